From an optimization exercise on the open Yosys and OpenROAD flow, aimed at small area, a short achievable clock period and few clock cycles per item; shortcuts taken in it are not production practice. At most, simulation tests tie the RTL to the original design; equivalence was not proved. The runs stand in the order in which they began. Some may have run side by side, so a run need not build on the results above it, and the first need not be the original design. Not every run is shown, and edits may drop behaviour that the tests do not exercise. No functional check of the RTL was part of runs 3 to 10, 13, 16 and 17. No driver is modelled on the clock port, so clocking that relies on it looks cheaper here than on a real chip. Power and IR drop assume default switching activity.

==> flow/config.mk <==
export PLATFORM = sky130hd
export DESIGN_NAME = ras_strip_enc
export DESIGN_NICKNAME = ras_strip_enc
export VERILOG_FILES = /design/flow/design.v
export SDC_FILE = /design/flow/constraint.sdc
export NUM_CORES = 8
export LEC_CHECK = 0
export CAP_MARGIN = 20
export CORE_MARGIN = 2
export CORE_UTILIZATION = 30
export SLEW_MARGIN = 20
==> flow/constraint.sdc <==
create_clock -name core_clock -period 18.0 [get_ports {clk}]
set_input_delay 3.6000 -clock core_clock [delete_from_list [all_inputs] [get_ports {clk}]]
set_output_delay 3.6000 -clock core_clock [all_outputs]
set_load 0.01 [all_outputs]
==> flow/design.v <==
module ras_strip_enc #(
    parameter MAXW = 32                  
) (
    input  wire        clk,
    input  wire        rst,              
    input  wire        in_valid,
    output wire        in_ready,
    input  wire [15:0] in_data,          
    input  wire        in_sof,           
    input  wire        in_eof,           
    input  wire [4:0]  cfg_depth,        
    input  wire        cfg_mosaic,       
    input  wire [5:0]  cfg_width,        
    output wire        out_valid,
    input  wire        out_ready,
    output wire [7:0]  out_data,
    output wire        out_last          
);
    localparam ESC = 24;
    localparam LBA = $clog2(2 * MAXW);    
    localparam S_IN   = 2'd0;
    localparam S_CODE = 2'd1;
    localparam S_OUT  = 2'd2;
    reg [1:0]  state;
    reg [4:0]  depth;
    reg        mosaic;
    reg [5:0]  width;
    reg [5:0]  col;                      
    reg [1:0]  row;                      
    reg        row_odd;                  
    reg [15:0] lbuf [0:2*MAXW-1];        
    reg [15:0] left1, left2;             
    reg [15:0] up1, up2;                 
    reg [21:0] ctx_a [0:63];
    reg [6:0]  ctx_n [0:63];
    reg [5:0]  cur_ctx;
    reg [15:0] cur_m;
    reg        cur_eof;
    reg [47:0] acc;
    reg [5:0]  acc_bits;
    reg        eof_pend;
    wire        is_first  = in_sof;
    wire [4:0]  s_depth   = is_first ? cfg_depth  : depth;
    wire        s_mosaic  = is_first ? cfg_mosaic : mosaic;
    wire [5:0]  s_col     = is_first ? 6'd0 : col;
    wire [1:0]  s_row     = is_first ? 2'd0 : row;
    wire        s_odd     = is_first ? 1'b0 : row_odd;
    wire [16:0] mask_full = (17'd1 << s_depth) - 17'd1;
    wire [15:0] mask      = mask_full[15:0];
    wire [15:0] x         = in_data & mask;
    wire [1:0]  step      = s_mosaic ? 2'd2 : 2'd1;
    wire        top       = s_row < step;
    wire        lft       = s_col < {4'd0, step};
    wire        bank      = s_mosaic & s_odd;
    wire [LBA-1:0] lb_addr = bank ? MAXW + s_col : s_col;
    wire [15:0] a         = s_mosaic ? left2 : left1;
    wire [15:0] b         = lbuf[lb_addr];
    wire [15:0] d         = s_mosaic ? up2 : up1;
    wire [15:0] min_ab    = (a < b) ? a : b;
    wire [15:0] max_ab    = (a < b) ? b : a;
    reg  [15:0] pred;
    reg  [16:0] grad;
    always @(*) begin
        if (top && lft) begin
            pred = 16'd1 << (s_depth - 5'd1);
            grad = 17'd0;
        end else if (top) begin
            pred = a;
            grad = 17'd0;
        end else if (lft) begin
            pred = b;
            grad = 17'd0;
        end else begin
            if (d >= max_ab)
                pred = min_ab;
            else if (d <= min_ab)
                pred = max_ab;
            else
                pred = a + b - d;
            grad = ((a > d) ? {1'b0, a - d} : {1'b0, d - a})
                 + ((b > d) ? {1'b0, b - d} : {1'b0, d - b});
        end
    end
    reg  [3:0]  gclass;
    integer gi;
    always @(*) begin
        gclass = 4'd0;
        for (gi = 0; gi < 17; gi = gi + 1)
            if (grad[gi])
                gclass = (gi >= 14) ? 4'd15 : gi[3:0] + 4'd1;
    end
    wire [1:0]  colour    = s_mosaic ? {s_odd, s_col[0]} : 2'd0;
    wire [5:0]  ctx       = {colour, gclass};
    wire [15:0] diff      = (x - pred) & mask;
    wire [4:0]  msb       = s_depth - 5'd1;
    wire        neg       = diff[msb[3:0]];
    wire [16:0] m_full    = neg ? ((17'd2 << s_depth) - 17'd1 - {diff, 1'b0})
                                : {diff, 1'b0};
    wire [21:0] ca        = ctx_a[cur_ctx];
    wire [6:0]  cn        = ctx_n[cur_ctx];
    reg  [4:0]  k;
    integer ki;
    always @(*) begin
        k = depth;                               
        for (ki = 16; ki >= 0; ki = ki - 1)
            if (({16'd0, cn} << ki) >= {1'b0, ca} && ki < depth)
                k = ki[4:0];
    end
    wire [15:0] q         = cur_m >> k;
    wire        esc       = q >= ESC;
    reg  [39:0] code;
    reg  [5:0]  code_len;
    always @(*) begin
        if (esc) begin
            code     = ({16'd0, 24'hFFFFFF} << depth) | {24'd0, cur_m};
            code_len = 6'd24 + {1'b0, depth};
        end else begin
            code     = (((40'd1 << q[4:0]) - 40'd1) << (k + 5'd1))
                     | ({24'd0, cur_m} & ((40'd1 << k) - 40'd1));
            code_len = q[5:0] + 6'd1 + {1'b0, k};
        end
    end
    wire [21:0] a_sum     = ca + {6'd0, cur_m};
    wire [6:0]  n_sum     = cn + 7'd1;
    wire        have_byte = eof_pend ? (acc_bits != 6'd0) : (acc_bits >= 6'd8);
    assign in_ready = (state == S_IN);
    assign out_valid = (state == S_OUT) && have_byte;
    assign out_data  = acc[47:40];
    assign out_last  = eof_pend && (acc_bits <= 6'd8);
    integer i;
    always @(posedge clk) begin
        if (rst) begin
            state    <= S_IN;
            acc      <= 48'd0;
            acc_bits <= 6'd0;
            eof_pend <= 1'b0;
            col      <= 6'd0;
            row      <= 2'd0;
            row_odd  <= 1'b0;
        end else begin
            case (state)
            S_IN: if (in_valid) begin
                if (in_sof) begin
                    depth  <= cfg_depth;
                    mosaic <= cfg_mosaic;
                    width  <= cfg_width;
                    for (i = 0; i < 64; i = i + 1) begin
                        ctx_a[i] <= 22'd1 << (cfg_depth - 5'd6);
                        ctx_n[i] <= 7'd1;
                    end
                end
                cur_ctx  <= ctx;
                cur_m    <= m_full[15:0];
                cur_eof  <= in_eof;
                lbuf[lb_addr] <= x;
                left1    <= x;
                left2    <= left1;
                up1      <= b;
                up2      <= up1;
                if (s_col + 6'd1 == (is_first ? cfg_width : width)) begin
                    col     <= 6'd0;
                    row     <= (s_row == 2'd2) ? 2'd2 : s_row + 2'd1;
                    row_odd <= ~s_odd;
                end else begin
                    col     <= s_col + 6'd1;
                    row     <= s_row;
                    row_odd <= s_odd;
                end
                state <= S_CODE;
            end
            S_CODE: begin
                if (n_sum == 7'd64) begin
                    ctx_a[cur_ctx] <= (a_sum + 22'd1) >> 1;
                    ctx_n[cur_ctx] <= 7'd32;
                end else begin
                    ctx_a[cur_ctx] <= a_sum;
                    ctx_n[cur_ctx] <= n_sum;
                end
                acc      <= acc | (({code, 8'd0} << (6'd40 - code_len)) >> acc_bits);
                acc_bits <= acc_bits + code_len;
                eof_pend <= cur_eof;
                state    <= S_OUT;
            end
            S_OUT: begin
                if (!have_byte) begin
                    state    <= S_IN;
                    eof_pend <= 1'b0;
                end else if (out_ready) begin
                    acc      <= acc << 8;
                    acc_bits <= (acc_bits > 6'd8) ? acc_bits - 6'd8 : 6'd0;
                    if (out_last) begin
                        state    <= S_IN;
                        eof_pend <= 1'b0;
                    end
                end
            end
            default: state <= S_IN;
            endcase
        end
    end
endmodule
==> flow/run.sh <==
#!/bin/bash
# synth_recipe.tcl (not shown) runs the flow's synth.tcl, then flattens the netlist and writes it again
# the make line also repeats each setting of config.mk as NAME=value (left out here)
make -C /OpenROAD-flow-scripts/flow DESIGN_CONFIG=/design/flow/config.mk WORK_HOME=/design/flow/orfs CLKGATE_MAP_FILE= SYNTH_SCRIPT=/design/flow/synth_recipe.tcl finish
==> key figures, run 1 <==
Worst setup path
  • CP max stage delay: 0.70 ns
  • Crit path DAT: 17.76 ns
  • Crit path launch type: primary input
  • Worst EP required: 18.76 ns
  • Slowest-stage cell, CP: nor2_4
  • Setup Crit Path Kind: in2reg
  • Critical path capture point type: flip-flop
  • Crit-path most repeated cell: a21o_1
  • Critical path origin: in_sof
  • Worst-path maximum fanout: 27
  • R2R Path Start: cur_ctx[2]$_SDFFCE_PP1P_

Run
  • Max cap viols: 0

Logic synthesis
  • Ys flop type: edfxtp_1
  • Cells after synthesis: 14,900
  • Sequential share of the synthesized area: 56.4%
  • Syn nets: 15,300
  • Synth top area share: 55.6%
  • Post-synth ARST share: 0%
  • Yosys warns: 1
  • Yosys cell types: 125
  • Dominant cell type by area after synthesis: edfxtp_1
  • Synth area leaders: edfxtp_1 (56%), o21ai_0 (5.7%), nand2_1 (5.6%), mux2i_1 (2.7%), ha_1 (2.6%)
  • Synth Cell Area: 161,000 µm²
  • Mean area per synthesized cell: 10.8 µm²
  • Yosys reg bits: 3,045
  • EDFF count, synth: 2,979

Drt
  • Final wirelength: 668 mm
  • Via-to-Cell Ratio: 5.96
  • DR iter-0 viols: 21,400
  • Vias: 132,000
  • WL per Instance: 30.1 µm
  • Remaining DRCs: 0
  • Drt first pass iters: 9
  • Post-detailed-route count of antenna-violating nets: 0

Pwr
  • Worst VDD drop: 0.000364 V
  • Power Density: 198 nW/µm²
  • Leak: 60.3 nW

Global route
  • Vias in the first global route: 124,000
  • Total global routing overflow: 0
  • Initial antenna violation count: 60
  • GRT Util Overall: 23.6%
  • Pin count of the biggest net entering global routing: 72
  • Global-route wire length before repair: 937 mm

Final layout
  • Area Growth Syn to Fin: 13.6%
  • Most common cell after layout, fill and taps aside: edfxtp_1
  • Most frequent cells in the layout: edfxtp_1 (2,979), nand2_1 (2,335), o21ai_0 (1,836)
  • Final cell count without fillers: 22,200
  • # nets final: 15,200
  • Share of layout cells above drive strength 1: 12.1%

Worst hold path
  • Hold path start: up1[2]$_DFFE_PP_
  • Min-delay worst type: reg2reg

CTS
  • Clock slew seen by the registers of the worst setup and hold paths: 0.07 ns
  • CTS Root Cell: clkbuf_16
  • CTS H-tree lvls: 5
  • CTS Hold Bufs: 0
  • Clk Latency, worst-skew pair: 1.08 ns
  • CTS Buf Count: 331
  • CTS Buffer Depth: 4
  • CTS tree: built
  • CTS sink count: 3,045

Floorplan
  • # IOs: 45
  • Initial core utilization: 30.2%
  • DIE HEIGHT: 736 µm
  • Core Area: 533,000 µm²
  • Row count: 268
  • Chip width: 736 µm
  • Die area: 542,000 µm²

Timing
  • Worst-Margin Slew: 1.36 ns
  • Clock Skew: 0.162 ns
  • Setup Viol. Count Final: 0
  • Unrepaired setup endpoints after global routing: false
  • Hold Vio Cnt, Final: 0
  • Fmax: 58.8 MHz
  • Final Cycle Share: 94.5%
  • Max_slew headroom: 9.08%
  • Final Max Slew Viols: 0
  • Setup TNS: 0 ns
  • Minimum clock period: 17.00 ns

Outcome
  • Status: timing/DRC/antenna clean

Placed design
  • DP Wirelength: 426 mm
  • Post-Place Cells: 21,600
  • GPL Wtd Cong: 0.969
  • Port-buffer cells: 44
power breakdown:
group | switching (W) | leakage [nW] | total, W | internal [W]
combinational | 0.0142 | 27.4 | 0.0212 | 0.00696
clock | 0.00305 | 5.16 | 0.00686 | 0.00381
sequential | 0.0000912 | 27.7 | 0.00811 | 0.00802
layer usage:
| layer | track usage (%) | vias to the layer above | part of all wire, % |
|---|---|---|---|
| met1 | 31.2 | 65000 | 38 |
| met4 | 11.6 | 41 | 5.8 |
| met2 | 35.6 | 9507 | 43 |
| li1 | - | 56100 | - |
| met5 | 0 | - | 0.048 |
| met3 | 6.24 | 1819 | 13 |
worst max-delay path: cells and delay by family:
kind / cells / cell delay, ns
AND/OR/NAND/NOR: 14 / 2.32
AO/OA/AOI/OAI: 47 / 9.19
XOR/XNOR: 2 / 0.31
buffers and inverters: 5 / 1.34
adder cells (fa/ha/maj): 3 / 0.92
synthesized netlist by cell type (155+ instances only):
cell      count
a21oi_1     597
a221oi_1    241
a22oi_1     363
a31oi_1     170
clkbuf_1   1010
edfxtp_1   2979
ha_1        329
inv_1       221
mux2_2      155
mux2i_1     438
nand2_1    2401
nand3_1     206
nor2_1     1064
nor3_1      182
o21ai_0    1838
o22ai_1     177
stage by stage:
stage / total power (W) / setup slack, ns / utilization (%) / hold WS (ns) / cell area [µm²]
after floorplan: 0.0197 / 0.236 / - / 0.426 / 161000
after global placement: 0.0286 / -0.285 / 32.2 / 0.430 / 172000
after detailed placement: 0.0285 / -0.0451 / 32.2 / 0.431 / 172000
final: 0.0362 / 0.996 / 34.3 / 0.400 / 183000
after CTS: 0.0354 / 0.981 / 34.2 / 0.404 / 183000
after global routing: 0.0374 / 0.106 / 34.2 / 0.422 / 183000
registers in the layout (all words and copies together) (netlist names):
signal	count
row_odd	1
cur_ctx	6
eof_pend	1
depth	5
up2	16
width	6
ctx_n	448
up1	16
lbuf	1024
acc	48
ctx_a	1408
cur_m	16
left1	16
state	2
acc_bits	6
mosaic	1
col	6
cur_eof	1
left2	16
row	2
area by class of cell:
type                    instances  area, µm²
clock inverters               202       1990
fillers                     52700     351000
multi-input cells           10400      64800
inverters                     233        888
flip-flops and latches       3045      90800
repair buffers                798       6640
clock buffers                 396       8590
diodes                         27       67.6
well taps                    7155       8950
path summary, 6_finish.rpt:
path	end	slack, ns	cells after the start
worst max register to register	acc[10]$_SDFFE_PP0P_	1.83	46
worst max-delay path	cur_m[6]$_DFFE_PP_	1.0	71
worst min register to register	up2[2]$_DFFE_PP_	0.40	0
worst min-delay path	up2[2]$_DFFE_PP_	0.40	0
kinds of logic after synthesis:
logic type	count (synthesis)	share of synthesized area (%)
and+or+nand+nor	4508	12.1
buffers and inverters	1531	3.90
xor gates and xnor gates	166	0.904
muxes	703	5.19
adders and majority gates	353	2.86
DFF	3045	56.4
AOI/OAI and AO/OA	4637	18.6
what timing repair did:
action                     4_1_cts  5_1_grt
setup buffers                    0        0
setup endpoints to repair        0        5
gates resized for setup          0        1
Testbench counts, summed over its fixed seeds: cycles 492,713, items 127,122.
==> run 2: changes to the inputs <==
==> flow/design.v (replaced) <==
module ras_strip_enc #(
    parameter MAXW = 32                  
) (
    input  wire        clk,
    input  wire        rst,              
    input  wire        in_valid,
    output wire        in_ready,
    input  wire [15:0] in_data,          
    input  wire        in_sof,           
    input  wire        in_eof,           
    input  wire [4:0]  cfg_depth,        
    input  wire        cfg_mosaic,       
    input  wire [5:0]  cfg_width,        
    output wire        out_valid,
    input  wire        out_ready,
    output wire [7:0]  out_data,
    output wire        out_last          
);
    localparam ESC = 24;
    localparam LBN = 2 * MAXW;           
    reg         adv;                     
    assign in_ready = adv;
    integer i;
    reg         v1;
    reg [15:0]  x1r;                     
    reg         sof1, eof1;
    reg [4:0]   depth1;
    reg         mos1;
    reg [5:0]   w1;
    reg [7:0]   hmask1;                  
    reg [5:0]   col1;
    reg [1:0]   row1;                    
    reg         odd1;
    wire        take    = adv & in_valid;
    wire        wrap1   = (col1 + 6'd1 == w1);
    always @(posedge clk) begin
        if (rst)
            v1 <= 1'b0;
        else if (adv)
            v1 <= in_valid;
        if (take) begin
            x1r  <= in_data;
            sof1 <= in_sof;
            eof1 <= in_eof;
            if (in_sof) begin
                depth1 <= cfg_depth;
                mos1   <= cfg_mosaic;
                w1     <= cfg_width;
                for (i = 0; i < 8; i = i + 1)
                    hmask1[i] <= (cfg_depth > i + 8);
                col1   <= 6'd0;
                row1   <= 2'd0;
                odd1   <= 1'b0;
            end else if (wrap1) begin
                col1   <= 6'd0;
                row1   <= (row1 == 2'd2) ? 2'd2 : row1 + 2'd1;
                odd1   <= ~odd1;
            end else begin
                col1   <= col1 + 6'd1;
            end
        end
    end
    wire [15:0] x1 = x1r & {hmask1, 8'hFF};
    reg  [15:0] lb [0:LBN-1];
    reg  [15:0] left1, left2;            
    reg  [15:0] up1, up2;                
    wire        sh1 = adv & v1;
    reg  [LBN-1:0] ins;
    always @(*) begin
        for (i = 0; i < LBN; i = i + 1) begin
            if (i < MAXW)
                ins[i] = (!mos1 && w1 == i + 1) || (mos1 && (i % 2 == 1) && w1 == (i + 1) / 2);
            else if (i % 2 == 1)
                ins[i] = mos1 && w1 == (i + 1) / 2;
            else
                ins[i] = 1'b0;
        end
    end
    always @(posedge clk) begin
        if (sh1) begin
            for (i = 0; i < LBN - 1; i = i + 1)
                lb[i] <= ins[i] ? x1 : lb[i + 1];
            lb[LBN - 1] <= x1;
            left1 <= x1;
            left2 <= left1;
            up1   <= lb[0];
            up2   <= up1;
        end
    end
    wire [15:0] a1 = mos1 ? left2 : left1;
    wire [15:0] b1 = lb[0];
    wire [15:0] d1 = mos1 ? up2 : up1;
    wire [1:0]  st1 = mos1 ? 2'd2 : 2'd1;
    wire        top1 = row1 < st1;
    wire        lft1 = col1 < {4'd0, st1};
    wire [15:0] half1 = 16'd1 << (depth1 - 5'd1);
    wire [15:0] e_a   = x1 - a1;
    wire [15:0] e_b   = x1 - b1;
    wire [15:0] e_h   = x1 - half1;
    wire [15:0] e_med = x1 - a1 - b1 + d1;
    wire        a_lt_b = a1 < b1;
    wire        d_ge_a = d1 >= a1;
    wire        d_ge_b = d1 >= b1;
    wire        d_le_a = d1 <= a1;
    wire        d_le_b = d1 <= b1;
    reg  [15:0] e1;
    always @(*) begin
        if (top1 && lft1)
            e1 = e_h;
        else if (top1)
            e1 = e_a;
        else if (lft1)
            e1 = e_b;
        else if (d_ge_a && d_ge_b)
            e1 = a_lt_b ? e_a : e_b;         
        else if (d_le_a && d_le_b)
            e1 = a_lt_b ? e_b : e_a;         
        else
            e1 = e_med;                      
    end
    wire        flat1 = top1 | lft1;
    wire [15:0] gad1  = flat1 ? 16'd0 : (d_le_a ? a1 - d1 : d1 - a1);
    wire [15:0] gbd1  = flat1 ? 16'd0 : (d_le_b ? b1 - d1 : d1 - b1);
    wire [1:0]  colour1 = mos1 ? {odd1, col1[0]} : 2'd0;
    reg         v2, sof2, eof2;
    reg [15:0]  e2, gad2, gbd2;
    reg [1:0]   colour2;
    reg [4:0]   depth2;
    reg [7:0]   hmask2;
    always @(posedge clk) begin
        if (rst)
            v2 <= 1'b0;
        else if (adv)
            v2 <= v1;
        if (adv) begin
            sof2    <= sof1;
            eof2    <= eof1;
            e2      <= e1;
            gad2    <= gad1;
            gbd2    <= gbd1;
            colour2 <= colour1;
            depth2  <= depth1;
            hmask2  <= hmask1;
        end
    end
    wire [15:0] em2  = e2 & {hmask2, 8'hFF};
    wire [4:0]  msb2 = depth2 - 5'd1;
    wire        neg2 = em2[msb2[3:0]];
    wire [15:0] m2   = ({em2[14:0], 1'b0} ^ {16{neg2}}) & {hmask2, 8'hFF};
    wire [16:0] g2 = {1'b0, gad2} + {1'b0, gbd2};
    reg  [3:0]  gclass2;
    always @(*) begin
        gclass2 = 4'd0;
        for (i = 0; i < 17; i = i + 1)
            if (g2[i])
                gclass2 = (i >= 14) ? 4'd15 : i + 1;
    end
    reg         v3, sof3, eof3;
    reg [15:0]  m3;
    reg [5:0]   ctx3;
    reg [4:0]   depth3;
    always @(posedge clk) begin
        if (rst)
            v3 <= 1'b0;
        else if (adv)
            v3 <= v2;
        if (adv) begin
            sof3   <= sof2;
            eof3   <= eof2;
            m3     <= m2;
            ctx3   <= {colour2, gclass2};
            depth3 <= depth2;
        end
    end
    reg  [21:0] ctx_a [0:63];
    reg  [5:0]  ctx_n [0:63];            
    reg  [63:0] ctx_v;                   
    reg         v4, eof4;
    reg [21:0]  a4;
    reg [5:0]   n4;
    reg [15:0]  m4;
    reg [5:0]   ctx4;
    reg [4:0]   depth4;
    wire        half4   = (n4 == 6'd63);
    wire [22:0] asum4   = {1'b0, a4} + {7'd0, m4} + {22'd0, half4};
    wire [21:0] anew4   = half4 ? asum4[22:1] : asum4[21:0];
    wire [5:0]  nnew4   = half4 ? 6'd32 : n4 + 6'd1;
    wire        fwd3    = v4 && !sof3 && (ctx4 == ctx3);
    wire        hit3    = ctx_v[ctx3] && !sof3;
    wire [21:0] ainit3  = 22'd1 << (depth3 - 5'd6);
    wire [21:0] ard3    = fwd3 ? anew4 : (hit3 ? ctx_a[ctx3] : ainit3);
    wire [5:0]  nrd3    = fwd3 ? nnew4 : (hit3 ? ctx_n[ctx3] : 6'd1);
    always @(posedge clk) begin
        if (rst)
            v4 <= 1'b0;
        else if (adv)
            v4 <= v3;
        if (adv) begin
            eof4   <= eof3;
            a4     <= ard3;
            n4     <= nrd3;
            m4     <= m3;
            ctx4   <= ctx3;
            depth4 <= depth3;
        end
        if (adv && v4) begin
            ctx_a[ctx4] <= anew4;
            ctx_n[ctx4] <= nnew4;
        end
        if (adv && v3 && sof3)
            ctx_v <= 64'd0;
        else if (adv && v4)
            ctx_v[ctx4] <= 1'b1;
    end
    reg  [15:0] t4;
    always @(*) begin
        for (i = 0; i < 16; i = i + 1)
            t4[i] = (({16'd0, n4} << i) < a4) && (i < depth4);
    end
    wire [4:0]  k4;
    assign k4[4] = t4[15];
    assign k4[3] = t4[7] & ~t4[15];
    assign k4[2] = (t4[3] & ~t4[7]) | (t4[11] & ~t4[15]);
    assign k4[1] = (t4[1] & ~t4[3]) | (t4[5] & ~t4[7]) | (t4[9] & ~t4[11])
                 | (t4[13] & ~t4[15]);
    assign k4[0] = (t4[0] & ~t4[1]) | (t4[2] & ~t4[3]) | (t4[4] & ~t4[5])
                 | (t4[6] & ~t4[7]) | (t4[8] & ~t4[9]) | (t4[10] & ~t4[11])
                 | (t4[12] & ~t4[13]) | (t4[14] & ~t4[15]);
    reg         v5, eof5;
    reg [15:0]  m5;
    reg [4:0]   k5;
    reg [4:0]   depth5;
    always @(posedge clk) begin
        if (rst)
            v5 <= 1'b0;
        else if (adv)
            v5 <= v4;
        if (adv) begin
            eof5   <= eof4;
            m5     <= m4;
            k5     <= k4;
            depth5 <= depth4;
        end
    end
    wire [15:0] q5     = m5 >> k5;
    wire        esc5   = q5 >= ESC;
    wire [15:0] fk5    = m5 << (5'd16 - k5);
    wire [15:0] fd5    = m5 << (5'd16 - depth5);
    wire [15:0] field5 = esc5 ? fd5 : fk5;
    wire [4:0]  qe5    = esc5 ? 5'd24 : q5[4:0];
    wire [5:0]  len5   = esc5 ? 6'd24 + {1'b0, depth5}
                               : {1'b0, q5[4:0]} + {1'b0, k5} + 6'd1;
    reg         v6, eof6, esc6;
    reg [4:0]   qe6;
    reg [15:0]  field6;
    reg [5:0]   len6;
    always @(posedge clk) begin
        if (rst)
            v6 <= 1'b0;
        else if (adv)
            v6 <= v5;
        if (adv) begin
            eof6   <= eof5;
            esc6   <= esc5;
            qe6    <= qe5;
            field6 <= field5;
            len6   <= len5;
        end
    end
    wire [39:0] ones6  = ~({40{1'b1}} >> qe6);
    wire [5:0]  fsh6   = {1'b0, qe6} + {5'd0, !esc6};
    wire [39:0] code6  = ones6 | ({field6, 24'd0} >> fsh6);
    reg         v7, eof7;
    reg [39:0]  code7;
    reg [5:0]   len7;
    always @(posedge clk) begin
        if (rst)
            v7 <= 1'b0;
        else if (adv)
            v7 <= v6;
        if (adv) begin
            eof7  <= eof6;
            code7 <= code6;
            len7  <= len6;
        end
    end
    reg  [63:0] acc;
    reg  [6:0]  occ;
    reg  [7:0]  lastf;
    reg         hv, tv;
    reg  [7:0]  hd, td;
    reg         hl, tl;
    wire        push   = (occ >= 7'd8) && !tv;
    wire        app    = adv && v7;
    wire [6:0]  sh     = push ? occ - 7'd8 : occ;
    wire [63:0] acc_s  = push ? {acc[55:0], 8'd0} : acc;
    wire [7:0]  lst_s  = push ? {1'b0, lastf[7:1]} : lastf;
    wire [63:0] cins   = {code7, 24'd0} >> sh[4:0];
    wire [6:0]  occ_a  = sh + {1'b0, len7};
    wire [6:0]  occ_r  = (occ_a + 7'd7) & 7'h78;
    wire [6:0]  occ_n  = app ? (eof7 ? occ_r : occ_a) : sh;
    wire [2:0]  lidx   = occ_r[5:3] - 3'd1;
    always @(posedge clk) begin
        if (rst) begin
            acc   <= 64'd0;
            occ   <= 7'd0;
            lastf <= 8'd0;
            adv   <= 1'b1;
        end else begin
            acc   <= app ? (acc_s | cins) : acc_s;
            occ   <= occ_n;
            lastf <= (app && eof7) ? (lst_s | (8'd1 << lidx)) : lst_s;
            adv   <= (occ_n <= 7'd24);
        end
    end
    wire        load_h = !hv || out_ready;
    always @(posedge clk) begin
        if (rst) begin
            hv <= 1'b0;
            tv <= 1'b0;
        end else if (load_h) begin
            hv <= tv || push;
            tv <= 1'b0;
        end else if (push) begin
            tv <= 1'b1;
        end
        if (load_h) begin
            hd <= tv ? td : acc[63:56];
            hl <= tv ? tl : lastf[0];
        end else if (push) begin
            td <= acc[63:56];
            tl <= lastf[0];
        end
    end
    assign out_valid = hv;
    assign out_data  = hd;
    assign out_last  = hl;
endmodule
==> run 2 against run 1 <==
  * Fmax grew to 2.6 times the previous value
  * Non-clock buffer count shrank 548
  * Critical path depth shrank 48
  * Via count shrank 39%
  * Critical endpoint is now e2[14]$_DFFE_PP_
==> key figures, run 2 <==
Outcome
  • Status: timing/DRC/antenna clean

Floorplan
  • DIE HEIGHT: 696 µm (-5.5%)
  • Chip width: 696 µm (-5.5%)
  • Row count: 254 (-5.2%)
  • Initial core utilization: 30.1% (-0.11 points)
  • Core Area: 478,000 µm² (-10%)
  • Die area: 484,000 µm² (-11%)
  • # IOs: 45 (unchanged)

Worst setup path
  • Flop2flop setup slack: 11.43 ns (+9.60 ns)
  • Slowest-stage cell, CP: edfxtp_1
  • Reg2Reg Depth: 23 (-50%)
  • Crit path cell chain: buf_4 > mux2i_1 > inv_1 > ha_1 > inv_1 > fa_1 > a21o_1 > a21oi_1 > o21ai_0 > a41oi_1 > xor2_1 > fa_1 > inv_1 > ha_1 > and3_1 > a21oi_1 > o21ai_0 > o41ai_1 > o21ai_0 > xor2_1 > nand2_1 > o2111a_1 > a211oi_1
  • Worst EP required: 18.79 ns (+0.03 ns)
  • Reg2reg end: e2[14]$_DFFE_PP_
  • CP max stage delay: 0.73 ns (+0.03 ns)
  • Crit path launch type: flip-flop
  • Crit path DAT: 7.36 ns (-10.40 ns)
  • R2R Path Start: mos1$_DFFE_PP_
  • Setup Crit Path Kind: reg2reg
  • Worst-path maximum fanout: 37 (+37%)
  • Critical path capture point type: flip-flop

Logic synthesis
  • Multiplexer share of the synthesized area: 14.6% (+9.4 points)
  • Synth top area share: 66.2% (+11 points)
  • Most frequent cell after synthesis: edfxtp_1
  • Cells after synthesis: 8,876 (-41%)
  • Synth Cell Area: 144,000 µm² (-11%)
  • Dominant cell type by area after synthesis: edfxtp_1
  • Post-synth ARST share: 0% (unchanged)
  • Syn nets: 9,228 (-40%)
  • Commonest cells in the netlist: edfxtp_1 (3,166), nand2_1 (925), mux4_2 (658)
  • Xor and xnor area share after synthesis: 1.07% (+0.17 points)
  • Complex-gate fraction of the synthesized area: 5.69% (-13 points)
  • Yosys cell types: 100 (-20%)
  • Mean area per synthesized cell: 16.2 µm² (+50%)
  • EDFF count, synth: 3,166 (+6.3%)
  • Simple-Gate Fraction of Synth Area: 5.53% (-6.6 points)
  • Synth area leaders: edfxtp_1 (66%), mux4_2 (10%), mux2_2 (2.8%), ha_1 (2.5%), nand2_1 (2.4%)
  • Largest family of logic cells by synthesized area: multiplexers
  • Sequential share of the synthesized area: 68.4% (+12 points)
  • Adder-Cell Fraction of Synth Area: 2.91% (+0.051 points)
  • Yosys reg bits: 3,319 (+9.0%)
  • Yosys warns: 2 (+1)
  • Ys flop type: edfxtp_1

Final layout
  • Area Growth Syn to Fin: 14.1%
  • Biggest regs: ctx_a (1408), lb (992), ctx_n (384)
  • Most common cell after layout, fill and taps aside: edfxtp_1
  • Storage cell area: 98,100 µm² (+8.1%)
  • Most frequent cells in the layout: edfxtp_1 (3,166), nand2_1 (911), mux4_2 (658)
  • Largest Register: ctx_a
  • # nets final: 9,339 (-38%)
  • Number of flip-flops in the largest register: 1,408 (unchanged)
  • Layout Utilization: 34.3% (about the same)
  • Fill count: 44,900 (-15%)
  • Share of layout cells above drive strength 1: 20.2% (+8.1 points)
  • Final instance area: 164,000 µm² (-10%)
  • Multi-input logic area: 43,600 µm² (-33%)

Timing
  • Final Cycle Share: 36.5% (-58 points)
  • Hold_ws: 0.373 ns (-0.0265 ns)
  • Final Max Slew Viols: 0 (unchanged)
  • Worst-Margin Slew: 1.26 ns (-0.108 ns)
  • Setup TNS: 0 ns (unchanged)
  • Minimum clock period: 6.57 ns (-10.44 ns)
  • Clock Skew: 0.0764 ns (-0.0858 ns)
  • Setup Viol. Count Final: 0 (unchanged)
  • Unrepaired setup endpoints after global routing: false
  • Hold Vio Cnt, Final: 0 (unchanged)
  • Max_slew headroom: 16.3% (+7.2 points)
  • Fmax: 152 MHz (+160%)

Pwr
  • Leak: 54.8 nW (-9.1%)
  • P_int: 0.0184 W (-2.2%)
  • P_sw: 0.00967 W (-44%)
  • Sw Share: 34.5% (-14 points)
  • Worst VDD drop: 0.000329 V (-9.5%)
  • Power Density: 171 nW/µm² (-13%)
  • Clock power share: 25.4% (+6.4 points)
  • Logic pwr share: 32.9% (-26 points)
  • Sequential Power Share: 41.7% (+19 points)

Global route
  • Vias in the first global route: 80,400 (-35%)
  • Total global routing overflow: 0 (unchanged)
  • Pin count of the biggest net entering global routing: 210 (+190%)
  • Initial antenna violation count: 28 (-53%)
  • GRT Util Overall: 15.3% (-8.3 points)
  • Global-route wire length before repair: 555 mm (-41%)

CTS
  • CTS sink count: 3,319 (+9.0%)
  • CTS Root Cell: clkbuf_16
  • CTS tree: built
  • Post-CTS Setup Bufs: 0 (unchanged)
  • CTS H-tree lvls: 5 (unchanged)
  • CTS Buf Count: 347 (+4.8%)
  • Clk Latency, worst-skew pair: 0.98 ns (-0.10 ns)
  • CTS Hold Bufs: 0 (unchanged)
  • Clock slew seen by the registers of the worst setup and hold paths: 0.06 ns (about the same)
  • CTS Buffer Depth: 4 (unchanged)
  • # resized after CTS: 0 (unchanged)

Placed design
  • Area of placed instances: 152,000 µm² (-11%)
  • DP Wirelength: 223 mm (-48%)
  • GPL Wtd Cong: 0.916 (-5.4%)
  • Port-buffer cells: 44 (unchanged)

Worst hold path
  • Min-delay worst type: reg2reg
  • Hold path depth: 0 (unchanged)
  • End point of the worst hold path: lb[58][12]$_DFFE_PP_
  • Hold path start: lb[59][12]$_DFFE_PP_

Drt
  • Drt first pass iters: 6 (-3)
  • WL per Instance: 24.2 µm (-20%)
  • DR iter-0 viols: 9,338 (-56%)
  • Final wirelength: 379 mm (-43%)
  • Vias: 80,600 (-39%)
  • Post-detailed-route count of antenna-violating nets: 0 (unchanged)
  • Remaining DRCs: 0 (unchanged)
  • Via-to-Cell Ratio: 5.14 (-14%)

Run
  • Max cap viols: 0 (unchanged)
[run 2: cell count changes after synthesis, moves of 152 or more]
cell / change
nand2_1: -1476
o21ai_0: -1252
nor2_1: -618
clkbuf_1: -616
mux4_2: +571
a21oi_1: -354
a22oi_1: -351
mux2i_1: -249
a221oi_1: -235
mux2_2: +208
edfxtp_1: +187
o22ai_1: -152
[run 2: cells by family (layout without fill, tap and decap cells)]
| logic type | after synthesis | count (layout) |
|---|---|---|
| XOR/XNOR | 174 | 174 |
| buffers and inverters | 672 | 1060 |
| AND/OR/NAND/NOR | 1837 | 1837 |
| AO/OA/AOI/OAI | 1338 | 1338 |
| multiplexers | 1218 | 1218 |
| flip-flops | 3319 | 3319 |
| adder cells (fa/ha/maj) | 318 | 318 |
| other | 0 | 2 |
[run 2: cell type report]
class                      instances  share of cell area, %
inverter                         184                  0.423
tap                             6400                   4.89
clock inverter                   189                   1.22
timing repair buffer             250                   1.31
sequential                      3319                   59.9
multi-input combinational       4885                   26.6
antenna                            2                0.00306
clock buffer                     437                   5.63
[run 2: stage by stage]
step,total power [W],std cells,setup WS [ns]
floorplan,0.0179,8876,3.71
global placement,0.0207,15000,11.48
detailed placement,0.0210,15000,11.56
CTS,0.0282,15700,11.50
global route,0.0293,15700,10.91
finish,0.0280,15700,11.43
[run 2: worst max-delay path by stage]
stage,to,slack (ns),startpoint
floorplan,lb[0][0]$_DFFE_PP_,3.71,adv$_SDFF_PP1_
global placement,e2[12]$_DFFE_PP_,11.48,mos1$_DFFE_PP_
detailed placement,e2[14]$_DFFE_PP_,11.56,mos1$_DFFE_PP_
CTS,e2[14]$_DFFE_PP_,11.50,mos1$_DFFE_PP_
global route,e2[14]$_DFFE_PP_,10.91,mos1$_DFFE_PP_
finish,e2[14]$_DFFE_PP_,11.43,mos1$_DFFE_PP_
[run 2: power by group through the flow]
stage                     combinational [W]  clock (W)  sequential (W)
after floorplan                     0.00598          0          0.0119
after global placement              0.00889          0          0.0119
after detailed placement            0.00916          0          0.0119
after CTS                           0.00919    0.00726          0.0117
after global routing                 0.0100    0.00755          0.0118
final                               0.00922    0.00712          0.0117
[run 2: routing by layer]
metal  track usage (%)  share of wire, %  vias up
met5                 0             0.014        -
met4              4.52               3.1        8
met3              2.25               7.1      661
met2              24.8                47     3239
met1              21.2                43    41800
li1                  -                 -    34900
[run 2: critical path: cells and delay by family (launching register included)]
kind | cells | cell delay (ns)
DFF | 1 | 0.73
AOI/OAI and AO/OA | 10 | 2.26
and+or+nand+nor | 2 | 0.28
xor gates and xnor gates | 2 | 0.49
buffers and inverters | 4 | 0.92
muxes | 1 | 0.26
adders and majority gates | 4 | 1.34
Testbench counts for the RTL of run 2, summed over its fixed seeds: cycles 136,424, items 127,122.
==> run 3: changes to the inputs <==
==> flow/design.v (replaced) <==
module ras_strip_enc #(
    parameter MAXW = 32                  
) (
    input  wire        clk,
    input  wire        rst,              
    input  wire        in_valid,
    output wire        in_ready,
    input  wire [15:0] in_data,          
    input  wire        in_sof,           
    input  wire        in_eof,           
    input  wire [4:0]  cfg_depth,        
    input  wire        cfg_mosaic,       
    input  wire [5:0]  cfg_width,        
    output wire        out_valid,
    input  wire        out_ready,
    output wire [7:0]  out_data,
    output wire        out_last          
);
    localparam ESC = 24;
    reg         adv;                     
    assign in_ready = adv;
    integer i;
    reg         v1;
    reg [15:0]  x1r;                     
    reg         sof1, eof1;
    reg [4:0]   depth1;
    reg         mos1;
    reg [5:0]   w1;
    reg [7:0]   hmask1;                  
    reg [5:0]   col1;
    reg [1:0]   row1;                    
    reg         odd1;
    wire        take    = adv & in_valid;
    wire        wrap1   = (col1 + 6'd1 == w1);
    always @(posedge clk) begin
        if (rst)
            v1 <= 1'b0;
        else if (adv)
            v1 <= in_valid;
        if (take) begin
            x1r  <= in_data;
            sof1 <= in_sof;
            eof1 <= in_eof;
            if (in_sof) begin
                depth1 <= cfg_depth;
                mos1   <= cfg_mosaic;
                w1     <= cfg_width;
                for (i = 0; i < 8; i = i + 1)
                    hmask1[i] <= (cfg_depth > i + 8);
                col1   <= 6'd0;
                row1   <= 2'd0;
                odd1   <= 1'b0;
            end else if (wrap1) begin
                col1   <= 6'd0;
                row1   <= (row1 == 2'd2) ? 2'd2 : row1 + 2'd1;
                odd1   <= ~odd1;
            end else begin
                col1   <= col1 + 6'd1;
            end
        end
    end
    wire [15:0] mask1 = {hmask1, 8'hFF};
    wire [15:0] x1    = x1r & mask1;
    wire [6:0]  sw1   = mos1 ? {w1, 1'b0} : {1'b0, w1};
    wire [5:0]  dsel1 = sw1[5:0] - 6'd1;
    wire        sh1   = adv & v1;
    reg  [15:0] seg32 [0:31];
    reg  [15:0] seg16 [0:15];
    reg  [15:0] seg8  [0:7];
    reg  [15:0] seg4  [0:3];
    reg  [15:0] seg2  [0:1];
    reg  [15:0] seg1;
    wire [15:0] o32 = dsel1[5] ? seg32[31] : x1;
    wire [15:0] o16 = dsel1[4] ? seg16[15] : o32;
    wire [15:0] o8  = dsel1[3] ? seg8[7]   : o16;
    wire [15:0] o4  = dsel1[2] ? seg4[3]   : o8;
    wire [15:0] o2  = dsel1[1] ? seg2[1]   : o4;
    reg  [6:0]  osel;
    wire [5:0]  wm1 = cfg_width - 6'd1;
    always @(posedge clk) begin
        if (take && in_sof) begin
            osel[0] <= cfg_mosaic || wm1[0];
            osel[1] <= !cfg_mosaic && wm1[1:0] == 2'b10;
            osel[2] <= !cfg_mosaic && wm1[2:0] == 3'b100;
            osel[3] <= !cfg_mosaic && wm1[3:0] == 4'b1000;
            osel[4] <= !cfg_mosaic && wm1[4:0] == 5'b10000;
            osel[5] <= !cfg_mosaic && wm1[5:0] == 6'b100000;
            osel[6] <= !cfg_mosaic && wm1[5:0] == 6'b000000;
        end
    end
    wire [15:0] bn = ({16{osel[0]}} & seg1)      | ({16{osel[1]}} & seg2[1])
                   | ({16{osel[2]}} & seg4[3])   | ({16{osel[3]}} & seg8[7])
                   | ({16{osel[4]}} & seg16[15]) | ({16{osel[5]}} & seg32[31])
                   | ({16{osel[6]}} & x1);
    reg  [15:0] na1, nb1, left1, up1;
    reg  [15:0] pre1;                    
    reg         altb1, dgea1, dgeb1, dlea1, dleb1;
    reg  [15:0] gad1, gbd1;              
    wire [15:0] an = mos1 ? left1 : x1;
    wire [15:0] dn = mos1 ? up1 : nb1;
    always @(posedge clk) begin
        if (sh1) begin
            seg32[0] <= x1;
            for (i = 1; i < 32; i = i + 1)
                seg32[i] <= seg32[i - 1];
            seg16[0] <= o32;
            for (i = 1; i < 16; i = i + 1)
                seg16[i] <= seg16[i - 1];
            seg8[0] <= o16;
            for (i = 1; i < 8; i = i + 1)
                seg8[i] <= seg8[i - 1];
            seg4[0] <= o8;
            for (i = 1; i < 4; i = i + 1)
                seg4[i] <= seg4[i - 1];
            seg2[0] <= o4;
            seg2[1] <= seg2[0];
            seg1    <= o2;
            left1 <= x1;
            up1   <= nb1;
            na1   <= an;
            nb1   <= bn;
            pre1  <= dn - an - bn;
            altb1 <= an < bn;
            dgea1 <= dn >= an;
            dgeb1 <= dn >= bn;
            dlea1 <= dn <= an;
            dleb1 <= dn <= bn;
            gad1  <= (dn <= an) ? an - dn : dn - an;
            gbd1  <= (dn <= bn) ? bn - dn : dn - bn;
        end
    end
    wire [1:0]  st1  = mos1 ? 2'd2 : 2'd1;
    wire        top1 = row1 < st1;
    wire        lft1 = col1 < {4'd0, st1};
    wire [15:0] e_a   = x1r - na1;
    wire [15:0] e_b   = x1r - nb1;
    wire [15:0] e_med = x1r + pre1;
    wire [15:0] msbh1 = mask1 & ~{1'b0, mask1[15:1]};    
    wire [15:0] e_h   = x1r ^ msbh1;                     
    reg  [15:0] e1;
    always @(*) begin
        if (top1 && lft1)
            e1 = e_h;
        else if (top1)
            e1 = e_a;
        else if (lft1)
            e1 = e_b;
        else if (dgea1 && dgeb1)
            e1 = altb1 ? e_a : e_b;          
        else if (dlea1 && dleb1)
            e1 = altb1 ? e_b : e_a;          
        else
            e1 = e_med;                      
    end
    wire        neg1  = |(e1 & msbh1);
    wire [15:0] m1    = ({e1[14:0], 1'b0} ^ {16{neg1}}) & mask1;
    wire        flat1 = top1 | lft1;
    wire [16:0] g1    = {1'b0, gad1} + {1'b0, gbd1};
    reg  [3:0]  gclass1;
    always @(*) begin
        gclass1 = 4'd0;
        for (i = 0; i < 17; i = i + 1)
            if (g1[i])
                gclass1 = (i >= 14) ? 4'd15 : i + 1;
        if (flat1)
            gclass1 = 4'd0;
    end
    wire [1:0]  colour1 = mos1 ? {odd1, col1[0]} : 2'd0;
    wire [5:0]  ctx1    = {colour1, gclass1};
    reg         v2, sof2, eof2;
    reg [15:0]  m2;
    reg [5:0]   ctx2;
    reg [63:0]  ctxh2;                   
    reg [4:0]   depth2;
    always @(posedge clk) begin
        if (rst)
            v2 <= 1'b0;
        else if (adv)
            v2 <= v1;
        if (adv) begin
            sof2   <= sof1;
            eof2   <= eof1;
            m2     <= m1;
            ctx2   <= ctx1;
            ctxh2  <= 64'd1 << ctx1;
            depth2 <= depth1;
        end
    end
    reg  [21:0] ctx_a [0:63];
    reg  [5:0]  ctx_n [0:63];            
    reg  [63:0] ctx_v;                   
    reg  [21:0] rda2;
    reg  [5:0]  rdn2;
    always @(*) begin
        rda2 = 22'd0;
        rdn2 = 6'd0;
        for (i = 0; i < 64; i = i + 1) begin
            rda2 = rda2 | ({22{ctxh2[i]}} & ctx_a[i]);
            rdn2 = rdn2 | ({6{ctxh2[i]}} & ctx_n[i]);
        end
    end
    reg         v3, eof3;
    reg [21:0]  a3;
    reg [5:0]   n3;
    reg [15:0]  m3;
    reg [5:0]   ctx3;
    reg [4:0]   depth3;
    wire        half3   = (n3 == 6'd63);
    wire [22:0] asum3   = {1'b0, a3} + {7'd0, m3} + {22'd0, half3};
    wire [21:0] anew3   = half3 ? asum3[22:1] : asum3[21:0];
    wire [5:0]  nnew3   = half3 ? 6'd32 : n3 + 6'd1;
    wire        fwd2    = v3 && !sof2 && (ctx3 == ctx2);
    wire        hit2    = |(ctx_v & ctxh2) && !sof2;
    wire [21:0] ainit2  = 22'd1 << (depth2 - 5'd6);
    wire [21:0] ard2    = fwd2 ? anew3 : (hit2 ? rda2 : ainit2);
    wire [5:0]  nrd2    = fwd2 ? nnew3 : (hit2 ? rdn2 : 6'd1);
    always @(posedge clk) begin
        if (rst)
            v3 <= 1'b0;
        else if (adv)
            v3 <= v2;
        if (adv) begin
            eof3   <= eof2;
            a3     <= ard2;
            n3     <= nrd2;
            m3     <= m2;
            ctx3   <= ctx2;
            depth3 <= depth2;
        end
        if (adv && v3) begin
            ctx_a[ctx3] <= anew3;
            ctx_n[ctx3] <= nnew3;
        end
        if (adv && v2 && sof2)
            ctx_v <= 64'd0;
        else if (adv && v3)
            ctx_v[ctx3] <= 1'b1;
    end
    reg  [15:0] t3;
    reg  [5:0]  lo3;
    always @(*) begin
        for (i = 0; i < 16; i = i + 1) begin
            lo3   = a3 >> i;
            t3[i] = (i < depth3) && ((a3 >> (i + 6)) != 0 || lo3 > n3
                    || (lo3 == n3 && (a3 & ((22'd1 << i) - 22'd1)) != 0));
        end
    end
    wire [4:0]  k3;
    assign k3[4] = t3[15];
    assign k3[3] = t3[7] & ~t3[15];
    assign k3[2] = (t3[3] & ~t3[7]) | (t3[11] & ~t3[15]);
    assign k3[1] = (t3[1] & ~t3[3]) | (t3[5] & ~t3[7]) | (t3[9] & ~t3[11])
                 | (t3[13] & ~t3[15]);
    assign k3[0] = (t3[0] & ~t3[1]) | (t3[2] & ~t3[3]) | (t3[4] & ~t3[5])
                 | (t3[6] & ~t3[7]) | (t3[8] & ~t3[9]) | (t3[10] & ~t3[11])
                 | (t3[12] & ~t3[13]) | (t3[14] & ~t3[15]);
    reg         v4, eof4;
    reg [15:0]  m4;
    reg [4:0]   k4;
    reg [4:0]   depth4;
    always @(posedge clk) begin
        if (rst)
            v4 <= 1'b0;
        else if (adv)
            v4 <= v3;
        if (adv) begin
            eof4   <= eof3;
            m4     <= m3;
            k4     <= k3;
            depth4 <= depth3;
        end
    end
    wire [15:0] q4     = m4 >> k4;
    wire        esc4   = q4 >= ESC;
    wire [15:0] fk4    = m4 << (5'd16 - k4);
    wire [15:0] fd4    = m4 << (5'd16 - depth4);
    wire [15:0] field4 = esc4 ? fd4 : fk4;
    wire [4:0]  qe4    = esc4 ? 5'd24 : q4[4:0];
    wire [5:0]  len4   = esc4 ? 6'd24 + {1'b0, depth4}
                               : {1'b0, q4[4:0]} + {1'b0, k4} + 6'd1;
    reg         v5, eof5, esc5;
    reg [4:0]   qe5;
    reg [15:0]  field5;
    reg [5:0]   len5;
    always @(posedge clk) begin
        if (rst)
            v5 <= 1'b0;
        else if (adv)
            v5 <= v4;
        if (adv) begin
            eof5   <= eof4;
            esc5   <= esc4;
            qe5    <= qe4;
            field5 <= field4;
            len5   <= len4;
        end
    end
    wire [39:0] ones5  = ~({40{1'b1}} >> qe5);
    wire [5:0]  fsh5   = {1'b0, qe5} + {5'd0, !esc5};
    wire [39:0] code5  = ones5 | ({field5, 24'd0} >> fsh5);
    reg         v6, eof6;
    reg [39:0]  code6;
    reg [5:0]   len6;
    always @(posedge clk) begin
        if (rst)
            v6 <= 1'b0;
        else if (adv)
            v6 <= v5;
        if (adv) begin
            eof6  <= eof5;
            code6 <= code5;
            len6  <= len5;
        end
    end
    reg  [63:0] acc;
    reg  [6:0]  occ;
    reg  [7:0]  lastf;
    reg         hv, tv;
    reg  [7:0]  hd, td;
    reg         hl, tl;
    wire        push   = (occ >= 7'd8) && !tv;
    wire        app    = adv && v6;
    wire [6:0]  sh     = push ? occ - 7'd8 : occ;
    wire [63:0] acc_s  = push ? {acc[55:0], 8'd0} : acc;
    wire [7:0]  lst_s  = push ? {1'b0, lastf[7:1]} : lastf;
    wire [63:0] cins   = {code6, 24'd0} >> sh[4:0];
    wire [6:0]  occ_a  = sh + {1'b0, len6};
    wire [6:0]  occ_r  = (occ_a + 7'd7) & 7'h78;
    wire [6:0]  occ_n  = app ? (eof6 ? occ_r : occ_a) : sh;
    wire [2:0]  lidx   = occ_r[5:3] - 3'd1;
    always @(posedge clk) begin
        if (rst) begin
            acc   <= 64'd0;
            occ   <= 7'd0;
            lastf <= 8'd0;
            adv   <= 1'b1;
        end else begin
            acc   <= app ? (acc_s | cins) : acc_s;
            occ   <= occ_n;
            lastf <= (app && eof6) ? (lst_s | (8'd1 << lidx)) : lst_s;
            adv   <= (occ_n <= 7'd24);
        end
    end
    wire        load_h = !hv || out_ready;
    always @(posedge clk) begin
        if (rst) begin
            hv <= 1'b0;
            tv <= 1'b0;
        end else if (load_h) begin
            hv <= tv || push;
            tv <= 1'b0;
        end else if (push) begin
            tv <= 1'b1;
        end
        if (load_h) begin
            hd <= tv ? td : acc[63:56];
            hl <= tv ? tl : lastf[0];
        end else if (push) begin
            td <= acc[63:56];
            tl <= lastf[0];
        end
    end
    assign out_valid = hv;
    assign out_data  = hd;
    assign out_last  = hl;
endmodule
==> run 3 against run 2 <==
  * Register-to-register slack better by 0.41 ns
  * Clock skew down 0.0039 ns
  * Total power decreased by 0.14%
  * Global-route usage is 4.1 points higher
  * Design area shrank 5.1%
  * Critical path depth shrank 11
  * Synthesized area decreased by 6.3%
  * Largest power group unchanged
  * Critical endpoint is now field5[12]$_SDFFCE_PP0P_
  * Synthesized cell count decreased by 3.4%
  * Worst hold slack better by 0.026 ns
  * Combinational power decreased by 3.3%
==> key figures, run 3 <==
Outcome
  • Status: timing/DRC/antenna clean

Final layout
  • Share of layout cells above drive strength 1: 11.9% (-8.3 points)
  • Most frequent cells in the layout: edfxtp_1 (3,225), nand2_1 (484), a22oi_1 (456)
  • Biggest regs: ctx_a (1408), seg32 (512), ctx_n (384)
  • Largest Register: ctx_a
  • Area Growth Syn to Fin: 15.5%
  • Number of flip-flops in the largest register: 1,408 (unchanged)
  • Final instance area: 155,000 µm² (-5.1%)
  • Most common cell after layout, fill and taps aside: edfxtp_1
  • # nets final: 9,169 (-1.8%)
  • Fill count: 42,000 (-6.4%)
  • Layout Utilization: 34.9% (+0.57 points)

Worst setup path
  • Reg2reg end: field5[12]$_SDFFCE_PP0P_
  • Crit path DAT: 6.79 ns (-0.57 ns)
  • Worst EP required: 18.63 ns (-0.16 ns)
  • Worst-path maximum fanout: 23 (-38%)
  • Setup Crit Path Kind: reg2reg
  • Flop2flop setup slack: 11.84 ns (+0.41 ns)
  • Reg2Reg Depth: 12 (-48%)
  • R2R Path Start: k4[0]$_DFFE_PP_
  • Critical path origin: k4[0]$_DFFE_PP_
  • Critical path capture point type: flip-flop
  • Crit path launch type: flip-flop
  • CP endpoint: field5[12]$_SDFFCE_PP0P_

CTS
  • Clock slew seen by the registers of the worst setup and hold paths: 0.06 ns (about the same)
  • CTS Hold Bufs: 0 (unchanged)
  • CTS tree: built
  • Clk Latency, worst-skew pair: 0.97 ns (about the same)
  • # resized after CTS: 0 (unchanged)
  • CTS H-tree lvls: 5 (unchanged)
  • CTS Root Cell: clkbuf_16
  • Post-CTS Setup Bufs: 0 (unchanged)
  • CTS Buf Count: 345 (-0.58%)
  • CTS sink count: 3,377 (+1.7%)
  • CTS Buffer Depth: 4 (unchanged)

Placed design
  • GPL Wtd Cong: 0.886 (-3.4%)
  • Port-buffer cells: 44 (unchanged)
  • DP Wirelength: 267 mm (+19%)
  • Area of placed instances: 144,000 µm² (-5.8%)

Logic synthesis
  • Commonest cells in the netlist: edfxtp_1 (3,225), nor2_1 (525), nand2_1 (484)
  • Synth area leaders: edfxtp_1 (72%), ha_1 (2.7%), a22oi_1 (2.5%), dfxtp_1 (2.3%), a221oi_1 (1.9%)
  • Post-synth ARST share: 0% (unchanged)
  • Yosys warns: 6 (+4)
  • Ys flop type: edfxtp_1
  • EDFF count, synth: 3,225 (+1.9%)
  • Yosys cell types: 91 (-9.0%)
  • Dominant cell type by area after synthesis: edfxtp_1
  • Synth top area share: 72.0% (+5.8 points)
  • Syn nets: 8,915 (-3.4%)
  • Yosys reg bits: 3,377 (+1.7%)
  • Most frequent cell after synthesis: edfxtp_1
  • Cells after synthesis: 8,577 (-3.4%)
  • Synth Cell Area: 134,000 µm² (-6.3%)
  • Mean area per synthesized cell: 15.7 µm² (-3.1%)
  • Sequential share of the synthesized area: 74.3% (+5.9 points)

Timing
  • Final Cycle Share: 34.2% (-2.3 points)
  • Final Max Slew Viols: 0 (unchanged)
  • Fmax: 162 MHz (+6.6%)
  • Hold Vio Cnt, Final: 0 (unchanged)
  • Worst-Margin Slew: 1.28 ns (+0.0262 ns)
  • Unrepaired setup endpoints after global routing: false
  • Setup TNS: 0 ns (unchanged)
  • Minimum clock period: 6.16 ns (-0.408 ns)
  • Setup Viol. Count Final: 0 (unchanged)
  • Clock Skew: 0.0725 ns (-0.00392 ns)
  • Max_slew headroom: 14.6% (-1.7 points)
  • Hold_ws: 0.399 ns (+0.0261 ns)

Floorplan
  • Chip width: 674 µm (-3.2%)
  • Die area: 454,000 µm² (-6.3%)
  • Core Area: 446,000 µm² (-6.7%)
  • DIE HEIGHT: 674 µm (-3.2%)
  • # IOs: 45 (unchanged)
  • Initial core utilization: 30.2% (+0.12 points)
  • Row count: 245 (-3.5%)

Run
  • Max cap viols: 0 (unchanged)

Global route
  • Vias in the first global route: 80,800 (+0.53%)
  • Pin count of the biggest net entering global routing: 221 (+5.2%)
  • Initial antenna violation count: 51 (+82%)
  • Global-route wire length before repair: 629 mm (+13%)
  • GRT Util Overall: 19.4% (+4.1 points)
  • Total global routing overflow: 0 (unchanged)

Pwr
  • Worst VDD drop: 0.000382 V (+16%)
  • Leak: 51.5 nW (-6.1%)
  • Power Density: 180 nW/µm² (+5.3%)
  • Pwr Total: 0.0280 W (-0.14%)

Drt
  • Vias: 86,000 (+6.7%)
  • Post-detailed-route count of antenna-violating nets: 0 (unchanged)
  • DR iter-0 viols: 14,200 (+52%)
  • Via-to-Cell Ratio: 5.70 (+11%)
  • Remaining DRCs: 0 (unchanged)
  • Drt first pass iters: 6 (unchanged)
  • Final wirelength: 459 mm (+21%)
  • WL per Instance: 30.4 µm (+26%)

Worst hold path
  • Hold path depth: 0 (unchanged)
  • Min-delay worst type: reg2reg
run 3: kinds of logic after synthesis:
logic type,synth area share (%)
AO/OA/AOI/OAI,11.0
XOR/XNOR,1.19
adder cells (fa/ha/maj),2.90
buffers and inverters,1.73
flip-flops,74.3
multiplexers,2.97
AND/OR/NAND/NOR,5.94
run 3: worst min-delay path by stage:
stage	start	to	slack [ns]
6_report	seg32[16][7]$_DFFE_PP_	seg32[17][7]$_DFFE_PP_	0.40
5_1_grt	seg32[16][7]$_DFFE_PP_	seg32[17][7]$_DFFE_PP_	0.39
4_1_cts	seg32[16][7]$_DFFE_PP_	seg32[17][7]$_DFFE_PP_	0.37
3_5_place_dp	m2[4]$_DFFE_PP_	m3[4]$_DFFE_PP_	0.40
3_3_place_gp	seg32[30][15]$_DFFE_PP_	seg32[31][15]$_DFFE_PP_	0.40
2_1_floorplan	depth1[0]$_DFFE_PP_	depth2[0]$_DFFE_PP_	0.40
run 3: metal layers:
metal  global-route usage [%]  wire length, µm  up-vias
met5                    0.340              365        -
met4                     11.6            33400       22
met3                     5.81            62400     1634
met2                     29.0           196000     6326
met1                     24.8           167000    43300
li1                         -                -    34700
run 3: critical path: stages (launching register included):
cell       delay, ns
edfxtp_1        0.80
clkinv_1        0.69
mux2_2          0.51
o2111a_1        0.15
o2111ai_1       0.38
o221a_2         0.52
o22a_1          0.79
ha_1            0.88
mux4_2          0.59
mux2i_1         0.20
nor2_1          0.06
a21oi_1         0.18
a211oi_1        0.10
run 3: power by group:
part,switching (W),internal (W),total [W]
sequential,0.000650,0.0112,0.0118
clock,0.00311,0.00416,0.00727
combinational,0.00647,0.00245,0.00892
run 3: area by class of cell:
type / instances / area (µm²) / area share (%)
sequential: 3377 / 99900 / 64.3
multi-input combinational: 4587 / 33100 / 21.3
clock buffer: 429 / 9090 / 5.85
tap: 5928 / 7420 / 4.77
timing repair buffer: 318 / 2620 / 1.69
clock inverter: 200 / 2330 / 1.50
inverter: 202 / 758 / 0.488
antenna: 48 / 120 / 0.0773
run 3: per-stage QoR:
stage               instances  setup slack [ns]
finish                  15100             11.84
global route            15100             11.35
CTS                     15000             11.81
detailed placement      14400             11.82
global placement        14400             11.84
floorplan                8577              3.40
==> run 4: changes to the inputs <==
--- a/flow/config.mk
+++ b/flow/config.mk
@@ -5,7 +5,7 @@
 export SDC_FILE = /design/flow/constraint.sdc
 export NUM_CORES = 8
 export LEC_CHECK = 0
-export CAP_MARGIN = 20
+export CAP_MARGIN = 50
 export CORE_MARGIN = 2
 export CORE_UTILIZATION = 30
-export SLEW_MARGIN = 20
+export SLEW_MARGIN = 70
==> run 4 against run 3 <==
  * Still clean
  * Sequential power barely moved
  * Clock skew decreased by 0.0038 ns
  * Critical path depth fell by 11
  * Register-to-register slack improved by 0.93 ns
  * Synthesized cell count is the same
  * First-iteration DRC count is 0.54% higher
  * Setup slack improved by 0.51 ns
  * Synthesized area is the same
==> key figures, run 4 <==
CTS
  • CTS Buffer Depth: 4 (unchanged)
  • Clock slew seen by the registers of the worst setup and hold paths: 0.06 ns (about the same)
  • CTS Root Cell: clkbuf_16
  • Post-CTS Setup Bufs: 0 (unchanged)
  • CTS H-tree lvls: 5 (unchanged)
  • CTS Hold Bufs: 0 (unchanged)
  • CTS Buf Count: 341 (-1.2%)
  • Clk Latency, worst-skew pair: 0.97 ns (about the same)
  • # resized after CTS: 0 (unchanged)
  • CTS tree: built
  • CTS sink count: 3,377 (unchanged)

Global route
  • Global-route wire length before repair: 638 mm (+1.5%)
  • Total global routing overflow: 0 (unchanged)
  • GRT Util Overall: 19.7% (+0.24 points)
  • Pin count of the biggest net entering global routing: 67 (-70%)
  • Initial antenna violation count: 45 (-12%)
  • Vias in the first global route: 82,600 (+2.3%)

Worst hold path
  • Hold path start: seg32[19][7]$_DFFE_PP_
  • Hold path depth: 0 (unchanged)
  • Min-delay worst type: reg2reg
  • End point of the worst hold path: seg32[20][7]$_DFFE_PP_

Logic synthesis
  • Ys flop type: edfxtp_1
  • Synth Cell Area: 134,000 µm² (unchanged)
  • Yosys cell types: 91 (unchanged)
  • Yosys reg bits: 3,377 (unchanged)
  • Synth top area share: 72.0% (unchanged)
  • Cells after synthesis: 8,577 (unchanged)
  • Sequential share of the synthesized area: 74.3% (unchanged)
  • Mean area per synthesized cell: 15.7 µm² (unchanged)
  • Dominant cell type by area after synthesis: edfxtp_1
  • EDFF count, synth: 3,225 (unchanged)
  • Syn nets: 8,915 (unchanged)
  • Yosys warns: 6 (unchanged)
  • Post-synth ARST share: 0% (unchanged)
  • Synth area leaders: edfxtp_1 (72%), ha_1 (2.7%), a22oi_1 (2.5%), dfxtp_1 (2.3%), a221oi_1 (1.9%)
  • Commonest cells in the netlist: edfxtp_1 (3,225), nor2_1 (525), nand2_1 (484)
  • Most frequent cell after synthesis: edfxtp_1

Final layout
  • # nets final: 9,527 (+3.9%)
  • Biggest regs: ctx_a (1408), seg32 (512), ctx_n (384)
  • Most common cell after layout, fill and taps aside: edfxtp_1
  • Area Growth Syn to Fin: 19.6%
  • Most frequent cells in the layout: edfxtp_1 (3,225), nand2_1 (475), a22oi_1 (456)
  • Share of layout cells above drive strength 1: 16.3% (+4.4 points)
  • Largest Register: ctx_a
  • Number of flip-flops in the largest register: 1,408 (unchanged)
  • Layout Utilization: 36.1% (+1.2 points)

Worst setup path
  • R2R Path Start: mos1$_DFFE_PP_
  • Crit path DAT: 2.05 ns (-4.74 ns)
  • Flop2flop setup slack: 12.77 ns (+0.93 ns)
  • Critical path origin: adv$_SDFF_PP1_
  • CP max stage delay: 0.71 ns (-0.17 ns)
  • Crit path launch type: flip-flop
  • Slowest-stage cell, CP: clkdlybuf4s50_1
  • Critical path's top delay family: buffers and inverters
  • Worst EP required: 14.40 ns (-4.23 ns)
  • Setup Crit Path Kind: reg2out
  • Reg2Reg Depth: 21 (+9)
  • Worst Path Buf+Inv: 1 (unchanged)
  • Worst-path maximum fanout: 4 (-83%)
  • Critical path capture point type: primary output
  • Crit path cell chain: clkdlybuf4s50_1
  • Reg2reg end: pre1[15]$_DFFE_PP_

Floorplan
  • Row count: 245 (unchanged)
  • # IOs: 45 (unchanged)
  • Chip width: 674 µm (unchanged)
  • Initial core utilization: 30.2% (unchanged)
  • Die area: 454,000 µm² (unchanged)
  • Core Area: 446,000 µm² (unchanged)
  • DIE HEIGHT: 674 µm (unchanged)

Drt
  • DR iter-0 viols: 14,300 (+0.54%)
  • Drt first pass iters: 9 (+3)
  • Remaining DRCs: 0 (unchanged)
  • Final wirelength: 464 mm (+0.97%)
  • Vias: 87,500 (+1.8%)
  • Post-detailed-route count of antenna-violating nets: 0 (unchanged)
  • Via-to-Cell Ratio: 5.67 (-0.48%)
  • WL per Instance: 30.0 µm (-1.3%)

Timing
  • Minimum clock period: 5.65 ns (-0.509 ns)
  • Fmax: 177 MHz (+9.0%)
  • Worst-Margin Slew: 0.516 ns (-0.765 ns)
  • Final Max Slew Viols: 0 (unchanged)
  • Setup TNS: 0 ns (unchanged)
  • Hold_ws: 0.400 ns (+0.000563 ns)
  • Hold Vio Cnt, Final: 0 (unchanged)
  • Clock Skew: 0.0687 ns (-0.00376 ns)
  • Unrepaired setup endpoints after global routing: false
  • Setup Viol. Count Final: 0 (unchanged)
  • Final Cycle Share: 31.4% (-2.8 points)
  • Max_slew headroom: 65.6% (+51 points)

Pwr
  • Power Density: 178 nW/µm² (-1.1%)
  • Worst VDD drop: 0.000244 V (-36%)
  • Leak: 54.0 nW (+4.9%)

Outcome
  • Status: timing/DRC/antenna clean

Placed design
  • DP Wirelength: 296 mm (+11%)
  • GPL Wtd Cong: 0.886 (unchanged)
  • Port-buffer cells: 44 (unchanged)

Run
  • Max cap viols: 0 (unchanged)
run 4: cell counts after synthesis:
Identical to the previous run, type by type.
run 4: how the worst max path moves through the flow:
| stage | end | depth (start not counted) |
|---|---|---|
| 6_report | in_ready | 1 |
| 3_5_place_dp | pre1[15]$_DFFE_PP_ | 21 |
| 4_1_cts | in_ready | 1 |
| 3_3_place_gp | field5[8]$_SDFFCE_PP0P_ | 12 |
| 2_1_floorplan | altb1$_DFFE_PP_ | 2 |
| 5_1_grt | in_ready | 1 |
run 4: stage by stage:
stage	area, µm²	setup slack [ns]	total power (W)	instances
after CTS	160000	12.24	0.0282	15400
after detailed placement	149000	12.64	0.0212	14700
after floorplan	134000	3.40	0.0170	8577
after global placement	144000	11.84	0.0203	14400
after global routing	161000	12.30	0.0295	15400
final	161000	12.35	0.0287	15400
run 4: power breakdown:
part | internal [W] | switching, W | total (W)
sequential | 0.0111 | 0.000479 | 0.0116
combinational | 0.00312 | 0.00691 | 0.0100
clock | 0.00399 | 0.00304 | 0.00703
total | 0.0182 | 0.0104 | 0.0287
run 4: cell type report:
cell class | count | area [µm²]
antenna | 50 | 125
sequential | 3377 | 99900
fill | 41500 | 285000
tap | 5928 | 7420
inverter | 202 | 767
timing repair buffer | 680 | 7700
multi-input combinational | 4587 | 34000
clock inverter | 193 | 1920
clock buffer | 419 | 8970
run 4: per-layer routing:
layer | wire length [µm] | share of wire (%) | track usage (%) | vias up
li1 | - | - | - | 35400
met5 | 289 | 0.062 | 0.0638 | -
met2 | 197000 | 43 | 29.1 | 6482
met4 | 35500 | 7.7 | 12.2 | 30
met3 | 61800 | 13 | 5.69 | 1689
met1 | 169000 | 36 | 25.3 | 43900
run 4: cell families (layout without fill, tap and decap cells):
| family | count (synthesis) | after routing | synth area share, % |
|---|---|---|---|
| adder cells (fa/ha/maj) | 304 | 304 | 2.90 |
| AND/OR/NAND/NOR | 1707 | 1707 | 5.94 |
| AO/OA/AOI/OAI | 2020 | 2020 | 11.0 |
| XOR/XNOR | 182 | 182 | 1.19 |
| buffers and inverters | 613 | 1494 | 1.73 |
| multiplexers | 374 | 374 | 2.97 |
| other | 0 | 50 | 0 |
| flip-flops | 3377 | 3377 | 74.3 |
==> run 5: changes to the inputs <==
--- a/flow/design.v
+++ b/flow/design.v
@@ -18,7 +18,8 @@
 );
     localparam ESC = 24;
     reg         adv;                     
-    assign in_ready = adv;
+    reg         rdy;                     
+    assign in_ready = rdy;
     integer i;
     reg         v1;
     reg [15:0]  x1r;                     
@@ -30,13 +31,13 @@
     reg [5:0]   col1;
     reg [1:0]   row1;                    
     reg         odd1;
-    wire        take    = adv & in_valid;
+    wire        take    = rdy & in_valid;
     wire        wrap1   = (col1 + 6'd1 == w1);
     always @(posedge clk) begin
         if (rst)
             v1 <= 1'b0;
         else if (adv)
-            v1 <= in_valid;
+            v1 <= take;
         if (take) begin
             x1r  <= in_data;
             sof1 <= in_sof;
@@ -95,9 +96,11 @@
     reg  [15:0] na1, nb1, left1, up1;
     reg  [15:0] pre1;                    
     reg         altb1, dgea1, dgeb1, dlea1, dleb1;
-    reg  [15:0] gad1, gbd1;              
+    reg  [15:0] ad1, bd1;                
     wire [15:0] an = mos1 ? left1 : x1;
     wire [15:0] dn = mos1 ? up1 : nb1;
+    wire [15:0] pre_s = dn ^ ~an ^ ~bn;
+    wire [15:0] pre_c = (dn & ~an) | (dn & ~bn) | (~an & ~bn);
     always @(posedge clk) begin
         if (sh1) begin
             seg32[0] <= x1;
@@ -119,14 +122,14 @@
             up1   <= nb1;
             na1   <= an;
             nb1   <= bn;
-            pre1  <= dn - an - bn;
+            pre1  <= pre_s + {pre_c[14:0], 1'b1} + 16'd1;
             altb1 <= an < bn;
             dgea1 <= dn >= an;
             dgeb1 <= dn >= bn;
             dlea1 <= dn <= an;
             dleb1 <= dn <= bn;
-            gad1  <= (dn <= an) ? an - dn : dn - an;
-            gbd1  <= (dn <= bn) ? bn - dn : dn - bn;
+            ad1   <= an - dn;
+            bd1   <= bn - dn;
         end
     end
     wire [1:0]  st1  = mos1 ? 2'd2 : 2'd1;
@@ -152,10 +155,11 @@
         else
             e1 = e_med;                      
     end
-    wire        neg1  = |(e1 & msbh1);
-    wire [15:0] m1    = ({e1[14:0], 1'b0} ^ {16{neg1}}) & mask1;
     wire        flat1 = top1 | lft1;
-    wire [16:0] g1    = {1'b0, gad1} + {1'b0, gbd1};
+    wire        sa1   = !dlea1;          
+    wire        sb1   = !dleb1;          
+    wire [16:0] g1    = {1'b0, ad1 ^ {16{sa1}}} + {1'b0, bd1 ^ {16{sb1}}}
+                      + {15'd0, sa1} + {15'd0, sb1};
     reg  [3:0]  gclass1;
     always @(*) begin
         gclass1 = 4'd0;
@@ -168,7 +172,8 @@
     wire [1:0]  colour1 = mos1 ? {odd1, col1[0]} : 2'd0;
     wire [5:0]  ctx1    = {colour1, gclass1};
     reg         v2, sof2, eof2;
-    reg [15:0]  m2;
+    reg [15:0]  e2;
+    reg [7:0]   hmask2;
     reg [5:0]   ctx2;
     reg [63:0]  ctxh2;                   
     reg [4:0]   depth2;
@@ -180,12 +185,17 @@
         if (adv) begin
             sof2   <= sof1;
             eof2   <= eof1;
-            m2     <= m1;
+            e2     <= e1;
+            hmask2 <= hmask1;
             ctx2   <= ctx1;
             ctxh2  <= 64'd1 << ctx1;
             depth2 <= depth1;
         end
     end
+    wire [15:0] mask2 = {hmask2, 8'hFF};
+    wire [15:0] msbh2 = mask2 & ~{1'b0, mask2[15:1]};    
+    wire        neg2  = |(e2 & msbh2);
+    wire [15:0] m2    = ({e2[14:0], 1'b0} ^ {16{neg2}}) & mask2;
     reg  [21:0] ctx_a [0:63];
     reg  [5:0]  ctx_n [0:63];            
     reg  [63:0] ctx_v;                   
@@ -202,10 +212,10 @@
     reg         v3, eof3;
     reg [21:0]  a3;
     reg [5:0]   n3;
+    reg         half3;                   
     reg [15:0]  m3;
     reg [5:0]   ctx3;
     reg [4:0]   depth3;
-    wire        half3   = (n3 == 6'd63);
     wire [22:0] asum3   = {1'b0, a3} + {7'd0, m3} + {22'd0, half3};
     wire [21:0] anew3   = half3 ? asum3[22:1] : asum3[21:0];
     wire [5:0]  nnew3   = half3 ? 6'd32 : n3 + 6'd1;
@@ -223,6 +233,7 @@
             eof3   <= eof2;
             a3     <= ard2;
             n3     <= nrd2;
+            half3  <= (nrd2 == 6'd63);
             m3     <= m2;
             ctx3   <= ctx2;
             depth3 <= depth2;
@@ -254,7 +265,14 @@
     assign k3[0] = (t3[0] & ~t3[1]) | (t3[2] & ~t3[3]) | (t3[4] & ~t3[5])
                  | (t3[6] & ~t3[7]) | (t3[8] & ~t3[9]) | (t3[10] & ~t3[11])
                  | (t3[12] & ~t3[13]) | (t3[14] & ~t3[15]);
-    reg         v4, eof4;
+    reg         esc3;
+    always @(*) begin
+        esc3 = 1'b0;
+        for (i = 0; i <= 16; i = i + 1)
+            if ((i == 0 || t3[i - 1]) && (i == 16 || !t3[i]) && {8'd0, m3} >= (ESC << i))
+                esc3 = 1'b1;
+    end
+    reg         v4, eof4, esc4;
     reg [15:0]  m4;
     reg [4:0]   k4;
     reg [4:0]   depth4;
@@ -265,21 +283,22 @@
             v4 <= v3;
         if (adv) begin
             eof4   <= eof3;
+            esc4   <= esc3;
             m4     <= m3;
             k4     <= k3;
             depth4 <= depth3;
         end
     end
     wire [15:0] q4     = m4 >> k4;
-    wire        esc4   = q4 >= ESC;
     wire [15:0] fk4    = m4 << (5'd16 - k4);
     wire [15:0] fd4    = m4 << (5'd16 - depth4);
     wire [15:0] field4 = esc4 ? fd4 : fk4;
     wire [4:0]  qe4    = esc4 ? 5'd24 : q4[4:0];
     wire [5:0]  len4   = esc4 ? 6'd24 + {1'b0, depth4}
                                : {1'b0, q4[4:0]} + {1'b0, k4} + 6'd1;
-    reg         v5, eof5, esc5;
-    reg [4:0]   qe5;
+    wire [4:0]  fsh4   = esc4 ? 5'd24 : q4[4:0] + 5'd1;
+    reg         v5, eof5;
+    reg [4:0]   qe5, fsh5;
     reg [15:0]  field5;
     reg [5:0]   len5;
     always @(posedge clk) begin
@@ -289,14 +308,13 @@
             v5 <= v4;
         if (adv) begin
             eof5   <= eof4;
-            esc5   <= esc4;
             qe5    <= qe4;
+            fsh5   <= fsh4;
             field5 <= field4;
             len5   <= len4;
         end
     end
     wire [39:0] ones5  = ~({40{1'b1}} >> qe5);
-    wire [5:0]  fsh5   = {1'b0, qe5} + {5'd0, !esc5};
     wire [39:0] code5  = ones5 | ({field5, 24'd0} >> fsh5);
     reg         v6, eof6;
     reg [39:0]  code6;
@@ -334,7 +352,9 @@
             occ   <= 7'd0;
             lastf <= 8'd0;
             adv   <= 1'b1;
+            rdy   <= 1'b0;
         end else begin
+            rdy   <= (occ_n <= 7'd24);
             acc   <= app ? (acc_s | cins) : acc_s;
             occ   <= occ_n;
             lastf <= (app && eof6) ? (lst_s | (8'd1 << lidx)) : lst_s;
==> flow/flow/run.sh (new file) <==
#!/bin/bash
# The standard layout (standard.sh: the standard flow's synthesis and ORFS flow), with
# two changes to how the layout is optimised, none to the constraints:
#  - repair_timing is asked for extra setup slack (SETUP_SLACK_MARGIN), so
#    that it keeps sizing and buffering paths well below the clock period;
#  - the port buffers are buf_4 cells.
# Each step's output goes to a log file of its own in this folder.
set -euo pipefail
export SETUP_SLACK_MARGIN=12.5
export BUFFER_PORTS_ARGS="-buffer_cell sky130_fd_sc_hd__buf_4"
bash standard.sh synth > synth.log 2>&1
bash standard.sh floorplan > floorplan.log 2>&1
bash standard.sh place > place.log 2>&1
bash standard.sh cts > cts.log 2>&1
bash standard.sh route > route.log 2>&1
bash standard.sh finish > finish.log 2>&1
==> flow/standard.sh (new file) <==
#!/bin/bash
# synth_recipe.tcl (not shown) runs the flow's synth.tcl, then flattens the netlist and writes it again
# the make line also repeats each setting of config.mk as NAME=value (left out here)
make -C /OpenROAD-flow-scripts/flow DESIGN_CONFIG=/design/flow/config.mk WORK_HOME=/design/flow/orfs CLKGATE_MAP_FILE= SYNTH_SCRIPT=/design/flow/synth_recipe.tcl "${@:-finish}"
--- a/flow/config.mk
+++ b/flow/config.mk
@@ -7,5 +7,5 @@
 export LEC_CHECK = 0
 export CAP_MARGIN = 50
 export CORE_MARGIN = 2
-export CORE_UTILIZATION = 30
+export CORE_UTILIZATION = 40
 export SLEW_MARGIN = 70
removed: flow/run.sh
==> run 5 against run 4 <==
  * Wire length decreased by 3.6%
  * Total power decreased by 9.8%
  * Synthesized area increased by 0.49%
  * Flip-flop and latch count increased by 15
  * Largest power group unchanged
  * Worst hold slack got worse by 0.049 ns
  * Critical path depth unchanged
  * Setup slack improved by 0.40 ns
  * Critical path type unchanged
  * Synthesized cell count decreased by 1.0%
  * Fmax increased by 7.7%
  * Highest routed layer unchanged
  * Global-route usage increased by 5.8 points
  * Sequential share of layout area increased by 1.0 points
  * Still clean on timing, DRC and antenna
==> key figures, run 5 <==
Placed design
  • DP Wirelength: 278 mm (-5.9%)
  • Port-buffer cells: 44 (unchanged)
  • GPL Wtd Cong: 0.904 (+2.1%)
  • Post-Place Cells: 13,200 (-11%)

Logic synthesis
  • Complex-gate fraction of the synthesized area: 10.5% (-0.46 points)
  • Mean area per synthesized cell: 15.9 µm² (+1.5%)
  • Xor and xnor area share after synthesis: 1.34% (+0.15 points)
  • Adder-Cell Fraction of Synth Area: 3.18% (+0.28 points)
  • Yosys cell types: 97 (+6.6%)
  • Sequential share of the synthesized area: 74.2% (about the same)
  • Commonest cells in the netlist: edfxtp_1 (3,239), a22oi_1 (552), nor2_1 (435)
  • Synth top area share: 72.0% (about the same)
  • Yosys reg bits: 3,392 (+0.44%)
  • Cells after synthesis: 8,488 (-1.0%)
  • Syn nets: 8,850 (-0.73%)
  • Multiplexer share of the synthesized area: 2.88% (-0.093 points)
  • Ys flop type: edfxtp_1
  • EDFF count, synth: 3,239 (+0.43%)
  • Largest family of logic cells by synthesized area: compound AO/OA/AOI/OAI gates
  • Simple-Gate Fraction of Synth Area: 6.09% (+0.15 points)
  • Dominant cell type by area after synthesis: edfxtp_1
  • Synth Cell Area: 135,000 µm² (+0.49%)
  • Synth area leaders: edfxtp_1 (72%), a22oi_1 (3.1%), ha_1 (2.8%), dfxtp_1 (2.3%), a221oi_1 (1.5%)
  • Most frequent cell after synthesis: edfxtp_1
  • Post-synth ARST share: 0% (unchanged)
  • Yosys warns: 8 (+2)

Final layout
  • Number of flip-flops in the largest register: 1,408 (unchanged)
  • Biggest regs: ctx_a (1408), seg32 (496), ctx_n (384)
  • Share of layout cells above drive strength 1: 16.6% (+0.32 points)
  • Fill count: 28,400 (-31%)
  • Final cell count without fillers: 13,800 (-10%)
  • # nets final: 9,381 (-1.5%)
  • Largest Register: ctx_a
  • Area Growth Syn to Fin: 17.6%
  • Most frequent cells in the layout: edfxtp_1 (3,239), a22oi_1 (552), nand2_1 (414)
  • Most common cell after layout, fill and taps aside: edfxtp_1

Timing
  • Max_slew headroom: 65.6% (about the same)
  • Clock Skew: 0.131 ns (+0.0624 ns)
  • Setup TNS: 0 ns (unchanged)
  • Minimum clock period: 5.25 ns (-0.403 ns)
  • Setup Viol. Count Final: 0 (unchanged)
  • Hold Vio Cnt, Final: 0 (unchanged)
  • Final Cycle Share: 29.1% (-2.2 points)
  • Fmax: 191 MHz (+7.7%)
  • Worst-Margin Slew: 0.515 ns (-0.000816 ns)
  • Final Max Slew Viols: 0 (unchanged)
  • Unrepaired setup endpoints after global routing: false

Drt
  • Remaining DRCs: 0 (unchanged)
  • Drt first pass iters: 8 (-1)
  • WL per Instance: 32.4 µm (+7.7%)
  • Via-to-Cell Ratio: 6.17 (+8.8%)
  • DR iter-0 viols: 13,300 (-6.4%)
  • Post-detailed-route count of antenna-violating nets: 0 (unchanged)
  • Vias: 85,200 (-2.6%)
  • Final wirelength: 447 mm (-3.6%)

Pwr
  • Worst VDD drop: 0.000240 V (-1.5%)
  • Sequential Power Share: 43.0% (+2.5 points)
  • P_sw: 0.00881 W (-16%)
  • P_int: 0.0170 W (-6.5%)
  • Logic pwr share: 29.7% (-5.3 points)
  • Power Density: 163 nW/µm² (-8.7%)
  • Leak: 53.1 nW (-1.7%)
  • Sw Share: 34.1% (-2.3 points)
  • Clock power share: 27.3% (+2.8 points)

Worst setup path
  • Worst Path Buf+Inv: 1 (unchanged)
  • Slowest-stage cell, CP: dfxtp_2
  • Crit path launch type: flip-flop
  • Crit path DAT: 1.65 ns (-0.40 ns)
  • Critical path's top delay family: flip-flops
  • CP max stage delay: 0.51 ns (-0.20 ns)
  • Crit path cell chain: buf_4
  • Critical path origin: rdy$_SDFF_PP0_
  • Critical path capture point type: primary output
  • Flop2flop setup slack: 12.99 ns (+0.22 ns)
  • Setup Crit Path Kind: reg2out
  • Worst-path maximum fanout: 3 (-1)
  • Worst EP required: 14.40 ns (about the same)
  • R2R Path Start: occ[1]$_SDFF_PP0_

CTS
  • CTS sink count: 3,392 (+0.44%)
  • CTS tree: built
  • Clock slew seen by the registers of the worst setup and hold paths: 0.06 ns (about the same)
  • Clk Latency, worst-skew pair: 0.98 ns (about the same)
  • CTS Root Cell: clkbuf_16
  • CTS Buf Count: 345 (+1.2%)
  • Post-CTS Setup Bufs: 0 (unchanged)
  • CTS Buffer Depth: 4 (unchanged)
  • # resized after CTS: 0 (unchanged)
  • CTS H-tree lvls: 5 (unchanged)
  • CTS Hold Bufs: 0 (unchanged)

Global route
  • Global-route wire length before repair: 616 mm (-3.4%)
  • Total global routing overflow: 0 (unchanged)
  • Pin count of the biggest net entering global routing: 75 (+12%)
  • Vias in the first global route: 79,900 (-3.4%)
  • GRT Util Overall: 25.5% (+5.8 points)
  • Initial antenna violation count: 17 (-62%)

Floorplan
  • Core Area: 336,000 µm² (-25%)
  • Initial core utilization: 40.2% (+10 points)
  • Chip width: 585 µm (-13%)
  • Row count: 213 (-13%)
  • # IOs: 45 (unchanged)
  • Die area: 342,000 µm² (-24%)
  • DIE HEIGHT: 585 µm (-13%)

Outcome
  • Status: timing/DRC/antenna clean

Worst hold path
  • Hold path start: seg16[6][12]$_DFFE_PP_
  • Min-delay worst type: reg2reg

Run
  • Max cap viols: 0 (unchanged)
[run 5: path summary, 6_finish.rpt]
kind | end | cells past startpoint
max | in_ready | 1
min | seg16[7][12]$_DFFE_PP_ | 0
max reg2reg | adv$_SDFF_PP1_ | 17
min reg2reg | seg16[7][12]$_DFFE_PP_ | 0
[run 5: kinds of logic (layout without fill, tap and decap cells)]
logic type               after synthesis  in the layout
buffers and inverters                619           1427
AO/OA/AOI/OAI                       1935           1935
flip-flops                          3392           3392
adder cells (fa/ha/maj)              328            328
AND/OR/NAND/NOR                     1691           1691
multiplexers                         321            321
XOR/XNOR                             202            202
other                                  0              7
[run 5: routing by layer]
| metal | track usage, % | up-vias | share of wire [%] |
|---|---|---|---|
| met4 | 13.5 | 6 | 6.8 |
| met5 | 0 | - | 0.011 |
| met1 | 33.9 | 43000 | 37 |
| met3 | 6.51 | 1479 | 13 |
| met2 | 38.4 | 5879 | 43 |
| li1 | - | 34900 | - |
[run 5: layout make-up]
| class | count | area, µm² | area share, % |
|---|---|---|---|
| tap | 4515 | 5650 | 3.56 |
| clock buffer | 425 | 9060 | 5.70 |
| multi-input combinational | 4477 | 34300 | 21.6 |
| inverter | 215 | 811 | 0.510 |
| clock inverter | 199 | 2000 | 1.26 |
| antenna | 7 | 17.5 | 0.0110 |
| timing repair buffer | 588 | 6730 | 4.23 |
| sequential | 3392 | 100000 | 63.2 |
[run 5: power groups by stage]
stage	clock network, W	logic [W]	registers (W)
finish	0.00705	0.00769	0.0111
global placement	0	0.00642	0.0114
floorplan	0	0.00394	0.0113
detailed placement	0	0.00721	0.0113
CTS	0.00714	0.00723	0.0111
global route	0.00743	0.00803	0.0111
[run 5: stage by stage]
stage | utilization [%] | power (W) | worst slack, ns | hold slack (ns) | area [µm²]
floorplan | - | 0.0153 | 7.32 | 0.400 | 135000
global placement | 42.3 | 0.0179 | 12.06 | 0.400 | 142000
detailed placement | 43.7 | 0.0185 | 13.11 | 0.405 | 147000
CTS | 47.0 | 0.0255 | 12.66 | 0.359 | 158000
global route | 47.2 | 0.0266 | 12.64 | 0.368 | 159000
finish | 47.2 | 0.0258 | 12.75 | 0.351 | 159000
==> run 6: changes to the inputs <==
==> flow/run.sh (new file) <==
#!/bin/bash
# synth_recipe.tcl (not shown) runs the flow's synth.tcl, then flattens the netlist and writes it again
# the make line also repeats each setting of config.mk as NAME=value (left out here)
make -C /OpenROAD-flow-scripts/flow DESIGN_CONFIG=/design/flow/config.mk WORK_HOME=/design/flow/orfs CLKGATE_MAP_FILE= SYNTH_SCRIPT=/design/flow/synth_recipe.tcl finish
--- a/flow/config.mk
+++ b/flow/config.mk
@@ -8,4 +8,5 @@
 export CAP_MARGIN = 50
 export CORE_MARGIN = 2
 export CORE_UTILIZATION = 40
+export CTS_CLUSTER_SIZE = 30
 export SLEW_MARGIN = 70
removed: flow/flow/run.sh
removed: flow/standard.sh
==> run 6 against run 5 <==
  * Still clean on timing, DRC and antenna
  * Synthesized area stayed put
  * Design area is 0.33% higher
  * Total power up 0.57%
  * Non-clock buffer count rose by 19
  * Wire length rose by 1.0%
  * Flip-flop and latch count did not move
  * Synthesized cell count stayed put
  * Utilization grew 0.16 points
  * Sequential power about the same
  * Worst hold slack improved by 0.0052 ns
  * Largest cell class unchanged
==> key figures, run 6 <==
Final layout
  • Largest Register: ctx_a
  • Area Growth Syn to Fin: 17.9%
  • Number of flip-flops in the largest register: 1,408 (unchanged)
  • # nets final: 9,401 (+0.21%)
  • Final instance area: 159,000 µm² (+0.33%)
  • Most common cell after layout, fill and taps aside: edfxtp_1
  • Biggest regs: ctx_a (1408), seg32 (496), ctx_n (384)
  • Share of layout cells above drive strength 1: 16.3% (-0.30 points)
  • Multi-input logic area: 34,200 µm² (about the same)
  • Storage cell area: 100,000 µm² (about the same)
  • Fill count: 28,300 (-0.46%)
  • Most frequent cells in the layout: edfxtp_1 (3,239), a22oi_1 (552), nand2_1 (413)

Timing
  • Final Cycle Share: 30.7% (+1.5 points)
  • Setup Viol. Count Final: 0 (unchanged)
  • Fin worst setup slack: 12.48 ns (-0.271 ns)
  • Max_slew headroom: 65.4% (-0.27 points)
  • Final Max Slew Viols: 0 (unchanged)
  • Worst-Margin Slew: 0.520 ns (+0.00410 ns)
  • Hold_ws: 0.356 ns (+0.00524 ns)
  • Fmax: 181 MHz (-4.9%)
  • Unrepaired setup endpoints after global routing: false
  • Clock Skew: 0.169 ns (+0.0378 ns)
  • Hold Vio Cnt, Final: 0 (unchanged)
  • Setup TNS: 0 ns (unchanged)
  • Minimum clock period: 5.52 ns (+0.271 ns)

Pwr
  • Leak: 53.3 nW (+0.29%)
  • Sequential Power Share: 42.7% (-0.3 points)
  • Logic pwr share: 29.9% (+0.2 points)
  • Power Density: 163 nW/µm² (+0.23%)
  • Clock power share: 27.4% (about the same)
  • P_sw: 0.00888 W (+0.80%)
  • P_int: 0.0171 W (+0.45%)
  • Sw Share: 34.1% (+0.078 points)
  • Worst VDD drop: 0.000208 V (-13%)

Logic synthesis
  • Commonest cells in the netlist: edfxtp_1 (3,239), a22oi_1 (552), nor2_1 (435)
  • EDFF count, synth: 3,239 (unchanged)
  • Dominant cell type by area after synthesis: edfxtp_1
  • Sequential share of the synthesized area: 74.2% (unchanged)
  • Ys flop type: edfxtp_1
  • Post-synth ARST share: 0% (unchanged)
  • Yosys cell types: 97 (unchanged)
  • Synth Cell Area: 135,000 µm² (unchanged)
  • Synth area leaders: edfxtp_1 (72%), a22oi_1 (3.1%), ha_1 (2.8%), dfxtp_1 (2.3%), a221oi_1 (1.5%)
  • Mean area per synthesized cell: 15.9 µm² (unchanged)
  • Yosys warns: 8 (unchanged)
  • Yosys reg bits: 3,392 (unchanged)
  • Cells after synthesis: 8,488 (unchanged)
  • Syn nets: 8,850 (unchanged)
  • Synth top area share: 72.0% (unchanged)
  • Most frequent cell after synthesis: edfxtp_1

Worst setup path
  • Critical path's top delay family: buffers and inverters
  • Worst EP required: 14.40 ns (about the same)
  • Reg2reg end: adv$_SDFF_PP1_
  • Worst-path maximum fanout: 3 (unchanged)
  • Critical path capture point type: primary output
  • Slowest-stage cell, CP: clkdlybuf4s50_1
  • Crit path cell chain: clkdlybuf4s50_1
  • Setup Crit Path Kind: reg2out
  • Worst Path Buf+Inv: 1 (unchanged)
  • R2R Path Start: occ[1]$_SDFF_PP0_
  • Critical Path Stages: 1 (unchanged)
  • Crit path launch type: flip-flop
  • Crit path DAT: 1.92 ns (+0.27 ns)
  • CP endpoint: in_ready
  • Critical path origin: rdy$_SDFF_PP0_
  • CP max stage delay: 0.58 ns (+0.07 ns)
  • Flop2flop setup slack: 13.02 ns (+0.03 ns)
  • Reg2Reg Depth: 16 (-1)

Placed design
  • Area of placed instances: 148,000 µm² (+0.26%)
  • GPL Wtd Cong: 0.910 (+0.67%)
  • Placement Setup Slack: 12.64 ns (-0.467 ns)
  • Port-buffer cells: 44 (unchanged)
  • DP Wirelength: 282 mm (+1.5%)

Drt
  • Vias: 85,800 (+0.61%)
  • Final wirelength: 452 mm (+1.0%)
  • Post-detailed-route count of antenna-violating nets: 0 (unchanged)
  • Drt first pass iters: 6 (-2)
  • Via-to-Cell Ratio: 6.19 (+0.35%)
  • DR iter-0 viols: 13,100 (-1.5%)
  • Remaining DRCs: 0 (unchanged)
  • WL per Instance: 32.6 µm (+0.77%)

Run
  • Max cap viols: 0 (unchanged)

CTS
  • Clock slew seen by the registers of the worst setup and hold paths: 0.06 ns (about the same)
  • CTS Root Cell: clkbuf_16
  • CTS tree: built
  • # resized after CTS: 0 (unchanged)
  • CTS Hold Bufs: 0 (unchanged)
  • Clk Latency, worst-skew pair: 1.00 ns (+0.02 ns)
  • CTS H-tree lvls: 5 (unchanged)
  • CTS Buf Count: 346 (+0.29%)
  • Post-CTS Setup Bufs: 0 (unchanged)
  • CTS sink count: 3,392 (unchanged)
  • CTS Buffer Depth: 4 (unchanged)

Floorplan
  • DIE HEIGHT: 585 µm (unchanged)
  • Die area: 342,000 µm² (unchanged)
  • Row count: 213 (unchanged)
  • Initial core utilization: 40.2% (unchanged)
  • # IOs: 45 (unchanged)
  • Chip width: 585 µm (unchanged)
  • Core Area: 336,000 µm² (unchanged)

Worst hold path
  • Hold path start: seg32[20][0]$_DFFE_PP_
  • Min-delay worst type: reg2reg

Global route
  • Total global routing overflow: 0 (unchanged)
  • Initial antenna violation count: 17 (unchanged)
  • Global-route wire length before repair: 621 mm (+0.77%)
  • GRT Util Overall: 25.7% (+0.22 points)
  • Pin count of the biggest net entering global routing: 76 (+1.3%)
  • Vias in the first global route: 80,700 (+1.1%)

Outcome
  • Status: timing/DRC/antenna clean
[run 6: logic make-up after synthesis]
| logic type | synth area share (%) |
|---|---|
| and+or+nand+nor | 6.09 |
| AOI/OAI and AO/OA | 10.5 |
| muxes | 2.88 |
| DFF | 74.2 |
| xor gates and xnor gates | 1.34 |
| adders and majority gates | 3.18 |
| buffers and inverters | 1.74 |
[run 6: area by class of cell]
cell class / count / area share (%)
Sequential cell: 3392 / 63.0
Multi-Input combinational cell: 4477 / 21.5
Clock buffer: 424 / 5.72
Timing Repair Buffer: 607 / 4.50
Tap cell: 4515 / 3.54
Clock inverter: 209 / 1.28
Inverter: 215 / 0.507
Antenna cell: 15 / 0.0236
[run 6: worst min path at each step]
stage / end / slack, ns / cells past startpoint
after CTS: seg32[21][0]$_DFFE_PP_ / 0.35 / 0
final: seg32[21][0]$_DFFE_PP_ / 0.36 / 0
after detailed placement: len6[2]$_DFFE_PP_ / 0.40 / 0
after floorplan: depth2[0]$_DFFE_PP_ / 0.40 / 0
after global routing: seg32[21][0]$_DFFE_PP_ / 0.36 / 0
after global placement: seg4[3][2]$_DFFE_PP_ / 0.40 / 0
[run 6: metrics by stage]
step / total power [W] / utilization, % / std cells
floorplan: 0.0153 / - / 8488
global placement: 0.0179 / 42.3 / 12900
detailed placement: 0.0185 / 43.9 / 13200
CTS: 0.0256 / 47.2 / 13800
global route: 0.0267 / 47.4 / 13800
finish: 0.0260 / 47.4 / 13900
[run 6: power groups by stage]
stage	sequential [W]	clock [W]	combinational, W
floorplan	0.0114	0	0.00394
global placement	0.0114	0	0.00644
detailed placement	0.0113	0	0.00724
CTS	0.0111	0.00720	0.00726
global route	0.0111	0.00749	0.00809
finish	0.0111	0.00712	0.00777
[run 6: per-layer routing]
metal	global-route usage, %	routed length [µm]	vias up
li1	-	-	35000
met1	33.7	165000	43000
met2	38.3	195000	6196
met3	6.85	58900	1619
met4	15.3	32800	10
met5	0.0280	73	-
==> run 7: changes to the inputs <==
--- a/flow/design.v
+++ b/flow/design.v
@@ -175,7 +175,6 @@
     reg [15:0]  e2;
     reg [7:0]   hmask2;
     reg [5:0]   ctx2;
-    reg [63:0]  ctxh2;                   
     reg [4:0]   depth2;
     always @(posedge clk) begin
         if (rst)
@@ -188,7 +187,6 @@
             e2     <= e1;
             hmask2 <= hmask1;
             ctx2   <= ctx1;
-            ctxh2  <= 64'd1 << ctx1;
             depth2 <= depth1;
         end
     end
@@ -199,6 +197,7 @@
     reg  [21:0] ctx_a [0:63];
     reg  [5:0]  ctx_n [0:63];            
     reg  [63:0] ctx_v;                   
+    wire [63:0] ctxh2 = 64'd1 << ctx2;   
     reg  [21:0] rda2;
     reg  [5:0]  rdn2;
     always @(*) begin
@@ -336,29 +335,31 @@
     reg         hv, tv;
     reg  [7:0]  hd, td;
     reg         hl, tl;
-    wire        push   = (occ >= 7'd8) && !tv;
+    reg         ge8;                     
+    wire        push   = ge8 && !tv;
     wire        app    = adv && v6;
-    wire [6:0]  sh     = push ? occ - 7'd8 : occ;
-    wire [63:0] acc_s  = push ? {acc[55:0], 8'd0} : acc;
-    wire [7:0]  lst_s  = push ? {1'b0, lastf[7:1]} : lastf;
-    wire [63:0] cins   = {code6, 24'd0} >> sh[4:0];
-    wire [6:0]  occ_a  = sh + {1'b0, len6};
-    wire [6:0]  occ_r  = (occ_a + 7'd7) & 7'h78;
-    wire [6:0]  occ_n  = app ? (eof6 ? occ_r : occ_a) : sh;
+    wire [63:0] acc_a  = app ? (acc | ({code6, 24'd0} >> occ[4:0])) : acc;
+    wire [6:0]  occ_a  = occ + (app ? {1'b0, len6} : 7'd0);
+    wire [6:0]  occ_r  = (app && eof6) ? {occ_a[6:3] + {3'd0, occ_a[2:0] != 3'd0}, 3'd0}
+                                       : occ_a;
     wire [2:0]  lidx   = occ_r[5:3] - 3'd1;
+    wire [7:0]  lst_a  = (app && eof6) ? (lastf | (8'd1 << lidx)) : lastf;
+    wire        fit_n  = push ? (occ_r <= 7'd32) : (occ_r <= 7'd24);
     always @(posedge clk) begin
         if (rst) begin
             acc   <= 64'd0;
             occ   <= 7'd0;
+            ge8   <= 1'b0;
             lastf <= 8'd0;
             adv   <= 1'b1;
             rdy   <= 1'b0;
         end else begin
-            rdy   <= (occ_n <= 7'd24);
-            acc   <= app ? (acc_s | cins) : acc_s;
-            occ   <= occ_n;
-            lastf <= (app && eof6) ? (lst_s | (8'd1 << lidx)) : lst_s;
-            adv   <= (occ_n <= 7'd24);
+            acc   <= push ? {acc_a[55:0], 8'd0} : acc_a;
+            occ   <= push ? occ_r - 7'd8 : occ_r;
+            ge8   <= push ? (occ_r >= 7'd16) : (occ_r >= 7'd8);
+            lastf <= push ? {1'b0, lst_a[7:1]} : lst_a;
+            adv   <= fit_n;
+            rdy   <= fit_n;
         end
     end
     wire        load_h = !hv || out_ready;
==> flow/flow/run.sh (new file) <==
#!/bin/bash
# The standard layout (standard.sh: the standard flow's synthesis and ORFS flow, all
# steps), with one change to how it is made: the buffers that ORFS puts on
# every input and output port are buf_4 cells (BUFFER_PORTS_ARGS).
# Each step's output goes to a log file of its own in this folder.
set -euo pipefail
export BUFFER_PORTS_ARGS="-buffer_cell sky130_fd_sc_hd__buf_4"
bash standard.sh synth > synth.log 2>&1
bash standard.sh floorplan > floorplan.log 2>&1
bash standard.sh place > place.log 2>&1
bash standard.sh cts > cts.log 2>&1
bash standard.sh route > route.log 2>&1
bash standard.sh finish > finish.log 2>&1
==> flow/standard.sh (new file) <==
#!/bin/bash
# synth_recipe.tcl (not shown) runs the flow's synth.tcl, then flattens the netlist and writes it again
# the make line also repeats each setting of config.mk as NAME=value (left out here)
make -C /OpenROAD-flow-scripts/flow DESIGN_CONFIG=/design/flow/config.mk WORK_HOME=/design/flow/orfs CLKGATE_MAP_FILE= SYNTH_SCRIPT=/design/flow/synth_recipe.tcl "${@:-finish}"
--- a/flow/config.mk
+++ b/flow/config.mk
@@ -8,5 +8,4 @@
 export CAP_MARGIN = 50
 export CORE_MARGIN = 2
 export CORE_UTILIZATION = 40
-export CTS_CLUSTER_SIZE = 30
 export SLEW_MARGIN = 70
removed: flow/run.sh
==> run 7 against run 6 <==
  * Non-clock buffer count increased by 86
  * Global-route usage decreased by 0.27 points
  * First-iteration DRC count decreased by 3.3%
  * Still clean
  * Die area decreased by 1.2%
  * Sequential share of layout area decreased by 0.57 points
==> key figures, run 7 <==
Logic synthesis
  • Mean area per synthesized cell: 15.5 µm² (-2.7%)
  • Synth top area share: 71.4% (-0.58 points)
  • Sequential share of the synthesized area: 73.7% (-0.54 points)
  • Ys flop type: edfxtp_1
  • Syn nets: 8,993 (+1.6%)
  • Yosys reg bits: 3,329 (-1.9%)
  • Synth Cell Area: 134,000 µm² (-1.2%)
  • Yosys cell types: 101 (+4.1%)
  • Dominant cell type by area after synthesis: edfxtp_1
  • Post-synth ARST share: 0% (unchanged)
  • Yosys warns: 8 (unchanged)
  • Cells after synthesis: 8,625 (+1.6%)
  • Commonest cells in the netlist: edfxtp_1 (3,175), a22oi_1 (913), nand2_1 (578)
  • Most frequent cell after synthesis: edfxtp_1
  • Synth area leaders: edfxtp_1 (71%), a22oi_1 (5.1%), ha_1 (2.9%), dfxtp_1 (2.3%), nand2_1 (1.6%)
  • EDFF count, synth: 3,175 (-2.0%)

Placed design
  • Port-buffer cells: 44 (unchanged)
  • GPL Wtd Cong: 0.905 (-0.55%)
  • DP Wirelength: 282 mm (about the same)

Final layout
  • Most frequent cells in the layout: edfxtp_1 (3,175), a22oi_1 (913), nand2_1 (573)
  • Area Growth Syn to Fin: 18.2%
  • Largest Register: ctx_a
  • Most common cell after layout, fill and taps aside: edfxtp_1
  • Share of layout cells above drive strength 1: 17.6% (+1.3 points)
  • Number of flip-flops in the largest register: 1,408 (unchanged)
  • # nets final: 9,632 (+2.5%)
  • Biggest regs: ctx_a (1408), seg32 (496), ctx_n (384)
  • Fill count: 27,900 (-1.3%)

Worst setup path
  • Crit path DAT: 1.64 ns (-0.28 ns)
  • Critical path's top delay family: flip-flops
  • CP max stage delay: 0.53 ns (-0.05 ns)
  • Worst-path maximum fanout: 3 (unchanged)
  • Slowest-stage cell, CP: dfxtp_2
  • Critical path capture point type: primary output
  • Setup Crit Path Kind: reg2out
  • Crit path launch type: flip-flop
  • Crit path cell chain: buf_4
  • Worst Path Buf+Inv: 1 (unchanged)
  • Worst EP required: 14.40 ns (about the same)

Floorplan
  • Core Area: 333,000 µm² (-1.0%)
  • Die area: 338,000 µm² (-1.2%)
  • DIE HEIGHT: 582 µm (-0.59%)
  • # IOs: 45 (unchanged)
  • Chip width: 582 µm (-0.59%)
  • Initial core utilization: 40.1% (-0.063 points)
  • Row count: 212 (-0.47%)

CTS
  • CTS sink count: 3,329 (-1.9%)
  • Clock slew seen by the registers of the worst setup and hold paths: 0.06 ns (about the same)
  • Post-CTS Setup Bufs: 0 (unchanged)
  • CTS tree: built
  • CTS H-tree lvls: 5 (unchanged)
  • CTS Root Cell: clkbuf_16
  • # resized after CTS: 0 (unchanged)
  • CTS Hold Bufs: 0 (unchanged)
  • CTS Buf Count: 341 (-1.4%)
  • Clk Latency, worst-skew pair: 1.00 ns (about the same)
  • CTS Buffer Depth: 4 (unchanged)

Run
  • Max cap viols: 0 (unchanged)

Global route
  • Vias in the first global route: 80,800 (+0.16%)
  • Pin count of the biggest net entering global routing: 71 (-6.6%)
  • Initial antenna violation count: 15 (-2)
  • Total global routing overflow: 0 (unchanged)
  • GRT Util Overall: 25.4% (-0.27 points)
  • Global-route wire length before repair: 614 mm (-1.1%)

Drt
  • WL per Instance: 31.8 µm (-2.6%)
  • Drt first pass iters: 8 (+2)
  • DR iter-0 viols: 12,700 (-3.3%)
  • Vias: 85,200 (-0.61%)
  • Remaining DRCs: 0 (unchanged)
  • Via-to-Cell Ratio: 6.12 (-1.2%)
  • Post-detailed-route count of antenna-violating nets: 0 (unchanged)
  • Final wirelength: 443 mm (-2.0%)

Timing
  • Fmax: 191 MHz (+5.4%)
  • Final Cycle Share: 29.1% (-1.6 points)
  • Minimum clock period: 5.24 ns (-0.280 ns)
  • Setup TNS: 0 ns (unchanged)
  • Final Max Slew Viols: 0 (unchanged)
  • Setup Viol. Count Final: 0 (unchanged)
  • Max_slew headroom: 64.8% (-0.61 points)
  • Hold Vio Cnt, Final: 0 (unchanged)
  • Unrepaired setup endpoints after global routing: false
  • Worst-Margin Slew: 0.529 ns (+0.00908 ns)
  • Clock Skew: 0.137 ns (-0.0314 ns)

Outcome
  • Status: timing/DRC/antenna clean

Pwr
  • Leak: 54.4 nW (+2.0%)
  • Pwr Total: 0.0256 W (-1.4%)
  • Power Density: 162 nW/µm² (-0.37%)
  • Worst VDD drop: 0.000133 V (-36%)

Worst hold path
  • Min-delay worst type: reg2reg
run 7: changes by cell type in the layout (fill, tap and decap cells not counted), moves of 31 or more:
| cell | delta |
|---|---|
| a221oi_1 | -189 |
| edfxtp_1 | -64 |
| nor2_1 | +33 |
| nand4_1 | -34 |
| buf_2 | +54 |
| buf_4 | +105 |
| nand3_1 | -59 |
| a211oi_1 | +31 |
| a22oi_1 | +361 |
| clkdlybuf4s50_1 | -43 |
| a22o_1 | -193 |
| nor2_4 | +36 |
| nand2_1 | +160 |
run 7: final timing paths:
| kind | depth (start not counted) | slack [ns] | endpoint | startpoint |
|---|---|---|---|---|
| max | 1 | 12.76 | in_ready | rdy$_SDFF_PP0_ |
| min | 0 | 0.35 | seg32[29][8]$_DFFE_PP_ | seg32[28][8]$_DFFE_PP_ |
| max reg2reg | 15 | 13.33 | ctx_a[17][18]$_DFFE_PP_ | a3[0]$_DFFE_PP_ |
| min reg2reg | 0 | 0.35 | seg32[29][8]$_DFFE_PP_ | seg32[28][8]$_DFFE_PP_ |
run 7: cell type report:
class	instances	area [µm²]	area share, %
sequential	3329	98400	62.4
clock buffer	418	8930	5.66
tap	4387	5490	3.48
timing repair buffer	693	7260	4.60
clock inverter	206	2070	1.31
antenna	7	17.5	0.0111
inverter	226	862	0.546
multi-input combinational	4673	34700	22.0
run 7: layer usage:
layer | global-route usage, % | vias to the layer above | share of wire [%]
met3 | 6.34 | 1448 | 13
li1 | - | 35200 | -
met4 | 13.8 | 10 | 6.8
met2 | 37.8 | 5912 | 43
met5 | 0 | - | 0.028
met1 | 34.2 | 42600 | 37
run 7: metrics by stage:
step,instance area [µm²],worst slack (ns),instances,util (%),hold WS (ns)
5_1_grt,158000,12.70,13900,47.4,0.357
4_1_cts,157000,12.69,13900,47.1,0.338
6_report,158000,12.76,13900,47.4,0.346
3_5_place_dp,146000,13.14,13300,43.8,0.405
2_1_floorplan,134000,1.22,8625,-,0.400
3_3_place_gp,141000,12.68,12900,42.3,0.400
run 7: cells by family after synthesis:
kind of cell	share of synthesized area, %
AOI/OAI and AO/OA	10.3
xor gates and xnor gates	1.31
adders and majority gates	3.27
buffers and inverters	1.85
DFF	73.7
muxes	2.90
and+or+nand+nor	6.71
run 7: power breakdown:
group	internal, W	switching [W]	total [W]
Sequential	0.0107	0.000404	0.0111
Combinational	0.00245	0.00503	0.00749
Clock	0.00399	0.00303	0.00702
==> run 8: changes to the inputs <==
==> flow/run.sh (new file) <==
#!/bin/bash
# synth_recipe.tcl (not shown) runs the flow's synth.tcl, then flattens the netlist and writes it again
# the make line also repeats each setting of config.mk as NAME=value (left out here)
make -C /OpenROAD-flow-scripts/flow DESIGN_CONFIG=/design/flow/config.mk WORK_HOME=/design/flow/orfs CLKGATE_MAP_FILE= SYNTH_SCRIPT=/design/flow/synth_recipe.tcl finish
removed: flow/flow/run.sh
removed: flow/standard.sh
==> run 8 against run 7 <==
  * Still clean
  * Register-to-register slack gained 0.13 ns
  * First-iteration DRC count shrank 0.13%
  * Sequential share of layout area shrank 0.17 points
  * Critical path type unchanged
  * Largest cell class unchanged
==> key figures, run 8 <==
Outcome
  • Status: timing/DRC/antenna clean

Run
  • Max cap viols: 0 (unchanged)

Floorplan
  • Core Area: 333,000 µm² (unchanged)
  • Die area: 338,000 µm² (unchanged)
  • Initial core utilization: 40.1% (unchanged)
  • DIE HEIGHT: 582 µm (unchanged)
  • # IOs: 45 (unchanged)
  • Row count: 212 (unchanged)
  • Chip width: 582 µm (unchanged)

Final layout
  • Biggest regs: ctx_a (1408), seg32 (496), ctx_n (384)
  • Largest Register: ctx_a
  • Most frequent cells in the layout: edfxtp_1 (3,175), a22oi_1 (913), nand2_1 (572)
  • Number of flip-flops in the largest register: 1,408 (unchanged)
  • # nets final: 9,636 (+0.042%)
  • Most common cell after layout, fill and taps aside: edfxtp_1
  • Share of layout cells above drive strength 1: 17.2% (-0.36 points)
  • Area Growth Syn to Fin: 18.5%

Pwr
  • Clock power share: 27.3% (about the same)
  • Worst VDD drop: 0.000175 V (+32%)
  • Sequential Power Share: 43.8% (+0.4 points)
  • Logic pwr share: 29.0% (-0.2 points)
  • Sw Share: 33.0% (about the same)
  • P_int: 0.0171 W (-0.70%)
  • Power Density: 161 nW/µm² (-0.98%)
  • Leak: 54.4 nW (+0.13%)
  • P_sw: 0.00840 W (-0.74%)

Placed design
  • GPL Wtd Cong: 0.903 (-0.29%)
  • DP Wirelength: 288 mm (+2.0%)
  • Port-buffer cells: 44 (unchanged)

Global route
  • Total global routing overflow: 0 (unchanged)
  • GRT Util Overall: 25.8% (+0.38 points)
  • Global-route wire length before repair: 620 mm (+0.91%)
  • Initial antenna violation count: 21 (+6)
  • Vias in the first global route: 81,300 (+0.57%)
  • Pin count of the biggest net entering global routing: 71 (unchanged)

Logic synthesis
  • Dominant cell type by area after synthesis: edfxtp_1
  • Adder-Cell Fraction of Synth Area: 3.27% (unchanged)
  • Synth area leaders: edfxtp_1 (71%), a22oi_1 (5.1%), ha_1 (2.9%), dfxtp_1 (2.3%), nand2_1 (1.6%)
  • Multiplexer share of the synthesized area: 2.90% (unchanged)
  • Synth Cell Area: 134,000 µm² (unchanged)
  • Xor and xnor area share after synthesis: 1.31% (unchanged)
  • Cells after synthesis: 8,625 (unchanged)
  • Ys flop type: edfxtp_1
  • Mean area per synthesized cell: 15.5 µm² (unchanged)
  • Sequential share of the synthesized area: 73.7% (unchanged)
  • Commonest cells in the netlist: edfxtp_1 (3,175), a22oi_1 (913), nand2_1 (578)
  • Complex-gate fraction of the synthesized area: 10.3% (unchanged)
  • Yosys warns: 8 (unchanged)
  • Largest family of logic cells by synthesized area: compound AO/OA/AOI/OAI gates
  • Most frequent cell after synthesis: edfxtp_1
  • Simple-Gate Fraction of Synth Area: 6.71% (unchanged)
  • Yosys reg bits: 3,329 (unchanged)
  • Yosys cell types: 101 (unchanged)
  • Syn nets: 8,993 (unchanged)
  • EDFF count, synth: 3,175 (unchanged)
  • Synth top area share: 71.4% (unchanged)
  • Post-synth ARST share: 0% (unchanged)

Timing
  • Clock Skew: 0.111 ns (-0.0268 ns)
  • Setup Viol. Count Final: 0 (unchanged)
  • Hold Vio Cnt, Final: 0 (unchanged)
  • Hold_ws: 0.403 ns (+0.0578 ns)
  • Unrepaired setup endpoints after global routing: false
  • Max_slew headroom: 65.6% (+0.82 points)
  • Final Max Slew Viols: 0 (unchanged)
  • Setup TNS: 0 ns (unchanged)
  • Minimum clock period: 5.63 ns (+0.394 ns)
  • Fmax: 178 MHz (-7.0%)
  • Final Cycle Share: 31.3% (+2.2 points)
  • Worst-Margin Slew: 0.516 ns (-0.0123 ns)

CTS
  • # resized after CTS: 0 (unchanged)
  • CTS tree: built
  • CTS sink count: 3,329 (unchanged)
  • CTS Hold Bufs: 0 (unchanged)
  • CTS Buf Count: 340 (-0.29%)
  • Clock slew seen by the registers of the worst setup and hold paths: 0.06 ns (about the same)
  • CTS Root Cell: clkbuf_16
  • Post-CTS Setup Bufs: 0 (unchanged)
  • Clk Latency, worst-skew pair: 0.96 ns (-0.04 ns)
  • CTS H-tree lvls: 5 (unchanged)
  • CTS Buffer Depth: 4 (unchanged)

Drt
  • Final wirelength: 449 mm (+1.5%)
  • Remaining DRCs: 0 (unchanged)
  • Drt first pass iters: 7 (-1)
  • Post-detailed-route count of antenna-violating nets: 0 (unchanged)
  • Via-to-Cell Ratio: 6.17 (+0.83%)
  • DR iter-0 viols: 12,700 (-0.13%)
  • WL per Instance: 32.3 µm (+1.6%)
  • Vias: 85,900 (+0.80%)

Worst setup path
  • Critical path's top delay family: buffers and inverters
  • Crit path launch type: flip-flop
  • Worst-path maximum fanout: 3 (unchanged)
  • Crit path DAT: 2.03 ns (+0.39 ns)
  • Worst Path Buf+Inv: 1 (unchanged)
  • Setup Crit Path Kind: reg2out
  • Worst EP required: 14.40 ns (about the same)
  • Critical path capture point type: primary output
  • Slowest-stage cell, CP: clkdlybuf4s50_1
  • Crit path cell chain: clkdlybuf4s50_1
  • CP max stage delay: 0.63 ns (+0.10 ns)
  • Flop2flop setup slack: 13.46 ns (+0.13 ns)

Worst hold path
  • Min-delay worst type: reg2reg
run 8: layout make-up:
cell class | instances | area (µm²)
Fill cell | 28000 | 175000
Sequential cell | 3329 | 98400
Multi-Input combinational cell | 4673 | 34800
Clock buffer | 421 | 8970
Timing Repair Buffer | 698 | 7790
Tap cell | 4387 | 5490
Clock inverter | 188 | 1860
Inverter | 226 | 858
Antenna cell | 12 | 30.0
run 8: metal layers:
metal / up-vias / share of wire, % / GRT usage (%)
met5: - / 0.032 / 0
met4: 20 / 6.4 / 13.5
met3: 1459 / 13 / 6.74
met2: 6022 / 43 / 38.5
met1: 43200 / 37 / 34.6
li1: 35200 / - / -
run 8: logic make-up after synthesis:
family	after synthesis
flip-flops	3329
AO/OA/AOI/OAI	1926
AND/OR/NAND/NOR	1893
buffers and inverters	623
adder cells (fa/ha/maj)	334
multiplexers	320
XOR/XNOR	200
run 8: worst paths after layout:
kind / start / end / cells after the start
max: rdy$_SDFF_PP0_ / in_ready / 1
min: seg4[0][6]$_DFFE_PP_ / seg4[1][6]$_DFFE_PP_ / 0
max reg2reg: mos1$_DFFE_PP_ / pre1[15]$_DFFE_PP_ / 17
min reg2reg: seg4[0][6]$_DFFE_PP_ / seg4[1][6]$_DFFE_PP_ / 0
run 8: power by group through the flow:
stage / logic [W] / clock network, W / registers [W]
finish: 0.00737 / 0.00694 / 0.0111
global route: 0.00788 / 0.00730 / 0.0112
CTS: 0.00697 / 0.00702 / 0.0112
detailed placement: 0.00695 / 0 / 0.0113
global placement: 0.00603 / 0 / 0.0115
floorplan: 0.00394 / 0 / 0.0115
run 8: worst register-to-register path, stage by stage, from the launching register on:
cell and delay, ns:
edfxtp_1 0.37, buf_8 0.34, inv_1 0.19, a21boi_2 0.29, inv_1 0.17, fa_1 0.57, ha_1 0.17, inv_1 0.07
fa_1 0.46, a21o_1 0.18, a21oi_1 0.22, o21ai_0 0.13, a21oi_1 0.26, o21a_1 0.21, o211ai_1 0.15, a31o_2 0.26
a21oi_1 0.16, xnor2_1 0.08
run 8: metrics by stage:
stage	utilization, %	total power, W	setup slack, ns	std cells	instance area (µm²)
floorplan	-	0.0154	1.22	8625	134000
global placement	42.3	0.0176	12.53	12900	141000
detailed placement	44.0	0.0183	12.76	13300	147000
CTS	47.3	0.0252	12.29	13900	157000
global route	47.5	0.0264	12.27	13900	158000
finish	47.5	0.0255	12.37	13900	158000
==> run 9: changes to the inputs <==
==> flow/flow/run.sh (new file) <==
#!/bin/bash
# The standard layout (standard.sh: the standard flow's synthesis and ORFS flow, all
# steps), with one change to how it is made: the buffers that ORFS puts on
# every input and output port are buf_4 cells (BUFFER_PORTS_ARGS).
# Each step's output goes to a log file of its own in this folder.
set -euo pipefail
export BUFFER_PORTS_ARGS="-buffer_cell sky130_fd_sc_hd__buf_4"
bash standard.sh synth > synth.log 2>&1
bash standard.sh floorplan > floorplan.log 2>&1
bash standard.sh place > place.log 2>&1
bash standard.sh cts > cts.log 2>&1
bash standard.sh route > route.log 2>&1
bash standard.sh finish > finish.log 2>&1
==> flow/standard.sh (new file) <==
#!/bin/bash
# synth_recipe.tcl (not shown) runs the flow's synth.tcl, then flattens the netlist and writes it again
# the make line also repeats each setting of config.mk as NAME=value (left out here)
make -C /OpenROAD-flow-scripts/flow DESIGN_CONFIG=/design/flow/config.mk WORK_HOME=/design/flow/orfs CLKGATE_MAP_FILE= SYNTH_SCRIPT=/design/flow/synth_recipe.tcl "${@:-finish}"
--- a/flow/config.mk
+++ b/flow/config.mk
@@ -8,4 +8,7 @@
 export CAP_MARGIN = 50
 export CORE_MARGIN = 2
 export CORE_UTILIZATION = 40
+export CTS_BUF_LIST = sky130_fd_sc_hd__clkbuf_4 sky130_fd_sc_hd__clkbuf_8 sky130_fd_sc_hd__clkbuf_16
+export CTS_CLUSTER_DIAMETER = 100
+export CTS_CLUSTER_SIZE = 30
 export SLEW_MARGIN = 70
removed: flow/run.sh
==> run 9 against run 8 <==
  * Still clean
  * Fmax grew 9.2%
  * Total power shrank 11%
  * First-iteration DRC count shrank 1.9%
  * Flip-flop and latch count is the same
  * Wire length shrank 3.0%
  * Register-to-register slack gained 0.05 ns
  * Combinational power grew 2%
  * Clock skew grew 0.014 ns
  * Sequential share of layout area grew 2.9 points
==> key figures, run 9 <==
Outcome
  • Status: timing/DRC/antenna clean

Worst hold path
  • Hold path start: sof1$_DFFE_PP_
  • Min-delay worst type: reg2reg
  • End point of the worst hold path: sof2$_DFFE_PP_
  • Hold path depth: 0 (unchanged)

Timing
  • Setup TNS: 0 ns (unchanged)
  • Clock Skew: 0.124 ns (+0.0138 ns)
  • Final Max Slew Viols: 0 (unchanged)
  • Max_slew headroom: 66.2% (+0.63 points)
  • Hold_ws: 0.362 ns (-0.0416 ns)
  • Setup Viol. Count Final: 0 (unchanged)
  • Minimum clock period: 5.15 ns (-0.476 ns)
  • Fmax: 194 MHz (+9.2%)
  • Final Cycle Share: 28.6% (-2.6 points)
  • Fin worst setup slack: 12.85 ns (+0.476 ns)
  • Unrepaired setup endpoints after global routing: false
  • Hold Vio Cnt, Final: 0 (unchanged)
  • Worst-Margin Slew: 0.507 ns (-0.00946 ns)

Pwr
  • Worst VDD drop: 0.000138 V (-21%)
  • P_sw: 0.00786 W (-6.4%)
  • Power Density: 150 nW/µm² (-6.9%)
  • Leak: 51.2 nW (-5.9%)
  • Sequential Power Share: 49.0% (+5.2 points)
  • Clock power share: 17.9% (-9.4 points)
  • P_int: 0.0148 W (-13%)
  • Sw Share: 34.7% (+1.7 points)
  • Logic pwr share: 33.1% (+4.1 points)

Global route
  • Global-route wire length before repair: 603 mm (-2.6%)
  • Busiest metal layer after global routing: met2
  • Pin count of the biggest net entering global routing: 71 (unchanged)
  • GRT Util Overall: 25.0% (-0.80 points)
  • Initial antenna violation count: 11 (-48%)
  • Total global routing overflow: 0 (unchanged)
  • M2 GR Usage: 37.7% (-0.74 points)
  • Met1 usage: 33.9% (-0.68 points)
  • M3 GR Usage: 5.81% (-0.94 points)
  • Vias in the first global route: 78,500 (-3.5%)

Worst setup path
  • Crit path launch type: flip-flop
  • CP max stage delay: 0.52 ns (-0.11 ns)
  • Critical path capture point type: primary output
  • Flop2flop setup slack: 13.51 ns (+0.05 ns)
  • Reg2Reg Depth: 18 (+1)
  • Critical path origin: rdy$_SDFF_PP0_
  • Crit path DAT: 1.56 ns (-0.47 ns)
  • Setup Crit Path Kind: reg2out
  • Slowest-stage cell, CP: dfxtp_2
  • Worst EP required: 14.40 ns (about the same)
  • Critical path's top delay family: flip-flops
  • Crit path cell chain: buf_4
  • R2R Path Start: mos1$_DFFE_PP_
  • Worst-path maximum fanout: 3 (unchanged)
  • Worst Path Buf+Inv: 1 (unchanged)
  • Reg2reg end: pre1[15]$_DFFE_PP_

Run
  • Max cap viols: 0 (unchanged)

Logic synthesis
  • Syn nets: 8,993 (unchanged)
  • Most frequent cell after synthesis: edfxtp_1
  • Synth Cell Area: 134,000 µm² (unchanged)
  • Synth top area share: 71.4% (unchanged)
  • Post-synth ARST share: 0% (unchanged)
  • Yosys reg bits: 3,329 (unchanged)
  • Synth area leaders: edfxtp_1 (71%), a22oi_1 (5.1%), ha_1 (2.9%), dfxtp_1 (2.3%), nand2_1 (1.6%)
  • Yosys cell types: 101 (unchanged)
  • Commonest cells in the netlist: edfxtp_1 (3,175), a22oi_1 (913), nand2_1 (578)
  • Cells after synthesis: 8,625 (unchanged)
  • Dominant cell type by area after synthesis: edfxtp_1
  • Mean area per synthesized cell: 15.5 µm² (unchanged)
  • Ys flop type: edfxtp_1
  • Yosys warns: 8 (unchanged)
  • EDFF count, synth: 3,175 (unchanged)
  • Sequential share of the synthesized area: 73.7% (unchanged)

Floorplan
  • Die area: 338,000 µm² (unchanged)
  • Row count: 212 (unchanged)
  • Chip width: 582 µm (unchanged)
  • Core Area: 333,000 µm² (unchanged)
  • DIE HEIGHT: 582 µm (unchanged)
  • # IOs: 45 (unchanged)
  • Initial core utilization: 40.1% (unchanged)

Final layout
  • Area Growth Syn to Fin: 13.3%
  • Most common cell after layout, fill and taps aside: edfxtp_1
  • Number of flip-flops in the largest register: 1,408 (unchanged)
  • Fill count: 28,500 (+2.0%)
  • Most frequent cells in the layout: edfxtp_1 (3,175), a22oi_1 (913), nand2_1 (573)
  • Share of layout cells above drive strength 1: 15.5% (-1.7 points)
  • # nets final: 9,436 (-2.1%)
  • Biggest regs: ctx_a (1408), seg32 (496), ctx_n (384)
  • Final instance area: 151,000 µm² (-4.4%)
  • Final cell count without fillers: 13,500 (-2.9%)
  • Largest Register: ctx_a

CTS
  • Clk Latency, worst-skew pair: 0.97 ns (about the same)
  • # resized after CTS: 0 (unchanged)
  • CTS sink count: 3,329 (unchanged)
  • CTS H-tree lvls: 4 (-1)
  • CTS tree: built
  • CTS Buf Count: 144 (-58%)
  • CTS Root Cell: clkbuf_16
  • CTS Hold Bufs: 0 (unchanged)
  • Clock slew seen by the registers of the worst setup and hold paths: 0.11 ns (+0.05 ns)
  • CTS Buffer Depth: 4 (unchanged)
  • Post-CTS Setup Bufs: 0 (unchanged)

Drt
  • DR iter-0 viols: 12,500 (-1.9%)
  • WL per Instance: 32.2 µm (about the same)
  • Remaining DRCs: 0 (unchanged)
  • Final wirelength: 436 mm (-3.0%)
  • Via-to-Cell Ratio: 6.16 (about the same)
  • Vias: 83,400 (-3.0%)
  • Drt first pass iters: 6 (-1)
  • Post-detailed-route count of antenna-violating nets: 0 (unchanged)

Placed design
  • GPL Wtd Cong: 0.905 (+0.29%)
  • Area of placed instances: 146,000 µm² (-0.46%)
  • Placement Setup Slack: 13.14 ns (+0.378 ns)
  • Post-Place Cells: 13,300 (-0.098%)
  • Port-buffer cells: 44 (unchanged)
  • DP Wirelength: 282 mm (-2.0%)
==> run 9: cell counts after synthesis <==
Identical to the previous run, type by type.
==> run 9: metrics by stage <==
stage          total power [W]  util (%)
5_1_grt                 0.0235      45.4
3_5_place_dp            0.0183      43.8
2_1_floorplan           0.0154         -
6_report                0.0227      45.4
4_1_cts                 0.0223      45.2
3_3_place_gp            0.0176      42.3
==> run 9: metal layers <==
layer / part of all wire [%] / vias to the layer above
li1: - / 34600
met1: 38 / 42000
met2: 43 / 5522
met3: 12 / 1250
met4: 6.2 / 12
met5: 0.066 / -
==> run 9: final cells by class <==
class | instances | area, µm² | share of cell area, %
diodes | 9 | 22.5 | 0.0149
clock buffers | 171 | 3840 | 2.54
inverters | 226 | 862 | 0.570
clock inverters | 38 | 543 | 0.359
multi-input cells | 4673 | 34700 | 23.0
well taps | 4387 | 5490 | 3.63
flip-flops and latches | 3329 | 98400 | 65.1
repair buffers | 694 | 7340 | 4.85
==> run 9: cell families (layout without fill, tap and decap cells) <==
kind of cell / count (synthesis) / in the layout / synth area share [%]
multiplexers: 320 / 320 / 2.90
XOR/XNOR: 200 / 200 / 1.31
AO/OA/AOI/OAI: 1926 / 1926 / 10.3
buffers and inverters: 623 / 1129 / 1.85
AND/OR/NAND/NOR: 1893 / 1893 / 6.71
adder cells (fa/ha/maj): 334 / 334 / 3.27
flip-flops: 3329 / 3329 / 73.7
other: 0 / 9 / 0
==> run 9: how the worst max path moves through the flow <==
| stage | cells after the start | slack (ns) | endpoint |
|---|---|---|---|
| after detailed placement | 5 | 13.14 | lastf[5]$_SDFF_PP0_ |
| after global routing | 1 | 12.76 | in_ready |
| after floorplan | 1 | 1.22 | ad1[0]$_DFFE_PP_ |
| final | 1 | 12.85 | in_ready |
| after CTS | 1 | 12.75 | in_ready |
| after global placement | 3 | 12.68 | lastf[5]$_SDFF_PP0_ |
==> run 9: power by group through the flow <==
stage	clock network, W	registers [W]	logic (W)
floorplan	0	0.0115	0.00394
global placement	0	0.0115	0.00613
detailed placement	0	0.0113	0.00704
CTS	0.00411	0.0111	0.00706
global route	0.00434	0.0112	0.00799
finish	0.00405	0.0111	0.00749
==> run 10: changes to the inputs <==
--- a/flow/config.mk
+++ b/flow/config.mk
@@ -8,7 +8,5 @@
 export CAP_MARGIN = 50
 export CORE_MARGIN = 2
 export CORE_UTILIZATION = 40
-export CTS_BUF_LIST = sky130_fd_sc_hd__clkbuf_4 sky130_fd_sc_hd__clkbuf_8 sky130_fd_sc_hd__clkbuf_16
-export CTS_CLUSTER_DIAMETER = 100
-export CTS_CLUSTER_SIZE = 30
+export CTS_BUF_LIST = sky130_fd_sc_hd__clkbuf_8
 export SLEW_MARGIN = 70
==> run 10 against run 9 <==
  * Fmax fell by 5.2%
  * Synthesized cell count did not move
  * Flip-flop and latch count is the same
  * Total power increased by 9.8%
  * Cell count increased by 5.6%
  * Utilization up 1.7 points
  * Sequential share of layout area decreased by 2.4 points
  * Critical endpoint unchanged
  * Global-route usage up 0.54 points
  * Clock skew rose by 0.089 ns
==> key figures, run 10 <==
CTS
  • CTS tree: built
  • CTS Buffer Depth: 4 (unchanged)
  • CTS Hold Bufs: 0 (unchanged)
  • Clock slew seen by the registers of the worst setup and hold paths: 0.06 ns (-0.05 ns)
  • # resized after CTS: 0 (unchanged)
  • Post-CTS Setup Bufs: 0 (unchanged)
  • Clk Latency, worst-skew pair: 1.28 ns (+0.31 ns)
  • CTS Root Cell: clkbuf_8
  • CTS Buf Count: 548 (+280%)
  • CTS H-tree lvls: 6 (+2)
  • CTS sink count: 3,329 (unchanged)

Worst setup path
  • Worst EP required: 14.40 ns (about the same)
  • Slowest-stage cell, CP: dfxtp_2
  • Setup Crit Path Kind: reg2out
  • Flop2flop setup slack: 13.44 ns (-0.07 ns)
  • CP max stage delay: 0.50 ns (-0.02 ns)
  • Reg2reg end: ctx_a[2][20]$_DFFE_PP_
  • Critical path's top delay family: flip-flops
  • Worst-path maximum fanout: 3 (unchanged)
  • Reg2Reg Depth: 15 (-3)
  • Worst Path Buf+Inv: 1 (unchanged)
  • Crit path cell chain: buf_4
  • Crit path DAT: 1.84 ns (+0.28 ns)
  • Crit path launch type: flip-flop
  • Critical path capture point type: primary output
  • R2R Path Start: a3[0]$_DFFE_PP_

Logic synthesis
  • Dominant cell type by area after synthesis: edfxtp_1
  • Synth top area share: 71.4% (unchanged)
  • Sequential share of the synthesized area: 73.7% (unchanged)
  • Yosys warns: 8 (unchanged)
  • Yosys reg bits: 3,329 (unchanged)
  • Post-synth ARST share: 0% (unchanged)
  • Ys flop type: edfxtp_1
  • Synth Cell Area: 134,000 µm² (unchanged)
  • Commonest cells in the netlist: edfxtp_1 (3,175), a22oi_1 (913), nand2_1 (578)
  • Cells after synthesis: 8,625 (unchanged)
  • Mean area per synthesized cell: 15.5 µm² (unchanged)
  • Synth area leaders: edfxtp_1 (71%), a22oi_1 (5.1%), ha_1 (2.9%), dfxtp_1 (2.3%), nand2_1 (1.6%)
  • EDFF count, synth: 3,175 (unchanged)
  • Syn nets: 8,993 (unchanged)
  • Yosys cell types: 101 (unchanged)
  • Most frequent cell after synthesis: edfxtp_1

Floorplan
  • Die area: 338,000 µm² (unchanged)
  • # IOs: 45 (unchanged)
  • Chip width: 582 µm (unchanged)
  • Core Area: 333,000 µm² (unchanged)
  • Row count: 212 (unchanged)
  • Initial core utilization: 40.1% (unchanged)
  • DIE HEIGHT: 582 µm (unchanged)

Timing
  • Setup TNS: 0 ns (unchanged)
  • Max_slew headroom: 65.2% (-0.98 points)
  • Final Max Slew Viols: 0 (unchanged)
  • Setup Viol. Count Final: 0 (unchanged)
  • Hold Vio Cnt, Final: 0 (unchanged)
  • Minimum clock period: 5.44 ns (+0.282 ns)
  • Fin worst setup slack: 12.56 ns (-0.282 ns)
  • Fmax: 184 MHz (-5.2%)
  • Clock Skew: 0.214 ns (+0.0891 ns)
  • Worst-Margin Slew: 0.522 ns (+0.0147 ns)
  • Unrepaired setup endpoints after global routing: false
  • Final Cycle Share: 30.2% (+1.6 points)

Run
  • Max cap viols: 0 (unchanged)

Placed design
  • Port-buffer cells: 44 (unchanged)
  • Placement Setup Slack: 13.14 ns (unchanged)
  • GPL Wtd Cong: 0.905 (unchanged)
  • Area of placed instances: 146,000 µm² (unchanged)
  • DP Wirelength: 282 mm (unchanged)
  • Post-Place Cells: 13,300 (unchanged)

Global route
  • Initial antenna violation count: 8 (-3)
  • Pin count of the biggest net entering global routing: 71 (unchanged)
  • GRT Util Overall: 25.5% (+0.54 points)
  • Vias in the first global route: 82,600 (+5.3%)
  • Total global routing overflow: 0 (unchanged)
  • Global-route wire length before repair: 618 mm (+2.4%)

Pwr
  • Leak: 54.9 nW (+7.1%)
  • Worst VDD drop: 0.000133 V (-3.5%)
  • Power Density: 158 nW/µm² (+5.8%)

Final layout
  • Biggest regs: ctx_a (1408), seg32 (496), ctx_n (384)
  • Fill count: 28,200 (-1.2%)
  • Final cell count without fillers: 14,300 (+5.6%)
  • Most common cell after layout, fill and taps aside: edfxtp_1
  • Share of layout cells above drive strength 1: 19.0% (+3.5 points)
  • Final instance area: 157,000 µm² (+3.8%)
  • Area Growth Syn to Fin: 17.5%
  • Largest Register: ctx_a
  • Most frequent cells in the layout: edfxtp_1 (3,175), a22oi_1 (913), nand2_1 (573), clkbuf_8 (573), inv_1 (408)
  • Number of flip-flops in the largest register: 1,408 (unchanged)
  • # nets final: 9,839 (+4.3%)

Drt
  • DR iter-0 viols: 12,600 (+1.5%)
  • Drt first pass iters: 9 (+3)
  • Remaining DRCs: 0 (unchanged)
  • Post-detailed-route count of antenna-violating nets: 0 (unchanged)
  • Final wirelength: 445 mm (+2.0%)
  • Vias: 86,500 (+3.7%)
  • WL per Instance: 31.2 µm (-3.3%)
  • Via-to-Cell Ratio: 6.06 (-1.7%)

Outcome
  • Status: timing/DRC/antenna clean

Worst hold path
  • Hold path start: seg32[28][8]$_DFFE_PP_
  • Hold path depth: 0 (unchanged)
  • Min-delay worst type: reg2reg
  • End point of the worst hold path: seg32[29][8]$_DFFE_PP_
## run 10: kinds of logic (layout without fill, tap and decap cells)
kind of cell               after synthesis  in the layout  share of synthesized area [%]
and+or+nand+nor                       1893           1893                           6.71
adders and majority gates              334            334                           3.27
xor gates and xnor gates               200            200                           1.31
AOI/OAI and AO/OA                     1926           1926                           10.3
other                                    0             16                              0
muxes                                  320            320                           2.90
buffers and inverters                  623           1873                           1.85
DFF                                   3329           3329                           73.7
## run 10: metrics by stage
stage	power (W)	hold WS [ns]	util (%)
final	0.0249	0.321	47.1
after global routing	0.0258	0.309	47.1
after CTS	0.0246	0.316	46.9
after detailed placement	0.0183	0.405	43.8
after global placement	0.0176	0.400	42.3
after floorplan	0.0154	0.400	-
## run 10: area by class of cell
class / count / area (µm²) / area share, %
diodes: 16 / 40.0 / 0.0255
clock buffers: 567 / 7800 / 4.97
clock inverters: 387 / 2280 / 1.45
inverters: 226 / 862 / 0.549
multi-input cells: 4673 / 34700 / 22.1
flip-flops and latches: 3329 / 98400 / 62.7
well taps: 4387 / 5490 / 3.50
repair buffers: 693 / 7310 / 4.66
## run 10: worst max path at each step
| stage | end | cells after the start | start | slack (ns) |
|---|---|---|---|---|
| 2_1_floorplan | ad1[0]$_DFFE_PP_ | 1 | adv$_SDFF_PP1_ | 1.22 |
| 3_3_place_gp | lastf[5]$_SDFF_PP0_ | 3 | rst | 12.68 |
| 3_5_place_dp | lastf[5]$_SDFF_PP0_ | 5 | rst | 13.14 |
| 4_1_cts | in_ready | 1 | rdy$_SDFF_PP0_ | 12.44 |
| 5_1_grt | in_ready | 1 | rdy$_SDFF_PP0_ | 12.47 |
| 6_report | in_ready | 1 | rdy$_SDFF_PP0_ | 12.56 |
## run 10: layer usage
layer,GRT usage (%),routed length [µm],vias up
met1,34.2,168000,43300
met2,37.9,192000,6049
met5,0.439,261,-
li1,-,-,35700
met4,13.7,28900,8
met3,6.68,55300,1398
## run 10: power by group
group / leakage (nW) / switching, W / internal (W) / total [W]
Sequential: 30.5 / 0.000402 / 0.0107 / 0.0111
Clock: 5.82 / 0.00311 / 0.00313 / 0.00624
Combinational: 18.6 / 0.00504 / 0.00246 / 0.00750
Total: 54.9 / 0.00855 / 0.0163 / 0.0249
==> run 11: changes to the inputs <==
--- a/flow/design.v
+++ b/flow/design.v
@@ -18,8 +18,11 @@
 );
     localparam ESC = 24;
     reg         adv;                     
+    reg         fresh;                   
     reg         rdy;                     
     assign in_ready = rdy;
+    always @(posedge clk)
+        fresh <= rst;
     integer i;
     reg         v1;
     reg [15:0]  x1r;                     
@@ -31,7 +34,7 @@
     reg [5:0]   col1;
     reg [1:0]   row1;                    
     reg         odd1;
-    wire        take    = rdy & in_valid;
+    wire        take    = adv & !fresh & in_valid;      
     wire        wrap1   = (col1 + 6'd1 == w1);
     always @(posedge clk) begin
         if (rst)
@@ -173,7 +176,6 @@
     wire [5:0]  ctx1    = {colour1, gclass1};
     reg         v2, sof2, eof2;
     reg [15:0]  e2;
-    reg [7:0]   hmask2;
     reg [5:0]   ctx2;
     reg [4:0]   depth2;
     always @(posedge clk) begin
@@ -185,12 +187,14 @@
             sof2   <= sof1;
             eof2   <= eof1;
             e2     <= e1;
-            hmask2 <= hmask1;
             ctx2   <= ctx1;
             depth2 <= depth1;
         end
     end
-    wire [15:0] mask2 = {hmask2, 8'hFF};
+    reg  [15:0] mask2;                   
+    always @(*)
+        for (i = 0; i < 16; i = i + 1)
+            mask2[i] = (i < 8) || (depth2 > i);
     wire [15:0] msbh2 = mask2 & ~{1'b0, mask2[15:1]};    
     wire        neg2  = |(e2 & msbh2);
     wire [15:0] m2    = ({e2[14:0], 1'b0} ^ {16{neg2}}) & mask2;
--- a/flow/config.mk
+++ b/flow/config.mk
@@ -8,5 +8,7 @@
 export CAP_MARGIN = 50
 export CORE_MARGIN = 2
 export CORE_UTILIZATION = 40
-export CTS_BUF_LIST = sky130_fd_sc_hd__clkbuf_8
+export CTS_BUF_LIST = sky130_fd_sc_hd__clkbuf_4 sky130_fd_sc_hd__clkbuf_8 sky130_fd_sc_hd__clkbuf_16
+export CTS_CLUSTER_DIAMETER = 80
+export CTS_CLUSTER_SIZE = 25
 export SLEW_MARGIN = 70
==> run 11 against run 10 <==
  * Still clean
  * Critical path depth unchanged
  * Via count down 5.5%
  * Utilization decreased by 1.5 points
  * Die area down 0.32%
  * Synthesized area down 0.32%
  * Non-clock buffer count fell by 114
  * Clock skew down 0.11 ns
  * Largest cell class unchanged
  * Highest routed layer unchanged
==> key figures, run 11 <==
Run
  • Max cap viols: 0 (unchanged)

Timing
  • Fmax: 198 MHz (+7.8%)
  • Setup TNS: 0 ns (unchanged)
  • Final Max Slew Viols: 0 (unchanged)
  • Unrepaired setup endpoints after global routing: false
  • Minimum clock period: 5.05 ns (-0.392 ns)
  • Worst-Margin Slew: 0.567 ns (+0.0454 ns)
  • Max_slew headroom: 62.0% (-3.2 points)
  • Fin worst setup slack: 12.95 ns (+0.392 ns)
  • Final Cycle Share: 28.0% (-2.2 points)
  • Hold Vio Cnt, Final: 0 (unchanged)
  • Clock Skew: 0.0989 ns (-0.115 ns)
  • Setup Viol. Count Final: 0 (unchanged)

Global route
  • Vias in the first global route: 76,400 (-7.6%)
  • Global-route wire length before repair: 578 mm (-6.5%)
  • Pin count of the biggest net entering global routing: 71 (unchanged)
  • Initial antenna violation count: 24 (+16)
  • GRT Util Overall: 23.8% (-1.7 points)
  • Total global routing overflow: 0 (unchanged)

Pwr
  • Worst VDD drop: 0.000225 V (+69%)
  • Sw Share: 33.8% (-0.56 points)
  • P_sw: 0.00752 W (-12%)
  • Logic pwr share: 31.2% (+1.0 points)
  • P_int: 0.0147 W (-9.9%)
  • Power Density: 147 nW/µm² (-7.2%)
  • Leak: 51.0 nW (-7.0%)
  • Clock power share: 19.7% (-5.4 points)
  • Sequential Power Share: 49.2% (+4.4 points)

Logic synthesis
  • EDFF count, synth: 3,167 (-0.25%)
  • Ys flop type: edfxtp_1
  • Simple-Gate Fraction of Synth Area: 6.56% (-0.15 points)
  • Largest family of logic cells by synthesized area: compound AO/OA/AOI/OAI gates
  • Complex-gate fraction of the synthesized area: 10.1% (-0.14 points)
  • Commonest cells in the netlist: edfxtp_1 (3,167), a22oi_1 (808), nor2_1 (488)
  • Synth top area share: 71.4% (about the same)
  • Yosys reg bits: 3,322 (-0.21%)
  • Yosys cell types: 96 (-5.0%)
  • Xor and xnor area share after synthesis: 1.34% (+0.024 points)
  • Adder-Cell Fraction of Synth Area: 3.31% (+0.039 points)
  • Post-synth ARST share: 0% (unchanged)
  • Multiplexer share of the synthesized area: 3.14% (+0.24 points)
  • Yosys warns: 8 (unchanged)
  • Synth area leaders: edfxtp_1 (71%), a22oi_1 (4.6%), ha_1 (2.9%), dfxtp_1 (2.3%), nor2_1 (1.4%)
  • Mean area per synthesized cell: 15.7 µm² (+1.1%)
  • Syn nets: 8,873 (-1.3%)
  • Sequential share of the synthesized area: 73.8% (about the same)
  • Cells after synthesis: 8,502 (-1.4%)
  • Dominant cell type by area after synthesis: edfxtp_1
  • Most frequent cell after synthesis: edfxtp_1
  • Synth Cell Area: 133,000 µm² (-0.32%)

Final layout
  • Area Growth Syn to Fin: 13.6%
  • Number of flip-flops in the largest register: 1,408 (unchanged)
  • Most common cell after layout, fill and taps aside: edfxtp_1
  • Largest Register: ctx_a
  • Biggest regs: ctx_a (1408), seg32 (496), ctx_n (384)
  • Share of layout cells above drive strength 1: 15.2% (-3.8 points)
  • Most frequent cells in the layout: edfxtp_1 (3,167), a22oi_1 (808), nand2_1 (456)
  • # nets final: 9,227 (-6.2%)

Worst setup path
  • Worst-path maximum fanout: 1 (-2)
  • Crit path cell chain: buf_4
  • Setup Crit Path Kind: reg2out
  • Worst Path Buf+Inv: 1 (unchanged)
  • Worst EP required: 14.40 ns (about the same)
  • Flop2flop setup slack: 13.29 ns (-0.15 ns)
  • Slowest-stage cell, CP: edfxtp_1
  • Crit path launch type: flip-flop
  • Critical path capture point type: primary output
  • Critical path's top delay family: flip-flops
  • CP max stage delay: 0.39 ns (-0.11 ns)
  • Crit path DAT: 1.45 ns (-0.39 ns)

Drt
  • Via-to-Cell Ratio: 6.15 (+1.5%)
  • Final wirelength: 415 mm (-6.8%)
  • WL per Instance: 31.2 µm (about the same)
  • Vias: 81,700 (-5.5%)
  • Drt first pass iters: 8 (-1)
  • Remaining DRCs: 0 (unchanged)
  • M1 WL: 159 mm (-5.3%)
  • Routed wl met2: 181 mm (-5.8%)
  • DR iter-0 viols: 12,400 (-1.5%)
  • Highest metal layer with signal wires: met5
  • Post-detailed-route count of antenna-violating nets: 0 (unchanged)
  • Met3 WL: 50.0 mm (-9.6%)

CTS
  • Clock slew seen by the registers of the worst setup and hold paths: 0.09 ns (+0.03 ns)
  • CTS Buf Count: 172 (-69%)
  • Clk Latency, worst-skew pair: 0.93 ns (-0.35 ns)
  • # resized after CTS: 0 (unchanged)
  • CTS tree: built
  • CTS H-tree lvls: 4 (-2)
  • CTS Root Cell: clkbuf_16
  • CTS Hold Bufs: 0 (unchanged)
  • CTS Buffer Depth: 4 (unchanged)
  • CTS sink count: 3,322 (-0.21%)
  • Post-CTS Setup Bufs: 0 (unchanged)

Floorplan
  • DIE HEIGHT: 581 µm (-0.16%)
  • Row count: 211 (-0.47%)
  • # IOs: 45 (unchanged)
  • Core Area: 331,000 µm² (-0.63%)
  • Initial core utilization: 40.2% (+0.13 points)
  • Die area: 337,000 µm² (-0.32%)
  • Chip width: 581 µm (-0.16%)

Placed design
  • Placement Setup Slack: 12.75 ns (-0.390 ns)
  • Port-buffer cells: 44 (unchanged)
  • DP Wirelength: 266 mm (-5.9%)
  • GPL Wtd Cong: 0.902 (-0.39%)

Worst hold path
  • Min-delay worst type: reg2reg

Outcome
  • Status: timing/DRC/antenna clean
-- run 11: cell count changes after synthesis, moves of 18 or more --
cell      change
nand2_1     -106
a22oi_1     -105
and2_1       +45
a222oi_1     +42
clkbuf_1     -41
buf_2        +32
buf_1        +24
inv_1        -19
nor3_1       -18
-- run 11: power groups by stage --
stage,combinational (W),clock [W],sequential [W]
floorplan,0.00368,0,0.0112
global placement,0.00565,0,0.0113
detailed placement,0.00642,0,0.0111
CTS,0.00644,0.00443,0.0110
global route,0.00736,0.00467,0.0110
finish,0.00693,0.00437,0.0109
-- run 11: kinds of logic (layout without fill, tap and decap cells) --
| group | count (synthesis) | count (layout) |
|---|---|---|
| xor+xnor | 203 | 203 |
| simple gates | 1800 | 1800 |
| fa+ha+maj | 337 | 337 |
| other cells | 0 | 11 |
| mux | 343 | 343 |
| flops | 3322 | 3322 |
| buf+inv | 606 | 1021 |
| compound gates | 1891 | 1891 |
-- run 11: final timing paths --
check                           depth (start not counted)                     end                   start
worst min-delay path                                    0  seg32[17][1]$_DFFE_PP_  seg32[16][1]$_DFFE_PP_
worst min register to register                          0  seg32[17][1]$_DFFE_PP_  seg32[16][1]$_DFFE_PP_
worst max register to register                         14         a3[7]$_DFFE_PP_   ctx2[4]$_SDFFCE_PN0P_
worst max-delay path                                    1             out_data[1]         hd[1]$_DFFE_PP_
-- run 11: layer usage --
metal | vias to the layer above | global-route usage (%)
li1 | 34100 | -
met5 | - | 0
met2 | 5215 | 35.8
met1 | 41400 | 32.8
met3 | 1027 | 5.16
met4 | 18 | 11.3
-- run 11: layout make-up --
class	instances	area, µm²
Antenna cell	11	27.5
Clock buffer	184	4440
Clock inverter	51	677
Fill cell	28200	180000
Inverter	207	797
Multi-Input combinational cell	4574	34600
Sequential cell	3322	98200
Tap cell	4366	5460
Timing Repair Buffer	579	6910
-- run 11: through the flow --
stage               hold WS [ns]  area, µm²  power [W]  cells  util (%)
floorplan                  0.400     133000     0.0148   8502         -
detailed placement         0.405     145000     0.0176  13000      43.8
global route               0.406     151000     0.0230  13300      45.7
CTS                        0.376     150000     0.0218  13200      45.4
finish                     0.393     151000     0.0222  13300      45.7
global placement           0.401     140000     0.0169  12700      42.3
Testbench counts for the RTL of run 11, summed over its fixed seeds: cycles 136,416, items 127,122.
==> run 12: changes to the inputs <==
--- a/flow/config.mk
+++ b/flow/config.mk
@@ -5,10 +5,10 @@
 export SDC_FILE = /design/flow/constraint.sdc
 export NUM_CORES = 8
 export LEC_CHECK = 0
-export CAP_MARGIN = 50
+export CAP_MARGIN = 30
 export CORE_MARGIN = 2
 export CORE_UTILIZATION = 40
 export CTS_BUF_LIST = sky130_fd_sc_hd__clkbuf_4 sky130_fd_sc_hd__clkbuf_8 sky130_fd_sc_hd__clkbuf_16
 export CTS_CLUSTER_DIAMETER = 80
 export CTS_CLUSTER_SIZE = 25
-export SLEW_MARGIN = 70
+export SLEW_MARGIN = 40
==> run 12 against run 11 <==
  * Total power shrank 3.4%
  * Non-clock buffer count is 285 lower
  * Cell count down 2.1%
  * Synthesized area is the same
  * Wire length down 1.2%
  * Synthesized cell count is the same
  * Highest routed layer unchanged
==> key figures, run 12 <==
Final layout
  • Layout Utilization: 44.1% (-1.6 points)
  • Most frequent cells in the layout: edfxtp_1 (3,167), a22oi_1 (808), nand2_1 (468)
  • Number of flip-flops in the largest register: 1,408 (unchanged)
  • Multi-input logic area: 33,500 µm² (-3.2%)
  • Final instance area: 146,000 µm² (-3.6%)
  • Most common cell after layout, fill and taps aside: edfxtp_1
  • Biggest regs: ctx_a (1408), seg32 (496), ctx_n (384)
  • Largest Register: ctx_a
  • Share of layout cells above drive strength 1: 10.8% (-4.4 points)
  • Area Growth Syn to Fin: 9.49%
  • Storage cell area: 98,200 µm² (about the same)
  • # nets final: 8,941 (-3.1%)
  • Fill count: 28,700 (+1.8%)

Drt
  • Via-to-Cell Ratio: 6.17 (+0.29%)
  • DR iter-0 viols: 12,200 (-1.9%)
  • WL per Instance: 31.5 µm (+0.97%)
  • Final wirelength: 410 mm (-1.2%)
  • Remaining DRCs: 0 (unchanged)
  • Drt first pass iters: 7 (-1)
  • Post-detailed-route count of antenna-violating nets: 0 (unchanged)
  • Vias: 80,200 (-1.9%)

Timing
  • Fin worst setup slack: 12.96 ns (+0.00560 ns)
  • Max_slew headroom: 34.3% (-28 points)
  • Clock Skew: 0.0966 ns (-0.00227 ns)
  • Worst-Margin Slew: 0.986 ns (+0.419 ns)
  • Setup TNS: 0 ns (unchanged)
  • Hold Vio Cnt, Final: 0 (unchanged)
  • Unrepaired setup endpoints after global routing: false
  • Setup Viol. Count Final: 0 (unchanged)
  • Fmax: 198 MHz (+0.11%)
  • Final Max Slew Viols: 0 (unchanged)
  • Final Cycle Share: 28.0% (-0.031 points)
  • Minimum clock period: 5.04 ns (-0.00560 ns)

Pwr
  • Pwr Total: 0.0215 W (-3.4%)
  • Clock power share: 20.4% (+0.7 points)
  • Worst VDD drop: 0.000306 V (+36%)
  • Logic pwr share: 28.1% (-3.1 points)
  • Power Density: 147 nW/µm² (+0.22%)
  • P_int: 0.0142 W (-3.1%)
  • Leak: 48.8 nW (-4.4%)
  • Sequential Power Share: 51.5% (+2.3 points)
  • Sw Share: 33.6% (-0.19 points)
  • P_sw: 0.00722 W (-3.9%)

Worst setup path
  • Critical path origin: hd[1]$_DFFE_PP_
  • Reg2Reg Depth: 17 (+3)
  • Setup Crit Path Kind: reg2out
  • R2R Path Start: mos1$_DFFE_PP_
  • Crit path cell chain: buf_4
  • Crit path launch type: flip-flop
  • Critical path capture point type: primary output
  • Critical Path Stages: 1 (unchanged)
  • Crit path DAT: 1.44 ns (about the same)
  • Slowest-stage cell, CP: edfxtp_1
  • Worst Path Buf+Inv: 1 (unchanged)
  • Worst EP required: 14.40 ns (about the same)
  • Critical path's top delay family: flip-flops
  • Worst-path maximum fanout: 1 (unchanged)
  • CP max stage delay: 0.39 ns (about the same)

Placed design
  • DP Wirelength: 242 mm (-9.0%)
  • Area of placed instances: 140,000 µm² (-3.1%)
  • Placement Setup Slack: 12.59 ns (-0.160 ns)
  • GPL Wtd Cong: 0.902 (unchanged)
  • Port-buffer cells: 44 (unchanged)

Logic synthesis
  • Ys flop type: edfxtp_1
  • Cells after synthesis: 8,502 (unchanged)
  • Synth Cell Area: 133,000 µm² (unchanged)
  • Synth top area share: 71.4% (unchanged)
  • Most frequent cell after synthesis: edfxtp_1
  • Sequential share of the synthesized area: 73.8% (unchanged)
  • Mean area per synthesized cell: 15.7 µm² (unchanged)
  • Syn nets: 8,873 (unchanged)
  • Commonest cells in the netlist: edfxtp_1 (3,167), a22oi_1 (808), nor2_1 (488)
  • Yosys cell types: 96 (unchanged)
  • Post-synth ARST share: 0% (unchanged)
  • Yosys warns: 8 (unchanged)
  • Yosys reg bits: 3,322 (unchanged)
  • Synth area leaders: edfxtp_1 (71%), a22oi_1 (4.6%), ha_1 (2.9%), dfxtp_1 (2.3%), nor2_1 (1.4%)
  • EDFF count, synth: 3,167 (unchanged)
  • Dominant cell type by area after synthesis: edfxtp_1

CTS
  • CTS H-tree lvls: 4 (unchanged)
  • CTS Hold Bufs: 0 (unchanged)
  • CTS sink count: 3,322 (unchanged)
  • # resized after CTS: 0 (unchanged)
  • Post-CTS Setup Bufs: 0 (unchanged)
  • CTS Buf Count: 171 (-0.58%)
  • Clk Latency, worst-skew pair: 0.92 ns (about the same)
  • Clock slew seen by the registers of the worst setup and hold paths: 0.09 ns (about the same)
  • CTS tree: built
  • CTS Root Cell: clkbuf_16
  • CTS Buffer Depth: 4 (unchanged)

Global route
  • Global-route wire length before repair: 569 mm (-1.5%)
  • Vias in the first global route: 74,700 (-2.3%)
  • Pin count of the biggest net entering global routing: 118 (+66%)
  • Initial antenna violation count: 23 (-4.2%)
  • Total global routing overflow: 0 (unchanged)
  • GRT Util Overall: 23.5% (-0.28 points)

Floorplan
  • # IOs: 45 (unchanged)
  • Row count: 211 (unchanged)
  • Initial core utilization: 40.2% (unchanged)
  • Chip width: 581 µm (unchanged)
  • Die area: 337,000 µm² (unchanged)
  • DIE HEIGHT: 581 µm (unchanged)
  • Core Area: 331,000 µm² (unchanged)

Worst hold path
  • Hold path depth: 0 (unchanged)
  • Min-delay worst type: reg2reg
  • Hold path start: seg32[12][11]$_DFFE_PP_

Outcome
  • Status: timing/DRC/antenna clean

Run
  • Max cap viols: 0 (unchanged)
run 12: through the flow:
| step | hold slack [ns] | cells |
|---|---|---|
| after floorplan | 0.400 | 8502 |
| final | 0.374 | 13000 |
| after CTS | 0.339 | 13000 |
| after global routing | 0.369 | 13000 |
| after detailed placement | 0.405 | 12800 |
| after global placement | 0.401 | 12700 |
run 12: final timing paths:
check	slack, ns	end
worst max-delay path	12.96	out_data[1]
worst min-delay path	0.37	seg32[13][11]$_DFFE_PP_
worst max register to register	13.02	pre1[15]$_DFFE_PP_
worst min register to register	0.37	seg32[13][11]$_DFFE_PP_
run 12: logic make-up after synthesis:
| group | after synthesis | synth area share, % |
|---|---|---|
| xor+xnor | 203 | 1.34 |
| compound gates | 1891 | 10.1 |
| flops | 3322 | 73.8 |
| simple gates | 1800 | 6.56 |
| buf+inv | 606 | 1.77 |
| mux | 343 | 3.14 |
| fa+ha+maj | 337 | 3.31 |
run 12: final cells by class:
cell class                 instances  area share [%]
timing repair buffer             294            1.80
tap                             4366            3.75
multi-input combinational       4574            23.0
inverter                         207           0.533
antenna                           11          0.0189
sequential                      3322            67.4
clock buffer                     185            3.09
clock inverter                    50           0.422
run 12: routing by layer:
metal  up-vias  part of all wire [%]  track usage (%)
met4        20                   5.6             10.5
met3       989                    12             5.13
met5         -                 0.029                0
li1      33500                     -                -
met2      4939                    44             35.5
met1     40800                    39             32.6
run 12: power groups by stage:
stage                     sequential [W]  combinational [W]  clock (W)
after floorplan                   0.0112            0.00368          0
after global placement            0.0113            0.00565          0
after detailed placement          0.0113            0.00588          0
after CTS                         0.0111            0.00590    0.00444
after global routing              0.0111            0.00650    0.00468
final                             0.0111            0.00603    0.00437
run 12: worst register-to-register path: stages (launching register included):
cell      delay [ns]
edfxtp_1        0.35
buf_4           0.47
inv_1           0.15
a21boi_0        0.55
inv_1           0.24
fa_1            0.59
ha_1            0.19
inv_1           0.07
fa_1            0.45
a21o_1          0.18
a21oi_1         0.20
o21ai_0         0.13
a21oi_1         0.23
o21bai_1        0.14
a211oi_1        0.34
o31ai_1         0.13
a21oi_1         0.19
xnor2_1         0.09
==> run 13: changes to the inputs <==
--- a/flow/design.v
+++ b/flow/design.v
@@ -269,15 +269,22 @@
                  | (t3[6] & ~t3[7]) | (t3[8] & ~t3[9]) | (t3[10] & ~t3[11])
                  | (t3[12] & ~t3[13]) | (t3[14] & ~t3[15]);
     reg         esc3;
+    reg  [4:0]  q3;
+    reg  [20:0] mx3;
     always @(*) begin
         esc3 = 1'b0;
+        q3   = 5'd0;
+        mx3  = {5'd0, m3};
         for (i = 0; i <= 16; i = i + 1)
-            if ((i == 0 || t3[i - 1]) && (i == 16 || !t3[i]) && {8'd0, m3} >= (ESC << i))
-                esc3 = 1'b1;
+            if ((i == 0 || t3[i - 1]) && (i == 16 || !t3[i])) begin
+                if ({8'd0, m3} >= (ESC << i))
+                    esc3 = 1'b1;
+                q3 = q3 | mx3[i +: 5];
+            end
     end
     reg         v4, eof4, esc4;
     reg [15:0]  m4;
-    reg [4:0]   k4;
+    reg [4:0]   k4, q4;
     reg [4:0]   depth4;
     always @(posedge clk) begin
         if (rst)
@@ -289,20 +296,21 @@
             esc4   <= esc3;
             m4     <= m3;
             k4     <= k3;
+            q4     <= q3;
             depth4 <= depth3;
         end
     end
-    wire [15:0] q4     = m4 >> k4;
     wire [15:0] fk4    = m4 << (5'd16 - k4);
     wire [15:0] fd4    = m4 << (5'd16 - depth4);
     wire [15:0] field4 = esc4 ? fd4 : fk4;
-    wire [4:0]  qe4    = esc4 ? 5'd24 : q4[4:0];
+    wire [4:0]  qe4    = esc4 ? 5'd24 : q4;
+    wire [4:0]  fsh4   = esc4 ? 5'd24 : q4 + 5'd1;
     wire [5:0]  len4   = esc4 ? 6'd24 + {1'b0, depth4}
-                               : {1'b0, q4[4:0]} + {1'b0, k4} + 6'd1;
-    wire [4:0]  fsh4   = esc4 ? 5'd24 : q4[4:0] + 5'd1;
+                               : {1'b0, q4} + {1'b0, k4} + 6'd1;
+    wire [39:0] ones4  = ~({40{1'b1}} >> qe4);
+    wire [39:0] code4  = ones4 | ({field4, 24'd0} >> fsh4);
     reg         v5, eof5;
-    reg [4:0]   qe5, fsh5;
-    reg [15:0]  field5;
+    reg [39:0]  code5;
     reg [5:0]   len5;
     always @(posedge clk) begin
         if (rst)
@@ -310,27 +318,9 @@
         else if (adv)
             v5 <= v4;
         if (adv) begin
-            eof5   <= eof4;
-            qe5    <= qe4;
-            fsh5   <= fsh4;
-            field5 <= field4;
-            len5   <= len4;
-        end
-    end
-    wire [39:0] ones5  = ~({40{1'b1}} >> qe5);
-    wire [39:0] code5  = ones5 | ({field5, 24'd0} >> fsh5);
-    reg         v6, eof6;
-    reg [39:0]  code6;
-    reg [5:0]   len6;
-    always @(posedge clk) begin
-        if (rst)
-            v6 <= 1'b0;
-        else if (adv)
-            v6 <= v5;
-        if (adv) begin
-            eof6  <= eof5;
-            code6 <= code5;
-            len6  <= len5;
+            eof5  <= eof4;
+            code5 <= code4;
+            len5  <= len4;
         end
     end
     reg  [63:0] acc;
@@ -341,13 +331,13 @@
     reg         hl, tl;
     reg         ge8;                     
     wire        push   = ge8 && !tv;
-    wire        app    = adv && v6;
-    wire [63:0] acc_a  = app ? (acc | ({code6, 24'd0} >> occ[4:0])) : acc;
-    wire [6:0]  occ_a  = occ + (app ? {1'b0, len6} : 7'd0);
-    wire [6:0]  occ_r  = (app && eof6) ? {occ_a[6:3] + {3'd0, occ_a[2:0] != 3'd0}, 3'd0}
+    wire        app    = adv && v5;
+    wire [63:0] acc_a  = app ? (acc | ({code5, 24'd0} >> occ[4:0])) : acc;
+    wire [6:0]  occ_a  = occ + (app ? {1'b0, len5} : 7'd0);
+    wire [6:0]  occ_r  = (app && eof5) ? {occ_a[6:3] + {3'd0, occ_a[2:0] != 3'd0}, 3'd0}
                                        : occ_a;
     wire [2:0]  lidx   = occ_r[5:3] - 3'd1;
-    wire [7:0]  lst_a  = (app && eof6) ? (lastf | (8'd1 << lidx)) : lastf;
+    wire [7:0]  lst_a  = (app && eof5) ? (lastf | (8'd1 << lidx)) : lastf;
     wire        fit_n  = push ? (occ_r <= 7'd32) : (occ_r <= 7'd24);
     always @(posedge clk) begin
         if (rst) begin
==> run 13 against run 12 <==
  * Total power is 2.7% higher
  * Worst hold slack better by 0.045 ns
  * Design area fell by 0.33%
  * Synthesized area shrank 0.66%
  * Wire length up 5.7%
  * First-iteration DRC count is 8.0% higher
  * Critical path depth is 19 higher
  * Cell count up 0.97%
  * Clock skew up 0.0062 ns
  * Clock-buffer cell count up 5
  * Non-clock buffer count increased by 11
  * Utilization about the same
  * Largest cell class unchanged
==> key figures, run 13 <==
Pwr
  • P_int: 0.0143 W (+0.44%)
  • Sw Share: 35.1% (+1.4 points)
  • Worst VDD drop: 0.000321 V (+5.1%)
  • P_sw: 0.00773 W (+7.0%)
  • Leak: 47.9 nW (-1.8%)
  • Power Density: 152 nW/µm² (+3.0%)
  • Sequential Power Share: 50.4% (-1.1 points)
  • Logic pwr share: 30.1% (+2.0 points)
  • Pwr Total: 0.0220 W (+2.7%)
  • Clock power share: 19.5% (-0.9 points)

Drt
  • Drt first pass iters: 8 (+1)
  • Vias: 82,300 (+2.6%)
  • DR iter-0 viols: 13,200 (+8.0%)
  • Post-detailed-route count of antenna-violating nets: 0 (unchanged)
  • WL per Instance: 33.0 µm (+4.6%)
  • Via-to-Cell Ratio: 6.27 (+1.6%)
  • Final wirelength: 433 mm (+5.7%)
  • Remaining DRCs: 0 (unchanged)

Final layout
  • Final instance area: 145,000 µm² (-0.33%)
  • Largest Register: ctx_a
  • # nets final: 9,053 (+1.3%)
  • Biggest regs: ctx_a (1408), seg32 (496), ctx_n (384)
  • Fill count: 28,700 (+0.056%)
  • Layout Utilization: 44.1% (about the same)
  • Number of flip-flops in the largest register: 1,408 (unchanged)
  • Share of layout cells above drive strength 1: 10.9% (+0.16 points)
  • Most common cell after layout, fill and taps aside: edfxtp_1
  • Most frequent cells in the layout: edfxtp_1 (3,139), a22oi_1 (927), nand2_1 (526)
  • Area Growth Syn to Fin: 9.85%

Placed design
  • GPL Wtd Cong: 0.878 (-2.6%)
  • DP Wirelength: 253 mm (+4.9%)
  • Port-buffer cells: 44 (unchanged)
  • Area of placed instances: 140,000 µm² (-0.24%)
  • Placement Setup Slack: 12.33 ns (-0.256 ns)

Global route
  • Initial antenna violation count: 21 (-8.7%)
  • Pin count of the biggest net entering global routing: 109 (-7.6%)
  • Total global routing overflow: 0 (unchanged)
  • Vias in the first global route: 76,400 (+2.3%)
  • GRT Util Overall: 25.1% (+1.7 points)
  • Global-route wire length before repair: 595 mm (+4.5%)

Logic synthesis
  • Simple-Gate Fraction of Synth Area: 6.63% (+0.076 points)
  • Commonest cells in the netlist: edfxtp_1 (3,139), a22oi_1 (927), nor2_1 (533)
  • Sequential share of the synthesized area: 73.6% (-0.16 points)
  • Synth Cell Area: 132,000 µm² (-0.66%)
  • Post-synth ARST share: 0% (unchanged)
  • Cells after synthesis: 8,577 (+0.88%)
  • Largest family of logic cells by synthesized area: compound AO/OA/AOI/OAI gates
  • Mean area per synthesized cell: 15.4 µm² (-1.5%)
  • Ys flop type: edfxtp_1
  • Complex-gate fraction of the synthesized area: 10.4% (+0.31 points)
  • Most frequent cell after synthesis: edfxtp_1
  • Synth area leaders: edfxtp_1 (71%), a22oi_1 (5.3%), ha_1 (3.0%), dfxtp_1 (2.3%), nor2_1 (1.5%)
  • Yosys cell types: 91 (-5.2%)
  • Multiplexer share of the synthesized area: 2.74% (-0.40 points)
  • EDFF count, synth: 3,139 (-0.88%)
  • Xor and xnor area share after synthesis: 1.41% (+0.074 points)
  • Dominant cell type by area after synthesis: edfxtp_1
  • Adder-Cell Fraction of Synth Area: 3.35% (+0.041 points)
  • Yosys warns: 8 (unchanged)
  • Synth top area share: 71.3% (-0.16 points)
  • Yosys reg bits: 3,293 (-0.87%)
  • Syn nets: 8,950 (+0.87%)

Worst setup path
  • Setup Crit Path Kind: reg2reg
  • CP max stage delay: 0.48 ns (+0.09 ns)
  • Crit path cell chain: buf_4 > clkinv_1 > buf_4 > a21boi_0 > inv_1 > fa_1 > inv_1 > ha_1 > inv_1 > fa_1 > a21o_1 > a21oi_1 > o21ai_0 > a21oi_1 > o21bai_1 > a211oi_1 > o21ai_0 > a31o_2 > a21oi_1 > xnor2_1
  • Worst-path maximum fanout: 42 (+41)
  • Worst EP required: 18.60 ns (+4.20 ns)
  • Critical path capture point type: flip-flop
  • Crit path launch type: flip-flop
  • Slowest-stage cell, CP: buf_4
  • Crit path DAT: 6.03 ns (+4.59 ns)

Floorplan
  • Core Area: 330,000 µm² (-0.32%)
  • Row count: 211 (unchanged)
  • DIE HEIGHT: 579 µm (-0.33%)
  • Initial core utilization: 40.1% (-0.14 points)
  • Die area: 335,000 µm² (-0.65%)
  • # IOs: 45 (unchanged)
  • Chip width: 579 µm (-0.33%)

CTS
  • Clock slew seen by the registers of the worst setup and hold paths: 0.10 ns (about the same)
  • CTS Hold Bufs: 0 (unchanged)
  • CTS Buf Count: 167 (-2.3%)
  • Clk Latency, worst-skew pair: 0.92 ns (about the same)
  • Post-CTS Setup Bufs: 0 (unchanged)
  • CTS sink count: 3,293 (-0.87%)
  • CTS Root Cell: clkbuf_16
  • # resized after CTS: 0 (unchanged)
  • CTS tree: built
  • CTS H-tree lvls: 4 (unchanged)
  • CTS Buffer Depth: 4 (unchanged)

Timing
  • Minimum clock period: 5.43 ns (+0.387 ns)
  • Max_slew headroom: 32.8% (-1.5 points)
  • Clock Skew: 0.103 ns (+0.00618 ns)
  • Fin worst setup slack: 12.57 ns (-0.387 ns)
  • Worst-Margin Slew: 1.01 ns (+0.0219 ns)
  • Setup Viol. Count Final: 0 (unchanged)
  • Final Max Slew Viols: 0 (unchanged)
  • Final Cycle Share: 30.2% (+2.2 points)
  • Hold Vio Cnt, Final: 0 (unchanged)
  • Setup TNS: 0 ns (unchanged)
  • Unrepaired setup endpoints after global routing: false
  • Fmax: 184 MHz (-7.1%)

Worst hold path
  • Min-delay worst type: reg2reg

Run
  • Max cap viols: 0 (unchanged)

Outcome
  • Status: timing/DRC/antenna clean
==> run 13: metrics by stage <==
stage               hold WS [ns]  cells
CTS                        0.422  13100
floorplan                  0.400   8577
detailed placement         0.405  12900
finish                     0.419  13100
global route               0.421  13100
global placement           0.400  12900
==> run 13: cells by family after synthesis <==
kind of cell               count (synthesis)
adders and majority gates                339
DFF                                     3293
AOI/OAI and AO/OA                       1955
and+or+nand+nor                         1860
buffers and inverters                    635
xor gates and xnor gates                 212
muxes                                    283
==> run 13: critical path, delay by kind of cell, from the launching register on <==
family | cells | cell delay [ns]
DFF | 1 | 0.34
adders and majority gates | 3 | 1.13
buffers and inverters | 6 | 1.29
AOI/OAI and AO/OA | 10 | 2.24
xor gates and xnor gates | 1 | 0.09
==> run 13: power groups by stage <==
| stage | clock network [W] | registers (W) | logic (W) |
|---|---|---|---|
| 6_report | 0.00430 | 0.0111 | 0.00664 |
| 3_5_place_dp | 0 | 0.0113 | 0.00648 |
| 4_1_cts | 0.00435 | 0.0111 | 0.00650 |
| 2_1_floorplan | 0 | 0.0112 | 0.00397 |
| 3_3_place_gp | 0 | 0.0113 | 0.00624 |
| 5_1_grt | 0.00460 | 0.0112 | 0.00710 |
==> run 13: area by class of cell <==
class / instances / area [µm²] / area share, %
inverters: 264 / 991 / 0.682
clock inverters: 44 / 563 / 0.388
well taps: 4366 / 5460 / 3.76
flip-flops and latches: 3293 / 97400 / 67.0
repair buffers: 305 / 2650 / 1.83
diodes: 24 / 60.1 / 0.0413
multi-input cells: 4649 / 33700 / 23.2
clock buffers: 190 / 4430 / 3.05
==> run 13: path summary, 6_finish.rpt <==
check | startpoint | end | slack (ns) | cells after the start
min reg2reg | seg16[8][13]$_DFFE_PP_ | seg16[9][13]$_DFFE_PP_ | 0.42 | 0
max reg2reg | mos1$_DFFE_PP_ | pre1[15]$_DFFE_PP_ | 12.57 | 20
min | seg16[8][13]$_DFFE_PP_ | seg16[9][13]$_DFFE_PP_ | 0.42 | 0
max | mos1$_DFFE_PP_ | pre1[15]$_DFFE_PP_ | 12.57 | 20
==> run 13: layer usage <==
metal	part of all wire, %	GRT usage (%)
met5	0.014	0
met4	5.7	11.9
met3	12	5.74
met2	43	37.5
met1	39	34.9
==> run 14: changes to the inputs <==
--- a/flow/design.v
+++ b/flow/design.v
@@ -97,13 +97,10 @@
                    | ({16{osel[4]}} & seg16[15]) | ({16{osel[5]}} & seg32[31])
                    | ({16{osel[6]}} & x1);
     reg  [15:0] na1, nb1, left1, up1;
-    reg  [15:0] pre1;                    
-    reg         altb1, dgea1, dgeb1, dlea1, dleb1;
-    reg  [15:0] ad1, bd1;                
+    reg         altb1;                   
+    reg  [16:0] ad1, bd1;                
     wire [15:0] an = mos1 ? left1 : x1;
     wire [15:0] dn = mos1 ? up1 : nb1;
-    wire [15:0] pre_s = dn ^ ~an ^ ~bn;
-    wire [15:0] pre_c = (dn & ~an) | (dn & ~bn) | (~an & ~bn);
     always @(posedge clk) begin
         if (sh1) begin
             seg32[0] <= x1;
@@ -125,14 +122,9 @@
             up1   <= nb1;
             na1   <= an;
             nb1   <= bn;
-            pre1  <= pre_s + {pre_c[14:0], 1'b1} + 16'd1;
             altb1 <= an < bn;
-            dgea1 <= dn >= an;
-            dgeb1 <= dn >= bn;
-            dlea1 <= dn <= an;
-            dleb1 <= dn <= bn;
-            ad1   <= an - dn;
-            bd1   <= bn - dn;
+            ad1   <= {1'b0, an} - {1'b0, dn};
+            bd1   <= {1'b0, bn} - {1'b0, dn};
         end
     end
     wire [1:0]  st1  = mos1 ? 2'd2 : 2'd1;
@@ -140,9 +132,15 @@
     wire        lft1 = col1 < {4'd0, st1};
     wire [15:0] e_a   = x1r - na1;
     wire [15:0] e_b   = x1r - nb1;
-    wire [15:0] e_med = x1r + pre1;
+    wire [15:0] med_s = x1r ^ ~na1 ^ ~bd1[15:0];
+    wire [15:0] med_c = (x1r & ~na1) | (x1r & ~bd1[15:0]) | (~na1 & ~bd1[15:0]);
+    wire [15:0] e_med = med_s + {med_c[14:0], 1'b1} + 16'd1;
     wire [15:0] msbh1 = mask1 & ~{1'b0, mask1[15:1]};    
     wire [15:0] e_h   = x1r ^ msbh1;                     
+    wire        sa1   = ad1[16];                         
+    wire        sb1   = bd1[16];                         
+    wire        dgea1 = sa1 || ad1[15:0] == 16'd0;       
+    wire        dgeb1 = sb1 || bd1[15:0] == 16'd0;       
     reg  [15:0] e1;
     always @(*) begin
         if (top1 && lft1)
@@ -153,15 +151,13 @@
             e1 = e_b;
         else if (dgea1 && dgeb1)
             e1 = altb1 ? e_a : e_b;          
-        else if (dlea1 && dleb1)
+        else if (!sa1 && !sb1)
             e1 = altb1 ? e_b : e_a;          
         else
             e1 = e_med;                      
     end
     wire        flat1 = top1 | lft1;
-    wire        sa1   = !dlea1;          
-    wire        sb1   = !dleb1;          
-    wire [16:0] g1    = {1'b0, ad1 ^ {16{sa1}}} + {1'b0, bd1 ^ {16{sb1}}}
+    wire [16:0] g1    = {1'b0, ad1[15:0] ^ {16{sa1}}} + {1'b0, bd1[15:0] ^ {16{sb1}}}
                       + {15'd0, sa1} + {15'd0, sb1};
     reg  [3:0]  gclass1;
     always @(*) begin
@@ -284,8 +280,7 @@
     end
     reg         v4, eof4, esc4;
     reg [15:0]  m4;
-    reg [4:0]   k4, q4;
-    reg [4:0]   depth4;
+    reg [4:0]   kk4, q4;                 
     always @(posedge clk) begin
         if (rst)
             v4 <= 1'b0;
@@ -295,18 +290,14 @@
             eof4   <= eof3;
             esc4   <= esc3;
             m4     <= m3;
-            k4     <= k3;
+            kk4    <= esc3 ? depth3 : k3;
             q4     <= q3;
-            depth4 <= depth3;
         end
     end
-    wire [15:0] fk4    = m4 << (5'd16 - k4);
-    wire [15:0] fd4    = m4 << (5'd16 - depth4);
-    wire [15:0] field4 = esc4 ? fd4 : fk4;
+    wire [15:0] field4 = m4 << (5'd16 - kk4);               
     wire [4:0]  qe4    = esc4 ? 5'd24 : q4;
     wire [4:0]  fsh4   = esc4 ? 5'd24 : q4 + 5'd1;
-    wire [5:0]  len4   = esc4 ? 6'd24 + {1'b0, depth4}
-                               : {1'b0, q4} + {1'b0, k4} + 6'd1;
+    wire [5:0]  len4   = {1'b0, fsh4} + {1'b0, kk4};
     wire [39:0] ones4  = ~({40{1'b1}} >> qe4);
     wire [39:0] code4  = ones4 | ({field4, 24'd0} >> fsh4);
     reg         v5, eof5;
@@ -326,11 +317,8 @@
     reg  [63:0] acc;
     reg  [6:0]  occ;
     reg  [7:0]  lastf;
-    reg         hv, tv;
-    reg  [7:0]  hd, td;
-    reg         hl, tl;
     reg         ge8;                     
-    wire        push   = ge8 && !tv;
+    wire        push   = ge8 && out_ready;
     wire        app    = adv && v5;
     wire [63:0] acc_a  = app ? (acc | ({code5, 24'd0} >> occ[4:0])) : acc;
     wire [6:0]  occ_a  = occ + (app ? {1'b0, len5} : 7'd0);
@@ -356,26 +344,7 @@
             rdy   <= fit_n;
         end
     end
-    wire        load_h = !hv || out_ready;
-    always @(posedge clk) begin
-        if (rst) begin
-            hv <= 1'b0;
-            tv <= 1'b0;
-        end else if (load_h) begin
-            hv <= tv || push;
-            tv <= 1'b0;
-        end else if (push) begin
-            tv <= 1'b1;
-        end
-        if (load_h) begin
-            hd <= tv ? td : acc[63:56];
-            hl <= tv ? tl : lastf[0];
-        end else if (push) begin
-            td <= acc[63:56];
-            tl <= lastf[0];
-        end
-    end
-    assign out_valid = hv;
-    assign out_data  = hd;
-    assign out_last  = hl;
+    assign out_valid = ge8;
+    assign out_data  = acc[63:56];
+    assign out_last  = lastf[0];
 endmodule
==> flow/config.mk (replaced) <==
export PLATFORM = sky130hd
export DESIGN_NAME = ras_strip_enc
export DESIGN_NICKNAME = ras_strip_enc
export VERILOG_FILES = /design/flow/design.v
export SDC_FILE = /design/flow/constraint.sdc
export NUM_CORES = 8
export LEC_CHECK = 0
export CAP_MARGIN = 20
export CORE_MARGIN = 2
export CORE_UTILIZATION = 50
export CTS_BUF_LIST = sky130_fd_sc_hd__clkbuf_4 sky130_fd_sc_hd__clkbuf_8 sky130_fd_sc_hd__clkbuf_16
export CTS_CLUSTER_DIAMETER = 80
export CTS_CLUSTER_SIZE = 25
export SLEW_MARGIN = 30
==> run 14 against run 13 <==
  * Synthesized cell count decreased by 2.7%
  * Utilization increased by 11 points
  * Clock-buffer cell count decreased by 12
  * Still clean
  * Critical path type unchanged
==> key figures, run 14 <==
Timing
  • Minimum clock period: 5.09 ns (-0.337 ns)
  • Worst-Margin Slew: 1.10 ns (+0.0956 ns)
  • Hold Vio Cnt, Final: 0 (unchanged)
  • Unrepaired setup endpoints after global routing: false
  • Setup TNS: 0 ns (unchanged)
  • Max_slew headroom: 26.4% (-6.4 points)
  • Setup Viol. Count Final: 0 (unchanged)
  • Final Max Slew Viols: 0 (unchanged)
  • Clock Skew: 0.0814 ns (-0.0214 ns)
  • Final Cycle Share: 28.3% (-1.9 points)
  • Hold_ws: 0.411 ns (-0.00788 ns)
  • Fmax: 196 MHz (+6.6%)

Final layout
  • Storage cell area: 96,100 µm² (-1.3%)
  • Largest Register: ctx_a
  • Area Growth Syn to Fin: 8.96%
  • Share of layout cells above drive strength 1: 10.9% (-0.046 points)
  • Fill count: 20,400 (-29%)
  • Number of flip-flops in the largest register: 1,408 (unchanged)
  • Most common cell after layout, fill and taps aside: edfxtp_1
  • Biggest regs: ctx_a (1408), seg32 (496), ctx_n (384)
  • Most frequent cells in the layout: edfxtp_1 (3,098), a22oi_1 (924), nand2_1 (499)
  • # nets final: 8,770 (-3.1%)
  • Multi-input logic area: 32,900 µm² (-2.4%)
  • Final instance area: 142,000 µm² (-2.6%)
  • Final cell count without fillers: 11,900 (-9.3%)

Logic synthesis
  • Syn nets: 8,673 (-3.1%)
  • Cells after synthesis: 8,343 (-2.7%)
  • EDFF count, synth: 3,098 (-1.3%)
  • Synth area leaders: edfxtp_1 (72%), a22oi_1 (5.3%), ha_1 (2.6%), dfxtp_1 (2.3%), nor2_1 (1.5%)
  • Mean area per synthesized cell: 15.6 µm² (+0.97%)
  • Yosys warns: 8 (unchanged)
  • Post-synth ARST share: 0% (unchanged)
  • Synth top area share: 71.6% (+0.35 points)
  • Synth Cell Area: 130,000 µm² (-1.8%)
  • Commonest cells in the netlist: edfxtp_1 (3,098), a22oi_1 (924), nor2_1 (509)
  • Yosys reg bits: 3,250 (-1.3%)
  • Most frequent cell after synthesis: edfxtp_1
  • Yosys cell types: 93 (+2.2%)
  • Dominant cell type by area after synthesis: edfxtp_1
  • Ys flop type: edfxtp_1
  • Sequential share of the synthesized area: 74.0% (+0.36 points)

Global route
  • Busiest metal layer after global routing: met2
  • Vias in the first global route: 75,100 (-1.7%)
  • Total global routing overflow: 0 (unchanged)
  • Initial antenna violation count: 25 (+19%)
  • M2 GR Usage: 46.2% (+8.7 points)
  • Pin count of the biggest net entering global routing: 207 (+90%)
  • Met1 usage: 43.8% (+8.9 points)
  • M3 GR Usage: 7.75% (+2.0 points)
  • Global-route wire length before repair: 581 mm (-2.4%)
  • GRT Util Overall: 31.3% (+6.2 points)

CTS
  • CTS Hold Bufs: 0 (unchanged)
  • CTS Buffer Depth: 3 (-1)
  • # resized after CTS: 0 (unchanged)
  • CTS H-tree lvls: 4 (unchanged)
  • CTS sink count: 3,250 (-1.3%)
  • Clk Latency, worst-skew pair: 0.91 ns (about the same)
  • CTS tree: built
  • CTS Buf Count: 164 (-1.8%)
  • Clock slew seen by the registers of the worst setup and hold paths: 0.09 ns (about the same)
  • Post-CTS Setup Bufs: 0 (unchanged)
  • CTS Root Cell: clkbuf_16

Drt
  • Final wirelength: 421 mm (-2.7%)
  • Remaining DRCs: 0 (unchanged)
  • Post-detailed-route count of antenna-violating nets: 0 (unchanged)
  • DR iter-0 viols: 13,000 (-1.2%)
  • WL per Instance: 35.3 µm (+7.2%)
  • Drt first pass iters: 6 (-2)
  • Via-to-Cell Ratio: 6.78 (+8.2%)
  • Vias: 80,800 (-1.8%)

Worst setup path
  • Slowest-stage cell, CP: buf_4
  • Critical path's top delay family: simple AND/OR/NAND/NOR gates
  • R2R Path Start: ctx2[0]$_SDFFCE_PP0P_
  • Reg2reg end: a3[2]$_DFFE_PP_
  • Critical Path Stages: 12 (-40%)
  • Critical path capture point type: flip-flop
  • CP max stage delay: 0.79 ns (+0.31 ns)
  • Worst Path Buf+Inv: 3 (-3)
  • Worst-path maximum fanout: 33 (-21%)
  • Crit path cell chain: buf_4 > nand4bb_1 > nor2_4 > buf_4 > a2111oi_0 > and4_1 > nand4_1 > nand2b_1 > buf_4 > a31oi_2 > a21oi_1 > a21oi_1
  • Worst EP required: 18.61 ns (about the same)
  • Crit-path most repeated cell: buf_4
  • Flop2flop setup slack: 12.91 ns (+0.34 ns)
  • Setup Crit Path Kind: reg2reg
  • Crit path DAT: 5.70 ns (-0.33 ns)
  • Crit path launch type: flip-flop
  • Reg2Reg Depth: 12 (-40%)

Floorplan
  • Initial core utilization: 50.1% (+10 points)
  • Die area: 264,000 µm² (-21%)
  • Chip width: 514 µm (-11%)
  • # IOs: 45 (unchanged)
  • DIE HEIGHT: 514 µm (-11%)
  • Row count: 187 (-11%)
  • Core Area: 259,000 µm² (-21%)

Placed design
  • DP Wirelength: 249 mm (-1.9%)
  • GPL Wtd Cong: 0.889 (+1.2%)
  • Area of placed instances: 136,000 µm² (-2.7%)
  • Port-buffer cells: 44 (unchanged)
  • Post-Place Cells: 11,700 (-9.3%)

Worst hold path
  • End point of the worst hold path: seg8[4][6]$_DFFE_PP_
  • Hold path start: seg8[3][6]$_DFFE_PP_
  • Hold path depth: 0 (unchanged)
  • Min-delay worst type: reg2reg

Run
  • Max cap viols: 0 (unchanged)

Pwr
  • Leak: 47.4 nW (-1.1%)
  • Power Density: 140 nW/µm² (-7.7%)
  • Worst VDD drop: 0.000286 V (-11%)

Outcome
  • Status: timing/DRC/antenna clean
[run 14: metrics by stage]
step	power [W]	setup slack, ns	utilization [%]
after floorplan	0.0136	5.80	-
after global placement	0.0155	12.28	52.5
after detailed placement	0.0156	12.60	52.6
after CTS	0.0197	12.84	54.6
after global routing	0.0205	12.76	54.6
final	0.0198	12.91	54.6
[run 14: power breakdown]
group	switching, W	internal (W)
Combinational	0.00373	0.00150
Clock	0.00246	0.00179
Sequential	0.000386	0.00997
[run 14: layer usage]
metal,share of wire [%],vias to the layer above
met5,0.031,-
met4,5.9,20
met3,13,1224
met2,43,5577
met1,38,40900
li1,-,33100
[run 14: worst max-delay path by stage]
| stage | startpoint | to | slack, ns |
|---|---|---|---|
| floorplan | adv$_SDFF_PP1_ | ad1[0]$_DFFE_PP_ | 5.80 |
| global placement | in_valid | osel[1]$_DFFE_PP_ | 12.28 |
| detailed placement | in_valid | w1[2]$_DFFE_PP_ | 12.60 |
| CTS | ge8$_SDFF_PP0_ | out_valid | 12.84 |
| global route | bd1[16]$_DFFE_PP_ | ctx2[2]$_SDFFCE_PP0P_ | 12.76 |
| finish | ctx2[0]$_SDFFCE_PP0P_ | a3[2]$_DFFE_PP_ | 12.91 |
[run 14: worst register-to-register path, stage by stage, from the launching register on]
cell and delay [ns]:
edfxtp_1 0.38, buf_4 0.26, nand4bb_1 0.55, nor2_4 0.63
buf_4 0.80, a2111oi_0 0.23, and4_1 0.24, nand4_1 0.15
nand2b_1 0.07, buf_4 0.24, a31oi_2 0.77, a21oi_1 0.13
a21oi_1 0.38
[run 14: final cells by class]
cell class,instances,area share (%)
Antenna cell,10,0.0177
Tap cell,3402,3.01
Inverter,164,0.435
Timing Repair Buffer,310,1.81
Clock inverter,54,0.576
Clock buffer,178,3.00
Multi-Input combinational cell,4550,23.3
Sequential cell,3250,67.9
[run 14: logic make-up after synthesis]
group                    share of synthesized area (%)
adder cells (fa/ha/maj)                           2.99
flip-flops                                        74.0
multiplexers                                      2.76
XOR/XNOR                                          1.28
AND/OR/NAND/NOR                                   6.95
AO/OA/AOI/OAI                                     10.4
buffers and inverters                             1.63
Testbench counts for the RTL of run 14, summed over its fixed seeds: cycles 136,400, items 127,122.
==> run 15: changes to the inputs <==
==> flow/config.mk (replaced) <==
export PLATFORM = sky130hd
export DESIGN_NAME = ras_strip_enc
export DESIGN_NICKNAME = ras_strip_enc
export VERILOG_FILES = /design/flow/design.v
export SDC_FILE = /design/flow/constraint.sdc
export NUM_CORES = 8
export LEC_CHECK = 0
export CAP_MARGIN = 30
export CORE_MARGIN = 2
export CORE_UTILIZATION = 40
export CTS_BUF_LIST = sky130_fd_sc_hd__clkbuf_4 sky130_fd_sc_hd__clkbuf_8 sky130_fd_sc_hd__clkbuf_16
export CTS_CLUSTER_DIAMETER = 80
export CTS_CLUSTER_SIZE = 25
export SLEW_MARGIN = 40
==> run 15 against run 14 <==
  * Worst hold slack got worse by 0.027 ns
  * Wire length increased by 0.84%
  * Critical path depth decreased by 11
  * Cell count increased by 7.8%
  * Fmax increased by 0.61%
  * Flip-flop and latch count unchanged
  * Synthesized area unchanged
  * Critical path type is now reg2out
  * Clock-buffer cell count increased by 4
  * Utilization decreased by 10 points
  * Critical endpoint is now out_valid
  * Total power increased by 0.28%
  * Largest cell class unchanged
==> key figures, run 15 <==
Logic synthesis
  • Synth Cell Area: 130,000 µm² (unchanged)
  • Ys flop type: edfxtp_1
  • Synth top area share: 71.6% (unchanged)
  • Yosys reg bits: 3,250 (unchanged)
  • Syn nets: 8,673 (unchanged)
  • EDFF count, synth: 3,098 (unchanged)
  • Commonest cells in the netlist: edfxtp_1 (3,098), a22oi_1 (924), nor2_1 (509)
  • Synth area leaders: edfxtp_1 (72%), a22oi_1 (5.3%), ha_1 (2.6%), dfxtp_1 (2.3%), nor2_1 (1.5%)
  • Post-synth ARST share: 0% (unchanged)
  • Yosys warns: 8 (unchanged)
  • Sequential share of the synthesized area: 74.0% (unchanged)
  • Yosys cell types: 93 (unchanged)
  • Dominant cell type by area after synthesis: edfxtp_1
  • Mean area per synthesized cell: 15.6 µm² (unchanged)
  • Cells after synthesis: 8,343 (unchanged)
  • Most frequent cell after synthesis: edfxtp_1

Outcome
  • Status: timing/DRC/antenna clean

Final layout
  • Area Growth Syn to Fin: 10.1%
  • Biggest regs: ctx_a (1408), seg32 (496), ctx_n (384)
  • Share of layout cells above drive strength 1: 11.1% (+0.22 points)
  • Number of flip-flops in the largest register: 1,408 (unchanged)
  • # nets final: 8,775 (+0.057%)
  • Most common cell after layout, fill and taps aside: edfxtp_1
  • Largest Register: ctx_a
  • Most frequent cells in the layout: edfxtp_1 (3,098), a22oi_1 (924), nand2_1 (498)

Drt
  • WL per Instance: 33.0 µm (-6.5%)
  • Via-to-Cell Ratio: 6.28 (-7.4%)
  • Vias: 80,700 (-0.11%)
  • DR iter-0 viols: 13,900 (+6.5%)
  • Remaining DRCs: 0 (unchanged)
  • Drt first pass iters: 11 (+5)
  • Post-detailed-route count of antenna-violating nets: 0 (unchanged)
  • Final wirelength: 424 mm (+0.84%)

Floorplan
  • Row count: 209 (+12%)
  • Initial core utilization: 40.1% (-10 points)
  • Chip width: 574 µm (+12%)
  • # IOs: 45 (unchanged)
  • Core Area: 324,000 µm² (+25%)
  • Die area: 329,000 µm² (+25%)
  • DIE HEIGHT: 574 µm (+12%)

Timing
  • Clock Skew: 0.0888 ns (+0.00739 ns)
  • Setup TNS: 0 ns (unchanged)
  • Hold_ws: 0.384 ns (-0.0272 ns)
  • Fmax: 198 MHz (+0.61%)
  • Final Max Slew Viols: 0 (unchanged)
  • Setup Viol. Count Final: 0 (unchanged)
  • Max_slew headroom: 31.4% (+4.9 points)
  • Unrepaired setup endpoints after global routing: false
  • Hold Vio Cnt, Final: 0 (unchanged)
  • Minimum clock period: 5.06 ns (-0.0309 ns)
  • Final Cycle Share: 28.1% (-0.17 points)
  • Worst-Margin Slew: 1.02 ns (-0.0788 ns)

CTS
  • CTS sink count: 3,250 (unchanged)
  • CTS Buffer Depth: 4 (+1)
  • CTS Hold Bufs: 0 (unchanged)
  • Clk Latency, worst-skew pair: 0.92 ns (about the same)
  • CTS Buf Count: 165 (+0.61%)
  • CTS tree: built
  • Clock slew seen by the registers of the worst setup and hold paths: 0.09 ns (about the same)
  • CTS H-tree lvls: 4 (unchanged)
  • # resized after CTS: 0 (unchanged)
  • CTS Root Cell: clkbuf_16
  • Post-CTS Setup Bufs: 0 (unchanged)

Worst setup path
  • Worst EP required: 14.40 ns (-4.21 ns)
  • Critical path capture point type: primary output
  • Critical path's top delay family: flip-flops
  • Worst Path Buf+Inv: 1 (-2)
  • CP max stage delay: 0.45 ns (-0.34 ns)
  • Crit path cell chain: buf_4
  • Slowest-stage cell, CP: dfxtp_1
  • Crit path launch type: flip-flop
  • Worst-path maximum fanout: 4 (-88%)
  • Setup Crit Path Kind: reg2out
  • Crit path DAT: 1.46 ns (-4.24 ns)

Pwr
  • Power Density: 139 nW/µm² (-0.72%)
  • Worst VDD drop: 0.000244 V (-15%)
  • Leak: 47.4 nW (+0.16%)

Global route
  • Initial antenna violation count: 18 (-28%)
  • Total global routing overflow: 0 (unchanged)
  • Global-route wire length before repair: 585 mm (+0.73%)
  • Pin count of the biggest net entering global routing: 115 (-44%)
  • GRT Util Overall: 24.9% (-6.4 points)
  • Vias in the first global route: 75,400 (+0.41%)

Worst hold path
  • Min-delay worst type: reg2reg

Placed design
  • DP Wirelength: 250 mm (+0.35%)
  • GPL Wtd Cong: 0.874 (-1.7%)
  • Port-buffer cells: 44 (unchanged)

Run
  • Max cap viols: 0 (unchanged)
## run 15: kinds of logic after synthesis
group,share of synthesized area (%)
AOI/OAI and AO/OA,10.4
xor gates and xnor gates,1.28
adders and majority gates,2.99
buffers and inverters,1.63
DFF,74.0
muxes,2.76
and+or+nand+nor,6.95
## run 15: power by group
group          internal, W  switching [W]
sequential         0.00997       0.000388
combinational      0.00151        0.00379
clock              0.00180        0.00243
total               0.0133        0.00660
## run 15: path summary, 6_finish.rpt
check,from,end,slack [ns],cells after the start
worst max-delay path,ge8$_SDFF_PP0_,out_valid,12.94,1
worst max register to register,ctx2[5]$_SDFFCE_PN0P_,a3[15]$_DFFE_PP_,13.20,10
worst min register to register,seg16[9][5]$_DFFE_PP_,seg16[10][5]$_DFFE_PP_,0.38,0
worst min-delay path,seg16[9][5]$_DFFE_PP_,seg16[10][5]$_DFFE_PP_,0.38,0
## run 15: layer usage
metal / share of wire [%] / GRT usage [%]
met1: 38 / 33.4
met2: 44 / 38.1
met3: 12 / 5.88
met4: 6.1 / 12.3
met5: 0.041 / 0.230
## run 15: final cells by class
type,instances,area (µm²)
timing repair buffer,314,2870
sequential,3250,96100
fill,28400,181000
tap,4325,5410
clock inverter,49,623
antenna,19,47.5
clock buffer,182,4290
multi-input combinational,4550,33000
inverter,164,616
## run 15: per-stage QoR
stage | total power [W] | instance area (µm²) | std cells | util (%) | setup slack (ns)
detailed placement | 0.0157 | 138000 | 12600 | 42.6 | 12.53
global placement | 0.0155 | 137000 | 12600 | 42.4 | 12.22
global route | 0.0206 | 143000 | 12800 | 44.1 | 12.87
finish | 0.0199 | 143000 | 12900 | 44.2 | 12.94
CTS | 0.0198 | 143000 | 12800 | 44.1 | 12.87
floorplan | 0.0136 | 130000 | 8343 | - | 5.80
==> run 16: changes to the inputs <==
--- a/flow/design.v
+++ b/flow/design.v
@@ -280,7 +280,8 @@
     end
     reg         v4, eof4, esc4;
     reg [15:0]  m4;
-    reg [4:0]   kk4, q4;                 
+    reg [4:0]   kk4;                     
+    reg [4:0]   fsh4;                    
     always @(posedge clk) begin
         if (rst)
             v4 <= 1'b0;
@@ -291,14 +292,14 @@
             esc4   <= esc3;
             m4     <= m3;
             kk4    <= esc3 ? depth3 : k3;
-            q4     <= q3;
+            fsh4   <= esc3 ? 5'd24 : q3 + 5'd1;
         end
     end
-    wire [15:0] field4 = m4 << (5'd16 - kk4);               
-    wire [4:0]  qe4    = esc4 ? 5'd24 : q4;
-    wire [4:0]  fsh4   = esc4 ? 5'd24 : q4 + 5'd1;
+    wire [31:0] mk4    = {m4, 16'd0} >> kk4;
+    wire [15:0] field4 = mk4[15:0];                          
     wire [5:0]  len4   = {1'b0, fsh4} + {1'b0, kk4};
-    wire [39:0] ones4  = ~({40{1'b1}} >> qe4);
+    wire [39:0] onef4  = ~({40{1'b1}} >> fsh4);              
+    wire [39:0] ones4  = esc4 ? onef4 : {onef4[38:0], 1'b0};  
     wire [39:0] code4  = ones4 | ({field4, 24'd0} >> fsh4);
     reg         v5, eof5;
     reg [39:0]  code5;
@@ -318,7 +319,7 @@
     reg  [6:0]  occ;
     reg  [7:0]  lastf;
     reg         ge8;                     
-    wire        push   = ge8 && out_ready;
+    wire        push   = (occ[6:3] != 4'd0) && out_ready;      
     wire        app    = adv && v5;
     wire [63:0] acc_a  = app ? (acc | ({code5, 24'd0} >> occ[4:0])) : acc;
     wire [6:0]  occ_a  = occ + (app ? {1'b0, len5} : 7'd0);
==> run 16 against run 15 <==
  * Clock power barely moved
  * Worst hold slack got worse by 0.013 ns
  * Setup slack got worse by 0.11 ns
  * Sequential share of layout area grew 0.24 points
  * Synthesized cell count down 0.41%
  * Clock-buffer cell count increased by 2
  * Critical path type is now reg2reg
  * Critical endpoint is now seg32[26][8]$_DFFE_PP_
  * Largest power group unchanged
==> key figures, run 16 <==
Timing
  • Setup Viol. Count Final: 0 (unchanged)
  • Hold Vio Cnt, Final: 0 (unchanged)
  • Unrepaired setup endpoints after global routing: false
  • Max_slew headroom: 32.2% (+0.79 points)
  • Setup TNS: 0 ns (unchanged)
  • Fmax: 193 MHz (-2.2%)
  • Clock Skew: 0.129 ns (+0.0402 ns)
  • Final Max Slew Viols: 0 (unchanged)
  • Minimum clock period: 5.17 ns (+0.113 ns)
  • Final Cycle Share: 28.7% (+0.63 points)
  • Worst-Margin Slew: 1.01 ns (-0.0163 ns)

Global route
  • Global-route wire length before repair: 578 mm (-1.2%)
  • Vias in the first global route: 74,300 (-1.5%)
  • Total global routing overflow: 0 (unchanged)
  • Initial antenna violation count: 20 (+2)
  • Pin count of the biggest net entering global routing: 184 (+60%)
  • GRT Util Overall: 25.0% (+0.062 points)

Logic synthesis
  • Post-synth ARST share: 0% (unchanged)
  • Ys flop type: edfxtp_1
  • Synth area leaders: edfxtp_1 (72%), a22oi_1 (5.4%), ha_1 (2.6%), dfxtp_1 (2.4%), nand2_1 (1.5%)
  • Commonest cells in the netlist: edfxtp_1 (3,098), a22oi_1 (938), nand2_1 (517)
  • Yosys reg bits: 3,250 (unchanged)
  • Mean area per synthesized cell: 15.6 µm² (about the same)
  • Synth top area share: 71.9% (+0.30 points)
  • Cells after synthesis: 8,309 (-0.41%)
  • Most frequent cell after synthesis: edfxtp_1
  • Dominant cell type by area after synthesis: edfxtp_1
  • Syn nets: 8,638 (-0.40%)
  • Yosys warns: 8 (unchanged)
  • Synth Cell Area: 129,000 µm² (-0.41%)
  • Sequential share of the synthesized area: 74.3% (+0.30 points)
  • Yosys cell types: 92 (-1.1%)
  • EDFF count, synth: 3,098 (unchanged)

Worst setup path
  • Critical path capture point type: flip-flop
  • Crit path launch type: flip-flop
  • Worst EP required: 18.48 ns (+4.08 ns)
  • Slowest-stage cell, CP: dfxtp_4
  • Crit-path most repeated cell: buf_16
  • CP max stage delay: 0.71 ns (+0.26 ns)
  • Setup Crit Path Kind: reg2reg
  • Crit path cell chain: and2_4 > buf_12 > buf_16 > buf_6 > buf_6 > buf_12 > buf_16 > buf_16
  • Worst Path Buf+Inv: 7 (+6)
  • Worst-path maximum fanout: 116 (+112)
  • Crit path DAT: 5.65 ns (+4.19 ns)
  • Critical path's top delay family: buffers and inverters

CTS
  • # resized after CTS: 0 (unchanged)
  • CTS sink count: 3,250 (unchanged)
  • CTS H-tree lvls: 4 (unchanged)
  • CTS Hold Bufs: 0 (unchanged)
  • CTS Root Cell: clkbuf_16
  • Clk Latency, worst-skew pair: 0.92 ns (about the same)
  • CTS tree: built
  • Clock slew seen by the registers of the worst setup and hold paths: 0.10 ns (about the same)
  • CTS Buffer Depth: 4 (unchanged)
  • Post-CTS Setup Bufs: 0 (unchanged)
  • CTS Buf Count: 166 (+0.61%)

Drt
  • Post-detailed-route count of antenna-violating nets: 0 (unchanged)
  • Vias: 80,100 (-0.83%)
  • Drt first pass iters: 13 (+2)
  • Via-to-Cell Ratio: 6.25 (-0.42%)
  • Final wirelength: 421 mm (-0.73%)
  • DR iter-0 viols: 13,000 (-6.0%)
  • Remaining DRCs: 0 (unchanged)
  • WL per Instance: 32.9 µm (-0.33%)

Final layout
  • Share of layout cells above drive strength 1: 11.2% (+0.059 points)
  • Final instance area: 142,000 µm² (-0.36%)
  • Area Growth Syn to Fin: 10.1% (about the same)
  • # nets final: 8,739 (-0.41%)
  • Most common cell after layout, fill and taps aside: edfxtp_1
  • Biggest regs: ctx_a (1408), seg32 (496), ctx_n (384)
  • Number of flip-flops in the largest register: 1,408 (unchanged)
  • Largest Register: ctx_a
  • Most frequent cells in the layout: edfxtp_1 (3,098), a22oi_1 (938), nand2_1 (514)

Placed design
  • DP Wirelength: 246 mm (-1.2%)
  • GPL Wtd Cong: 0.895 (+2.4%)
  • Area of placed instances: 137,000 µm² (-0.49%)
  • Port-buffer cells: 44 (unchanged)

Floorplan
  • Core Area: 321,000 µm² (-0.72%)
  • DIE HEIGHT: 573 µm (-0.20%)
  • Die area: 328,000 µm² (-0.41%)
  • # IOs: 45 (unchanged)
  • Initial core utilization: 40.2% (+0.12 points)
  • Chip width: 573 µm (-0.20%)
  • Row count: 208 (-0.48%)

Run
  • Max cap viols: 0 (unchanged)

Worst hold path
  • Min-delay worst type: reg2reg

Outcome
  • Status: timing/DRC/antenna clean

Pwr
  • Power Density: 134 nW/µm² (-3.7%)
  • Worst VDD drop: 0.000216 V (-11%)
  • Leak: 46.4 nW (-2.1%)
==> run 16: power by group <==
| part | internal, W | total (W) | switching, W |
|---|---|---|---|
| sequential | 0.00989 | 0.0103 | 0.000370 |
| combinational | 0.00130 | 0.00456 | 0.00326 |
| clock | 0.00181 | 0.00426 | 0.00245 |
| total | 0.0130 | 0.0191 | 0.00607 |
==> run 16: through the flow <==
stage	hold slack [ns]	std cells	setup slack (ns)	power (W)	utilization, %
4_1_cts	0.388	12800	12.63	0.0190	44.2
3_5_place_dp	0.405	12500	12.64	0.0148	42.7
3_3_place_gp	0.400	12500	12.65	0.0147	42.5
6_report	0.371	12800	12.83	0.0191	44.3
2_1_floorplan	0.400	8309	5.81	0.0132	-
5_1_grt	0.387	12800	12.39	0.0197	44.3
==> run 16: path summary, 6_finish.rpt <==
path                            cells after the start                    from                      to  slack, ns
worst max-delay path                                8          adv$_SDFF_PP1_  seg32[26][8]$_DFFE_PP_      12.83
worst min register to register                      0  seg32[28][8]$_DFFE_PP_  seg32[29][8]$_DFFE_PP_       0.37
worst max register to register                      8          adv$_SDFF_PP1_  seg32[26][8]$_DFFE_PP_      12.83
worst min-delay path                                0  seg32[28][8]$_DFFE_PP_  seg32[29][8]$_DFFE_PP_       0.37
==> run 16: cell families after synthesis <==
kind of cell	after synthesis	synth area share, %
flip-flops	3250	74.3
AO/OA/AOI/OAI	1875	10.2
multiplexers	292	2.82
buffers and inverters	581	1.73
AND/OR/NAND/NOR	1821	6.68
XOR/XNOR	195	1.32
adder cells (fa/ha/maj)	295	2.99
==> run 16: cell type report <==
cell class / count / area, µm²
antenna: 23 / 57.6
clock buffer: 184 / 4310
clock inverter: 47 / 687
fill: 27900 / 179000
inverter: 211 / 793
multi-input combinational: 4478 / 32400
sequential: 3250 / 96100
tap: 4305 / 5390
timing repair buffer: 303 / 2740
==> run 16: metal layers <==
| layer | global-route usage [%] | routed length [µm] |
|---|---|---|
| met3 | 6.36 | 55000 |
| met4 | 12.4 | 25200 |
| met5 | 0.191 | 118 |
| met2 | 36.6 | 179000 |
| met1 | 34.6 | 162000 |
==> run 16: worst register-to-register path, cell delays in order (launching register included) <==
cell and delay (ns):
dfxtp_4 0.71, and2_4 0.60, buf_12 0.46, buf_16 0.46, buf_6 0.70, buf_6 0.63, buf_12 0.43, buf_16 0.34
buf_16 0.37
==> run 17: changes to the inputs <==
--- a/flow/design.v
+++ b/flow/design.v
@@ -194,9 +194,8 @@
     wire [15:0] msbh2 = mask2 & ~{1'b0, mask2[15:1]};    
     wire        neg2  = |(e2 & msbh2);
     wire [15:0] m2    = ({e2[14:0], 1'b0} ^ {16{neg2}}) & mask2;
-    reg  [21:0] ctx_a [0:63];
+    reg  [21:0] ctx_a [0:63];            
     reg  [5:0]  ctx_n [0:63];            
-    reg  [63:0] ctx_v;                   
     wire [63:0] ctxh2 = 64'd1 << ctx2;   
     reg  [21:0] rda2;
     reg  [5:0]  rdn2;
@@ -209,20 +208,23 @@
         end
     end
     reg         v3, eof3;
-    reg [21:0]  a3;
+    reg [21:0]  a3;                      
     reg [5:0]   n3;
     reg         half3;                   
     reg [15:0]  m3;
     reg [5:0]   ctx3;
     reg [4:0]   depth3;
-    wire [22:0] asum3   = {1'b0, a3} + {7'd0, m3} + {22'd0, half3};
+    wire        new3    = (n3 == 6'd0);
+    wire [21:0] a3e     = new3 ? (22'd1 << (depth3 - 5'd6)) - 22'd1 : a3;
+    wire [5:0]  n3e     = new3 ? 6'd1 : n3;
+    wire [22:0] asum3   = {1'b0, a3e} + {7'd0, m3};
     wire [21:0] anew3   = half3 ? asum3[22:1] : asum3[21:0];
-    wire [5:0]  nnew3   = half3 ? 6'd32 : n3 + 6'd1;
+    wire [5:0]  nnew3   = half3 ? 6'd32 : n3e + 6'd1;
+    wire        clr3    = adv && v2 && sof2;
+    wire [5:0]  nwr3    = nnew3 & {6{!clr3}};
     wire        fwd2    = v3 && !sof2 && (ctx3 == ctx2);
-    wire        hit2    = |(ctx_v & ctxh2) && !sof2;
-    wire [21:0] ainit2  = 22'd1 << (depth2 - 5'd6);
-    wire [21:0] ard2    = fwd2 ? anew3 : (hit2 ? rda2 : ainit2);
-    wire [5:0]  nrd2    = fwd2 ? nnew3 : (hit2 ? rdn2 : 6'd1);
+    wire [21:0] ard2    = fwd2 ? anew3 : rda2;
+    wire [5:0]  nrd2    = fwd2 ? nnew3 : (sof2 ? 6'd0 : rdn2);
     always @(posedge clk) begin
         if (rst)
             v3 <= 1'b0;
@@ -237,22 +239,18 @@
             ctx3   <= ctx2;
             depth3 <= depth2;
         end
-        if (adv && v3) begin
+        if (adv && v3)
             ctx_a[ctx3] <= anew3;
-            ctx_n[ctx3] <= nnew3;
-        end
-        if (adv && v2 && sof2)
-            ctx_v <= 64'd0;
-        else if (adv && v3)
-            ctx_v[ctx3] <= 1'b1;
+        for (i = 0; i < 64; i = i + 1)
+            if (clr3 || (adv && v3 && ctx3 == i))
+                ctx_n[i] <= nwr3;
     end
     reg  [15:0] t3;
     reg  [5:0]  lo3;
     always @(*) begin
         for (i = 0; i < 16; i = i + 1) begin
-            lo3   = a3 >> i;
-            t3[i] = (i < depth3) && ((a3 >> (i + 6)) != 0 || lo3 > n3
-                    || (lo3 == n3 && (a3 & ((22'd1 << i) - 22'd1)) != 0));
+            lo3   = a3e >> i;
+            t3[i] = (i < depth3) && ((a3e >> (i + 6)) != 0 || lo3 >= n3e);
         end
     end
     wire [4:0]  k3;
@@ -298,11 +296,10 @@
     wire [31:0] mk4    = {m4, 16'd0} >> kk4;
     wire [15:0] field4 = mk4[15:0];                          
     wire [5:0]  len4   = {1'b0, fsh4} + {1'b0, kk4};
-    wire [39:0] onef4  = ~({40{1'b1}} >> fsh4);              
-    wire [39:0] ones4  = esc4 ? onef4 : {onef4[38:0], 1'b0};  
-    wire [39:0] code4  = ones4 | ({field4, 24'd0} >> fsh4);
+    wire [4:0]  qe4    = fsh4 - {4'd0, !esc4};               
     reg         v5, eof5;
-    reg [39:0]  code5;
+    reg [15:0]  field5;
+    reg [4:0]   qe5, fsh5;
     reg [5:0]   len5;
     always @(posedge clk) begin
         if (rst)
@@ -310,9 +307,11 @@
         else if (adv)
             v5 <= v4;
         if (adv) begin
-            eof5  <= eof4;
-            code5 <= code4;
-            len5  <= len4;
+            eof5   <= eof4;
+            field5 <= field4;
+            qe5    <= qe4;
+            fsh5   <= fsh4;
+            len5   <= len4;
         end
     end
     reg  [63:0] acc;
@@ -321,7 +320,11 @@
     reg         ge8;                     
     wire        push   = (occ[6:3] != 4'd0) && out_ready;      
     wire        app    = adv && v5;
-    wire [63:0] acc_a  = app ? (acc | ({code5, 24'd0} >> occ[4:0])) : acc;
+    wire [5:0]  endu   = {1'b0, occ[4:0]} + {1'b0, qe5};
+    wire [5:0]  startf = {1'b0, occ[4:0]} + {1'b0, fsh5};
+    wire [63:0] ones5  = ~({64{1'b1}} >> endu) & ({64{1'b1}} >> occ[4:0]);
+    wire [63:0] fld5   = {field5, 48'd0} >> startf;
+    wire [63:0] acc_a  = app ? (acc | ones5 | fld5) : acc;
     wire [6:0]  occ_a  = occ + (app ? {1'b0, len5} : 7'd0);
     wire [6:0]  occ_r  = (app && eof5) ? {occ_a[6:3] + {3'd0, occ_a[2:0] != 3'd0}, 3'd0}
                                        : occ_a;
==> run 17 against run 16 <==
  * Critical path depth increased by 18
  * Sequential share of layout area increased by 0.61 points
  * Setup slack got worse by 2.2 ns
  * Register-to-register slack got worse by 2.2 ns
  * Design area decreased by 2.7%
  * First-iteration DRC count about the same
  * Via count decreased by 3.4%
  * Sequential power increased by 16%
  * Synthesized area decreased by 2.8%
  * Synthesized cell count decreased by 8.0%
  * Combinational power increased by 69%
  * Critical endpoint is now fsh4[4]$_SDFFCE_PP1P_
==> key figures, run 17 <==
CTS
  • CTS Buf Count: 163 (-1.8%)
  • CTS Root Cell: clkbuf_16
  • CTS sink count: 3,172 (-2.4%)
  • CTS H-tree lvls: 4 (unchanged)
  • # resized after CTS: 0 (unchanged)
  • Post-CTS Setup Bufs: 0 (unchanged)
  • Clk Latency, worst-skew pair: 0.96 ns (+0.04 ns)
  • CTS Buffer Depth: 4 (unchanged)
  • CTS tree: built
  • Clock slew seen by the registers of the worst setup and hold paths: 0.09 ns (about the same)
  • CTS Hold Bufs: 0 (unchanged)

Drt
  • Met3 WL: 56.1 mm (+1.9%)
  • Highest metal layer with signal wires: met5
  • M1 WL: 162 mm (+0.24%)
  • Routed wl met2: 177 mm (-1.4%)
  • Post-detailed-route count of antenna-violating nets: 0 (unchanged)
  • Remaining DRCs: 0 (unchanged)
  • Drt first pass iters: 8 (-5)
  • Via-to-Cell Ratio: 6.43 (+2.7%)
  • DR iter-0 viols: 13,100 (+0.084%)
  • WL per Instance: 34.9 µm (+6.1%)
  • Vias: 77,300 (-3.4%)
  • Final wirelength: 420 mm (-0.25%)

Pwr
  • Power Density: 171 nW/µm² (+28%)
  • Worst VDD drop: 0.000357 V (+65%)
  • Leak: 45.0 nW (-3.0%)
  • Pwr Total: 0.0237 W (+24%)

Floorplan
  • Core Area: 312,000 µm² (-2.8%)
  • # IOs: 45 (unchanged)
  • Row count: 205 (-1.4%)
  • Chip width: 565 µm (-1.4%)
  • Initial core utilization: 40.2% (about the same)
  • Die area: 319,000 µm² (-2.8%)
  • DIE HEIGHT: 565 µm (-1.4%)

Timing
  • Worst-Margin Slew: 1.00 ns (-0.00783 ns)
  • Unrepaired setup endpoints after global routing: false
  • Max_slew headroom: 33.3% (+1.1 points)
  • Hold Vio Cnt, Final: 0 (unchanged)
  • Setup TNS: 0 ns (unchanged)
  • Clock Skew: 0.140 ns (+0.0112 ns)
  • Minimum clock period: 7.35 ns (+2.18 ns)
  • Final Cycle Share: 40.8% (+12 points)
  • Setup Viol. Count Final: 0 (unchanged)
  • Final Max Slew Viols: 0 (unchanged)
  • Fmax: 136 MHz (-30%)
  • Fin worst setup slack: 10.65 ns (-2.18 ns)

Placed design
  • Port-buffer cells: 44 (unchanged)
  • GPL Wtd Cong: 0.933 (+4.2%)
  • Placement Setup Slack: 10.65 ns (-1.99 ns)
  • Area of placed instances: 134,000 µm² (-2.5%)
  • DP Wirelength: 249 mm (+1.2%)

Worst setup path
  • Crit-path most repeated cell: ha_1
  • Crit path launch type: flip-flop
  • Crit path DAT: 7.96 ns (+2.31 ns)
  • Worst Path Buf+Inv: 4 (-3)
  • Critical path's top delay family: simple AND/OR/NAND/NOR gates
  • Worst EP required: 18.61 ns (+0.13 ns)
  • Slowest-stage cell, CP: edfxtp_1
  • CP max stage delay: 0.89 ns (+0.18 ns)
  • Critical path origin: depth3[4]$_DFFE_PP_
  • Setup Crit Path Kind: reg2reg
  • Critical path capture point type: flip-flop
  • Worst-path maximum fanout: 20 (-83%)
  • R2R Path Start: depth3[4]$_DFFE_PP_

Final layout
  • Most common cell after layout, fill and taps aside: edfxtp_1
  • Largest Register: ctx_a
  • Share of layout cells above drive strength 1: 12.4% (+1.3 points)
  • Final instance area: 139,000 µm² (-2.7%)
  • Number of flip-flops in the largest register: 1,408 (unchanged)
  • Layout Utilization: 44.4% (+0.061 points)
  • Biggest regs: ctx_a (1408), seg32 (496), ctx_n (384)
  • Most frequent cells in the layout: edfxtp_1 (3,084), a221oi_1 (422), a22o_1 (401)
  • # nets final: 8,168 (-6.5%)
  • Area Growth Syn to Fin: 10.3%

Logic synthesis
  • Most frequent cell after synthesis: edfxtp_1
  • Ys flop type: edfxtp_1
  • Synth Cell Area: 126,000 µm² (-2.8%)
  • Synth top area share: 73.7% (+1.7 points)
  • Synth area leaders: edfxtp_1 (74%), a221oi_1 (2.9%), a22o_1 (2.8%), ha_1 (2.8%), dfxtp_1 (1.4%)
  • Post-synth ARST share: 0% (unchanged)
  • Dominant cell type by area after synthesis: edfxtp_1
  • Mean area per synthesized cell: 16.4 µm² (+5.7%)
  • Cells after synthesis: 7,643 (-8.0%)
  • Yosys cell types: 104 (+13%)
  • Syn nets: 7,982 (-7.6%)
  • Sequential share of the synthesized area: 75.1% (+0.79 points)
  • Commonest cells in the netlist: edfxtp_1 (3,084), a221oi_1 (422), nor2_1 (419)
  • EDFF count, synth: 3,084 (-0.45%)
  • Yosys warns: 9 (+1)
  • Yosys reg bits: 3,172 (-2.4%)

Global route
  • Total global routing overflow: 0 (unchanged)
  • Pin count of the biggest net entering global routing: 120 (-35%)
  • Global-route wire length before repair: 572 mm (-0.90%)
  • GRT Util Overall: 25.7% (+0.66 points)
  • Vias in the first global route: 71,500 (-3.8%)
  • Initial antenna violation count: 33 (+65%)

Worst hold path
  • Min-delay worst type: reg2reg
  • Hold path start: seg32[6][4]$_DFFE_PP_

Run
  • Max cap viols: 0 (unchanged)

Outcome
  • Status: timing/DRC/antenna clean
-- run 17: cell count changes in the layout (fill, tap and decap cells not counted), moves of 98 or more --
cell	before	now
nor3_1	200	100
a22o_1	16	401
a22oi_1	938	165
a21oi_1	273	175
nand2_1	514	233
a221oi_1	10	422
-- run 17: layout make-up --
| class | count | area, µm² |
|---|---|---|
| clock buffers | 169 | 4160 |
| repair buffers | 356 | 2860 |
| multi-input cells | 3944 | 30700 |
| flip-flops and latches | 3172 | 94400 |
| well taps | 4140 | 5180 |
| diodes | 15 | 37.5 |
| clock inverters | 50 | 639 |
| inverters | 192 | 723 |
| fillers | 27000 | 174000 |
-- run 17: routing by layer --
| layer | track usage [%] | vias to the layer above |
|---|---|---|
| li1 | - | 31200 |
| met1 | 35.5 | 39400 |
| met2 | 37.2 | 5461 |
| met3 | 7.14 | 1268 |
| met4 | 12.5 | 26 |
| met5 | 0.506 | - |
-- run 17: worst paths after layout --
kind	to	slack [ns]	depth (start not counted)
worst min-delay path	seg32[7][4]$_DFFE_PP_	0.37	0
worst max register to register	fsh4[4]$_SDFFCE_PP1P_	10.65	26
worst min register to register	seg32[7][4]$_DFFE_PP_	0.37	0
worst max-delay path	fsh4[4]$_SDFFCE_PP1P_	10.65	26
-- run 17: kinds of logic after synthesis --
logic type,count (synthesis),synth area share (%)
DFF,3172,75.1
AOI/OAI and AO/OA,1880,11.5
and+or+nand+nor,1356,5.33
buffers and inverters,527,1.62
adders and majority gates,305,3.19
muxes,216,2.00
xor gates and xnor gates,187,1.31
-- run 17: power breakdown --
part	leakage (nW)	internal (W)	switching [W]
registers	28.9	0.0114	0.000428
clock network	2.34	0.00175	0.00239
logic	13.8	0.00197	0.00574
-- run 17: worst reg2reg max path: stages (launching register included) --
cell and delay (ns):
edfxtp_1 0.89, inv_2 0.29, xnor2_1 0.68, nor2_1 0.20, nand3_1 0.14, ha_1 0.35
o211ai_2 0.24, a211oi_1 0.32, xor2_1 0.19, mux2_2 0.38, inv_1 0.19, ha_1 0.29
nand2b_1 0.14, a21o_1 0.17, a21o_1 0.17, a21oi_1 0.16, o21ai_0 0.10, o41ai_1 0.38
buf_4 0.26, nor3_1 0.07, and4b_1 0.29, nand4_1 0.14, nor4b_1 0.43, inv_1 0.12
ha_1 0.24, or3b_1 0.17, nand4_1 0.08
-- run 17: through the flow --
stage	hold slack (ns)	instances
3_5_place_dp	0.405	11800
6_report	0.374	12000
3_3_place_gp	0.400	11800
4_1_cts	0.352	12000
5_1_grt	0.350	12000
2_1_floorplan	0.400	7643
==> run 18: changes to the inputs <==
--- a/flow/design.v
+++ b/flow/design.v
@@ -214,17 +214,16 @@
     reg [15:0]  m3;
     reg [5:0]   ctx3;
     reg [4:0]   depth3;
-    wire        new3    = (n3 == 6'd0);
-    wire [21:0] a3e     = new3 ? (22'd1 << (depth3 - 5'd6)) - 22'd1 : a3;
-    wire [5:0]  n3e     = new3 ? 6'd1 : n3;
-    wire [22:0] asum3   = {1'b0, a3e} + {7'd0, m3};
+    wire [22:0] asum3   = {1'b0, a3} + {7'd0, m3};
     wire [21:0] anew3   = half3 ? asum3[22:1] : asum3[21:0];
-    wire [5:0]  nnew3   = half3 ? 6'd32 : n3e + 6'd1;
+    wire [5:0]  nnew3   = half3 ? 6'd32 : n3 + 6'd1;
     wire        clr3    = adv && v2 && sof2;
     wire [5:0]  nwr3    = nnew3 & {6{!clr3}};
     wire        fwd2    = v3 && !sof2 && (ctx3 == ctx2);
-    wire [21:0] ard2    = fwd2 ? anew3 : rda2;
-    wire [5:0]  nrd2    = fwd2 ? nnew3 : (sof2 ? 6'd0 : rdn2);
+    wire        hit2    = (rdn2 != 6'd0) && !sof2;
+    wire [21:0] ainit2  = (22'd1 << (depth2 - 5'd6)) - 22'd1;
+    wire [21:0] ard2    = fwd2 ? anew3 : (hit2 ? rda2 : ainit2);
+    wire [5:0]  nrd2    = fwd2 ? nnew3 : (hit2 ? rdn2 : 6'd1);
     always @(posedge clk) begin
         if (rst)
             v3 <= 1'b0;
@@ -249,8 +248,8 @@
     reg  [5:0]  lo3;
     always @(*) begin
         for (i = 0; i < 16; i = i + 1) begin
-            lo3   = a3e >> i;
-            t3[i] = (i < depth3) && ((a3e >> (i + 6)) != 0 || lo3 >= n3e);
+            lo3   = a3 >> i;
+            t3[i] = (i < depth3) && ((a3 >> (i + 6)) != 0 || lo3 >= n3);
         end
     end
     wire [4:0]  k3;
==> run 18 against run 17 <==
  * Clock-buffer cell count is 12 higher
  * Via count grew 1.6%
  * Flip-flop and latch count unchanged
  * Critical path depth down 25
  * Fmax rose by 45%
  * Wire length shrank 2.7%
  * Die area grew 0.61%
  * Setup slack improved by 2.3 ns
  * Synthesized area is 0.61% higher
  * Sequential share of layout area is 0.38 points lower
  * Total power fell by 4.0%
  * Largest cell class unchanged
  * Largest power group unchanged
  * Highest routed layer unchanged
==> key figures, run 18 <==
Timing
  • Worst-Margin Slew: 1.02 ns (+0.0150 ns)
  • Final Max Slew Viols: 0 (unchanged)
  • Clock Skew: 0.0887 ns (-0.0515 ns)
  • Fmax: 197 MHz (+45%)
  • Setup TNS: 0 ns (unchanged)
  • Max_slew headroom: 31.9% (-1.4 points)
  • Final Cycle Share: 28.2% (-13 points)
  • Minimum clock period: 5.08 ns (-2.27 ns)
  • Fin worst setup slack: 12.92 ns (+2.27 ns)
  • Unrepaired setup endpoints after global routing: false
  • Hold Vio Cnt, Final: 0 (unchanged)
  • Setup Viol. Count Final: 0 (unchanged)

Worst hold path
  • Hold path start: seg32[2][3]$_DFFE_PP_
  • End point of the worst hold path: seg32[3][3]$_DFFE_PP_
  • Hold path depth: 0 (unchanged)
  • Min-delay worst type: reg2reg

Global route
  • GRT Util Overall: 24.8% (-0.89 points)
  • Vias in the first global route: 73,000 (+2.2%)
  • Total global routing overflow: 0 (unchanged)
  • Pin count of the biggest net entering global routing: 170 (+42%)
  • Initial antenna violation count: 22 (-33%)
  • Global-route wire length before repair: 568 mm (-0.79%)

Placed design
  • DP Wirelength: 245 mm (-1.9%)
  • Port-buffer cells: 44 (unchanged)
  • Area of placed instances: 134,000 µm² (+0.33%)
  • GPL Wtd Cong: 0.942 (+0.96%)
  • Placement Setup Slack: 12.57 ns (+1.92 ns)

Logic synthesis
  • Xor and xnor area share after synthesis: 1.39% (+0.083 points)
  • Most frequent cell after synthesis: edfxtp_1
  • Sequential share of the synthesized area: 74.6% (-0.46 points)
  • Mean area per synthesized cell: 15.8 µm² (-4.0%)
  • Commonest cells in the netlist: edfxtp_1 (3,084), nand3_1 (517), nor2_1 (406)
  • Syn nets: 8,352 (+4.6%)
  • Complex-gate fraction of the synthesized area: 9.93% (-1.6 points)
  • Cells after synthesis: 8,012 (+4.8%)
  • Largest family of logic cells by synthesized area: compound AO/OA/AOI/OAI gates
  • Yosys warns: 9 (unchanged)
  • Synth top area share: 73.2% (-0.45 points)
  • Multiplexer share of the synthesized area: 1.75% (-0.25 points)
  • EDFF count, synth: 3,084 (unchanged)
  • Ys flop type: edfxtp_1
  • Yosys cell types: 87 (-16%)
  • Simple-Gate Fraction of Synth Area: 7.33% (+2.0 points)
  • Dominant cell type by area after synthesis: edfxtp_1
  • Synth area leaders: edfxtp_1 (73%), ha_1 (2.8%), nand3_1 (2.0%), a22oi_1 (1.9%), a221oi_1 (1.7%)
  • Yosys reg bits: 3,172 (unchanged)
  • Synth Cell Area: 126,000 µm² (+0.61%)
  • Post-synth ARST share: 0% (unchanged)
  • Adder-Cell Fraction of Synth Area: 3.19% (about the same)

CTS
  • CTS H-tree lvls: 4 (unchanged)
  • Clk Latency, worst-skew pair: 0.92 ns (-0.04 ns)
  • Clock slew seen by the registers of the worst setup and hold paths: 0.09 ns (about the same)
  • CTS tree: built
  • Post-CTS Setup Bufs: 0 (unchanged)
  • CTS sink count: 3,172 (unchanged)
  • CTS Buffer Depth: 4 (unchanged)
  • CTS Buf Count: 168 (+3.1%)
  • CTS Root Cell: clkbuf_16
  • CTS Hold Bufs: 0 (unchanged)
  • # resized after CTS: 0 (unchanged)

Outcome
  • Status: timing/DRC/antenna clean

Drt
  • Drt first pass iters: 9 (+1)
  • DR iter-0 viols: 13,500 (+3.1%)
  • Via-to-Cell Ratio: 6.36 (-1.0%)
  • Vias: 78,600 (+1.6%)
  • Remaining DRCs: 0 (unchanged)
  • Post-detailed-route count of antenna-violating nets: 0 (unchanged)
  • WL per Instance: 33.1 µm (-5.2%)
  • Final wirelength: 409 mm (-2.7%)

Floorplan
  • Chip width: 566 µm (+0.30%)
  • Row count: 206 (+0.49%)
  • # IOs: 45 (unchanged)
  • DIE HEIGHT: 566 µm (+0.30%)
  • Initial core utilization: 40.2% (-0.049 points)
  • Core Area: 315,000 µm² (+0.74%)
  • Die area: 321,000 µm² (+0.61%)

Worst setup path
  • Slowest-stage cell, CP: dfxtp_1
  • CP max stage delay: 0.47 ns (-0.42 ns)
  • Reg2Reg Depth: 13 (-50%)
  • Critical path capture point type: primary output
  • Critical path's top delay family: flip-flops
  • R2R Path Start: adv$_SDFF_PP1_
  • Flop2flop setup slack: 13.35 ns (+2.70 ns)
  • Worst Path Buf+Inv: 1 (-3)
  • Reg2reg end: lastf[5]$_SDFF_PP0_
  • Worst-path maximum fanout: 2 (-90%)
  • Crit path cell chain: buf_4
  • Crit path DAT: 1.48 ns (-6.48 ns)
  • Worst EP required: 14.40 ns (-4.21 ns)
  • Crit path launch type: flip-flop
  • Setup Crit Path Kind: reg2out

Final layout
  • Layout Utilization: 44.3% (-0.075 points)
  • Most frequent cells in the layout: edfxtp_1 (3,084), nand3_1 (512), buf_4 (335)
  • Share of layout cells above drive strength 1: 12.3% (-0.15 points)
  • Area Growth Syn to Fin: 10.2% (about the same)
  • Most common cell after layout, fill and taps aside: edfxtp_1
  • Biggest regs: ctx_a (1408), seg32 (496), ctx_n (384)
  • Number of flip-flops in the largest register: 1,408 (unchanged)
  • Fill count: 27,200 (+0.80%)
  • Final instance area: 139,000 µm² (+0.56%)
  • # nets final: 8,454 (+3.5%)
  • Largest Register: ctx_a

Pwr
  • Pwr Total: 0.0227 W (-4.0%)
  • Power Density: 163 nW/µm² (-4.6%)
  • Worst VDD drop: 0.000461 V (+29%)
  • Leak: 45.1 nW (+0.14%)

Run
  • Max cap viols: 0 (unchanged)
==> run 18: cell types whose count changed after synthesis, moves of 20 or more <==
cell and delta:
nor3_1 -20, o21a_1 +23, clkbuf_1 +66, nand4_1 +72
a22o_1 -172, buf_1 +23, a221oi_1 -172, inv_1 -25
a21o_1 -23, nand3_1 +433, a22oi_1 +158, nor4_1 +33
a21boi_0 -20
==> run 18: layout make-up <==
type                            instances  area [µm²]  share of cell area (%)
Sequential cell                      3172       94400                    67.7
Antenna cell                           19        47.5                  0.0341
Clock buffer                          181        4380                    3.14
Inverter                              165         619                   0.444
Clock inverter                         53         763                   0.547
Multi-Input combinational cell       4247       31200                    22.3
Timing Repair Buffer                  360        2880                    2.06
Tap cell                             4160        5200                    3.73
==> run 18: worst max-delay path by stage <==
| stage | start | end | slack (ns) | depth (start not counted) |
|---|---|---|---|---|
| CTS | acc[58]$_SDFFE_PP0P_ | out_data[2] | 12.83 | 1 |
| detailed placement | in_valid | depth1[4]$_DFFE_PP_ | 12.57 | 6 |
| floorplan | adv$_SDFF_PP1_ | ad1[0]$_DFFE_PP_ | 0.04 | 3 |
| finish | acc[58]$_SDFFE_PP0P_ | out_data[2] | 12.92 | 1 |
| global route | acc[58]$_SDFFE_PP0P_ | out_data[2] | 12.84 | 1 |
| global placement | in_valid | depth1[0]$_DFFE_PP_ | 12.59 | 6 |
==> run 18: kinds of logic (layout without fill, tap and decap cells) <==
family | Yosys count | in the layout
adder cells (fa/ha/maj) | 307 | 307
AO/OA/AOI/OAI | 1705 | 1705
multiplexers | 192 | 192
flip-flops | 3172 | 3172
other | 0 | 19
buffers and inverters | 593 | 759
AND/OR/NAND/NOR | 1842 | 1842
XOR/XNOR | 201 | 201
==> run 18: per-stage QoR <==
step	std cells	hold WS, ns
after floorplan	8012	0.400
after detailed placement	12100	0.405
after global routing	12300	0.389
after CTS	12300	0.375
final	12400	0.384
after global placement	12100	0.400
==> run 18: worst register-to-register path, cell delays in order, from the launching register on <==
cell     delay [ns]
dfxtp_4        0.60
buf_4          0.67
and3_1         0.27
ha_1           0.18
fa_1           0.43
or3_1          0.43
ha_1           0.25
ha_1           0.29
mux2_2         0.33
inv_1          0.15
ha_1           0.26
xor2_1         0.33
a31oi_1        0.17
o22ai_1        0.21
==> run 18: power by group <==
group          total (W)  internal (W)  switching [W]
combinational    0.00709       0.00178        0.00530
clock            0.00430       0.00187        0.00243
sequential        0.0113        0.0109       0.000455
total             0.0227        0.0145        0.00819
==> run 18: layer usage <==
metal | GRT usage (%) | up-vias | wire length (µm) | part of all wire (%)
li1 | - | 32200 | - | -
met1 | 33.9 | 39600 | 156000 | 38
met2 | 37.0 | 5581 | 177000 | 43
met3 | 6.13 | 1167 | 51700 | 13
met4 | 11.8 | 12 | 24500 | 6.0
met5 | 0 | - | 80 | 0.020
Testbench counts for the RTL of run 18, summed over its fixed seeds: cycles 136,400, items 127,122.
==> run 19: changes to the inputs <==
--- a/flow/config.mk
+++ b/flow/config.mk
@@ -5,10 +5,10 @@
 export SDC_FILE = /design/flow/constraint.sdc
 export NUM_CORES = 8
 export LEC_CHECK = 0
-export CAP_MARGIN = 30
+export CAP_MARGIN = 20
 export CORE_MARGIN = 2
 export CORE_UTILIZATION = 40
 export CTS_BUF_LIST = sky130_fd_sc_hd__clkbuf_4 sky130_fd_sc_hd__clkbuf_8 sky130_fd_sc_hd__clkbuf_16
 export CTS_CLUSTER_DIAMETER = 80
 export CTS_CLUSTER_SIZE = 25
-export SLEW_MARGIN = 40
+export SLEW_MARGIN = 20
==> run 19 against run 18 <==
  * Total power decreased by 0.58%
  * Critical path depth unchanged
  * Sequential power hardly changed
  * Global-route usage hardly changed
  * Flip-flop and latch count unchanged
  * Clock-buffer cell count fell by 5
  * Via count shrank 0.12%
  * Utilization decreased by 0.17 points
  * Combinational power shrank 1%
  * Cell count decreased by 0.16%
  * Register-to-register slack worse by 0.39 ns
  * Clock skew down 0.00096 ns
  * Critical endpoint unchanged
  * Largest power group unchanged
  * Highest routed layer unchanged
==> key figures, run 19 <==
Final layout
  • Most common cell after layout, fill and taps aside: edfxtp_1
  • Most frequent cells in the layout: edfxtp_1 (3,084), nand3_1 (516), buf_4 (343)
  • # nets final: 8,441 (-0.15%)
  • Fill count: 27,400 (+0.53%)
  • Share of layout cells above drive strength 1: 11.6% (-0.65 points)
  • Area Growth Syn to Fin: 9.79%
  • Number of flip-flops in the largest register: 1,408 (unchanged)
  • Layout Utilization: 44.1% (-0.17 points)
  • Biggest regs: ctx_a (1408), seg32 (496), ctx_n (384)
  • Largest Register: ctx_a

Drt
  • Post-detailed-route count of antenna-violating nets: 0 (unchanged)
  • Drt first pass iters: 6 (-3)
  • WL per Instance: 33.2 µm (+0.29%)
  • Final wirelength: 410 mm (+0.12%)
  • Via-to-Cell Ratio: 6.36 (about the same)
  • DR iter-0 viols: 13,200 (-2.2%)
  • Remaining DRCs: 0 (unchanged)
  • Vias: 78,500 (-0.12%)

Timing
  • Minimum clock period: 5.11 ns (+0.0247 ns)
  • Final Max Slew Viols: 0 (unchanged)
  • Hold_ws: 0.361 ns (-0.0233 ns)
  • Fin worst setup slack: 12.89 ns (-0.0247 ns)
  • Unrepaired setup endpoints after global routing: false
  • Final Cycle Share: 28.4% (+0.14 points)
  • Max_slew headroom: 16.7% (-15 points)
  • Setup Viol. Count Final: 0 (unchanged)
  • Fmax: 196 MHz (-0.48%)
  • Clock Skew: 0.0877 ns (-0.000961 ns)
  • Setup TNS: 0 ns (unchanged)
  • Worst-Margin Slew: 1.24 ns (+0.225 ns)
  • Hold Vio Cnt, Final: 0 (unchanged)

Placed design
  • GPL Wtd Cong: 0.942 (unchanged)
  • Placement Setup Slack: 12.59 ns (+0.0185 ns)
  • DP Wirelength: 244 mm (-0.23%)
  • Port-buffer cells: 44 (unchanged)

Logic synthesis
  • Cells after synthesis: 8,012 (unchanged)
  • Sequential share of the synthesized area: 74.6% (unchanged)
  • Post-synth ARST share: 0% (unchanged)
  • Synth top area share: 73.2% (unchanged)
  • Most frequent cell after synthesis: edfxtp_1
  • Yosys reg bits: 3,172 (unchanged)
  • Dominant cell type by area after synthesis: edfxtp_1
  • Ys flop type: edfxtp_1
  • Yosys warns: 9 (unchanged)
  • Synth area leaders: edfxtp_1 (73%), ha_1 (2.8%), nand3_1 (2.0%), a22oi_1 (1.9%), a221oi_1 (1.7%)
  • Mean area per synthesized cell: 15.8 µm² (unchanged)
  • Syn nets: 8,352 (unchanged)
  • Synth Cell Area: 126,000 µm² (unchanged)
  • EDFF count, synth: 3,084 (unchanged)
  • Yosys cell types: 87 (unchanged)
  • Commonest cells in the netlist: edfxtp_1 (3,084), nand3_1 (517), nor2_1 (406)

Floorplan
  • # IOs: 45 (unchanged)
  • DIE HEIGHT: 566 µm (unchanged)
  • Core Area: 315,000 µm² (unchanged)
  • Row count: 206 (unchanged)
  • Initial core utilization: 40.2% (unchanged)
  • Chip width: 566 µm (unchanged)
  • Die area: 321,000 µm² (unchanged)

CTS
  • CTS Buffer Depth: 4 (unchanged)
  • CTS Root Cell: clkbuf_16
  • Post-CTS Setup Bufs: 0 (unchanged)
  • CTS Buf Count: 165 (-1.8%)
  • Clk Latency, worst-skew pair: 0.91 ns (about the same)
  • CTS H-tree lvls: 4 (unchanged)
  • CTS Hold Bufs: 0 (unchanged)
  • # resized after CTS: 0 (unchanged)
  • CTS sink count: 3,172 (unchanged)
  • Clock slew seen by the registers of the worst setup and hold paths: 0.10 ns (about the same)
  • CTS tree: built

Worst hold path
  • Min-delay worst type: reg2reg
  • Hold path depth: 0 (unchanged)
  • Hold path start: seg16[9][4]$_DFFE_PP_
  • End point of the worst hold path: seg16[10][4]$_DFFE_PP_

Worst setup path
  • Reg2Reg Depth: 5 (-8)
  • Critical path capture point type: primary output
  • Slowest-stage cell, CP: dfxtp_1
  • Worst-path maximum fanout: 2 (unchanged)
  • Flop2flop setup slack: 12.96 ns (-0.39 ns)
  • Crit path DAT: 1.51 ns (+0.03 ns)
  • Worst EP required: 14.40 ns (about the same)
  • R2R Path Start: adv$_SDFF_PP1_
  • Crit path cell chain: buf_4
  • Crit path launch type: flip-flop
  • CP max stage delay: 0.46 ns (about the same)
  • Setup Crit Path Kind: reg2out
  • Worst Path Buf+Inv: 1 (unchanged)
  • Reg2reg end: seg4[3][7]$_DFFE_PP_
  • Critical path's top delay family: flip-flops

Pwr
  • Sequential Power Share: 50.2% (+0.3 points)
  • Logic pwr share: 31.0% (-0.2 points)
  • P_sw: 0.00812 W (-0.80%)
  • P_int: 0.0145 W (-0.46%)
  • Power Density: 163 nW/µm² (-0.19%)
  • Clock power share: 18.8% (about the same)
  • Leak: 44.9 nW (-0.43%)
  • Worst VDD drop: 0.000367 V (-20%)
  • Sw Share: 35.9% (-0.079 points)

Global route
  • Initial antenna violation count: 24 (+9.1%)
  • Pin count of the biggest net entering global routing: 213 (+25%)
  • Total global routing overflow: 0 (unchanged)
  • Global-route wire length before repair: 568 mm (about the same)
  • GRT Util Overall: 24.8% (about the same)
  • Vias in the first global route: 72,900 (-0.19%)

Outcome
  • Status: timing/DRC/antenna clean

Run
  • Max cap viols: 0 (unchanged)
==> run 19: worst max path at each step <==
stage	start	endpoint	slack, ns	cells after the start
after floorplan	adv$_SDFF_PP1_	ad1[0]$_DFFE_PP_	0.04	3
after global placement	in_valid	depth1[0]$_DFFE_PP_	12.59	6
after detailed placement	in_valid	depth1[2]$_DFFE_PP_	12.59	6
after CTS	acc[58]$_SDFFE_PP0P_	out_data[2]	12.80	1
after global routing	adv$_SDFF_PP1_	seg2[0][7]$_DFFE_PP_	12.47	5
final	acc[58]$_SDFFE_PP0P_	out_data[2]	12.89	1
==> run 19: cell families after synthesis <==
family          synth area share, %
xor+xnor                       1.39
mux                            1.75
buf+inv                        1.81
flops                          74.6
compound gates                 9.93
simple gates                   7.33
fa+ha+maj                      3.19
==> run 19: metrics by stage <==
step	cell area, µm²	power (W)	cells
final	139000	0.0226	12300
after global routing	139000	0.0234	12300
after CTS	139000	0.0225	12300
after detailed placement	134000	0.0183	12100
after global placement	134000	0.0180	12100
after floorplan	126000	0.0155	8012
==> run 19: routing by layer <==
layer / GRT usage (%) / wire (µm) / up-vias
met3: 6.36 / 52900 / 1229
met4: 12.3 / 25700 / 14
met2: 36.9 / 176000 / 5654
met1: 33.7 / 155000 / 39400
li1: - / - / 32100
met5: 0 / 86 / -
==> run 19: final cells by class <==
cell class	instances	area (µm²)	share of cell area, %
Antenna cell	15	37.5	0.0270
Clock buffer	176	4280	3.08
Clock inverter	52	718	0.517
Inverter	165	619	0.446
Multi-Input combinational cell	4247	31000	22.3
Sequential cell	3172	94400	68.0
Tap cell	4160	5200	3.75
Timing Repair Buffer	350	2680	1.93
==> run 19: power by group through the flow <==
stage	Combinational (W)	Sequential [W]	Clock [W]
2_1_floorplan	0.00403	0.0115	0
3_3_place_gp	0.00653	0.0115	0
3_5_place_dp	0.00681	0.0115	0
4_1_cts	0.00683	0.0114	0.00430
5_1_grt	0.00747	0.0114	0.00454
6_report	0.00701	0.0114	0.00424
==> run 20: changes to the inputs <==
--- a/flow/design.v
+++ b/flow/design.v
@@ -217,13 +217,13 @@
     wire [22:0] asum3   = {1'b0, a3} + {7'd0, m3};
     wire [21:0] anew3   = half3 ? asum3[22:1] : asum3[21:0];
     wire [5:0]  nnew3   = half3 ? 6'd32 : n3 + 6'd1;
-    wire        clr3    = adv && v2 && sof2;
-    wire [5:0]  nwr3    = nnew3 & {6{!clr3}};
+    wire        clr     = adv && v1 && sof1;
+    wire        wr3     = adv && v3 && !(v2 && sof2);
+    wire [21:0] awr3    = clr ? (22'd1 << (depth1 - 5'd6)) - 22'd1 : anew3;
+    wire [5:0]  nwr3    = clr ? 6'd1 : nnew3;
     wire        fwd2    = v3 && !sof2 && (ctx3 == ctx2);
-    wire        hit2    = (rdn2 != 6'd0) && !sof2;
-    wire [21:0] ainit2  = (22'd1 << (depth2 - 5'd6)) - 22'd1;
-    wire [21:0] ard2    = fwd2 ? anew3 : (hit2 ? rda2 : ainit2);
-    wire [5:0]  nrd2    = fwd2 ? nnew3 : (hit2 ? rdn2 : 6'd1);
+    wire [21:0] ard2    = fwd2 ? anew3 : rda2;
+    wire [5:0]  nrd2    = fwd2 ? nnew3 : rdn2;
     always @(posedge clk) begin
         if (rst)
             v3 <= 1'b0;
@@ -238,11 +238,11 @@
             ctx3   <= ctx2;
             depth3 <= depth2;
         end
-        if (adv && v3)
-            ctx_a[ctx3] <= anew3;
         for (i = 0; i < 64; i = i + 1)
-            if (clr3 || (adv && v3 && ctx3 == i))
+            if (clr || (wr3 && ctx3 == i)) begin
+                ctx_a[i] <= awr3;
                 ctx_n[i] <= nwr3;
+            end
     end
     reg  [15:0] t3;
     reg  [5:0]  lo3;
--- a/flow/config.mk
+++ b/flow/config.mk
@@ -5,10 +5,10 @@
 export SDC_FILE = /design/flow/constraint.sdc
 export NUM_CORES = 8
 export LEC_CHECK = 0
-export CAP_MARGIN = 20
+export CAP_MARGIN = 30
 export CORE_MARGIN = 2
 export CORE_UTILIZATION = 40
 export CTS_BUF_LIST = sky130_fd_sc_hd__clkbuf_4 sky130_fd_sc_hd__clkbuf_8 sky130_fd_sc_hd__clkbuf_16
 export CTS_CLUSTER_DIAMETER = 80
 export CTS_CLUSTER_SIZE = 25
-export SLEW_MARGIN = 20
+export SLEW_MARGIN = 40
==> run 20 against run 19 <==
  * Clock-buffer cell count is 1 lower
  * Sequential share of layout area is 0.30 points higher
  * Flip-flop and latch count stayed put
  * Register-to-register slack better by 0.17 ns
  * Global-route usage is 0.40 points higher
  * Critical path type unchanged
  * First-iteration DRC count is 3.9% lower
  * Non-clock buffer count is 37 lower
  * Largest cell class unchanged
  * Via count is 2.6% lower
  * Clock power is 2% lower
==> key figures, run 20 <==
Timing
  • Fmax: 198 MHz (+0.92%)
  • Setup TNS: 0 ns (unchanged)
  • Minimum clock period: 5.06 ns (-0.0467 ns)
  • Final Cycle Share: 28.1% (-0.26 points)
  • Setup Viol. Count Final: 0 (unchanged)
  • Max_slew headroom: 33.9% (+17 points)
  • Clock Skew: 0.124 ns (+0.0360 ns)
  • Hold Vio Cnt, Final: 0 (unchanged)
  • Worst-Margin Slew: 0.992 ns (-0.249 ns)
  • Unrepaired setup endpoints after global routing: false
  • Final Max Slew Viols: 0 (unchanged)

Floorplan
  • Row count: 205 (-0.49%)
  • Die area: 317,000 µm² (-1.1%)
  • Initial core utilization: 40.2% (about the same)
  • Chip width: 563 µm (-0.55%)
  • DIE HEIGHT: 563 µm (-0.55%)
  • Core Area: 311,000 µm² (-1.1%)
  • # IOs: 45 (unchanged)

Pwr
  • Leak: 45.5 nW (+1.4%)
  • Worst VDD drop: 0.000394 V (+7.4%)
  • P_int: 0.0147 W (+1.5%)
  • Logic pwr share: 30.4% (-0.6 points)
  • Clock power share: 18.2% (-0.6 points)
  • Sequential Power Share: 51.5% (+1.3 points)
  • P_sw: 0.00808 W (-0.49%)
  • Sw Share: 35.5% (-0.45 points)
  • Power Density: 165 nW/µm² (+1.2%)

Worst setup path
  • Setup Crit Path Kind: reg2out
  • CP max stage delay: 0.40 ns (-0.06 ns)
  • Crit path DAT: 1.46 ns (-0.05 ns)
  • Critical path's top delay family: flip-flops
  • Worst Path Buf+Inv: 1 (unchanged)
  • Crit path cell chain: buf_4
  • Worst EP required: 14.40 ns (about the same)
  • Critical path capture point type: primary output
  • Slowest-stage cell, CP: dfxtp_1
  • Worst-path maximum fanout: 2 (unchanged)
  • Flop2flop setup slack: 13.13 ns (+0.17 ns)
  • Crit path launch type: flip-flop

Final layout
  • Most common cell after layout, fill and taps aside: edfxtp_1
  • Number of flip-flops in the largest register: 1,408 (unchanged)
  • Area Growth Syn to Fin: 10.5%
  • Share of layout cells above drive strength 1: 10.7% (-0.91 points)
  • Most frequent cells in the layout: edfxtp_1 (3,084), a22oi_1 (928), nand2_1 (502)
  • Biggest regs: ctx_a (1408), seg32 (496), ctx_n (384)
  • # nets final: 8,314 (-1.5%)
  • Largest Register: ctx_a
  • Final instance area: 138,000 µm² (-0.45%)

Global route
  • Global-route wire length before repair: 563 mm (-0.80%)
  • Initial antenna violation count: 15 (-38%)
  • Pin count of the biggest net entering global routing: 116 (-46%)
  • GRT Util Overall: 25.2% (+0.40 points)
  • Vias in the first global route: 71,600 (-1.8%)
  • Total global routing overflow: 0 (unchanged)

Drt
  • Vias: 76,400 (-2.6%)
  • Via-to-Cell Ratio: 6.27 (-1.4%)
  • WL per Instance: 33.6 µm (+1.3%)
  • Remaining DRCs: 0 (unchanged)
  • Final wirelength: 410 mm (about the same)
  • DR iter-0 viols: 12,700 (-3.9%)
  • Post-detailed-route count of antenna-violating nets: 0 (unchanged)
  • Drt first pass iters: 8 (+2)

CTS
  • CTS sink count: 3,172 (unchanged)
  • Clk Latency, worst-skew pair: 0.95 ns (+0.04 ns)
  • CTS Buf Count: 163 (-1.2%)
  • CTS Hold Bufs: 0 (unchanged)
  • CTS H-tree lvls: 4 (unchanged)
  • CTS Buffer Depth: 4 (unchanged)
  • CTS Root Cell: clkbuf_16
  • # resized after CTS: 0 (unchanged)
  • Post-CTS Setup Bufs: 0 (unchanged)
  • Clock slew seen by the registers of the worst setup and hold paths: 0.10 ns (about the same)
  • CTS tree: built

Logic synthesis
  • Dominant cell type by area after synthesis: edfxtp_1
  • Yosys warns: 10 (+1)
  • Post-synth ARST share: 0% (unchanged)
  • Adder-Cell Fraction of Synth Area: 3.20% (+0.0069 points)
  • Sequential share of the synthesized area: 75.4% (+0.84 points)
  • Synth top area share: 74.0% (+0.82 points)
  • Ys flop type: edfxtp_1
  • Multiplexer share of the synthesized area: 1.78% (+0.032 points)
  • Xor and xnor area share after synthesis: 1.39% (-0.0053 points)
  • Yosys reg bits: 3,172 (unchanged)
  • Commonest cells in the netlist: edfxtp_1 (3,084), a22oi_1 (928), nand2_1 (504)
  • Synth area leaders: edfxtp_1 (74%), a22oi_1 (5.6%), ha_1 (2.8%), nand2_1 (1.5%), dfxtp_1 (1.4%)
  • Largest family of logic cells by synthesized area: compound AO/OA/AOI/OAI gates
  • Synth Cell Area: 125,000 µm² (-1.1%)
  • Most frequent cell after synthesis: edfxtp_1
  • Cells after synthesis: 7,839 (-2.2%)
  • Mean area per synthesized cell: 16.0 µm² (+1.1%)
  • Syn nets: 8,176 (-2.1%)
  • Simple-Gate Fraction of Synth Area: 5.96% (-1.4 points)
  • EDFF count, synth: 3,084 (unchanged)
  • Complex-gate fraction of the synthesized area: 10.7% (+0.76 points)
  • Yosys cell types: 89 (+2.3%)

Outcome
  • Status: timing/DRC/antenna clean

Placed design
  • Area of placed instances: 133,000 µm² (-0.29%)
  • Port-buffer cells: 44 (unchanged)
  • DP Wirelength: 238 mm (-2.4%)
  • GPL Wtd Cong: 0.909 (-3.5%)

Worst hold path
  • Min-delay worst type: reg2reg

Run
  • Max cap viols: 0 (unchanged)
-- run 20: final timing paths --
path	from	to	cells past startpoint
worst min-delay path	seg16[14][3]$_DFFE_PP_	seg16[15][3]$_DFFE_PP_	0
worst max register to register	depth1[1]$_DFFE_PP_	ctx_a[20][10]$_DFFE_PP_	13
worst max-delay path	acc[62]$_SDFFE_PP0P_	out_data[6]	1
worst min register to register	seg16[14][3]$_DFFE_PP_	seg16[15][3]$_DFFE_PP_	0
-- run 20: area by class of cell --
| class | instances | area, µm² |
|---|---|---|
| sequential | 3172 | 94400 |
| multi-input combinational | 4169 | 30400 |
| inverter | 158 | 593 |
| tap | 4140 | 5180 |
| antenna | 10 | 25.0 |
| clock buffer | 175 | 4220 |
| clock inverter | 46 | 578 |
| timing repair buffer | 313 | 2860 |
| fill | 27100 | 173000 |
-- run 20: metrics by stage --
step	total power [W]	setup slack [ns]	util [%]	hold WS (ns)	cells
after floorplan	0.0157	4.80	-	0.400	7839
after global placement	0.0183	12.39	42.6	0.400	11900
after detailed placement	0.0186	12.67	42.8	0.405	12000
after CTS	0.0227	12.87	44.4	0.334	12200
after global routing	0.0236	12.75	44.4	0.356	12200
final	0.0228	12.94	44.4	0.346	12200
-- run 20: layer usage --
metal | GRT usage [%] | share of wire [%]
met2 | 37.9 | 43
met3 | 6.03 | 13
met4 | 11.8 | 5.7
met5 | 0 | 0.0051
met1 | 34.5 | 38
-- run 20: power by group through the flow --
stage	sequential, W	combinational [W]	clock, W
finish	0.0117	0.00691	0.00414
global route	0.0118	0.00735	0.00442
CTS	0.0117	0.00674	0.00419
detailed placement	0.0119	0.00673	0
global placement	0.0119	0.00643	0
floorplan	0.0119	0.00381	0
-- run 20: cell families after synthesis --
logic type                 after synthesis
muxes                                  198
xor gates and xnor gates               198
AOI/OAI and AO/OA                     1905
adders and majority gates              304
and+or+nand+nor                       1564
DFF                                   3172
buffers and inverters                  498
Testbench counts for the RTL of run 20, summed over its fixed seeds: cycles 136,400, items 127,122.
==> run 21: changes to the inputs <==
==> flow/flow/run.sh (replaced) <==
#!/bin/bash
# The standard layout (standard.sh: the standard flow's synthesis and ORFS flow, all
# steps), with two changes to how it is made, none to the constraints:
#  - the buffers that ORFS puts on every input and output port are buf_4
#    cells (BUFFER_PORTS_ARGS);
#  - after clock tree synthesis, io_cells.tcl gives the output ports' buffers
#    and the flip-flops that drive them a stronger drive (same cell types).
# Each step's output goes to a log file of its own in this folder.
set -euo pipefail
export BUFFER_PORTS_ARGS="-buffer_cell sky130_fd_sc_hd__buf_4"
export POST_CTS_TCL="$PWD/flow/io_cells.tcl"
bash standard.sh synth > synth.log 2>&1
bash standard.sh floorplan > floorplan.log 2>&1
bash standard.sh place > place.log 2>&1
bash standard.sh cts > cts.log 2>&1
bash standard.sh route > route.log 2>&1
bash standard.sh finish > finish.log 2>&1
==> flow/flow/io_cells.tcl (new file) <==
# Faster cells on the paths to the output ports: each output port's buffer
# becomes a buf_8, and a plain flip-flop that drives such a buffer gets the
# strongest drive of its kind (same cell type, so the same register).
set block [ord::get_db_block]
set changed 0
foreach bterm [$block getBTerms] {
  if {[$bterm getIoType] != "OUTPUT"} { continue }
  set net [$bterm getNet]
  foreach iterm [$net getITerms] {
    if {![$iterm isOutputSignal]} { continue }
    set buf [$iterm getInst]
    set bm [[$buf getMaster] getName]
    if {[string match "sky130_fd_sc_hd__buf_*" $bm] && $bm != "sky130_fd_sc_hd__buf_8"} {
      replace_cell [$buf getName] sky130_fd_sc_hd__buf_8
      incr changed
    }
    foreach bin [$buf getITerms] {
      if {![$bin isInputSignal]} { continue }
      set n2 [$bin getNet]
      if {$n2 == "NULL"} { continue }
      foreach it2 [$n2 getITerms] {
        if {![$it2 isOutputSignal]} { continue }
        set ff [$it2 getInst]
        set fm [[$ff getMaster] getName]
        if {[regexp {^sky130_fd_sc_hd__dfxtp_[12]$} $fm]} {
          replace_cell [$ff getName] sky130_fd_sc_hd__dfxtp_4
          incr changed
        }
      }
    }
  }
}
puts "io_cells: $changed cells replaced"
detailed_placement
==> run 21 against run 20 <==
  * Sequential share of layout area about the same
  * Sequential power about the same
  * Clock skew down 0.0012 ns
  * Clock-buffer cell count unchanged
  * First-iteration DRC count down 1.2%
  * Worst hold slack about the same
  * Utilization about the same
  * Setup slack better by 0.059 ns
  * Total power up 0.11%
==> key figures, run 21 <==
Final layout
  • Share of layout cells above drive strength 1: 10.8% (+0.14 points)
  • Largest Register: ctx_a
  • Biggest regs: ctx_a (1408), seg32 (496), ctx_n (384)
  • Most frequent cells in the layout: edfxtp_1 (3,084), a22oi_1 (928), nand2_1 (502)
  • Most common cell after layout, fill and taps aside: edfxtp_1
  • Area Growth Syn to Fin: 10.6% (about the same)
  • # nets final: 8,314 (unchanged)
  • Number of flip-flops in the largest register: 1,408 (unchanged)

Logic synthesis
  • Simple-Gate Fraction of Synth Area: 5.96% (unchanged)
  • Most frequent cell after synthesis: edfxtp_1
  • EDFF count, synth: 3,084 (unchanged)
  • Dominant cell type by area after synthesis: edfxtp_1
  • Sequential share of the synthesized area: 75.4% (unchanged)
  • Largest family of logic cells by synthesized area: compound AO/OA/AOI/OAI gates
  • Yosys reg bits: 3,172 (unchanged)
  • Mean area per synthesized cell: 16.0 µm² (unchanged)
  • Multiplexer share of the synthesized area: 1.78% (unchanged)
  • Xor and xnor area share after synthesis: 1.39% (unchanged)
  • Yosys warns: 10 (unchanged)
  • Synth top area share: 74.0% (unchanged)
  • Complex-gate fraction of the synthesized area: 10.7% (unchanged)
  • Syn nets: 8,176 (unchanged)
  • Commonest cells in the netlist: edfxtp_1 (3,084), a22oi_1 (928), nand2_1 (504)
  • Adder-Cell Fraction of Synth Area: 3.20% (unchanged)
  • Ys flop type: edfxtp_1
  • Post-synth ARST share: 0% (unchanged)
  • Synth Cell Area: 125,000 µm² (unchanged)
  • Yosys cell types: 89 (unchanged)
  • Cells after synthesis: 7,839 (unchanged)
  • Synth area leaders: edfxtp_1 (74%), a22oi_1 (5.6%), ha_1 (2.8%), nand2_1 (1.5%), dfxtp_1 (1.4%)

Floorplan
  • DIE HEIGHT: 563 µm (unchanged)
  • Row count: 205 (unchanged)
  • Chip width: 563 µm (unchanged)
  • Initial core utilization: 40.2% (unchanged)
  • Core Area: 311,000 µm² (unchanged)
  • # IOs: 45 (unchanged)
  • Die area: 317,000 µm² (unchanged)

Timing
  • Worst-Margin Slew: 0.982 ns (-0.00957 ns)
  • Clock Skew: 0.123 ns (-0.00121 ns)
  • Setup TNS: 0 ns (unchanged)
  • Setup Viol. Count Final: 0 (unchanged)
  • Minimum clock period: 5.00 ns (-0.0591 ns)
  • Max_slew headroom: 34.5% (+0.64 points)
  • Unrepaired setup endpoints after global routing: false
  • Final Cycle Share: 27.8% (-0.33 points)
  • Fmax: 200 MHz (+1.2%)
  • Hold Vio Cnt, Final: 0 (unchanged)
  • Final Max Slew Viols: 0 (unchanged)

Global route
  • Vias in the first global route: 71,600 (+0.029%)
  • Initial antenna violation count: 15 (unchanged)
  • GRT Util Overall: 25.2% (about the same)
  • Total global routing overflow: 0 (unchanged)
  • Pin count of the biggest net entering global routing: 116 (unchanged)
  • Global-route wire length before repair: 563 mm (about the same)

CTS
  • CTS sink count: 3,172 (unchanged)
  • Clock slew seen by the registers of the worst setup and hold paths: 0.10 ns (about the same)
  • Clk Latency, worst-skew pair: 0.96 ns (about the same)
  • CTS tree: built

Worst setup path
  • Worst Path Buf+Inv: 1 (unchanged)
  • Crit path launch type: flip-flop
  • CP endpoint: out_data[6]
  • Setup Crit Path Kind: reg2out
  • Reg2reg end: ctx_a[20][10]$_DFFE_PP_
  • Slowest-stage cell, CP: dfxtp_4
  • Critical path's top delay family: flip-flops
  • Reg2Reg Depth: 13 (unchanged)
  • R2R Path Start: depth1[1]$_DFFE_PP_
  • Critical path capture point type: primary output
  • Critical path origin: acc[62]$_SDFFE_PP0P_
  • Worst EP required: 14.40 ns (about the same)
  • Crit path cell chain: buf_8
  • Worst-path maximum fanout: 2 (unchanged)
  • Flop2flop setup slack: 13.10 ns (-0.03 ns)
  • Crit path DAT: 1.40 ns (-0.06 ns)
  • CP max stage delay: 0.37 ns (-0.03 ns)
  • Critical Path Stages: 1 (unchanged)

Run
  • Max cap viols: 0 (unchanged)

Drt
  • WL per Instance: 33.6 µm (about the same)
  • DR iter-0 viols: 12,500 (-1.2%)
  • Final wirelength: 410 mm (about the same)
  • Remaining DRCs: 0 (unchanged)
  • Via-to-Cell Ratio: 6.29 (+0.19%)
  • Drt first pass iters: 9 (+1)
  • Post-detailed-route count of antenna-violating nets: 0 (unchanged)
  • Vias: 76,600 (+0.22%)

Pwr
  • Leak: 45.6 nW (about the same)
  • Pwr Total: 0.0228 W (+0.11%)
  • Worst VDD drop: 0.000393 V (-0.45%)
  • Power Density: 165 nW/µm² (about the same)

Outcome
  • Status: timing/DRC/antenna clean

Placed design
  • GPL Wtd Cong: 0.909 (unchanged)
  • DP Wirelength: 238 mm (unchanged)
  • Port-buffer cells: 44 (unchanged)

Worst hold path
  • Min-delay worst type: reg2reg
[run 21: cell types whose count changed in the layout (fill, tap and decap cells not counted), sizes merged]
cell,previous run,this run
diode,10,14
[run 21: metrics by stage]
step	setup slack [ns]	hold slack, ns	cell area [µm²]	instances	utilization, %
after floorplan	4.80	0.400	125000	7839	-
final	13.00	0.346	138000	12200	44.4
after detailed placement	12.67	0.405	133000	12000	42.8
after global placement	12.39	0.400	133000	11900	42.6
after global routing	12.75	0.356	138000	12200	44.4
[run 21: how the worst min path moves through the flow]
| stage | from | endpoint | slack [ns] | depth (start not counted) |
|---|---|---|---|---|
| finish | seg16[14][3]$_DFFE_PP_ | seg16[15][3]$_DFFE_PP_ | 0.35 | 0 |
| global route | seg16[14][3]$_DFFE_PP_ | seg16[15][3]$_DFFE_PP_ | 0.36 | 0 |
| detailed placement | seg16[10][13]$_DFFE_PP_ | seg16[11][13]$_DFFE_PP_ | 0.40 | 0 |
| global placement | seg16[5][15]$_DFFE_PP_ | seg16[6][15]$_DFFE_PP_ | 0.40 | 0 |
| floorplan | eof1$_DFFE_PP_ | eof2$_DFFE_PP_ | 0.40 | 0 |
[run 21: routing by layer]
| layer | track usage (%) | wire [µm] | vias up |
|---|---|---|---|
| met1 | 34.5 | 156000 | 38800 |
| met2 | 37.9 | 178000 | 5350 |
| met3 | 6.03 | 52200 | 1119 |
| met4 | 11.8 | 23400 | 8 |
| li1 | - | - | 31300 |
| met5 | 0 | 76 | - |
[run 21: power breakdown]
part	leakage (nW)	total (W)	internal [W]	switching, W
Combinational	14.2	0.00693	0.00176	0.00516
Clock	2.35	0.00414	0.00176	0.00237
Sequential	29.1	0.0117	0.0112	0.000549
Total	45.6	0.0228	0.0147	0.00809
[run 21: cells by family after synthesis]
| family | count (synthesis) |
|---|---|
| AOI/OAI and AO/OA | 1905 |
| and+or+nand+nor | 1564 |
| xor gates and xnor gates | 198 |
| DFF | 3172 |
| muxes | 198 |
| adders and majority gates | 304 |
| buffers and inverters | 498 |
[run 21: layout make-up]
class | instances | area [µm²]
Clock buffer | 175 | 4220
Inverter | 158 | 593
Timing Repair Buffer | 313 | 2950
Sequential cell | 3172 | 94400
Fill cell | 27100 | 173000
Multi-Input combinational cell | 4169 | 30400
Tap cell | 4140 | 5180
Clock inverter | 46 | 578
Antenna cell | 14 | 35.0
==> run 22: changes to the inputs <==
==> flow/flow/run.sh (replaced) <==
#!/bin/bash
# The standard layout (standard.sh: the standard flow's synthesis and ORFS flow, all
# steps), with one change to how it is made: the buffers that ORFS puts on
# every input and output port are buf_4 cells (BUFFER_PORTS_ARGS).
# Each step's output goes to a log file of its own in this folder.
set -euo pipefail
export BUFFER_PORTS_ARGS="-buffer_cell sky130_fd_sc_hd__buf_4"
bash standard.sh synth > synth.log 2>&1
bash standard.sh floorplan > floorplan.log 2>&1
bash standard.sh place > place.log 2>&1
bash standard.sh cts > cts.log 2>&1
bash standard.sh route > route.log 2>&1
bash standard.sh finish > finish.log 2>&1
--- a/flow/config.mk
+++ b/flow/config.mk
@@ -7,7 +7,7 @@
 export LEC_CHECK = 0
 export CAP_MARGIN = 30
 export CORE_MARGIN = 2
-export CORE_UTILIZATION = 40
+export CORE_UTILIZATION = 50
 export CTS_BUF_LIST = sky130_fd_sc_hd__clkbuf_4 sky130_fd_sc_hd__clkbuf_8 sky130_fd_sc_hd__clkbuf_16
 export CTS_CLUSTER_DIAMETER = 80
 export CTS_CLUSTER_SIZE = 25
removed: flow/flow/io_cells.tcl
==> run 22 against run 21 <==
  * Die area decreased by 20%
  * Still clean on timing, DRC and antenna
  * Clock skew shrank 0.058 ns
  * Largest cell class unchanged
  * Design area shrank 1.0%
  * Clock power shrank 2%
  * Highest routed layer unchanged
  * Global-route usage up 6.1 points
  * Fmax about the same
==> key figures, run 22 <==
Placed design
  • GPL Wtd Cong: 0.912 (+0.33%)
  • Port-buffer cells: 44 (unchanged)
  • Post-Place Cells: 11,100 (-6.8%)
  • DP Wirelength: 240 mm (+0.86%)

Floorplan
  • Core Area: 249,000 µm² (-20%)
  • Chip width: 504 µm (-10%)
  • Row count: 183 (-11%)
  • Initial core utilization: 50.3% (+10 points)
  • DIE HEIGHT: 504 µm (-10%)
  • Die area: 254,000 µm² (-20%)
  • # IOs: 45 (unchanged)

Global route
  • Initial antenna violation count: 12 (-3)
  • Pin count of the biggest net entering global routing: 171 (+47%)
  • Global-route wire length before repair: 560 mm (-0.52%)
  • Total global routing overflow: 0 (unchanged)
  • Vias in the first global route: 71,800 (+0.33%)
  • GRT Util Overall: 31.3% (+6.1 points)

Final layout
  • # nets final: 8,307 (-0.084%)
  • Area Growth Syn to Fin: 9.53%
  • Biggest regs: ctx_a (1408), seg32 (496), ctx_n (384)
  • Largest Register: ctx_a
  • Share of layout cells above drive strength 1: 10.7% (-0.16 points)
  • Most common cell after layout, fill and taps aside: edfxtp_1
  • Layout Utilization: 55.1% (+11 points)
  • Most frequent cells in the layout: edfxtp_1 (3,084), a22oi_1 (928), nand2_1 (502)
  • Final cell count without fillers: 11,400 (-6.8%)
  • Number of flip-flops in the largest register: 1,408 (unchanged)

Logic synthesis
  • Dominant cell type by area after synthesis: edfxtp_1
  • EDFF count, synth: 3,084 (unchanged)
  • Yosys reg bits: 3,172 (unchanged)
  • Synth area leaders: edfxtp_1 (74%), a22oi_1 (5.6%), ha_1 (2.8%), nand2_1 (1.5%), dfxtp_1 (1.4%)
  • Most frequent cell after synthesis: edfxtp_1
  • Syn nets: 8,176 (unchanged)
  • Synth top area share: 74.0% (unchanged)
  • Cells after synthesis: 7,839 (unchanged)
  • Post-synth ARST share: 0% (unchanged)
  • Yosys cell types: 89 (unchanged)
  • Commonest cells in the netlist: edfxtp_1 (3,084), a22oi_1 (928), nand2_1 (504)
  • Yosys warns: 10 (unchanged)
  • Synth Cell Area: 125,000 µm² (unchanged)
  • Mean area per synthesized cell: 16.0 µm² (unchanged)
  • Sequential share of the synthesized area: 75.4% (unchanged)
  • Ys flop type: edfxtp_1

Pwr
  • Power Density: 166 nW/µm² (+0.46%)
  • Pwr Total: 0.0227 W (-0.54%)
  • Worst VDD drop: 0.000338 V (-14%)
  • Leak: 45.4 nW (-0.28%)

Timing
  • Unrepaired setup endpoints after global routing: false
  • Max_slew headroom: 33.6% (-0.90 points)
  • Final Max Slew Viols: 0 (unchanged)
  • Minimum clock period: 5.00 ns (+0.000100 ns)
  • Setup TNS: 0 ns (unchanged)
  • Setup Viol. Count Final: 0 (unchanged)
  • Worst-Margin Slew: 0.996 ns (+0.0135 ns)
  • Hold Vio Cnt, Final: 0 (unchanged)
  • Final Cycle Share: 27.8% (about the same)
  • Hold_ws: 0.378 ns (+0.0324 ns)
  • Fmax: 200 MHz (about the same)
  • Clock Skew: 0.0649 ns (-0.0576 ns)

Worst hold path
  • End point of the worst hold path: seg32[17][12]$_DFFE_PP_
  • Hold path depth: 0 (unchanged)
  • Min-delay worst type: reg2reg
  • Hold path start: seg32[16][12]$_DFFE_PP_

CTS
  • CTS H-tree lvls: 4
  • CTS Hold Bufs: 0
  • # resized after CTS: 0
  • CTS tree: built
  • Clock slew seen by the registers of the worst setup and hold paths: 0.09 ns (about the same)
  • CTS Buf Count: 157
  • CTS sink count: 3,172 (unchanged)
  • CTS Buffer Depth: 3
  • CTS Root Cell: clkbuf_16
  • Post-CTS Setup Bufs: 0
  • Clk Latency, worst-skew pair: 0.91 ns (-0.05 ns)

Drt
  • Final wirelength: 404 mm (-1.4%)
  • WL per Instance: 35.6 µm (+5.8%)
  • Post-detailed-route count of antenna-violating nets: 0 (unchanged)
  • DR iter-0 viols: 12,200 (-2.8%)
  • Via-to-Cell Ratio: 6.69 (+6.4%)
  • Remaining DRCs: 0 (unchanged)
  • Drt first pass iters: 6 (-3)
  • Vias: 76,000 (-0.77%)

Worst setup path
  • Worst-path maximum fanout: 2 (unchanged)
  • Worst Path Buf+Inv: 1 (unchanged)
  • Critical Path Stages: 1 (unchanged)
  • Critical path's top delay family: flip-flops
  • Crit path cell chain: buf_4
  • Worst EP required: 14.40 ns (about the same)
  • Reg2Reg Depth: 16 (+3)
  • Slowest-stage cell, CP: dfxtp_1
  • Flop2flop setup slack: 13.18 ns (+0.08 ns)
  • Reg2reg end: ctx2[2]$_SDFFCE_PP0P_
  • CP max stage delay: 0.39 ns (+0.02 ns)
  • R2R Path Start: bd1[16]$_DFFE_PP_
  • Setup Crit Path Kind: reg2out
  • Crit path launch type: flip-flop
  • Critical path capture point type: primary output
  • Crit path DAT: 1.40 ns (about the same)

Run
  • Max cap viols: 0 (unchanged)

Outcome
  • Status: timing/DRC/antenna clean
-- run 22: final cells by class --
type,instances,area (µm²)
Clock buffer,169,4070
Sequential cell,3172,94400
Timing Repair Buffer,312,2710
Tap cell,3330,4170
Inverter,158,593
Multi-Input combinational cell,4169,30400
Antenna cell,3,7.51
Fill cell,19600,112000
Clock inverter,48,674
-- run 22: worst max-delay path by stage --
stage,startpoint,endpoint,slack (ns)
2_1_floorplan,adv$_SDFF_PP1_,ctx_a[0][1]$_DFFE_PP_,4.80
3_3_place_gp,in_valid,mos1$_DFFE_PP_,12.66
3_5_place_dp,in_valid,osel[2]$_DFFE_PP_,12.62
4_1_cts,acc[60]$_SDFFE_PP0P_,out_data[4],12.88
5_1_grt,bd1[16]$_DFFE_PP_,ctx2[3]$_SDFFCE_PP0P_,12.77
6_report,acc[60]$_SDFFE_PP0P_,out_data[4],13.00
-- run 22: per-stage QoR --
step,setup WS (ns),cell area [µm²]
after floorplan,4.80,125000
after global placement,12.66,132000
after detailed placement,12.62,132000
after CTS,12.88,137000
after global routing,12.77,137000
final,13.00,137000
-- run 22: report_power, final --
| part | switching, W | internal, W |
|---|---|---|
| Sequential | 0.000556 | 0.0112 |
| Combinational | 0.00515 | 0.00171 |
| Clock | 0.00237 | 0.00170 |
-- run 22: layer usage --
metal	track usage (%)	part of all wire, %
met1	43.4	38
met4	15.8	6.3
met2	46.5	44
met5	0	0.012
met3	7.07	12
-- run 22: logic make-up after synthesis --
logic type | Yosys count | share of synthesized area (%)
compound gates | 1905 | 10.7
xor+xnor | 198 | 1.39
fa+ha+maj | 304 | 3.20
buf+inv | 498 | 1.54
flops | 3172 | 75.4
mux | 198 | 1.78
simple gates | 1564 | 5.96
==> run 23: changes to the inputs <==
--- a/flow/config.mk
+++ b/flow/config.mk
@@ -7,7 +7,7 @@
 export LEC_CHECK = 0
 export CAP_MARGIN = 30
 export CORE_MARGIN = 2
-export CORE_UTILIZATION = 50
+export CORE_UTILIZATION = 60
 export CTS_BUF_LIST = sky130_fd_sc_hd__clkbuf_4 sky130_fd_sc_hd__clkbuf_8 sky130_fd_sc_hd__clkbuf_16
 export CTS_CLUSTER_DIAMETER = 80
 export CTS_CLUSTER_SIZE = 25
==> run 23 against run 22 <==
  * Synthesized cell count unchanged
  * Largest power group unchanged
  * Sequential share of layout area increased by 0.23 points
  * Design area decreased by 0.34%
  * Fmax increased by 0.15%
  * Non-clock buffer count increased by 4
  * Utilization increased by 11 points
  * First-iteration DRC count increased by 8.5%
  * Total power decreased by 0.20%
  * Clock skew increased by 0.0044 ns
==> key figures, run 23 <==
Outcome
  • Status: timing/DRC/antenna clean

Logic synthesis
  • Synth Cell Area: 125,000 µm² (unchanged)
  • Commonest cells in the netlist: edfxtp_1 (3,084), a22oi_1 (928), nand2_1 (504)
  • Most frequent cell after synthesis: edfxtp_1
  • Synth top area share: 74.0% (unchanged)
  • Yosys warns: 10 (unchanged)
  • Sequential share of the synthesized area: 75.4% (unchanged)
  • Yosys reg bits: 3,172 (unchanged)
  • Yosys cell types: 89 (unchanged)
  • Cells after synthesis: 7,839 (unchanged)
  • Mean area per synthesized cell: 16.0 µm² (unchanged)
  • Dominant cell type by area after synthesis: edfxtp_1
  • Synth area leaders: edfxtp_1 (74%), a22oi_1 (5.6%), ha_1 (2.8%), nand2_1 (1.5%), dfxtp_1 (1.4%)
  • Syn nets: 8,176 (unchanged)
  • Ys flop type: edfxtp_1
  • Post-synth ARST share: 0% (unchanged)
  • EDFF count, synth: 3,084 (unchanged)

Global route
  • Global-route wire length before repair: 545 mm (-2.6%)
  • Vias in the first global route: 70,700 (-1.6%)
  • Total global routing overflow: 0 (unchanged)
  • Pin count of the biggest net entering global routing: 136 (-20%)
  • GRT Util Overall: 37.2% (+6.0 points)
  • Initial antenna violation count: 12 (unchanged)

CTS
  • Post-CTS Setup Bufs: 0 (unchanged)
  • CTS Buf Count: 158 (+0.64%)
  • Clk Latency, worst-skew pair: 0.91 ns (about the same)
  • Clock slew seen by the registers of the worst setup and hold paths: 0.10 ns (about the same)
  • CTS Buffer Depth: 3 (unchanged)
  • CTS H-tree lvls: 4 (unchanged)
  • CTS Hold Bufs: 0 (unchanged)
  • CTS sink count: 3,172 (unchanged)
  • # resized after CTS: 0 (unchanged)
  • CTS tree: built
  • CTS Root Cell: clkbuf_16

Worst hold path
  • Hold path depth: 0 (unchanged)
  • Hold path start: seg8[3][8]$_DFFE_PP_
  • End point of the worst hold path: seg8[4][8]$_DFFE_PP_
  • Min-delay worst type: reg2reg

Worst setup path
  • Worst EP required: 14.40 ns (about the same)
  • R2R Path Start: m3[0]$_DFFE_PP_
  • Crit path launch type: flip-flop
  • Critical path capture point type: primary output
  • Worst Path Buf+Inv: 1 (unchanged)
  • Reg2reg end: ctx_a[51][18]$_DFFE_PP_
  • Reg2Reg Depth: 14 (-2)
  • Critical path's top delay family: flip-flops
  • Crit path cell chain: buf_4
  • CP max stage delay: 0.38 ns (about the same)
  • Setup Crit Path Kind: reg2out
  • Slowest-stage cell, CP: dfxtp_1
  • Crit path DAT: 1.40 ns (about the same)
  • Worst-path maximum fanout: 1 (-1)
  • Flop2flop setup slack: 13.17 ns (about the same)

Drt
  • Drt first pass iters: 8 (+2)
  • Post-detailed-route count of antenna-violating nets: 0 (unchanged)
  • DR iter-0 viols: 13,200 (+8.5%)
  • WL per Instance: 36.7 µm (+3.1%)
  • Via-to-Cell Ratio: 7.06 (+5.5%)
  • Final wirelength: 397 mm (-1.7%)
  • Vias: 76,400 (+0.55%)
  • Remaining DRCs: 0 (unchanged)

Timing
  • Minimum clock period: 5.00 ns (-0.00720 ns)
  • Final Cycle Share: 27.8% (-0.040 points)
  • Setup Viol. Count Final: 0 (unchanged)
  • Clock Skew: 0.0693 ns (+0.00436 ns)
  • Max_slew headroom: 33.5% (-0.15 points)
  • Unrepaired setup endpoints after global routing: false
  • Hold_ws: 0.397 ns (+0.0189 ns)
  • Worst-Margin Slew: 0.998 ns (+0.00225 ns)
  • Final Max Slew Viols: 0 (unchanged)
  • Hold Vio Cnt, Final: 0 (unchanged)
  • Setup TNS: 0 ns (unchanged)
  • Fmax: 200 MHz (+0.15%)

Floorplan
  • DIE HEIGHT: 461 µm (-8.6%)
  • Die area: 212,000 µm² (-17%)
  • Core Area: 207,000 µm² (-17%)
  • Initial core utilization: 60.4% (+10 points)
  • Chip width: 461 µm (-8.6%)
  • # IOs: 45 (unchanged)
  • Row count: 167 (-8.7%)

Pwr
  • Power Density: 166 nW/µm² (+0.14%)
  • Leak: 45.5 nW (+0.19%)
  • Worst VDD drop: 0.000262 V (-23%)

Final layout
  • Most frequent cells in the layout: edfxtp_1 (3,084), a22oi_1 (928), nand2_1 (502)
  • Biggest regs: ctx_a (1408), seg32 (496), ctx_n (384)
  • Number of flip-flops in the largest register: 1,408 (unchanged)
  • Area Growth Syn to Fin: 9.16%
  • # nets final: 8,312 (+0.060%)
  • Largest Register: ctx_a
  • Most common cell after layout, fill and taps aside: edfxtp_1
  • Layout Utilization: 65.9% (+11 points)
  • Share of layout cells above drive strength 1: 10.8% (+0.064 points)

Placed design
  • Port-buffer cells: 44 (unchanged)
  • GPL Wtd Cong: 0.897 (-1.6%)
  • DP Wirelength: 235 mm (-2.1%)

Run
  • Max cap viols: 0 (unchanged)
==> run 23: where the power goes <==
part | leakage [nW] | internal, W | total, W | switching [W]
registers | 29.0 | 0.0112 | 0.0117 | 0.000543
clock network | 2.37 | 0.00172 | 0.00409 | 0.00237
logic | 14.1 | 0.00171 | 0.00681 | 0.00510
total | 45.5 | 0.0146 | 0.0226 | 0.00802
==> run 23: logic make-up after synthesis <==
kind of cell | after synthesis | share of synthesized area, %
buffers and inverters | 498 | 1.54
adder cells (fa/ha/maj) | 304 | 3.20
XOR/XNOR | 198 | 1.39
flip-flops | 3172 | 75.4
AO/OA/AOI/OAI | 1905 | 10.7
multiplexers | 198 | 1.78
AND/OR/NAND/NOR | 1564 | 5.96
==> run 23: stage by stage <==
step | worst slack, ns | area (µm²) | power (W) | instances
after floorplan | 4.80 | 125000 | 0.0157 | 7839
after global placement | 12.58 | 131000 | 0.0183 | 10600
after detailed placement | 12.57 | 132000 | 0.0185 | 10600
after CTS | 12.97 | 136000 | 0.0225 | 10800
after global routing | 12.79 | 137000 | 0.0234 | 10800
final | 13.00 | 137000 | 0.0226 | 10800
==> run 23: area by class of cell <==
class                      count  area (µm²)
timing repair buffer         316        2700
fill                       14400       70500
sequential                  3172       94400
inverter                     158         593
clock inverter                42         846
multi-input combinational   4169       30400
tap                         2788        3490
antenna                       15        37.5
clock buffer                 170        4070
==> run 23: how the worst max path moves through the flow <==
stage / startpoint / end / slack [ns] / depth (start not counted)
after floorplan: adv$_SDFF_PP1_ / ctx_a[0][1]$_DFFE_PP_ / 4.80 / 4
after global placement: in_valid / depth1[0]$_DFFE_PP_ / 12.58 / 6
after detailed placement: in_valid / depth1[0]$_DFFE_PP_ / 12.57 / 6
after CTS: rdy$_SDFF_PP0_ / in_ready / 12.97 / 1
after global routing: mos1$_DFFE_PP_ / bd1[15]$_DFFE_PP_ / 12.79 / 14
final: rdy$_SDFF_PP0_ / in_ready / 13.00 / 1
==> run 23: per-layer routing <==
metal | track usage, % | vias up | wire length (µm)
li1 | - | 31300 | -
met1 | 51.0 | 38200 | 143000
met2 | 54.8 | 5655 | 172000
met3 | 9.72 | 1314 | 54200
met4 | 20.5 | 4 | 28000
met5 | 0 | - | 27
==> run 24: changes to the inputs <==
--- a/flow/config.mk
+++ b/flow/config.mk
@@ -7,8 +7,8 @@
 export LEC_CHECK = 0
 export CAP_MARGIN = 30
 export CORE_MARGIN = 2
-export CORE_UTILIZATION = 60
+export CORE_UTILIZATION = 50
 export CTS_BUF_LIST = sky130_fd_sc_hd__clkbuf_4 sky130_fd_sc_hd__clkbuf_8 sky130_fd_sc_hd__clkbuf_16
-export CTS_CLUSTER_DIAMETER = 80
-export CTS_CLUSTER_SIZE = 25
+export CTS_CLUSTER_DIAMETER = 60
+export CTS_CLUSTER_SIZE = 32
 export SLEW_MARGIN = 40
==> run 24 against run 23 <==
  * Synthesized cell count is the same
  * First-iteration DRC count shrank 6.0%
  * Design area grew 1.8%
  * Highest routed layer unchanged
  * Global-route usage shrank 5.9 points
  * Clock skew grew 0.026 ns
  * Cell count grew 6.0%
  * Fmax shrank 0.58%
  * Register-to-register slack gained 0.08 ns
  * Largest power group unchanged
  * Synthesized area is the same
  * Worst hold slack lost 0.0044 ns
  * Setup slack lost 0.029 ns
==> key figures, run 24 <==
Timing
  • Worst-Margin Slew: 0.958 ns (-0.0404 ns)
  • Setup Viol. Count Final: 0 (unchanged)
  • Setup TNS: 0 ns (unchanged)
  • Clock Skew: 0.0955 ns (+0.0262 ns)
  • Max_slew headroom: 36.2% (+2.7 points)
  • Hold Vio Cnt, Final: 0 (unchanged)
  • Final Max Slew Viols: 0 (unchanged)
  • Fmax: 199 MHz (-0.58%)
  • Minimum clock period: 5.02 ns (+0.0293 ns)
  • Unrepaired setup endpoints after global routing: false
  • Final Cycle Share: 27.9% (+0.16 points)

Floorplan
  • Core Area: 249,000 µm² (+20%)
  • DIE HEIGHT: 504 µm (+9.5%)
  • Die area: 254,000 µm² (+20%)
  • # IOs: 45 (unchanged)
  • Initial core utilization: 50.3% (-10 points)
  • Row count: 183 (+9.6%)
  • Chip width: 504 µm (+9.5%)

CTS
  • CTS sink count: 3,172 (unchanged)
  • CTS Hold Bufs: 0 (unchanged)
  • CTS tree: built
  • Clock slew seen by the registers of the worst setup and hold paths: 0.11 ns (about the same)
  • CTS Buf Count: 179 (+13%)
  • Post-CTS Setup Bufs: 0 (unchanged)
  • CTS Buffer Depth: 3 (unchanged)
  • CTS H-tree lvls: 4 (unchanged)
  • CTS Root Cell: clkbuf_16
  • Clk Latency, worst-skew pair: 0.93 ns (+0.02 ns)
  • # resized after CTS: 0 (unchanged)

Pwr
  • Pwr Total: 0.0235 W (+4.0%)
  • Leak: 46.4 nW (+1.8%)
  • Worst VDD drop: 0.000335 V (+28%)
  • Power Density: 169 nW/µm² (+2.1%)

Worst setup path
  • Worst-path maximum fanout: 3 (+2)
  • Slowest-stage cell, CP: dfxtp_1
  • CP max stage delay: 0.39 ns (about the same)
  • Worst EP required: 14.40 ns (about the same)
  • Crit path cell chain: buf_4
  • Setup Crit Path Kind: reg2out
  • Crit path DAT: 1.42 ns (+0.02 ns)
  • Critical path capture point type: primary output
  • Crit path launch type: flip-flop
  • Worst Path Buf+Inv: 1 (unchanged)
  • Critical path's top delay family: flip-flops

Logic synthesis
  • Cells after synthesis: 7,839 (unchanged)
  • Synth top area share: 74.0% (unchanged)
  • Yosys warns: 10 (unchanged)
  • Syn nets: 8,176 (unchanged)
  • Most frequent cell after synthesis: edfxtp_1
  • Post-synth ARST share: 0% (unchanged)
  • Yosys cell types: 89 (unchanged)
  • EDFF count, synth: 3,084 (unchanged)
  • Synth Cell Area: 125,000 µm² (unchanged)
  • Sequential share of the synthesized area: 75.4% (unchanged)
  • Ys flop type: edfxtp_1
  • Yosys reg bits: 3,172 (unchanged)
  • Dominant cell type by area after synthesis: edfxtp_1
  • Synth area leaders: edfxtp_1 (74%), a22oi_1 (5.6%), ha_1 (2.8%), nand2_1 (1.5%), dfxtp_1 (1.4%)
  • Commonest cells in the netlist: edfxtp_1 (3,084), a22oi_1 (928), nand2_1 (504)
  • Mean area per synthesized cell: 16.0 µm² (unchanged)

Drt
  • Via-to-Cell Ratio: 6.66 (-5.6%)
  • DR iter-0 viols: 12,400 (-6.0%)
  • Vias: 76,500 (+0.082%)
  • Remaining DRCs: 0 (unchanged)
  • Post-detailed-route count of antenna-violating nets: 0 (unchanged)
  • WL per Instance: 35.2 µm (-4.0%)
  • Final wirelength: 405 mm (+1.8%)
  • Drt first pass iters: 6 (-2)

Placed design
  • DP Wirelength: 240 mm (+2.1%)
  • GPL Wtd Cong: 0.912 (+1.6%)
  • Port-buffer cells: 44 (unchanged)

Global route
  • GRT Util Overall: 31.3% (-5.9 points)
  • Vias in the first global route: 72,200 (+2.0%)
  • Pin count of the biggest net entering global routing: 171 (+26%)
  • Total global routing overflow: 0 (unchanged)
  • Initial antenna violation count: 9 (-3)
  • Global-route wire length before repair: 561 mm (+2.8%)

Final layout
  • Share of layout cells above drive strength 1: 12.0% (+1.3 points)
  • Number of flip-flops in the largest register: 1,408 (unchanged)
  • Most common cell after layout, fill and taps aside: edfxtp_1
  • Largest Register: ctx_a
  • Most frequent cells in the layout: edfxtp_1 (3,084), a22oi_1 (928), nand2_1 (502)
  • Area Growth Syn to Fin: 11.1%
  • Fill count: 19,400 (+35%)
  • # nets final: 8,329 (+0.20%)
  • Biggest regs: ctx_a (1408), seg32 (496), ctx_n (384)

Run
  • Max cap viols: 0 (unchanged)

Outcome
  • Status: timing/DRC/antenna clean

Worst hold path
  • Min-delay worst type: reg2reg
[run 24: cell counts after synthesis]
No cell type changed its count.
[run 24: area by class of cell]
| type | instances | area (µm²) | share of cell area [%] |
|---|---|---|---|
| Inverter | 158 | 593 | 0.427 |
| Timing Repair Buffer | 312 | 2710 | 1.95 |
| Antenna cell | 5 | 12.5 | 0.00900 |
| Sequential cell | 3172 | 94400 | 67.9 |
| Clock inverter | 154 | 2210 | 1.59 |
| Clock buffer | 183 | 4540 | 3.27 |
| Multi-Input combinational cell | 4169 | 30400 | 21.9 |
| Tap cell | 3330 | 4170 | 3.00 |
[run 24: metrics by stage]
stage / hold WS, ns / area (µm²) / util, % / instances / setup WS [ns]
floorplan: 0.400 / 125000 / - / 7839 / 4.80
global placement: 0.400 / 132000 / 52.9 / 11100 / 12.66
detailed placement: 0.405 / 132000 / 53.1 / 11100 / 12.62
CTS: 0.381 / 139000 / 55.9 / 11500 / 12.86
global route: 0.398 / 139000 / 55.9 / 11500 / 12.80
finish: 0.393 / 139000 / 55.9 / 11500 / 12.98
[run 24: layer usage]
metal	share of wire (%)	global-route usage, %	up-vias
met5	0.017	0	-
met4	6.3	15.8	8
li1	-	-	31500
met2	44	46.7	5168
met3	12	6.96	1126
met1	38	43.5	38700
[run 24: logic make-up (layout without fill, tap and decap cells)]
kind of cell               count (synthesis)  after routing  synth area share (%)
xor gates and xnor gates                 198            198                  1.39
buffers and inverters                    498            807                  1.54
other                                      0              5                     0
and+or+nand+nor                         1564           1564                  5.96
AOI/OAI and AO/OA                       1905           1905                  10.7
adders and majority gates                304            304                  3.20
DFF                                     3172           3172                  75.4
muxes                                    198            198                  1.78
[run 24: final timing paths]
check                           from                       to  slack (ns)  cells after the start
max             acc[61]$_SDFFE_PP0P_              out_data[5]       12.98                      1
min          seg32[12][13]$_DFFE_PP_  seg32[13][13]$_DFFE_PP_        0.39                      0
max reg2reg           mos1$_DFFE_PP_        bd1[15]$_DFFE_PP_       13.25                     14
min reg2reg  seg32[12][13]$_DFFE_PP_  seg32[13][13]$_DFFE_PP_        0.39                      0
[run 24: report_power, final]
part           switching (W)  internal (W)
sequential          0.000557        0.0112
clock                0.00280       0.00212
combinational        0.00516       0.00171
==> run 25: changes to the inputs <==
--- a/flow/design.v
+++ b/flow/design.v
@@ -319,9 +319,9 @@
     reg         ge8;                     
     wire        push   = (occ[6:3] != 4'd0) && out_ready;      
     wire        app    = adv && v5;
-    wire [5:0]  endu   = {1'b0, occ[4:0]} + {1'b0, qe5};
-    wire [5:0]  startf = {1'b0, occ[4:0]} + {1'b0, fsh5};
-    wire [63:0] ones5  = ~({64{1'b1}} >> endu) & ({64{1'b1}} >> occ[4:0]);
+    wire [6:0]  endu   = {1'b0, occ[5:0]} + {2'b0, qe5};
+    wire [6:0]  startf = {1'b0, occ[5:0]} + {2'b0, fsh5};
+    wire [63:0] ones5  = ~({64{1'b1}} >> endu) & ({64{1'b1}} >> occ[5:0]);
     wire [63:0] fld5   = {field5, 48'd0} >> startf;
     wire [63:0] acc_a  = app ? (acc | ones5 | fld5) : acc;
     wire [6:0]  occ_a  = occ + (app ? {1'b0, len5} : 7'd0);
@@ -329,7 +329,9 @@
                                        : occ_a;
     wire [2:0]  lidx   = occ_r[5:3] - 3'd1;
     wire [7:0]  lst_a  = (app && eof5) ? (lastf | (8'd1 << lidx)) : lastf;
-    wire        fit_n  = push ? (occ_r <= 7'd32) : (occ_r <= 7'd24);
+    wire [5:0]  lnext  = adv ? (v4 ? len4 : 6'd0) : (v5 ? len5 : 6'd0);
+    wire [7:0]  need   = {1'b0, occ_r} + {2'b0, lnext};
+    wire        fit_n  = push ? (need <= 8'd72) : (need <= 8'd64);
     always @(posedge clk) begin
         if (rst) begin
             acc   <= 64'd0;
--- a/flow/config.mk
+++ b/flow/config.mk
@@ -9,6 +9,6 @@
 export CORE_MARGIN = 2
 export CORE_UTILIZATION = 50
 export CTS_BUF_LIST = sky130_fd_sc_hd__clkbuf_4 sky130_fd_sc_hd__clkbuf_8 sky130_fd_sc_hd__clkbuf_16
-export CTS_CLUSTER_DIAMETER = 60
-export CTS_CLUSTER_SIZE = 32
+export CTS_CLUSTER_DIAMETER = 80
+export CTS_CLUSTER_SIZE = 25
 export SLEW_MARGIN = 40
==> run 25 against run 24 <==
  * Global-route usage grew 0.18 points
  * Sequential share of layout area grew 0.56 points
  * Cell count shrank 2.0%
  * Largest cell class unchanged
  * Still clean on timing, DRC and antenna
  * Clock power shrank 16%
  * Critical path depth is the same
  * Critical endpoint is now out_data[0]
==> key figures, run 25 <==
Placed design
  • Area of placed instances: 133,000 µm² (+0.49%)
  • DP Wirelength: 242 mm (+0.60%)
  • GPL Wtd Cong: 0.891 (-2.2%)
  • Post-Place Cells: 11,000 (-1.1%)
  • Port-buffer cells: 44 (unchanged)

CTS
  • CTS tree: built
  • # resized after CTS: 0 (unchanged)
  • Post-CTS Setup Bufs: 0 (unchanged)
  • CTS Root Cell: clkbuf_16
  • CTS H-tree lvls: 4 (unchanged)
  • CTS Buf Count: 159 (-11%)
  • CTS sink count: 3,172 (unchanged)
  • CTS Buffer Depth: 3 (unchanged)
  • Clk Latency, worst-skew pair: 0.88 ns (-0.05 ns)
  • CTS Hold Bufs: 0 (unchanged)
  • Clock slew seen by the registers of the worst setup and hold paths: 0.09 ns (-0.02 ns)

Worst setup path
  • Critical path's top delay family: flip-flops
  • Critical path capture point type: primary output
  • Slowest-stage cell, CP: dfxtp_1
  • Crit path cell chain: buf_4
  • Crit path launch type: flip-flop
  • Worst EP required: 14.40 ns (about the same)
  • Crit path DAT: 1.40 ns (-0.02 ns)
  • CP max stage delay: 0.40 ns (about the same)
  • Setup Crit Path Kind: reg2out
  • Worst-path maximum fanout: 2 (-1)
  • Worst Path Buf+Inv: 1 (unchanged)

Logic synthesis
  • Synth Cell Area: 126,000 µm² (+0.36%)
  • Cells after synthesis: 7,712 (-1.6%)
  • Mean area per synthesized cell: 16.3 µm² (+2.0%)
  • Yosys cell types: 96 (+7.9%)
  • Yosys warns: 10 (unchanged)
  • Syn nets: 8,056 (-1.5%)
  • Yosys reg bits: 3,172 (unchanged)
  • Synth area leaders: edfxtp_1 (74%), a22oi_1 (3.5%), ha_1 (2.8%), a221oi_1 (1.4%), dfxtp_1 (1.4%)
  • Commonest cells in the netlist: edfxtp_1 (3,084), a22oi_1 (584), nor2_1 (316)
  • Ys flop type: edfxtp_1
  • Sequential share of the synthesized area: 75.2% (-0.27 points)
  • Dominant cell type by area after synthesis: edfxtp_1
  • Post-synth ARST share: 0% (unchanged)
  • EDFF count, synth: 3,084 (unchanged)
  • Synth top area share: 73.8% (-0.27 points)
  • Most frequent cell after synthesis: edfxtp_1

Timing
  • Setup TNS: 0 ns (unchanged)
  • Minimum clock period: 5.00 ns (-0.0206 ns)
  • Max_slew headroom: 34.5% (-1.7 points)
  • Unrepaired setup endpoints after global routing: false
  • Clock Skew: 0.0629 ns (-0.0326 ns)
  • Final Cycle Share: 27.8% (-0.11 points)
  • Fmax: 200 MHz (+0.41%)
  • Worst-Margin Slew: 0.983 ns (+0.0250 ns)
  • Setup Viol. Count Final: 0 (unchanged)
  • Final Max Slew Viols: 0 (unchanged)
  • Hold Vio Cnt, Final: 0 (unchanged)

Drt
  • Vias: 76,900 (+0.48%)
  • DR iter-0 viols: 12,400 (-0.28%)
  • Post-detailed-route count of antenna-violating nets: 0 (unchanged)
  • Via-to-Cell Ratio: 6.83 (+2.6%)
  • Drt first pass iters: 6 (unchanged)
  • Final wirelength: 410 mm (+1.4%)
  • Remaining DRCs: 0 (unchanged)
  • WL per Instance: 36.5 µm (+3.5%)

Floorplan
  • Core Area: 249,000 µm² (+0.18%)
  • # IOs: 45 (unchanged)
  • Die area: 255,000 µm² (+0.36%)
  • DIE HEIGHT: 505 µm (+0.18%)
  • Initial core utilization: 50.4% (+0.090 points)
  • Chip width: 505 µm (+0.18%)
  • Row count: 183 (unchanged)

Final layout
  • Most frequent cells in the layout: edfxtp_1 (3,084), a22oi_1 (584), ha_1 (281)
  • # nets final: 8,190 (-1.7%)
  • Area Growth Syn to Fin: 9.84%
  • Final cell count without fillers: 11,200 (-2.0%)
  • Final instance area: 138,000 µm² (-0.82%)
  • Biggest regs: ctx_a (1408), seg32 (496), ctx_n (384)
  • Largest Register: ctx_a
  • Share of layout cells above drive strength 1: 11.3% (-0.67 points)
  • Most common cell after layout, fill and taps aside: edfxtp_1
  • Layout Utilization: 55.3% (-0.56 points)
  • Number of flip-flops in the largest register: 1,408 (unchanged)

Global route
  • GRT Util Overall: 31.5% (+0.18 points)
  • Pin count of the biggest net entering global routing: 177 (+3.5%)
  • Vias in the first global route: 71,400 (-1.0%)
  • Initial antenna violation count: 20 (+11)
  • Total global routing overflow: 0 (unchanged)
  • Global-route wire length before repair: 564 mm (+0.58%)

Pwr
  • Power Density: 153 nW/µm² (-9.6%)
  • Pwr Total: 0.0211 W (-10%)
  • Worst VDD drop: 0.000287 V (-14%)
  • Leak: 45.2 nW (-2.4%)

Run
  • Max cap viols: 0 (unchanged)

Outcome
  • Status: timing/DRC/antenna clean

Worst hold path
  • Min-delay worst type: reg2reg
-- run 25: cell types whose count changed in the layout (fill, tap and decap cells not counted), sizes merged, moves of 21 or more --
cell    before  now
a211oi      84   54
a21oi      241  286
a221oi      36  205
a22o        23  185
a22oi      928  584
clkinv      66   38
inv        233  176
nand2      504  258
nand3       94  163
nor2       370  318
nor4        77   51
o21ai      222  243
o22ai       41   87
-- run 25: power by group --
group	internal, W	switching [W]
clock	0.00177	0.00237
sequential	0.0107	0.000467
combinational	0.00148	0.00430
total	0.0139	0.00714
-- run 25: final timing paths --
check                                               end  cells past startpoint               startpoint  slack, ns
worst max register to register         a3[21]$_DFFE_PP_                     10    ctx2[0]$_SDFFCE_PP0P_      13.15
worst min register to register  seg32[29][10]$_DFFE_PP_                      0  seg32[28][10]$_DFFE_PP_       0.39
worst max-delay path                        out_data[0]                      1     acc[56]$_SDFFE_PP0P_      13.00
worst min-delay path            seg32[29][10]$_DFFE_PP_                      0  seg32[28][10]$_DFFE_PP_       0.39
-- run 25: final cells by class --
class / count / area [µm²]
Fill cell: 19600 / 111000
Sequential cell: 3172 / 94400
Multi-Input combinational cell: 4027 / 30900
Tap cell: 3330 / 4170
Clock buffer: 163 / 4030
Timing Repair Buffer: 324 / 2910
Clock inverter: 60 / 897
Inverter: 162 / 608
Antenna cell: 11 / 27.5
-- run 25: cells by family after synthesis --
logic type               share of synthesized area, %
AO/OA/AOI/OAI                                    11.4
flip-flops                                       75.2
multiplexers                                     1.83
adder cells (fa/ha/maj)                          3.27
buffers and inverters                            1.61
XOR/XNOR                                         1.47
AND/OR/NAND/NOR                                  5.29
-- run 25: layer usage --
metal / up-vias / track usage (%) / share of wire (%)
met5: - / 0 / 0.038
met4: 22 / 14.3 / 5.8
met3: 1129 / 7.98 / 13
met2: 5270 / 47.1 / 44
met1: 39200 / 43.5 / 38
li1: 31300 / - / -
-- run 25: through the flow --
| step | setup slack [ns] | hold slack (ns) |
|---|---|---|
| floorplan | 5.52 | 0.400 |
| global placement | 12.38 | 0.400 |
| detailed placement | 12.35 | 0.405 |
| CTS | 12.90 | 0.375 |
| global route | 12.92 | 0.398 |
| finish | 13.00 | 0.388 |
Testbench counts for the RTL of run 25, summed over its fixed seeds: cycles 135,486, items 127,122.
==> run 26: changes to the inputs <==
--- a/flow/config.mk
+++ b/flow/config.mk
@@ -7,7 +7,7 @@
 export LEC_CHECK = 0
 export CAP_MARGIN = 30
 export CORE_MARGIN = 2
-export CORE_UTILIZATION = 50
+export CORE_UTILIZATION = 45
 export CTS_BUF_LIST = sky130_fd_sc_hd__clkbuf_4 sky130_fd_sc_hd__clkbuf_8 sky130_fd_sc_hd__clkbuf_16
 export CTS_CLUSTER_DIAMETER = 80
 export CTS_CLUSTER_SIZE = 25
==> run 26 against run 25 <==
  * Die area is 11% higher
  * Worst hold slack better by 0.011 ns
  * Sequential power hardly changed
  * Synthesized cell count stayed put
  * Critical path depth stayed put
  * Clock skew is 0.040 ns higher
  * Non-clock buffer count stayed put
  * Flip-flop and latch count stayed put
  * Highest routed layer unchanged
  * Fmax is 0.48% lower
  * Sequential share of layout area hardly changed
  * Global-route usage is 3.2 points lower
  * Combinational power hardly changed
==> key figures, run 26 <==
Worst setup path
  • Crit path DAT: 1.43 ns (+0.03 ns)
  • Crit path cell chain: buf_4
  • Worst-path maximum fanout: 1 (-1)
  • Crit path launch type: flip-flop
  • Critical path capture point type: primary output
  • Worst Path Buf+Inv: 1 (unchanged)
  • CP max stage delay: 0.44 ns (+0.04 ns)
  • Slowest-stage cell, CP: dfxtp_1
  • Critical path's top delay family: flip-flops
  • Setup Crit Path Kind: reg2out
  • Worst EP required: 14.40 ns (about the same)

Timing
  • Final Max Slew Viols: 0 (unchanged)
  • Final Cycle Share: 27.9% (+0.13 points)
  • Fmax: 199 MHz (-0.48%)
  • Clock Skew: 0.103 ns (+0.0398 ns)
  • Unrepaired setup endpoints after global routing: false
  • Minimum clock period: 5.03 ns (+0.0240 ns)
  • Max_slew headroom: 33.1% (-1.4 points)
  • Hold Vio Cnt, Final: 0 (unchanged)
  • Worst-Margin Slew: 1.00 ns (+0.0204 ns)
  • Setup Viol. Count Final: 0 (unchanged)
  • Setup TNS: 0 ns (unchanged)

Final layout
  • Number of flip-flops in the largest register: 1,408 (unchanged)
  • Area Growth Syn to Fin: 9.89% (about the same)
  • Fill count: 22,900 (+16%)
  • Most frequent cells in the layout: edfxtp_1 (3,084), a22oi_1 (584), ha_1 (281)
  • Storage cell area: 94,400 µm² (unchanged)
  • Multi-input logic area: 30,800 µm² (-0.15%)
  • Final instance area: 138,000 µm² (about the same)
  • Largest Register: ctx_a
  • Share of layout cells above drive strength 1: 11.1% (-0.20 points)
  • Most common cell after layout, fill and taps aside: edfxtp_1
  • Biggest regs: ctx_a (1408), seg32 (496), ctx_n (384)
  • # nets final: 8,196 (+0.073%)

Logic synthesis
  • Synth Cell Area: 126,000 µm² (unchanged)
  • Mean area per synthesized cell: 16.3 µm² (unchanged)
  • Yosys reg bits: 3,172 (unchanged)
  • Commonest cells in the netlist: edfxtp_1 (3,084), a22oi_1 (584), nor2_1 (316)
  • Dominant cell type by area after synthesis: edfxtp_1
  • Cells after synthesis: 7,712 (unchanged)
  • Syn nets: 8,056 (unchanged)
  • Yosys cell types: 96 (unchanged)
  • Ys flop type: edfxtp_1
  • Most frequent cell after synthesis: edfxtp_1
  • Post-synth ARST share: 0% (unchanged)
  • Yosys warns: 10 (unchanged)
  • Synth top area share: 73.8% (unchanged)
  • EDFF count, synth: 3,084 (unchanged)
  • Sequential share of the synthesized area: 75.2% (unchanged)
  • Synth area leaders: edfxtp_1 (74%), a22oi_1 (3.5%), ha_1 (2.8%), a221oi_1 (1.4%), dfxtp_1 (1.4%)

Drt
  • Remaining DRCs: 0 (unchanged)
  • Via-to-Cell Ratio: 6.62 (-3.2%)
  • Drt first pass iters: 6 (unchanged)
  • WL per Instance: 35.6 µm (-2.3%)
  • Vias: 76,800 (-0.11%)
  • Final wirelength: 414 mm (+0.81%)
  • Post-detailed-route count of antenna-violating nets: 0 (unchanged)
  • DR iter-0 viols: 12,300 (-0.42%)

CTS
  • Clock slew seen by the registers of the worst setup and hold paths: 0.10 ns (about the same)
  • CTS H-tree lvls: 4 (unchanged)
  • CTS Buf Count: 165 (+3.8%)
  • Clk Latency, worst-skew pair: 0.90 ns (+0.02 ns)
  • CTS sink count: 3,172 (unchanged)
  • CTS Hold Bufs: 0 (unchanged)
  • # resized after CTS: 0 (unchanged)
  • CTS tree: built
  • CTS Buffer Depth: 4 (+1)
  • CTS Root Cell: clkbuf_16
  • Post-CTS Setup Bufs: 0 (unchanged)

Placed design
  • DP Wirelength: 239 mm (-1.4%)
  • Port-buffer cells: 44 (unchanged)
  • GPL Wtd Cong: 0.895 (+0.40%)
  • Area of placed instances: 133,000 µm² (+0.29%)

Global route
  • M2 GR Usage: 42.2% (-5.0 points)
  • GRT Util Overall: 28.3% (-3.2 points)
  • Global-route wire length before repair: 565 mm (+0.22%)
  • Met1 usage: 38.5% (-5.0 points)
  • Busiest metal layer after global routing: met2
  • Initial antenna violation count: 14 (-30%)
  • Pin count of the biggest net entering global routing: 106 (-40%)
  • Vias in the first global route: 71,700 (+0.36%)
  • Total global routing overflow: 0 (unchanged)
  • M3 GR Usage: 6.36% (-1.6 points)

Pwr
  • Worst VDD drop: 0.000310 V (+7.8%)
  • Power Density: 152 nW/µm² (-0.38%)
  • Leak: 45.1 nW (-0.31%)

Floorplan
  • Initial core utilization: 45.3% (-5.1 points)
  • Row count: 193 (+5.5%)
  • # IOs: 45 (unchanged)
  • Die area: 283,000 µm² (+11%)
  • Core Area: 277,000 µm² (+11%)
  • DIE HEIGHT: 532 µm (+5.4%)
  • Chip width: 532 µm (+5.4%)

Worst hold path
  • Min-delay worst type: reg2reg

Outcome
  • Status: timing/DRC/antenna clean

Run
  • Max cap viols: 0 (unchanged)
run 26: cell counts after synthesis:
No cell type changed its count.
run 26: worst paths after layout:
kind,start,endpoint,slack (ns),cells past startpoint
max,rdy$_SDFF_PP0_,in_ready,12.97,1
min,seg16[13][15]$_DFFE_PP_,seg16[14][15]$_DFFE_PP_,0.40,0
max reg2reg,ctx2[0]$_SDFFCE_PP0P_,a3[9]$_DFFE_PP_,13.04,10
min reg2reg,seg16[13][15]$_DFFE_PP_,seg16[14][15]$_DFFE_PP_,0.40,0
run 26: through the flow:
stage | instances | setup slack (ns) | hold WS (ns) | power (W) | util, %
2_1_floorplan | 7712 | 5.52 | 0.400 | 0.0145 | -
3_3_place_gp | 11400 | 12.54 | 0.400 | 0.0167 | 47.9
3_5_place_dp | 11400 | 12.67 | 0.405 | 0.0169 | 48.1
4_1_cts | 11600 | 12.91 | 0.396 | 0.0209 | 49.8
5_1_grt | 11600 | 12.69 | 0.402 | 0.0217 | 49.8
6_report | 11600 | 12.97 | 0.399 | 0.0210 | 49.8
run 26: cell type report:
class	count	share of cell area (%)
sequential	3172	68.4
inverter	162	0.441
multi-input combinational	4027	22.3
tap	3705	3.36
clock buffer	175	3.10
antenna	11	0.0200
clock inverter	31	0.289
timing repair buffer	324	2.03
run 26: report_power, final:
part | internal (W) | total, W | switching (W)
logic | 0.00151 | 0.00577 | 0.00425
registers | 0.0107 | 0.0112 | 0.000465
clock network | 0.00176 | 0.00409 | 0.00233
total | 0.0140 | 0.0210 | 0.00705
run 26: logic make-up (layout without fill, tap and decap cells):
kind of cell               count (synthesis)  in the layout  synth area share, %
other                                      0             11                    0
xor gates and xnor gates                 210            210                 1.47
buffers and inverters                    513            692                 1.61
DFF                                     3172           3172                 75.2
muxes                                    197            197                 1.83
AOI/OAI and AO/OA                       1991           1991                 11.4
and+or+nand+nor                         1317           1317                 5.29
adders and majority gates                312            312                 3.27
run 26: routing by layer:
| layer | vias to the layer above | routed length [µm] | share of wire, % |
|---|---|---|---|
| met5 | - | 116 | 0.028 |
| met4 | 11 | 28300 | 6.8 |
| met3 | 1262 | 51100 | 12 |
| met2 | 5213 | 179000 | 43 |
| met1 | 39000 | 155000 | 37 |
| li1 | 31300 | - | - |
==> run 27: changes to the inputs <==
--- a/flow/config.mk
+++ b/flow/config.mk
@@ -7,7 +7,7 @@
 export LEC_CHECK = 0
 export CAP_MARGIN = 30
 export CORE_MARGIN = 2
-export CORE_UTILIZATION = 45
+export CORE_UTILIZATION = 55
 export CTS_BUF_LIST = sky130_fd_sc_hd__clkbuf_4 sky130_fd_sc_hd__clkbuf_8 sky130_fd_sc_hd__clkbuf_16
 export CTS_CLUSTER_DIAMETER = 80
 export CTS_CLUSTER_SIZE = 25
==> run 27 against run 26 <==
  * Still clean on timing, DRC and antenna
  * Cell count decreased by 5.8%
  * Combinational power hardly changed
  * Critical path depth stayed put
  * First-iteration DRC count up 8.4%
  * Die area fell by 18%
  * Design area decreased by 0.36%
  * Synthesized cell count is the same
  * Largest cell class unchanged
  * Largest power group unchanged
  * Highest routed layer unchanged
==> key figures, run 27 <==
Outcome
  • Status: timing/DRC/antenna clean

Logic synthesis
  • Syn nets: 8,056 (unchanged)
  • Complex-gate fraction of the synthesized area: 11.4% (unchanged)
  • Synth area leaders: edfxtp_1 (74%), a22oi_1 (3.5%), ha_1 (2.8%), a221oi_1 (1.4%), dfxtp_1 (1.4%)
  • Sequential share of the synthesized area: 75.2% (unchanged)
  • Simple-Gate Fraction of Synth Area: 5.29% (unchanged)
  • Cells after synthesis: 7,712 (unchanged)
  • Synth Cell Area: 126,000 µm² (unchanged)
  • Ys flop type: edfxtp_1
  • Yosys warns: 10 (unchanged)
  • Synth top area share: 73.8% (unchanged)
  • Multiplexer share of the synthesized area: 1.83% (unchanged)
  • Dominant cell type by area after synthesis: edfxtp_1
  • Largest family of logic cells by synthesized area: compound AO/OA/AOI/OAI gates
  • Mean area per synthesized cell: 16.3 µm² (unchanged)
  • Yosys cell types: 96 (unchanged)
  • Most frequent cell after synthesis: edfxtp_1
  • Post-synth ARST share: 0% (unchanged)
  • EDFF count, synth: 3,084 (unchanged)
  • Yosys reg bits: 3,172 (unchanged)
  • Adder-Cell Fraction of Synth Area: 3.27% (unchanged)
  • Commonest cells in the netlist: edfxtp_1 (3,084), a22oi_1 (584), nor2_1 (316)
  • Xor and xnor area share after synthesis: 1.47% (unchanged)

Floorplan
  • Core Area: 227,000 µm² (-18%)
  • # IOs: 45 (unchanged)
  • DIE HEIGHT: 482 µm (-9.5%)
  • Chip width: 482 µm (-9.5%)
  • Die area: 232,000 µm² (-18%)
  • Initial core utilization: 55.3% (+10 points)
  • Row count: 175 (-9.3%)

CTS
  • CTS Buf Count: 158 (-4.2%)
  • Post-CTS Setup Bufs: 0 (unchanged)
  • Clock slew seen by the registers of the worst setup and hold paths: 0.09 ns (about the same)
  • Clk Latency, worst-skew pair: 0.91 ns (about the same)
  • CTS Hold Bufs: 0 (unchanged)
  • CTS tree: built
  • CTS H-tree lvls: 4 (unchanged)
  • CTS Buffer Depth: 3 (-1)
  • CTS Root Cell: clkbuf_16
  • CTS sink count: 3,172 (unchanged)
  • # resized after CTS: 0 (unchanged)

Placed design
  • GPL Wtd Cong: 0.929 (+3.8%)
  • Port-buffer cells: 44 (unchanged)
  • Area of placed instances: 132,000 µm² (-0.51%)
  • Post-Place Cells: 10,700 (-6.0%)
  • DP Wirelength: 241 mm (+1.2%)

Worst hold path
  • End point of the worst hold path: seg16[5][12]$_DFFE_PP_
  • Hold path start: seg16[4][12]$_DFFE_PP_
  • Min-delay worst type: reg2reg
  • Hold path depth: 0 (unchanged)

Timing
  • Hold Vio Cnt, Final: 0 (unchanged)
  • Max_slew headroom: 32.0% (-1.1 points)
  • Final Cycle Share: 27.9% (-0.080 points)
  • Final Max Slew Viols: 0 (unchanged)
  • Setup Viol. Count Final: 0 (unchanged)
  • Clock Skew: 0.0722 ns (-0.0305 ns)
  • Fmax: 199 MHz (+0.29%)
  • Unrepaired setup endpoints after global routing: false
  • Minimum clock period: 5.01 ns (-0.0144 ns)
  • Worst-Margin Slew: 1.02 ns (+0.0165 ns)
  • Setup TNS: 0 ns (unchanged)

Drt
  • Via-to-Cell Ratio: 7.08 (+7.0%)
  • Final wirelength: 416 mm (+0.54%)
  • Vias: 77,400 (+0.80%)
  • DR iter-0 viols: 13,400 (+8.4%)
  • Drt first pass iters: 7 (+1)
  • Remaining DRCs: 0 (unchanged)
  • WL per Instance: 38.0 µm (+6.7%)
  • Post-detailed-route count of antenna-violating nets: 0 (unchanged)

Pwr
  • Worst VDD drop: 0.000306 V (-1.1%)
  • Pwr Total: 0.0210 W (-0.11%)
  • P_sw: 0.00710 W (+0.73%)
  • P_int: 0.0139 W (-0.53%)
  • Leak: 45.3 nW (+0.38%)
  • Sequential Power Share: 53.2% (about the same)
  • Logic pwr share: 27.3% (about the same)
  • Clock power share: 19.5% (about the same)
  • Sw Share: 33.8% (+0.28 points)
  • Power Density: 153 nW/µm² (+0.26%)

Worst setup path
  • Critical path origin: acc[58]$_SDFFE_PP0P_
  • Reg2Reg Depth: 11 (+1)
  • Setup Crit Path Kind: reg2out
  • Crit path launch type: flip-flop
  • Crit path DAT: 1.41 ns (-0.02 ns)
  • Crit path cell chain: buf_4
  • Worst Path Buf+Inv: 1 (unchanged)
  • Critical path's top delay family: flip-flops
  • Worst-path maximum fanout: 2 (+1)
  • R2R Path Start: ctx2[0]$_SDFFCE_PP0P_
  • CP max stage delay: 0.38 ns (-0.06 ns)
  • Reg2reg end: half3$_DFFE_PP_
  • Slowest-stage cell, CP: dfxtp_1
  • Worst EP required: 14.40 ns (about the same)
  • Flop2flop setup slack: 13.07 ns (+0.03 ns)
  • Critical path capture point type: primary output

Final layout
  • Final cell count without fillers: 10,900 (-5.8%)
  • Storage cell area: 94,400 µm² (unchanged)
  • Fill count: 16,700 (-27%)
  • Biggest regs: ctx_a (1408), seg32 (496), ctx_n (384)
  • Number of flip-flops in the largest register: 1,408 (unchanged)
  • # nets final: 8,208 (+0.15%)
  • Area Growth Syn to Fin: 9.49%
  • Share of layout cells above drive strength 1: 11.4% (+0.24 points)
  • Final instance area: 137,000 µm² (-0.36%)
  • Most common cell after layout, fill and taps aside: edfxtp_1
  • Multi-input logic area: 30,800 µm² (about the same)
  • Largest Register: ctx_a
  • Most frequent cells in the layout: edfxtp_1 (3,084), a22oi_1 (584), buf_4 (286)

Global route
  • Vias in the first global route: 71,200 (-0.65%)
  • Total global routing overflow: 0 (unchanged)
  • Pin count of the biggest net entering global routing: 165 (+56%)
  • GRT Util Overall: 35.4% (+7.1 points)
  • Global-route wire length before repair: 567 mm (+0.31%)
  • Initial antenna violation count: 19 (+5)

Run
  • Max cap viols: 0 (unchanged)
[run 27: cell counts after synthesis]
Identical to the previous run, type by type.
[run 27: logic make-up after synthesis]
group	Yosys count
AND/OR/NAND/NOR	1317
multiplexers	197
flip-flops	3172
AO/OA/AOI/OAI	1991
buffers and inverters	513
adder cells (fa/ha/maj)	312
XOR/XNOR	210
[run 27: cell type report]
type	count	area share, %
Sequential cell	3172	68.7
Inverter	162	0.442
Multi-Input combinational cell	4027	22.4
Tap cell	3009	2.74
Timing Repair Buffer	343	2.23
Clock buffer	166	2.92
Antenna cell	10	0.0182
Clock inverter	49	0.575
[run 27: routing by layer]
metal	track usage (%)	part of all wire (%)
met4	16.5	5.9
met2	51.7	43
met5	0	0.017
met1	50.2	38
met3	9.09	13
[run 27: power by group through the flow]
stage | combinational (W) | sequential (W) | clock (W)
3_3_place_gp | 0.00540 | 0.0113 | 0
4_1_cts | 0.00560 | 0.0112 | 0.00414
3_5_place_dp | 0.00559 | 0.0113 | 0
6_report | 0.00574 | 0.0112 | 0.00409
2_1_floorplan | 0.00327 | 0.0113 | 0
5_1_grt | 0.00611 | 0.0112 | 0.00437
[run 27: how the worst max path moves through the flow]
stage	to	slack, ns	depth (start not counted)
2_1_floorplan	ctx_a[0][7]$_DFFE_PP_	5.52	5
3_3_place_gp	rdy$_SDFF_PP0_	12.58	10
3_5_place_dp	rdy$_SDFF_PP0_	12.68	10
4_1_cts	out_data[2]	12.94	1
5_1_grt	ad1[15]$_DFFE_PP_	12.68	15
6_report	out_data[2]	12.99	1
[run 27: through the flow]
stage | setup slack, ns | hold slack (ns) | utilization, %
after floorplan | 5.52 | 0.400 | -
after global placement | 12.58 | 0.400 | 58.0
after detailed placement | 12.68 | 0.405 | 58.3
after CTS | 12.94 | 0.382 | 60.5
after global routing | 12.68 | 0.393 | 60.5
final | 12.99 | 0.393 | 60.5
==> run 28: changes to the inputs <==
==> flow/flow/run.sh (replaced) <==
#!/bin/bash
# The standard layout (standard.sh: the standard flow's synthesis and ORFS flow, all
# steps), with two changes to how it is made, none to the constraints:
#  - the buffers that ORFS puts on every input and output port are buf_4
#    cells (BUFFER_PORTS_ARGS);
#  - after clock tree synthesis, io_cells.tcl gives the output ports' buffers
#    and the flip-flops that drive them a stronger drive (same cell types).
# Each step's output goes to a log file of its own in this folder.
set -euo pipefail
export BUFFER_PORTS_ARGS="-buffer_cell sky130_fd_sc_hd__buf_4"
export POST_CTS_TCL="$PWD/flow/io_cells.tcl"
bash standard.sh synth > synth.log 2>&1
bash standard.sh floorplan > floorplan.log 2>&1
bash standard.sh place > place.log 2>&1
bash standard.sh cts > cts.log 2>&1
bash standard.sh route > route.log 2>&1
bash standard.sh finish > finish.log 2>&1
==> flow/flow/io_cells.tcl (new file) <==
# Faster cells on the paths to the output ports: each output port's buffer
# becomes a buf_8, and a plain flip-flop that drives such a buffer gets the
# strongest drive of its kind (same cell type, so the same register).
set block [ord::get_db_block]
set changed 0
foreach bterm [$block getBTerms] {
  if {[$bterm getIoType] != "OUTPUT"} { continue }
  set net [$bterm getNet]
  foreach iterm [$net getITerms] {
    if {![$iterm isOutputSignal]} { continue }
    set buf [$iterm getInst]
    set bm [[$buf getMaster] getName]
    if {[string match "sky130_fd_sc_hd__buf_*" $bm] && $bm != "sky130_fd_sc_hd__buf_8"} {
      replace_cell [$buf getName] sky130_fd_sc_hd__buf_8
      incr changed
    }
    foreach bin [$buf getITerms] {
      if {![$bin isInputSignal]} { continue }
      set n2 [$bin getNet]
      if {$n2 == "NULL"} { continue }
      foreach it2 [$n2 getITerms] {
        if {![$it2 isOutputSignal]} { continue }
        set ff [$it2 getInst]
        set fm [[$ff getMaster] getName]
        if {[regexp {^sky130_fd_sc_hd__dfxtp_[12]$} $fm]} {
          replace_cell [$ff getName] sky130_fd_sc_hd__dfxtp_4
          incr changed
        }
      }
    }
  }
}
puts "io_cells: $changed cells replaced"
detailed_placement
--- a/flow/config.mk
+++ b/flow/config.mk
@@ -7,7 +7,7 @@
 export LEC_CHECK = 0
 export CAP_MARGIN = 30
 export CORE_MARGIN = 2
-export CORE_UTILIZATION = 55
+export CORE_UTILIZATION = 50
 export CTS_BUF_LIST = sky130_fd_sc_hd__clkbuf_4 sky130_fd_sc_hd__clkbuf_8 sky130_fd_sc_hd__clkbuf_16
 export CTS_CLUSTER_DIAMETER = 80
 export CTS_CLUSTER_SIZE = 25
==> run 28 against run 27 <==
  * Combinational power increased by 0.9%
  * Utilization down 5.1 points
  * Register-to-register slack better by 0.16 ns
  * Clock-buffer cell count fell by 3
  * Via count decreased by 0.74%
  * Largest cell class unchanged
==> key figures, run 28 <==
Outcome
  • Status: timing/DRC/antenna clean

Final layout
  • Largest Register: ctx_a
  • # nets final: 8,190 (-0.22%)
  • Most common cell after layout, fill and taps aside: edfxtp_1
  • Most frequent cells in the layout: edfxtp_1 (3,084), a22oi_1 (584), ha_1 (281)
  • Final instance area: 138,000 µm² (+0.40%)
  • Fill count: 19,600 (+18%)
  • Number of flip-flops in the largest register: 1,408 (unchanged)
  • Area Growth Syn to Fin: 9.92%
  • Share of layout cells above drive strength 1: 11.5% (+0.10 points)
  • Biggest regs: ctx_a (1408), seg32 (496), ctx_n (384)

Floorplan
  • Core Area: 249,000 µm² (+9.7%)
  • Die area: 255,000 µm² (+9.9%)
  • Chip width: 505 µm (+4.8%)
  • Initial core utilization: 50.4% (-4.9 points)
  • # IOs: 45 (unchanged)
  • DIE HEIGHT: 505 µm (+4.8%)
  • Row count: 183 (+4.6%)

Placed design
  • Port-buffer cells: 44 (unchanged)
  • GPL Wtd Cong: 0.891 (-4.1%)
  • DP Wirelength: 242 mm (+0.19%)
  • Area of placed instances: 133,000 µm² (+0.22%)

Logic synthesis
  • Mean area per synthesized cell: 16.3 µm² (unchanged)
  • Most frequent cell after synthesis: edfxtp_1
  • Multiplexer share of the synthesized area: 1.83% (unchanged)
  • Yosys warns: 10 (unchanged)
  • Cells after synthesis: 7,712 (unchanged)
  • EDFF count, synth: 3,084 (unchanged)
  • Yosys cell types: 96 (unchanged)
  • Synth Cell Area: 126,000 µm² (unchanged)
  • Simple-Gate Fraction of Synth Area: 5.29% (unchanged)
  • Synth top area share: 73.8% (unchanged)
  • Ys flop type: edfxtp_1
  • Commonest cells in the netlist: edfxtp_1 (3,084), a22oi_1 (584), nor2_1 (316)
  • Syn nets: 8,056 (unchanged)
  • Synth area leaders: edfxtp_1 (74%), a22oi_1 (3.5%), ha_1 (2.8%), a221oi_1 (1.4%), dfxtp_1 (1.4%)
  • Largest family of logic cells by synthesized area: compound AO/OA/AOI/OAI gates
  • Yosys reg bits: 3,172 (unchanged)
  • Adder-Cell Fraction of Synth Area: 3.27% (unchanged)
  • Sequential share of the synthesized area: 75.2% (unchanged)
  • Dominant cell type by area after synthesis: edfxtp_1
  • Complex-gate fraction of the synthesized area: 11.4% (unchanged)
  • Post-synth ARST share: 0% (unchanged)
  • Xor and xnor area share after synthesis: 1.47% (unchanged)

Worst setup path
  • Crit path DAT: 1.36 ns (-0.05 ns)
  • Critical path's top delay family: flip-flops
  • Setup Crit Path Kind: reg2out
  • Worst Path Buf+Inv: 1 (unchanged)
  • CP max stage delay: 0.37 ns (about the same)
  • Crit path launch type: flip-flop
  • Worst EP required: 14.40 ns (about the same)
  • Flop2flop setup slack: 13.23 ns (+0.16 ns)
  • Crit path cell chain: buf_8
  • Worst-path maximum fanout: 1 (-1)
  • Critical path capture point type: primary output
  • Slowest-stage cell, CP: dfxtp_4

Global route
  • GRT Util Overall: 31.5% (-4.0 points)
  • Total global routing overflow: 0 (unchanged)
  • Initial antenna violation count: 20 (+1)
  • Vias in the first global route: 71,400 (+0.31%)
  • Global-route wire length before repair: 564 mm (-0.52%)
  • Pin count of the biggest net entering global routing: 177 (+7.3%)

Timing
  • Minimum clock period: 4.96 ns (-0.0551 ns)
  • Worst-Margin Slew: 1.00 ns (-0.0162 ns)
  • Max_slew headroom: 33.1% (+1.1 points)
  • Unrepaired setup endpoints after global routing: false
  • Final Cycle Share: 27.5% (-0.31 points)
  • Final Max Slew Viols: 0 (unchanged)
  • Hold_ws: 0.384 ns (-0.00847 ns)
  • Clock Skew: 0.0668 ns (-0.00542 ns)
  • Fmax: 202 MHz (+1.1%)
  • Setup TNS: 0 ns (unchanged)
  • Setup Viol. Count Final: 0 (unchanged)
  • Hold Vio Cnt, Final: 0 (unchanged)

Drt
  • WL per Instance: 36.5 µm (-4.0%)
  • DR iter-0 viols: 12,200 (-8.5%)
  • Remaining DRCs: 0 (unchanged)
  • Via-to-Cell Ratio: 6.83 (-3.4%)
  • Final wirelength: 410 mm (-1.3%)
  • Vias: 76,800 (-0.74%)
  • Drt first pass iters: 6 (-1)
  • Post-detailed-route count of antenna-violating nets: 0 (unchanged)

CTS
  • Clk Latency, worst-skew pair: 0.88 ns (-0.03 ns)
  • CTS sink count: 3,172 (unchanged)
  • CTS tree: built
  • Clock slew seen by the registers of the worst setup and hold paths: 0.09 ns (about the same)

Run
  • Max cap viols: 0 (unchanged)

Worst hold path
  • Min-delay worst type: reg2reg

Pwr
  • Leak: 45.3 nW (about the same)
  • Worst VDD drop: 0.000287 V (-6.2%)
  • Power Density: 153 nW/µm² (+0.13%)
[run 28: cell counts after synthesis]
No cell type changed its count.
[run 28: through the flow]
step / setup WS, ns / power, W / instances / util (%)
finish: 13.04 / 0.0211 / 11200 / 55.4
floorplan: 5.52 / 0.0145 / 7712 / -
global route: 12.98 / 0.0219 / 11200 / 55.4
global placement: 12.38 / 0.0168 / 11000 / 53.0
detailed placement: 12.35 / 0.0170 / 11000 / 53.3
[run 28: worst paths after layout]
check	startpoint	endpoint	cells past startpoint
setup / recovery	rdy$_SDFF_PP0_	in_ready	1
hold / removal	seg32[21][15]$_DFFE_PP_	seg32[22][15]$_DFFE_PP_	0
hold reg to reg	seg32[21][15]$_DFFE_PP_	seg32[22][15]$_DFFE_PP_	0
setup reg to reg	ctx2[0]$_SDFFCE_PP0P_	half3$_DFFE_PP_	9
[run 28: routing by layer]
metal	vias up	GRT usage (%)	routed length, µm
li1	31300	-	-
met1	39200	43.5	155000
met2	5202	47.1	179000
met4	24	14.3	23900
met5	-	0	177
met3	1122	7.98	51700
[run 28: area by class of cell]
type | count | area, µm² | share of cell area (%)
Sequential cell | 3172 | 94400 | 68.4
Tap cell | 3330 | 4170 | 3.02
Antenna cell | 6 | 15.0 | 0.0109
Inverter | 162 | 608 | 0.441
Clock inverter | 60 | 897 | 0.650
Timing Repair Buffer | 324 | 2990 | 2.17
Multi-Input combinational cell | 4027 | 30900 | 22.4
Clock buffer | 163 | 4030 | 2.92
[run 28: power by group]
part           total (W)  switching, W  leakage [nW]  internal [W]
Clock            0.00414       0.00237          2.39       0.00177
Combinational    0.00579       0.00430          13.8       0.00149
Sequential        0.0112      0.000472          29.1        0.0107
Total             0.0211       0.00714          45.3        0.0140
[run 28: cell families (layout without fill, tap and decap cells)]
kind of cell    Yosys count  in the layout
compound gates         1991           1991
xor+xnor                210            210
fa+ha+maj               312            312
buf+inv                 513            709
flops                  3172           3172
mux                     197            197
other cells               0              6
simple gates           1317           1317
==> run 29: changes to the inputs <==
--- a/flow/flow/run.sh
+++ b/flow/flow/run.sh
@@ -1,13 +1,17 @@
 #!/bin/bash
 # The standard layout (standard.sh: the standard flow's synthesis and ORFS flow, all
-# steps), with two changes to how it is made, none to the constraints:
+# steps), with three changes to how it is made, none to the constraints:
 #  - the buffers that ORFS puts on every input and output port are buf_4
 #    cells (BUFFER_PORTS_ARGS);
+#  - clock tree synthesis puts its buffers at most 150 um apart along the
+#    tree (CTS_BUF_DISTANCE), which shortens the clock's insertion delay
+#    alike for every register;
 #  - after clock tree synthesis, io_cells.tcl gives the output ports' buffers
 #    and the flip-flops that drive them a stronger drive (same cell types).
 # Each step's output goes to a log file of its own in this folder.
 set -euo pipefail
 export BUFFER_PORTS_ARGS="-buffer_cell sky130_fd_sc_hd__buf_4"
+export CTS_BUF_DISTANCE=150
 export POST_CTS_TCL="$PWD/flow/io_cells.tcl"
 bash standard.sh synth > synth.log 2>&1
 bash standard.sh floorplan > floorplan.log 2>&1
==> run 29 against run 28 <==
  * Largest cell class unchanged
  * Still clean on timing, DRC and antenna
  * Combinational power barely moved
  * Critical path type unchanged
  * Wire length barely moved
  * Largest power group unchanged
  * Clock-buffer cell count rose by 6
  * Flip-flop and latch count did not move
  * Critical endpoint is now out_data[1]
==> key figures, run 29 <==
Timing
  • Minimum clock period: 4.87 ns (-0.0902 ns)
  • Clock Skew: 0.0910 ns (+0.0242 ns)
  • Hold Vio Cnt, Final: 0 (unchanged)
  • Fin worst setup slack: 13.13 ns (+0.0902 ns)
  • Final Cycle Share: 27.0% (-0.50 points)
  • Setup TNS: 0 ns (unchanged)
  • Max_slew headroom: 33.7% (+0.54 points)
  • Final Max Slew Viols: 0 (unchanged)
  • Unrepaired setup endpoints after global routing: false
  • Setup Viol. Count Final: 0 (unchanged)
  • Worst-Margin Slew: 0.995 ns (-0.00814 ns)
  • Fmax: 205 MHz (+1.9%)

Logic synthesis
  • Synth Cell Area: 126,000 µm² (unchanged)
  • Mean area per synthesized cell: 16.3 µm² (unchanged)
  • Ys flop type: edfxtp_1
  • Yosys warns: 10 (unchanged)
  • Cells after synthesis: 7,712 (unchanged)
  • Yosys cell types: 96 (unchanged)
  • Post-synth ARST share: 0% (unchanged)
  • Most frequent cell after synthesis: edfxtp_1
  • Dominant cell type by area after synthesis: edfxtp_1
  • Yosys reg bits: 3,172 (unchanged)
  • Synth area leaders: edfxtp_1 (74%), a22oi_1 (3.5%), ha_1 (2.8%), a221oi_1 (1.4%), dfxtp_1 (1.4%)
  • Commonest cells in the netlist: edfxtp_1 (3,084), a22oi_1 (584), nor2_1 (316)
  • Sequential share of the synthesized area: 75.2% (unchanged)
  • EDFF count, synth: 3,084 (unchanged)
  • Synth top area share: 73.8% (unchanged)
  • Syn nets: 8,056 (unchanged)

Drt
  • WL per Instance: 36.5 µm (about the same)
  • Post-detailed-route count of antenna-violating nets: 0 (unchanged)
  • Vias: 76,700 (-0.23%)
  • Remaining DRCs: 0 (unchanged)
  • Drt first pass iters: 8 (+2)
  • Final wirelength: 410 mm (about the same)
  • Via-to-Cell Ratio: 6.82 (-0.24%)
  • DR iter-0 viols: 12,100 (-0.70%)

Floorplan
  • Core Area: 249,000 µm² (unchanged)
  • DIE HEIGHT: 505 µm (unchanged)
  • # IOs: 45 (unchanged)
  • Row count: 183 (unchanged)
  • Initial core utilization: 50.4% (unchanged)
  • Die area: 255,000 µm² (unchanged)
  • Chip width: 505 µm (unchanged)

Final layout
  • Area Growth Syn to Fin: 9.90% (about the same)
  • Most frequent cells in the layout: edfxtp_1 (3,084), a22oi_1 (584), ha_1 (281)
  • Share of layout cells above drive strength 1: 11.4% (-0.022 points)
  • Final instance area: 138,000 µm² (about the same)
  • # nets final: 8,192 (+0.024%)
  • Number of flip-flops in the largest register: 1,408 (unchanged)
  • Biggest regs: ctx_a (1408), seg32 (496), ctx_n (384)
  • Most common cell after layout, fill and taps aside: edfxtp_1
  • Largest Register: ctx_a
  • Layout Utilization: 55.4% (about the same)

Global route
  • Global-route wire length before repair: 565 mm (about the same)
  • Pin count of the biggest net entering global routing: 177 (unchanged)
  • GRT Util Overall: 31.3% (-0.12 points)
  • Vias in the first global route: 71,500 (+0.083%)
  • Initial antenna violation count: 21 (+5.0%)
  • Total global routing overflow: 0 (unchanged)

Worst setup path
  • Critical path's top delay family: flip-flops
  • Worst Path Buf+Inv: 1 (unchanged)
  • Critical path origin: acc[57]$_SDFFE_PP0P_
  • CP max stage delay: 0.37 ns (about the same)
  • Slowest-stage cell, CP: dfxtp_4
  • Critical path capture point type: primary output
  • Worst-path maximum fanout: 2 (+1)
  • R2R Path Start: ctx2[0]$_SDFFCE_PP0P_
  • Crit path DAT: 1.27 ns (-0.09 ns)
  • Worst EP required: 14.40 ns (about the same)
  • Crit path cell chain: buf_8
  • Setup Crit Path Kind: reg2out
  • Crit path launch type: flip-flop

CTS
  • Clock slew seen by the registers of the worst setup and hold paths: 0.09 ns (about the same)
  • Clk Latency, worst-skew pair: 0.85 ns (-0.03 ns)
  • CTS tree: built
  • CTS sink count: 3,172 (unchanged)

Pwr
  • Worst VDD drop: 0.000285 V (-0.57%)
  • Power Density: 153 nW/µm² (+0.12%)
  • Leak: 45.3 nW (about the same)

Outcome
  • Status: timing/DRC/antenna clean

Placed design
  • Area of placed instances: 133,000 µm² (unchanged)
  • GPL Wtd Cong: 0.891 (unchanged)
  • Placement Setup Slack: 12.35 ns (unchanged)
  • Port-buffer cells: 44 (unchanged)
  • DP Wirelength: 242 mm (unchanged)

Run
  • Max cap viols: 0 (unchanged)

Worst hold path
  • Hold path start: seg32[15][12]$_DFFE_PP_
  • Min-delay worst type: reg2reg
[run 29: path summary, 6_finish.rpt]
check                       endpoint  slack [ns]  depth (start not counted)
max                      out_data[1]       13.13                          1
min          seg32[16][12]$_DFFE_PP_        0.39                          0
max reg2reg          a3[2]$_DFFE_PP_       13.20                         11
min reg2reg  seg32[16][12]$_DFFE_PP_        0.39                          0
[run 29: area by class of cell]
type,count,area (µm²)
multi-input combinational,4027,30900
fill,19700,111000
sequential,3172,94400
inverter,162,608
clock inverter,54,748
tap,3330,4170
antenna,9,22.5
clock buffer,169,4180
timing repair buffer,322,2960
[run 29: metal layers]
layer / part of all wire (%) / routed length (µm) / GRT usage, %
met2: 44 / 180000 / 47.1
met5: 0.022 / 90 / 0
met3: 13 / 52000 / 7.62
met4: 5.8 / 23700 / 14.2
met1: 38 / 155000 / 43.4
[run 29: metrics by stage]
| stage | std cells | hold slack [ns] | total power (W) |
|---|---|---|---|
| global route | 11200 | 0.399 | 0.0219 |
| global placement | 11000 | 0.400 | 0.0168 |
| detailed placement | 11000 | 0.405 | 0.0170 |
| finish | 11200 | 0.389 | 0.0211 |
| floorplan | 7712 | 0.400 | 0.0145 |
[run 29: power breakdown]
part | switching [W] | internal, W | leakage [nW]
sequential | 0.000472 | 0.0107 | 29.1
clock | 0.00235 | 0.00181 | 2.40
combinational | 0.00430 | 0.00149 | 13.7
[run 29: cells by family (layout without fill, tap and decap cells)]
group | count (synthesis) | count (layout) | synth area share (%)
flip-flops | 3172 | 3172 | 75.2
AO/OA/AOI/OAI | 1991 | 1991 | 11.4
AND/OR/NAND/NOR | 1317 | 1317 | 5.29
buffers and inverters | 513 | 707 | 1.61
adder cells (fa/ha/maj) | 312 | 312 | 3.27
XOR/XNOR | 210 | 210 | 1.47
multiplexers | 197 | 197 | 1.83
other | 0 | 9 | 0

## separate check: timing with driven ports
The flow's constraints put no driver on any port. The routed layouts listed below were extracted and timed again, unchanged, in two steps.
Step 1 sets driving cells, clkbuf_16 on the clock port and buf_2 on the other inputs (assumed; they add their load-dependent delay and slew).
Step 2 also shifts input and output timing later by t, the mid clock arrival at the registers, as if the neighbouring blocks saw the same clock.
Slacks: no drivers / after step 1 / after step 2; pairs: no drivers / after step 1.
| run | shift t [ns] | slack for setup (ns) | worst setup path at the end |
|---|---|---|---|
| run 1 | 1.118 | 0.996 / 1.036 / -0.082 | input to register |
| run 2 | 1.046 | 11.434 / 11.434 / 11.434 | register to register |
| run 3 | 1.031 | 11.842 / 11.842 / 11.842 | register to register |
| run 4 | 1.030 | 12.351 / 12.252 / 12.665 | input to register |
| run 5 | 1.008 | 12.754 / 12.658 / 12.986 | register to register |
| run 6 | 1.012 | 12.483 / 12.387 / 12.601 | input to register |
| run 7 | 1.013 | 12.763 / 12.669 / 13.011 | input to register |
| run 8 | 1.002 | 12.369 / 12.273 / 12.543 | input to register |
| run 9 | 0.967 | 12.845 / 12.751 / 12.978 | input to register |
| run 10 | 1.246 | 12.563 / 12.473 / 12.962 | input to register |
| run 11 | 0.979 | 12.955 / 12.854 / 12.774 | input to register |
| run 12 | 0.972 | 12.960 / 12.865 / 12.486 | input to register |
| run 13 | 0.969 | 12.573 / 12.573 / 12.366 | input to register |
| run 14 | 0.962 | 12.910 / 12.819 / 12.603 | input to register |
| run 15 | 0.970 | 12.941 / 12.849 / 12.499 | input to register |
| run 16 | 0.954 | 12.828 / 12.828 / 12.621 | input to register |
| run 17 | 0.980 | 10.651 / 10.651 / 10.651 | register to register |
| run 18 | 0.976 | 12.916 / 12.819 / 12.530 | input to register |
| run 19 | 0.971 | 12.892 / 12.792 / 12.609 | input to register |
| run 20 | 0.971 | 12.938 / 12.840 / 12.703 | input to register |
| run 21 | 0.976 | 12.997 / 12.896 / 12.702 | input to register |
| run 22 | 0.977 | 12.997 / 12.889 / 12.569 | input to register |
| run 23 | 0.957 | 13.004 / 12.923 / 12.539 | input to register |
| run 24 | 0.980 | 12.975 / 12.882 / 12.577 | input to register |
| run 25 | 0.956 | 12.996 / 12.898 / 12.377 | input to register |
| run 26 | 0.942 | 12.972 / 12.875 / 12.572 | input to register |
| run 27 | 0.968 | 12.986 / 12.895 / 12.664 | input to register |
| run 28 | 0.953 | 13.041 / 12.944 / 12.376 | input to register |
| run 29 | 0.893 | 13.131 / 13.039 / 12.356 | input to register |
With both steps, setup timing fails in run 1, where it was met with ideal ports. The setup slack of run 1, which loses most, moves by +0.040 ns with the drivers and by -1.078 ns with both steps.
